Background: an optimization exercise with open tools, aiming at small area, a short achievable clock period and few clock cycles. Do not read the settings as production practice. Only simulation tests tie the RTL to the original design; equivalence was not proved. Order is by start time. A run may have started before the one above it ended, and the first run may already hold edits. Some runs may be left out. An edit can pass the tests and still lose a function that they never use. Power and IR drop assume default switching activity.

==> flow/design.v <==
module fpu_fma (
    input  wire [5:0]  op,
    input  wire [1:0]  rm,
    input  wire [31:0] a,
    input  wire [31:0] b,
    input  wire [31:0] c,
    output reg  [31:0] res,
    output reg  [4:0]  flags
);
    localparam OP_FADD = 6'h00, OP_FSUB = 6'h01, OP_FMUL = 6'h02,
               OP_FMADD = 6'h03, OP_FMSUB = 6'h04, OP_I2F = 6'h0B;
    localparam RM_RNE = 2'd0, RM_DOWN = 2'd1, RM_RTZ = 2'd2, RM_UP = 2'd3;
    localparam F_INV = 5'h01, F_OVF = 5'h04, F_UNF = 5'h08, F_INX = 5'h10;
    localparam QNAN = 32'h7FC0_0000;
    wire is_add  = (op == OP_FADD);
    wire is_sub  = (op == OP_FSUB);
    wire is_mul  = (op == OP_FMUL);
    wire is_msub = (op == OP_FMSUB);
    wire is_i2f  = (op == OP_I2F);
    wire [31:0] x = a;
    wire [31:0] y = (is_add | is_sub) ? 32'h3F80_0000 : b;
    wire [31:0] z = is_add ? b :
                    is_sub ? {~b[31], b[30:0]} :
                    (op == OP_FMADD || op == OP_FMSUB) ? c : 32'h0000_0000;
    wire sx = x[31], sy = y[31], sz = z[31];
    wire [7:0] ex = x[30:23], ey = y[30:23], ez = z[30:23];
    wire zero_x = (ex == 8'd0), zero_y = (ey == 8'd0), zero_z = (ez == 8'd0);
    wire inf_x  = (ex == 8'hFF) && (x[22:0] == 23'd0);
    wire inf_y  = (ey == 8'hFF) && (y[22:0] == 23'd0);
    wire inf_z  = (ez == 8'hFF) && (z[22:0] == 23'd0);
    wire nan_x  = (ex == 8'hFF) && (x[22:0] != 23'd0);
    wire nan_y  = (ey == 8'hFF) && (y[22:0] != 23'd0);
    wire nan_z  = (ez == 8'hFF) && (z[22:0] != 23'd0);
    wire snan_any = (nan_x & ~x[22]) | (nan_y & ~y[22]) | (nan_z & ~z[22]);
    wire nan_any  = nan_x | nan_y | nan_z;
    wire sp       = sx ^ sy ^ is_msub;
    wire p_inf    = inf_x | inf_y;
    wire p_invalid = (inf_x & zero_y) | (inf_y & zero_x);
    wire [31:0] ia = a[31] ? (~a + 32'd1) : a;
    wire [47:0] prod = {1'b1, x[22:0]} * {1'b1, y[22:0]};
    wire [47:0] mp   = is_i2f ? {ia, 16'd0} : prod;
    wire signed [10:0] ep = is_i2f ? -11'sd16
                                   : $signed({3'b0, ex}) + $signed({3'b0, ey}) - 11'sd300;
    wire p_zero = is_i2f ? (a == 32'd0) : (zero_x | zero_y);
    wire sgn_p  = is_i2f ? a[31] : sp;
    wire [47:0] mc = {1'b1, z[22:0], 24'd0};
    wire signed [10:0] ec = $signed({3'b0, ez}) - 11'sd174;
    wire c_zero = is_i2f | zero_z;
    wire sgn_c  = is_i2f ? 1'b0 : sz;
    wire c_big = ~c_zero & (p_zero | (ec >= ep));
    wire [47:0] m_big = c_big ? mc : mp;
    wire [47:0] m_sml = c_big ? mp : mc;
    wire signed [10:0] e_big = c_big ? ec : ep;
    wire signed [10:0] e_sml = c_big ? ep : ec;
    wire s_big = c_big ? sgn_c : sgn_p;
    wire s_sml = c_big ? sgn_p : sgn_c;
    wire sml_zero = c_big ? p_zero : c_zero;
    wire both_zero = p_zero & c_zero;
    wire signed [10:0] ediff = e_big - e_sml;
    wire [5:0] dsh = sml_zero ? 6'd51 : ((ediff > 11'sd51) ? 6'd51 : ediff[5:0]);
    wire [101:0] sml_wide = {(sml_zero ? 51'd0 : {m_sml, 3'b000}), 51'd0} >> dsh;
    wire         sml_sticky = |sml_wide[50:0];
    wire [51:0]  x_al = {1'b0, sml_wide[101:52], sml_wide[51] | sml_sticky};
    wire [51:0]  w_al = {1'b0, m_big, 3'b000};
    wire        eff_sub = s_big ^ s_sml;
    wire [52:0] sum_raw = eff_sub ? ({1'b0, w_al} - {1'b0, x_al}) : ({1'b0, w_al} + {1'b0, x_al});
    wire        neg     = sum_raw[52];
    wire [51:0] sum_abs = neg ? (~sum_raw[51:0] + 52'd1) : sum_raw[51:0];
    wire        rsign   = s_big ^ neg;
    wire        sum_zero = (sum_abs == 52'd0);
    reg [5:0] lz;
    integer i;
    always @(*) begin
        lz = 6'd52;
        for (i = 0; i < 52; i = i + 1)
            if (sum_abs[i]) lz = 6'd51 - i[5:0];
    end
    wire [51:0] norm = sum_abs << lz;
    wire signed [10:0] e_lead = e_big + 11'sd48 - $signed({5'd0, lz});
    wire tiny = (e_lead < -11'sd126);
    wire [23:0] mant  = norm[51:28];
    wire        guard = norm[27];
    wire        stick = |norm[26:0];
    wire        inexact = guard | stick;
    reg         round_up;
    always @(*) begin
        case (rm)
            RM_RNE:  round_up = guard & (stick | mant[0]);
            RM_DOWN: round_up = rsign & inexact;
            RM_RTZ:  round_up = 1'b0;
            default: round_up = ~rsign & inexact;
        endcase
    end
    wire [24:0] mant_r = {1'b0, mant} + {24'd0, round_up};
    wire signed [10:0] e_fin = e_lead + 11'sd127 + (mant_r[24] ? 11'sd1 : 11'sd0);
    wire [22:0] frac_fin = mant_r[24] ? 23'd0 : mant_r[22:0];
    wire overflow = (e_fin > 11'sd254);
    wire ovf_to_inf = (rm == RM_RNE) || (rm == RM_DOWN && rsign) || (rm == RM_UP && !rsign);
    wire zsign = is_mul ? sp :
                 (both_zero && (sgn_p == sgn_c)) ? sgn_p :
                 (rm == RM_DOWN);
    always @(*) begin
        if (!is_i2f && snan_any) begin
            res = QNAN; flags = F_INV;
        end else if (!is_i2f && nan_any) begin
            res = QNAN; flags = 5'd0;
        end else if (!is_i2f && p_invalid) begin
            res = QNAN; flags = F_INV;
        end else if (!is_i2f && p_inf && inf_z && (sp != sz)) begin
            res = QNAN; flags = F_INV;
        end else if (!is_i2f && p_inf) begin
            res = {sp, 8'hFF, 23'd0}; flags = 5'd0;
        end else if (!is_i2f && inf_z) begin
            res = {sz, 8'hFF, 23'd0}; flags = 5'd0;
        end else if (both_zero || sum_zero) begin
            res = {zsign, 31'd0}; flags = 5'd0;
        end else if (tiny) begin
            res = {rsign, 31'd0}; flags = F_UNF | F_INX;
        end else if (overflow) begin
            res = ovf_to_inf ? {rsign, 8'hFF, 23'd0} : {rsign, 8'hFE, 23'h7F_FFFF};
            flags = F_OVF | F_INX;
        end else begin
            res = {rsign, e_fin[7:0], frac_fin};
            flags = inexact ? F_INX : 5'd0;
        end
    end
endmodule
module fpu_cmp (
    input  wire [5:0]  op,
    input  wire [31:0] a,
    input  wire [31:0] b,
    output reg  [31:0] res,
    output reg  [4:0]  flags
);
    localparam OP_FMIN = 6'h07, OP_FMAX = 6'h08,
               OP_FEQ = 6'h10, OP_FLT = 6'h11, OP_FLE = 6'h12;
    localparam F_INV = 5'h01;
    localparam QNAN = 32'h7FC0_0000;
    wire nan_a  = (a[30:23] == 8'hFF) && (a[22:0] != 23'd0);
    wire nan_b  = (b[30:23] == 8'hFF) && (b[22:0] != 23'd0);
    wire snan_a = nan_a & ~a[22];
    wire snan_b = nan_b & ~b[22];
    wire [31:0] fa = (a[30:23] == 8'd0) ? {a[31], 31'd0} : a;
    wire [31:0] fb = (b[30:23] == 8'd0) ? {b[31], 31'd0} : b;
    wire [31:0] ka = fa[31] ? {1'b0, ~fa[30:0]} : {1'b1, fa[30:0]};
    wire [31:0] kb = fb[31] ? {1'b0, ~fb[30:0]} : {1'b1, fb[30:0]};
    wire [31:0] va = (fa[30:0] == 31'd0) ? 32'h8000_0000 : ka;
    wire [31:0] vb = (fb[30:0] == 31'd0) ? 32'h8000_0000 : kb;
    wire eq = (va == vb);
    wire lt = (va < vb);
    always @(*) begin
        res = 32'd0;
        flags = 5'd0;
        case (op)
            OP_FMIN, OP_FMAX: begin
                flags = (snan_a | snan_b) ? F_INV : 5'd0;
                if (nan_a && nan_b)
                    res = QNAN;
                else if (nan_a)
                    res = fb;
                else if (nan_b)
                    res = fa;
                else if (op == OP_FMIN)
                    res = (ka <= kb) ? fa : fb;
                else
                    res = (ka >= kb) ? fa : fb;
            end
            OP_FEQ: begin
                flags = (snan_a | snan_b) ? F_INV : 5'd0;
                res = {31'd0, ~nan_a & ~nan_b & eq};
            end
            OP_FLT: begin
                flags = (nan_a | nan_b) ? F_INV : 5'd0;
                res = {31'd0, ~nan_a & ~nan_b & lt};
            end
            OP_FLE: begin
                flags = (nan_a | nan_b) ? F_INV : 5'd0;
                res = {31'd0, ~nan_a & ~nan_b & (lt | eq)};
            end
            default: ;
        endcase
    end
endmodule
module fpu_f2i (
    input  wire [1:0]  rm,
    input  wire [31:0] a,
    output reg  [31:0] res,
    output reg  [4:0]  flags
);
    localparam RM_RNE = 2'd0, RM_DOWN = 2'd1, RM_RTZ = 2'd2, RM_UP = 2'd3;
    localparam F_INV = 5'h01, F_INX = 5'h10;
    wire       s = a[31];
    wire [7:0] e = a[30:23];
    wire nan  = (e == 8'hFF) && (a[22:0] != 23'd0);
    wire inf  = (e == 8'hFF) && (a[22:0] == 23'd0);
    wire [31:0] sat = s ? 32'h8000_0000 : 32'h7FFF_FFFF;
    wire [63:0]  t    = {1'b1, a[22:0], 40'd0};
    wire [7:0]   rsh  = (e >= 8'd158) ? 8'd0 : ((8'd158 - e) > 8'd100 ? 8'd100 : 8'd158 - e);
    wire [127:0] wide = {t, 64'd0} >> rsh;
    wire [31:0]  ipart = wide[127:96];
    wire [31:0]  fpart = {wide[95:65], wide[64] | (|wide[63:0])};
    wire half = fpart[31];
    wire rest = |fpart[30:0];
    wire frac_nz = half | rest;
    reg  up;
    always @(*) begin
        case (rm)
            RM_RNE:  up = half & (rest | ipart[0]);
            RM_DOWN: up = s & frac_nz;
            RM_RTZ:  up = 1'b0;
            default: up = ~s & frac_nz;
        endcase
    end
    wire [32:0] q = {1'b0, ipart} + {32'd0, up};
    wire too_big = (e > 8'd158) || (s ? (q > 33'h1_0000_0000 >> 1) : (q > 33'h0_7FFF_FFFF));
    wire [31:0] q_signed = s ? (~q[31:0] + 32'd1) : q[31:0];
    always @(*) begin
        if (nan) begin
            res = 32'd0; flags = F_INV;
        end else if (inf) begin
            res = sat; flags = F_INV;
        end else if (e == 8'd0) begin
            res = 32'd0; flags = 5'd0;
        end else if (too_big) begin
            res = sat; flags = F_INV;
        end else begin
            res = q_signed; flags = frac_nz ? F_INX : 5'd0;
        end
    end
endmodule
module sillar_fpu (
    input  wire        clk,
    input  wire        rst,
    input  wire        in_valid,
    output wire        in_ready,
    input  wire [5:0]  in_op,
    input  wire [1:0]  in_rm,
    input  wire [31:0] in_a,
    input  wire [31:0] in_b,
    input  wire [31:0] in_c,
    output reg         out_valid,
    output reg  [31:0] out_res,
    output reg  [4:0]  out_flags
);
    localparam OP_FMIN = 6'h07, OP_FMAX = 6'h08, OP_FABS = 6'h09, OP_FNEG = 6'h0A,
               OP_F2I = 6'h0C, OP_FEQ = 6'h10, OP_FLT = 6'h11, OP_FLE = 6'h12;
    assign in_ready = 1'b1;
    reg        s1_valid;
    reg [5:0]  s1_op;
    reg [1:0]  s1_rm;
    reg [31:0] s1_a, s1_b, s1_c;
    always @(posedge clk) begin
        if (rst)
            s1_valid <= 1'b0;
        else
            s1_valid <= in_valid;
        if (in_valid) begin
            s1_op <= in_op;
            s1_rm <= in_rm;
            s1_a  <= in_a;
            s1_b  <= in_b;
            s1_c  <= in_c;
        end
    end
    wire [31:0] fma_res, cmp_res, f2i_res;
    wire [4:0]  fma_flags, cmp_flags, f2i_flags;
    fpu_fma u_fma (.op(s1_op), .rm(s1_rm), .a(s1_a), .b(s1_b), .c(s1_c),
                   .res(fma_res), .flags(fma_flags));
    fpu_cmp u_cmp (.op(s1_op), .a(s1_a), .b(s1_b), .res(cmp_res), .flags(cmp_flags));
    fpu_f2i u_f2i (.rm(s1_rm), .a(s1_a), .res(f2i_res), .flags(f2i_flags));
    reg [31:0] ex_res;
    reg [4:0]  ex_flags;
    always @(*) begin
        case (s1_op)
            OP_FMIN, OP_FMAX, OP_FEQ, OP_FLT, OP_FLE: begin
                ex_res = cmp_res;  ex_flags = cmp_flags;
            end
            OP_FABS: begin
                ex_res = {1'b0, s1_a[30:0]};  ex_flags = 5'd0;
            end
            OP_FNEG: begin
                ex_res = {~s1_a[31], s1_a[30:0]};  ex_flags = 5'd0;
            end
            OP_F2I: begin
                ex_res = f2i_res;  ex_flags = f2i_flags;
            end
            default: begin
                ex_res = fma_res;  ex_flags = fma_flags;
            end
        endcase
    end
    always @(posedge clk) begin
        if (rst)
            out_valid <= 1'b0;
        else
            out_valid <= s1_valid;
        if (s1_valid) begin
            out_res   <= ex_res;
            out_flags <= ex_flags;
        end
    end
endmodule
==> flow/run.sh <==
#!/bin/bash
# synth_recipe.tcl (not shown) runs the flow's synth.tcl, then flattens the netlist and writes it again
# the make line also repeats each setting of config.mk as NAME=value (left out here)
make -C /OpenROAD-flow-scripts/flow DESIGN_CONFIG=/design/flow/config.mk WORK_HOME=/design/flow/orfs CLKGATE_MAP_FILE= SYNTH_SCRIPT=/design/flow/synth_recipe.tcl finish
==> flow/config.mk <==
export PLATFORM = sky130hd
export DESIGN_NAME = sillar_fpu
export DESIGN_NICKNAME = sillar_fpu
export VERILOG_FILES = /design/flow/design.v
export SDC_FILE = /design/flow/constraint.sdc
export NUM_CORES = 4
export LEC_CHECK = 0
export CAP_MARGIN = 20
export CORE_MARGIN = 2
export CORE_UTILIZATION = 40
export SLEW_MARGIN = 20
==> flow/constraint.sdc <==
create_clock -name core_clock -period 22.0 [get_ports {clk}]
set_input_delay 4.4000 -clock core_clock [delete_from_list [all_inputs] [get_ports {clk}]]
set_output_delay 4.4000 -clock core_clock [all_outputs]
set_load 0.01 [all_outputs]
==> results of run 1 <==
-- placed cells by master, fill, tap and decap left out, types with 50 or more instances in the layout --
cell type        count
nor2_1             608
a211oi_1            83
edfxtp_1           140
nand2b_1            57
or3_1               73
nor4_1              80
o211ai_1            92
xor2_1             119
mux2i_1            137
nor2b_1             71
a31oi_1             71
a21oi_1            419
o21bai_1            75
and2_1              75
nand3_1            189
nand2_1            905
fa_1               485
buf_4              461
xnor2_1            190
a22oi_1             58
o21ai_0            352
nand4_1            103
clkdlybuf4s50_1    142
ha_1               384
a21o_1             105
o22ai_1             73
o31ai_1             50
inv_1              712
nor3_1             189
and3_1             270
-- registers in the layout, indices dropped and copies added, names as in the netlist --
| name | cells |
|---|---|
| out_res | 32 |
| s1_a | 32 |
| s1_b | 32 |
| s1_c | 32 |
| s1_op | 6 |
| out_flags | 4 |
| s1_rm | 2 |
| out_valid | 1 |
| s1_valid | 1 |
-- metrics by stage --
stage | instances | setup TNS, ns
CTS | 9609 | 0
global placement | 9577 | -3.42
finish | 9647 | 0
detailed placement | 9577 | -8.27
global route | 9646 | -2.09
floorplan | 7652 | 0
-- logic make-up after synthesis --
| kind of cell | after synthesis |
|---|---|
| XOR/XNOR | 317 |
| adder cells (fa/ha/maj) | 872 |
| other | 2 |
| AND/OR/NAND/NOR | 2853 |
| buffers and inverters | 1254 |
| AO/OA/AOI/OAI | 2033 |
| multiplexers | 179 |
| flip-flops | 142 |
-- how the worst max path moves through the flow --
stage / start / to / cells past startpoint
3_5_place_dp: s1_op[5] / out_res[1] / 88
3_3_place_gp: s1_op[5] / out_res[0] / 88
6_report: s1_op[5] / out_res[5] / 83
5_1_grt: s1_op[2] / out_res[18] / 85
4_1_cts: s1_op[5] / out_res[0] / 86
2_1_floorplan: s1_op[4] / out_res[11] / 97
-- final cells by class --
class | count | area share
Antenna cell | 1 | 0.0000396
Clock buffer | 17 | 0.00672
Clock inverter | 15 | 0.00299
Inverter | 720 | 0.0428
Multi-Input combinational cell | 6257 | 0.761
Sequential cell | 142 | 0.0671
Tap cell | 1876 | 0.0371
Timing Repair Buffer | 619 | 0.0822
-- metal layers --
metal | GRT usage | vias up
li1 | - | 27400
met1 | 0.451 | 29900
met2 | 0.548 | 3313
met3 | 0.0507 | 662
met4 | 0.162 | 4
met5 | 0 | -
-- what timing repair did --
| item | CTS | global route |
|---|---|---|
| setup buffers | 0 | 33 |
| setup endpoints to repair | 32 | 33 |
| cloned | 0 | 4 |
| gates resized for setup | 23 | 198 |
| pin swaps | 1 | 36 |
==> results_dict.tcl, run 1 <==
set metrics [dict create \
    area_growth_pct 12.5 \
    end_kind "flip-flop" \
    start_kind "flip-flop" \
    synth_common_cells "911 x nand2_1, 712 x inv_1, 619 x nor2_1" \
    netlist_area_mm2 0.0562 \
    cp.buffers_inverters 9 \
    grt_max_degree 62 \
    place_ws_ns -0.433 \
    status "timing/DRC/antenna clean" \
    fillers 14400 \
    cts_buffers 17 \
    grt_pass1_wl_um 375000 \
    min_from "s1_valid" \
    whs_path_depth 1 \
    synth_comb_area_leader "adder cells" \
    drt-pass1-iter-count 8 \
    ys.flop_type "edfxtp_1" \
    holdPathEnd "out_valid" \
    rows 137 \
    period_share 0.967 \
    yosys.area.top_type "fa_1" \
    slew_headroom 0.241 \
    antenna_found_initial 4 \
    synth_cells 7652 \
    post_synth_num_cell_types 134 \
    place_hpwl_um 203000 \
    cp.arrival_ns 21.51 \
    port-buffer-count 143 \
    met3_length_um 21000 \
    avgViaCountPerCell 6.35 \
    clock_skew_ns 0.0401 \
    critPathTopFamily "compound AO/OA/AOI/OAI gates" \
    crit_required_ns 22.23 \
    cp_max_fo 23 \
    finalSetupViolCount 0 \
    placed_area_mm2 0.0613 \
    synth.mux.area_fraction 0.0327 \
    highest_layer "met5" \
    synth-compound-area-share 0.248 \
    slew_violations 0 \
    via_count 61200 \
    cpPeakStageDelay_ns 0.94 \
    clockRootBuffer "clkbuf_16" \
    synthXorXnorAreaFrac 0.0499 \
    max_freq_mhz 47.0 \
    synth.top_cell.area_share 0.173 \
    hold_path.class "reg -> reg" \
    ios 146 \
    die_x_um 379 \
    final_antenna_net_count 0 \
    multiInputGateArea_mm2 0.0481 \
    grt_overflow 0 \
    dieArea_mm2 0.144 \
    hold_slack_ns 0.478 \
    path_class "reg -> reg" \
    drt-total-wl_um 253000 \
    yosys_warnings 4 \
    synth.area.top_cells "fa_1 17%, ha_1 8.6%, edfxtp_1 7.5%, nand2_1 6.1%, inv_1 4.8%" \
    ys_ff_latch 142 \
    fin_area_mm2 0.0633 \
    finalHoldViolations 0 \
    slowest_stage "a2111oi_0" \
    wl_per_cell_um 26.2 \
    dr.first_iter.drc_count 6734 \
    cts.sinks 142 \
    drive_above_1_share 0.112 \
    synthArstFlopShare 0 \
    ctsHoldBuffers 0 \
    met2WireLength_um 114000 \
    path_clk_slew_ns 0.09 \
    core_area_mm2 0.140 \
    r2r_slack_ns 0.72 \
    synthSimpleGateAreaFrac 0.247 \
    r2r_cells 83 \
    die_h_um 379 \
    final_core_util 0.453 \
    drcViolationCount 0 \
    h-tree-depth 4 \
    cap_violations 0 \
    globalRouteTotalUtil 0.342 \
    synth-seq-area-share 0.0755 \
    tightest_slew_ns 1.14 \
    cts_tree "done" \
    synth-edff-count 140 \
    clock_latency_ns 0.53 \
    r2r-start "s1_op[5]" \
    syn_area_per_cell_um2 7.35 \
    gp_congestion 1.02 \
    worst_slack_ns 0.720 \
    wl_met1_um 104000 \
    post_synth_fa_ha_maj_area_fraction 0.259 \
    clk_path_buf_depth 2 \
    min_period_ns 21.28 \
    synth.most_common_cell "nand2_1" \
    ff_latch_area_mm2 0.00424 \
    grt_pass1_vias 58800 \
    start_util 0.403 \
    rr_endpoint "out_res[5]" \
    final_nets 8736 \
    syn_nets 8631 \
]
Testbench counts, summed over its fixed seeds: cycles 48,016.
Power of run 1 is not shown: default switching activity piles up to over one toggle a cycle in this logic, so the estimate is an artifact.
==> run 2: too many edits to list; what changed since run 1 <==
flow/design.v: 302 -> 2015 lines; modules unchanged: 0
  fpu_fma: edited, 127 -> 179 lines
  fpu_mul: new, 1691 lines, shown in part
  fpu_cmp: edited, 56 -> 49 lines
  fpu_f2i: edited, 47 -> 40 lines
  sillar_fpu: edited, 72 -> 56 lines
==> module fpu_fma as of run 2 <==
module fpu_fma (
    input  wire        clk,
    input  wire [5:0]  op,
    input  wire [1:0]  rm,
    input  wire [31:0] a,
    input  wire [31:0] b,
    input  wire [31:0] c,
    input  wire        misc_sel,
    input  wire [36:0] misc_in,
    output reg  [31:0] res,
    output reg  [4:0]  flags
);
    localparam QNAN = 32'h7FC0_0000;
    wire is_i2f  = op[3];
    wire is_add  = ~op[3] & (op[2:0] == 3'd0);
    wire is_sub  = ~op[3] & (op[2:0] == 3'd1);
    wire is_mul  = ~op[3] & (op[2:0] == 3'd2);
    wire is_fma  = ~op[3] & (op[2:0] == 3'd3 || op[2:0] == 3'd4);
    wire is_msub = ~op[3] & (op[2:0] == 3'd4);
    wire [31:0] y = (is_add | is_sub | is_i2f) ? 32'h3F80_0000 : b;
    wire [31:0] z = is_add ? b :
                    is_sub ? {~b[31], b[30:0]} :
                    is_fma ? c : 32'd0;
    wire [7:0] ex = a[30:23], ey = y[30:23], ez = z[30:23];
    wire zero_x = (ex == 8'd0), zero_y = (ey == 8'd0), zero_z = (ez == 8'd0);
    wire fx = &ex, fy = &ey, fz = &ez;
    wire mx0 = (a[22:0] == 23'd0), my0 = (y[22:0] == 23'd0), mz0 = (z[22:0] == 23'd0);
    wire inf_x = fx & mx0, inf_y = fy & my0, inf_z = fz & mz0;
    wire nan_x = fx & ~mx0, nan_y = fy & ~my0, nan_z = fz & ~mz0;
    wire snan_any = (nan_x & ~a[22]) | (nan_y & ~y[22]) | (nan_z & ~z[22]);
    wire nan_any  = nan_x | nan_y | nan_z;
    wire sp_fp     = a[31] ^ y[31] ^ is_msub;
    wire p_inf     = inf_x | inf_y;
    wire p_invalid = (inf_x & zero_y) | (inf_y & zero_x);
    wire inf_inf   = p_inf & inf_z & (sp_fp != z[31]);
    wire i2f_neg = is_i2f & a[31];
    wire sp  = is_i2f ? a[31] : sp_fp;
    wire sz  = ~is_i2f & z[31];
    wire p_zero = is_i2f ? ~a[31] : (zero_x | zero_y);
    wire c_zero = ~is_i2f & zero_z;
    wire spec_nan  = ~is_i2f & (nan_any | p_invalid | inf_inf);
    wire spec_inv  = ~is_i2f & (snan_any | (~nan_any & (p_invalid | inf_inf)));
    wire spec_inf  = ~is_i2f & (p_inf | inf_z);
    wire spec_infs = p_inf ? sp_fp : z[31];
    wire zsign = is_mul ? sp :
                 is_i2f ? 1'b0 :
                 (p_zero & c_zero & (sp == sz)) ? sp : (rm == 2'd1);
    wire [23:0] mx = {is_i2f ? a[31] : ~zero_x, a[22:0] & {23{~zero_x & ~is_i2f}}};
    wire [23:0] my = {~zero_y, y[22:0] & {23{~zero_y}}};
    wire [47:0] ps, pc;
    fpu_mul u_mul (.x(mx), .y(my), .s(ps), .c(pc));
    wire [8:0] exe = is_i2f ? 9'd159 : {1'b0, ex};
    wire [8:0] eye = is_i2f ? 9'd127 : {1'b0, ey};
    wire [7:0] eze = is_i2f ? 8'd158 : ez;
    wire [9:0] epp = exe + eye;
    wire signed [10:0] sh_raw = $signed({1'b0, epp}) - $signed({3'b0, eze}) - 11'sd100;
    wire big_c = ~c_zero & (p_zero | sh_raw[10]);
    wire [6:0] sh = big_c ? 7'd0 : ((sh_raw > 11'sd75) ? 7'd75 : sh_raw[6:0]);
    wire signed [10:0] e74 = big_c ? $signed({3'b0, eze}) : $signed({1'b0, epp}) - 11'sd100;
    wire [31:0] mz = is_i2f ? a : {~zero_z, z[22:0] & {23{~zero_z}}, 8'd0};
    wire [106:0] ext = {mz, 75'd0} >> sh;
    wire [74:0] al = {ext[106:33], |ext[32:0]};
    wire eff_sub = sp ^ sz;
    wire [74:0] alx = al ^ {75{eff_sub}};
    reg [47:0] r_ps, r_pc;
    reg [74:0] r_al;
    reg        r_sub;
    reg signed [10:0] r_e74;
    reg        r_sp, r_zsign, r_nan, r_inv, r_inf, r_infs, r_misc;
    reg [1:0]  r_rm;
    always @(posedge clk) begin
        r_ps    <= ps;
        r_pc    <= pc;
        r_al    <= misc_sel ? {38'd0, misc_in} : alx;
        r_sub   <= eff_sub;
        r_e74   <= e74;
        r_sp    <= sp;
        r_zsign <= zsign;
        r_nan   <= spec_nan;
        r_inv   <= spec_inv;
        r_inf   <= spec_inf;
        r_infs  <= spec_infs;
        r_rm    <= rm;
        r_misc  <= misc_sel;
    end
    wire [76:0] t_a = {r_sub, r_sub, r_al};
    wire [76:0] t_b = {28'd0, r_ps, 1'b0};
    wire [76:0] t_c = {28'd0, r_pc, 1'b0};
    wire [76:0] u_s = t_a ^ t_b ^ t_c;
    wire [76:0] u_c = {(t_a[75:0] & t_b[75:0]) | (t_c[75:0] & (t_a[75:0] ^ t_b[75:0])), 1'b0};
    wire [76:0] hp = u_s ^ u_c;
    reg  [76:0] gg, pp;
    reg  [76:0] gn, pn;
    integer l, k;
    always @(*) begin
        gg = u_s & u_c;
        pp = hp;
        for (l = 0; l < 7; l = l + 1) begin
            gn = gg;
            pn = pp;
            for (k = 0; k < 77; k = k + 1)
                if (k[l]) begin
                    gn[k] = gg[k] | (pp[k] & gg[((k >> l) << l) - 1]);
                    pn[k] = pp[k] & pp[((k >> l) << l) - 1];
                end
            gg = gn;
            pp = pn;
        end
    end
    wire [76:0] sum0 = hp ^ {gg[75:0], 1'b0};
    wire [76:0] sum1 = hp ^ {gg[75:0] | pp[75:0], 1'b1};
    wire        neg = r_sub & sum1[76];
    wire [75:0] mag = ~r_sub ? sum0[75:0] : (neg ? ~sum0[75:0] : sum1[75:0]);
    reg [6:0] lz1;
    integer i;
    always @(*) begin
        lz1 = 7'd76;
        for (i = 0; i < 76; i = i + 1)
            if (mag[i]) lz1 = 7'd75 - i[6:0];
    end
    reg [75:0] q_mag;
    reg [6:0]  q_lz;
    reg signed [10:0] q_e74;
    reg        q_rsign, q_zsign, q_nan, q_inv, q_inf, q_infs, q_misc;
    reg [1:0]  q_rm;
    always @(posedge clk) begin
        q_mag   <= r_misc ? {39'd0, r_al[36:0]} : mag;
        q_lz    <= lz1;
        q_e74   <= r_e74;
        q_rsign <= r_sp ^ neg;
        q_zsign <= r_zsign;
        q_nan   <= r_nan;
        q_inv   <= r_inv;
        q_inf   <= r_inf;
        q_infs  <= r_infs;
        q_rm    <= r_rm;
        q_misc  <= r_misc;
    end
    wire [75:0] norm = q_mag << q_lz;
    wire signed [10:0] e_lead = q_e74 + 11'sd1 - $signed({4'd0, q_lz});
    wire tiny  = (e_lead < 11'sd1);
    wire mzero = (q_lz == 7'd76);
    wire [23:0] mant  = norm[75:52];
    wire        guard = norm[51];
    wire        stick = |norm[50:0];
    wire        inexact = guard | stick;
    reg         round_up;
    always @(*) begin
        case (q_rm)
            2'd0:    round_up = guard & (stick | mant[0]);
            2'd1:    round_up = q_rsign & inexact;
            2'd2:    round_up = 1'b0;
            default: round_up = ~q_rsign & inexact;
        endcase
    end
    wire [24:0] mant_r = {1'b0, mant} + {24'd0, round_up};
    wire signed [10:0] e_fin = e_lead + (mant_r[24] ? 11'sd1 : 11'sd0);
    wire overflow = (e_fin > 11'sd254);
    wire ovf_to_inf = (q_rm == 2'd0) || (q_rm == 2'd1 && q_rsign) || (q_rm == 2'd3 && !q_rsign);
    always @(*) begin
        if (q_misc) begin
            res = q_mag[31:0]; flags = q_mag[36:32];
        end else if (q_nan) begin
            res = QNAN; flags = {4'd0, q_inv};
        end else if (q_inf) begin
            res = {q_infs, 8'hFF, 23'd0}; flags = 5'd0;
        end else if (mzero) begin
            res = {q_zsign, 31'd0}; flags = 5'd0;
        end else if (tiny) begin
            res = {q_rsign, 31'd0}; flags = 5'h18;
        end else if (overflow) begin
            res = ovf_to_inf ? {q_rsign, 8'hFF, 23'd0} : {q_rsign, 8'hFE, 23'h7F_FFFF};
            flags = 5'h14;
        end else begin
            res = {q_rsign, e_fin[7:0], mant_r[22:0]};
            flags = {inexact, 4'd0};
        end
    end
endmodule
==> module fpu_mul as of run 2, first 60 of 1691 lines <==
module fpu_mul (
    input  wire [23:0] x,
    input  wire [23:0] y,
    output wire [47:0] s,
    output wire [47:0] c
);
    wire pp0_0 = x[0] & y[0];
    wire pp0_1 = x[1] & y[0];
    wire pp0_2 = x[2] & y[0];
    wire pp0_3 = x[3] & y[0];
    wire pp0_4 = x[4] & y[0];
    wire pp0_5 = x[5] & y[0];
    wire pp0_6 = x[6] & y[0];
    wire pp0_7 = x[7] & y[0];
    wire pp0_8 = x[8] & y[0];
    wire pp0_9 = x[9] & y[0];
    wire pp0_10 = x[10] & y[0];
    wire pp0_11 = x[11] & y[0];
    wire pp0_12 = x[12] & y[0];
    wire pp0_13 = x[13] & y[0];
    wire pp0_14 = x[14] & y[0];
    wire pp0_15 = x[15] & y[0];
    wire pp0_16 = x[16] & y[0];
    wire pp0_17 = x[17] & y[0];
    wire pp0_18 = x[18] & y[0];
    wire pp0_19 = x[19] & y[0];
    wire pp0_20 = x[20] & y[0];
    wire pp0_21 = x[21] & y[0];
    wire pp0_22 = x[22] & y[0];
    wire pp0_23 = x[23] & y[0];
    wire pp1_0 = x[0] & y[1];
    wire pp1_1 = x[1] & y[1];
    wire pp1_2 = x[2] & y[1];
    wire pp1_3 = x[3] & y[1];
    wire pp1_4 = x[4] & y[1];
    wire pp1_5 = x[5] & y[1];
    wire pp1_6 = x[6] & y[1];
    wire pp1_7 = x[7] & y[1];
    wire pp1_8 = x[8] & y[1];
    wire pp1_9 = x[9] & y[1];
    wire pp1_10 = x[10] & y[1];
    wire pp1_11 = x[11] & y[1];
    wire pp1_12 = x[12] & y[1];
    wire pp1_13 = x[13] & y[1];
    wire pp1_14 = x[14] & y[1];
    wire pp1_15 = x[15] & y[1];
    wire pp1_16 = x[16] & y[1];
    wire pp1_17 = x[17] & y[1];
    wire pp1_18 = x[18] & y[1];
    wire pp1_19 = x[19] & y[1];
    wire pp1_20 = x[20] & y[1];
    wire pp1_21 = x[21] & y[1];
    wire pp1_22 = x[22] & y[1];
    wire pp1_23 = x[23] & y[1];
    wire pp2_0 = x[0] & y[2];
    wire pp2_1 = x[1] & y[2];
    wire pp2_2 = x[2] & y[2];
    wire pp2_3 = x[3] & y[2];
    wire pp2_4 = x[4] & y[2];
    wire pp2_5 = x[5] & y[2];
==> module fpu_cmp as of run 2 <==
module fpu_cmp (
    input  wire [5:0]  op,
    input  wire [31:0] a,
    input  wire [31:0] b,
    output reg  [31:0] res,
    output reg  [4:0]  flags
);
    localparam QNAN = 32'h7FC0_0000;
    wire ffa = &a[30:23], ffb = &b[30:23];
    wire nan_a  = ffa & (a[22:0] != 23'd0);
    wire nan_b  = ffb & (b[22:0] != 23'd0);
    wire snan_a = nan_a & ~a[22];
    wire snan_b = nan_b & ~b[22];
    wire za = (a[30:23] == 8'd0), zb = (b[30:23] == 8'd0);
    wire [30:0] ma = za ? 31'd0 : a[30:0];
    wire [30:0] mb = zb ? 31'd0 : b[30:0];
    wire sa = a[31], sb = b[31];
    wire m_lt = (ma < mb);
    wire m_eq = (ma == mb);
    wire both_zero = za & zb;
    wire k_eq = (sa == sb) & m_eq;
    wire k_lt = (sa & ~sb) | (~sa & ~sb & m_lt) | (sa & sb & ~m_lt & ~m_eq);
    wire v_eq = k_eq | both_zero;
    wire v_lt = k_lt & ~both_zero;
    wire is_min = ~op[4] & ~op[3];      
    wire sel_a  = is_min ? (k_lt | k_eq) : ~k_lt;
    wire [31:0] fa = {sa, ma}, fb = {sb, mb};
    always @(*) begin
        res = 32'd0;
        flags = 5'd0;
        if (~op[4]) begin               
            flags[0] = snan_a | snan_b;
            if (nan_a & nan_b)
                res = QNAN;
            else if (nan_a)
                res = fb;
            else if (nan_b)
                res = fa;
            else
                res = sel_a ? fa : fb;
        end else if (op[1:0] == 2'd0) begin    
            flags[0] = snan_a | snan_b;
            res[0] = ~nan_a & ~nan_b & v_eq;
        end else begin                  
            flags[0] = nan_a | nan_b;
            res[0] = ~nan_a & ~nan_b & (v_lt | (op[1] & v_eq));
        end
    end
endmodule
==> module fpu_f2i as of run 2 <==
module fpu_f2i (
    input  wire [1:0]  rm,
    input  wire [31:0] a,
    output reg  [31:0] res,
    output reg  [4:0]  flags
);
    wire       s = a[31];
    wire [7:0] e = a[30:23];
    wire nan = (&e) & (a[22:0] != 23'd0);
    wire [31:0] sat = s ? 32'h8000_0000 : 32'h7FFF_FFFF;
    wire too_big = (e > 8'd158) | ((e == 8'd158) & (~s | (a[22:0] != 23'd0)));
    wire [7:0] d = 8'd158 - e;
    wire [5:0] rsh = (e < 8'd118) ? 6'd40 : d[5:0];
    wire [63:0] wide = {1'b1, a[22:0], 40'd0} >> rsh;
    wire [31:0] ipart = wide[63:32];
    wire half = wide[31];
    wire rest = |wide[30:0];
    wire frac_nz = half | rest;
    reg  up;
    always @(*) begin
        case (rm)
            2'd0:    up = half & (rest | ipart[0]);
            2'd1:    up = s & frac_nz;
            2'd2:    up = 1'b0;
            default: up = ~s & frac_nz;
        endcase
    end
    wire [31:0] q = (ipart ^ {32{s}}) + {31'd0, up ^ s};
    always @(*) begin
        if (nan) begin
            res = 32'd0; flags = 5'h01;
        end else if (too_big) begin
            res = sat; flags = 5'h01;
        end else if (e == 8'd0) begin
            res = 32'd0; flags = 5'd0;
        end else begin
            res = q; flags = {frac_nz, 4'd0};
        end
    end
endmodule
==> module sillar_fpu as of run 2 <==
module sillar_fpu (
    input  wire        clk,
    input  wire        rst,
    input  wire        in_valid,
    output wire        in_ready,
    input  wire [5:0]  in_op,
    input  wire [1:0]  in_rm,
    input  wire [31:0] in_a,
    input  wire [31:0] in_b,
    input  wire [31:0] in_c,
    output reg         out_valid,
    output reg  [31:0] out_res,
    output reg  [4:0]  out_flags
);
    assign in_ready = 1'b1;
    reg        v0;
    reg [5:0]  op0;
    reg [1:0]  rm0;
    reg [31:0] a0, b0, c0;
    always @(posedge clk) begin
        v0  <= in_valid & ~rst;
        op0 <= in_op;
        rm0 <= in_rm;
        a0  <= in_a;
        b0  <= in_b;
        c0  <= in_c;
    end
    wire [31:0] cmp_res, f2i_res;
    wire [4:0]  cmp_flags, f2i_flags;
    fpu_cmp u_cmp (.op(op0), .a(a0), .b(b0), .res(cmp_res), .flags(cmp_flags));
    fpu_f2i u_f2i (.rm(rm0), .a(a0), .res(f2i_res), .flags(f2i_flags));
    wire use_cmp = op0[4] | (op0[3:0] == 4'h7) | (op0[3:0] == 4'h8);
    wire use_f2i = ~op0[4] & (op0[3:0] == 4'hC);
    wire use_abs = ~op0[4] & (op0[3:0] == 4'h9);
    wire use_neg = ~op0[4] & (op0[3:0] == 4'hA);
    wire misc_sel = use_cmp | use_f2i | use_abs | use_neg;
    wire [31:0] misc_res = use_cmp ? cmp_res :
                           use_f2i ? f2i_res :
                           {use_neg & ~a0[31], a0[30:0]};
    wire [4:0]  misc_flags = use_cmp ? cmp_flags : use_f2i ? f2i_flags : 5'd0;
    wire [31:0] res3;
    wire [4:0]  flags3;
    fpu_fma u_fma (.clk(clk), .op(op0), .rm(rm0), .a(a0), .b(b0), .c(c0),
                   .misc_sel(misc_sel), .misc_in({misc_flags, misc_res}),
                   .res(res3), .flags(flags3));
    reg v1, v2;
    always @(posedge clk) begin
        v1 <= v0 & ~rst;
        v2 <= v1 & ~rst;
    end
    always @(posedge clk) begin
        out_valid <= v2 & ~rst;
        out_res   <= res3;
        out_flags <= flags3;
    end
endmodule
==> results_dict.tcl, run 2 <==
set metrics [dict create \
    status "timing/DRC/antenna clean" \
    finalHoldViolations 0 \
    final_common_cell "nor2_1" \
    hold_path.class "reg -> reg" \
    clockRootBuffer "clkbuf_16" \
    place_hpwl_um 154000 \
    grt_overflow 0 \
    clk_path_buf_depth 3 \
    placed_area_mm2 0.0528 \
    cap_violations 0 \
    cpPeakStageDelay_ns 0.72 \
    gp_congestion 0.976 \
    clock_latency_ns 0.69 \
    fin_area_mm2 0.0546 \
    period_share 0.471 \
    startpoint "u_fma.q_lz[1]" \
    dieArea_mm2 0.128 \
    rsz0062_at_grt "false" \
    start_util 0.404 \
    netlist_area_mm2 0.0501 \
    drcViolationCount 0 \
    largest_reg_flops 76 \
    rows 129 \
    avgViaCountPerCell 6.07 \
    synth.most_common_cell "nor2_1" \
    ios 146 \
    ys.flop_type "dfxtp_1" \
    layoutNonFillerInstCount 7714 \
    cp_max_fo 68 \
    final_cell_mix "877 x nor2_1, 646 x inv_1, 538 x fa_1" \
    globalRouteTotalUtil 0.318 \
    reg_top3 "u_fma.q_mag x76, u_fma.r_al x75, u_fma.r_ps x47" \
    slew_violations 0 \
    wl_per_cell_um 26.7 \
    cellPowerDensity_mw_per_mm2 137 \
    top_register "u_fma.q_mag" \
    drt-total-wl_um 206000 \
    fin_tns_setup_ns 0 \
    cts_buffers 53 \
    antenna_found_initial 13 \
    via_count 46800 \
    synth_common_cells "879 x nor2_1, 647 x inv_1, 538 x fa_1" \
    die_x_um 358 \
    post_synth_num_cell_types 121 \
    r2r-start "u_fma.q_lz[1]" \
    die_h_um 358 \
    synth-edff-count 0 \
    grt_max_degree 96 \
    max_freq_mhz 96.5 \
    crit_required_ns 22.55 \
    min_from "u_fma.r_e74[0]" \
    grt_pass1_vias 45300 \
    synth.area.top_cells "fa_1 22%, dfxtp_1 17%, nor2_1 6.6%, inv_1 4.8%, ha_1 3.9%" \
    yosys_warnings 4 \
    grt_pass1_wl_um 301000 \
    slew_headroom 0.215 \
    worst_slack_ns 11.63 \
    highest_layer "met5" \
    ctsHoldBuffers 0 \
    synth.top_cell.area_share 0.215 \
    drt-pass1-iter-count 6 \
    end_kind "flip-flop" \
    synthArstFlopShare 0 \
    syn_area_per_cell_um2 8.17 \
    wl_met1_um 85400 \
    area_growth_pct 9.09 \
    path_clk_slew_ns 0.06 \
    yosys.area.top_type "fa_1" \
    cp.arrival_ns 10.92 \
    met3_length_um 20700 \
    syn_nets 6930 \
    h-tree-depth 2 \
    cts_resized 0 \
    path_class "reg -> reg" \
    cts_setup_buffers 0 \
    cts_tree "done" \
    start_kind "flip-flop" \
    dpl.cell_count 7611 \
    drive_above_1_share 0.0798 \
    slowest_stage "buf_4" \
    tightest_slew_ns 1.17 \
    clock_skew_ns 0.0351 \
    ys_ff_latch 436 \
    p_leak_nw 22.7 \
    synth-seq-area-share 0.174 \
    max-vdd-ir-drop_uv 80.3 \
    min_period_ns 10.37 \
    cts.sinks 436 \
    core_area_mm2 0.124 \
    synth_cells 6128 \
    dr.first_iter.drc_count 5550 \
    final_antenna_net_count 0 \
    hold_slack_ns 0.324 \
    met2WireLength_um 89100 \
    finalSetupViolCount 0 \
    port-buffer-count 143 \
    place_ws_ns 11.74 \
    final_nets 6832 \
]
[run 2: cell count changes after synthesis, moves of 66 or more]
| cell | delta |
|---|---|
| ha_1 | -230 |
| clkbuf_1 | -74 |
| nor2_1 | +260 |
| o211ai_1 | -66 |
| dfxtp_1 | +434 |
| o21ai_0 | -93 |
| mux4_2 | +77 |
| a21oi_1 | -151 |
| nor3_1 | -85 |
| nand2_1 | -402 |
| and3_1 | -218 |
| edfxtp_1 | -140 |
[run 2: path summary, 6_finish.rpt]
| kind | endpoint | slack, ns | cells past startpoint |
|---|---|---|---|
| worst min-delay path | u_fma.q_e74[0] | 0.32 | 0 |
| worst max-delay path | out_res[3] | 11.63 | 34 |
| worst min register to register | u_fma.q_e74[0] | 0.32 | 0 |
| worst max register to register | out_res[3] | 11.63 | 34 |
[run 2: layout make-up]
cell class / instances / area, um^2
multi-input cells: 4617 / 37200
well taps: 1637 / 2050
fillers: 12500 / 69300
flip-flops and latches: 436 / 8740
clock inverters: 30 / 352
diodes: 3 / 7.51
inverters: 655 / 2460
clock buffers: 69 / 1470
repair buffers: 267 / 2360
[run 2: critical path, delay by kind of cell, from the launching register on]
kind	cells	cell delay (ns)
adders and majority gates	4	1.03
and+or+nand+nor	15	4.29
buffers and inverters	3	1.05
muxes	2	0.70
AOI/OAI and AO/OA	10	2.57
DFF	1	0.51
[run 2: report_power, final]
part           switching, mW  total [mW]  internal [mW]
clock network          0.402       0.917          0.515
logic                   3.37        5.34           1.96
registers              0.219        1.24           1.02
total                   3.99        7.49           3.50
[run 2: per-layer routing]
layer	vias to the layer above	GRT usage
met5	-	0
met3	499	0.0696
met1	23000	0.431
li1	20700	-
met2	2552	0.482
met4	6	0.146
[run 2: metrics by stage]
step	total power, mW	utilization
final	7.49	0.441
after global routing	7.99	0.441
after CTS	7.38	0.441
after detailed placement	6.44	0.426
after floorplan	4.77	-
after global placement	6.40	0.426
[run 2: cells by family (layout without fill, tap and decap cells)]
logic type / after synthesis / count (layout) / share of synthesized area
buf+inv: 1075 / 1021 / 0.0856
simple gates: 2158 / 2158 / 0.198
other cells: 1 / 4 / 0.0000749
fa+ha+maj: 696 / 696 / 0.255
xor+xnor: 205 / 205 / 0.0359
compound gates: 1249 / 1249 / 0.167
mux: 308 / 308 / 0.0844
flops: 436 / 436 / 0.174
Testbench counts for the RTL of run 2, summed over its fixed seeds: cycles 48,032.
==> inputs of run 3 (changes only) <==
--- a/flow/design.v
+++ b/flow/design.v
@@ -2,41 +2,41 @@
     input  wire        clk,
     input  wire [5:0]  op,
     input  wire [1:0]  rm,
-    input  wire [31:0] a,
-    input  wire [31:0] b,
-    input  wire [31:0] c,
-    input  wire        misc_sel,
-    input  wire [36:0] misc_in,
+    input  wire        is_i2f,
+    input  wire        is_f2i,
+    input  wire [31:0] x,
+    input  wire [31:0] y,
+    input  wire [31:0] z,
     output reg  [31:0] res,
     output reg  [4:0]  flags
 );
     localparam QNAN = 32'h7FC0_0000;
-    wire is_i2f  = op[3];
-    wire is_add  = ~op[3] & (op[2:0] == 3'd0);
-    wire is_sub  = ~op[3] & (op[2:0] == 3'd1);
-    wire is_mul  = ~op[3] & (op[2:0] == 3'd2);
-    wire is_fma  = ~op[3] & (op[2:0] == 3'd3 || op[2:0] == 3'd4);
-    wire is_msub = ~op[3] & (op[2:0] == 3'd4);
-    wire [31:0] y = (is_add | is_sub | is_i2f) ? 32'h3F80_0000 : b;
-    wire [31:0] z = is_add ? b :
-                    is_sub ? {~b[31], b[30:0]} :
-                    is_fma ? c : 32'd0;
-    wire [7:0] ex = a[30:23], ey = y[30:23], ez = z[30:23];
+    wire is_mul  = (op == 6'h02);
+    wire is_msub = (op == 6'h04);
+    wire use_cmp = op[4] | (op[3:0] == 4'h7) | (op[3:0] == 4'h8);
+    wire use_abs = ~op[4] & (op[3:0] == 4'h9);
+    wire use_neg = ~op[4] & (op[3:0] == 4'hA);
+    wire misc    = use_cmp | use_abs | use_neg;
+    wire [31:0] cmp_res;
+    wire [4:0]  cmp_flags;
+    fpu_cmp u_cmp (.op(op), .a(x), .b(y), .res(cmp_res), .flags(cmp_flags));
+    wire [31:0] misc_res   = use_cmp ? cmp_res : {use_neg & ~x[31], x[30:0]};
+    wire [4:0]  misc_flags = use_cmp ? cmp_flags : 5'd0;
+    wire [7:0] ex = x[30:23], ey = y[30:23], ez = z[30:23];
     wire zero_x = (ex == 8'd0), zero_y = (ey == 8'd0), zero_z = (ez == 8'd0);
     wire fx = &ex, fy = &ey, fz = &ez;
-    wire mx0 = (a[22:0] == 23'd0), my0 = (y[22:0] == 23'd0), mz0 = (z[22:0] == 23'd0);
+    wire mx0 = (x[22:0] == 23'd0), my0 = (y[22:0] == 23'd0), mz0 = (z[22:0] == 23'd0);
     wire inf_x = fx & mx0, inf_y = fy & my0, inf_z = fz & mz0;
     wire nan_x = fx & ~mx0, nan_y = fy & ~my0, nan_z = fz & ~mz0;
-    wire snan_any = (nan_x & ~a[22]) | (nan_y & ~y[22]) | (nan_z & ~z[22]);
+    wire snan_any = (nan_x & ~x[22]) | (nan_y & ~y[22]) | (nan_z & ~z[22]);
     wire nan_any  = nan_x | nan_y | nan_z;
-    wire sp_fp     = a[31] ^ y[31] ^ is_msub;
+    wire sp_fp     = x[31] ^ y[31] ^ is_msub;
     wire p_inf     = inf_x | inf_y;
     wire p_invalid = (inf_x & zero_y) | (inf_y & zero_x);
     wire inf_inf   = p_inf & inf_z & (sp_fp != z[31]);
-    wire i2f_neg = is_i2f & a[31];
-    wire sp  = is_i2f ? a[31] : sp_fp;
-    wire sz  = ~is_i2f & z[31];
-    wire p_zero = is_i2f ? ~a[31] : (zero_x | zero_y);
+    wire sp     = is_i2f ? x[31] : sp_fp;
+    wire sz     = z[31];
+    wire p_zero = is_i2f ? ~x[31] : (zero_x | zero_y);
     wire c_zero = ~is_i2f & zero_z;
     wire spec_nan  = ~is_i2f & (nan_any | p_invalid | inf_inf);
     wire spec_inv  = ~is_i2f & (snan_any | (~nan_any & (p_invalid | inf_inf)));
@@ -45,33 +45,37 @@
     wire zsign = is_mul ? sp :
                  is_i2f ? 1'b0 :
                  (p_zero & c_zero & (sp == sz)) ? sp : (rm == 2'd1);
-    wire [23:0] mx = {is_i2f ? a[31] : ~zero_x, a[22:0] & {23{~zero_x & ~is_i2f}}};
+    wire f2i_nan = nan_x;
+    wire f2i_big = (ex > 8'd158) | ((ex == 8'd158) & (~x[31] | ~mx0));
+    wire       x_on = ~zero_x & ~is_i2f & ~is_f2i;
+    wire [23:0] mx = {is_i2f ? x[31] : x_on, x[22:0] & {23{x_on}}};
     wire [23:0] my = {~zero_y, y[22:0] & {23{~zero_y}}};
     wire [47:0] ps, pc;
     fpu_mul u_mul (.x(mx), .y(my), .s(ps), .c(pc));
-    wire [8:0] exe = is_i2f ? 9'd159 : {1'b0, ex};
-    wire [8:0] eye = is_i2f ? 9'd127 : {1'b0, ey};
+    wire [8:0] exe = is_i2f ? 9'd159 : is_f2i ? 9'd131 : {1'b0, ex};
     wire [7:0] eze = is_i2f ? 8'd158 : ez;
-    wire [9:0] epp = exe + eye;
+    wire [9:0] epp = exe + {1'b0, ey};
     wire signed [10:0] sh_raw = $signed({1'b0, epp}) - $signed({3'b0, eze}) - 11'sd100;
     wire big_c = ~c_zero & (p_zero | sh_raw[10]);
-    wire [6:0] sh = big_c ? 7'd0 : ((sh_raw > 11'sd75) ? 7'd75 : sh_raw[6:0]);
+    wire over  = ~sh_raw[10] & (sh_raw[9:0] > 10'd75);
     wire signed [10:0] e74 = big_c ? $signed({3'b0, eze}) : $signed({1'b0, epp}) - 11'sd100;
-    wire [31:0] mz = is_i2f ? a : {~zero_z, z[22:0] & {23{~zero_z}}, 8'd0};
-    wire [106:0] ext = {mz, 75'd0} >> sh;
-    wire [74:0] al = {ext[106:33], |ext[32:0]};
+    wire [31:0] mz = is_i2f ? x : {~zero_z, z[22:0] & {23{~zero_z}}, 8'd0};
+    wire [106:0] ext = {mz, 75'd0} >> sh_raw[6:0];
+    wire [74:0] al = big_c ? {mz, 43'd0} :
+                     over  ? {74'd0, ~zero_z} :
+                     {ext[106:33], |ext[32:0]};
     wire eff_sub = sp ^ sz;
     wire [74:0] alx = al ^ {75{eff_sub}};
     reg [47:0] r_ps, r_pc;
     reg [74:0] r_al;
     reg        r_sub;
     reg signed [10:0] r_e74;
-    reg        r_sp, r_zsign, r_nan, r_inv, r_inf, r_infs, r_misc;
+    reg        r_sp, r_zsign, r_nan, r_inv, r_inf, r_infs, r_misc, r_f2i, r_fnan, r_fbig;
     reg [1:0]  r_rm;
     always @(posedge clk) begin
         r_ps    <= ps;
         r_pc    <= pc;
-        r_al    <= misc_sel ? {38'd0, misc_in} : alx;
+        r_al    <= misc ? {38'd0, misc_flags, misc_res} : alx;
         r_sub   <= eff_sub;
         r_e74   <= e74;
         r_sp    <= sp;
@@ -81,16 +85,18 @@
         r_inf   <= spec_inf;
         r_infs  <= spec_infs;
         r_rm    <= rm;
-        r_misc  <= misc_sel;
+        r_misc  <= misc;
+        r_f2i   <= is_f2i;
+        r_fnan  <= f2i_nan;
+        r_fbig  <= f2i_big;
     end
-    wire [76:0] t_a = {r_sub, r_sub, r_al};
+    wire [76:0] t_a = {r_sub, r_sub, r_al[74:43], r_f2i ? {43{1'b1}} : r_al[42:0]};
     wire [76:0] t_b = {28'd0, r_ps, 1'b0};
     wire [76:0] t_c = {28'd0, r_pc, 1'b0};
     wire [76:0] u_s = t_a ^ t_b ^ t_c;
     wire [76:0] u_c = {(t_a[75:0] & t_b[75:0]) | (t_c[75:0] & (t_a[75:0] ^ t_b[75:0])), 1'b0};
     wire [76:0] hp = u_s ^ u_c;
-    reg  [76:0] gg, pp;
-    reg  [76:0] gn, pn;
+    reg  [76:0] gg, pp, gn, pn;
     integer l, k;
     always @(*) begin
         gg = u_s & u_c;
@@ -111,68 +117,131 @@
     wire [76:0] sum1 = hp ^ {gg[75:0] | pp[75:0], 1'b1};
     wire        neg = r_sub & sum1[76];
     wire [75:0] mag = ~r_sub ? sum0[75:0] : (neg ? ~sum0[75:0] : sum1[75:0]);
-    reg [6:0] lz1;
-    integer i;
-    always @(*) begin
-        lz1 = 7'd76;
-        for (i = 0; i < 76; i = i + 1)
-            if (mag[i]) lz1 = 7'd75 - i[6:0];
-    end
+    wire [31:0] f2i_res;
+    wire [4:0]  f2i_flags;
+    fpu_f2i u_f2i (.rm(r_rm), .s(r_sub), .al(r_al[74:0]), .q0(sum0[74:43]), .q1(sum1[74:43]),
+                   .nan(r_fnan), .big(r_fbig), .res(f2i_res), .flags(f2i_flags));
     reg [75:0] q_mag;
-    reg [6:0]  q_lz;
     reg signed [10:0] q_e74;
     reg        q_rsign, q_zsign, q_nan, q_inv, q_inf, q_infs, q_misc;
     reg [1:0]  q_rm;
+    reg [4:0]  q_mflags;
     always @(posedge clk) begin
-        q_mag   <= r_misc ? {39'd0, r_al[36:0]} : mag;
-        q_lz    <= lz1;
-        q_e74   <= r_e74;
-        q_rsign <= r_sp ^ neg;
-        q_zsign <= r_zsign;
-        q_nan   <= r_nan;
-        q_inv   <= r_inv;
-        q_inf   <= r_inf;
-        q_infs  <= r_infs;
-        q_rm    <= r_rm;
-        q_misc  <= r_misc;
+        q_mag    <= r_misc ? {r_al[31:0], 44'd0} : r_f2i ? {f2i_res, 44'd0} : mag;
+        q_mflags <= r_misc ? r_al[36:32] : f2i_flags;
+        q_e74    <= r_e74;
+        q_rsign  <= r_sp ^ neg;
+        q_zsign  <= r_zsign;
+        q_nan    <= r_nan;
+        q_inv    <= r_inv;
+        q_inf    <= r_inf;
+        q_infs   <= r_infs;
+        q_rm     <= r_rm;
+        q_misc   <= r_misc | r_f2i;
     end
-    wire [75:0] norm = q_mag << q_lz;
-    wire signed [10:0] e_lead = q_e74 + 11'sd1 - $signed({4'd0, q_lz});
-    wire tiny  = (e_lead < 11'sd1);
-    wire mzero = (q_lz == 7'd76);
-    wire [23:0] mant  = norm[75:52];
-    wire        guard = norm[51];
-    wire        stick = |norm[50:0];
+    wire [79:0]  mp  = {q_mag, 4'd0};
+    wire [109:0] mpx = {q_mag, 34'd0};
+    reg  [9:0]  gnz;
+    reg  [2:0]  glz [0:9];
+    integer g, j;
+    always @(*) begin
+        for (g = 0; g < 10; g = g + 1) begin
+            gnz[g] = |mp[79 - 8*g -: 8];
+            glz[g] = 3'd7;
+            for (j = 0; j < 8; j = j + 1)
+                if (mp[72 - 8*g + j]) glz[g] = 3'd7 - j[2:0];
+        end
+    end
+    reg [9:0] gsel;
+    reg       seen;
+    always @(*) begin
+        seen = q_misc;
+        gsel = {9'd0, q_misc};
+        for (g = 0; g < 10; g = g + 1) begin
+            if (!seen && gnz[g]) gsel[g] = 1'b1;
+            seen = seen | gnz[g];
+        end
+    end
+    wire mzero = ~|gnz;
+    reg [3:0] lz_hi;
+    reg [2:0] lz_lo;
+    reg [33:0] cf;
+    always @(*) begin
+        lz_hi = 4'd0;
+        lz_lo = 3'd0;
+        cf = 34'd0;
+        for (g = 0; g < 10; g = g + 1)
+            if (gsel[g]) begin
+                lz_hi = lz_hi | g[3:0];
+                lz_lo = lz_lo | (q_misc ? 3'd0 : glz[g]);
+                cf = cf | mpx[109 - 8*g -: 34];
+            end
+    end
+    wire [5:0] blk = {|q_mag[1:0], |q_mag[9:2], |q_mag[17:10], |q_mag[25:18],
+                      |q_mag[33:26], |q_mag[41:34]};
+    wire [5:0] blk_suf = {blk[5], |blk[5:4], |blk[5:3], |blk[5:2], |blk[5:1], |blk[5:0]};
+    wire stc = |(gsel[5:0] & blk_suf);
+    wire [6:0] lz = {lz_hi, lz_lo};
+    wire signed [10:0] e_lead3 = q_e74 + 11'sd1 - $signed({4'd0, lz});
+    reg [33:0] w_f;
+    reg [2:0]  w_sh;
+    reg        w_stc;
+    reg signed [10:0] w_elead;
+    reg        w_rsign, w_zsign, w_nan, w_inv, w_inf, w_infs, w_misc, w_mzero;
+    reg [1:0]  w_rm;
+    reg [4:0]  w_mflags;
+    always @(posedge clk) begin
+        w_f      <= cf;
+        w_sh     <= lz_lo;
+        w_stc    <= stc;
+        w_elead  <= e_lead3;
+        w_rsign  <= q_rsign;
+        w_zsign  <= q_zsign;
+        w_nan    <= q_nan;
+        w_inv    <= q_inv;
+        w_inf    <= q_inf;
+        w_infs   <= q_infs;
+        w_misc   <= q_misc;
+        w_mzero  <= mzero;
+        w_rm     <= q_rm;
+        w_mflags <= q_mflags;
+    end
+    wire [33:0] norm = w_f << w_sh;
+    wire signed [10:0] e_lead = w_elead;
+    wire tiny = (e_lead < 11'sd1);
+    wire [23:0] mant  = norm[33:10];
+    wire        guard = norm[9];
+    wire        stick = (|norm[8:0]) | w_stc;
     wire        inexact = guard | stick;
     reg         round_up;
     always @(*) begin
-        case (q_rm)
+        case (w_rm)
             2'd0:    round_up = guard & (stick | mant[0]);
-            2'd1:    round_up = q_rsign & inexact;
+            2'd1:    round_up = w_rsign & inexact;
             2'd2:    round_up = 1'b0;
-            default: round_up = ~q_rsign & inexact;
+            default: round_up = ~w_rsign & inexact;
         endcase
     end
     wire [24:0] mant_r = {1'b0, mant} + {24'd0, round_up};
     wire signed [10:0] e_fin = e_lead + (mant_r[24] ? 11'sd1 : 11'sd0);
     wire overflow = (e_fin > 11'sd254);
-    wire ovf_to_inf = (q_rm == 2'd0) || (q_rm == 2'd1 && q_rsign) || (q_rm == 2'd3 && !q_rsign);
+    wire ovf_to_inf = (w_rm == 2'd0) || (w_rm == 2'd1 && w_rsign) || (w_rm == 2'd3 && !w_rsign);
     always @(*) begin
-        if (q_misc) begin
-            res = q_mag[31:0]; flags = q_mag[36:32];
-        end else if (q_nan) begin
-            res = QNAN; flags = {4'd0, q_inv};
-        end else if (q_inf) begin
-            res = {q_infs, 8'hFF, 23'd0}; flags = 5'd0;
-        end else if (mzero) begin
-            res = {q_zsign, 31'd0}; flags = 5'd0;
+        if (w_misc) begin
+            res = w_f[33:2]; flags = w_mflags;
+        end else if (w_nan) begin
+            res = QNAN; flags = {4'd0, w_inv};
+        end else if (w_inf) begin
+            res = {w_infs, 8'hFF, 23'd0}; flags = 5'd0;
+        end else if (w_mzero) begin
+            res = {w_zsign, 31'd0}; flags = 5'd0;
         end else if (tiny) begin
-            res = {q_rsign, 31'd0}; flags = 5'h18;
+            res = {w_rsign, 31'd0}; flags = 5'h18;
         end else if (overflow) begin
-            res = ovf_to_inf ? {q_rsign, 8'hFF, 23'd0} : {q_rsign, 8'hFE, 23'h7F_FFFF};
+            res = ovf_to_inf ? {w_rsign, 8'hFF, 23'd0} : {w_rsign, 8'hFE, 23'h7F_FFFF};
             flags = 5'h14;
         end else begin
-            res = {q_rsign, e_fin[7:0], mant_r[22:0]};
+            res = {w_rsign, e_fin[7:0], mant_r[22:0]};
             flags = {inexact, 4'd0};
         end
     end
@@ -1919,39 +1988,34 @@
 endmodule
 module fpu_f2i (
     input  wire [1:0]  rm,
-    input  wire [31:0] a,
+    input  wire        s,
+    input  wire [74:0] al,
+    input  wire [31:0] q0,
+    input  wire [31:0] q1,
+    input  wire        nan,
+    input  wire        big,
     output reg  [31:0] res,
     output reg  [4:0]  flags
 );
-    wire       s = a[31];
-    wire [7:0] e = a[30:23];
-    wire nan = (&e) & (a[22:0] != 23'd0);
-    wire [31:0] sat = s ? 32'h8000_0000 : 32'h7FFF_FFFF;
-    wire too_big = (e > 8'd158) | ((e == 8'd158) & (~s | (a[22:0] != 23'd0)));
-    wire [7:0] d = 8'd158 - e;
-    wire [5:0] rsh = (e < 8'd118) ? 6'd40 : d[5:0];
-    wire [63:0] wide = {1'b1, a[22:0], 40'd0} >> rsh;
-    wire [31:0] ipart = wide[63:32];
-    wire half = wide[31];
-    wire rest = |wide[30:0];
+    wire ip0  = al[43] ^ s;
+    wire half = al[42] ^ s;
+    wire rest = s ? ~&al[41:0] : |al[41:0];
     wire frac_nz = half | rest;
     reg  up;
     always @(*) begin
         case (rm)
-            2'd0:    up = half & (rest | ipart[0]);
+            2'd0:    up = half & (rest | ip0);
             2'd1:    up = s & frac_nz;
             2'd2:    up = 1'b0;
             default: up = ~s & frac_nz;
         endcase
     end
-    wire [31:0] q = (ipart ^ {32{s}}) + {31'd0, up ^ s};
+    wire [31:0] q = (up ^ s) ? q1 : q0;
     always @(*) begin
         if (nan) begin
             res = 32'd0; flags = 5'h01;
-        end else if (too_big) begin
-            res = sat; flags = 5'h01;
-        end else if (e == 8'd0) begin
-            res = 32'd0; flags = 5'd0;
+        end else if (big) begin
+            res = s ? 32'h8000_0000 : 32'h7FFF_FFFF; flags = 5'h01;
         end else begin
             res = q; flags = {frac_nz, 4'd0};
         end
@@ -1972,44 +2036,44 @@
     output reg  [4:0]  out_flags
 );
     assign in_ready = 1'b1;
+    wire d_add = (in_op == 6'h00);
+    wire d_sub = (in_op == 6'h01);
+    wire d_fma = (in_op == 6'h03) | (in_op == 6'h04);
+    wire d_i2f = (in_op == 6'h0B);
+    wire d_f2i = (in_op == 6'h0C);
+    wire [31:0] d_y = (d_add | d_sub | d_i2f | d_f2i) ? 32'h3F80_0000 : in_b;
+    wire [31:0] d_z = d_add ? in_b :
+                      d_sub ? {~in_b[31], in_b[30:0]} :
+                      d_fma ? in_c :
+                      d_f2i ? {1'b0, in_a[30:0]} : 32'd0;
     reg        v0;
     reg [5:0]  op0;
     reg [1:0]  rm0;
-    reg [31:0] a0, b0, c0;
+    reg [31:0] x0, y0, z0;
+    reg        i2f0, f2i0;
     always @(posedge clk) begin
-        v0  <= in_valid & ~rst;
-        op0 <= in_op;
-        rm0 <= in_rm;
-        a0  <= in_a;
-        b0  <= in_b;
-        c0  <= in_c;
+        v0   <= in_valid & ~rst;
+        op0  <= in_op;
+        rm0  <= in_rm;
+        x0   <= in_a;
+        y0   <= d_y;
+        z0   <= d_z;
+        i2f0 <= d_i2f;
+        f2i0 <= d_f2i;
     end
-    wire [31:0] cmp_res, f2i_res;
-    wire [4:0]  cmp_flags, f2i_flags;
-    fpu_cmp u_cmp (.op(op0), .a(a0), .b(b0), .res(cmp_res), .flags(cmp_flags));
-    fpu_f2i u_f2i (.rm(rm0), .a(a0), .res(f2i_res), .flags(f2i_flags));
-    wire use_cmp = op0[4] | (op0[3:0] == 4'h7) | (op0[3:0] == 4'h8);
-    wire use_f2i = ~op0[4] & (op0[3:0] == 4'hC);
-    wire use_abs = ~op0[4] & (op0[3:0] == 4'h9);
-    wire use_neg = ~op0[4] & (op0[3:0] == 4'hA);
-    wire misc_sel = use_cmp | use_f2i | use_abs | use_neg;
-    wire [31:0] misc_res = use_cmp ? cmp_res :
-                           use_f2i ? f2i_res :
-                           {use_neg & ~a0[31], a0[30:0]};
-    wire [4:0]  misc_flags = use_cmp ? cmp_flags : use_f2i ? f2i_flags : 5'd0;
-    wire [31:0] res3;
-    wire [4:0]  flags3;
-    fpu_fma u_fma (.clk(clk), .op(op0), .rm(rm0), .a(a0), .b(b0), .c(c0),
-                   .misc_sel(misc_sel), .misc_in({misc_flags, misc_res}),
-                   .res(res3), .flags(flags3));
-    reg v1, v2;
+    wire [31:0] res4;
+    wire [4:0]  flags4;
+    fpu_fma u_fma (.clk(clk), .op(op0), .rm(rm0), .is_i2f(i2f0), .is_f2i(f2i0),
+                   .x(x0), .y(y0), .z(z0), .res(res4), .flags(flags4));
+    reg v1, v2, v3;
     always @(posedge clk) begin
         v1 <= v0 & ~rst;
         v2 <= v1 & ~rst;
+        v3 <= v2 & ~rst;
     end
     always @(posedge clk) begin
-        out_valid <= v2 & ~rst;
-        out_res   <= res3;
-        out_flags <= flags3;
+        out_valid <= v3 & ~rst;
+        out_res   <= res4;
+        out_flags <= flags4;
     end
 endmodule
==> results_dict.tcl, run 3 <==
set metrics [dict create \
    period_share 0.347 \
    largest_reg_flops 76 \
    grt_pass1_vias 44800 \
    yosys_warnings 5 \
    place_ws_ns 14.48 \
    rows 129 \
    clockRootBuffer "clkbuf_16" \
    clk_path_buf_depth 3 \
    path_clk_slew_ns 0.05 \
    ios 146 \
    min_from "u_fma.q_rm[0]" \
    fin_tns_setup_ns 0 \
    port-buffer-count 144 \
    cp.arrival_ns 8.15 \
    ys_ff_latch 505 \
    holdPathEnd "u_fma.w_rm[0]" \
    status "timing/DRC/antenna clean" \
    final_core_util 0.442 \
    cts_tree "done" \
    r2r-start "x0[28]" \
    dieArea_mm2 0.127 \
    synth.top_cell.area_share 0.217 \
    cp_max_fo 290 \
    wl_per_cell_um 26.5 \
    syn_nets 6727 \
    cts.sinks 505 \
    grt_overflow 0 \
    max_freq_mhz 131 \
    yosys.area.top_type "fa_1" \
    cts_setup_buffers 0 \
    synth_common_cells "818 x inv_1, 538 x fa_1, 512 x and3_1" \
    drcViolationCount 0 \
    cap_violations 0 \
    grt_pass1_wl_um 295000 \
    antenna_found_initial 7 \
    drt-pass1-iter-count 8 \
    synth-edff-count 0 \
    globalRouteTotalUtil 0.309 \
    post_synth_num_cell_types 94 \
    place_hpwl_um 143000 \
    finalSetupViolCount 0 \
    final_antenna_net_count 0 \
    syn_area_per_cell_um2 8.36 \
    startpoint "x0[28]" \
    via_count 45800 \
    dr.first_iter.drc_count 5875 \
    reg_top3 "u_fma.q_mag x76, u_fma.r_al x75, u_fma.r_ps x47" \
    die_h_um 356 \
    start_kind "flip-flop" \
    whs_path_depth 0 \
    avgViaCountPerCell 6.12 \
    synth.most_common_cell "inv_1" \
    worst_slack_ns 14.37 \
    drive_above_1_share 0.0645 \
    cp.buffers_inverters 4 \
    synthArstFlopShare 0 \
    ctsHoldBuffers 0 \
    crit_required_ns 22.52 \
    r2r_cells 16 \
    tightest_slew_ns 1.18 \
    cellPowerDensity_mw_per_mm2 139 \
    cpMostUsedCell "fa_1" \
    top_register "u_fma.q_mag" \
    grt_max_degree 291 \
    gp_congestion 1.03 \
    die_x_um 356 \
    final_cell_mix "818 x inv_1, 537 x fa_1, 512 x and3_1" \
    netlist_area_mm2 0.0496 \
    start_util 0.402 \
    synth_cells 5929 \
    synth.area.top_cells "fa_1 22%, dfxtp_1 20%, and3_1 6.5%, inv_1 6.2%, ha_1 3.9%" \
    p_leak_nw 24.4 \
    finalHoldViolations 0 \
    r2r_slack_ns 14.37 \
    area_growth_pct 10.0 \
    rsz0062_at_grt "false" \
    max-vdd-ir-drop_uv 95.5 \
    min_period_ns 7.63 \
    ys.flop_type "dfxtp_1" \
    h-tree-depth 3 \
    cts_resized 0 \
    clock_latency_ns 0.68 \
    final_nets 6596 \
    synth-seq-area-share 0.204 \
    cpPeakStageDelay_ns 0.68 \
    final_common_cell "inv_1" \
    slowest_stage "and2_1" \
    crit_chain "nor4_1 -> nand2_1 -> buf_4 -> nand2_1 -> nor3_2 -> buf_12 -> buf_12 -> and2_1 -> nand2_1 -> fa_1 -> fa_1 -> fa_1 -> fa_1 -> inv_1 -> fa_1 -> fa_1" \
    slew_violations 0 \
    path_class "reg -> reg" \
    core_area_mm2 0.123 \
    slew_headroom 0.205 \
    clock_skew_ns 0.0470 \
    hold_path.class "reg -> reg" \
    drt-total-wl_um 199000 \
    cts_buffers 66 \
    critPathTopFamily "adder cells" \
    rr_endpoint "u_fma.r_ps[22]" \
    end_kind "flip-flop" \
]
run 3: cell count changes after synthesis, sizes merged, moves of 41 or more:
cell | before | now
nor2 | 881 | 382
nand2 | 512 | 442
clkbuf | 319 | 376
and2 | 37 | 102
inv | 649 | 821
o21ai | 291 | 197
nand3 | 176 | 135
mux4 | 83 | 40
and3 | 54 | 512
dfxtp | 436 | 505
mux2i | 169 | 96
run 3: cells by family after synthesis:
logic type,after synthesis,share of synthesized area
other cells,1,0.0000757
xor+xnor,196,0.0346
flops,505,0.204
fa+ha+maj,691,0.256
simple gates,1945,0.201
mux,167,0.0446
buf+inv,1270,0.0981
compound gates,1154,0.162
run 3: where the power goes:
part | internal [mW] | switching, mW | total (mW) | leakage, nW
logic | 1.92 | 3.04 | 4.96 | 19.1
registers | 1.21 | 0.311 | 1.52 | 4.22
clock network | 0.652 | 0.454 | 1.11 | 1.07
run 3: worst reg2reg max path, stage by stage (launching register included):
cell	delay [ns]
dfxtp_1	0.63
nor4_1	0.26
nand2_1	0.12
buf_4	0.33
nand2_1	0.35
nor3_2	0.31
buf_12	0.55
buf_12	0.77
and2_1	0.80
nand2_1	0.18
fa_1	0.57
fa_1	0.44
fa_1	0.53
fa_1	0.56
inv_1	0.06
fa_1	0.50
fa_1	0.50
run 3: worst max-delay path by stage:
stage                endpoint  slack [ns]  depth (start not counted)
3_3_place_gp       out_res[3]       14.58                         27
3_5_place_dp       out_res[3]       14.48                         27
5_1_grt        u_fma.r_ps[21]       14.11                         16
2_1_floorplan   u_fma.r_al[0]       15.25                         25
4_1_cts            out_res[3]       14.45                         27
6_report       u_fma.r_ps[22]       14.37                         16
run 3: layout make-up:
type | count | area, um^2
diodes | 3 | 7.51
clock buffers | 85 | 1810
repair buffers | 250 | 2260
well taps | 1637 | 2050
flip-flops and latches | 505 | 10100
clock inverters | 33 | 418
fillers | 12400 | 68800
multi-input cells | 4154 | 34800
inverters | 821 | 3080
run 3: routing by layer:
layer,wire length [um],global-route usage,vias to the layer above,part of all wire
li1,-,-,20000,-
met1,81200,0.412,22500,0.41
met2,86900,0.473,2744,0.44
met3,20100,0.0702,527,0.10
met4,10400,0.152,2,0.053
met5,11,0,-,0.000055
run 3: stage by stage:
step                instance area (um^2)  cells  hold slack, ns  power, mW
floorplan                          49600   5929           0.310       4.73
global placement                   52300   7367           0.311       6.33
detailed placement                 52300   7367           0.312       6.36
CTS                                54500   7485           0.322       7.49
global route                       54500   7486           0.327       8.17
finish                             54500   7488           0.324       7.58
Testbench counts for the RTL of run 3, summed over its fixed seeds: cycles 48,040.
==> inputs of run 4 (changes only) <==
--- a/flow/design.v
+++ b/flow/design.v
@@ -7,6 +7,10 @@
     input  wire [31:0] x,
     input  wire [31:0] y,
     input  wire [31:0] z,
+    input  wire [7:0]  ez,       
+    input  wire        hx,       
+    input  wire        hy,
+    input  wire        hz,
     output reg  [31:0] res,
     output reg  [4:0]  flags
 );
@@ -22,8 +26,8 @@
     fpu_cmp u_cmp (.op(op), .a(x), .b(y), .res(cmp_res), .flags(cmp_flags));
     wire [31:0] misc_res   = use_cmp ? cmp_res : {use_neg & ~x[31], x[30:0]};
     wire [4:0]  misc_flags = use_cmp ? cmp_flags : 5'd0;
-    wire [7:0] ex = x[30:23], ey = y[30:23], ez = z[30:23];
-    wire zero_x = (ex == 8'd0), zero_y = (ey == 8'd0), zero_z = (ez == 8'd0);
+    wire [7:0] ex = x[30:23], ey = y[30:23];
+    wire zero_x = ~hx, zero_y = ~hy;
     wire fx = &ex, fy = &ey, fz = &ez;
     wire mx0 = (x[22:0] == 23'd0), my0 = (y[22:0] == 23'd0), mz0 = (z[22:0] == 23'd0);
     wire inf_x = fx & mx0, inf_y = fy & my0, inf_z = fz & mz0;
@@ -34,10 +38,10 @@
     wire p_inf     = inf_x | inf_y;
     wire p_invalid = (inf_x & zero_y) | (inf_y & zero_x);
     wire inf_inf   = p_inf & inf_z & (sp_fp != z[31]);
-    wire sp     = is_i2f ? x[31] : sp_fp;
-    wire sz     = z[31];
-    wire p_zero = is_i2f ? ~x[31] : (zero_x | zero_y);
-    wire c_zero = ~is_i2f & zero_z;
+    wire sp     = sp_fp;
+    wire sz     = z[31] & ~is_i2f;
+    wire p_zero = (zero_x | zero_y) & ~is_f2i;
+    wire c_zero = ~hz & ~is_i2f;
     wire spec_nan  = ~is_i2f & (nan_any | p_invalid | inf_inf);
     wire spec_inv  = ~is_i2f & (snan_any | (~nan_any & (p_invalid | inf_inf)));
     wire spec_inf  = ~is_i2f & (p_inf | inf_z);
@@ -45,37 +49,35 @@
     wire zsign = is_mul ? sp :
                  is_i2f ? 1'b0 :
                  (p_zero & c_zero & (sp == sz)) ? sp : (rm == 2'd1);
-    wire f2i_nan = nan_x;
-    wire f2i_big = (ex > 8'd158) | ((ex == 8'd158) & (~x[31] | ~mx0));
-    wire       x_on = ~zero_x & ~is_i2f & ~is_f2i;
-    wire [23:0] mx = {is_i2f ? x[31] : x_on, x[22:0] & {23{x_on}}};
-    wire [23:0] my = {~zero_y, y[22:0] & {23{~zero_y}}};
-    wire [47:0] ps, pc;
-    fpu_mul u_mul (.x(mx), .y(my), .s(ps), .c(pc));
-    wire [8:0] exe = is_i2f ? 9'd159 : is_f2i ? 9'd131 : {1'b0, ex};
-    wire [7:0] eze = is_i2f ? 8'd158 : ez;
-    wire [9:0] epp = exe + {1'b0, ey};
+    wire f2i_nan = nan_z;
+    wire f2i_big = (ez > 8'd158) | ((ez == 8'd158) & (~x[31] | ~mz0));
+    wire [23:0] mx = {hx, x[22:0]};
+    wire [23:0] my = {hy, y[22:0]};
+    wire [47:0] psn, pcn;
+    fpu_mul u_mul (.x(mx), .y(my), .sn(psn), .cn(pcn));
+    wire [7:0] eze = ez;
+    wire [9:0] epp = {2'b0, ex} + {2'b0, ey};
     wire signed [10:0] sh_raw = $signed({1'b0, epp}) - $signed({3'b0, eze}) - 11'sd100;
     wire big_c = ~c_zero & (p_zero | sh_raw[10]);
     wire over  = ~sh_raw[10] & (sh_raw[9:0] > 10'd75);
     wire signed [10:0] e74 = big_c ? $signed({3'b0, eze}) : $signed({1'b0, epp}) - 11'sd100;
-    wire [31:0] mz = is_i2f ? x : {~zero_z, z[22:0] & {23{~zero_z}}, 8'd0};
+    wire [31:0] mz = is_i2f ? z : {hz, z[22:0], 8'd0};
     wire [106:0] ext = {mz, 75'd0} >> sh_raw[6:0];
     wire [74:0] al = big_c ? {mz, 43'd0} :
-                     over  ? {74'd0, ~zero_z} :
+                     over  ? {74'd0, hz} :
                      {ext[106:33], |ext[32:0]};
     wire eff_sub = sp ^ sz;
     wire [74:0] alx = al ^ {75{eff_sub}};
-    reg [47:0] r_ps, r_pc;
-    reg [74:0] r_al;
+    reg [47:0] r_psn, r_pcn;
+    reg [74:0] r_aln;
     reg        r_sub;
     reg signed [10:0] r_e74;
     reg        r_sp, r_zsign, r_nan, r_inv, r_inf, r_infs, r_misc, r_f2i, r_fnan, r_fbig;
     reg [1:0]  r_rm;
     always @(posedge clk) begin
-        r_ps    <= ps;
-        r_pc    <= pc;
-        r_al    <= misc ? {38'd0, misc_flags, misc_res} : alx;
+        r_psn   <= psn;
+        r_pcn   <= pcn;
+        r_aln   <= ~(misc ? {38'd0, misc_flags, misc_res} : alx);
         r_sub   <= eff_sub;
         r_e74   <= e74;
         r_sp    <= sp;
@@ -90,16 +92,17 @@
         r_fnan  <= f2i_nan;
         r_fbig  <= f2i_big;
     end
-    wire [76:0] t_a = {r_sub, r_sub, r_al[74:43], r_f2i ? {43{1'b1}} : r_al[42:0]};
-    wire [76:0] t_b = {28'd0, r_ps, 1'b0};
-    wire [76:0] t_c = {28'd0, r_pc, 1'b0};
-    wire [76:0] u_s = t_a ^ t_b ^ t_c;
-    wire [76:0] u_c = {(t_a[75:0] & t_b[75:0]) | (t_c[75:0] & (t_a[75:0] ^ t_b[75:0])), 1'b0};
-    wire [76:0] hp = u_s ^ u_c;
+    wire [74:0] r_al = ~r_aln;
+    wire [76:0] tn_a = {~r_sub, ~r_sub, r_aln[74:2], r_f2i ? 2'd0 : r_aln[1:0]};
+    wire [76:0] tn_b = {{28{1'b1}}, r_psn, 1'b1};
+    wire [76:0] tn_c = {{28{1'b1}}, r_pcn, 1'b1};
+    wire [76:0] un_s = tn_a ^ tn_b ^ tn_c;
+    wire [76:0] un_c = {(tn_a[75:0] & tn_b[75:0]) | (tn_c[75:0] & (tn_a[75:0] ^ tn_b[75:0])), 1'b1};
+    wire [76:0] hp = un_s ^ un_c;
     reg  [76:0] gg, pp, gn, pn;
     integer l, k;
     always @(*) begin
-        gg = u_s & u_c;
+        gg = ~(un_s | un_c);
         pp = hp;
         for (l = 0; l < 7; l = l + 1) begin
             gn = gg;
@@ -119,7 +122,7 @@
     wire [75:0] mag = ~r_sub ? sum0[75:0] : (neg ? ~sum0[75:0] : sum1[75:0]);
     wire [31:0] f2i_res;
     wire [4:0]  f2i_flags;
-    fpu_f2i u_f2i (.rm(r_rm), .s(r_sub), .al(r_al[74:0]), .q0(sum0[74:43]), .q1(sum1[74:43]),
+    fpu_f2i u_f2i (.rm(r_rm), .s(r_sub), .al(r_al[2:0]), .q0(sum0[33:2]), .q1(sum1[33:2]),
                    .nan(r_fnan), .big(r_fbig), .res(f2i_res), .flags(f2i_flags));
     reg [75:0] q_mag;
     reg signed [10:0] q_e74;
@@ -182,11 +185,11 @@
     wire [5:0] blk_suf = {blk[5], |blk[5:4], |blk[5:3], |blk[5:2], |blk[5:1], |blk[5:0]};
     wire stc = |(gsel[5:0] & blk_suf);
     wire [6:0] lz = {lz_hi, lz_lo};
-    wire signed [10:0] e_lead3 = q_e74 + 11'sd1 - $signed({4'd0, lz});
     reg [33:0] w_f;
     reg [2:0]  w_sh;
     reg        w_stc;
-    reg signed [10:0] w_elead;
+    reg signed [10:0] w_e75;
+    reg [6:0]  w_lz;
     reg        w_rsign, w_zsign, w_nan, w_inv, w_inf, w_infs, w_misc, w_mzero;
     reg [1:0]  w_rm;
     reg [4:0]  w_mflags;
@@ -194,7 +197,8 @@
         w_f      <= cf;
         w_sh     <= lz_lo;
         w_stc    <= stc;
-        w_elead  <= e_lead3;
+        w_e75    <= q_e74 + 11'sd1;
+        w_lz     <= lz;
         w_rsign  <= q_rsign;
         w_zsign  <= q_zsign;
         w_nan    <= q_nan;
@@ -206,9 +210,10 @@
         w_rm     <= q_rm;
         w_mflags <= q_mflags;
     end
-    wire [33:0] norm = w_f << w_sh;
-    wire signed [10:0] e_lead = w_elead;
+    wire signed [10:0] e_lead  = w_e75 - $signed({4'd0, w_lz});
+    wire signed [10:0] e_lead1 = w_e75 + 11'sd1 - $signed({4'd0, w_lz});
     wire tiny = (e_lead < 11'sd1);
+    wire [33:0] norm = w_f << w_sh;
     wire [23:0] mant  = norm[33:10];
     wire        guard = norm[9];
     wire        stick = (|norm[8:0]) | w_stc;
@@ -222,9 +227,11 @@
             default: round_up = ~w_rsign & inexact;
         endcase
     end
-    wire [24:0] mant_r = {1'b0, mant} + {24'd0, round_up};
-    wire signed [10:0] e_fin = e_lead + (mant_r[24] ? 11'sd1 : 11'sd0);
-    wire overflow = (e_fin > 11'sd254);
+    wire [24:0] mant_inc = {1'b0, mant} + 25'd1;
+    wire        carry    = round_up & (&mant);
+    wire [22:0] frac_r   = round_up ? mant_inc[22:0] : mant[22:0];
+    wire signed [10:0] e_fin = carry ? e_lead1 : e_lead;
+    wire overflow = carry ? (e_lead1 > 11'sd254) : (e_lead > 11'sd254);
     wire ovf_to_inf = (w_rm == 2'd0) || (w_rm == 2'd1 && w_rsign) || (w_rm == 2'd3 && !w_rsign);
     always @(*) begin
         if (w_misc) begin
@@ -241,7 +248,7 @@
             res = ovf_to_inf ? {w_rsign, 8'hFF, 23'd0} : {w_rsign, 8'hFE, 23'h7F_FFFF};
             flags = 5'h14;
         end else begin
-            res = {w_rsign, e_fin[7:0], mant_r[22:0]};
+            res = {w_rsign, e_fin[7:0], frac_r};
             flags = {inexact, 4'd0};
         end
     end
@@ -249,605 +256,605 @@
 module fpu_mul (
     input  wire [23:0] x,
     input  wire [23:0] y,
-    output wire [47:0] s,
-    output wire [47:0] c
+    output wire [47:0] sn,
+    output wire [47:0] cn
 );
-    wire pp0_0 = x[0] & y[0];
-    wire pp0_1 = x[1] & y[0];
-    wire pp0_2 = x[2] & y[0];
-    wire pp0_3 = x[3] & y[0];
-    wire pp0_4 = x[4] & y[0];
-    wire pp0_5 = x[5] & y[0];
-    wire pp0_6 = x[6] & y[0];
-    wire pp0_7 = x[7] & y[0];
-    wire pp0_8 = x[8] & y[0];
-    wire pp0_9 = x[9] & y[0];
-    wire pp0_10 = x[10] & y[0];
-    wire pp0_11 = x[11] & y[0];
-    wire pp0_12 = x[12] & y[0];
-    wire pp0_13 = x[13] & y[0];
-    wire pp0_14 = x[14] & y[0];
-    wire pp0_15 = x[15] & y[0];
-    wire pp0_16 = x[16] & y[0];
-    wire pp0_17 = x[17] & y[0];
-    wire pp0_18 = x[18] & y[0];
-    wire pp0_19 = x[19] & y[0];
-    wire pp0_20 = x[20] & y[0];
-    wire pp0_21 = x[21] & y[0];
-    wire pp0_22 = x[22] & y[0];
-    wire pp0_23 = x[23] & y[0];
-    wire pp1_0 = x[0] & y[1];
-    wire pp1_1 = x[1] & y[1];
-    wire pp1_2 = x[2] & y[1];
-    wire pp1_3 = x[3] & y[1];
-    wire pp1_4 = x[4] & y[1];
-    wire pp1_5 = x[5] & y[1];
-    wire pp1_6 = x[6] & y[1];
-    wire pp1_7 = x[7] & y[1];
-    wire pp1_8 = x[8] & y[1];
-    wire pp1_9 = x[9] & y[1];
-    wire pp1_10 = x[10] & y[1];
-    wire pp1_11 = x[11] & y[1];
-    wire pp1_12 = x[12] & y[1];
-    wire pp1_13 = x[13] & y[1];
-    wire pp1_14 = x[14] & y[1];
-    wire pp1_15 = x[15] & y[1];
-    wire pp1_16 = x[16] & y[1];
-    wire pp1_17 = x[17] & y[1];
-    wire pp1_18 = x[18] & y[1];
-    wire pp1_19 = x[19] & y[1];
-    wire pp1_20 = x[20] & y[1];
-    wire pp1_21 = x[21] & y[1];
-    wire pp1_22 = x[22] & y[1];
-    wire pp1_23 = x[23] & y[1];
-    wire pp2_0 = x[0] & y[2];
-    wire pp2_1 = x[1] & y[2];
-    wire pp2_2 = x[2] & y[2];
-    wire pp2_3 = x[3] & y[2];
-    wire pp2_4 = x[4] & y[2];
-    wire pp2_5 = x[5] & y[2];
-    wire pp2_6 = x[6] & y[2];
-    wire pp2_7 = x[7] & y[2];
-    wire pp2_8 = x[8] & y[2];
-    wire pp2_9 = x[9] & y[2];
-    wire pp2_10 = x[10] & y[2];
-    wire pp2_11 = x[11] & y[2];
-    wire pp2_12 = x[12] & y[2];
-    wire pp2_13 = x[13] & y[2];
-    wire pp2_14 = x[14] & y[2];
-    wire pp2_15 = x[15] & y[2];
-    wire pp2_16 = x[16] & y[2];
-    wire pp2_17 = x[17] & y[2];
-    wire pp2_18 = x[18] & y[2];
-    wire pp2_19 = x[19] & y[2];
-    wire pp2_20 = x[20] & y[2];
-    wire pp2_21 = x[21] & y[2];
-    wire pp2_22 = x[22] & y[2];
-    wire pp2_23 = x[23] & y[2];
-    wire pp3_0 = x[0] & y[3];
-    wire pp3_1 = x[1] & y[3];
-    wire pp3_2 = x[2] & y[3];
-    wire pp3_3 = x[3] & y[3];
-    wire pp3_4 = x[4] & y[3];
-    wire pp3_5 = x[5] & y[3];
-    wire pp3_6 = x[6] & y[3];
-    wire pp3_7 = x[7] & y[3];
-    wire pp3_8 = x[8] & y[3];
-    wire pp3_9 = x[9] & y[3];
-    wire pp3_10 = x[10] & y[3];
-    wire pp3_11 = x[11] & y[3];
-    wire pp3_12 = x[12] & y[3];
-    wire pp3_13 = x[13] & y[3];
-    wire pp3_14 = x[14] & y[3];
-    wire pp3_15 = x[15] & y[3];
-    wire pp3_16 = x[16] & y[3];
-    wire pp3_17 = x[17] & y[3];
-    wire pp3_18 = x[18] & y[3];
-    wire pp3_19 = x[19] & y[3];
-    wire pp3_20 = x[20] & y[3];
-    wire pp3_21 = x[21] & y[3];
-    wire pp3_22 = x[22] & y[3];
-    wire pp3_23 = x[23] & y[3];
-    wire pp4_0 = x[0] & y[4];
-    wire pp4_1 = x[1] & y[4];
-    wire pp4_2 = x[2] & y[4];
-    wire pp4_3 = x[3] & y[4];
-    wire pp4_4 = x[4] & y[4];
-    wire pp4_5 = x[5] & y[4];
-    wire pp4_6 = x[6] & y[4];
-    wire pp4_7 = x[7] & y[4];
-    wire pp4_8 = x[8] & y[4];
-    wire pp4_9 = x[9] & y[4];
-    wire pp4_10 = x[10] & y[4];
-    wire pp4_11 = x[11] & y[4];
-    wire pp4_12 = x[12] & y[4];
-    wire pp4_13 = x[13] & y[4];
-    wire pp4_14 = x[14] & y[4];
-    wire pp4_15 = x[15] & y[4];
-    wire pp4_16 = x[16] & y[4];
-    wire pp4_17 = x[17] & y[4];
-    wire pp4_18 = x[18] & y[4];
-    wire pp4_19 = x[19] & y[4];
-    wire pp4_20 = x[20] & y[4];
-    wire pp4_21 = x[21] & y[4];
-    wire pp4_22 = x[22] & y[4];
-    wire pp4_23 = x[23] & y[4];
-    wire pp5_0 = x[0] & y[5];
-    wire pp5_1 = x[1] & y[5];
-    wire pp5_2 = x[2] & y[5];
-    wire pp5_3 = x[3] & y[5];
-    wire pp5_4 = x[4] & y[5];
-    wire pp5_5 = x[5] & y[5];
-    wire pp5_6 = x[6] & y[5];
-    wire pp5_7 = x[7] & y[5];
-    wire pp5_8 = x[8] & y[5];
-    wire pp5_9 = x[9] & y[5];
-    wire pp5_10 = x[10] & y[5];
-    wire pp5_11 = x[11] & y[5];
-    wire pp5_12 = x[12] & y[5];
-    wire pp5_13 = x[13] & y[5];
-    wire pp5_14 = x[14] & y[5];
-    wire pp5_15 = x[15] & y[5];
-    wire pp5_16 = x[16] & y[5];
-    wire pp5_17 = x[17] & y[5];
-    wire pp5_18 = x[18] & y[5];
-    wire pp5_19 = x[19] & y[5];
-    wire pp5_20 = x[20] & y[5];
-    wire pp5_21 = x[21] & y[5];
-    wire pp5_22 = x[22] & y[5];
-    wire pp5_23 = x[23] & y[5];
-    wire pp6_0 = x[0] & y[6];
-    wire pp6_1 = x[1] & y[6];
-    wire pp6_2 = x[2] & y[6];
-    wire pp6_3 = x[3] & y[6];
-    wire pp6_4 = x[4] & y[6];
-    wire pp6_5 = x[5] & y[6];
-    wire pp6_6 = x[6] & y[6];
-    wire pp6_7 = x[7] & y[6];
-    wire pp6_8 = x[8] & y[6];
-    wire pp6_9 = x[9] & y[6];
-    wire pp6_10 = x[10] & y[6];
-    wire pp6_11 = x[11] & y[6];
-    wire pp6_12 = x[12] & y[6];
-    wire pp6_13 = x[13] & y[6];
-    wire pp6_14 = x[14] & y[6];
-    wire pp6_15 = x[15] & y[6];
-    wire pp6_16 = x[16] & y[6];
-    wire pp6_17 = x[17] & y[6];
-    wire pp6_18 = x[18] & y[6];
-    wire pp6_19 = x[19] & y[6];
-    wire pp6_20 = x[20] & y[6];
-    wire pp6_21 = x[21] & y[6];
-    wire pp6_22 = x[22] & y[6];
-    wire pp6_23 = x[23] & y[6];
-    wire pp7_0 = x[0] & y[7];
-    wire pp7_1 = x[1] & y[7];
-    wire pp7_2 = x[2] & y[7];
-    wire pp7_3 = x[3] & y[7];
-    wire pp7_4 = x[4] & y[7];
-    wire pp7_5 = x[5] & y[7];
-    wire pp7_6 = x[6] & y[7];
-    wire pp7_7 = x[7] & y[7];
-    wire pp7_8 = x[8] & y[7];
-    wire pp7_9 = x[9] & y[7];
-    wire pp7_10 = x[10] & y[7];
-    wire pp7_11 = x[11] & y[7];
-    wire pp7_12 = x[12] & y[7];
-    wire pp7_13 = x[13] & y[7];
-    wire pp7_14 = x[14] & y[7];
-    wire pp7_15 = x[15] & y[7];
-    wire pp7_16 = x[16] & y[7];
-    wire pp7_17 = x[17] & y[7];
-    wire pp7_18 = x[18] & y[7];
-    wire pp7_19 = x[19] & y[7];
-    wire pp7_20 = x[20] & y[7];
-    wire pp7_21 = x[21] & y[7];
-    wire pp7_22 = x[22] & y[7];
-    wire pp7_23 = x[23] & y[7];
-    wire pp8_0 = x[0] & y[8];
-    wire pp8_1 = x[1] & y[8];
-    wire pp8_2 = x[2] & y[8];
-    wire pp8_3 = x[3] & y[8];
-    wire pp8_4 = x[4] & y[8];
-    wire pp8_5 = x[5] & y[8];
-    wire pp8_6 = x[6] & y[8];
-    wire pp8_7 = x[7] & y[8];
-    wire pp8_8 = x[8] & y[8];
-    wire pp8_9 = x[9] & y[8];
-    wire pp8_10 = x[10] & y[8];
-    wire pp8_11 = x[11] & y[8];
-    wire pp8_12 = x[12] & y[8];
-    wire pp8_13 = x[13] & y[8];
-    wire pp8_14 = x[14] & y[8];
-    wire pp8_15 = x[15] & y[8];
-    wire pp8_16 = x[16] & y[8];
-    wire pp8_17 = x[17] & y[8];
-    wire pp8_18 = x[18] & y[8];
-    wire pp8_19 = x[19] & y[8];
-    wire pp8_20 = x[20] & y[8];
-    wire pp8_21 = x[21] & y[8];
-    wire pp8_22 = x[22] & y[8];
-    wire pp8_23 = x[23] & y[8];
-    wire pp9_0 = x[0] & y[9];
-    wire pp9_1 = x[1] & y[9];
-    wire pp9_2 = x[2] & y[9];
-    wire pp9_3 = x[3] & y[9];
-    wire pp9_4 = x[4] & y[9];
-    wire pp9_5 = x[5] & y[9];
-    wire pp9_6 = x[6] & y[9];
-    wire pp9_7 = x[7] & y[9];
-    wire pp9_8 = x[8] & y[9];
-    wire pp9_9 = x[9] & y[9];
-    wire pp9_10 = x[10] & y[9];
-    wire pp9_11 = x[11] & y[9];
-    wire pp9_12 = x[12] & y[9];
-    wire pp9_13 = x[13] & y[9];
-    wire pp9_14 = x[14] & y[9];
-    wire pp9_15 = x[15] & y[9];
-    wire pp9_16 = x[16] & y[9];
-    wire pp9_17 = x[17] & y[9];
-    wire pp9_18 = x[18] & y[9];
-    wire pp9_19 = x[19] & y[9];
-    wire pp9_20 = x[20] & y[9];
-    wire pp9_21 = x[21] & y[9];
-    wire pp9_22 = x[22] & y[9];
-    wire pp9_23 = x[23] & y[9];
-    wire pp10_0 = x[0] & y[10];
-    wire pp10_1 = x[1] & y[10];
-    wire pp10_2 = x[2] & y[10];
-    wire pp10_3 = x[3] & y[10];
-    wire pp10_4 = x[4] & y[10];
-    wire pp10_5 = x[5] & y[10];
-    wire pp10_6 = x[6] & y[10];
-    wire pp10_7 = x[7] & y[10];
-    wire pp10_8 = x[8] & y[10];
-    wire pp10_9 = x[9] & y[10];
-    wire pp10_10 = x[10] & y[10];
-    wire pp10_11 = x[11] & y[10];
-    wire pp10_12 = x[12] & y[10];
-    wire pp10_13 = x[13] & y[10];
-    wire pp10_14 = x[14] & y[10];
-    wire pp10_15 = x[15] & y[10];
-    wire pp10_16 = x[16] & y[10];
-    wire pp10_17 = x[17] & y[10];
-    wire pp10_18 = x[18] & y[10];
-    wire pp10_19 = x[19] & y[10];
-    wire pp10_20 = x[20] & y[10];
-    wire pp10_21 = x[21] & y[10];
-    wire pp10_22 = x[22] & y[10];
-    wire pp10_23 = x[23] & y[10];
-    wire pp11_0 = x[0] & y[11];
-    wire pp11_1 = x[1] & y[11];
-    wire pp11_2 = x[2] & y[11];
-    wire pp11_3 = x[3] & y[11];
-    wire pp11_4 = x[4] & y[11];
-    wire pp11_5 = x[5] & y[11];
-    wire pp11_6 = x[6] & y[11];
-    wire pp11_7 = x[7] & y[11];
-    wire pp11_8 = x[8] & y[11];
-    wire pp11_9 = x[9] & y[11];
-    wire pp11_10 = x[10] & y[11];
-    wire pp11_11 = x[11] & y[11];
-    wire pp11_12 = x[12] & y[11];
-    wire pp11_13 = x[13] & y[11];
-    wire pp11_14 = x[14] & y[11];
-    wire pp11_15 = x[15] & y[11];
-    wire pp11_16 = x[16] & y[11];
-    wire pp11_17 = x[17] & y[11];
-    wire pp11_18 = x[18] & y[11];
-    wire pp11_19 = x[19] & y[11];
-    wire pp11_20 = x[20] & y[11];
-    wire pp11_21 = x[21] & y[11];
-    wire pp11_22 = x[22] & y[11];
-    wire pp11_23 = x[23] & y[11];
-    wire pp12_0 = x[0] & y[12];
-    wire pp12_1 = x[1] & y[12];
-    wire pp12_2 = x[2] & y[12];
-    wire pp12_3 = x[3] & y[12];
-    wire pp12_4 = x[4] & y[12];
-    wire pp12_5 = x[5] & y[12];
-    wire pp12_6 = x[6] & y[12];
-    wire pp12_7 = x[7] & y[12];
-    wire pp12_8 = x[8] & y[12];
-    wire pp12_9 = x[9] & y[12];
-    wire pp12_10 = x[10] & y[12];
-    wire pp12_11 = x[11] & y[12];
-    wire pp12_12 = x[12] & y[12];
-    wire pp12_13 = x[13] & y[12];
-    wire pp12_14 = x[14] & y[12];
-    wire pp12_15 = x[15] & y[12];
-    wire pp12_16 = x[16] & y[12];
-    wire pp12_17 = x[17] & y[12];
-    wire pp12_18 = x[18] & y[12];
-    wire pp12_19 = x[19] & y[12];
-    wire pp12_20 = x[20] & y[12];
-    wire pp12_21 = x[21] & y[12];
-    wire pp12_22 = x[22] & y[12];
-    wire pp12_23 = x[23] & y[12];
-    wire pp13_0 = x[0] & y[13];
-    wire pp13_1 = x[1] & y[13];
-    wire pp13_2 = x[2] & y[13];
-    wire pp13_3 = x[3] & y[13];
-    wire pp13_4 = x[4] & y[13];
-    wire pp13_5 = x[5] & y[13];
-    wire pp13_6 = x[6] & y[13];
-    wire pp13_7 = x[7] & y[13];
-    wire pp13_8 = x[8] & y[13];
-    wire pp13_9 = x[9] & y[13];
-    wire pp13_10 = x[10] & y[13];
-    wire pp13_11 = x[11] & y[13];
-    wire pp13_12 = x[12] & y[13];
-    wire pp13_13 = x[13] & y[13];
-    wire pp13_14 = x[14] & y[13];
-    wire pp13_15 = x[15] & y[13];
-    wire pp13_16 = x[16] & y[13];
-    wire pp13_17 = x[17] & y[13];
-    wire pp13_18 = x[18] & y[13];
-    wire pp13_19 = x[19] & y[13];
-    wire pp13_20 = x[20] & y[13];
-    wire pp13_21 = x[21] & y[13];
-    wire pp13_22 = x[22] & y[13];
-    wire pp13_23 = x[23] & y[13];
-    wire pp14_0 = x[0] & y[14];
-    wire pp14_1 = x[1] & y[14];
-    wire pp14_2 = x[2] & y[14];
-    wire pp14_3 = x[3] & y[14];
-    wire pp14_4 = x[4] & y[14];
-    wire pp14_5 = x[5] & y[14];
-    wire pp14_6 = x[6] & y[14];
-    wire pp14_7 = x[7] & y[14];
-    wire pp14_8 = x[8] & y[14];
-    wire pp14_9 = x[9] & y[14];
-    wire pp14_10 = x[10] & y[14];
-    wire pp14_11 = x[11] & y[14];
-    wire pp14_12 = x[12] & y[14];
-    wire pp14_13 = x[13] & y[14];
-    wire pp14_14 = x[14] & y[14];
-    wire pp14_15 = x[15] & y[14];
-    wire pp14_16 = x[16] & y[14];
-    wire pp14_17 = x[17] & y[14];
-    wire pp14_18 = x[18] & y[14];
-    wire pp14_19 = x[19] & y[14];
-    wire pp14_20 = x[20] & y[14];
-    wire pp14_21 = x[21] & y[14];
-    wire pp14_22 = x[22] & y[14];
-    wire pp14_23 = x[23] & y[14];
-    wire pp15_0 = x[0] & y[15];
-    wire pp15_1 = x[1] & y[15];
-    wire pp15_2 = x[2] & y[15];
-    wire pp15_3 = x[3] & y[15];
-    wire pp15_4 = x[4] & y[15];
-    wire pp15_5 = x[5] & y[15];
-    wire pp15_6 = x[6] & y[15];
-    wire pp15_7 = x[7] & y[15];
-    wire pp15_8 = x[8] & y[15];
-    wire pp15_9 = x[9] & y[15];
-    wire pp15_10 = x[10] & y[15];
-    wire pp15_11 = x[11] & y[15];
-    wire pp15_12 = x[12] & y[15];
-    wire pp15_13 = x[13] & y[15];
-    wire pp15_14 = x[14] & y[15];
-    wire pp15_15 = x[15] & y[15];
-    wire pp15_16 = x[16] & y[15];
-    wire pp15_17 = x[17] & y[15];
-    wire pp15_18 = x[18] & y[15];
-    wire pp15_19 = x[19] & y[15];
-    wire pp15_20 = x[20] & y[15];
-    wire pp15_21 = x[21] & y[15];
-    wire pp15_22 = x[22] & y[15];
-    wire pp15_23 = x[23] & y[15];
-    wire pp16_0 = x[0] & y[16];
-    wire pp16_1 = x[1] & y[16];
-    wire pp16_2 = x[2] & y[16];
-    wire pp16_3 = x[3] & y[16];
-    wire pp16_4 = x[4] & y[16];
-    wire pp16_5 = x[5] & y[16];
-    wire pp16_6 = x[6] & y[16];
-    wire pp16_7 = x[7] & y[16];
-    wire pp16_8 = x[8] & y[16];
-    wire pp16_9 = x[9] & y[16];
-    wire pp16_10 = x[10] & y[16];
-    wire pp16_11 = x[11] & y[16];
-    wire pp16_12 = x[12] & y[16];
-    wire pp16_13 = x[13] & y[16];
-    wire pp16_14 = x[14] & y[16];
-    wire pp16_15 = x[15] & y[16];
-    wire pp16_16 = x[16] & y[16];
-    wire pp16_17 = x[17] & y[16];
-    wire pp16_18 = x[18] & y[16];
-    wire pp16_19 = x[19] & y[16];
-    wire pp16_20 = x[20] & y[16];
-    wire pp16_21 = x[21] & y[16];
-    wire pp16_22 = x[22] & y[16];
-    wire pp16_23 = x[23] & y[16];
-    wire pp17_0 = x[0] & y[17];
-    wire pp17_1 = x[1] & y[17];
-    wire pp17_2 = x[2] & y[17];
-    wire pp17_3 = x[3] & y[17];
-    wire pp17_4 = x[4] & y[17];
-    wire pp17_5 = x[5] & y[17];
-    wire pp17_6 = x[6] & y[17];
-    wire pp17_7 = x[7] & y[17];
-    wire pp17_8 = x[8] & y[17];
-    wire pp17_9 = x[9] & y[17];
-    wire pp17_10 = x[10] & y[17];
-    wire pp17_11 = x[11] & y[17];
-    wire pp17_12 = x[12] & y[17];
-    wire pp17_13 = x[13] & y[17];
-    wire pp17_14 = x[14] & y[17];
-    wire pp17_15 = x[15] & y[17];
-    wire pp17_16 = x[16] & y[17];
-    wire pp17_17 = x[17] & y[17];
-    wire pp17_18 = x[18] & y[17];
-    wire pp17_19 = x[19] & y[17];
-    wire pp17_20 = x[20] & y[17];
-    wire pp17_21 = x[21] & y[17];
-    wire pp17_22 = x[22] & y[17];
-    wire pp17_23 = x[23] & y[17];
-    wire pp18_0 = x[0] & y[18];
-    wire pp18_1 = x[1] & y[18];
-    wire pp18_2 = x[2] & y[18];
-    wire pp18_3 = x[3] & y[18];
-    wire pp18_4 = x[4] & y[18];
-    wire pp18_5 = x[5] & y[18];
-    wire pp18_6 = x[6] & y[18];
-    wire pp18_7 = x[7] & y[18];
-    wire pp18_8 = x[8] & y[18];
-    wire pp18_9 = x[9] & y[18];
-    wire pp18_10 = x[10] & y[18];
-    wire pp18_11 = x[11] & y[18];
-    wire pp18_12 = x[12] & y[18];
-    wire pp18_13 = x[13] & y[18];
-    wire pp18_14 = x[14] & y[18];
-    wire pp18_15 = x[15] & y[18];
-    wire pp18_16 = x[16] & y[18];
-    wire pp18_17 = x[17] & y[18];
-    wire pp18_18 = x[18] & y[18];
-    wire pp18_19 = x[19] & y[18];
-    wire pp18_20 = x[20] & y[18];
-    wire pp18_21 = x[21] & y[18];
-    wire pp18_22 = x[22] & y[18];
-    wire pp18_23 = x[23] & y[18];
-    wire pp19_0 = x[0] & y[19];
-    wire pp19_1 = x[1] & y[19];
-    wire pp19_2 = x[2] & y[19];
-    wire pp19_3 = x[3] & y[19];
-    wire pp19_4 = x[4] & y[19];
-    wire pp19_5 = x[5] & y[19];
-    wire pp19_6 = x[6] & y[19];
-    wire pp19_7 = x[7] & y[19];
-    wire pp19_8 = x[8] & y[19];
-    wire pp19_9 = x[9] & y[19];
-    wire pp19_10 = x[10] & y[19];
-    wire pp19_11 = x[11] & y[19];
-    wire pp19_12 = x[12] & y[19];
-    wire pp19_13 = x[13] & y[19];
-    wire pp19_14 = x[14] & y[19];
-    wire pp19_15 = x[15] & y[19];
-    wire pp19_16 = x[16] & y[19];
-    wire pp19_17 = x[17] & y[19];
-    wire pp19_18 = x[18] & y[19];
-    wire pp19_19 = x[19] & y[19];
-    wire pp19_20 = x[20] & y[19];
-    wire pp19_21 = x[21] & y[19];
-    wire pp19_22 = x[22] & y[19];
-    wire pp19_23 = x[23] & y[19];
-    wire pp20_0 = x[0] & y[20];
-    wire pp20_1 = x[1] & y[20];
-    wire pp20_2 = x[2] & y[20];
-    wire pp20_3 = x[3] & y[20];
-    wire pp20_4 = x[4] & y[20];
-    wire pp20_5 = x[5] & y[20];
-    wire pp20_6 = x[6] & y[20];
-    wire pp20_7 = x[7] & y[20];
-    wire pp20_8 = x[8] & y[20];
-    wire pp20_9 = x[9] & y[20];
-    wire pp20_10 = x[10] & y[20];
-    wire pp20_11 = x[11] & y[20];
-    wire pp20_12 = x[12] & y[20];
-    wire pp20_13 = x[13] & y[20];
-    wire pp20_14 = x[14] & y[20];
-    wire pp20_15 = x[15] & y[20];
-    wire pp20_16 = x[16] & y[20];
-    wire pp20_17 = x[17] & y[20];
-    wire pp20_18 = x[18] & y[20];
-    wire pp20_19 = x[19] & y[20];
-    wire pp20_20 = x[20] & y[20];
-    wire pp20_21 = x[21] & y[20];
-    wire pp20_22 = x[22] & y[20];
-    wire pp20_23 = x[23] & y[20];
-    wire pp21_0 = x[0] & y[21];
-    wire pp21_1 = x[1] & y[21];
-    wire pp21_2 = x[2] & y[21];
-    wire pp21_3 = x[3] & y[21];
-    wire pp21_4 = x[4] & y[21];
-    wire pp21_5 = x[5] & y[21];
-    wire pp21_6 = x[6] & y[21];
-    wire pp21_7 = x[7] & y[21];
-    wire pp21_8 = x[8] & y[21];
-    wire pp21_9 = x[9] & y[21];
-    wire pp21_10 = x[10] & y[21];
-    wire pp21_11 = x[11] & y[21];
-    wire pp21_12 = x[12] & y[21];
-    wire pp21_13 = x[13] & y[21];
-    wire pp21_14 = x[14] & y[21];
-    wire pp21_15 = x[15] & y[21];
-    wire pp21_16 = x[16] & y[21];
-    wire pp21_17 = x[17] & y[21];
-    wire pp21_18 = x[18] & y[21];
-    wire pp21_19 = x[19] & y[21];
-    wire pp21_20 = x[20] & y[21];
-    wire pp21_21 = x[21] & y[21];
-    wire pp21_22 = x[22] & y[21];
-    wire pp21_23 = x[23] & y[21];
-    wire pp22_0 = x[0] & y[22];
-    wire pp22_1 = x[1] & y[22];
-    wire pp22_2 = x[2] & y[22];
-    wire pp22_3 = x[3] & y[22];
-    wire pp22_4 = x[4] & y[22];
-    wire pp22_5 = x[5] & y[22];
-    wire pp22_6 = x[6] & y[22];
-    wire pp22_7 = x[7] & y[22];
-    wire pp22_8 = x[8] & y[22];
-    wire pp22_9 = x[9] & y[22];
-    wire pp22_10 = x[10] & y[22];
-    wire pp22_11 = x[11] & y[22];
-    wire pp22_12 = x[12] & y[22];
-    wire pp22_13 = x[13] & y[22];
-    wire pp22_14 = x[14] & y[22];
-    wire pp22_15 = x[15] & y[22];
-    wire pp22_16 = x[16] & y[22];
-    wire pp22_17 = x[17] & y[22];
-    wire pp22_18 = x[18] & y[22];
-    wire pp22_19 = x[19] & y[22];
-    wire pp22_20 = x[20] & y[22];
-    wire pp22_21 = x[21] & y[22];
-    wire pp22_22 = x[22] & y[22];
-    wire pp22_23 = x[23] & y[22];
-    wire pp23_0 = x[0] & y[23];
-    wire pp23_1 = x[1] & y[23];
-    wire pp23_2 = x[2] & y[23];
-    wire pp23_3 = x[3] & y[23];
-    wire pp23_4 = x[4] & y[23];
-    wire pp23_5 = x[5] & y[23];
-    wire pp23_6 = x[6] & y[23];
-    wire pp23_7 = x[7] & y[23];
-    wire pp23_8 = x[8] & y[23];
-    wire pp23_9 = x[9] & y[23];
-    wire pp23_10 = x[10] & y[23];
-    wire pp23_11 = x[11] & y[23];
-    wire pp23_12 = x[12] & y[23];
-    wire pp23_13 = x[13] & y[23];
-    wire pp23_14 = x[14] & y[23];
-    wire pp23_15 = x[15] & y[23];
-    wire pp23_16 = x[16] & y[23];
-    wire pp23_17 = x[17] & y[23];
-    wire pp23_18 = x[18] & y[23];
-    wire pp23_19 = x[19] & y[23];
-    wire pp23_20 = x[20] & y[23];
-    wire pp23_21 = x[21] & y[23];
-    wire pp23_22 = x[22] & y[23];
-    wire pp23_23 = x[23] & y[23];
-    wire s1 = pp0_19 ^ pp1_18;
-    wire c2 = pp0_19 & pp1_18;
+    wire pp0_0 = ~(x[0] & y[0]);
+    wire pp0_1 = ~(x[1] & y[0]);
+    wire pp0_2 = ~(x[2] & y[0]);
+    wire pp0_3 = ~(x[3] & y[0]);
+    wire pp0_4 = ~(x[4] & y[0]);
+    wire pp0_5 = ~(x[5] & y[0]);
+    wire pp0_6 = ~(x[6] & y[0]);
+    wire pp0_7 = ~(x[7] & y[0]);
+    wire pp0_8 = ~(x[8] & y[0]);
+    wire pp0_9 = ~(x[9] & y[0]);
+    wire pp0_10 = ~(x[10] & y[0]);
+    wire pp0_11 = ~(x[11] & y[0]);
+    wire pp0_12 = ~(x[12] & y[0]);
+    wire pp0_13 = ~(x[13] & y[0]);
+    wire pp0_14 = ~(x[14] & y[0]);
+    wire pp0_15 = ~(x[15] & y[0]);
+    wire pp0_16 = ~(x[16] & y[0]);
+    wire pp0_17 = ~(x[17] & y[0]);
+    wire pp0_18 = ~(x[18] & y[0]);
+    wire pp0_19 = ~(x[19] & y[0]);
+    wire pp0_20 = ~(x[20] & y[0]);
+    wire pp0_21 = ~(x[21] & y[0]);
+    wire pp0_22 = ~(x[22] & y[0]);
+    wire pp0_23 = ~(x[23] & y[0]);
+    wire pp1_0 = ~(x[0] & y[1]);
+    wire pp1_1 = ~(x[1] & y[1]);
+    wire pp1_2 = ~(x[2] & y[1]);
+    wire pp1_3 = ~(x[3] & y[1]);
+    wire pp1_4 = ~(x[4] & y[1]);
+    wire pp1_5 = ~(x[5] & y[1]);
+    wire pp1_6 = ~(x[6] & y[1]);
+    wire pp1_7 = ~(x[7] & y[1]);
+    wire pp1_8 = ~(x[8] & y[1]);
+    wire pp1_9 = ~(x[9] & y[1]);
+    wire pp1_10 = ~(x[10] & y[1]);
+    wire pp1_11 = ~(x[11] & y[1]);
+    wire pp1_12 = ~(x[12] & y[1]);
+    wire pp1_13 = ~(x[13] & y[1]);
+    wire pp1_14 = ~(x[14] & y[1]);
+    wire pp1_15 = ~(x[15] & y[1]);
+    wire pp1_16 = ~(x[16] & y[1]);
+    wire pp1_17 = ~(x[17] & y[1]);
+    wire pp1_18 = ~(x[18] & y[1]);
+    wire pp1_19 = ~(x[19] & y[1]);
+    wire pp1_20 = ~(x[20] & y[1]);
+    wire pp1_21 = ~(x[21] & y[1]);
+    wire pp1_22 = ~(x[22] & y[1]);
+    wire pp1_23 = ~(x[23] & y[1]);
+    wire pp2_0 = ~(x[0] & y[2]);
+    wire pp2_1 = ~(x[1] & y[2]);
+    wire pp2_2 = ~(x[2] & y[2]);
+    wire pp2_3 = ~(x[3] & y[2]);
+    wire pp2_4 = ~(x[4] & y[2]);
+    wire pp2_5 = ~(x[5] & y[2]);
+    wire pp2_6 = ~(x[6] & y[2]);
+    wire pp2_7 = ~(x[7] & y[2]);
+    wire pp2_8 = ~(x[8] & y[2]);
+    wire pp2_9 = ~(x[9] & y[2]);
+    wire pp2_10 = ~(x[10] & y[2]);
+    wire pp2_11 = ~(x[11] & y[2]);
+    wire pp2_12 = ~(x[12] & y[2]);
+    wire pp2_13 = ~(x[13] & y[2]);
+    wire pp2_14 = ~(x[14] & y[2]);
+    wire pp2_15 = ~(x[15] & y[2]);
+    wire pp2_16 = ~(x[16] & y[2]);
+    wire pp2_17 = ~(x[17] & y[2]);
+    wire pp2_18 = ~(x[18] & y[2]);
+    wire pp2_19 = ~(x[19] & y[2]);
+    wire pp2_20 = ~(x[20] & y[2]);
+    wire pp2_21 = ~(x[21] & y[2]);
+    wire pp2_22 = ~(x[22] & y[2]);
+    wire pp2_23 = ~(x[23] & y[2]);
+    wire pp3_0 = ~(x[0] & y[3]);
+    wire pp3_1 = ~(x[1] & y[3]);
+    wire pp3_2 = ~(x[2] & y[3]);
+    wire pp3_3 = ~(x[3] & y[3]);
+    wire pp3_4 = ~(x[4] & y[3]);
+    wire pp3_5 = ~(x[5] & y[3]);
+    wire pp3_6 = ~(x[6] & y[3]);
+    wire pp3_7 = ~(x[7] & y[3]);
+    wire pp3_8 = ~(x[8] & y[3]);
+    wire pp3_9 = ~(x[9] & y[3]);
+    wire pp3_10 = ~(x[10] & y[3]);
+    wire pp3_11 = ~(x[11] & y[3]);
+    wire pp3_12 = ~(x[12] & y[3]);
+    wire pp3_13 = ~(x[13] & y[3]);
+    wire pp3_14 = ~(x[14] & y[3]);
+    wire pp3_15 = ~(x[15] & y[3]);
+    wire pp3_16 = ~(x[16] & y[3]);
+    wire pp3_17 = ~(x[17] & y[3]);
+    wire pp3_18 = ~(x[18] & y[3]);
+    wire pp3_19 = ~(x[19] & y[3]);
+    wire pp3_20 = ~(x[20] & y[3]);
+    wire pp3_21 = ~(x[21] & y[3]);
+    wire pp3_22 = ~(x[22] & y[3]);
+    wire pp3_23 = ~(x[23] & y[3]);
+    wire pp4_0 = ~(x[0] & y[4]);
+    wire pp4_1 = ~(x[1] & y[4]);
+    wire pp4_2 = ~(x[2] & y[4]);
+    wire pp4_3 = ~(x[3] & y[4]);
+    wire pp4_4 = ~(x[4] & y[4]);
+    wire pp4_5 = ~(x[5] & y[4]);
+    wire pp4_6 = ~(x[6] & y[4]);
+    wire pp4_7 = ~(x[7] & y[4]);
+    wire pp4_8 = ~(x[8] & y[4]);
+    wire pp4_9 = ~(x[9] & y[4]);
+    wire pp4_10 = ~(x[10] & y[4]);
+    wire pp4_11 = ~(x[11] & y[4]);
+    wire pp4_12 = ~(x[12] & y[4]);
+    wire pp4_13 = ~(x[13] & y[4]);
+    wire pp4_14 = ~(x[14] & y[4]);
+    wire pp4_15 = ~(x[15] & y[4]);
+    wire pp4_16 = ~(x[16] & y[4]);
+    wire pp4_17 = ~(x[17] & y[4]);
+    wire pp4_18 = ~(x[18] & y[4]);
+    wire pp4_19 = ~(x[19] & y[4]);
+    wire pp4_20 = ~(x[20] & y[4]);
+    wire pp4_21 = ~(x[21] & y[4]);
+    wire pp4_22 = ~(x[22] & y[4]);
+    wire pp4_23 = ~(x[23] & y[4]);
+    wire pp5_0 = ~(x[0] & y[5]);
+    wire pp5_1 = ~(x[1] & y[5]);
+    wire pp5_2 = ~(x[2] & y[5]);
+    wire pp5_3 = ~(x[3] & y[5]);
+    wire pp5_4 = ~(x[4] & y[5]);
+    wire pp5_5 = ~(x[5] & y[5]);
+    wire pp5_6 = ~(x[6] & y[5]);
+    wire pp5_7 = ~(x[7] & y[5]);
+    wire pp5_8 = ~(x[8] & y[5]);
+    wire pp5_9 = ~(x[9] & y[5]);
+    wire pp5_10 = ~(x[10] & y[5]);
+    wire pp5_11 = ~(x[11] & y[5]);
+    wire pp5_12 = ~(x[12] & y[5]);
+    wire pp5_13 = ~(x[13] & y[5]);
+    wire pp5_14 = ~(x[14] & y[5]);
+    wire pp5_15 = ~(x[15] & y[5]);
+    wire pp5_16 = ~(x[16] & y[5]);
+    wire pp5_17 = ~(x[17] & y[5]);
+    wire pp5_18 = ~(x[18] & y[5]);
+    wire pp5_19 = ~(x[19] & y[5]);
+    wire pp5_20 = ~(x[20] & y[5]);
+    wire pp5_21 = ~(x[21] & y[5]);
+    wire pp5_22 = ~(x[22] & y[5]);
+    wire pp5_23 = ~(x[23] & y[5]);
+    wire pp6_0 = ~(x[0] & y[6]);
+    wire pp6_1 = ~(x[1] & y[6]);
+    wire pp6_2 = ~(x[2] & y[6]);
+    wire pp6_3 = ~(x[3] & y[6]);
+    wire pp6_4 = ~(x[4] & y[6]);
+    wire pp6_5 = ~(x[5] & y[6]);
+    wire pp6_6 = ~(x[6] & y[6]);
+    wire pp6_7 = ~(x[7] & y[6]);
+    wire pp6_8 = ~(x[8] & y[6]);
+    wire pp6_9 = ~(x[9] & y[6]);
+    wire pp6_10 = ~(x[10] & y[6]);
+    wire pp6_11 = ~(x[11] & y[6]);
+    wire pp6_12 = ~(x[12] & y[6]);
+    wire pp6_13 = ~(x[13] & y[6]);
+    wire pp6_14 = ~(x[14] & y[6]);
+    wire pp6_15 = ~(x[15] & y[6]);
+    wire pp6_16 = ~(x[16] & y[6]);
+    wire pp6_17 = ~(x[17] & y[6]);
+    wire pp6_18 = ~(x[18] & y[6]);
+    wire pp6_19 = ~(x[19] & y[6]);
+    wire pp6_20 = ~(x[20] & y[6]);
+    wire pp6_21 = ~(x[21] & y[6]);
+    wire pp6_22 = ~(x[22] & y[6]);
+    wire pp6_23 = ~(x[23] & y[6]);
+    wire pp7_0 = ~(x[0] & y[7]);
+    wire pp7_1 = ~(x[1] & y[7]);
+    wire pp7_2 = ~(x[2] & y[7]);
+    wire pp7_3 = ~(x[3] & y[7]);
+    wire pp7_4 = ~(x[4] & y[7]);
+    wire pp7_5 = ~(x[5] & y[7]);
+    wire pp7_6 = ~(x[6] & y[7]);
+    wire pp7_7 = ~(x[7] & y[7]);
+    wire pp7_8 = ~(x[8] & y[7]);
+    wire pp7_9 = ~(x[9] & y[7]);
+    wire pp7_10 = ~(x[10] & y[7]);
+    wire pp7_11 = ~(x[11] & y[7]);
+    wire pp7_12 = ~(x[12] & y[7]);
+    wire pp7_13 = ~(x[13] & y[7]);
+    wire pp7_14 = ~(x[14] & y[7]);
+    wire pp7_15 = ~(x[15] & y[7]);
+    wire pp7_16 = ~(x[16] & y[7]);
+    wire pp7_17 = ~(x[17] & y[7]);
+    wire pp7_18 = ~(x[18] & y[7]);
+    wire pp7_19 = ~(x[19] & y[7]);
+    wire pp7_20 = ~(x[20] & y[7]);
+    wire pp7_21 = ~(x[21] & y[7]);
+    wire pp7_22 = ~(x[22] & y[7]);
+    wire pp7_23 = ~(x[23] & y[7]);
+    wire pp8_0 = ~(x[0] & y[8]);
+    wire pp8_1 = ~(x[1] & y[8]);
+    wire pp8_2 = ~(x[2] & y[8]);
+    wire pp8_3 = ~(x[3] & y[8]);
+    wire pp8_4 = ~(x[4] & y[8]);
+    wire pp8_5 = ~(x[5] & y[8]);
+    wire pp8_6 = ~(x[6] & y[8]);
+    wire pp8_7 = ~(x[7] & y[8]);
+    wire pp8_8 = ~(x[8] & y[8]);
+    wire pp8_9 = ~(x[9] & y[8]);
+    wire pp8_10 = ~(x[10] & y[8]);
+    wire pp8_11 = ~(x[11] & y[8]);
+    wire pp8_12 = ~(x[12] & y[8]);
+    wire pp8_13 = ~(x[13] & y[8]);
+    wire pp8_14 = ~(x[14] & y[8]);
+    wire pp8_15 = ~(x[15] & y[8]);
+    wire pp8_16 = ~(x[16] & y[8]);
+    wire pp8_17 = ~(x[17] & y[8]);
+    wire pp8_18 = ~(x[18] & y[8]);
+    wire pp8_19 = ~(x[19] & y[8]);
+    wire pp8_20 = ~(x[20] & y[8]);
+    wire pp8_21 = ~(x[21] & y[8]);
+    wire pp8_22 = ~(x[22] & y[8]);
+    wire pp8_23 = ~(x[23] & y[8]);
+    wire pp9_0 = ~(x[0] & y[9]);
+    wire pp9_1 = ~(x[1] & y[9]);
+    wire pp9_2 = ~(x[2] & y[9]);
+    wire pp9_3 = ~(x[3] & y[9]);
+    wire pp9_4 = ~(x[4] & y[9]);
+    wire pp9_5 = ~(x[5] & y[9]);
+    wire pp9_6 = ~(x[6] & y[9]);
+    wire pp9_7 = ~(x[7] & y[9]);
+    wire pp9_8 = ~(x[8] & y[9]);
+    wire pp9_9 = ~(x[9] & y[9]);
+    wire pp9_10 = ~(x[10] & y[9]);
+    wire pp9_11 = ~(x[11] & y[9]);
+    wire pp9_12 = ~(x[12] & y[9]);
+    wire pp9_13 = ~(x[13] & y[9]);
+    wire pp9_14 = ~(x[14] & y[9]);
+    wire pp9_15 = ~(x[15] & y[9]);
+    wire pp9_16 = ~(x[16] & y[9]);
+    wire pp9_17 = ~(x[17] & y[9]);
+    wire pp9_18 = ~(x[18] & y[9]);
+    wire pp9_19 = ~(x[19] & y[9]);
+    wire pp9_20 = ~(x[20] & y[9]);
+    wire pp9_21 = ~(x[21] & y[9]);
+    wire pp9_22 = ~(x[22] & y[9]);
+    wire pp9_23 = ~(x[23] & y[9]);
+    wire pp10_0 = ~(x[0] & y[10]);
+    wire pp10_1 = ~(x[1] & y[10]);
+    wire pp10_2 = ~(x[2] & y[10]);
+    wire pp10_3 = ~(x[3] & y[10]);
+    wire pp10_4 = ~(x[4] & y[10]);
+    wire pp10_5 = ~(x[5] & y[10]);
+    wire pp10_6 = ~(x[6] & y[10]);
+    wire pp10_7 = ~(x[7] & y[10]);
+    wire pp10_8 = ~(x[8] & y[10]);
+    wire pp10_9 = ~(x[9] & y[10]);
+    wire pp10_10 = ~(x[10] & y[10]);
+    wire pp10_11 = ~(x[11] & y[10]);
+    wire pp10_12 = ~(x[12] & y[10]);
+    wire pp10_13 = ~(x[13] & y[10]);
+    wire pp10_14 = ~(x[14] & y[10]);
+    wire pp10_15 = ~(x[15] & y[10]);
+    wire pp10_16 = ~(x[16] & y[10]);
+    wire pp10_17 = ~(x[17] & y[10]);
+    wire pp10_18 = ~(x[18] & y[10]);
+    wire pp10_19 = ~(x[19] & y[10]);
+    wire pp10_20 = ~(x[20] & y[10]);
+    wire pp10_21 = ~(x[21] & y[10]);
+    wire pp10_22 = ~(x[22] & y[10]);
+    wire pp10_23 = ~(x[23] & y[10]);
+    wire pp11_0 = ~(x[0] & y[11]);
+    wire pp11_1 = ~(x[1] & y[11]);
+    wire pp11_2 = ~(x[2] & y[11]);
+    wire pp11_3 = ~(x[3] & y[11]);
+    wire pp11_4 = ~(x[4] & y[11]);
+    wire pp11_5 = ~(x[5] & y[11]);
+    wire pp11_6 = ~(x[6] & y[11]);
+    wire pp11_7 = ~(x[7] & y[11]);
+    wire pp11_8 = ~(x[8] & y[11]);
+    wire pp11_9 = ~(x[9] & y[11]);
+    wire pp11_10 = ~(x[10] & y[11]);
+    wire pp11_11 = ~(x[11] & y[11]);
+    wire pp11_12 = ~(x[12] & y[11]);
+    wire pp11_13 = ~(x[13] & y[11]);
+    wire pp11_14 = ~(x[14] & y[11]);
+    wire pp11_15 = ~(x[15] & y[11]);
+    wire pp11_16 = ~(x[16] & y[11]);
+    wire pp11_17 = ~(x[17] & y[11]);
+    wire pp11_18 = ~(x[18] & y[11]);
+    wire pp11_19 = ~(x[19] & y[11]);
+    wire pp11_20 = ~(x[20] & y[11]);
+    wire pp11_21 = ~(x[21] & y[11]);
+    wire pp11_22 = ~(x[22] & y[11]);
+    wire pp11_23 = ~(x[23] & y[11]);
+    wire pp12_0 = ~(x[0] & y[12]);
+    wire pp12_1 = ~(x[1] & y[12]);
+    wire pp12_2 = ~(x[2] & y[12]);
+    wire pp12_3 = ~(x[3] & y[12]);
+    wire pp12_4 = ~(x[4] & y[12]);
+    wire pp12_5 = ~(x[5] & y[12]);
+    wire pp12_6 = ~(x[6] & y[12]);
+    wire pp12_7 = ~(x[7] & y[12]);
+    wire pp12_8 = ~(x[8] & y[12]);
+    wire pp12_9 = ~(x[9] & y[12]);
+    wire pp12_10 = ~(x[10] & y[12]);
+    wire pp12_11 = ~(x[11] & y[12]);
+    wire pp12_12 = ~(x[12] & y[12]);
+    wire pp12_13 = ~(x[13] & y[12]);
+    wire pp12_14 = ~(x[14] & y[12]);
+    wire pp12_15 = ~(x[15] & y[12]);
+    wire pp12_16 = ~(x[16] & y[12]);
+    wire pp12_17 = ~(x[17] & y[12]);
+    wire pp12_18 = ~(x[18] & y[12]);
+    wire pp12_19 = ~(x[19] & y[12]);
+    wire pp12_20 = ~(x[20] & y[12]);
+    wire pp12_21 = ~(x[21] & y[12]);
+    wire pp12_22 = ~(x[22] & y[12]);
+    wire pp12_23 = ~(x[23] & y[12]);
+    wire pp13_0 = ~(x[0] & y[13]);
+    wire pp13_1 = ~(x[1] & y[13]);
+    wire pp13_2 = ~(x[2] & y[13]);
+    wire pp13_3 = ~(x[3] & y[13]);
+    wire pp13_4 = ~(x[4] & y[13]);
+    wire pp13_5 = ~(x[5] & y[13]);
+    wire pp13_6 = ~(x[6] & y[13]);
+    wire pp13_7 = ~(x[7] & y[13]);
+    wire pp13_8 = ~(x[8] & y[13]);
+    wire pp13_9 = ~(x[9] & y[13]);
+    wire pp13_10 = ~(x[10] & y[13]);
+    wire pp13_11 = ~(x[11] & y[13]);
+    wire pp13_12 = ~(x[12] & y[13]);
+    wire pp13_13 = ~(x[13] & y[13]);
+    wire pp13_14 = ~(x[14] & y[13]);
+    wire pp13_15 = ~(x[15] & y[13]);
+    wire pp13_16 = ~(x[16] & y[13]);
+    wire pp13_17 = ~(x[17] & y[13]);
+    wire pp13_18 = ~(x[18] & y[13]);
+    wire pp13_19 = ~(x[19] & y[13]);
+    wire pp13_20 = ~(x[20] & y[13]);
+    wire pp13_21 = ~(x[21] & y[13]);
+    wire pp13_22 = ~(x[22] & y[13]);
+    wire pp13_23 = ~(x[23] & y[13]);
+    wire pp14_0 = ~(x[0] & y[14]);
+    wire pp14_1 = ~(x[1] & y[14]);
+    wire pp14_2 = ~(x[2] & y[14]);
+    wire pp14_3 = ~(x[3] & y[14]);
+    wire pp14_4 = ~(x[4] & y[14]);
+    wire pp14_5 = ~(x[5] & y[14]);
+    wire pp14_6 = ~(x[6] & y[14]);
+    wire pp14_7 = ~(x[7] & y[14]);
+    wire pp14_8 = ~(x[8] & y[14]);
+    wire pp14_9 = ~(x[9] & y[14]);
+    wire pp14_10 = ~(x[10] & y[14]);
+    wire pp14_11 = ~(x[11] & y[14]);
+    wire pp14_12 = ~(x[12] & y[14]);
+    wire pp14_13 = ~(x[13] & y[14]);
+    wire pp14_14 = ~(x[14] & y[14]);
+    wire pp14_15 = ~(x[15] & y[14]);
+    wire pp14_16 = ~(x[16] & y[14]);
+    wire pp14_17 = ~(x[17] & y[14]);
+    wire pp14_18 = ~(x[18] & y[14]);
+    wire pp14_19 = ~(x[19] & y[14]);
+    wire pp14_20 = ~(x[20] & y[14]);
+    wire pp14_21 = ~(x[21] & y[14]);
+    wire pp14_22 = ~(x[22] & y[14]);
+    wire pp14_23 = ~(x[23] & y[14]);
+    wire pp15_0 = ~(x[0] & y[15]);
+    wire pp15_1 = ~(x[1] & y[15]);
+    wire pp15_2 = ~(x[2] & y[15]);
+    wire pp15_3 = ~(x[3] & y[15]);
+    wire pp15_4 = ~(x[4] & y[15]);
+    wire pp15_5 = ~(x[5] & y[15]);
+    wire pp15_6 = ~(x[6] & y[15]);
+    wire pp15_7 = ~(x[7] & y[15]);
+    wire pp15_8 = ~(x[8] & y[15]);
+    wire pp15_9 = ~(x[9] & y[15]);
+    wire pp15_10 = ~(x[10] & y[15]);
+    wire pp15_11 = ~(x[11] & y[15]);
+    wire pp15_12 = ~(x[12] & y[15]);
+    wire pp15_13 = ~(x[13] & y[15]);
+    wire pp15_14 = ~(x[14] & y[15]);
+    wire pp15_15 = ~(x[15] & y[15]);
+    wire pp15_16 = ~(x[16] & y[15]);
+    wire pp15_17 = ~(x[17] & y[15]);
+    wire pp15_18 = ~(x[18] & y[15]);
+    wire pp15_19 = ~(x[19] & y[15]);
+    wire pp15_20 = ~(x[20] & y[15]);
+    wire pp15_21 = ~(x[21] & y[15]);
+    wire pp15_22 = ~(x[22] & y[15]);
+    wire pp15_23 = ~(x[23] & y[15]);
+    wire pp16_0 = ~(x[0] & y[16]);
+    wire pp16_1 = ~(x[1] & y[16]);
+    wire pp16_2 = ~(x[2] & y[16]);
+    wire pp16_3 = ~(x[3] & y[16]);
+    wire pp16_4 = ~(x[4] & y[16]);
+    wire pp16_5 = ~(x[5] & y[16]);
+    wire pp16_6 = ~(x[6] & y[16]);
+    wire pp16_7 = ~(x[7] & y[16]);
+    wire pp16_8 = ~(x[8] & y[16]);
+    wire pp16_9 = ~(x[9] & y[16]);
+    wire pp16_10 = ~(x[10] & y[16]);
+    wire pp16_11 = ~(x[11] & y[16]);
+    wire pp16_12 = ~(x[12] & y[16]);
+    wire pp16_13 = ~(x[13] & y[16]);
+    wire pp16_14 = ~(x[14] & y[16]);
+    wire pp16_15 = ~(x[15] & y[16]);
+    wire pp16_16 = ~(x[16] & y[16]);
+    wire pp16_17 = ~(x[17] & y[16]);
+    wire pp16_18 = ~(x[18] & y[16]);
+    wire pp16_19 = ~(x[19] & y[16]);
+    wire pp16_20 = ~(x[20] & y[16]);
+    wire pp16_21 = ~(x[21] & y[16]);
+    wire pp16_22 = ~(x[22] & y[16]);
+    wire pp16_23 = ~(x[23] & y[16]);
+    wire pp17_0 = ~(x[0] & y[17]);
+    wire pp17_1 = ~(x[1] & y[17]);
+    wire pp17_2 = ~(x[2] & y[17]);
+    wire pp17_3 = ~(x[3] & y[17]);
+    wire pp17_4 = ~(x[4] & y[17]);
+    wire pp17_5 = ~(x[5] & y[17]);
+    wire pp17_6 = ~(x[6] & y[17]);
+    wire pp17_7 = ~(x[7] & y[17]);
+    wire pp17_8 = ~(x[8] & y[17]);
+    wire pp17_9 = ~(x[9] & y[17]);
+    wire pp17_10 = ~(x[10] & y[17]);
+    wire pp17_11 = ~(x[11] & y[17]);
+    wire pp17_12 = ~(x[12] & y[17]);
+    wire pp17_13 = ~(x[13] & y[17]);
+    wire pp17_14 = ~(x[14] & y[17]);
+    wire pp17_15 = ~(x[15] & y[17]);
+    wire pp17_16 = ~(x[16] & y[17]);
+    wire pp17_17 = ~(x[17] & y[17]);
+    wire pp17_18 = ~(x[18] & y[17]);
+    wire pp17_19 = ~(x[19] & y[17]);
+    wire pp17_20 = ~(x[20] & y[17]);
+    wire pp17_21 = ~(x[21] & y[17]);
+    wire pp17_22 = ~(x[22] & y[17]);
+    wire pp17_23 = ~(x[23] & y[17]);
+    wire pp18_0 = ~(x[0] & y[18]);
+    wire pp18_1 = ~(x[1] & y[18]);
+    wire pp18_2 = ~(x[2] & y[18]);
+    wire pp18_3 = ~(x[3] & y[18]);
+    wire pp18_4 = ~(x[4] & y[18]);
+    wire pp18_5 = ~(x[5] & y[18]);
+    wire pp18_6 = ~(x[6] & y[18]);
+    wire pp18_7 = ~(x[7] & y[18]);
+    wire pp18_8 = ~(x[8] & y[18]);
+    wire pp18_9 = ~(x[9] & y[18]);
+    wire pp18_10 = ~(x[10] & y[18]);
+    wire pp18_11 = ~(x[11] & y[18]);
+    wire pp18_12 = ~(x[12] & y[18]);
+    wire pp18_13 = ~(x[13] & y[18]);
+    wire pp18_14 = ~(x[14] & y[18]);
+    wire pp18_15 = ~(x[15] & y[18]);
+    wire pp18_16 = ~(x[16] & y[18]);
+    wire pp18_17 = ~(x[17] & y[18]);
+    wire pp18_18 = ~(x[18] & y[18]);
+    wire pp18_19 = ~(x[19] & y[18]);
+    wire pp18_20 = ~(x[20] & y[18]);
+    wire pp18_21 = ~(x[21] & y[18]);
+    wire pp18_22 = ~(x[22] & y[18]);
+    wire pp18_23 = ~(x[23] & y[18]);
+    wire pp19_0 = ~(x[0] & y[19]);
+    wire pp19_1 = ~(x[1] & y[19]);
+    wire pp19_2 = ~(x[2] & y[19]);
+    wire pp19_3 = ~(x[3] & y[19]);
+    wire pp19_4 = ~(x[4] & y[19]);
+    wire pp19_5 = ~(x[5] & y[19]);
+    wire pp19_6 = ~(x[6] & y[19]);
+    wire pp19_7 = ~(x[7] & y[19]);
+    wire pp19_8 = ~(x[8] & y[19]);
+    wire pp19_9 = ~(x[9] & y[19]);
+    wire pp19_10 = ~(x[10] & y[19]);
+    wire pp19_11 = ~(x[11] & y[19]);
+    wire pp19_12 = ~(x[12] & y[19]);
+    wire pp19_13 = ~(x[13] & y[19]);
+    wire pp19_14 = ~(x[14] & y[19]);
+    wire pp19_15 = ~(x[15] & y[19]);
+    wire pp19_16 = ~(x[16] & y[19]);
+    wire pp19_17 = ~(x[17] & y[19]);
+    wire pp19_18 = ~(x[18] & y[19]);
+    wire pp19_19 = ~(x[19] & y[19]);
+    wire pp19_20 = ~(x[20] & y[19]);
+    wire pp19_21 = ~(x[21] & y[19]);
+    wire pp19_22 = ~(x[22] & y[19]);
+    wire pp19_23 = ~(x[23] & y[19]);
+    wire pp20_0 = ~(x[0] & y[20]);
+    wire pp20_1 = ~(x[1] & y[20]);
+    wire pp20_2 = ~(x[2] & y[20]);
+    wire pp20_3 = ~(x[3] & y[20]);
+    wire pp20_4 = ~(x[4] & y[20]);
+    wire pp20_5 = ~(x[5] & y[20]);
+    wire pp20_6 = ~(x[6] & y[20]);
+    wire pp20_7 = ~(x[7] & y[20]);
+    wire pp20_8 = ~(x[8] & y[20]);
+    wire pp20_9 = ~(x[9] & y[20]);
+    wire pp20_10 = ~(x[10] & y[20]);
+    wire pp20_11 = ~(x[11] & y[20]);
+    wire pp20_12 = ~(x[12] & y[20]);
+    wire pp20_13 = ~(x[13] & y[20]);
+    wire pp20_14 = ~(x[14] & y[20]);
+    wire pp20_15 = ~(x[15] & y[20]);
+    wire pp20_16 = ~(x[16] & y[20]);
+    wire pp20_17 = ~(x[17] & y[20]);
+    wire pp20_18 = ~(x[18] & y[20]);
+    wire pp20_19 = ~(x[19] & y[20]);
+    wire pp20_20 = ~(x[20] & y[20]);
+    wire pp20_21 = ~(x[21] & y[20]);
+    wire pp20_22 = ~(x[22] & y[20]);
+    wire pp20_23 = ~(x[23] & y[20]);
+    wire pp21_0 = ~(x[0] & y[21]);
+    wire pp21_1 = ~(x[1] & y[21]);
+    wire pp21_2 = ~(x[2] & y[21]);
+    wire pp21_3 = ~(x[3] & y[21]);
+    wire pp21_4 = ~(x[4] & y[21]);
+    wire pp21_5 = ~(x[5] & y[21]);
+    wire pp21_6 = ~(x[6] & y[21]);
+    wire pp21_7 = ~(x[7] & y[21]);
+    wire pp21_8 = ~(x[8] & y[21]);
+    wire pp21_9 = ~(x[9] & y[21]);
+    wire pp21_10 = ~(x[10] & y[21]);
+    wire pp21_11 = ~(x[11] & y[21]);
+    wire pp21_12 = ~(x[12] & y[21]);
+    wire pp21_13 = ~(x[13] & y[21]);
+    wire pp21_14 = ~(x[14] & y[21]);
+    wire pp21_15 = ~(x[15] & y[21]);
+    wire pp21_16 = ~(x[16] & y[21]);
+    wire pp21_17 = ~(x[17] & y[21]);
+    wire pp21_18 = ~(x[18] & y[21]);
+    wire pp21_19 = ~(x[19] & y[21]);
+    wire pp21_20 = ~(x[20] & y[21]);
+    wire pp21_21 = ~(x[21] & y[21]);
+    wire pp21_22 = ~(x[22] & y[21]);
+    wire pp21_23 = ~(x[23] & y[21]);
+    wire pp22_0 = ~(x[0] & y[22]);
+    wire pp22_1 = ~(x[1] & y[22]);
+    wire pp22_2 = ~(x[2] & y[22]);
+    wire pp22_3 = ~(x[3] & y[22]);
+    wire pp22_4 = ~(x[4] & y[22]);
+    wire pp22_5 = ~(x[5] & y[22]);
+    wire pp22_6 = ~(x[6] & y[22]);
+    wire pp22_7 = ~(x[7] & y[22]);
+    wire pp22_8 = ~(x[8] & y[22]);
+    wire pp22_9 = ~(x[9] & y[22]);
+    wire pp22_10 = ~(x[10] & y[22]);
+    wire pp22_11 = ~(x[11] & y[22]);
+    wire pp22_12 = ~(x[12] & y[22]);
+    wire pp22_13 = ~(x[13] & y[22]);
+    wire pp22_14 = ~(x[14] & y[22]);
+    wire pp22_15 = ~(x[15] & y[22]);
+    wire pp22_16 = ~(x[16] & y[22]);
+    wire pp22_17 = ~(x[17] & y[22]);
+    wire pp22_18 = ~(x[18] & y[22]);
+    wire pp22_19 = ~(x[19] & y[22]);
+    wire pp22_20 = ~(x[20] & y[22]);
+    wire pp22_21 = ~(x[21] & y[22]);
+    wire pp22_22 = ~(x[22] & y[22]);
+    wire pp22_23 = ~(x[23] & y[22]);
+    wire pp23_0 = ~(x[0] & y[23]);
+    wire pp23_1 = ~(x[1] & y[23]);
+    wire pp23_2 = ~(x[2] & y[23]);
+    wire pp23_3 = ~(x[3] & y[23]);
+    wire pp23_4 = ~(x[4] & y[23]);
+    wire pp23_5 = ~(x[5] & y[23]);
+    wire pp23_6 = ~(x[6] & y[23]);
+    wire pp23_7 = ~(x[7] & y[23]);
+    wire pp23_8 = ~(x[8] & y[23]);
+    wire pp23_9 = ~(x[9] & y[23]);
+    wire pp23_10 = ~(x[10] & y[23]);
+    wire pp23_11 = ~(x[11] & y[23]);
+    wire pp23_12 = ~(x[12] & y[23]);
+    wire pp23_13 = ~(x[13] & y[23]);
+    wire pp23_14 = ~(x[14] & y[23]);
+    wire pp23_15 = ~(x[15] & y[23]);
+    wire pp23_16 = ~(x[16] & y[23]);
+    wire pp23_17 = ~(x[17] & y[23]);
+    wire pp23_18 = ~(x[18] & y[23]);
+    wire pp23_19 = ~(x[19] & y[23]);
+    wire pp23_20 = ~(x[20] & y[23]);
+    wire pp23_21 = ~(x[21] & y[23]);
+    wire pp23_22 = ~(x[22] & y[23]);
+    wire pp23_23 = ~(x[23] & y[23]);
+    wire s1 = ~(pp0_19 ^ pp1_18);
+    wire c2 = pp0_19 | pp1_18;
     wire s3 = pp0_20 ^ pp1_19 ^ pp2_18;
     wire c4 = (pp0_20 & pp1_19) | (pp2_18 & (pp0_20 ^ pp1_19));
-    wire s5 = pp3_17 ^ pp4_16;
-    wire c6 = pp3_17 & pp4_16;
+    wire s5 = ~(pp3_17 ^ pp4_16);
+    wire c6 = pp3_17 | pp4_16;
     wire s7 = pp0_21 ^ pp1_20 ^ pp2_19;
     wire c8 = (pp0_21 & pp1_20) | (pp2_19 & (pp0_21 ^ pp1_20));
     wire s9 = pp3_18 ^ pp4_17 ^ pp5_16;
     wire c10 = (pp3_18 & pp4_17) | (pp5_16 & (pp3_18 ^ pp4_17));
-    wire s11 = pp6_15 ^ pp7_14;
-    wire c12 = pp6_15 & pp7_14;
+    wire s11 = ~(pp6_15 ^ pp7_14);
+    wire c12 = pp6_15 | pp7_14;
     wire s13 = pp0_22 ^ pp1_21 ^ pp2_20;
     wire c14 = (pp0_22 & pp1_21) | (pp2_20 & (pp0_22 ^ pp1_21));
     wire s15 = pp3_19 ^ pp4_18 ^ pp5_17;
     wire c16 = (pp3_19 & pp4_18) | (pp5_17 & (pp3_19 ^ pp4_18));
     wire s17 = pp6_16 ^ pp7_15 ^ pp8_14;
     wire c18 = (pp6_16 & pp7_15) | (pp8_14 & (pp6_16 ^ pp7_15));
-    wire s19 = pp9_13 ^ pp10_12;
-    wire c20 = pp9_13 & pp10_12;
+    wire s19 = ~(pp9_13 ^ pp10_12);
+    wire c20 = pp9_13 | pp10_12;
     wire s21 = pp0_23 ^ pp1_22 ^ pp2_21;
     wire c22 = (pp0_23 & pp1_22) | (pp2_21 & (pp0_23 ^ pp1_22));
     wire s23 = pp3_20 ^ pp4_19 ^ pp5_18;
@@ -856,8 +863,8 @@
     wire c26 = (pp6_17 & pp7_16) | (pp8_15 & (pp6_17 ^ pp7_16));
     wire s27 = pp9_14 ^ pp10_13 ^ pp11_12;
     wire c28 = (pp9_14 & pp10_13) | (pp11_12 & (pp9_14 ^ pp10_13));
-    wire s29 = pp12_11 ^ pp13_10;
-    wire c30 = pp12_11 & pp13_10;
+    wire s29 = ~(pp12_11 ^ pp13_10);
+    wire c30 = pp12_11 | pp13_10;
     wire s31 = pp1_23 ^ pp2_22 ^ pp3_21;
     wire c32 = (pp1_23 & pp2_22) | (pp3_21 & (pp1_23 ^ pp2_22));
     wire s33 = pp4_20 ^ pp5_19 ^ pp6_18;
@@ -866,8 +873,8 @@
     wire c36 = (pp7_17 & pp8_16) | (pp9_15 & (pp7_17 ^ pp8_16));
     wire s37 = pp10_14 ^ pp11_13 ^ pp12_12;
     wire c38 = (pp10_14 & pp11_13) | (pp12_12 & (pp10_14 ^ pp11_13));
-    wire s39 = pp13_11 ^ pp14_10;
-    wire c40 = pp13_11 & pp14_10;
+    wire s39 = ~(pp13_11 ^ pp14_10);
+    wire c40 = pp13_11 | pp14_10;
     wire s41 = pp2_23 ^ pp3_22 ^ pp4_21;
     wire c42 = (pp2_23 & pp3_22) | (pp4_21 & (pp2_23 ^ pp3_22));
     wire s43 = pp5_20 ^ pp6_19 ^ pp7_18;
@@ -888,26 +895,26 @@
     wire c58 = (pp7_20 & pp8_19) | (pp9_18 & (pp7_20 ^ pp8_19));
     wire s59 = pp5_23 ^ pp6_22 ^ pp7_21;
     wire c60 = (pp5_23 & pp6_22) | (pp7_21 & (pp5_23 ^ pp6_22));
-    wire s61 = pp0_13 ^ pp1_12;
-    wire c62 = pp0_13 & pp1_12;
+    wire s61 = ~(pp0_13 ^ pp1_12);
+    wire c62 = pp0_13 | pp1_12;
     wire s63 = pp0_14 ^ pp1_13 ^ pp2_12;
     wire c64 = (pp0_14 & pp1_13) | (pp2_12 & (pp0_14 ^ pp1_13));
-    wire s65 = pp3_11 ^ pp4_10;
-    wire c66 = pp3_11 & pp4_10;
+    wire s65 = ~(pp3_11 ^ pp4_10);
+    wire c66 = pp3_11 | pp4_10;
     wire s67 = pp0_15 ^ pp1_14 ^ pp2_13;
     wire c68 = (pp0_15 & pp1_14) | (pp2_13 & (pp0_15 ^ pp1_14));
     wire s69 = pp3_12 ^ pp4_11 ^ pp5_10;
     wire c70 = (pp3_12 & pp4_11) | (pp5_10 & (pp3_12 ^ pp4_11));
-    wire s71 = pp6_9 ^ pp7_8;
-    wire c72 = pp6_9 & pp7_8;
+    wire s71 = ~(pp6_9 ^ pp7_8);
+    wire c72 = pp6_9 | pp7_8;
     wire s73 = pp0_16 ^ pp1_15 ^ pp2_14;
     wire c74 = (pp0_16 & pp1_15) | (pp2_14 & (pp0_16 ^ pp1_15));
     wire s75 = pp3_13 ^ pp4_12 ^ pp5_11;
     wire c76 = (pp3_13 & pp4_12) | (pp5_11 & (pp3_13 ^ pp4_12));
     wire s77 = pp6_10 ^ pp7_9 ^ pp8_8;
     wire c78 = (pp6_10 & pp7_9) | (pp8_8 & (pp6_10 ^ pp7_9));
-    wire s79 = pp9_7 ^ pp10_6;
-    wire c80 = pp9_7 & pp10_6;
+    wire s79 = ~(pp9_7 ^ pp10_6);
+    wire c80 = pp9_7 | pp10_6;
     wire s81 = pp0_17 ^ pp1_16 ^ pp2_15;
     wire c82 = (pp0_17 & pp1_16) | (pp2_15 & (pp0_17 ^ pp1_16));
     wire s83 = pp3_14 ^ pp4_13 ^ pp5_12;
@@ -916,8 +923,8 @@
     wire c86 = (pp6_11 & pp7_10) | (pp8_9 & (pp6_11 ^ pp7_10));
     wire s87 = pp9_8 ^ pp10_7 ^ pp11_6;
     wire c88 = (pp9_8 & pp10_7) | (pp11_6 & (pp9_8 ^ pp10_7));
-    wire s89 = pp12_5 ^ pp13_4;
-    wire c90 = pp12_5 & pp13_4;
+    wire s89 = ~(pp12_5 ^ pp13_4);
+    wire c90 = pp12_5 | pp13_4;
     wire s91 = pp0_18 ^ pp1_17 ^ pp2_16;
     wire c92 = (pp0_18 & pp1_17) | (pp2_16 & (pp0_18 ^ pp1_17));
     wire s93 = pp3_15 ^ pp4_14 ^ pp5_13;
@@ -928,8 +935,8 @@
     wire c98 = (pp9_9 & pp10_8) | (pp11_7 & (pp9_9 ^ pp10_8));
     wire s99 = pp12_6 ^ pp13_5 ^ pp14_4;
     wire c100 = (pp12_6 & pp13_5) | (pp14_4 & (pp12_6 ^ pp13_5));
-    wire s101 = pp15_3 ^ pp16_2;
-    wire c102 = pp15_3 & pp16_2;
+    wire s101 = ~(pp15_3 ^ pp16_2);
+    wire c102 = pp15_3 | pp16_2;
     wire s103 = s1 ^ pp2_17 ^ pp3_16;
     wire c104 = (s1 & pp2_17) | (pp3_16 & (s1 ^ pp2_17));
     wire s105 = pp4_15 ^ pp5_14 ^ pp6_13;
@@ -1092,26 +1099,26 @@
     wire c262 = (pp13_20 & pp14_19) | (pp15_18 & (pp13_20 ^ pp14_19));
     wire s263 = pp11_23 ^ pp12_22 ^ pp13_21;
     wire c264 = (pp11_23 & pp12_22) | (pp13_21 & (pp11_23 ^ pp12_22));
-    wire s265 = pp0_9 ^ pp1_8;
-    wire c266 = pp0_9 & pp1_8;
+    wire s265 = ~(pp0_9 ^ pp1_8);
+    wire c266 = pp0_9 | pp1_8;
     wire s267 = pp0_10 ^ pp1_9 ^ pp2_8;
     wire c268 = (pp0_10 & pp1_9) | (pp2_8 & (pp0_10 ^ pp1_9));
-    wire s269 = pp3_7 ^ pp4_6;
-    wire c270 = pp3_7 & pp4_6;
+    wire s269 = ~(pp3_7 ^ pp4_6);
+    wire c270 = pp3_7 | pp4_6;
     wire s271 = pp0_11 ^ pp1_10 ^ pp2_9;
     wire c272 = (pp0_11 & pp1_10) | (pp2_9 & (pp0_11 ^ pp1_10));
     wire s273 = pp3_8 ^ pp4_7 ^ pp5_6;
     wire c274 = (pp3_8 & pp4_7) | (pp5_6 & (pp3_8 ^ pp4_7));
-    wire s275 = pp6_5 ^ pp7_4;
-    wire c276 = pp6_5 & pp7_4;
+    wire s275 = ~(pp6_5 ^ pp7_4);
+    wire c276 = pp6_5 | pp7_4;
     wire s277 = pp0_12 ^ pp1_11 ^ pp2_10;
     wire c278 = (pp0_12 & pp1_11) | (pp2_10 & (pp0_12 ^ pp1_11));
     wire s279 = pp3_9 ^ pp4_8 ^ pp5_7;
     wire c280 = (pp3_9 & pp4_8) | (pp5_7 & (pp3_9 ^ pp4_8));
     wire s281 = pp6_6 ^ pp7_5 ^ pp8_4;
     wire c282 = (pp6_6 & pp7_5) | (pp8_4 & (pp6_6 ^ pp7_5));
-    wire s283 = pp9_3 ^ pp10_2;
-    wire c284 = pp9_3 & pp10_2;
+    wire s283 = ~(pp9_3 ^ pp10_2);
+    wire c284 = pp9_3 | pp10_2;
     wire s285 = s61 ^ pp2_11 ^ pp3_10;
     wire c286 = (s61 & pp2_11) | (pp3_10 & (s61 ^ pp2_11));
     wire s287 = pp4_9 ^ pp5_8 ^ pp6_7;
@@ -1308,18 +1315,18 @@
     wire c478 = (pp17_20 & pp18_19) | (pp19_18 & (pp17_20 ^ pp18_19));
     wire s479 = pp15_23 ^ pp16_22 ^ pp17_21;
     wire c480 = (pp15_23 & pp16_22) | (pp17_21 & (pp15_23 ^ pp16_22));
-    wire s481 = pp0_6 ^ pp1_5;
-    wire c482 = pp0_6 & pp1_5;
+    wire s481 = ~(pp0_6 ^ pp1_5);
+    wire c482 = pp0_6 | pp1_5;
     wire s483 = pp0_7 ^ pp1_6 ^ pp2_5;
     wire c484 = (pp0_7 & pp1_6) | (pp2_5 & (pp0_7 ^ pp1_6));
-    wire s485 = pp3_4 ^ pp4_3;
-    wire c486 = pp3_4 & pp4_3;
+    wire s485 = ~(pp3_4 ^ pp4_3);
+    wire c486 = pp3_4 | pp4_3;
     wire s487 = pp0_8 ^ pp1_7 ^ pp2_6;
     wire c488 = (pp0_8 & pp1_7) | (pp2_6 & (pp0_8 ^ pp1_7));
     wire s489 = pp3_5 ^ pp4_4 ^ pp5_3;
     wire c490 = (pp3_5 & pp4_4) | (pp5_3 & (pp3_5 ^ pp4_4));
-    wire s491 = pp6_2 ^ pp7_1;
-    wire c492 = pp6_2 & pp7_1;
+    wire s491 = ~(pp6_2 ^ pp7_1);
+    wire c492 = pp6_2 | pp7_1;
     wire s493 = s265 ^ pp2_7 ^ pp3_6;
     wire c494 = (s265 & pp2_7) | (pp3_6 & (s265 ^ pp2_7));
     wire s495 = pp4_5 ^ pp5_4 ^ pp6_3;
@@ -1512,12 +1519,12 @@
     wire c682 = (pp20_20 & pp21_19) | (pp22_18 & (pp20_20 ^ pp21_19));
     wire s683 = pp18_23 ^ pp19_22 ^ pp20_21;
     wire c684 = (pp18_23 & pp19_22) | (pp20_21 & (pp18_23 ^ pp19_22));
-    wire s685 = pp0_4 ^ pp1_3;
-    wire c686 = pp0_4 & pp1_3;
+    wire s685 = ~(pp0_4 ^ pp1_3);
+    wire c686 = pp0_4 | pp1_3;
     wire s687 = pp0_5 ^ pp1_4 ^ pp2_3;
     wire c688 = (pp0_5 & pp1_4) | (pp2_3 & (pp0_5 ^ pp1_4));
-    wire s689 = pp3_2 ^ pp4_1;
-    wire c690 = pp3_2 & pp4_1;
+    wire s689 = ~(pp3_2 ^ pp4_1);
+    wire c690 = pp3_2 | pp4_1;
     wire s691 = s481 ^ pp2_4 ^ pp3_3;
     wire c692 = (s481 & pp2_4) | (pp3_3 & (s481 ^ pp2_4));
     wire s693 = pp4_2 ^ pp5_1 ^ pp6_0;
@@ -1668,8 +1675,8 @@
     wire c838 = (pp22_20 & pp23_19) | (c684 & (pp22_20 ^ pp23_19));
     wire s839 = pp20_23 ^ pp21_22 ^ pp22_21;
     wire c840 = (pp20_23 & pp21_22) | (pp22_21 & (pp20_23 ^ pp21_22));
-    wire s841 = pp0_3 ^ pp1_2;
-    wire c842 = pp0_3 & pp1_2;
+    wire s841 = ~(pp0_3 ^ pp1_2);
+    wire c842 = pp0_3 | pp1_2;
     wire s843 = s685 ^ pp2_2 ^ pp3_1;
     wire c844 = (s685 & pp2_2) | (pp3_1 & (s685 ^ pp2_2));
     wire s845 = s687 ^ s689 ^ pp5_0;
@@ -1752,8 +1759,8 @@
     wire c922 = (s839 & pp23_20) | (c836 & (s839 ^ pp23_20));
     wire s923 = pp21_23 ^ pp22_22 ^ pp23_21;
     wire c924 = (pp21_23 & pp22_22) | (pp23_21 & (pp21_23 ^ pp22_22));
-    wire s925 = pp0_2 ^ pp1_1;
-    wire c926 = pp0_2 & pp1_1;
+    wire s925 = ~(pp0_2 ^ pp1_1);
+    wire c926 = pp0_2 | pp1_1;
     wire s927 = s841 ^ pp2_1 ^ pp3_0;
     wire c928 = (s841 & pp2_1) | (pp3_0 & (s841 ^ pp2_1));
     wire s929 = s843 ^ pp4_0 ^ c842;
@@ -1840,102 +1847,102 @@
     wire c1010 = (s923 & c840) | (c922 & (s923 ^ c840));
     wire s1011 = pp22_23 ^ pp23_22 ^ c924;
     wire c1012 = (pp22_23 & pp23_22) | (c924 & (pp22_23 ^ pp23_22));
-    assign s[0] = pp0_0;
-    assign c[0] = 1'b0;
-    assign s[1] = pp0_1;
-    assign c[1] = pp1_0;
-    assign s[2] = s925;
-    assign c[2] = pp2_0;
-    assign s[3] = s927;
-    assign c[3] = c926;
-    assign s[4] = s929;
-    assign c[4] = c928;
-    assign s[5] = s931;
-    assign c[5] = c930;
-    assign s[6] = s933;
-    assign c[6] = c932;
-    assign s[7] = s935;
-    assign c[7] = c934;
-    assign s[8] = s937;
-    assign c[8] = c936;
-    assign s[9] = s939;
-    assign c[9] = c938;
-    assign s[10] = s941;
-    assign c[10] = c940;
-    assign s[11] = s943;
-    assign c[11] = c942;
-    assign s[12] = s945;
-    assign c[12] = c944;
-    assign s[13] = s947;
-    assign c[13] = c946;
-    assign s[14] = s949;
-    assign c[14] = c948;
-    assign s[15] = s951;
-    assign c[15] = c950;
-    assign s[16] = s953;
-    assign c[16] = c952;
-    assign s[17] = s955;
-    assign c[17] = c954;
-    assign s[18] = s957;
-    assign c[18] = c956;
-    assign s[19] = s959;
-    assign c[19] = c958;
-    assign s[20] = s961;
-    assign c[20] = c960;
-    assign s[21] = s963;
-    assign c[21] = c962;
-    assign s[22] = s965;
-    assign c[22] = c964;
-    assign s[23] = s967;
-    assign c[23] = c966;
-    assign s[24] = s969;
-    assign c[24] = c968;
-    assign s[25] = s971;
-    assign c[25] = c970;
-    assign s[26] = s973;
-    assign c[26] = c972;
-    assign s[27] = s975;
-    assign c[27] = c974;
-    assign s[28] = s977;
-    assign c[28] = c976;
-    assign s[29] = s979;
-    assign c[29] = c978;
-    assign s[30] = s981;
-    assign c[30] = c980;
-    assign s[31] = s983;
-    assign c[31] = c982;
-    assign s[32] = s985;
-    assign c[32] = c984;
-    assign s[33] = s987;
-    assign c[33] = c986;
-    assign s[34] = s989;
-    assign c[34] = c988;
-    assign s[35] = s991;
-    assign c[35] = c990;
-    assign s[36] = s993;
-    assign c[36] = c992;
-    assign s[37] = s995;
-    assign c[37] = c994;
-    assign s[38] = s997;
-    assign c[38] = c996;
-    assign s[39] = s999;
-    assign c[39] = c998;
-    assign s[40] = s1001;
-    assign c[40] = c1000;
-    assign s[41] = s1003;
-    assign c[41] = c1002;
-    assign s[42] = s1005;
-    assign c[42] = c1004;
-    assign s[43] = s1007;
-    assign c[43] = c1006;
-    assign s[44] = s1009;
-    assign c[44] = c1008;
-    assign s[45] = s1011;
-    assign c[45] = c1010;
-    assign s[46] = pp23_23;
-    assign c[46] = c1012;
-    assign s[47] = 1'b0;
-    assign c[47] = 1'b0;
+    assign sn[0] = pp0_0;
+    assign cn[0] = 1'b1;
+    assign sn[1] = pp0_1;
+    assign cn[1] = pp1_0;
+    assign sn[2] = s925;
+    assign cn[2] = pp2_0;
+    assign sn[3] = s927;
+    assign cn[3] = c926;
+    assign sn[4] = s929;
+    assign cn[4] = c928;
+    assign sn[5] = s931;
+    assign cn[5] = c930;
+    assign sn[6] = s933;
+    assign cn[6] = c932;
+    assign sn[7] = s935;
+    assign cn[7] = c934;
+    assign sn[8] = s937;
+    assign cn[8] = c936;
+    assign sn[9] = s939;
+    assign cn[9] = c938;
+    assign sn[10] = s941;
+    assign cn[10] = c940;
+    assign sn[11] = s943;
+    assign cn[11] = c942;
+    assign sn[12] = s945;
+    assign cn[12] = c944;
+    assign sn[13] = s947;
+    assign cn[13] = c946;
+    assign sn[14] = s949;
+    assign cn[14] = c948;
+    assign sn[15] = s951;
+    assign cn[15] = c950;
+    assign sn[16] = s953;
+    assign cn[16] = c952;
+    assign sn[17] = s955;
+    assign cn[17] = c954;
+    assign sn[18] = s957;
+    assign cn[18] = c956;
+    assign sn[19] = s959;
+    assign cn[19] = c958;
+    assign sn[20] = s961;
+    assign cn[20] = c960;
+    assign sn[21] = s963;
+    assign cn[21] = c962;
+    assign sn[22] = s965;
+    assign cn[22] = c964;
+    assign sn[23] = s967;
+    assign cn[23] = c966;
+    assign sn[24] = s969;
+    assign cn[24] = c968;
+    assign sn[25] = s971;
+    assign cn[25] = c970;
+    assign sn[26] = s973;
+    assign cn[26] = c972;
+    assign sn[27] = s975;
+    assign cn[27] = c974;
+    assign sn[28] = s977;
+    assign cn[28] = c976;
+    assign sn[29] = s979;
+    assign cn[29] = c978;
+    assign sn[30] = s981;
+    assign cn[30] = c980;
+    assign sn[31] = s983;
+    assign cn[31] = c982;
+    assign sn[32] = s985;
+    assign cn[32] = c984;
+    assign sn[33] = s987;
+    assign cn[33] = c986;
+    assign sn[34] = s989;
+    assign cn[34] = c988;
+    assign sn[35] = s991;
+    assign cn[35] = c990;
+    assign sn[36] = s993;
+    assign cn[36] = c992;
+    assign sn[37] = s995;
+    assign cn[37] = c994;
+    assign sn[38] = s997;
+    assign cn[38] = c996;
+    assign sn[39] = s999;
+    assign cn[39] = c998;
+    assign sn[40] = s1001;
+    assign cn[40] = c1000;
+    assign sn[41] = s1003;
+    assign cn[41] = c1002;
+    assign sn[42] = s1005;
+    assign cn[42] = c1004;
+    assign sn[43] = s1007;
+    assign cn[43] = c1006;
+    assign sn[44] = s1009;
+    assign cn[44] = c1008;
+    assign sn[45] = s1011;
+    assign cn[45] = c1010;
+    assign sn[46] = pp23_23;
+    assign cn[46] = c1012;
+    assign sn[47] = 1'b1;
+    assign cn[47] = 1'b1;
 endmodule
 module fpu_cmp (
     input  wire [5:0]  op,
@@ -1989,7 +1996,7 @@
 module fpu_f2i (
     input  wire [1:0]  rm,
     input  wire        s,
-    input  wire [74:0] al,
+    input  wire [2:0]  al,
     input  wire [31:0] q0,
     input  wire [31:0] q1,
     input  wire        nan,
@@ -1997,9 +2004,9 @@
     output reg  [31:0] res,
     output reg  [4:0]  flags
 );
-    wire ip0  = al[43] ^ s;
-    wire half = al[42] ^ s;
-    wire rest = s ? ~&al[41:0] : |al[41:0];
+    wire ip0  = al[2] ^ s;
+    wire half = al[1] ^ s;
+    wire rest = al[0] ^ s;
     wire frac_nz = half | rest;
     reg  up;
     always @(*) begin
@@ -2041,30 +2048,52 @@
     wire d_fma = (in_op == 6'h03) | (in_op == 6'h04);
     wire d_i2f = (in_op == 6'h0B);
     wire d_f2i = (in_op == 6'h0C);
-    wire [31:0] d_y = (d_add | d_sub | d_i2f | d_f2i) ? 32'h3F80_0000 : in_b;
-    wire [31:0] d_z = d_add ? in_b :
-                      d_sub ? {~in_b[31], in_b[30:0]} :
-                      d_fma ? in_c :
-                      d_f2i ? {1'b0, in_a[30:0]} : 32'd0;
+    wire d_raw = (in_op == 6'h09) | (in_op == 6'h0A);
+    wire d_one = d_add | d_sub | d_i2f | d_f2i;
+    wire za = (in_a[30:23] == 8'd0);
+    wire zb = (in_b[30:23] == 8'd0);
+    wire zc = (in_c[30:23] == 8'd0);
+    wire [31:0] d_x = d_i2f ? {in_a[31], 8'd159, 23'd0} :
+                      d_f2i ? {in_a[31], 8'd172, 23'd0} :
+                      {in_a[31:23], in_a[22:0] & {23{~za | d_raw}}};
+    wire        d_hx = d_i2f ? in_a[31] : ~d_f2i & ~za;
+    wire [31:0] d_y = d_one ? 32'h3F80_0000 : {in_b[31:23], in_b[22:0] & {23{~zb}}};
+    wire        d_hy = d_one | ~zb;
+    wire [31:0] bm = {in_b[31:23], in_b[22:0] & {23{~zb}}};
+    wire [31:0] cm = {in_c[31:23], in_c[22:0] & {23{~zc}}};
+    wire [31:0] am = {in_a[31:23], in_a[22:0] & {23{~za}}};
+    wire [31:0] d_z = d_add ? bm :
+                      d_sub ? {~bm[31], bm[30:0]} :
+                      d_fma ? cm :
+                      d_f2i ? {1'b0, am[30:0]} :
+                      d_i2f ? in_a : 32'd0;
+    wire        d_hz = d_add | d_sub ? ~zb : d_fma ? ~zc : d_f2i & ~za;
+    wire [7:0]  d_ez = d_i2f ? 8'd158 : d_z[30:23];
     reg        v0;
     reg [5:0]  op0;
     reg [1:0]  rm0;
     reg [31:0] x0, y0, z0;
-    reg        i2f0, f2i0;
+    reg [7:0]  ez0;
+    reg        hx0, hy0, hz0, i2f0, f2i0;
     always @(posedge clk) begin
         v0   <= in_valid & ~rst;
         op0  <= in_op;
         rm0  <= in_rm;
-        x0   <= in_a;
+        x0   <= d_x;
         y0   <= d_y;
         z0   <= d_z;
+        ez0  <= d_ez;
+        hx0  <= d_hx;
+        hy0  <= d_hy;
+        hz0  <= d_hz;
         i2f0 <= d_i2f;
         f2i0 <= d_f2i;
     end
     wire [31:0] res4;
     wire [4:0]  flags4;
     fpu_fma u_fma (.clk(clk), .op(op0), .rm(rm0), .is_i2f(i2f0), .is_f2i(f2i0),
-                   .x(x0), .y(y0), .z(z0), .res(res4), .flags(flags4));
+                   .x(x0), .y(y0), .z(z0), .ez(ez0), .hx(hx0), .hy(hy0), .hz(hz0),
+                   .res(res4), .flags(flags4));
     reg v1, v2, v3;
     always @(posedge clk) begin
         v1 <= v0 & ~rst;
==> results_dict.tcl, run 4 <==
set metrics [dict create \
    status "timing/DRC/antenna clean" \
    max_freq_mhz 158 \
    fillers 11500 \
    start_kind "input port" \
    grt_pass1_vias 40500 \
    syn_area_per_cell_um2 9.07 \
    clock_skew_ns 0.0488 \
    largest_reg_flops 76 \
    slew_headroom 0.245 \
    syn_nets 6051 \
    grt_overflow 0 \
    antenna_found_initial 10 \
    synth_cells 5246 \
    ctsHoldBuffers 0 \
    ys_ff_latch 518 \
    cts_setup_buffers 0 \
    final_cell_mix "646 x and2_1, 543 x fa_1, 487 x dfxtp_1" \
    final_common_cell "and2_1" \
    synth.area.top_cells "fa_1 23%, dfxtp_1 22%, and2_1 8.5%, ha_1 4.1%, inv_1 3.7%" \
    avgViaCountPerCell 6.00 \
    rows 126 \
    synth_common_cells "646 x and2_1, 543 x fa_1, 518 x dfxtp_1" \
    via_count 40700 \
    hold_path.class "reg -> reg" \
    clock_latency_ns 0.69 \
    die_h_um 349 \
    top_register "u_fma.q_mag" \
    fin_tns_setup_ns 0 \
    cts_tree "done" \
    wl_per_cell_um 26.4 \
    finalSetupViolCount 0 \
    total_power_mw 7.43 \
    ys.flop_type "dfxtp_1" \
    tightest_slew_ns 1.13 \
    cp_max_fo 23 \
    grt_pass1_wl_um 266000 \
    place_hpwl_um 129000 \
    slowest_stage "nand2_1" \
    final_antenna_net_count 0 \
    yosys.area.top_type "fa_1" \
    cts_resized 0 \
    gp_congestion 1.01 \
    max-vdd-ir-drop_uv 128 \
    drt-pass1-iter-count 6 \
    synth-seq-area-share 0.218 \
    cp.arrival_ns 6.90 \
    drive_above_1_share 0.0697 \
    cap_violations 0 \
    crit_required_ns 22.59 \
    rsz0062_at_grt "false" \
    clockRootBuffer "clkbuf_16" \
    synth-edff-count 0 \
    path_clk_slew_ns 0.07 \
    start_util 0.403 \
    ios 146 \
    grt_max_degree 61 \
    dr.first_iter.drc_count 4655 \
    final_nets 5995 \
    path_class "in -> reg" \
    crit_chain "clkdlybuf4s50_1 -> nor2_1 -> nand2_1 -> nor2_1 -> nand3_1 -> nand2_1 -> a222oi_1 -> inv_1" \
    area_growth_pct 10.3 \
    yosys_warnings 5 \
    synth.most_common_cell "and2_1" \
    reg_top3 "u_fma.q_mag x76, u_fma.r_aln x75, u_fma.r_psn x47" \
    fin_area_mm2 0.0524 \
    placed_area_mm2 0.0503 \
    die_x_um 349 \
    synthArstFlopShare 0 \
    final_core_util 0.445 \
    slew_violations 0 \
    cellPowerDensity_mw_per_mm2 142 \
    h-tree-depth 2 \
    period_share 0.287 \
    cpPeakStageDelay_ns 0.81 \
    clk_path_buf_depth 3 \
    post_synth_num_cell_types 104 \
    port-buffer-count 144 \
    netlist_area_mm2 0.0476 \
    min_period_ns 6.31 \
    end_kind "flip-flop" \
    globalRouteTotalUtil 0.291 \
    finalHoldViolations 0 \
    cts_buffers 57 \
    p_leak_nw 22.1 \
    drcViolationCount 0 \
    dieArea_mm2 0.122 \
    drt-total-wl_um 179000 \
    cts.sinks 518 \
    core_area_mm2 0.118 \
    synth.top_cell.area_share 0.229 \
]
[run 4: changes by cell type in the layout (fill, tap and decap cells not counted), moves of 24 or more]
cell	before	now
inv_1	818	470
nor2_1	375	351
a32oi_1	29	4
mux2i_1	96	169
nand3_1	135	84
and3_1	512	37
a21oi_1	281	227
and2_1	99	646
nand2_1	441	319
a221o_1	56	28
[run 4: report_power, final]
part           switching (mW)  total [mW]  internal (mW)
Clock                   0.453        1.08          0.624
Sequential              0.306        1.53           1.22
Combinational            2.91        4.82           1.91
Total                    3.67        7.43           3.76
[run 4: layout make-up]
cell class / count / area [um^2] / area share
clock inverters: 43 / 594 / 0.0113
multi-input cells: 3907 / 34100 / 0.650
well taps: 1536 / 1920 / 0.0367
inverters: 475 / 1780 / 0.0340
flip-flops and latches: 518 / 10400 / 0.199
repair buffers: 231 / 2100 / 0.0401
diodes: 1 / 2.50 / 0.0000477
clock buffers: 65 / 1520 / 0.0289
[run 4: metrics by stage]
stage	hold WS, ns	instances	setup slack (ns)
after floorplan	0.310	5246	15.71
after global placement	0.312	6666	15.14
after detailed placement	0.312	6666	15.06
after CTS	0.324	6774	15.74
after global routing	0.329	6775	15.27
final	0.325	6776	15.69
[run 4: final timing paths]
kind                                   startpoint                 to  slack [ns]  depth (start not counted)
worst max-delay path                     in_op[5]             z0[12]       15.69                          8
worst min-delay path            u_fma.q_mflags[4]  u_fma.w_mflags[4]        0.33                          0
worst max register to register             x0[24]    u_fma.r_aln[62]       15.73                         19
worst min register to register  u_fma.q_mflags[4]  u_fma.w_mflags[4]        0.33                          0
[run 4: routing by layer]
metal	global-route usage	vias up	routed length (um)
li1	-	17800	-
met1	0.393	20200	73700
met3	0.0614	425	17700
met2	0.449	2272	78900
met4	0.127	4	8670
met5	0	-	19
[run 4: cell families (layout without fill, tap and decap cells)]
family | Yosys count | after routing | synth area share
XOR/XNOR | 170 | 170 | 0.0313
other | 1 | 2 | 0.0000789
flip-flops | 518 | 518 | 0.218
AND/OR/NAND/NOR | 1776 | 1776 | 0.197
AO/OA/AOI/OAI | 1004 | 1004 | 0.146
buffers and inverters | 821 | 814 | 0.0667
multiplexers | 258 | 258 | 0.0713
adder cells (fa/ha/maj) | 698 | 698 | 0.269
[run 4: critical path: cells and delay by family]
kind	cells	cell delay (ns)
AND/OR/NAND/NOR	5	1.66
buffers and inverters	2	0.55
AO/OA/AOI/OAI	1	0.26
Testbench counts for the RTL of run 4, summed over its fixed seeds: cycles 48,040.
==> inputs of run 5 (changes only) <==
--- a/flow/config.mk
+++ b/flow/config.mk
@@ -7,5 +7,6 @@
 export LEC_CHECK = 0
 export CAP_MARGIN = 20
 export CORE_MARGIN = 2
-export CORE_UTILIZATION = 40
+export CORE_UTILIZATION = 65
+export PLACE_DENSITY = 0.75
 export SLEW_MARGIN = 20
==> results_dict.tcl, run 5 <==
set metrics [dict create \
    status "timing/DRC/antenna clean" \
    min_period_ns 6.50 \
    path_class "in -> reg" \
    cts.sinks 518 \
    synth-seq-area-share 0.218 \
    top_register "u_fma.q_mag" \
    rsz0062_at_grt "false" \
    reg_top3 "u_fma.q_mag x76, u_fma.r_aln x75, u_fma.r_psn x47" \
    grt_overflow 0 \
    tightest_slew_ns 1.15 \
    die_x_um 274 \
    finalHoldViolations 0 \
    syn_area_per_cell_um2 9.07 \
    largest_reg_flops 76 \
    avgViaCountPerCell 6.74 \
    via_count 41700 \
    ys.flop_type "dfxtp_1" \
    hold_slack_ns 0.326 \
    port-buffer-count 144 \
    grt_pass1_vias 41000 \
    clock_latency_ns 0.66 \
    max_freq_mhz 154 \
    synth_common_cells "646 x and2_1, 543 x fa_1, 518 x dfxtp_1" \
    clk_path_buf_depth 3 \
    finalSetupViolCount 0 \
    area_growth_pct 8.11 \
    ctsHoldBuffers 0 \
    start_kind "input port" \
    crit_path_end "y0[9]" \
    wl_per_cell_um 27.3 \
    fin_area_mm2 0.0514 \
    r2r_cells 19 \
    max-vdd-ir-drop_uv 183 \
    h-tree-depth 2 \
    final_common_cell "and2_1" \
    slew_violations 0 \
    cts_tree "done" \
    place_hpwl_um 120000 \
    final_nets 5985 \
    fin_tns_setup_ns 0 \
    ys_ff_latch 518 \
    start_util 0.654 \
    cp_max_fo 17 \
    synth-edff-count 0 \
    drcViolationCount 0 \
    final_antenna_net_count 0 \
    fillers 5601 \
    die_h_um 274 \
    cts_buffers 57 \
    synth.area.top_cells "fa_1 23%, dfxtp_1 22%, and2_1 8.5%, ha_1 4.1%, inv_1 3.7%" \
    multiInputGateArea_mm2 0.0341 \
    grt_pass1_wl_um 253000 \
    ff_latch_area_mm2 0.0104 \
    globalRouteTotalUtil 0.447 \
    grt_max_degree 64 \
    end_kind "flip-flop" \
    clock_skew_ns 0.0475 \
    startpoint "in_op[5]" \
    synth.most_common_cell "and2_1" \
    cts_setup_buffers 0 \
    yosys.area.top_type "fa_1" \
    dr.first_iter.drc_count 6042 \
    slew_headroom 0.234 \
    core_area_mm2 0.0727 \
    drive_above_1_share 0.0649 \
    cp.arrival_ns 7.05 \
    cap_violations 0 \
    placed_area_mm2 0.0495 \
    period_share 0.295 \
    synth.top_cell.area_share 0.229 \
    crit_required_ns 22.55 \
    gp_congestion 1.09 \
    dieArea_mm2 0.0753 \
    p_leak_nw 22.0 \
    yosys_warnings 5 \
    final_cell_mix "646 x and2_1, 543 x fa_1, 492 x dfxtp_1" \
    rr_endpoint "u_fma.r_aln[62]" \
    netlist_area_mm2 0.0476 \
    r2r_slack_ns 15.64 \
    clockRootBuffer "clkbuf_16" \
    antenna_found_initial 11 \
    r2r-start "x0[24]" \
    synthArstFlopShare 0 \
    cts_resized 0 \
    rows 99 \
    cellPowerDensity_mw_per_mm2 143 \
    hold_path.class "reg -> reg" \
    path_clk_slew_ns 0.06 \
    drt-total-wl_um 169000 \
    ios 146 \
    synth_cells 5246 \
    drt-pass1-iter-count 12 \
    post_synth_num_cell_types 104 \
    syn_nets 6051 \
]
==> run 5: worst max-delay path, stage by stage <==
cell and delay (ns):
clkdlybuf4s50_1 0.57, nor2_1 0.11, nand2_1 0.08, nor2_1 0.05, nand3_1 0.36, nand2_1 0.43, nor3_2 0.67, buf_6 0.23
and2_1 0.14
==> run 5: worst min path at each step <==
stage,from,end,slack [ns],cells after the start
floorplan,u_fma.r_e74[0],u_fma.q_e74[0],0.31,0
global placement,u_fma.q_mflags[1],u_fma.w_mflags[1],0.31,0
detailed placement,u_fma.q_infs,u_fma.w_infs,0.31,0
CTS,u_fma.q_zsign,u_fma.w_zsign,0.33,0
global route,u_fma.q_zsign,u_fma.w_zsign,0.33,0
finish,u_fma.q_zsign,u_fma.w_zsign,0.33,0
==> run 5: power breakdown <==
part | leakage [nW] | switching, mW | internal [mW]
Clock | 0.922 | 0.429 | 0.557
Combinational | 16.8 | 2.90 | 1.93
Sequential | 4.32 | 0.322 | 1.22
Total | 22.0 | 3.65 | 3.71
==> run 5: per-layer routing <==
layer | wire (um) | GRT usage
met3 | 23300 | 0.149
met2 | 72500 | 0.657
met4 | 10600 | 0.241
met5 | 72 | 0
met1 | 62700 | 0.584
==> run 5: cell families after synthesis <==
logic type                 count (synthesis)  synth area share
and+or+nand+nor                         1776             0.197
xor gates and xnor gates                 170            0.0313
other                                      1         0.0000789
muxes                                    258            0.0713
DFF                                      518             0.218
buffers and inverters                    821            0.0667
AOI/OAI and AO/OA                       1004             0.146
adders and majority gates                698             0.269
==> run 5: final cells by class <==
type | count | share of cell area
multi-input cells | 3907 | 0.663
flip-flops and latches | 518 | 0.202
repair buffers | 221 | 0.0393
inverters | 475 | 0.0347
clock buffers | 70 | 0.0297
well taps | 959 | 0.0233
clock inverters | 33 | 0.00725
diodes | 5 | 0.000243
==> run 5: through the flow <==
stage	utilization	setup slack, ns	power [mW]	std cells
after floorplan	-	15.71	4.67	5246
after global placement	0.681	14.68	6.13	6079
after detailed placement	0.681	14.89	6.20	6080
after CTS	0.707	15.53	7.21	6183
after global routing	0.707	15.37	7.82	6184
final	0.707	15.50	7.36	6188
==> inputs of run 6 (changes only) <==
--- a/flow/design.v
+++ b/flow/design.v
@@ -8,6 +8,7 @@
     input  wire [31:0] y,
     input  wire [31:0] z,
     input  wire [7:0]  ez,       
+    input  wire [9:0]  epp,      
     input  wire        hx,       
     input  wire        hy,
     input  wire        hz,
@@ -55,12 +56,11 @@
     wire [23:0] my = {hy, y[22:0]};
     wire [47:0] psn, pcn;
     fpu_mul u_mul (.x(mx), .y(my), .sn(psn), .cn(pcn));
-    wire [7:0] eze = ez;
-    wire [9:0] epp = {2'b0, ex} + {2'b0, ey};
-    wire signed [10:0] sh_raw = $signed({1'b0, epp}) - $signed({3'b0, eze}) - 11'sd100;
+    wire signed [10:0] ep = $signed({epp[9], epp});
+    wire signed [10:0] sh_raw = ep - $signed({3'b0, ez});
     wire big_c = ~c_zero & (p_zero | sh_raw[10]);
     wire over  = ~sh_raw[10] & (sh_raw[9:0] > 10'd75);
-    wire signed [10:0] e74 = big_c ? $signed({3'b0, eze}) : $signed({1'b0, epp}) - 11'sd100;
+    wire signed [10:0] e74 = big_c ? $signed({3'b0, ez}) : ep;
     wire [31:0] mz = is_i2f ? z : {hz, z[22:0], 8'd0};
     wire [106:0] ext = {mz, 75'd0} >> sh_raw[6:0];
     wire [74:0] al = big_c ? {mz, 43'd0} :
@@ -185,8 +185,8 @@
     wire [5:0] blk_suf = {blk[5], |blk[5:4], |blk[5:3], |blk[5:2], |blk[5:1], |blk[5:0]};
     wire stc = |(gsel[5:0] & blk_suf);
     wire [6:0] lz = {lz_hi, lz_lo};
-    reg [33:0] w_f;
-    reg [2:0]  w_sh;
+    wire [33:0] n3 = cf << lz_lo;
+    reg [31:0] w_n;
     reg        w_stc;
     reg signed [10:0] w_e75;
     reg [6:0]  w_lz;
@@ -194,9 +194,8 @@
     reg [1:0]  w_rm;
     reg [4:0]  w_mflags;
     always @(posedge clk) begin
-        w_f      <= cf;
-        w_sh     <= lz_lo;
-        w_stc    <= stc;
+        w_n      <= n3[33:2];
+        w_stc    <= stc | (|n3[1:0]);
         w_e75    <= q_e74 + 11'sd1;
         w_lz     <= lz;
         w_rsign  <= q_rsign;
@@ -213,10 +212,9 @@
     wire signed [10:0] e_lead  = w_e75 - $signed({4'd0, w_lz});
     wire signed [10:0] e_lead1 = w_e75 + 11'sd1 - $signed({4'd0, w_lz});
     wire tiny = (e_lead < 11'sd1);
-    wire [33:0] norm = w_f << w_sh;
-    wire [23:0] mant  = norm[33:10];
-    wire        guard = norm[9];
-    wire        stick = (|norm[8:0]) | w_stc;
+    wire [23:0] mant  = w_n[31:8];
+    wire        guard = w_n[7];
+    wire        stick = (|w_n[6:0]) | w_stc;
     wire        inexact = guard | stick;
     reg         round_up;
     always @(*) begin
@@ -235,7 +233,7 @@
     wire ovf_to_inf = (w_rm == 2'd0) || (w_rm == 2'd1 && w_rsign) || (w_rm == 2'd3 && !w_rsign);
     always @(*) begin
         if (w_misc) begin
-            res = w_f[33:2]; flags = w_mflags;
+            res = w_n; flags = w_mflags;
         end else if (w_nan) begin
             res = QNAN; flags = {4'd0, w_inv};
         end else if (w_inf) begin
@@ -1958,8 +1956,8 @@
     wire snan_a = nan_a & ~a[22];
     wire snan_b = nan_b & ~b[22];
     wire za = (a[30:23] == 8'd0), zb = (b[30:23] == 8'd0);
-    wire [30:0] ma = za ? 31'd0 : a[30:0];
-    wire [30:0] mb = zb ? 31'd0 : b[30:0];
+    wire [30:0] ma = a[30:0];
+    wire [30:0] mb = b[30:0];
     wire sa = a[31], sb = b[31];
     wire m_lt = (ma < mb);
     wire m_eq = (ma == mb);
@@ -2043,37 +2041,40 @@
     output reg  [4:0]  out_flags
 );
     assign in_ready = 1'b1;
-    wire d_add = (in_op == 6'h00);
-    wire d_sub = (in_op == 6'h01);
-    wire d_fma = (in_op == 6'h03) | (in_op == 6'h04);
-    wire d_i2f = (in_op == 6'h0B);
-    wire d_f2i = (in_op == 6'h0C);
-    wire d_raw = (in_op == 6'h09) | (in_op == 6'h0A);
-    wire d_one = d_add | d_sub | d_i2f | d_f2i;
+    wire [5:0] o = in_op;
+    wire d_as  = ~o[4] & ~o[3] & ~o[2] & ~o[1];           
+    wire d_sub = d_as & o[0];
+    wire d_fma = ~o[4] & ~o[3] & (o[2] | (o[1] & o[0]));   
+    wire d_i2f = o[3] & o[1] & o[0];
+    wire d_f2i = o[3] & o[2];
+    wire d_raw = o[3] & (o[1] ^ o[0]);                   
+    wire d_one = d_as | d_i2f | d_f2i;
     wire za = (in_a[30:23] == 8'd0);
     wire zb = (in_b[30:23] == 8'd0);
     wire zc = (in_c[30:23] == 8'd0);
     wire [31:0] d_x = d_i2f ? {in_a[31], 8'd159, 23'd0} :
                       d_f2i ? {in_a[31], 8'd172, 23'd0} :
                       {in_a[31:23], in_a[22:0] & {23{~za | d_raw}}};
+    wire [9:0]  d_epp = d_i2f ? 10'd186 : d_f2i ? 10'd199 :
+                        {2'd0, in_a[30:23]} + (d_one ? 10'd27 : {2'd0, in_b[30:23]} - 10'd100);
     wire        d_hx = d_i2f ? in_a[31] : ~d_f2i & ~za;
     wire [31:0] d_y = d_one ? 32'h3F80_0000 : {in_b[31:23], in_b[22:0] & {23{~zb}}};
     wire        d_hy = d_one | ~zb;
     wire [31:0] bm = {in_b[31:23], in_b[22:0] & {23{~zb}}};
     wire [31:0] cm = {in_c[31:23], in_c[22:0] & {23{~zc}}};
     wire [31:0] am = {in_a[31:23], in_a[22:0] & {23{~za}}};
-    wire [31:0] d_z = d_add ? bm :
-                      d_sub ? {~bm[31], bm[30:0]} :
+    wire [31:0] d_z = d_as  ? {bm[31] ^ o[0], bm[30:0]} :
                       d_fma ? cm :
                       d_f2i ? {1'b0, am[30:0]} :
                       d_i2f ? in_a : 32'd0;
-    wire        d_hz = d_add | d_sub ? ~zb : d_fma ? ~zc : d_f2i & ~za;
+    wire        d_hz = d_as ? ~zb : d_fma ? ~zc : d_f2i & ~za;
     wire [7:0]  d_ez = d_i2f ? 8'd158 : d_z[30:23];
     reg        v0;
     reg [5:0]  op0;
     reg [1:0]  rm0;
     reg [31:0] x0, y0, z0;
     reg [7:0]  ez0;
+    reg [9:0]  epp0;
     reg        hx0, hy0, hz0, i2f0, f2i0;
     always @(posedge clk) begin
         v0   <= in_valid & ~rst;
@@ -2083,6 +2084,7 @@
         y0   <= d_y;
         z0   <= d_z;
         ez0  <= d_ez;
+        epp0 <= d_epp;
         hx0  <= d_hx;
         hy0  <= d_hy;
         hz0  <= d_hz;
@@ -2092,7 +2094,7 @@
     wire [31:0] res4;
     wire [4:0]  flags4;
     fpu_fma u_fma (.clk(clk), .op(op0), .rm(rm0), .is_i2f(i2f0), .is_f2i(f2i0),
-                   .x(x0), .y(y0), .z(z0), .ez(ez0), .hx(hx0), .hy(hy0), .hz(hz0),
+                   .x(x0), .y(y0), .z(z0), .ez(ez0), .epp(epp0), .hx(hx0), .hy(hy0), .hz(hz0),
                    .res(res4), .flags(flags4));
     reg v1, v2, v3;
     always @(posedge clk) begin
--- a/flow/config.mk
+++ b/flow/config.mk
@@ -7,6 +7,5 @@
 export LEC_CHECK = 0
 export CAP_MARGIN = 20
 export CORE_MARGIN = 2
-export CORE_UTILIZATION = 65
-export PLACE_DENSITY = 0.75
+export CORE_UTILIZATION = 40
 export SLEW_MARGIN = 20
==> results_dict.tcl, run 6 <==
set metrics [dict create \
    clock_skew_ns 0.0376 \
    path_clk_slew_ns 0.07 \
    hold_path.class "reg -> reg" \
    synth_comb_area_leader "adder cells" \
    yosys.area.top_type "fa_1" \
    die_x_um 348 \
    drive_above_1_share 0.0649 \
    die_h_um 348 \
    top_register "u_fma.q_mag" \
    final_nets 6056 \
    final_common_cell "and2_1" \
    finalSetupViolCount 0 \
    start_kind "input port" \
    path_class "in -> reg" \
    total_power_mw 6.85 \
    largest_reg_flops 76 \
    synth.top_cell.area_share 0.229 \
    place_ws_ns 13.15 \
    globalRouteTotalUtil 0.288 \
    synth.area.top_cells "fa_1 23%, dfxtp_1 22%, and2_1 7.3%, ha_1 4.5%, mux2i_1 3.7%" \
    rsz0062_at_grt "false" \
    status "timing/DRC/antenna clean" \
    cap_violations 0 \
    drt-pass1-iter-count 9 \
    drcViolationCount 0 \
    clock_latency_ns 0.70 \
    synth-edff-count 0 \
    wl_per_cell_um 25.9 \
    ys.flop_type "dfxtp_1" \
    yosys_warnings 5 \
    synth_cells 5270 \
    final_cell_mix "556 x and2_1, 543 x fa_1, 502 x dfxtp_1" \
    avgViaCountPerCell 5.96 \
    dr.first_iter.drc_count 5184 \
    start_util 0.402 \
    hold_slack_ns 0.321 \
    post_synth_num_cell_types 102 \
    grt_pass1_wl_um 263000 \
    netlist_area_mm2 0.0474 \
    final_antenna_net_count 0 \
    grt_overflow 0 \
    dieArea_mm2 0.121 \
    cp.arrival_ns 8.69 \
    max-vdd-ir-drop_uv 88.5 \
    clk_path_buf_depth 3 \
    final_core_util 0.445 \
    finalHoldViolations 0 \
    cts_resized 0 \
    cellPowerDensity_mw_per_mm2 131 \
    cts_buffers 59 \
    slew_violations 0 \
    r2r_cells 15 \
    port-buffer-count 144 \
    grt_pass1_vias 40300 \
    dpl.cell_count 6709 \
    worst_slack_ns 13.87 \
    core_area_mm2 0.118 \
    min_period_ns 8.13 \
    synth-seq-area-share 0.222 \
    p_leak_nw 22.2 \
    synthArstFlopShare 0 \
    end_kind "flip-flop" \
    post_synth_fa_ha_maj_area_fraction 0.275 \
    syn_area_per_cell_um2 8.99 \
    startpoint "in_op[3]" \
    period_share 0.370 \
    crit_path_end "epp0[8]" \
    crit_required_ns 22.56 \
    ys_ff_latch 526 \
    synth_common_cells "556 x and2_1, 543 x fa_1, 526 x dfxtp_1" \
    synth.most_common_cell "and2_1" \
    rows 126 \
    r2r_slack_ns 16.54 \
    ctsHoldBuffers 0 \
    cp_max_fo 17 \
    rr_endpoint "u_fma.q_mag[71]" \
    synthSimpleGateAreaFrac 0.196 \
    drt-total-wl_um 177000 \
    h-tree-depth 2 \
    cts_setup_buffers 0 \
    synth.mux.area_fraction 0.0656 \
    r2r-start "u_fma.r_f2i" \
    fin_area_mm2 0.0524 \
    fillers 11400 \
    fin_tns_setup_ns 0 \
    clockRootBuffer "clkbuf_16" \
    area_growth_pct 10.5 \
    gp_congestion 1.02 \
    via_count 40700 \
    synthXorXnorAreaFrac 0.0423 \
    place_hpwl_um 128000 \
    placed_area_mm2 0.0503 \
    synth-compound-area-share 0.134 \
    layoutNonFillerInstCount 6825 \
    syn_nets 6092 \
    reg_top3 "u_fma.q_mag x76, u_fma.r_aln x75, u_fma.r_psn x47" \
    max_freq_mhz 123 \
    cts_tree "done" \
    antenna_found_initial 10 \
    slew_headroom 0.244 \
    tightest_slew_ns 1.13 \
    ios 146 \
    cts.sinks 526 \
    grt_max_degree 70 \
]
-- run 6: metal layers --
metal	part of all wire	wire length, um	track usage
met1	0.41	72500	0.388
met2	0.44	77500	0.444
met3	0.099	17500	0.0580
met4	0.052	9230	0.134
met5	0	0	0
-- run 6: worst min-delay path by stage --
stage / start / to / cells past startpoint
final: u_fma.q_mflags[3] / u_fma.w_mflags[3] / 0
after floorplan: u_fma.r_e74[0] / u_fma.q_e74[0] / 0
after CTS: u_fma.q_mflags[0] / u_fma.w_mflags[0] / 0
after global routing: u_fma.q_mflags[3] / u_fma.w_mflags[3] / 0
after detailed placement: u_fma.r_e74[9] / u_fma.q_e74[9] / 0
after global placement: u_fma.r_nan / u_fma.q_nan / 0
-- run 6: area by class of cell --
class	count	area (um^2)	area share
inverters	467	1750	0.0335
well taps	1536	1920	0.0367
clock inverters	31	424	0.00810
repair buffers	233	2110	0.0403
flip-flops and latches	526	10600	0.202
clock buffers	78	1660	0.0316
diodes	7	17.5	0.000334
multi-input cells	3947	33900	0.648
-- run 6: cell families (layout without fill, tap and decap cells) --
| group | count (synthesis) | count (layout) |
|---|---|---|
| buf+inv | 797 | 809 |
| flops | 526 | 526 |
| other cells | 1 | 8 |
| simple gates | 1801 | 1801 |
| compound gates | 947 | 947 |
| fa+ha+maj | 715 | 715 |
| xor+xnor | 228 | 228 |
| mux | 255 | 255 |
-- run 6: power by group --
| group | internal (mW) | switching, mW | total, mW |
|---|---|---|---|
| Sequential | 1.23 | 0.348 | 1.58 |
| Combinational | 1.61 | 2.61 | 4.22 |
| Clock | 0.618 | 0.439 | 1.06 |
| Total | 3.46 | 3.40 | 6.85 |
-- run 6: worst max-delay path, cell delays in order --
cell	delay [ns]
clkdlybuf4s50_1	0.51
nand3_1	0.50
inv_1	0.39
or3_1	0.63
or2_2	0.34
ha_1	0.21
fa_1	0.40
a21o_1	0.20
a21oi_1	0.23
nor2b_1	0.08
o21a_1	0.18
o21ai_0	0.18
nand2b_1	0.08
a21oi_1	0.17
xnor2_1	0.13
nor2_1	0.05
Testbench counts for the RTL of run 6, summed over its fixed seeds: cycles 48,040.
==> inputs of run 7 (changes only) <==
--- a/flow/config.mk
+++ b/flow/config.mk
@@ -8,4 +8,5 @@
 export CAP_MARGIN = 20
 export CORE_MARGIN = 2
 export CORE_UTILIZATION = 40
+export CTS_BUF_LIST = sky130_fd_sc_hd__clkbuf_8
 export SLEW_MARGIN = 20
==> results_dict.tcl, run 7 <==
set metrics [dict create \
    status "timing/DRC/antenna clean" \
    area_growth_pct 10.7 \
    synth-compound-area-share 0.134 \
    synth.top_cell.area_share 0.229 \
    cp.arrival_ns 8.72 \
    clock_skew_ns 0.0564 \
    yosys_warnings 5 \
    post_synth_fa_ha_maj_area_fraction 0.275 \
    hold_slack_ns 0.323 \
    drive_above_1_share 0.0732 \
    drt-total-wl_um 177000 \
    hold_path.class "reg -> reg" \
    drcViolationCount 0 \
    grt_pass1_vias 40500 \
    avgViaCountPerCell 5.89 \
    post_synth_num_cell_types 102 \
    grt_max_degree 70 \
    holdPathEnd "u_fma.w_mflags[0]" \
    rsz0062_at_grt "false" \
    finalSetupViolCount 0 \
    path_clk_slew_ns 0.06 \
    gp_congestion 1.02 \
    r2r-start "u_fma.r_f2i" \
    p_leak_nw 22.4 \
    ys_ff_latch 526 \
    end_kind "flip-flop" \
    power_switching_mw 3.41 \
    r2r_slack_ns 16.46 \
    rr_endpoint "u_fma.q_mag[71]" \
    drt-pass1-iter-count 12 \
    min_period_ns 8.06 \
    grt_overflow 0 \
    start_util 0.402 \
    p_clk_frac 0.154 \
    max-vdd-ir-drop_uv 87.0 \
    synthSimpleGateAreaFrac 0.196 \
    clk_path_buf_depth 3 \
    fin_tns_setup_ns 0 \
    place_hpwl_um 128000 \
    grt_pass1_wl_um 263000 \
    h-tree-depth 3 \
    core_area_mm2 0.118 \
    r2r_cells 15 \
    crit_required_ns 22.66 \
    tightest_slew_ns 1.16 \
    synth-edff-count 0 \
    min_from "u_fma.q_mflags[0]" \
    whs_path_depth 0 \
    finalHoldViolations 0 \
    synth_comb_area_leader "adder cells" \
    die_x_um 348 \
    synthArstFlopShare 0 \
    start_kind "input port" \
    dr.first_iter.drc_count 5146 \
    cts_setup_buffers 0 \
    ys.flop_type "dfxtp_1" \
    comb_power_share 0.616 \
    cellPowerDensity_mw_per_mm2 131 \
    fillers 11400 \
    syn_nets 6092 \
    rows 126 \
    synth.most_common_cell "and2_1" \
    max_freq_mhz 124 \
    cp_max_fo 17 \
    final_common_cell "and2_1" \
    globalRouteTotalUtil 0.289 \
    wl_per_cell_um 25.7 \
    synth.area.top_cells "fa_1 23%, dfxtp_1 22%, and2_1 7.3%, ha_1 4.5%, mux2i_1 3.7%" \
    via_count 40600 \
    period_share 0.366 \
    cts_tree "done" \
    p_int_mw 3.45 \
    largest_reg_flops 76 \
    port-buffer-count 144 \
    synthXorXnorAreaFrac 0.0423 \
    slew_violations 0 \
    cts_resized 0 \
    synth.mux.area_fraction 0.0656 \
    dieArea_mm2 0.121 \
    cts.sinks 526 \
    ctsHoldBuffers 0 \
    p_seq_frac 0.230 \
    clockRootBuffer "clkbuf_8" \
    antenna_found_initial 12 \
    final_cell_mix "556 x and2_1, 543 x fa_1, 502 x dfxtp_1" \
    syn_area_per_cell_um2 8.99 \
    reg_top3 "u_fma.q_mag x76, u_fma.r_aln x75, u_fma.r_psn x47" \
    netlist_area_mm2 0.0474 \
    ios 146 \
    slew_headroom 0.226 \
    final_nets 6088 \
    final_antenna_net_count 0 \
    synth_cells 5270 \
    top_register "u_fma.q_mag" \
    total_power_mw 6.86 \
    path_class "in -> reg" \
    die_h_um 348 \
    synth-seq-area-share 0.222 \
    swShare 0.498 \
    synth_common_cells "556 x and2_1, 543 x fa_1, 526 x dfxtp_1" \
    cts_buffers 91 \
    yosys.area.top_type "fa_1" \
    cap_violations 0 \
    clock_latency_ns 0.78 \
]
[run 7: worst max-delay path by stage]
| stage | from | end | slack [ns] | cells past startpoint |
|---|---|---|---|---|
| 2_1_floorplan | in_op[1] | epp0[8] | 14.64 | 16 |
| 3_3_place_gp | in_op[3] | epp0[8] | 13.11 | 16 |
| 3_5_place_dp | in_op[3] | epp0[8] | 13.15 | 16 |
| 4_1_cts | in_op[3] | epp0[8] | 13.99 | 16 |
| 5_1_grt | in_op[3] | epp0[8] | 13.60 | 16 |
| 6_report | in_op[3] | epp0[8] | 13.94 | 16 |
[run 7: layout make-up]
cell class                 instances  area [um^2]  area share
multi-input combinational       3947        33900       0.647
sequential                       526        10600       0.201
timing repair buffer             233         2110      0.0402
tap                             1536         1920      0.0366
inverter                         467         1750      0.0334
clock buffer                     110         1510      0.0288
clock inverter                    59          653      0.0124
antenna                           12         30.0    0.000572
[run 7: stage by stage]
stage               utilization  area [um^2]  cells  setup WS (ns)
floorplan                     -        47400   5270          14.64
finish                    0.446        52500   6890          13.94
detailed placement        0.427        50300   6709          13.15
global route              0.446        52500   6883          13.60
CTS                       0.445        52500   6878          13.99
global placement          0.427        50300   6709          13.11
[run 7: kinds of logic (layout without fill, tap and decap cells)]
kind of cell,Yosys count,count (layout)
compound gates,947,947
simple gates,1801,1801
fa+ha+maj,715,715
flops,526,526
mux,255,255
other cells,1,13
xor+xnor,228,228
buf+inv,797,869
[run 7: power groups by stage]
stage / sequential, mW / clock [mW] / combinational [mW]
final: 1.58 / 1.06 / 4.22
after global routing: 1.59 / 1.12 / 4.58
after CTS: 1.56 / 1.08 / 4.12
after detailed placement: 1.58 / 0 / 4.10
after global placement: 1.58 / 0 / 4.07
after floorplan: 1.41 / 0 / 2.86
[run 7: per-layer routing]
metal	vias to the layer above	GRT usage	routed length (um)	share of wire
met1	20000	0.386	72500	0.41
met3	470	0.0629	18000	0.10
met5	-	0	0	0
met4	0	0.137	9280	0.052
li1	17800	-	-	-
met2	2377	0.445	77600	0.44
[run 7: critical path, cell delays in order]
cell and delay (ns):
clkdlybuf4s50_1 0.51, nand3_1 0.52, inv_1 0.40, or3_1 0.63, or2_2 0.35, ha_1 0.21, fa_1 0.40, a21o_1 0.20
a21oi_1 0.23, nor2b_1 0.08, o21a_1 0.18, o21ai_0 0.17, nand2b_1 0.08, a21oi_1 0.17, xnor2_1 0.13, nor2_1 0.05
==> inputs of run 8 (changes only) <==
--- a/flow/design.v
+++ b/flow/design.v
@@ -6,12 +6,19 @@
     input  wire        is_f2i,
     input  wire [31:0] x,
     input  wire [31:0] y,
-    input  wire [31:0] z,
-    input  wire [7:0]  ez,       
-    input  wire [9:0]  epp,      
+    input  wire [31:0] c,
+    input  wire [7:0]  ex,       
+    input  wire [7:0]  ey,
+    input  wire [7:0]  ez,
     input  wire        hx,       
+    input  wire        xm,       
     input  wire        hy,
+    input  wire        ym,       
+    input  wire        one,      
     input  wire        hz,
+    input  wire        sz,       
+    input  wire        zb,       
+    input  wire        zc,       
     output reg  [31:0] res,
     output reg  [4:0]  flags
 );
@@ -27,41 +34,41 @@
     fpu_cmp u_cmp (.op(op), .a(x), .b(y), .res(cmp_res), .flags(cmp_flags));
     wire [31:0] misc_res   = use_cmp ? cmp_res : {use_neg & ~x[31], x[30:0]};
     wire [4:0]  misc_flags = use_cmp ? cmp_flags : 5'd0;
-    wire [7:0] ex = x[30:23], ey = y[30:23];
+    wire [22:0] zf = zb ? y[22:0] : zc ? c[22:0] : x[22:0];
     wire zero_x = ~hx, zero_y = ~hy;
-    wire fx = &ex, fy = &ey, fz = &ez;
-    wire mx0 = (x[22:0] == 23'd0), my0 = (y[22:0] == 23'd0), mz0 = (z[22:0] == 23'd0);
+    wire fx = &x[30:23], fy = &y[30:23] & ~one, fz = &ez;
+    wire mx0 = (x[22:0] == 23'd0), my0 = (y[22:0] == 23'd0), mz0 = (zf == 23'd0);
     wire inf_x = fx & mx0, inf_y = fy & my0, inf_z = fz & mz0;
     wire nan_x = fx & ~mx0, nan_y = fy & ~my0, nan_z = fz & ~mz0;
-    wire snan_any = (nan_x & ~x[22]) | (nan_y & ~y[22]) | (nan_z & ~z[22]);
+    wire snan_any = (nan_x & ~x[22]) | (nan_y & ~y[22]) | (nan_z & ~zf[22]);
     wire nan_any  = nan_x | nan_y | nan_z;
-    wire sp_fp     = x[31] ^ y[31] ^ is_msub;
+    wire sp_fp     = x[31] ^ (y[31] & ~one) ^ is_msub;
     wire p_inf     = inf_x | inf_y;
     wire p_invalid = (inf_x & zero_y) | (inf_y & zero_x);
-    wire inf_inf   = p_inf & inf_z & (sp_fp != z[31]);
+    wire inf_inf   = p_inf & inf_z & (sp_fp != sz);
     wire sp     = sp_fp;
-    wire sz     = z[31] & ~is_i2f;
     wire p_zero = (zero_x | zero_y) & ~is_f2i;
     wire c_zero = ~hz & ~is_i2f;
     wire spec_nan  = ~is_i2f & (nan_any | p_invalid | inf_inf);
     wire spec_inv  = ~is_i2f & (snan_any | (~nan_any & (p_invalid | inf_inf)));
     wire spec_inf  = ~is_i2f & (p_inf | inf_z);
-    wire spec_infs = p_inf ? sp_fp : z[31];
+    wire spec_infs = p_inf ? sp_fp : sz;
     wire zsign = is_mul ? sp :
                  is_i2f ? 1'b0 :
                  (p_zero & c_zero & (sp == sz)) ? sp : (rm == 2'd1);
     wire f2i_nan = nan_z;
     wire f2i_big = (ez > 8'd158) | ((ez == 8'd158) & (~x[31] | ~mz0));
-    wire [23:0] mx = {hx, x[22:0]};
-    wire [23:0] my = {hy, y[22:0]};
+    wire [23:0] mx = {hx, x[22:0] & {23{xm}}};
+    wire [23:0] my = {hy, y[22:0] & {23{ym}}};
     wire [47:0] psn, pcn;
     fpu_mul u_mul (.x(mx), .y(my), .sn(psn), .cn(pcn));
-    wire signed [10:0] ep = $signed({epp[9], epp});
+    wire [8:0] epp = {1'b0, ex} + {1'b0, ey};
+    wire signed [10:0] ep = $signed({2'b0, epp}) - 11'sd100;
     wire signed [10:0] sh_raw = ep - $signed({3'b0, ez});
     wire big_c = ~c_zero & (p_zero | sh_raw[10]);
     wire over  = ~sh_raw[10] & (sh_raw[9:0] > 10'd75);
     wire signed [10:0] e74 = big_c ? $signed({3'b0, ez}) : ep;
-    wire [31:0] mz = is_i2f ? z : {hz, z[22:0], 8'd0};
+    wire [31:0] mz = is_i2f ? x : {hz, zf & {23{hz}}, 8'd0};
     wire [106:0] ext = {mz, 75'd0} >> sh_raw[6:0];
     wire [74:0] al = big_c ? {mz, 43'd0} :
                      over  ? {74'd0, hz} :
@@ -1956,8 +1963,8 @@
     wire snan_a = nan_a & ~a[22];
     wire snan_b = nan_b & ~b[22];
     wire za = (a[30:23] == 8'd0), zb = (b[30:23] == 8'd0);
-    wire [30:0] ma = a[30:0];
-    wire [30:0] mb = b[30:0];
+    wire [30:0] ma = za ? 31'd0 : a[30:0];
+    wire [30:0] mb = zb ? 31'd0 : b[30:0];
     wire sa = a[31], sb = b[31];
     wire m_lt = (ma < mb);
     wire m_eq = (ma == mb);
@@ -2043,58 +2050,48 @@
     assign in_ready = 1'b1;
     wire [5:0] o = in_op;
     wire d_as  = ~o[4] & ~o[3] & ~o[2] & ~o[1];           
-    wire d_sub = d_as & o[0];
     wire d_fma = ~o[4] & ~o[3] & (o[2] | (o[1] & o[0]));   
     wire d_i2f = o[3] & o[1] & o[0];
     wire d_f2i = o[3] & o[2];
-    wire d_raw = o[3] & (o[1] ^ o[0]);                   
     wire d_one = d_as | d_i2f | d_f2i;
     wire za = (in_a[30:23] == 8'd0);
     wire zb = (in_b[30:23] == 8'd0);
     wire zc = (in_c[30:23] == 8'd0);
-    wire [31:0] d_x = d_i2f ? {in_a[31], 8'd159, 23'd0} :
-                      d_f2i ? {in_a[31], 8'd172, 23'd0} :
-                      {in_a[31:23], in_a[22:0] & {23{~za | d_raw}}};
-    wire [9:0]  d_epp = d_i2f ? 10'd186 : d_f2i ? 10'd199 :
-                        {2'd0, in_a[30:23]} + (d_one ? 10'd27 : {2'd0, in_b[30:23]} - 10'd100);
-    wire        d_hx = d_i2f ? in_a[31] : ~d_f2i & ~za;
-    wire [31:0] d_y = d_one ? 32'h3F80_0000 : {in_b[31:23], in_b[22:0] & {23{~zb}}};
-    wire        d_hy = d_one | ~zb;
-    wire [31:0] bm = {in_b[31:23], in_b[22:0] & {23{~zb}}};
-    wire [31:0] cm = {in_c[31:23], in_c[22:0] & {23{~zc}}};
-    wire [31:0] am = {in_a[31:23], in_a[22:0] & {23{~za}}};
-    wire [31:0] d_z = d_as  ? {bm[31] ^ o[0], bm[30:0]} :
-                      d_fma ? cm :
-                      d_f2i ? {1'b0, am[30:0]} :
-                      d_i2f ? in_a : 32'd0;
-    wire        d_hz = d_as ? ~zb : d_fma ? ~zc : d_f2i & ~za;
-    wire [7:0]  d_ez = d_i2f ? 8'd158 : d_z[30:23];
     reg        v0;
     reg [5:0]  op0;
     reg [1:0]  rm0;
-    reg [31:0] x0, y0, z0;
-    reg [7:0]  ez0;
-    reg [9:0]  epp0;
-    reg        hx0, hy0, hz0, i2f0, f2i0;
+    reg [31:0] x0, y0, c0;
+    reg [7:0]  ex0, ey0, ez0;
+    reg        hx0, xm0, hy0, ym0, one0, hz0, sz0, zb0, zc0, i2f0, f2i0;
     always @(posedge clk) begin
         v0   <= in_valid & ~rst;
         op0  <= in_op;
         rm0  <= in_rm;
-        x0   <= d_x;
-        y0   <= d_y;
-        z0   <= d_z;
-        ez0  <= d_ez;
-        epp0 <= d_epp;
-        hx0  <= d_hx;
-        hy0  <= d_hy;
-        hz0  <= d_hz;
+        x0   <= in_a;
+        y0   <= in_b;
+        c0   <= in_c;
+        ex0  <= d_i2f ? 8'd159 : d_f2i ? 8'd172 : in_a[30:23];
+        ey0  <= d_one ? 8'd127 : in_b[30:23];
+        ez0  <= d_as ? in_b[30:23] : d_fma ? in_c[30:23] :
+                d_i2f ? 8'd158 : d_f2i ? in_a[30:23] : 8'd0;
+        hx0  <= d_i2f ? in_a[31] : ~d_f2i & ~za;
+        xm0  <= ~o[3] & ~za;
+        hy0  <= d_one | ~zb;
+        ym0  <= ~d_one & ~zb;
+        one0 <= d_one;
+        hz0  <= d_as ? ~zb : d_fma ? ~zc : d_f2i & ~za;
+        sz0  <= d_as ? in_b[31] ^ o[0] : d_fma & in_c[31];
+        zb0  <= d_as;
+        zc0  <= d_fma;
         i2f0 <= d_i2f;
         f2i0 <= d_f2i;
     end
     wire [31:0] res4;
     wire [4:0]  flags4;
     fpu_fma u_fma (.clk(clk), .op(op0), .rm(rm0), .is_i2f(i2f0), .is_f2i(f2i0),
-                   .x(x0), .y(y0), .z(z0), .ez(ez0), .epp(epp0), .hx(hx0), .hy(hy0), .hz(hz0),
+                   .x(x0), .y(y0), .c(c0), .ex(ex0), .ey(ey0), .ez(ez0),
+                   .hx(hx0), .xm(xm0), .hy(hy0), .ym(ym0), .one(one0),
+                   .hz(hz0), .sz(sz0), .zb(zb0), .zc(zc0),
                    .res(res4), .flags(flags4));
     reg v1, v2, v3;
     always @(posedge clk) begin
--- a/flow/config.mk
+++ b/flow/config.mk
@@ -8,5 +8,4 @@
 export CAP_MARGIN = 20
 export CORE_MARGIN = 2
 export CORE_UTILIZATION = 40
-export CTS_BUF_LIST = sky130_fd_sc_hd__clkbuf_8
 export SLEW_MARGIN = 20
==> results_dict.tcl, run 8 <==
set metrics [dict create \
    netlist_area_mm2 0.0465 \
    clock_latency_ns 0.67 \
    final_nets 6240 \
    synth.area.top_cells "fa_1 23%, dfxtp_1 23%, nor2_1 7.0%, ha_1 4.1%, nand2_1 4.1%" \
    place_hpwl_um 143000 \
    top_register "u_fma.q_mag" \
    avgViaCountPerCell 5.96 \
    slew_headroom 0.226 \
    synthSimpleGateAreaFrac 0.186 \
    min_period_ns 6.39 \
    ys.flop_type "dfxtp_1" \
    synthArstFlopShare 0 \
    hold_path.class "reg -> reg" \
    cts_tree "done" \
    clk_path_buf_depth 3 \
    cp.arrival_ns 6.94 \
    synth.most_common_cell "nor2_1" \
    status "timing/DRC/antenna clean" \
    period_share 0.290 \
    hold_slack_ns 0.325 \
    grt_max_degree 66 \
    start_util 0.402 \
    startpoint "x0[24]" \
    cts_resized 0 \
    yosys_warnings 5 \
    path_class "reg -> reg" \
    drt-pass1-iter-count 6 \
    grt_overflow 0 \
    synth-edff-count 0 \
    reg_top3 "u_fma.q_mag x76, u_fma.r_aln x75, u_fma.r_psn x47" \
    cts_setup_buffers 0 \
    area_growth_pct 11.3 \
    die_h_um 345 \
    r2r-start "x0[24]" \
    rsz0062_at_grt "false" \
    crit_chain "nor4_1 -> nand2_1 -> and2_1 -> ha_1 -> nor2b_1 -> o21ai_0 -> a21oi_1 -> a2111oi_0 -> o21ai_0 -> a21oi_1 -> mux2i_1 -> mux2_2 -> o21a_1 -> nor2_1 -> mux2_2 -> a22oi_1" \
    ctsHoldBuffers 0 \
    drcViolationCount 0 \
    drive_above_1_share 0.0616 \
    post_synth_num_cell_types 97 \
    grt_pass1_vias 40800 \
    cts.sinks 529 \
    dpl.cell_count 6892 \
    globalRouteTotalUtil 0.309 \
    via_count 41800 \
    final_cell_mix "867 x nor2_1, 542 x fa_1, 525 x dfxtp_1" \
    min_from "u_fma.r_e74[3]" \
    largest_reg_flops 76 \
    synth_cells 5465 \
    post_synth_fa_ha_maj_area_fraction 0.275 \
    max-vdd-ir-drop_uv 88.3 \
    synth.mux.area_fraction 0.0435 \
    finalSetupViolCount 0 \
    p_leak_nw 22.1 \
    cts_buffers 66 \
    wl_per_cell_um 26.8 \
    dieArea_mm2 0.119 \
    slowest_stage "nor2_1" \
    synth_comb_area_leader "adder cells" \
    synth-seq-area-share 0.228 \
    synth.top_cell.area_share 0.234 \
    slew_violations 0 \
    path_clk_slew_ns 0.06 \
    port-buffer-count 144 \
    synthXorXnorAreaFrac 0.0416 \
    fin_tns_setup_ns 0 \
    start_kind "flip-flop" \
    clockRootBuffer "clkbuf_16" \
    rows 125 \
    cpPeakStageDelay_ns 0.69 \
    gp_congestion 1.02 \
    final_core_util 0.448 \
    ios 146 \
    end_kind "flip-flop" \
    max_freq_mhz 156 \
    antenna_found_initial 8 \
    syn_area_per_cell_um2 8.51 \
    clock_skew_ns 0.0349 \
    cp_max_fo 24 \
    critPathTopFamily "simple AND/OR/NAND/NOR gates" \
    synth_common_cells "869 x nor2_1, 543 x fa_1, 529 x dfxtp_1" \
    synth-compound-area-share 0.158 \
    finalHoldViolations 0 \
    final_common_cell "nor2_1" \
    core_area_mm2 0.116 \
    dr.first_iter.drc_count 4780 \
    h-tree-depth 3 \
    cellPowerDensity_mw_per_mm2 137 \
    cap_violations 0 \
    final_antenna_net_count 0 \
    syn_nets 6269 \
    ys_ff_latch 529 \
    crit_required_ns 22.55 \
    yosys.area.top_type "fa_1" \
    tightest_slew_ns 1.15 \
    die_x_um 345 \
    layoutNonFillerInstCount 7014 \
    grt_pass1_wl_um 275000 \
    drt-total-wl_um 188000 \
    cp.buffers_inverters 0 \
]
==> run 8: report_power, final <==
group / internal (mW) / leakage [nW] / switching (mW) / total (mW)
Sequential: 1.22 / 4.42 / 0.335 / 1.56
Combinational: 1.60 / 16.6 / 2.81 / 4.40
Clock: 0.652 / 1.08 / 0.469 / 1.12
Total: 3.47 / 22.1 / 3.61 / 7.08
==> run 8: final cells by class <==
cell class / count / area (um^2)
Multi-Input combinational cell: 4116 / 32900
Fill cell: 11400 / 63900
Sequential cell: 529 / 10600
Clock buffer: 84 / 1800
Timing Repair Buffer: 267 / 2360
Inverter: 456 / 1710
Clock inverter: 31 / 450
Antenna cell: 7 / 17.5
Tap cell: 1524 / 1910
==> run 8: kinds of logic after synthesis <==
family	count (synthesis)
buf+inv	820
simple gates	1952
fa+ha+maj	697
mux	177
other cells	1
compound gates	1069
xor+xnor	220
flops	529
==> run 8: final timing paths <==
kind         slack, ns  cells after the start         endpoint
max              15.61                     16  u_fma.r_aln[27]
min               0.33                      0   u_fma.q_e74[3]
max reg2reg      15.61                     16  u_fma.r_aln[27]
min reg2reg       0.33                      0   u_fma.q_e74[3]
==> run 8: metrics by stage <==
step                total power [mW]  worst slack [ns]  area, um^2
floorplan                       4.30             16.42       46500
global placement                5.85             15.54       49500
detailed placement              5.85             15.58       49500
CTS                             7.00             15.71       51800
global route                    7.50             15.20       51800
finish                          7.08             15.61       51800
==> run 8: routing by layer <==
layer	part of all wire	routed length, um	GRT usage
met5	0.00032	60	0
met4	0.064	12100	0.172
met3	0.095	17900	0.0678
met2	0.42	79500	0.456
met1	0.42	78700	0.419
==> run 8: worst register-to-register path, delay by kind of cell (launching register included) <==
| kind | cells | cell delay (ns) |
|---|---|---|
| compound gates | 7 | 2.11 |
| flops | 1 | 0.36 |
| simple gates | 5 | 2.37 |
| fa+ha+maj | 1 | 0.30 |
| mux | 3 | 1.18 |
Testbench counts for the RTL of run 8, summed over its fixed seeds: cycles 48,040.
==> inputs of run 9 (changes only) <==
--- a/flow/design.v
+++ b/flow/design.v
@@ -75,16 +75,20 @@
                      {ext[106:33], |ext[32:0]};
     wire eff_sub = sp ^ sz;
     wire [74:0] alx = al ^ {75{eff_sub}};
-    reg [47:0] r_psn, r_pcn;
-    reg [74:0] r_aln;
+    wire [74:0] aln1 = ~(misc ? {38'd0, misc_flags, misc_res} : alx);
+    wire [48:0] tn_b1 = {1'b1, psn};
+    wire [48:0] tn_c1 = {1'b1, pcn};
+    wire [48:0] un_s1 = aln1[49:1] ^ tn_b1 ^ tn_c1;
+    wire [47:0] un_c1 = (aln1[48:1] & psn) | (pcn & (aln1[48:1] ^ psn));
+    reg [74:0] r_usn;        
+    reg [49:2] r_ucn;        
     reg        r_sub;
     reg signed [10:0] r_e74;
     reg        r_sp, r_zsign, r_nan, r_inv, r_inf, r_infs, r_misc, r_f2i, r_fnan, r_fbig;
     reg [1:0]  r_rm;
     always @(posedge clk) begin
-        r_psn   <= psn;
-        r_pcn   <= pcn;
-        r_aln   <= ~(misc ? {38'd0, misc_flags, misc_res} : alx);
+        r_usn   <= {aln1[74:50], un_s1, aln1[0]};
+        r_ucn   <= un_c1;
         r_sub   <= eff_sub;
         r_e74   <= e74;
         r_sp    <= sp;
@@ -99,12 +103,9 @@
         r_fnan  <= f2i_nan;
         r_fbig  <= f2i_big;
     end
-    wire [74:0] r_al = ~r_aln;
-    wire [76:0] tn_a = {~r_sub, ~r_sub, r_aln[74:2], r_f2i ? 2'd0 : r_aln[1:0]};
-    wire [76:0] tn_b = {{28{1'b1}}, r_psn, 1'b1};
-    wire [76:0] tn_c = {{28{1'b1}}, r_pcn, 1'b1};
-    wire [76:0] un_s = tn_a ^ tn_b ^ tn_c;
-    wire [76:0] un_c = {(tn_a[75:0] & tn_b[75:0]) | (tn_c[75:0] & (tn_a[75:0] ^ tn_b[75:0])), 1'b1};
+    wire [74:0] r_al = ~r_usn;
+    wire [76:0] un_s = {~r_sub, ~r_sub, r_usn[74:2], r_f2i ? 2'd0 : r_usn[1:0]};
+    wire [76:0] un_c = {{27{1'b1}}, r_ucn, 2'b11};
     wire [76:0] hp = un_s ^ un_c;
     reg  [76:0] gg, pp, gn, pn;
     integer l, k;
@@ -2054,6 +2055,7 @@
     wire d_i2f = o[3] & o[1] & o[0];
     wire d_f2i = o[3] & o[2];
     wire d_one = d_as | d_i2f | d_f2i;
+    wire d_prd = ~o[4] & ~o[3] & ~(o[2] & (o[1] | o[0]));   
     wire za = (in_a[30:23] == 8'd0);
     wire zb = (in_b[30:23] == 8'd0);
     wire zc = (in_c[30:23] == 8'd0);
@@ -2074,8 +2076,8 @@
         ey0  <= d_one ? 8'd127 : in_b[30:23];
         ez0  <= d_as ? in_b[30:23] : d_fma ? in_c[30:23] :
                 d_i2f ? 8'd158 : d_f2i ? in_a[30:23] : 8'd0;
-        hx0  <= d_i2f ? in_a[31] : ~d_f2i & ~za;
-        xm0  <= ~o[3] & ~za;
+        hx0  <= d_i2f ? in_a[31] : d_prd & ~za;
+        xm0  <= d_prd & ~za;
         hy0  <= d_one | ~zb;
         ym0  <= ~d_one & ~zb;
         one0 <= d_one;
==> results_dict.tcl, run 9 <==
set metrics [dict create \
    multiInputGateArea_mm2 0.0325 \
    antenna_found_initial 3 \
    p_leak_nw 16.7 \
    grt_overflow 0 \
    syn_area_per_cell_um2 8.56 \
    rsz0062_at_grt "false" \
    fin_tns_setup_ns 0 \
    ios 146 \
    synth_common_cells "888 x nand2_1, 543 x fa_1, 483 x dfxtp_1" \
    critPathTopFamily "compound AO/OA/AOI/OAI gates" \
    end_kind "flip-flop" \
    synth.most_common_cell "nand2_1" \
    cts.sinks 483 \
    die_h_um 338 \
    area_growth_pct 10.5 \
    synth-seq-area-share 0.216 \
    ff_latch_area_mm2 0.00967 \
    clk_path_buf_depth 3 \
    max_freq_mhz 144 \
    cp_num_cells 19 \
    power_switching_mw 2.72 \
    gp_congestion 1.04 \
    path_clk_slew_ns 0.07 \
    synth_cells 5231 \
    drt-total-wl_um 179000 \
    ys.flop_type "dfxtp_1" \
    synth.area.top_cells "fa_1 24%, dfxtp_1 22%, nand2_1 7.4%, ha_1 4.3%, nor2_1 3.4%" \
    yosys.area.top_type "fa_1" \
    clock_skew_ns 0.0483 \
    p_seq_frac 0.258 \
    final_common_cell "nand2_1" \
    comb_power_share 0.567 \
    clockRootBuffer "clkbuf_16" \
    h-tree-depth 2 \
    worst_slack_ns 15.06 \
    cts_buffers 52 \
    top_register "u_fma.q_mag" \
    cts_resized 0 \
    reg_top3 "u_fma.q_mag x76, u_fma.r_usn x75, u_fma.r_ucn x47" \
    cts_setup_buffers 0 \
    drive_above_1_share 0.0576 \
    syn_nets 6035 \
    min_period_ns 6.94 \
    r2r_slack_ns 15.06 \
    globalRouteTotalUtil 0.305 \
    largest_reg_flops 76 \
    slew_violations 0 \
    final_nets 5973 \
    r2r_cells 19 \
    synth.top_cell.area_share 0.243 \
    period_share 0.316 \
    place_hpwl_um 134000 \
    port-buffer-count 144 \
    netlist_area_mm2 0.0448 \
    die_x_um 338 \
    avgViaCountPerCell 6.13 \
    yosys_warnings 5 \
    slowest_stage "a211oi_1" \
    rows 122 \
    hold_path.class "reg -> reg" \
    tightest_slew_ns 1.26 \
    slew_headroom 0.162 \
    swShare 0.492 \
    grt_pass1_vias 40400 \
    post_synth_num_cell_types 99 \
    drt-pass1-iter-count 7 \
    ys_ff_latch 483 \
    fillers 11000 \
    p_clk_frac 0.175 \
    final_cell_mix "887 x nand2_1, 543 x fa_1, 479 x dfxtp_1" \
    cpMostUsedCell "ha_1" \
    ctsHoldBuffers 0 \
    start_util 0.404 \
    cap_violations 0 \
    finalHoldViolations 0 \
    finalSetupViolCount 0 \
    start_kind "flip-flop" \
    final_antenna_net_count 0 \
    startpoint "ex0[1]" \
    r2r-start "ex0[1]" \
    cp_max_fo 31 \
    clock_latency_ns 0.67 \
    cellPowerDensity_mw_per_mm2 112 \
    p_int_mw 2.81 \
    via_count 41100 \
    grt_max_degree 70 \
    status "timing/DRC/antenna clean" \
    dieArea_mm2 0.115 \
    wl_per_cell_um 26.7 \
    grt_pass1_wl_um 265000 \
    cts_tree "done" \
    dr.first_iter.drc_count 5308 \
    synth-edff-count 0 \
    crit_chain "ha_1 -> ha_1 -> fa_1 -> a21o_1 -> a21oi_1 -> xnor2_1 -> ha_1 -> or2_2 -> o21a_1 -> buf_4 -> a211oi_1 -> o21ai_0 -> o211ai_1 -> nand3_1 -> a211oi_1 -> xor2_1 -> o21ai_0 -> a21o_1 -> fa_1" \
    cp.arrival_ns 7.45 \
    rr_endpoint "u_fma.r_usn[29]" \
    crit_path_end "u_fma.r_usn[29]" \
    synthArstFlopShare 0 \
    path_class "reg -> reg" \
    max-vdd-ir-drop_uv 96.1 \
    place_ws_ns 15.06 \
    cpPeakStageDelay_ns 1.04 \
    core_area_mm2 0.111 \
    crit_required_ns 22.51 \
    drcViolationCount 0 \
    cp.buffers_inverters 1 \
]
-- run 9: cell types whose count changed in the layout (fill, tap and decap cells not counted), sizes merged, moves of 46 or more --
cell   previous run  this run
nand2           506       890
dfxtp           529       483
inv             460       318
and2             51        99
o21ai           176       227
nor2            871       411
-- run 9: power by group through the flow --
stage	registers [mW]	logic, mW	clock network, mW
6_report	1.43	3.14	0.971
5_1_grt	1.44	3.37	1.02
4_1_cts	1.41	3.04	0.989
3_5_place_dp	1.43	3.03	0
3_3_place_gp	1.43	3.03	0
2_1_floorplan	1.27	2.09	0
-- run 9: worst min-delay path by stage --
stage                            startpoint           endpoint  slack (ns)  cells after the start
after global placement    u_fma.q_mflags[4]  u_fma.w_mflags[4]        0.31                      0
after floorplan              u_fma.r_e74[0]     u_fma.q_e74[0]        0.31                      0
after global routing           u_fma.q_infs       u_fma.w_infs        0.32                      0
final                          u_fma.q_infs       u_fma.w_infs        0.31                      0
after detailed placement      u_fma.q_rm[0]      u_fma.w_rm[0]        0.31                      0
after CTS                      u_fma.q_infs       u_fma.w_infs        0.32                      0
-- run 9: area by class of cell --
class	instances	area share
Antenna cell	2	0.000101
Clock buffer	67	0.0299
Clock inverter	30	0.00901
Inverter	318	0.0241
Multi-Input combinational cell	4061	0.658
Sequential cell	483	0.196
Tap cell	1488	0.0377
Timing Repair Buffer	253	0.0459
-- run 9: worst reg2reg max path: stages (launching register included) --
cell and delay (ns):
dfxtp_1 0.30, ha_1 0.29, ha_1 0.22, fa_1 0.41, a21o_1 0.20, a21oi_1 0.22, xnor2_1 0.18, ha_1 0.28
or2_2 0.32, o21a_1 0.18, buf_4 0.25, a211oi_1 0.37, o21ai_0 0.16, o211ai_1 0.54, nand3_1 0.73, a211oi_1 1.04
xor2_1 0.16, o21ai_0 0.20, a21o_1 0.29, fa_1 0.45
-- run 9: per-stage QoR --
step | power (mW) | std cells | area (um^2) | utilization | hold slack, ns
after floorplan | 3.36 | 5231 | 44800 | - | 0.310
after global placement | 4.46 | 6602 | 47500 | 0.428 | 0.312
after detailed placement | 4.45 | 6602 | 47500 | 0.428 | 0.312
after CTS | 5.44 | 6699 | 49400 | 0.446 | 0.316
after global routing | 5.83 | 6700 | 49400 | 0.446 | 0.319
final | 5.53 | 6702 | 49400 | 0.446 | 0.315
-- run 9: cell families after synthesis --
family / share of synthesized area
buffers and inverters: 0.0598
flip-flops: 0.216
AO/OA/AOI/OAI: 0.174
other: 0.0000838
XOR/XNOR: 0.0414
adder cells (fa/ha/maj): 0.286
multiplexers: 0.0379
AND/OR/NAND/NOR: 0.185
-- run 9: metal layers --
metal | wire length [um] | global-route usage | vias to the layer above | share of wire
met1 | 70600 | 0.399 | 20000 | 0.39
met2 | 76800 | 0.464 | 2707 | 0.43
met3 | 20500 | 0.0792 | 579 | 0.11
met4 | 11100 | 0.156 | 4 | 0.062
li1 | - | - | 17800 | -
met5 | 29 | 0 | - | 0.00016
Testbench counts for the RTL of run 9, summed over its fixed seeds: cycles 48,040.
==> inputs of run 10 (changes only) <==
--- a/flow/design.v
+++ b/flow/design.v
@@ -66,7 +66,8 @@
     wire signed [10:0] ep = $signed({2'b0, epp}) - 11'sd100;
     wire signed [10:0] sh_raw = ep - $signed({3'b0, ez});
     wire big_c = ~c_zero & (p_zero | sh_raw[10]);
-    wire over  = ~sh_raw[10] & (sh_raw[9:0] > 10'd75);
+    wire signed [10:0] sh_ov = $signed({2'b0, epp}) + $signed({3'b111, ~ez}) - 11'sd175;
+    wire over  = ~sh_ov[10];
     wire signed [10:0] e74 = big_c ? $signed({3'b0, ez}) : ep;
     wire [31:0] mz = is_i2f ? x : {hz, zf & {23{hz}}, 8'd0};
     wire [106:0] ext = {mz, 75'd0} >> sh_raw[6:0];
@@ -75,20 +76,16 @@
                      {ext[106:33], |ext[32:0]};
     wire eff_sub = sp ^ sz;
     wire [74:0] alx = al ^ {75{eff_sub}};
-    wire [74:0] aln1 = ~(misc ? {38'd0, misc_flags, misc_res} : alx);
-    wire [48:0] tn_b1 = {1'b1, psn};
-    wire [48:0] tn_c1 = {1'b1, pcn};
-    wire [48:0] un_s1 = aln1[49:1] ^ tn_b1 ^ tn_c1;
-    wire [47:0] un_c1 = (aln1[48:1] & psn) | (pcn & (aln1[48:1] ^ psn));
-    reg [74:0] r_usn;        
-    reg [49:2] r_ucn;        
+    reg [47:0] r_psn, r_pcn;
+    reg [74:0] r_aln;
     reg        r_sub;
     reg signed [10:0] r_e74;
     reg        r_sp, r_zsign, r_nan, r_inv, r_inf, r_infs, r_misc, r_f2i, r_fnan, r_fbig;
     reg [1:0]  r_rm;
     always @(posedge clk) begin
-        r_usn   <= {aln1[74:50], un_s1, aln1[0]};
-        r_ucn   <= un_c1;
+        r_psn   <= psn;
+        r_pcn   <= pcn;
+        r_aln   <= ~(misc ? {38'd0, misc_flags, misc_res} : alx);
         r_sub   <= eff_sub;
         r_e74   <= e74;
         r_sp    <= sp;
@@ -103,9 +100,12 @@
         r_fnan  <= f2i_nan;
         r_fbig  <= f2i_big;
     end
-    wire [74:0] r_al = ~r_usn;
-    wire [76:0] un_s = {~r_sub, ~r_sub, r_usn[74:2], r_f2i ? 2'd0 : r_usn[1:0]};
-    wire [76:0] un_c = {{27{1'b1}}, r_ucn, 2'b11};
+    wire [74:0] r_al = ~r_aln;
+    wire [76:0] tn_a = {~r_sub, ~r_sub, r_aln[74:2], r_f2i ? 2'd0 : r_aln[1:0]};
+    wire [76:0] tn_b = {{28{1'b1}}, r_psn, 1'b1};
+    wire [76:0] tn_c = {{28{1'b1}}, r_pcn, 1'b1};
+    wire [76:0] un_s = tn_a ^ tn_b ^ tn_c;
+    wire [76:0] un_c = {(tn_a[75:0] & tn_b[75:0]) | (tn_c[75:0] & (tn_a[75:0] ^ tn_b[75:0])), 1'b1};
     wire [76:0] hp = un_s ^ un_c;
     reg  [76:0] gg, pp, gn, pn;
     integer l, k;
@@ -2055,7 +2055,6 @@
     wire d_i2f = o[3] & o[1] & o[0];
     wire d_f2i = o[3] & o[2];
     wire d_one = d_as | d_i2f | d_f2i;
-    wire d_prd = ~o[4] & ~o[3] & ~(o[2] & (o[1] | o[0]));   
     wire za = (in_a[30:23] == 8'd0);
     wire zb = (in_b[30:23] == 8'd0);
     wire zc = (in_c[30:23] == 8'd0);
@@ -2076,8 +2075,8 @@
         ey0  <= d_one ? 8'd127 : in_b[30:23];
         ez0  <= d_as ? in_b[30:23] : d_fma ? in_c[30:23] :
                 d_i2f ? 8'd158 : d_f2i ? in_a[30:23] : 8'd0;
-        hx0  <= d_i2f ? in_a[31] : d_prd & ~za;
-        xm0  <= d_prd & ~za;
+        hx0  <= d_i2f ? in_a[31] : ~d_f2i & ~za;
+        xm0  <= ~o[3] & ~za;
         hy0  <= d_one | ~zb;
         ym0  <= ~d_one & ~zb;
         one0 <= d_one;
==> results_dict.tcl, run 10 <==
set metrics [dict create \
    rsz0062_at_grt "false" \
    synth.top_cell.area_share 0.234 \
    reg_top3 "u_fma.q_mag x76, u_fma.r_aln x75, u_fma.r_psn x47" \
    synth-seq-area-share 0.228 \
    tightest_slew_ns 1.37 \
    ys_ff_latch 529 \
    cp.arrival_ns 6.77 \
    dr.first_iter.drc_count 4930 \
    dieArea_mm2 0.119 \
    cts_buffers 59 \
    finalHoldViolations 0 \
    crit_chain "ha_1 -> inv_1 -> fa_1 -> xnor2_1 -> inv_1 -> ha_1 -> inv_1 -> ha_1 -> nor2_1 -> a211oi_1 -> o21ai_0 -> a21boi_0 -> o21a_1 -> or2_2 -> a2111oi_0 -> a211oi_4 -> buf_4 -> nand2_1 -> nor2_1 -> xor2_1 -> a221oi_1" \
    fin_tns_setup_ns 0 \
    fillers 11400 \
    antenna_found_initial 11 \
    p_leak_nw 22.0 \
    place_hpwl_um 143000 \
    cap_violations 0 \
    multiInputGateArea_mm2 0.0329 \
    start_util 0.402 \
    grt_pass1_vias 41300 \
    synth.area.top_cells "fa_1 23%, dfxtp_1 23%, nor2_1 7.4%, ha_1 4.4%, inv_1 3.6%" \
    h-tree-depth 2 \
    yosys.area.top_type "fa_1" \
    ctsHoldBuffers 0 \
    largest_reg_flops 76 \
    globalRouteTotalUtil 0.317 \
    synth.mux.area_fraction 0.0450 \
    clock_skew_ns 0.0638 \
    finalSetupViolCount 0 \
    synthSimpleGateAreaFrac 0.184 \
    hold_slack_ns 0.324 \
    clk_path_buf_depth 3 \
    start_kind "flip-flop" \
    p_seq_frac 0.214 \
    synth_comb_area_leader "adder cells" \
    clockRootBuffer "clkbuf_16" \
    synth_common_cells "920 x nor2_1, 544 x fa_1, 529 x dfxtp_1" \
    drcViolationCount 0 \
    yosys_warnings 5 \
    grt_overflow 0 \
    netlist_area_mm2 0.0465 \
    cts_resized 0 \
    top_register "u_fma.q_mag" \
    cts.sinks 529 \
    status "timing/DRC/antenna clean" \
    slew_headroom 0.0800 \
    max_freq_mhz 161 \
    grt_max_degree 75 \
    slowest_stage "a2111oi_0" \
    cp_max_fo 51 \
    cpPeakStageDelay_ns 0.88 \
    power_switching_mw 3.78 \
    gp_congestion 0.988 \
    rows 125 \
    slew_violations 0 \
    period_share 0.282 \
    comb_power_share 0.639 \
    total_power_mw 7.34 \
    synthXorXnorAreaFrac 0.0428 \
    ff_latch_area_mm2 0.0106 \
    wl_per_cell_um 27.1 \
    dpl.cell_count 6894 \
    final_cell_mix "919 x nor2_1, 544 x fa_1, 525 x dfxtp_1" \
    crit_required_ns 22.57 \
    drive_above_1_share 0.0624 \
    max-vdd-ir-drop_uv 130 \
    grt_pass1_wl_um 277000 \
    drt-pass1-iter-count 6 \
    synth-edff-count 0 \
    post_synth_fa_ha_maj_area_fraction 0.278 \
    min_period_ns 6.20 \
    end_kind "flip-flop" \
    p_int_mw 3.56 \
    port-buffer-count 144 \
    area_growth_pct 11.4 \
    die_h_um 345 \
    final_antenna_net_count 0 \
    cts_tree "done" \
    cts_setup_buffers 0 \
    syn_area_per_cell_um2 8.51 \
    avgViaCountPerCell 5.99 \
    synth_cells 5460 \
    swShare 0.515 \
    p_clk_frac 0.147 \
    ys.flop_type "dfxtp_1" \
    ios 146 \
    hold_path.class "reg -> reg" \
    synthArstFlopShare 0 \
    final_nets 6245 \
    cp.buffers_inverters 4 \
    path_class "reg -> reg" \
    layoutNonFillerInstCount 7008 \
    synth-compound-area-share 0.154 \
    via_count 42000 \
    clock_latency_ns 0.70 \
    drt-total-wl_um 190000 \
    path_clk_slew_ns 0.06 \
    final_common_cell "nor2_1" \
    cellPowerDensity_mw_per_mm2 142 \
    critPathTopFamily "compound AO/OA/AOI/OAI gates" \
    syn_nets 6273 \
    core_area_mm2 0.116 \
    synth.most_common_cell "nor2_1" \
    post_synth_num_cell_types 88 \
    die_x_um 345 \
]
-- run 10: cell families (layout without fill, tap and decap cells) --
logic type,Yosys count,count (layout)
buf+inv,829,849
other cells,1,5
fa+ha+maj,706,706
xor+xnor,227,227
compound gates,1069,1069
simple gates,1909,1909
flops,529,529
mux,190,190
-- run 10: final cells by class --
| cell class | instances | area share |
|---|---|---|
| Antenna cell | 4 | 0.000193 |
| Clock inverter | 36 | 0.0103 |
| Multi-Input combinational cell | 4102 | 0.636 |
| Tap cell | 1524 | 0.0368 |
| Timing Repair Buffer | 289 | 0.0488 |
| Inverter | 451 | 0.0327 |
| Clock buffer | 73 | 0.0309 |
| Sequential cell | 529 | 0.205 |
-- run 10: path summary, 6_finish.rpt --
| check | start | endpoint | slack, ns | cells past startpoint |
|---|---|---|---|---|
| min reg2reg | u_fma.r_e74[9] | u_fma.q_e74[9] | 0.32 | 0 |
| max reg2reg | ex0[0] | u_fma.r_aln[22] | 15.80 | 21 |
| max | ex0[0] | u_fma.r_aln[22] | 15.80 | 21 |
| min | u_fma.r_e74[9] | u_fma.q_e74[9] | 0.32 | 0 |
-- run 10: per-stage QoR --
step | utilization | setup slack [ns] | instance area, um^2
after floorplan | - | 16.42 | 46500
after global placement | 0.429 | 15.61 | 49600
after detailed placement | 0.429 | 15.59 | 49600
after CTS | 0.447 | 15.91 | 51800
after global routing | 0.447 | 15.40 | 51800
final | 0.448 | 15.80 | 51800
-- run 10: layer usage --
layer,up-vias,share of wire,track usage
li1,18400,-,-
met1,20500,0.41,0.432
met4,6,0.057,0.152
met5,-,0.00022,0
met2,2521,0.42,0.469
met3,572,0.11,0.0786
-- run 10: power by group through the flow --
stage / combinational, mW / clock, mW / sequential, mW
final: 4.69 / 1.08 / 1.57
after global routing: 5.07 / 1.13 / 1.58
after CTS: 4.59 / 1.09 / 1.55
after detailed placement: 4.57 / 0 / 1.57
after global placement: 4.57 / 0 / 1.58
after floorplan: 3.07 / 0 / 1.41
Testbench counts for the RTL of run 10, summed over its fixed seeds: cycles 48,040.
==> inputs of run 11 (changes only) <==
==> flow/flow/run.sh (new file) <==
#!/bin/bash
# The standard layout (standard.sh, unchanged), except that the port
# buffers that global placement inserts on every input and output are
# sky130_fd_sc_hd__buf_4 rather than the default pick, a slow delay cell.
# ORFS writes each tool's log under orfs/logs; make's own output goes to
# standard.log here.
set -euo pipefail
cd "$(dirname "$0")/.."
export BUFFER_PORTS_ARGS="-buffer_cell sky130_fd_sc_hd__buf_4"
bash standard.sh > standard.log 2>&1
==> flow/standard.sh (new file) <==
#!/bin/bash
# synth_recipe.tcl (not shown) runs the flow's synth.tcl, then flattens the netlist and writes it again
# the make line also repeats each setting of config.mk as NAME=value (left out here)
make -C /OpenROAD-flow-scripts/flow DESIGN_CONFIG=/design/flow/config.mk WORK_HOME=/design/flow/orfs CLKGATE_MAP_FILE= SYNTH_SCRIPT=/design/flow/synth_recipe.tcl "${@:-finish}"
removed: flow/run.sh
==> results_dict.tcl, run 11 <==
set metrics [dict create \
    synthArstFlopShare 0 \
    cp.arrival_ns 6.67 \
    ys_ff_latch 529 \
    place_ws_ns 16.05 \
    wl_per_cell_um 26.7 \
    grt_overflow 0 \
    cap_violations 0 \
    dieArea_mm2 0.119 \
    yosys_warnings 5 \
    start_kind "flip-flop" \
    clock_latency_ns 0.72 \
    grt_max_degree 75 \
    final_antenna_net_count 0 \
    synth_common_cells "920 x nor2_1, 544 x fa_1, 529 x dfxtp_1" \
    start_util 0.402 \
    r2r_slack_ns 15.84 \
    max-vdd-ir-drop_uv 134 \
    globalRouteTotalUtil 0.312 \
    clockRootBuffer "clkbuf_16" \
    worst_slack_ns 15.84 \
    drive_above_1_share 0.0876 \
    final_nets 6232 \
    syn_nets 6273 \
    die_h_um 345 \
    cpPeakStageDelay_ns 0.90 \
    grt_pass1_vias 41000 \
    port-buffer-count 144 \
    cp.buffers_inverters 1 \
    rsz0062_at_grt "false" \
    drt-pass1-iter-count 7 \
    crit_required_ns 22.51 \
    cts_setup_buffers 0 \
    final_cell_mix "919 x nor2_1, 544 x fa_1, 525 x dfxtp_1" \
    wl_met1_um 76700 \
    synth-edff-count 0 \
    hold_path.class "reg -> reg" \
    clk_path_buf_depth 3 \
    end_kind "flip-flop" \
    ys.flop_type "dfxtp_1" \
    startpoint "ex0[0]" \
    status "timing/DRC/antenna clean" \
    critPathTopFamily "compound AO/OA/AOI/OAI gates" \
    crit_chain "ha_1 -> inv_1 -> fa_1 -> nor2b_1 -> o21ai_0 -> a21boi_0 -> nor2_1 -> or3_1 -> xor2_1 -> ha_1 -> o21ai_0 -> a21boi_0 -> o21a_1 -> or2_2 -> a2111oi_0 -> a211o_1 -> nor2_1 -> a22oi_1 -> xnor2_1 -> nand2_1" \
    top_register "u_fma.q_mag" \
    dpl.cell_count 6881 \
    yosys.area.top_type "fa_1" \
    final_common_cell "nor2_1" \
    synth.most_common_cell "nor2_1" \
    finalHoldViolations 0 \
    final_core_util 0.444 \
    post_synth_num_cell_types 88 \
    drcViolationCount 0 \
    via_count 42100 \
    slew_headroom 0.208 \
    clock_skew_ns 0.0631 \
    dr.first_iter.drc_count 4986 \
    die_x_um 345 \
    grt_pass1_wl_um 275000 \
    cts.sinks 529 \
    path_class "reg -> reg" \
    reg_top3 "u_fma.q_mag x76, u_fma.r_aln x75, u_fma.r_psn x47" \
    gp_congestion 1.01 \
    place_hpwl_um 142000 \
    syn_area_per_cell_um2 8.51 \
    path_clk_slew_ns 0.07 \
    highest_layer "met5" \
    drt-total-wl_um 187000 \
    crit_path_end "u_fma.r_aln[43]" \
    r2r_cells 20 \
    area_growth_pct 10.6 \
    slew_violations 0 \
    min_from "u_fma.q_mflags[1]" \
    min_period_ns 6.16 \
    rr_endpoint "u_fma.r_aln[43]" \
    cts_tree "done" \
    rows 125 \
    cts_buffers 59 \
    r2r-start "ex0[0]" \
    synth-seq-area-share 0.228 \
    met3_length_um 20200 \
    period_share 0.280 \
    synth.top_cell.area_share 0.234 \
    synth.area.top_cells "fa_1 23%, dfxtp_1 23%, nor2_1 7.4%, ha_1 4.4%, inv_1 3.6%" \
    finalSetupViolCount 0 \
    fin_tns_setup_ns 0 \
    avgViaCountPerCell 6.02 \
    ctsHoldBuffers 0 \
    max_freq_mhz 162 \
    met2WireLength_um 79300 \
    netlist_area_mm2 0.0465 \
    layoutNonFillerInstCount 6997 \
    cts_resized 0 \
    core_area_mm2 0.116 \
    fillers 11500 \
    slowest_stage "a2111oi_0" \
    antenna_found_initial 9 \
    cellPowerDensity_mw_per_mm2 142 \
    cp_num_cells 20 \
    h-tree-depth 2 \
    ios 146 \
    synth_cells 5460 \
    cp_max_fo 25 \
    tightest_slew_ns 1.18 \
    p_leak_nw 22.1 \
    largest_reg_flops 76 \
]
-- run 11: cell type report --
cell class                      count  area [um^2]  area share
Tap cell                         1524         1910      0.0371
Timing Repair Buffer              276         2100      0.0408
Clock buffer                       75         1670      0.0324
Inverter                          451         1690      0.0329
Antenna cell                        3         7.51    0.000146
Multi-Input combinational cell   4102        32900       0.640
Clock inverter                     37          544      0.0106
Sequential cell                   529        10600       0.206
-- run 11: kinds of logic after synthesis --
| kind of cell | synth area share |
|---|---|
| AND/OR/NAND/NOR | 0.184 |
| adder cells (fa/ha/maj) | 0.278 |
| AO/OA/AOI/OAI | 0.154 |
| other | 0.0000807 |
| flip-flops | 0.228 |
| buffers and inverters | 0.0681 |
| XOR/XNOR | 0.0428 |
| multiplexers | 0.0450 |
-- run 11: stage by stage --
stage / hold WS, ns / instance area [um^2] / power [mW]
6_report: 0.317 / 51400 / 7.31
5_1_grt: 0.331 / 51400 / 7.76
4_1_cts: 0.324 / 51400 / 7.20
3_5_place_dp: 0.312 / 49200 / 6.06
3_3_place_gp: 0.312 / 49200 / 6.05
2_1_floorplan: 0.310 / 46500 / 4.49
-- run 11: worst register-to-register path, stage by stage, from the launching register on --
cell	delay [ns]
dfxtp_1	0.32
ha_1	0.17
inv_1	0.06
fa_1	0.41
nor2b_1	0.12
o21ai_0	0.10
a21boi_0	0.35
nor2_1	0.15
or3_1	0.40
xor2_1	0.17
ha_1	0.36
o21ai_0	0.13
a21boi_0	0.13
o21a_1	0.19
or2_2	0.28
a2111oi_0	0.90
a211o_1	0.86
nor2_1	0.36
a22oi_1	0.29
xnor2_1	0.15
nand2_1	0.07
-- run 11: worst min-delay path by stage --
stage / endpoint / slack [ns] / depth (start not counted)
4_1_cts: u_fma.w_mflags[1] / 0.32 / 0
3_5_place_dp: u_fma.w_mflags[2] / 0.31 / 0
5_1_grt: u_fma.w_inv / 0.33 / 0
6_report: u_fma.w_mflags[1] / 0.32 / 0
3_3_place_gp: u_fma.w_inv / 0.31 / 0
2_1_floorplan: u_fma.q_e74[0] / 0.31 / 0
-- run 11: metal layers --
metal  GRT usage  vias up
met1       0.421    20700
li1            -    18400
met4       0.145        6
met5           0        -
met2       0.468     2485
met3      0.0794      527
-- run 11: power by group --
part / total, mW / internal (mW) / switching (mW)
combinational: 4.63 / 1.67 / 2.96
clock: 1.12 / 0.653 / 0.464
sequential: 1.57 / 1.24 / 0.329
==> inputs of run 12 (changes only) <==
--- a/flow/design.v
+++ b/flow/design.v
@@ -7,9 +7,9 @@
     input  wire [31:0] x,
     input  wire [31:0] y,
     input  wire [31:0] c,
-    input  wire [7:0]  ex,       
-    input  wire [7:0]  ey,
-    input  wire [7:0]  ez,
+    input  wire [8:0]  sab,      
+    input  wire [8:0]  sa1,      
+    input  wire [7:0]  ez,       
     input  wire        hx,       
     input  wire        xm,       
     input  wire        hy,
@@ -62,7 +62,7 @@
     wire [23:0] my = {hy, y[22:0] & {23{ym}}};
     wire [47:0] psn, pcn;
     fpu_mul u_mul (.x(mx), .y(my), .sn(psn), .cn(pcn));
-    wire [8:0] epp = {1'b0, ex} + {1'b0, ey};
+    wire [8:0] epp = is_i2f ? 9'd286 : is_f2i ? 9'd299 : one ? sa1 : sab;
     wire signed [10:0] ep = $signed({2'b0, epp}) - 11'sd100;
     wire signed [10:0] sh_raw = ep - $signed({3'b0, ez});
     wire big_c = ~c_zero & (p_zero | sh_raw[10]);
@@ -2062,7 +2062,8 @@
     reg [5:0]  op0;
     reg [1:0]  rm0;
     reg [31:0] x0, y0, c0;
-    reg [7:0]  ex0, ey0, ez0;
+    reg [8:0]  sab0, sa10;
+    reg [7:0]  ez0;
     reg        hx0, xm0, hy0, ym0, one0, hz0, sz0, zb0, zc0, i2f0, f2i0;
     always @(posedge clk) begin
         v0   <= in_valid & ~rst;
@@ -2071,8 +2072,8 @@
         x0   <= in_a;
         y0   <= in_b;
         c0   <= in_c;
-        ex0  <= d_i2f ? 8'd159 : d_f2i ? 8'd172 : in_a[30:23];
-        ey0  <= d_one ? 8'd127 : in_b[30:23];
+        sab0 <= {1'b0, in_a[30:23]} + {1'b0, in_b[30:23]};
+        sa10 <= {1'b0, in_a[30:23]} + 9'd127;
         ez0  <= d_as ? in_b[30:23] : d_fma ? in_c[30:23] :
                 d_i2f ? 8'd158 : d_f2i ? in_a[30:23] : 8'd0;
         hx0  <= d_i2f ? in_a[31] : ~d_f2i & ~za;
@@ -2090,7 +2091,7 @@
     wire [31:0] res4;
     wire [4:0]  flags4;
     fpu_fma u_fma (.clk(clk), .op(op0), .rm(rm0), .is_i2f(i2f0), .is_f2i(f2i0),
-                   .x(x0), .y(y0), .c(c0), .ex(ex0), .ey(ey0), .ez(ez0),
+                   .x(x0), .y(y0), .c(c0), .sab(sab0), .sa1(sa10), .ez(ez0),
                    .hx(hx0), .xm(xm0), .hy(hy0), .ym(ym0), .one(one0),
                    .hz(hz0), .sz(sz0), .zb(zb0), .zc(zc0),
                    .res(res4), .flags(flags4));
==> flow/run.sh (new file) <==
#!/bin/bash
# synth_recipe.tcl (not shown) runs the flow's synth.tcl, then flattens the netlist and writes it again
# the make line also repeats each setting of config.mk as NAME=value (left out here)
make -C /OpenROAD-flow-scripts/flow DESIGN_CONFIG=/design/flow/config.mk WORK_HOME=/design/flow/orfs CLKGATE_MAP_FILE= SYNTH_SCRIPT=/design/flow/synth_recipe.tcl finish
removed: flow/flow/run.sh
removed: flow/standard.sh
==> results_dict.tcl, run 12 <==
set metrics [dict create \
    status "timing/DRC/antenna clean" \
    synth.top_cell.area_share 0.230 \
    final_common_cell "nor2_1" \
    fin_tns_setup_ns 0 \
    rows 126 \
    reg_top3 "u_fma.q_mag x76, u_fma.r_aln x75, u_fma.r_psn x47" \
    port-buffer-count 144 \
    clock_skew_ns 0.0281 \
    synth-seq-area-share 0.225 \
    avgViaCountPerCell 6.05 \
    drive_above_1_share 0.0692 \
    grt_overflow 0 \
    min_period_ns 6.20 \
    dieArea_mm2 0.121 \
    slowest_stage "dfxtp_1" \
    drt-pass1-iter-count 8 \
    start_util 0.402 \
    yosys_warnings 5 \
    p_leak_nw 22.3 \
    area_growth_pct 10.8 \
    synth_common_cells "842 x nor2_1, 544 x fa_1, 531 x dfxtp_1" \
    core_area_mm2 0.118 \
    end_kind "flip-flop" \
    cts_tree "done" \
    top_register "u_fma.q_mag" \
    syn_nets 6261 \
    path_clk_slew_ns 0.07 \
    finalSetupViolCount 0 \
    total_power_mw 6.57 \
    cpMostUsedCell "buf_4" \
    antenna_found_initial 6 \
    final_antenna_net_count 0 \
    tightest_slew_ns 1.18 \
    max_freq_mhz 161 \
    yosys.area.top_type "fa_1" \
    cpPeakStageDelay_ns 0.81 \
    fin_area_mm2 0.0524 \
    path_class "reg -> reg" \
    synth-edff-count 0 \
    clock_latency_ns 0.69 \
    placed_area_mm2 0.0503 \
    cap_violations 0 \
    whs_path_depth 0 \
    die_h_um 348 \
    cp.buffers_inverters 3 \
    wl_per_cell_um 27.3 \
    synth_cells 5446 \
    hold_path.class "reg -> reg" \
    clk_path_buf_depth 3 \
    syn_area_per_cell_um2 8.68 \
    final_nets 6233 \
    cts.sinks 531 \
    netlist_area_mm2 0.0473 \
    gp_congestion 1.00 \
    post_synth_num_cell_types 102 \
    cp_max_fo 49 \
    synth.area.top_cells "fa_1 23%, dfxtp_1 22%, nor2_1 6.7%, ha_1 4.3%, mux2i_1 3.6%" \
    drcViolationCount 0 \
    cts_setup_buffers 0 \
    grt_pass1_vias 41800 \
    rsz0062_at_grt "false" \
    ctsHoldBuffers 0 \
    die_x_um 348 \
    cellPowerDensity_mw_per_mm2 125 \
    slew_headroom 0.206 \
    r2r-start "one0" \
    cp.arrival_ns 6.82 \
    slew_violations 0 \
    via_count 42300 \
    cts_buffers 59 \
    finalHoldViolations 0 \
    r2r_cells 17 \
    critPathTopFamily "compound AO/OA/AOI/OAI gates" \
    start_kind "flip-flop" \
    synth.most_common_cell "nor2_1" \
    startpoint "one0" \
    ys.flop_type "dfxtp_1" \
    globalRouteTotalUtil 0.311 \
    h-tree-depth 2 \
    cts_resized 0 \
    ios 146 \
    final_cell_mix "838 x nor2_1, 544 x fa_1, 527 x dfxtp_1" \
    clockRootBuffer "clkbuf_16" \
    dr.first_iter.drc_count 5116 \
    place_hpwl_um 144000 \
    ys_ff_latch 531 \
    grt_pass1_wl_um 280000 \
    min_from "u_fma.q_mflags[1]" \
    period_share 0.282 \
    grt_max_degree 66 \
    drt-total-wl_um 191000 \
    max-vdd-ir-drop_uv 90.2 \
    crit_required_ns 22.61 \
    synthArstFlopShare 0 \
    largest_reg_flops 76 \
    cp_num_cells 17 \
    crit_chain "mux2_2 -> o21ai_0 -> ha_2 -> fa_1 -> buf_4 -> clkinv_1 -> buf_4 -> nor2_1 -> a32oi_1 -> nor3_1 -> a221oi_1 -> nand2_1 -> or3_1 -> nor4_1 -> a31oi_1 -> o41a_1 -> o211ai_1" \
]
[run 12: cell types whose count changed after synthesis, moves of 16 or more]
cell	delta
o22ai_1	-20
a221oi_1	+39
nor2_1	-78
clkbuf_1	-48
nor3_1	+16
buf_2	+21
mux2i_1	+18
a21oi_1	-30
nand2_1	+29
o21ai_0	-76
a31oi_1	+17
a221o_1	-25
[run 12: area by class of cell]
type / instances / area (um^2)
clock buffers: 75 / 1650
multi-input cells: 4094 / 33600
repair buffers: 280 / 2460
inverters: 452 / 1700
fillers: 11700 / 65200
well taps: 1536 / 1920
diodes: 2 / 5.00
flip-flops and latches: 531 / 10600
clock inverters: 28 / 425
[run 12: final timing paths]
kind / slack [ns] / endpoint
min: 0.32 / u_fma.w_mflags[1]
min reg2reg: 0.32 / u_fma.w_mflags[1]
max: 15.80 / u_fma.r_aln[0]
max reg2reg: 15.80 / u_fma.r_aln[0]
[run 12: report_power, final]
group          switching [mW]  internal [mW]  leakage (nW)
registers               0.320           1.22          4.43
clock network           0.440          0.613         0.975
logic                    2.52           1.46          16.9
[run 12: stage by stage]
step	hold slack, ns	utilization	cells	setup slack, ns
5_1_grt	0.325	0.446	6996	15.56
3_3_place_gp	0.312	0.428	6892	15.31
2_1_floorplan	0.310	-	5446	16.26
4_1_cts	0.325	0.446	6995	15.88
6_report	0.321	0.446	6998	15.80
3_5_place_dp	0.312	0.428	6892	15.34
[run 12: worst register-to-register path: stages (launching register included)]
cell and delay [ns]:
dfxtp_1 0.81, mux2_2 0.42, o21ai_0 0.21, ha_2 0.26
fa_1 0.42, buf_4 0.32, clkinv_1 0.13, buf_4 0.43
nor2_1 0.19, a32oi_1 0.64, nor3_1 0.10, a221oi_1 0.54
nand2_1 0.12, or3_1 0.32, nor4_1 0.46, a31oi_1 0.23
o41a_1 0.44, o211ai_1 0.10
[run 12: cells by family after synthesis]
kind of cell / count (synthesis) / synth area share
other: 1 / 0.0000793
AND/OR/NAND/NOR: 1878 / 0.180
multiplexers: 236 / 0.0560
XOR/XNOR: 218 / 0.0404
adder cells (fa/ha/maj): 708 / 0.274
AO/OA/AOI/OAI: 1053 / 0.157
flip-flops: 531 / 0.225
buffers and inverters: 821 / 0.0677
[run 12: routing by layer]
layer	up-vias	wire, um	global-route usage
li1	18600	-	-
met1	20700	78100	0.415
met2	2545	80800	0.464
met3	545	20700	0.0818
met4	2	11500	0.156
met5	-	13	0
Testbench counts for the RTL of run 12, summed over its fixed seeds: cycles 48,040.
==> inputs of run 13 (changes only) <==
==> flow/flow/run.sh (new file) <==
#!/bin/bash
# The standard layout (standard.sh, unchanged), except that the port
# buffers that global placement inserts on every input and output are
# sky130_fd_sc_hd__buf_4 rather than the default pick, a slow delay cell.
# ORFS writes each tool's log under orfs/logs; make's own output goes to
# standard.log here.
set -euo pipefail
cd "$(dirname "$0")/.."
export BUFFER_PORTS_ARGS="-buffer_cell sky130_fd_sc_hd__buf_4"
bash standard.sh > standard.log 2>&1
==> flow/standard.sh (new file) <==
#!/bin/bash
# synth_recipe.tcl (not shown) runs the flow's synth.tcl, then flattens the netlist and writes it again
# the make line also repeats each setting of config.mk as NAME=value (left out here)
make -C /OpenROAD-flow-scripts/flow DESIGN_CONFIG=/design/flow/config.mk WORK_HOME=/design/flow/orfs CLKGATE_MAP_FILE= SYNTH_SCRIPT=/design/flow/synth_recipe.tcl "${@:-finish}"
removed: flow/run.sh
==> results_dict.tcl, run 13 <==
set metrics [dict create \
    p_leak_nw 22.4 \
    r2r-start "x0[28]" \
    max_freq_mhz 161 \
    cts.sinks 531 \
    drive_above_1_share 0.0964 \
    p_int_mw 3.24 \
    met2WireLength_um 79500 \
    clockRootBuffer "clkbuf_16" \
    final_common_cell "nor2_1" \
    slew_headroom 0.227 \
    final_antenna_net_count 0 \
    reg_top3 "u_fma.q_mag x76, u_fma.r_aln x75, u_fma.r_psn x47" \
    place_hpwl_um 143000 \
    die_x_um 348 \
    drt-total-wl_um 188000 \
    path_class "reg -> reg" \
    syn_area_per_cell_um2 8.68 \
    hold_path.class "reg -> reg" \
    port-buffer-count 144 \
    wl_met1_um 75200 \
    ys.flop_type "dfxtp_1" \
    grt_overflow 0 \
    synth-seq-area-share 0.225 \
    finalSetupViolCount 0 \
    rsz0062_at_grt "false" \
    synth-edff-count 0 \
    tightest_slew_ns 1.15 \
    top_register "u_fma.q_mag" \
    grt_max_degree 68 \
    rows 126 \
    rr_endpoint "u_fma.r_aln[26]" \
    slew_violations 0 \
    yosys_warnings 5 \
    synth_cells 5446 \
    highest_layer "met5" \
    largest_reg_flops 76 \
    cpPeakStageDelay_ns 0.88 \
    avgViaCountPerCell 6.06 \
    comb_power_share 0.606 \
    start_kind "flip-flop" \
    p_seq_frac 0.238 \
    synth.top_cell.area_share 0.230 \
    cts_tree "done" \
    start_util 0.402 \
    p_clk_frac 0.156 \
    synth.most_common_cell "nor2_1" \
    power_switching_mw 3.24 \
    cts_setup_buffers 0 \
    antenna_found_initial 8 \
    grt_pass1_wl_um 278000 \
    met3_length_um 21500 \
    swShare 0.500 \
    synth_common_cells "842 x nor2_1, 544 x fa_1, 531 x dfxtp_1" \
    cellPowerDensity_mw_per_mm2 125 \
    core_area_mm2 0.118 \
    ctsHoldBuffers 0 \
    crit_required_ns 22.48 \
    final_nets 6234 \
    drcViolationCount 0 \
    fin_tns_setup_ns 0 \
    cts_buffers 57 \
    area_growth_pct 9.93 \
    min_from "u_fma.q_mflags[4]" \
    path_clk_slew_ns 0.06 \
    netlist_area_mm2 0.0473 \
    r2r_cells 16 \
    drt-pass1-iter-count 8 \
    grt_pass1_vias 41700 \
    via_count 42500 \
    synthArstFlopShare 0 \
    clock_latency_ns 0.70 \
    period_share 0.283 \
    h-tree-depth 2 \
    cp.arrival_ns 6.70 \
    crit_chain "nor4_1 -> nand2_1 -> and2_1 -> ha_1 -> nor2b_1 -> o21a_1 -> o21a_1 -> o41ai_1 -> a31oi_1 -> or4b_2 -> and2_1 -> a311oi_4 -> buf_4 -> nor2_1 -> mux2_2 -> o21ai_0" \
    holdPathEnd "u_fma.w_mflags[4]" \
    min_period_ns 6.22 \
    clock_skew_ns 0.0370 \
    dr.first_iter.drc_count 5216 \
    cap_violations 0 \
    cts_resized 0 \
    dpl.cell_count 6896 \
    yosys.area.top_type "fa_1" \
    whs_path_depth 0 \
    final_core_util 0.442 \
    end_kind "flip-flop" \
    ios 146 \
    post_synth_num_cell_types 102 \
    slowest_stage "o21ai_0" \
    layoutNonFillerInstCount 7007 \
    syn_nets 6261 \
    dieArea_mm2 0.121 \
    finalHoldViolations 0 \
    clk_path_buf_depth 3 \
    r2r_slack_ns 15.78 \
    synth.area.top_cells "fa_1 23%, dfxtp_1 22%, nor2_1 6.7%, ha_1 4.3%, mux2i_1 3.6%" \
    ys_ff_latch 531 \
    max-vdd-ir-drop_uv 73.8 \
    cp_max_fo 35 \
    die_h_um 348 \
    gp_congestion 1.05 \
    wl_per_cell_um 26.8 \
    final_cell_mix "838 x nor2_1, 544 x fa_1, 527 x dfxtp_1" \
    status "timing/DRC/antenna clean" \
    globalRouteTotalUtil 0.307 \
]
## run 13: metal layers
layer | global-route usage | up-vias
met2 | 0.459 | 2672
li1 | - | 18600
met5 | 0 | -
met1 | 0.407 | 20700
met3 | 0.0830 | 560
met4 | 0.155 | 8
## run 13: cell families after synthesis
family / synth area share
AND/OR/NAND/NOR: 0.180
XOR/XNOR: 0.0404
other: 0.0000793
flip-flops: 0.225
AO/OA/AOI/OAI: 0.157
multiplexers: 0.0560
buffers and inverters: 0.0677
adder cells (fa/ha/maj): 0.274
## run 13: area by class of cell
class | instances | area [um^2]
fill | 11700 | 65600
antenna | 4 | 10.0
clock inverter | 36 | 435
sequential | 531 | 10600
clock buffer | 71 | 1540
inverter | 452 | 1700
multi-input combinational | 4094 | 33600
tap | 1536 | 1920
timing repair buffer | 283 | 2120
## run 13: through the flow
step                      power [mW]  hold slack [ns]  cell area, um^2  setup slack, ns
after global routing            6.87            0.326            52000            15.59
after detailed placement        5.35            0.312            50000            15.97
after global placement          5.34            0.312            50000            15.90
after floorplan                 4.01            0.310            47300            16.26
final                           6.48            0.297            52000            15.78
after CTS                       6.38            0.311            52000            16.02
## run 13: power by group through the flow
stage	Sequential (mW)	Clock (mW)	Combinational, mW
global route	1.55	1.07	4.25
detailed placement	1.54	0	3.81
global placement	1.54	0	3.79
finish	1.54	1.01	3.92
floorplan	1.38	0	2.63
CTS	1.52	1.03	3.83
## run 13: worst max-delay path: cells and delay by family (launching register included)
family                   cells  cell delay, ns
AND/OR/NAND/NOR              7            2.54
AO/OA/AOI/OAI                6            2.06
flip-flops                   1            0.39
buffers and inverters        1            0.39
multiplexers                 1            0.31
adder cells (fa/ha/maj)      1            0.30
## run 13: how the worst max path moves through the flow
| stage | start | endpoint | slack [ns] |
|---|---|---|---|
| global placement | in_a[23] | sab0[8] | 15.90 |
| floorplan | in_a[23] | sab0[8] | 16.26 |
| global route | x0[28] | u_fma.r_aln[28] | 15.59 |
| finish | x0[28] | u_fma.r_aln[26] | 15.78 |
| detailed placement | in_a[23] | sab0[8] | 15.97 |
| CTS | x0[28] | u_fma.r_aln[26] | 16.02 |
==> inputs of run 14 (changes only) <==
--- a/flow/design.v
+++ b/flow/design.v
@@ -7,9 +7,9 @@
     input  wire [31:0] x,
     input  wire [31:0] y,
     input  wire [31:0] c,
-    input  wire [8:0]  sab,      
-    input  wire [8:0]  sa1,      
-    input  wire [7:0]  ez,       
+    input  wire [7:0]  ex,       
+    input  wire [7:0]  ey,
+    input  wire [7:0]  ez,
     input  wire        hx,       
     input  wire        xm,       
     input  wire        hy,
@@ -62,7 +62,7 @@
     wire [23:0] my = {hy, y[22:0] & {23{ym}}};
     wire [47:0] psn, pcn;
     fpu_mul u_mul (.x(mx), .y(my), .sn(psn), .cn(pcn));
-    wire [8:0] epp = is_i2f ? 9'd286 : is_f2i ? 9'd299 : one ? sa1 : sab;
+    wire [8:0] epp = {1'b0, ex} + {1'b0, ey};
     wire signed [10:0] ep = $signed({2'b0, epp}) - 11'sd100;
     wire signed [10:0] sh_raw = ep - $signed({3'b0, ez});
     wire big_c = ~c_zero & (p_zero | sh_raw[10]);
@@ -1967,9 +1967,11 @@
     wire [30:0] ma = za ? 31'd0 : a[30:0];
     wire [30:0] mb = zb ? 31'd0 : b[30:0];
     wire sa = a[31], sb = b[31];
-    wire m_lt = (ma < mb);
-    wire m_eq = (ma == mb);
+    wire r_lt = (a[30:0] < b[30:0]);
+    wire r_eq = (a[30:0] == b[30:0]);
     wire both_zero = za & zb;
+    wire m_lt = za ? ~zb : ~zb & r_lt;
+    wire m_eq = both_zero | (~za & ~zb & r_eq);
     wire k_eq = (sa == sb) & m_eq;
     wire k_lt = (sa & ~sb) | (~sa & ~sb & m_lt) | (sa & sb & ~m_lt & ~m_eq);
     wire v_eq = k_eq | both_zero;
@@ -2062,8 +2064,7 @@
     reg [5:0]  op0;
     reg [1:0]  rm0;
     reg [31:0] x0, y0, c0;
-    reg [8:0]  sab0, sa10;
-    reg [7:0]  ez0;
+    reg [7:0]  ex0, ey0, ez0;
     reg        hx0, xm0, hy0, ym0, one0, hz0, sz0, zb0, zc0, i2f0, f2i0;
     always @(posedge clk) begin
         v0   <= in_valid & ~rst;
@@ -2072,8 +2073,8 @@
         x0   <= in_a;
         y0   <= in_b;
         c0   <= in_c;
-        sab0 <= {1'b0, in_a[30:23]} + {1'b0, in_b[30:23]};
-        sa10 <= {1'b0, in_a[30:23]} + 9'd127;
+        ex0  <= d_i2f ? 8'd159 : d_f2i ? 8'd172 : in_a[30:23];
+        ey0  <= d_one ? 8'd127 : in_b[30:23];
         ez0  <= d_as ? in_b[30:23] : d_fma ? in_c[30:23] :
                 d_i2f ? 8'd158 : d_f2i ? in_a[30:23] : 8'd0;
         hx0  <= d_i2f ? in_a[31] : ~d_f2i & ~za;
@@ -2091,7 +2092,7 @@
     wire [31:0] res4;
     wire [4:0]  flags4;
     fpu_fma u_fma (.clk(clk), .op(op0), .rm(rm0), .is_i2f(i2f0), .is_f2i(f2i0),
-                   .x(x0), .y(y0), .c(c0), .sab(sab0), .sa1(sa10), .ez(ez0),
+                   .x(x0), .y(y0), .c(c0), .ex(ex0), .ey(ey0), .ez(ez0),
                    .hx(hx0), .xm(xm0), .hy(hy0), .ym(ym0), .one(one0),
                    .hz(hz0), .sz(sz0), .zb(zb0), .zc(zc0),
                    .res(res4), .flags(flags4));
==> results_dict.tcl, run 14 <==
set metrics [dict create \
    core_area_mm2 0.116 \
    path_class "reg -> reg" \
    max_freq_mhz 166 \
    cp_num_cells 20 \
    fin_area_mm2 0.0511 \
    r2r_slack_ns 15.96 \
    synthSimpleGateAreaFrac 0.177 \
    ys.flop_type "dfxtp_1" \
    fin_tns_setup_ns 0 \
    drcViolationCount 0 \
    startpoint "ex0[0]" \
    hold_slack_ns 0.326 \
    met2WireLength_um 79400 \
    clock_skew_ns 0.0693 \
    cellPowerDensity_mw_per_mm2 134 \
    final_nets 6176 \
    path_clk_slew_ns 0.07 \
    clock_latency_ns 0.72 \
    synth.mux.area_fraction 0.0507 \
    final_antenna_net_count 0 \
    min_from "u_fma.q_inv" \
    clockRootBuffer "clkbuf_16" \
    crit_required_ns 22.55 \
    slowest_stage "or4_1" \
    cts_tree "done" \
    grt_pass1_wl_um 271000 \
    rr_endpoint "u_fma.r_aln[0]" \
    antenna_found_initial 8 \
    highest_layer "met5" \
    ios 146 \
    rows 125 \
    synthXorXnorAreaFrac 0.0420 \
    rsz0062_at_grt "false" \
    cp.arrival_ns 6.58 \
    cap_violations 0 \
    port-buffer-count 144 \
    h-tree-depth 2 \
    grt_max_degree 80 \
    dieArea_mm2 0.119 \
    drt-total-wl_um 185000 \
    wl_per_cell_um 26.7 \
    final_common_cell "nor2_1" \
    synth_cells 5403 \
    end_kind "flip-flop" \
    post_synth_fa_ha_maj_area_fraction 0.278 \
    die_x_um 345 \
    tightest_slew_ns 1.34 \
    crit_chain "ha_1 -> inv_1 -> fa_1 -> xnor2_1 -> inv_1 -> ha_1 -> inv_1 -> ha_1 -> or2_2 -> o211ai_1 -> buf_4 -> mux2_2 -> mux2i_1 -> mux2_1 -> nand2_1 -> o41a_1 -> or4_1 -> a221oi_2 -> xnor2_1 -> a221o_1" \
    synth.top_cell.area_share 0.234 \
    hold_path.class "reg -> reg" \
    gp_congestion 1.04 \
    globalRouteTotalUtil 0.308 \
    dr.first_iter.drc_count 4931 \
    met3_length_um 19600 \
    synth_comb_area_leader "adder cells" \
    largest_reg_flops 76 \
    wl_met1_um 75100 \
    fillers 11500 \
    slew_violations 0 \
    start_kind "flip-flop" \
    r2r_cells 20 \
    cts_resized 0 \
    cpPeakStageDelay_ns 0.54 \
    via_count 41700 \
    min_period_ns 6.04 \
    synth.area.top_cells "fa_1 23%, dfxtp_1 23%, nor2_1 7.2%, ha_1 4.4%, inv_1 3.8%" \
    period_share 0.274 \
    cp_max_fo 51 \
    synth.most_common_cell "nor2_1" \
    die_h_um 345 \
    syn_nets 6216 \
    max-vdd-ir-drop_uv 81.0 \
    reg_top3 "u_fma.q_mag x76, u_fma.r_aln x75, u_fma.r_psn x47" \
    drt-pass1-iter-count 13 \
    avgViaCountPerCell 6.01 \
    finalSetupViolCount 0 \
    cts_buffers 60 \
    status "timing/DRC/antenna clean" \
    top_register "u_fma.q_mag" \
    synth-edff-count 0 \
    ctsHoldBuffers 0 \
    cp.buffers_inverters 4 \
    r2r-start "ex0[0]" \
    cts_setup_buffers 0 \
    yosys.area.top_type "fa_1" \
    start_util 0.402 \
    placed_area_mm2 0.0491 \
    synth_common_cells "886 x nor2_1, 544 x fa_1, 529 x dfxtp_1" \
    synth-seq-area-share 0.228 \
    drive_above_1_share 0.0931 \
    p_leak_nw 22.1 \
    syn_area_per_cell_um2 8.60 \
    clk_path_buf_depth 3 \
    final_cell_mix "883 x nor2_1, 544 x fa_1, 525 x dfxtp_1" \
    area_growth_pct 9.99 \
    grt_overflow 0 \
    cts.sinks 529 \
    slew_headroom 0.0862 \
    critPathTopFamily "adder cells" \
    synth-compound-area-share 0.155 \
    synthArstFlopShare 0 \
    grt_pass1_vias 40700 \
    netlist_area_mm2 0.0465 \
    total_power_mw 6.85 \
    crit_path_end "u_fma.r_aln[0]" \
    finalHoldViolations 0 \
    place_ws_ns 16.04 \
    ys_ff_latch 529 \
    place_hpwl_um 141000 \
    yosys_warnings 5 \
    post_synth_num_cell_types 91 \
    worst_slack_ns 15.96 \
]
[run 14: changes by cell type after synthesis, moves of 33 or more]
cell      change
a221oi_1     -42
nand2_1      -40
xor2_1       -33
o21ai_0      +50
mux2i_1      -39
nor2_1       +44
xnor2_1      +38
[run 14: cell families (layout without fill, tap and decap cells)]
logic type               after synthesis  after routing
multiplexers                         203            203
AND/OR/NAND/NOR                     1849           1849
AO/OA/AOI/OAI                       1056           1056
buffers and inverters                836            847
flip-flops                           529            529
other                                  1              4
adder cells (fa/ha/maj)              706            706
XOR/XNOR                             223            223
[run 14: worst min path at each step]
| stage | slack (ns) | endpoint | cells past startpoint |
|---|---|---|---|
| 2_1_floorplan | 0.31 | u_fma.q_e74[0] | 0 |
| 3_3_place_gp | 0.31 | u_fma.q_e74[0] | 0 |
| 3_5_place_dp | 0.31 | u_fma.q_e74[7] | 0 |
| 4_1_cts | 0.33 | u_fma.q_e74[7] | 0 |
| 5_1_grt | 0.33 | u_fma.q_zsign | 0 |
| 6_report | 0.33 | u_fma.w_inv | 0 |
[run 14: where the power goes]
part	total [mW]	internal (mW)	switching [mW]
sequential	1.57	1.23	0.342
clock	1.02	0.575	0.442
combinational	4.25	1.56	2.69
total	6.85	3.37	3.48
[run 14: per-layer routing]
metal,track usage,vias to the layer above
met5,0,-
met4,0.160,10
met3,0.0677,492
met2,0.464,2518
met1,0.415,20400
li1,-,18200
[run 14: through the flow]
step | std cells | util
finish | 6941 | 0.442
global route | 6938 | 0.442
CTS | 6938 | 0.442
detailed placement | 6825 | 0.424
global placement | 6824 | 0.424
floorplan | 5403 | -
[run 14: final cells by class]
| class | count | area, um^2 | area share |
|---|---|---|---|
| antenna | 3 | 7.51 | 0.000147 |
| clock buffer | 75 | 1650 | 0.0322 |
| clock inverter | 38 | 404 | 0.00790 |
| inverter | 475 | 1780 | 0.0349 |
| multi-input combinational | 4038 | 32800 | 0.642 |
| sequential | 529 | 10600 | 0.207 |
| tap | 1524 | 1910 | 0.0373 |
| timing repair buffer | 259 | 1940 | 0.0380 |
Testbench counts for the RTL of run 14, summed over its fixed seeds: cycles 48,040.
==> inputs of run 15 (changes only) <==
--- a/flow/config.mk
+++ b/flow/config.mk
@@ -5,7 +5,7 @@
 export SDC_FILE = /design/flow/constraint.sdc
 export NUM_CORES = 4
 export LEC_CHECK = 0
-export CAP_MARGIN = 20
+export CAP_MARGIN = 50
 export CORE_MARGIN = 2
 export CORE_UTILIZATION = 40
-export SLEW_MARGIN = 20
+export SLEW_MARGIN = 70
==> results_dict.tcl, run 15 <==
set metrics [dict create \
    status "timing/DRC/antenna clean" \
    dr.first_iter.drc_count 4858 \
    grt_overflow 0 \
    crit_required_ns 22.59 \
    wl_per_cell_um 26.6 \
    synthArstFlopShare 0 \
    post_synth_num_cell_types 91 \
    port-buffer-count 144 \
    antenna_found_initial 7 \
    die_h_um 345 \
    synth.most_common_cell "nor2_1" \
    holdPathEnd "u_fma.q_e74[1]" \
    p_seq_frac 0.224 \
    ys_ff_latch 529 \
    place_ws_ns 16.05 \
    grt.busiest_layer "met2" \
    synth_common_cells "886 x nor2_1, 544 x fa_1, 529 x dfxtp_1" \
    yosys_warnings 5 \
    rr_endpoint "u_fma.r_aln[0]" \
    clock_skew_ns 0.0753 \
    rsz0062_at_grt "false" \
    h-tree-depth 2 \
    period_share 0.260 \
    placed_area_mm2 0.0505 \
    layoutNonFillerInstCount 6993 \
    finalHoldViolations 0 \
    path_clk_slew_ns 0.06 \
    grt_pass1_vias 41400 \
    globalRouteTotalUtil 0.311 \
    p_leak_nw 22.7 \
    p_clk_frac 0.148 \
    dpl.cell_count 6870 \
    clockRootBuffer "clkbuf_16" \
    netlist_area_mm2 0.0465 \
    p_int_mw 3.52 \
    largest_reg_flops 76 \
    fin_area_mm2 0.0530 \
    cp.arrival_ns 6.31 \
    drcViolationCount 0 \
    synth-edff-count 0 \
    max-vdd-ir-drop_uv 105 \
    grt_use_met3 0.0755 \
    die_x_um 345 \
    synth.mux.area_fraction 0.0507 \
    rows 125 \
    synth-seq-area-share 0.228 \
    final_antenna_net_count 0 \
    final_nets 6227 \
    drt-total-wl_um 186000 \
    finalSetupViolCount 0 \
    cts_tree "done" \
    max_freq_mhz 175 \
    clock_latency_ns 0.71 \
    gp_congestion 1.04 \
    syn_area_per_cell_um2 8.60 \
    core_area_mm2 0.116 \
    fillers 11300 \
    synthXorXnorAreaFrac 0.0420 \
    r2r-start "ex0[0]" \
    drt-pass1-iter-count 7 \
    synthSimpleGateAreaFrac 0.177 \
    synth.area.top_cells "fa_1 23%, dfxtp_1 23%, nor2_1 7.2%, ha_1 4.4%, inv_1 3.8%" \
    drive_above_1_share 0.142 \
    slew_headroom 0.661 \
    worst_slack_ns 16.28 \
    start_kind "flip-flop" \
    cts_buffers 60 \
    via_count 41700 \
    ys.flop_type "dfxtp_1" \
    place_hpwl_um 143000 \
    cap_violations 0 \
    power_switching_mw 3.58 \
    start_util 0.402 \
    grt_pass1_wl_um 274000 \
    fin_tns_setup_ns 0 \
    synth_cells 5403 \
    synth_comb_area_leader "adder cells" \
    slew_violations 0 \
    synth.top_cell.area_share 0.234 \
    final_core_util 0.458 \
    area_growth_pct 14.0 \
    min_from "u_fma.r_e74[1]" \
    path_class "reg -> reg" \
    tightest_slew_ns 0.508 \
    ctsHoldBuffers 0 \
    cts_resized 0 \
    clk_path_buf_depth 3 \
    top_register "u_fma.q_mag" \
    cts.sinks 529 \
    reg_top3 "u_fma.q_mag x76, u_fma.r_aln x75, u_fma.r_psn x47" \
    ios 146 \
    end_kind "flip-flop" \
    post_synth_fa_ha_maj_area_fraction 0.278 \
    dieArea_mm2 0.119 \
    grt_use_met2 0.461 \
    cp_max_fo 51 \
    synth-compound-area-share 0.155 \
    cellPowerDensity_mw_per_mm2 134 \
    grt_max_degree 66 \
    comb_power_share 0.629 \
    whs_path_depth 0 \
    syn_nets 6216 \
    final_common_cell "nor2_1" \
    swShare 0.504 \
    r2r_slack_ns 16.28 \
    hold_path.class "reg -> reg" \
    cts_setup_buffers 0 \
    min_period_ns 5.72 \
    avgViaCountPerCell 5.96 \
    met1_usage 0.414 \
    yosys.area.top_type "fa_1" \
    final_cell_mix "869 x nor2_1, 543 x fa_1, 471 x dfxtp_1" \
    r2r_cells 20 \
]
==> run 15: cell counts after synthesis <==
Identical to the previous run, type by type.
==> run 15: power groups by stage <==
stage          registers [mW]  logic [mW]  clock network (mW)
6_report                 1.59        4.46                1.05
5_1_grt                  1.60        4.82                1.11
4_1_cts                  1.57        4.32                1.07
3_5_place_dp             1.59        4.30                   0
3_3_place_gp             1.58        4.12                   0
2_1_floorplan            1.40        2.85                   0
==> run 15: final cells by class <==
class,instances,area [um^2],share of cell area
tap,1524,1910,0.0360
clock inverter,35,444,0.00838
antenna,3,7.51,0.000142
multi-input combinational,4038,34000,0.642
sequential,529,10700,0.201
timing repair buffer,310,2480,0.0468
inverter,475,1800,0.0339
clock buffer,79,1690,0.0319
==> run 15: logic make-up after synthesis <==
family                     Yosys count
buffers and inverters              836
xor gates and xnor gates           223
and+or+nand+nor                   1849
other                                1
DFF                                529
AOI/OAI and AO/OA                 1056
adders and majority gates          706
muxes                              203
==> run 15: worst max path at each step <==
stage                       startpoint         endpoint  slack (ns)  depth (start not counted)
after floorplan               in_op[4]              ym0       16.42                          6
after global placement             ym0  u_fma.r_psn[25]       16.03                         11
after detailed placement      in_op[3]              ym0       16.05                          5
after CTS                 out_flags[4]     out_flags[4]       16.25                          1
after global routing            ex0[0]   u_fma.r_aln[0]       16.05                         20
final                           ex0[0]   u_fma.r_aln[0]       16.28                         20
==> run 15: routing by layer <==
metal  routed length (um)  part of all wire
met1                75300              0.40
met5                   23           0.00012
met2                78900              0.42
met3                19400              0.10
met4                12500             0.067
==> run 15: metrics by stage <==
| stage | hold WS, ns | power (mW) |
|---|---|---|
| after floorplan | 0.310 | 4.25 |
| after global placement | 0.312 | 5.70 |
| after detailed placement | 0.312 | 5.89 |
| after CTS | 0.327 | 6.96 |
| after global routing | 0.325 | 7.53 |
| final | 0.325 | 7.10 |
==> run 15: worst max-delay path: stages (launching register included) <==
cell and delay [ns]:
dfxtp_1 0.32, ha_1 0.17, inv_1 0.06, fa_1 0.40
xnor2_1 0.24, inv_1 0.16, ha_1 0.32, inv_1 0.05
ha_1 0.31, or2_2 0.32, o211ai_1 0.25, buf_8 0.36
mux2_2 0.40, mux2i_2 0.32, mux2_1 0.24, nand2_1 0.08
o41a_1 0.43, or4_1 0.53, a221oi_2 0.25, xnor2_1 0.09
a221o_1 0.32
==> inputs of run 16 (changes only) <==
--- a/flow/design.v
+++ b/flow/design.v
@@ -11,14 +11,10 @@
     input  wire [7:0]  ey,
     input  wire [7:0]  ez,
     input  wire        hx,       
-    input  wire        xm,       
     input  wire        hy,
-    input  wire        ym,       
     input  wire        one,      
     input  wire        hz,
     input  wire        sz,       
-    input  wire        zb,       
-    input  wire        zc,       
     output reg  [31:0] res,
     output reg  [4:0]  flags
 );
@@ -31,10 +27,10 @@
     wire misc    = use_cmp | use_abs | use_neg;
     wire [31:0] cmp_res;
     wire [4:0]  cmp_flags;
-    fpu_cmp u_cmp (.op(op), .a(x), .b(y), .res(cmp_res), .flags(cmp_flags));
-    wire [31:0] misc_res   = use_cmp ? cmp_res : {use_neg & ~x[31], x[30:0]};
+    fpu_cmp u_cmp (.op(op), .a(c), .b(y), .res(cmp_res), .flags(cmp_flags));
+    wire [31:0] misc_res   = use_cmp ? cmp_res : {use_neg & ~c[31], c[30:0]};
     wire [4:0]  misc_flags = use_cmp ? cmp_flags : 5'd0;
-    wire [22:0] zf = zb ? y[22:0] : zc ? c[22:0] : x[22:0];
+    wire [22:0] zf = c[22:0];
     wire zero_x = ~hx, zero_y = ~hy;
     wire fx = &x[30:23], fy = &y[30:23] & ~one, fz = &ez;
     wire mx0 = (x[22:0] == 23'd0), my0 = (y[22:0] == 23'd0), mz0 = (zf == 23'd0);
@@ -58,8 +54,8 @@
                  (p_zero & c_zero & (sp == sz)) ? sp : (rm == 2'd1);
     wire f2i_nan = nan_z;
     wire f2i_big = (ez > 8'd158) | ((ez == 8'd158) & (~x[31] | ~mz0));
-    wire [23:0] mx = {hx, x[22:0] & {23{xm}}};
-    wire [23:0] my = {hy, y[22:0] & {23{ym}}};
+    wire [23:0] mx = {hx, x[22:0]};
+    wire [23:0] my = {hy, y[22:0]};
     wire [47:0] psn, pcn;
     fpu_mul u_mul (.x(mx), .y(my), .sn(psn), .cn(pcn));
     wire [8:0] epp = {1'b0, ex} + {1'b0, ey};
@@ -69,7 +65,7 @@
     wire signed [10:0] sh_ov = $signed({2'b0, epp}) + $signed({3'b111, ~ez}) - 11'sd175;
     wire over  = ~sh_ov[10];
     wire signed [10:0] e74 = big_c ? $signed({3'b0, ez}) : ep;
-    wire [31:0] mz = is_i2f ? x : {hz, zf & {23{hz}}, 8'd0};
+    wire [31:0] mz = is_i2f ? c : {hz, zf & {23{hz}}, 8'd0};
     wire [106:0] ext = {mz, 75'd0} >> sh_raw[6:0];
     wire [74:0] al = big_c ? {mz, 43'd0} :
                      over  ? {74'd0, hz} :
@@ -2057,6 +2053,7 @@
     wire d_i2f = o[3] & o[1] & o[0];
     wire d_f2i = o[3] & o[2];
     wire d_one = d_as | d_i2f | d_f2i;
+    wire d_ca  = o[4] | o[3] | (o[2] & o[1] & o[0]);     
     wire za = (in_a[30:23] == 8'd0);
     wire zb = (in_b[30:23] == 8'd0);
     wire zc = (in_c[30:23] == 8'd0);
@@ -2065,27 +2062,23 @@
     reg [1:0]  rm0;
     reg [31:0] x0, y0, c0;
     reg [7:0]  ex0, ey0, ez0;
-    reg        hx0, xm0, hy0, ym0, one0, hz0, sz0, zb0, zc0, i2f0, f2i0;
+    reg        hx0, hy0, one0, hz0, sz0, i2f0, f2i0;
     always @(posedge clk) begin
         v0   <= in_valid & ~rst;
         op0  <= in_op;
         rm0  <= in_rm;
-        x0   <= in_a;
-        y0   <= in_b;
-        c0   <= in_c;
+        x0   <= {in_a[31:23], in_a[22:0] & {23{~o[3] & ~za}}};
+        y0   <= {in_b[31:23], in_b[22:0] & {23{~d_one & ~zb}}};
+        c0   <= d_as ? in_b : d_ca ? in_a : in_c;
         ex0  <= d_i2f ? 8'd159 : d_f2i ? 8'd172 : in_a[30:23];
         ey0  <= d_one ? 8'd127 : in_b[30:23];
         ez0  <= d_as ? in_b[30:23] : d_fma ? in_c[30:23] :
                 d_i2f ? 8'd158 : d_f2i ? in_a[30:23] : 8'd0;
         hx0  <= d_i2f ? in_a[31] : ~d_f2i & ~za;
-        xm0  <= ~o[3] & ~za;
         hy0  <= d_one | ~zb;
-        ym0  <= ~d_one & ~zb;
         one0 <= d_one;
         hz0  <= d_as ? ~zb : d_fma ? ~zc : d_f2i & ~za;
         sz0  <= d_as ? in_b[31] ^ o[0] : d_fma & in_c[31];
-        zb0  <= d_as;
-        zc0  <= d_fma;
         i2f0 <= d_i2f;
         f2i0 <= d_f2i;
     end
@@ -2093,8 +2086,8 @@
     wire [4:0]  flags4;
     fpu_fma u_fma (.clk(clk), .op(op0), .rm(rm0), .is_i2f(i2f0), .is_f2i(f2i0),
                    .x(x0), .y(y0), .c(c0), .ex(ex0), .ey(ey0), .ez(ez0),
-                   .hx(hx0), .xm(xm0), .hy(hy0), .ym(ym0), .one(one0),
-                   .hz(hz0), .sz(sz0), .zb(zb0), .zc(zc0),
+                   .hx(hx0), .hy(hy0), .one(one0),
+                   .hz(hz0), .sz(sz0),
                    .res(res4), .flags(flags4));
     reg v1, v2, v3;
     always @(posedge clk) begin
--- a/flow/config.mk
+++ b/flow/config.mk
@@ -5,7 +5,7 @@
 export SDC_FILE = /design/flow/constraint.sdc
 export NUM_CORES = 4
 export LEC_CHECK = 0
-export CAP_MARGIN = 50
+export CAP_MARGIN = 20
 export CORE_MARGIN = 2
 export CORE_UTILIZATION = 40
-export SLEW_MARGIN = 70
+export SLEW_MARGIN = 20
==> results_dict.tcl, run 16 <==
set metrics [dict create \
    hold_path.class "reg -> reg" \
    core_area_mm2 0.122 \
    top_register "u_fma.q_mag" \
    path_class "in -> reg" \
    comb_power_share 0.629 \
    drive_above_1_share 0.0853 \
    dieArea_mm2 0.125 \
    rows 128 \
    clock_skew_ns 0.0470 \
    cpMostUsedCell "and2_1" \
    drt-total-wl_um 185000 \
    grt_pass1_wl_um 274000 \
    yosys.area.top_type "fa_1" \
    start_util 0.402 \
    clk_path_buf_depth 3 \
    cts_resized 0 \
    p_seq_frac 0.222 \
    ys.flop_type "dfxtp_1" \
    fillers 11900 \
    globalRouteTotalUtil 0.290 \
    slew_violations 0 \
    r2r_slack_ns 16.32 \
    synth_common_cells "637 x and2_1, 544 x fa_1, 534 x dfxtp_1" \
    ys_ff_latch 534 \
    dr.first_iter.drc_count 4479 \
    slew_headroom 0.204 \
    via_count 42300 \
    reg_top3 "u_fma.q_mag x76, u_fma.r_aln x75, u_fma.r_psn x47" \
    max_freq_mhz 174 \
    synthArstFlopShare 0 \
    cpPeakStageDelay_ns 0.59 \
    largest_reg_flops 76 \
    final_nets 6298 \
    grt_max_degree 96 \
    grt_overflow 0 \
    path_clk_slew_ns 0.06 \
    slowest_stage "nor2_2" \
    antenna_found_initial 8 \
    synth.top_cell.area_share 0.223 \
    clockRootBuffer "clkbuf_16" \
    yosys_warnings 5 \
    synth.most_common_cell "and2_1" \
    final_cell_mix "638 x and2_1, 544 x fa_1, 521 x dfxtp_1" \
    fin_tns_setup_ns 0 \
    synth_cells 5527 \
    grt_pass1_vias 42200 \
    period_share 0.261 \
    critPathTopFamily "simple AND/OR/NAND/NOR gates" \
    cp_max_fo 23 \
    rsz0062_at_grt "false" \
    avgViaCountPerCell 5.91 \
    cts.sinks 534 \
    cts_buffers 58 \
    ios 146 \
    post_synth_num_cell_types 109 \
    swShare 0.508 \
    place_hpwl_um 138000 \
    port-buffer-count 144 \
    power_switching_mw 3.60 \
    cp.arrival_ns 6.32 \
    worst_slack_ns 16.27 \
    max-vdd-ir-drop_uv 86.6 \
    cts_setup_buffers 0 \
    drt-pass1-iter-count 11 \
    status "timing/DRC/antenna clean" \
    die_x_um 354 \
    cap_violations 0 \
    cts_tree "done" \
    wl_per_cell_um 25.9 \
    netlist_area_mm2 0.0489 \
    min_period_ns 5.73 \
    synth.area.top_cells "fa_1 22%, dfxtp_1 22%, and2_1 8.1%, mux2i_1 4.2%, ha_1 4.1%" \
    p_int_mw 3.49 \
    die_h_um 354 \
    crit_required_ns 22.59 \
    syn_area_per_cell_um2 8.85 \
    cellPowerDensity_mw_per_mm2 132 \
    tightest_slew_ns 1.18 \
    final_antenna_net_count 0 \
    cp.buffers_inverters 2 \
    place_ws_ns 15.33 \
    end_kind "flip-flop" \
    p_clk_frac 0.149 \
    finalHoldViolations 0 \
    start_kind "input port" \
    final_common_cell "and2_1" \
    drcViolationCount 0 \
    p_leak_nw 23.0 \
    ctsHoldBuffers 0 \
    crit_chain "buf_4 -> a21oi_1 -> nand2b_1 -> and2_1 -> inv_1 -> nor2_2 -> and2_1" \
    h-tree-depth 2 \
    synth-seq-area-share 0.219 \
    area_growth_pct 9.69 \
    synth-edff-count 0 \
    syn_nets 6340 \
    finalSetupViolCount 0 \
    clock_latency_ns 0.70 \
    gp_congestion 0.994 \
]
==> run 16: cell types whose count changed after synthesis, moves of 18 or more <==
cell	delta
and3_1	-53
nand2_1	+31
a221o_1	+28
inv_1	+24
nor3_1	-18
clkbuf_1	-22
mux2i_1	+71
xnor2_1	-38
nand3b_1	+21
o221ai_1	-22
mux2_2	-27
and2_1	+605
nor2_1	-567
==> run 16: through the flow <==
stage                     area [um^2]   util  hold WS, ns  cells  total power [mW]
final                           53600  0.441        0.324   7162              7.09
after global routing            53600  0.441        0.333   7158              7.52
after CTS                       53600  0.441        0.327   7158              7.00
after detailed placement        51500  0.424        0.312   7050              5.93
after global placement          51500  0.424        0.310   7049              5.93
after floorplan                 48900      -        0.310   5527              4.38
==> run 16: power by group through the flow <==
stage / registers [mW] / clock network (mW) / logic (mW)
floorplan: 1.42 / 0 / 2.97
global placement: 1.58 / 0 / 4.35
detailed placement: 1.58 / 0 / 4.34
CTS: 1.56 / 1.08 / 4.37
global route: 1.59 / 1.11 / 4.82
finish: 1.58 / 1.06 / 4.45
==> run 16: final timing paths <==
check / startpoint / end / cells past startpoint
max: in_op[0] / y0[11] / 7
min: u_fma.r_e74[8] / u_fma.q_e74[8] / 0
max reg2reg: u_fma.r_aln[2] / u_fma.q_mag[39] / 15
min reg2reg: u_fma.r_e74[8] / u_fma.q_e74[8] / 0
==> run 16: area by class of cell <==
type | count | area, um^2 | share of cell area
Tap cell | 1625 | 2030 | 0.0379
Antenna cell | 4 | 10.0 | 0.000187
Clock inverter | 39 | 531 | 0.00989
Clock buffer | 69 | 1550 | 0.0289
Timing Repair Buffer | 239 | 1800 | 0.0336
Inverter | 498 | 1870 | 0.0348
Multi-Input combinational cell | 4154 | 35100 | 0.655
Sequential cell | 534 | 10700 | 0.200
==> run 16: kinds of logic after synthesis <==
kind of cell / synth area share
compound gates: 0.154
xor+xnor: 0.0327
fa+ha+maj: 0.264
buf+inv: 0.0669
flops: 0.219
mux: 0.0575
other cells: 0.0000767
simple gates: 0.206
==> run 16: metal layers <==
metal,vias up,track usage,part of all wire,wire length (um)
li1,18700,-,-,-
met1,21000,0.394,0.42,78000
met2,2168,0.453,0.44,82500
met5,-,0,0.000086,16
met4,2,0.117,0.045,8320
met3,430,0.0560,0.089,16600
Testbench counts for the RTL of run 16, summed over its fixed seeds: cycles 48,040.
==> inputs of run 17 (changes only) <==
--- a/flow/config.mk
+++ b/flow/config.mk
@@ -5,7 +5,7 @@
 export SDC_FILE = /design/flow/constraint.sdc
 export NUM_CORES = 4
 export LEC_CHECK = 0
-export CAP_MARGIN = 20
+export CAP_MARGIN = 50
 export CORE_MARGIN = 2
 export CORE_UTILIZATION = 40
-export SLEW_MARGIN = 20
+export SLEW_MARGIN = 70
==> results_dict.tcl, run 17 <==
set metrics [dict create \
    status "timing/DRC/antenna clean" \
    start_kind "flip-flop" \
    reg_top3 "u_fma.q_mag x76, u_fma.r_aln x75, u_fma.r_psn x47" \
    final_cell_mix "635 x and2_1, 544 x fa_1, 491 x inv_1" \
    core_area_mm2 0.122 \
    ys_ff_latch 534 \
    gp_congestion 0.994 \
    multiInputGateArea_mm2 0.0362 \
    end_kind "output pin" \
    cts_setup_buffers 0 \
    final_common_cell "and2_1" \
    cp_max_fo 1 \
    layoutNonFillerInstCount 7229 \
    area_growth_pct 13.8 \
    drt-total-wl_um 187000 \
    cts.sinks 534 \
    rsz0062_at_grt "false" \
    cts_resized 0 \
    drt-pass1-iter-count 6 \
    whs_path_depth 0 \
    yosys.area.top_type "fa_1" \
    avgViaCountPerCell 5.89 \
    ff_latch_area_mm2 0.0108 \
    synth-seq-area-share 0.219 \
    fin_tns_setup_ns 0 \
    slew_headroom 0.607 \
    yosys_warnings 5 \
    cp.buffers_inverters 1 \
    clock_latency_ns 0.69 \
    clockRootBuffer "clkbuf_16" \
    period_share 0.250 \
    ys.flop_type "dfxtp_1" \
    p_clk_frac 0.143 \
    syn_area_per_cell_um2 8.85 \
    port-buffer-count 144 \
    hold_path.class "reg -> reg" \
    cap_violations 0 \
    fillers 11800 \
    grt_max_degree 68 \
    placed_area_mm2 0.0532 \
    antenna_found_initial 13 \
    path_class "reg -> out" \
    syn_nets 6340 \
    max_freq_mhz 182 \
    p_seq_frac 0.214 \
    grt_overflow 0 \
    via_count 42600 \
    clock_skew_ns 0.0412 \
    critPathTopFamily "flip-flops" \
    synth_cells 5527 \
    final_nets 6367 \
    crit_chain "buf_4" \
    cts_buffers 57 \
    dr.first_iter.drc_count 4506 \
    cpPeakStageDelay_ns 0.30 \
    synth_common_cells "637 x and2_1, 544 x fa_1, 534 x dfxtp_1" \
    synth.top_cell.area_share 0.223 \
    ctsHoldBuffers 0 \
    slowest_stage "dfxtp_1" \
    netlist_area_mm2 0.0489 \
    dieArea_mm2 0.125 \
    wl_per_cell_um 25.8 \
    finalHoldViolations 0 \
    grt_pass1_vias 42500 \
    fin_area_mm2 0.0557 \
    place_hpwl_um 142000 \
    min_period_ns 5.50 \
    synth.most_common_cell "and2_1" \
    globalRouteTotalUtil 0.292 \
    grt_pass1_wl_um 276000 \
    h-tree-depth 2 \
    start_util 0.402 \
    ios 146 \
    rows 128 \
    swShare 0.507 \
    synth-edff-count 0 \
    die_x_um 354 \
    synth.area.top_cells "fa_1 22%, dfxtp_1 22%, and2_1 8.1%, mux2i_1 4.2%, ha_1 4.1%" \
    finalSetupViolCount 0 \
    synthArstFlopShare 0 \
    comb_power_share 0.643 \
    p_leak_nw 23.7 \
    p_int_mw 3.62 \
    final_antenna_net_count 0 \
    slew_violations 0 \
    post_synth_num_cell_types 109 \
    cts_tree "done" \
    path_clk_slew_ns 0.06 \
    cellPowerDensity_mw_per_mm2 132 \
    clk_path_buf_depth 3 \
    cp_num_cells 1 \
    power_switching_mw 3.71 \
    top_register "u_fma.q_mag" \
    tightest_slew_ns 0.590 \
    cp.arrival_ns 1.10 \
    drcViolationCount 0 \
    drive_above_1_share 0.132 \
    largest_reg_flops 76 \
    crit_required_ns 17.60 \
    r2r_cells 21 \
    dpl.cell_count 7111 \
    max-vdd-ir-drop_uv 92.3 \
    die_h_um 354 \
]
[run 17: cell counts after synthesis]
No cell type changed its count.
[run 17: power groups by stage]
stage | clock [mW] | combinational, mW | sequential (mW)
floorplan | 0 | 2.97 | 1.42
global placement | 0 | 4.35 | 1.58
detailed placement | 0 | 4.55 | 1.58
CTS | 1.06 | 4.57 | 1.56
global route | 1.10 | 5.09 | 1.59
finish | 1.05 | 4.71 | 1.57
[run 17: final timing paths]
path,startpoint,to,slack [ns]
worst min-delay path,u_fma.r_inf,u_fma.q_inf,0.32
worst max-delay path,out_valid,out_valid,16.50
worst min register to register,u_fma.r_inf,u_fma.q_inf,0.32
worst max register to register,ex0[0],u_fma.r_aln[26],16.51
[run 17: stage by stage]
| stage | hold WS (ns) | setup slack [ns] | utilization | total power [mW] |
|---|---|---|---|---|
| global route | 0.329 | 16.22 | 0.458 | 7.77 |
| detailed placement | 0.312 | 15.81 | 0.437 | 6.13 |
| CTS | 0.324 | 16.45 | 0.454 | 7.19 |
| global placement | 0.310 | 15.37 | 0.424 | 5.93 |
| finish | 0.325 | 16.50 | 0.458 | 7.33 |
| floorplan | 0.310 | 16.03 | - | 4.38 |
[run 17: final cells by class]
type / count / area share
multi-input combinational: 4154 / 0.650
sequential: 534 / 0.194
timing repair buffer: 309 / 0.0486
tap: 1625 / 0.0365
inverter: 498 / 0.0337
clock buffer: 75 / 0.0290
clock inverter: 31 / 0.00787
antenna: 3 / 0.000135
[run 17: per-layer routing]
layer  vias to the layer above  routed length, um  GRT usage
li1                      18800                  -          -
met3                       430              17500     0.0632
met4                         4               8110      0.114
met2                      2188              83700      0.458
met5                         -                 22          0
met1                     21100              77400      0.393
[run 17: cells by family (layout without fill, tap and decap cells)]
logic type | Yosys count | after routing | synth area share
mux | 250 | 250 | 0.0575
xor+xnor | 182 | 182 | 0.0327
buf+inv | 839 | 913 | 0.0669
simple gates | 1917 | 1917 | 0.206
fa+ha+maj | 706 | 706 | 0.264
flops | 534 | 534 | 0.219
compound gates | 1098 | 1098 | 0.154
other cells | 1 | 4 | 0.0000767
==> inputs of run 18 (changes only) <==
==> flow/design.v: back to that of run 14 <==
--- a/flow/config.mk
+++ b/flow/config.mk
@@ -5,7 +5,7 @@
 export SDC_FILE = /design/flow/constraint.sdc
 export NUM_CORES = 4
 export LEC_CHECK = 0
-export CAP_MARGIN = 50
+export CAP_MARGIN = 70
 export CORE_MARGIN = 2
 export CORE_UTILIZATION = 40
-export SLEW_MARGIN = 70
+export SLEW_MARGIN = 85
==> results_dict.tcl, run 18 <==
set metrics [dict create \
    status "timing/DRC/antenna clean" \
    rr_endpoint "u_fma.q_mag[47]" \
    cts_resized 0 \
    grt_pass1_wl_um 295000 \
    place_hpwl_um 159000 \
    post_synth_fa_ha_maj_area_fraction 0.278 \
    drt-total-wl_um 201000 \
    post_synth_num_cell_types 91 \
    final_antenna_net_count 0 \
    fin_tns_setup_ns 0 \
    syn_nets 6216 \
    synthArstFlopShare 0 \
    critPathTopFamily "buffers and inverters" \
    grt_overflow 0 \
    synth-seq-area-share 0.228 \
    synth.area.top_cells "fa_1 23%, dfxtp_1 23%, nor2_1 7.2%, ha_1 4.4%, inv_1 3.8%" \
    slew_violations 0 \
    yosys.area.top_type "fa_1" \
    dpl.cell_count 7541 \
    period_share 0.649 \
    cts_buffers 60 \
    cts_setup_buffers 0 \
    final_nets 6983 \
    slowest_stage "fa_1" \
    drcViolationCount 0 \
    cpMostUsedCell "clkdlybuf4s50_1" \
    clock_skew_ns 0.0396 \
    synth.mux.area_fraction 0.0507 \
    final_common_cell "nor2_1" \
    wl_per_cell_um 25.9 \
    synth.most_common_cell "nor2_1" \
    clockRootBuffer "clkbuf_16" \
    total_power_mw 9.58 \
    yosys_warnings 5 \
    cpPeakStageDelay_ns 0.54 \
    synth_comb_area_leader "adder cells" \
    path_clk_slew_ns 0.07 \
    ios 146 \
    rsz0062_at_grt "false" \
    min_from "u_fma.q_mflags[2]" \
    cap_violations 0 \
    largest_reg_flops 76 \
    avgViaCountPerCell 5.96 \
    dieArea_mm2 0.119 \
    path_class "reg -> reg" \
    rows 125 \
    grt_pass1_vias 46100 \
    min_period_ns 14.28 \
    final_core_util 0.588 \
    syn_area_per_cell_um2 8.60 \
    via_count 46200 \
    gp_congestion 1.04 \
    cellPowerDensity_mw_per_mm2 141 \
    grt_max_degree 35 \
    max_freq_mhz 70.0 \
    cts.sinks 529 \
    start_kind "flip-flop" \
    dr.first_iter.drc_count 5156 \
    ctsHoldBuffers 0 \
    die_h_um 345 \
    r2r_slack_ns 7.72 \
    cp.buffers_inverters 28 \
    die_x_um 345 \
    synthXorXnorAreaFrac 0.0420 \
    p_leak_nw 27.4 \
    layoutNonFillerInstCount 7749 \
    whs_path_depth 0 \
    synth.top_cell.area_share 0.234 \
    start_util 0.402 \
    cp_max_fo 5 \
    reg_top3 "u_fma.q_mag x76, u_fma.r_aln x75, u_fma.r_psn x47" \
    r2r_cells 40 \
    crit_required_ns 22.58 \
    synth_common_cells "886 x nor2_1, 544 x fa_1, 529 x dfxtp_1" \
    drt-pass1-iter-count 6 \
    final_cell_mix "714 x nor2_1, 539 x fa_1, 454 x inv_1" \
    antenna_found_initial 6 \
    cts_tree "done" \
    synthSimpleGateAreaFrac 0.177 \
    globalRouteTotalUtil 0.331 \
    drive_above_1_share 0.342 \
    r2r-start "u_fma.r_aln[34]" \
    ys.flop_type "dfxtp_1" \
    synth-edff-count 0 \
    netlist_area_mm2 0.0465 \
    ys_ff_latch 529 \
    synth_cells 5403 \
    max-vdd-ir-drop_uv 102 \
    area_growth_pct 46.5 \
    h-tree-depth 2 \
    worst_slack_ns 7.72 \
    finalSetupViolCount 0 \
    clk_path_buf_depth 3 \
    clock_latency_ns 0.71 \
    top_register "u_fma.q_mag" \
    core_area_mm2 0.116 \
    finalHoldViolations 0 \
    end_kind "flip-flop" \
    hold_path.class "reg -> reg" \
    cp.arrival_ns 14.87 \
    place_ws_ns 8.29 \
    synth-compound-area-share 0.155 \
    holdPathEnd "u_fma.w_mflags[2]" \
    port-buffer-count 144 \
]
[run 18: changes by cell type in the layout (fill, tap and decap cells not counted), moves of 119 or more]
| cell | before | now |
|---|---|---|
| and2_1 | 635 | 22 |
| nor2_1 | 301 | 714 |
| clkdlybuf4s50_1 | 1 | 248 |
| buf_1 | 13 | 187 |
| dfxtp_1 | 476 | 323 |
| mux2i_1 | 192 | 40 |
| buf_8 | 9 | 136 |
| o21ai_0 | 195 | 76 |
[run 18: power breakdown]
group | internal [mW] | switching, mW | leakage [nW] | total (mW)
Clock | 0.655 | 0.460 | 1.07 | 1.11
Combinational | 3.05 | 3.75 | 21.9 | 6.80
Sequential | 1.26 | 0.394 | 4.46 | 1.66
[run 18: final cells by class]
type                    count  area, um^2
multi-input cells        4038       41300
well taps                1524        1910
clock buffers              74        1740
repair buffers           1066        9650
diodes                      3        7.51
clock inverters            40         522
fillers                  9544       47700
flip-flops and latches    529       11100
inverters                 475        1830
[run 18: logic make-up (layout without fill, tap and decap cells)]
family | count (synthesis) | count (layout)
other | 1 | 4
buffers and inverters | 836 | 1655
adders and majority gates | 706 | 706
DFF | 529 | 529
and+or+nand+nor | 1849 | 1849
AOI/OAI and AO/OA | 1056 | 1056
muxes | 203 | 203
xor gates and xnor gates | 223 | 223
[run 18: worst max-delay path by stage]
stage | cells after the start | to | slack [ns] | start
2_1_floorplan | 6 | ym0 | 16.42 | in_op[4]
3_3_place_gp | 11 | u_fma.r_psn[25] | 16.03 | ym0
3_5_place_dp | 40 | u_fma.q_mag[47] | 8.29 | u_fma.r_aln[33]
4_1_cts | 40 | u_fma.q_mag[47] | 8.22 | u_fma.r_aln[33]
5_1_grt | 40 | u_fma.q_mag[47] | 7.28 | u_fma.r_aln[34]
6_report | 40 | u_fma.q_mag[47] | 7.72 | u_fma.r_aln[34]
[run 18: stage by stage]
stage | hold WS [ns] | area, um^2
6_report | 0.326 | 68100
4_1_cts | 0.327 | 65400
2_1_floorplan | 0.310 | 46500
3_3_place_gp | 0.312 | 49000
3_5_place_dp | 0.312 | 63100
5_1_grt | 0.331 | 68100
[run 18: metal layers]
metal | routed length (um) | track usage | up-vias
li1 | - | - | 19900
met1 | 78600 | 0.437 | 22800
met2 | 86600 | 0.499 | 2779
met3 | 20600 | 0.0709 | 712
met4 | 14800 | 0.195 | 6
met5 | 38 | 0 | -
Testbench counts for the RTL of run 18, summed over its fixed seeds: cycles 48,040.

==> separate check: timing with driven ports <==
How much do the figures lean on ideal ports? The routed layouts below were timed once more, with nothing changed but the port constraints. Step 1, drivers: a clkbuf_16 drives clk and a buf_2 each remaining input, both assumed. Step 2, shift: input delay + t, output delay - t, t = (earliest + latest rising clock arrival at the registers) / 2. This alone moves slack from input paths to output paths. Three values: no drivers, after step 1, after step 2; two values: the first two.
run	t, ns	setup slack, ns	worst setup path after step 2
run 1	0.585	0.720 / 0.720 / 0.720	register to register
run 2	0.740	11.633 / 11.633 / 11.633	register to register
run 3	0.735	14.368 / 14.368 / 14.368	register to register
run 4	0.740	15.691 / 15.697 / 14.957	input to register
run 5	0.709	15.503 / 15.548 / 14.839	input to register
run 6	0.757	13.870 / 13.925 / 13.168	input to register
run 7	0.824	13.940 / 13.988 / 13.164	input to register
run 8	0.734	15.610 / 15.610 / 15.541	input to register
run 9	0.720	15.056 / 15.056 / 15.056	register to register
run 10	0.746	15.804 / 15.804 / 15.598	input to register
run 11	0.760	15.839 / 15.839 / 15.839	register to register
run 12	0.758	15.798 / 15.798 / 15.311	input to register
run 13	0.754	15.783 / 15.783 / 15.783	register to register
run 14	0.758	15.965 / 15.965 / 15.965	register to register
run 15	0.748	16.276 / 16.214 / 15.996	input to register
run 16	0.742	16.266 / 16.318 / 15.575	input to register
run 17	0.741	16.497 / 16.423 / 15.849	input to register
run 18	0.770	7.718 / 7.718 / 7.718	register to register
After both steps every run listed still meets setup and hold. For run 7, which loses most, drivers alone change the setup slack by +0.048 ns; drivers and shift together by -0.776 ns.
